This is an optimization exercise on Yosys and OpenROAD, whose aim is small area, a short achievable clock period and few clock cycles per item, not a production implementation.
Where RTL was checked, it was by simulation tests only, not by an equivalence proof against the original.
Runs are listed by start time; runs that overlapped did not see each other's results, and the first one shown may already differ from the original design.
Some runs may be left out. An edit can pass the tests and still lose a function that they never use.
Function not checked in runs 2 to 6, 10, 15, 16, 18, 20, 21 and 24 to 26: the RTL went through the layout flow alone.
Power figures rest on the tool's default switching activity, not on a simulated workload.

[flow/run.sh]
#!/bin/bash
# synth_recipe.tcl (not shown) runs the flow's synth.tcl, then flattens the netlist and writes it again
# the make line also repeats each setting of config.mk as NAME=value (left out here)
make -C /OpenROAD-flow-scripts/flow DESIGN_CONFIG=/design/flow/config.mk WORK_HOME=/design/flow/orfs CLKGATE_MAP_FILE= SYNTH_SCRIPT=/design/flow/synth_recipe.tcl finish
[flow/design.v]
module fpdivsqrt (
    input  wire        clk,
    input  wire        rst,      
    input  wire        start,    
    input  wire        op,       
    input  wire [31:0] a,
    input  wire [31:0] b,
    output wire        ready,
    output reg         done,
    output reg  [31:0] result,
    output reg  [4:0]  flags
);
    localparam [31:0] QNAN = 32'h7FC0_0000;
    localparam [1:0] S_IDLE  = 2'd0,
                     S_ITER  = 2'd1,
                     S_ROUND = 2'd2;
    reg  [1:0]  state;
    reg  [4:0]  count;       
    reg         op_q;        
    reg         sign_q;      
    reg  signed [9:0] exp_q;  
    reg  [23:0] div_q;       
    reg  [27:0] rem;         
    reg  [49:0] rad;         
    reg  [24:0] q;           
    assign ready = (state == S_IDLE);
    wire        sa = a[31];
    wire        sb = b[31];
    wire [7:0]  ea = a[30:23];
    wire [7:0]  eb = b[30:23];
    wire [22:0] fa = a[22:0];
    wire [22:0] fb = b[22:0];
    wire a_zero = (ea == 8'd0);              
    wire b_zero = (eb == 8'd0);
    wire a_inf  = (ea == 8'hFF) && (fa == 23'd0);
    wire b_inf  = (eb == 8'hFF) && (fb == 23'd0);
    wire a_nan  = (ea == 8'hFF) && (fa != 23'd0);
    wire b_nan  = (eb == 8'hFF) && (fb != 23'd0);
    wire a_snan = a_nan && !fa[22];
    wire b_snan = b_nan && !fb[22];
    wire [23:0] ma = {1'b1, fa};
    wire [23:0] mb = {1'b1, fb};
    reg        spec;
    reg [31:0] spec_res;
    reg [4:0]  spec_flg;
    always @(*) begin
        spec     = 1'b1;
        spec_res = QNAN;
        spec_flg = 5'd0;
        if (!op) begin
            if (a_nan || b_nan) begin
                spec_res = QNAN;
                spec_flg = {4'd0, a_snan | b_snan};
            end else if (a_inf && b_inf) begin
                spec_res = QNAN;
                spec_flg = 5'b00001;
            end else if (a_inf) begin
                spec_res = {sa ^ sb, 8'hFF, 23'd0};
            end else if (b_inf) begin
                spec_res = {sa ^ sb, 31'd0};
            end else if (b_zero && a_zero) begin
                spec_res = QNAN;
                spec_flg = 5'b00001;
            end else if (b_zero) begin
                spec_res = {sa ^ sb, 8'hFF, 23'd0};
                spec_flg = 5'b00010;
            end else if (a_zero) begin
                spec_res = {sa ^ sb, 31'd0};
            end else begin
                spec = 1'b0;
            end
        end else begin
            if (a_nan) begin
                spec_res = QNAN;
                spec_flg = {4'd0, a_snan};
            end else if (a_zero) begin
                spec_res = {sa, 31'd0};
            end else if (sa) begin
                spec_res = QNAN;
                spec_flg = 5'b00001;
            end else if (a_inf) begin
                spec_res = {1'b0, 8'hFF, 23'd0};
            end else begin
                spec = 1'b0;
            end
        end
    end
    wire        a_lt_b   = (ma < mb);
    wire signed [9:0] div_exp = $signed({2'b00, ea}) - $signed({2'b00, eb})
                                + 10'sd127 - (a_lt_b ? 10'sd1 : 10'sd0);
    wire        sq_odd   = ~ea[0];           
    wire [9:0]  sq_sum   = {2'b00, ea} + 10'd127 - {9'd0, sq_odd};
    wire signed [9:0] sq_exp = $signed({1'b0, sq_sum[9:1]});
    wire [24:0] sq_m     = sq_odd ? {ma, 1'b0} : {1'b0, ma};
    wire [27:0] part  = op_q ? {rem[25:0], rad[49:48]} : rem;
    wire [27:0] dvs   = op_q ? {1'b0, q, 2'b01} : {4'd0, div_q};
    wire [28:0] diff  = {1'b0, part} - {1'b0, dvs};
    wire        ge    = !diff[28];
    wire [27:0] part_n = ge ? diff[27:0] : part;
    wire        sticky  = (rem != 28'd0);
    wire        rbit    = q[0];
    wire        rinc    = rbit & (sticky | q[1]);
    wire [24:0] mant_r  = {1'b0, q[24:1]} + {24'd0, rinc};
    wire        carry   = mant_r[24];
    wire signed [9:0] exp_r = exp_q + (carry ? 10'sd1 : 10'sd0);
    wire        inexact = rbit | sticky;
    reg [31:0] rnd_res;
    reg [4:0]  rnd_flg;
    always @(*) begin
        if (exp_q <= 10'sd0) begin
            rnd_res = {sign_q, 31'd0};
            rnd_flg = 5'b11000;              
        end else if (exp_r >= 10'sd255) begin
            rnd_res = {sign_q, 8'hFF, 23'd0};
            rnd_flg = 5'b10100;              
        end else begin
            rnd_res = {sign_q, exp_r[7:0], mant_r[22:0]};
            rnd_flg = {inexact, 4'd0};
        end
    end
    always @(posedge clk) begin
        if (rst) begin
            state  <= S_IDLE;
            count  <= 5'd0;
            done   <= 1'b0;
            result <= 32'd0;
            flags  <= 5'd0;
            op_q   <= 1'b0;
            sign_q <= 1'b0;
            exp_q  <= 10'sd0;
            div_q  <= 24'd0;
            rem    <= 28'd0;
            rad    <= 50'd0;
            q      <= 25'd0;
        end else begin
            done <= 1'b0;
            case (state)
                S_IDLE: begin
                    if (start) begin
                        if (spec) begin
                            done   <= 1'b1;
                            result <= spec_res;
                            flags  <= spec_flg;
                        end else begin
                            state <= S_ITER;
                            count <= 5'd24;
                            op_q  <= op;
                            q     <= 25'd0;
                            if (!op) begin
                                sign_q <= sa ^ sb;
                                exp_q  <= div_exp;
                                div_q  <= mb;
                                rem    <= a_lt_b ? {3'd0, ma, 1'b0} : {4'd0, ma};
                                rad    <= 50'd0;
                            end else begin
                                sign_q <= 1'b0;
                                exp_q  <= sq_exp;
                                div_q  <= 24'd0;
                                rem    <= 28'd0;
                                rad    <= {sq_m, 25'd0};
                            end
                        end
                    end
                end
                S_ITER: begin
                    q   <= {q[23:0], ge};
                    rem <= op_q ? part_n : {part_n[26:0], 1'b0};
                    rad <= {rad[47:0], 2'b00};
                    if (count == 5'd0)
                        state <= S_ROUND;
                    else
                        count <= count - 5'd1;
                end
                S_ROUND: begin
                    state  <= S_IDLE;
                    done   <= 1'b1;
                    result <= rnd_res;
                    flags  <= rnd_flg;
                end
                default: state <= S_IDLE;
            endcase
        end
    end
endmodule
[flow/config.mk]
export PLATFORM = sky130hd
export DESIGN_NAME = fpdivsqrt
export DESIGN_NICKNAME = fpdivsqrt
export VERILOG_FILES = /design/flow/design.v
export SDC_FILE = /design/flow/constraint.sdc
export NUM_CORES = 4
export LEC_CHECK = 0
export CAP_MARGIN = 20
export CORE_MARGIN = 2
export CORE_UTILIZATION = 40
export SLEW_MARGIN = 20
[flow/constraint.sdc]
create_clock -name core_clock -period 5.0 [get_ports {clk}]
set_input_delay 1.0000 -clock core_clock [delete_from_list [all_inputs] [get_ports {clk}]]
set_output_delay 1.0000 -clock core_clock [all_outputs]
set_load 0.01 [all_outputs]
==> results of run 1 <==
==> registers in the layout, indices dropped and copies added (netlist names) <==
name / flops
q: 25
state: 2
div_q: 24
done: 1
rad: 25
rem: 28
exp_q: 10
count: 5
flags: 5
result: 32
sign_q: 1
op_q: 1
==> through the flow <==
| step | worst slack (ns) | instance area [µm²] | total power, µW | instances | hold slack, ns |
|---|---|---|---|---|---|
| final | 0.695 | 13600 | 6300 | 1864 | 0.446 |
| after global routing | 0.332 | 13600 | 6700 | 1864 | 0.468 |
| after CTS | 0.710 | 13600 | 6270 | 1864 | 0.449 |
| after detailed placement | 0.253 | 13000 | 4920 | 1833 | 0.440 |
| after global placement | 0.345 | 13000 | 4910 | 1833 | 0.434 |
| after floorplan | 0.851 | 11700 | 4170 | 1404 | 0.426 |
==> power breakdown <==
part           internal, µW  switching (µW)  total, µW
combinational          1420            2020       3430
clock                   764             567       1330
sequential             1390             154       1540
==> metal layers <==
metal  up-vias  share of wire (%)  global-route usage (%)
li1       5281                  -                       -
met1      5172                 48                    33.2
met2       334                 44                    35.6
met3        37                5.9                    3.94
met4         0                2.0                    6.08
met5         -                  0                       0
==> worst register-to-register path: cells and delay by family, from the launching register on <==
| kind | cells | cell delay (ns) |
|---|---|---|
| buf+inv | 1 | 0.07 |
| flops | 1 | 0.42 |
| xor+xnor | 1 | 0.14 |
| simple gates | 8 | 1.58 |
| fa+ha+maj | 2 | 0.48 |
| compound gates | 6 | 1.40 |
==> worst min-delay path by stage <==
stage,startpoint,endpoint,slack [ns],depth (start not counted)
after floorplan,div_q[23],div_q[23],0.43,1
after detailed placement,result[2],result[2],0.44,2
final,result[2],result[2],0.45,2
after CTS,result[2],result[2],0.45,2
after global placement,result[4],result[4],0.43,2
after global routing,result[2],result[2],0.47,2
==> logic make-up (layout without fill, tap and decap cells) <==
kind of cell / after synthesis / count (layout) / synth area share (%)
buffers and inverters: 156 / 232 / 5.78
AOI/OAI and AO/OA: 393 / 393 / 23.7
and+or+nand+nor: 414 / 414 / 16.7
DFF: 159 / 159 / 27.3
adders and majority gates: 92 / 92 / 10.1
xor gates and xnor gates: 71 / 71 / 5.33
muxes: 119 / 119 / 11.1
==> final cells by class <==
class / instances / area share [%]
multi-input combinational: 1089 / 57.7
clock inverter: 11 / 0.976
sequential: 159 / 23.4
tap: 384 / 3.53
timing repair buffer: 128 / 9.00
clock buffer: 20 / 3.36
inverter: 73 / 2.02
==> cells in the final DEF, fill, tap and decap left out, drive strengths merged, types with 38 or more instances in the layout <==
cell type / netlist / final
mux2: 69 / 69
o21ai: 71 / 71
nand2: 113 / 113
dfxtp: 159 / 159
inv: 73 / 75
xnor2: 38 / 38
clkdlybuf4s50: 0 / 105
mux2i: 49 / 49
ha: 88 / 88
a21oi: 103 / 103
nor2: 132 / 132
a22oi: 49 / 49
==> results.sh, run 1 <==
export IMPL_postRouteAntennaNets=0
export IMPL_cp_num_buf_inv=4
export IMPL_period_needed_ns=4.31
export IMPL_grt_first_pass_wirelength_um=56300
export IMPL_ys_warn_count=1
export IMPL_antennaDiodeCount=0
export IMPL_avgSynthCellArea_um2=8.31
export IMPL_postSynthCellCount=1404
export IMPL_crit_required_ns=5.32
export IMPL_drive_gt1_share_pct=10.1
export IMPL_worstReg2RegEnd="result[30]"
export IMPL_run_status="complete, no violations"
export IMPL_synthFlopType="dfxtp_1"
export IMPL_fin_util_pct=47.4
export IMPL_grt_overflow=0
export IMPL_vias=10824
export IMPL_reg2regPathDepth=18
export IMPL_crit_path_end="exp_q[7]"
export IMPL_drtIter0Drc=1018
export IMPL_start_util_pct=40.6
export IMPL_core_region_area_mm2=0.0287
export IMPL_worst_slew_pin_slew_ns=0.888
export IMPL_synthToLayoutAreaGrowth_pct=16.6
export IMPL_rsz0062_at_grt="false"
export IMPL_dieArea_mm2=0.0305
export IMPL_portBuffers=106
export IMPL_fill_cells=2873
export IMPL_die_y_um=175
export IMPL_grt_pass1_vias=10205
export IMPL_grt_start_max_net_pins=64
export IMPL_wl_um=35500
export IMPL_synth_most_common_cell="dfxtp_1"
export IMPL_regArea_mm2=0.00319
export IMPL_worstSetupEndpointType="register"
export IMPL_h_tree_depth=4
export IMPL_rows=62
export IMPL_critPathSlowestCell="clkdlybuf4s50_1"
export IMPL_clock_latency_ns=0.43
export IMPL_setup_violations_final=0
export IMPL_synth_commonest_cells="dfxtp_1 (159), nor2_1 (130), nand2_1 (112), a21oi_1 (94), ha_1 (88)"
export IMPL_postCtsSetupBuffers=0
export IMPL_max_freq_ghz=0.232
export IMPL_viasPerCell=5.81
export IMPL_fin_skew_ns=0.00863
export IMPL_r2r_setup_slack_ns=0.75
export IMPL_gp_congestion=0.900
export IMPL_slew_headroom_pct=40.8
export IMPL_async_reset_ff_share_pct=0
export IMPL_fin_nets=1628
export IMPL_seq_area_frac_synth_pct=27.3
export IMPL_ios=107
export IMPL_grt_total_usage_pct=23.1
export IMPL_maxCapViolations=0
export IMPL_clkTransAtPathRegs_ns=0.06
export IMPL_synth_top_area_cell="dfxtp_1"
export IMPL_ir_drop_mv=0.324
export IMPL_p_per_area_mw_per_mm2=464
export IMPL_clk_path_buf_depth=2
export IMPL_critPathMaxFanout=3
export IMPL_crit_type="in -> reg"
export IMPL_first_pass_iters=6
export IMPL_ys_seq_elements=159
export IMPL_tritoncts="built"
export IMPL_drt_drc_violations_left=0
export IMPL_cts_hold_buf=0
export IMPL_leakage_uw=0.00537
export IMPL_fin_tns_setup_ns=0
export IMPL_hold_viol=0
export IMPL_synthTopCellsByArea="dfxtp_1 (27%), ha_1 (9.4%), mux2_2 (6.4%)"
export IMPL_dp_final_hpwl_um=26600
export IMPL_synth_top_area_share_pct=27.3
export IMPL_synth_area_mm2=0.0117
export IMPL_crit_cells=22
export IMPL_slew_violations=0
export IMPL_path_cells="clkdlybuf4s50_1, inv_1, ha_1, nand2_1, o21ai_0, nand4_1, a311oi_1, o21a_1, nor2_2, inv_1, ha_1, ha_1, inv_1, fa_1, nor2b_1, o21ai_0, nand2_1, a21o_1, a21oi_1, xnor2_1, o21ai_0, a21oi_1"
export IMPL_cts_buffers=17
export IMPL_finalCritPeriodShare_pct=86.1
export IMPL_wire_per_inst_um=19.1
export IMPL_die_w_um=175
export IMPL_synth_cell_types=83
export IMPL_antenna_found_initial=0
export IMPL_r2r_start="q[1]"
export IMPL_cts_sinks=159
export IMPL_crit_family="compound AO/OA/AOI/OAI gates"
export IMPL_synth_edf_count=0
export IMPL_critPathArrivalTime_ns=4.62
export IMPL_start_kind="primary input"
export IMPL_hp_class="reg -> reg"
export IMPL_multi_input_area_mm2=0.00784
export IMPL_cts_resized=0
export IMPL_cts_root_buf="clkbuf_16"
export IMPL_max_stage_delay_ns=0.53
export IMPL_crit_start="b[2]"
Testbench counts, summed over its fixed seeds: cycles 324,000, ops 12,000.
==> inputs of run 2 (changes only) <==
==> flow/design.v (replaced) <==
module fpdivsqrt (
    input  wire        clk,
    input  wire        rst,      
    input  wire        start,    
    input  wire        op,       
    input  wire [31:0] a,
    input  wire [31:0] b,
    output wire        ready,
    output reg         done,
    output reg  [31:0] result,
    output reg  [4:0]  flags
);
    localparam integer K  = 2;                   
    localparam integer NC = (26 + K - 1) / K;    
    localparam integer NS = NC * K;              
    localparam integer FR = NS - 1;              
    localparam integer W  = FR + 3;              
    localparam integer T  = NS - 1;              
    localparam [31:0] QNAN = 32'h7FC0_0000;
    wire        sa = a[31];
    wire        sb = b[31];
    wire [7:0]  ea = a[30:23];
    wire [7:0]  eb = b[30:23];
    wire [22:0] fa = a[22:0];
    wire [22:0] fb = b[22:0];
    wire a_zero = (ea == 8'd0);
    wire b_zero = (eb == 8'd0);
    wire a_max  = (ea == 8'hFF);
    wire b_max  = (eb == 8'hFF);
    wire a_fz   = (fa == 23'd0);
    wire b_fz   = (fb == 23'd0);
    wire a_inf  = a_max & a_fz;
    wire b_inf  = b_max & b_fz;
    wire a_nan  = a_max & ~a_fz;
    wire b_nan  = b_max & ~b_fz;
    wire a_snan = a_nan & ~fa[22];
    wire b_snan = b_nan & ~fb[22];
    reg  sp, sp_nan, sp_inf, sp_nv, sp_dz, sp_sign;
    always @(*) begin
        sp = 1'b1; sp_nan = 1'b0; sp_inf = 1'b0; sp_nv = 1'b0; sp_dz = 1'b0;
        sp_sign = op ? sa : (sa ^ sb);
        if (!op) begin
            if (a_nan | b_nan) begin
                sp_nan = 1'b1; sp_nv = a_snan | b_snan;
            end else if (a_inf & b_inf) begin
                sp_nan = 1'b1; sp_nv = 1'b1;
            end else if (a_inf) begin
                sp_inf = 1'b1;
            end else if (b_inf) begin
            end else if (b_zero & a_zero) begin
                sp_nan = 1'b1; sp_nv = 1'b1;
            end else if (b_zero) begin
                sp_inf = 1'b1; sp_dz = 1'b1;
            end else if (a_zero) begin
            end else begin
                sp = 1'b0;
            end
        end else begin
            if (a_nan) begin
                sp_nan = 1'b1; sp_nv = a_snan;
            end else if (a_zero) begin
            end else if (sa) begin
                sp_nan = 1'b1; sp_nv = 1'b1;
            end else if (a_inf) begin
                sp_inf = 1'b1;
            end else begin
                sp = 1'b0;
            end
        end
    end
    wire [23:0] ma = {1'b1, fa};
    wire [23:0] mb = {1'b1, fb};
    wire [9:0]  div_exp = {2'b00, ea} + {2'b11, ~eb} + 10'd128;   
    wire [8:0]  sq_sum  = {1'b0, ea} + 9'd127;
    wire [9:0]  sq_exp  = {2'b00, sq_sum[8:1]};
    wire [24:0] sq_m    = ea[0] ? {1'b0, ma} : {ma, 1'b0};
    wire [W-1:0] w_init = op ? ({{(W-25){1'b0}}, sq_m} << (FR - 23))
                             : ({{(W-24){1'b0}}, ma} << (FR - 23));
    reg          busy;       
    reg          fin;        
    reg [NC-1:0] m;          
    reg          op_q;
    reg          sign_q;
    reg [9:0]    exp_q;      
    reg [W-1:0]  w;          
    reg [W-1:0]  dv;         
    reg [NS-1:0] s;          
    reg          spq, spq_nan, spq_inf, spq_nv, spq_dz;
    assign ready = ~busy;
    reg [W-1:0]  wc;
    reg [NS-1:0] sc;
    reg [NS-1:0] mk;
    reg [W-1:0]  f;
    reg [W:0]    t;
    integer k, i;
    always @(*) begin
        wc = w;
        sc = s;
        for (k = 0; k < K; k = k + 1) begin
            mk = {NS{1'b0}};
            for (i = 0; i < NC; i = i + 1)
                mk[NS-1-K*i-k] = m[i];
            f = op_q ? ({1'b0, sc, 1'b0} | {2'b00, mk}) : dv;
            t = {1'b0, wc} - {1'b0, f};
            if (!t[W]) begin
                sc = sc | mk;
                wc = {t[W-2:0], 1'b0};
            end else begin
                wc = {wc[W-2:0], 1'b0};
            end
        end
    end
    wire        hi     = s[T];
    wire [23:0] mant   = hi ? s[T:T-23] : s[T-1:T-24];
    wire        rbit   = hi ? s[T-24] : s[T-25];
    wire [NS-1:0] lowm = hi ? ({NS{1'b1}} >> (NS - (T - 24)))
                            : ({NS{1'b1}} >> (NS - (T - 25)));
    wire        sticky = ((s & lowm) != {NS{1'b0}}) | (w != {W{1'b0}});
    wire        rinc   = rbit & (sticky | mant[0]);
    wire [24:0] mant_r = {1'b0, mant} + {24'd0, rinc};
    wire [9:0]  exp_n  = exp_q - {9'd0, ~hi};
    wire [9:0]  exp_r  = exp_n + {9'd0, mant_r[24]};
    wire        inexact = rbit | sticky;
    reg [31:0] rnd_res;
    reg [4:0]  rnd_flg;
    always @(*) begin
        if (spq) begin
            rnd_res = spq_nan ? QNAN : {sign_q, spq_inf ? 8'hFF : 8'h00, 23'd0};
            rnd_flg = {3'b000, spq_dz, spq_nv};
        end else if ($signed(exp_n) <= 10'sd0) begin
            rnd_res = {sign_q, 31'd0};
            rnd_flg = 5'b11000;
        end else if ($signed(exp_r) >= 10'sd255) begin
            rnd_res = {sign_q, 8'hFF, 23'd0};
            rnd_flg = 5'b10100;
        end else begin
            rnd_res = {sign_q, exp_r[7:0], mant_r[22:0]};
            rnd_flg = {inexact, 4'd0};
        end
    end
    always @(posedge clk) begin
        if (rst) begin
            busy <= 1'b0;
            fin  <= 1'b0;
            done <= 1'b0;
        end else begin
            done <= fin;
            if (!busy) begin
                busy <= start & ~sp;
                fin  <= start & sp;
            end else begin
                busy <= ~m[NC-1];
                fin  <= m[NC-1];
            end
        end
        result <= rnd_res;
        flags  <= rnd_flg;
        if (!busy) begin
            m       <= {{(NC-1){1'b0}}, 1'b1};
            op_q    <= op;
            sign_q  <= sp ? sp_sign : (op ? 1'b0 : (sa ^ sb));
            exp_q   <= op ? sq_exp : div_exp;
            w       <= w_init;
            dv      <= {{(W-24){1'b0}}, mb} << (FR - 23);
            s       <= {NS{1'b0}};
            spq     <= sp;
            spq_nan <= sp_nan;
            spq_inf <= sp_inf;
            spq_nv  <= sp_nv;
            spq_dz  <= sp_dz;
        end else begin
            m <= m << 1;
            w <= wc;
            s <= sc;
        end
    end
endmodule
==> run 2 against run 1 <==
Now fails the layout checks on setup timing. Non-clock buffer count increased by 228. Setup slack got worse by 0.84 ns. Combinational power increased to 2.8 times the previous value. Core utilization increased by 11 points. Maximum frequency decreased by 16%. Hold slack got worse by 0.0079 ns. Sequential share of layout area decreased by 1.5 points. Sequential cell count decreased by 13. Sequential power increased by 5%.
==> results.sh, run 2 <==
export IMPL_rows=59
export IMPL_fin_skew_ns=0.0180
export IMPL_core_region_area_mm2=0.0258
export IMPL_seq_area_frac_synth_pct=31.9
export IMPL_fin_nets=1680
export IMPL_intPower_uw=7010
export IMPL_check_failures="setup timing"
export IMPL_critPathMaxFanout=12
export IMPL_worstSetupEndpointType="register"
export IMPL_power_switching_uw=5370
export IMPL_ys_warn_count=1
export IMPL_hold_viol=0
export IMPL_largest_register_ff_count=32
export IMPL_synth_top_area_share_pct=20.4
export IMPL_grt_first_pass_wirelength_um=51700
export IMPL_clk_path_buf_depth=2
export IMPL_leakage_uw=0.00611
export IMPL_p_total_uw=12400
export IMPL_wire_per_inst_um=18.8
export IMPL_grt_overflow=0
export IMPL_die_y_um=165
export IMPL_postSynthCellCount=1215
export IMPL_ir_drop_mv=0.540
export IMPL_rsz0062_at_grt="true"
export IMPL_grt_total_usage_pct=24.8
export IMPL_worst_slew_pin_slew_ns=0.768
export IMPL_path_cells="buf_6, buf_12, buf_4, nor2b_1, nor2b_1, ha_1, a21o_1, a211oi_1, nand2_2, a31o_4, buf_12, nand2_1, nand2_1, ha_1, o21ai_2, o211ai_1, nand4_1, nand3_2, a41oi_2, o21ai_2, a2111o_2, clkbuf_16, a21oi_1, nor2_1"
export IMPL_period_needed_ns=5.15
export IMPL_grt_start_max_net_pins=64
export IMPL_tritoncts="built"
export IMPL_r2r_setup_slack_ns=-0.15
export IMPL_maxCapViolations=0
export IMPL_ys_seq_elements=146
export IMPL_reg_top3="result x32, w x27, s x26"
export IMPL_cts_hold_buf=0
export IMPL_slew_violations=0
export IMPL_switching_share_pct=43.4
export IMPL_synth_most_common_cell="nor2_1"
export IMPL_cts_buffers=17
export IMPL_drive_gt1_share_pct=28.3
export IMPL_layout_common_cells="buf_4 (226), nor2_1 (121), clkdlybuf4s50_1 (106)"
export IMPL_max_stage_delay_ns=0.49
export IMPL_viasPerCell=5.49
export IMPL_ios=107
export IMPL_final_common_cell="buf_4"
export IMPL_dp_final_hpwl_um=26400
export IMPL_setup_slack_ns=-0.150
export IMPL_setup_violations_final=36
export IMPL_synth_commonest_cells="nor2_1 (128), a21oi_1 (112), dfxtp_1 (106), nand2_1 (78), ha_1 (75)"
export IMPL_max_freq_ghz=0.194
export IMPL_async_reset_ff_share_pct=0
export IMPL_start_util_pct=40.3
export IMPL_slew_headroom_pct=48.8
export IMPL_synth_top_area_cell="dfxtp_1"
export IMPL_clock_power_share_pct=10.7
export IMPL_gp_congestion=0.975
export IMPL_h_tree_depth=4
export IMPL_run_status="finished with violations"
export IMPL_dieArea_mm2=0.0274
export IMPL_start_kind="register"
export IMPL_hp_class="reg -> reg"
export IMPL_cts_root_buf="clkbuf_16"
export IMPL_layout_cells_non_filler=1883
export IMPL_fin_hold_ws_ns=0.438
export IMPL_vias=10339
export IMPL_cp_num_buf_inv=5
export IMPL_critPathSlowestCell="a2111o_2"
export IMPL_cts_sinks=146
export IMPL_comb_power_share_pct=76.2
export IMPL_regMostFlops="result"
export IMPL_die_w_um=165
export IMPL_drtIter0Drc=748
export IMPL_grt_pass1_vias=9845
export IMPL_clock_latency_ns=0.45
export IMPL_antennaDiodeCount=0
export IMPL_synthToLayoutAreaGrowth_pct=45.3
export IMPL_crit_type="reg -> reg"
export IMPL_placed_cells=1813
export IMPL_place_ws_ns=-0.495
export IMPL_fin_tns_setup_ns=-3.59
export IMPL_crit_family="compound AO/OA/AOI/OAI gates"
export IMPL_critPathArrivalTime_ns=5.45
export IMPL_portBuffers=106
export IMPL_crit_required_ns=5.30
export IMPL_synth_edf_count=40
export IMPL_drt_drc_violations_left=0
export IMPL_wl_um=35300
export IMPL_clkTransAtPathRegs_ns=0.07
export IMPL_power_share_sequential_pct=13.1
export IMPL_finalCritPeriodShare_pct=103
export IMPL_avgSynthCellArea_um2=8.58
export IMPL_p_per_area_mw_per_mm2=818
export IMPL_synthTopCellsByArea="dfxtp_1 (20%), edfxtp_1 (12%), ha_1 (9.0%)"
export IMPL_synthFlopType="dfxtp_1"
export IMPL_synth_cell_types=85
export IMPL_synth_area_mm2=0.0104
export IMPL_first_pass_iters=5
export IMPL_postRouteAntennaNets=0
export IMPL_antenna_found_initial=1
[run 2: cell count changes after synthesis, sizes merged, moves of 12 or more]
cell    previous run  this run
nor2b             12        28
a21boi             1        15
a22oi             49        18
dfxtp            159       106
ha                88        75
mux2              69         9
nand2            113        79
edfxtp             0        40
clkbuf            52        40
a22o              25         1
buf               31        16
inv               73        47
a222oi            21         0
[run 2: layout make-up]
cell class,instances,area [µm²]
clock buffer,17,425
timing repair buffer,356,3150
multi-input combinational,966,7470
inverter,48,180
tap,335,419
sequential,146,3320
fill,2283,10700
clock inverter,15,169
[run 2: timing repair]
action,in CTS,in global routing
endpoints found under the setup margin,40,40
setup buffers,6,30
hold endpoints to repair,0,0
gates resized for setup,31,133
pin swaps,8,44
cloned,1,3
[run 2: cell families after synthesis]
| family | count (synthesis) | synth area share [%] |
|---|---|---|
| adders and majority gates | 77 | 9.39 |
| and+or+nand+nor | 404 | 19.5 |
| AOI/OAI and AO/OA | 330 | 21.1 |
| DFF | 146 | 31.9 |
| muxes | 63 | 6.16 |
| xor gates and xnor gates | 91 | 7.72 |
| buffers and inverters | 104 | 4.18 |
[run 2: path summary, 6_finish.rpt]
kind	from	end	cells past startpoint
min reg2reg	sign_q	result[31]	1
max	op_q	s[18]	24
min	sign_q	result[31]	1
max reg2reg	op_q	s[18]	24
[run 2: power groups by stage]
stage               combinational [µW]  sequential, µW  clock, µW
floorplan                         4700            1540          0
global placement                  7600            1630          0
detailed placement                7620            1630          0
CTS                               7920            1600       1340
global route                     10200            1630       1380
finish                            9440            1620       1330
[run 2: metrics by stage]
stage	utilization (%)	instance area (µm²)
final	58.6	15100
after CTS	54.8	14200
after floorplan	-	10600
after global routing	58.6	15100
after global placement	51.8	13400
after detailed placement	51.8	13400
[run 2: per-layer routing]
layer  track usage (%)  vias up  part of all wire, %
met2              42.5      309                   49
li1                  -     5071                    -
met1              30.5     4880                   42
met3              4.77       77                  5.5
met4              9.95        2                  3.7
met5                 0        -                0.037
==> inputs of run 3 (changes only) <==
--- a/flow/design.v
+++ b/flow/design.v
@@ -70,11 +70,11 @@
     end
     wire [23:0] ma = {1'b1, fa};
     wire [23:0] mb = {1'b1, fb};
-    wire [9:0]  div_exp = {2'b00, ea} + {2'b11, ~eb} + 10'd128;   
-    wire [8:0]  sq_sum  = {1'b0, ea} + 9'd127;
-    wire [9:0]  sq_exp  = {2'b00, sq_sum[8:1]};
-    wire [24:0] sq_m    = ea[0] ? {1'b0, ma} : {ma, 1'b0};
-    wire [W-1:0] w_init = op ? ({{(W-25){1'b0}}, sq_m} << (FR - 23))
+    wire [9:0]  div_exp = {2'b00, ea} + {2'b11, ~eb} + 10'd127;   
+    wire [8:0]  sq_sum  = {1'b0, ea} + 9'd125;
+    wire [9:0]  sq_exp  = {2'b00, sq_sum[8:1]};                   
+    wire [24:0] sq_m1  = ea[0] ? {2'b00, fa} : {fa[22], ~fa[22], fa[21:0], 1'b0};
+    wire [W-1:0] w_init = op ? ({{(W-25){1'b0}}, sq_m1} << (FR - 22))
                              : ({{(W-24){1'b0}}, ma} << (FR - 23));
     reg          busy;       
     reg          fin;        
@@ -83,59 +83,94 @@
     reg          sign_q;
     reg [9:0]    exp_q;      
     reg [W-1:0]  w;          
-    reg [W-1:0]  dv;         
+    reg [W-1:0]  p;          
     reg [NS-1:0] s;          
     reg          spq, spq_nan, spq_inf, spq_nv, spq_dz;
     assign ready = ~busy;
-    reg [W-1:0]  wc;
-    reg [NS-1:0] sc;
-    reg [NS-1:0] mk;
-    reg [W-1:0]  f;
-    reg [W:0]    t;
-    integer k, i;
-    always @(*) begin
-        wc = w;
-        sc = s;
-        for (k = 0; k < K; k = k + 1) begin
-            mk = {NS{1'b0}};
-            for (i = 0; i < NC; i = i + 1)
-                mk[NS-1-K*i-k] = m[i];
-            f = op_q ? ({1'b0, sc, 1'b0} | {2'b00, mk}) : dv;
-            t = {1'b0, wc} - {1'b0, f};
-            if (!t[W]) begin
-                sc = sc | mk;
-                wc = {t[W-2:0], 1'b0};
-            end else begin
-                wc = {wc[W-2:0], 1'b0};
-            end
-        end
-    end
-    wire        hi     = s[T];
-    wire [23:0] mant   = hi ? s[T:T-23] : s[T-1:T-24];
-    wire        rbit   = hi ? s[T-24] : s[T-25];
-    wire [NS-1:0] lowm = hi ? ({NS{1'b1}} >> (NS - (T - 24)))
-                            : ({NS{1'b1}} >> (NS - (T - 25)));
-    wire        sticky = ((s & lowm) != {NS{1'b0}}) | (w != {W{1'b0}});
-    wire        rinc   = rbit & (sticky | mant[0]);
-    wire [24:0] mant_r = {1'b0, mant} + {24'd0, rinc};
-    wire [9:0]  exp_n  = exp_q - {9'd0, ~hi};
-    wire [9:0]  exp_r  = exp_n + {9'd0, mant_r[24]};
+    wire   last  = m[NC-1] | (op_q & m[NC-2]);    
+    reg [NS-1:0] mk1, mk2;
+    integer i;
+    always @(*) begin
+        mk1 = {NS{1'b0}};
+        mk2 = {NS{1'b0}};
+        for (i = 0; i < NC; i = i + 1) begin
+            if (op_q) begin
+                if (i < NC - 1) begin
+                    mk1[NS-2-2*i] = m[i];
+                    mk2[NS-3-2*i] = m[i];
+                end
+            end else begin
+                mk1[NS-1-2*i] = m[i];
+                mk2[NS-2-2*i] = m[i];
+            end
+        end
+    end
+    wire [W-1:0] b1  = op_q ? {2'b00, mk1} : {W{1'b0}};
+    wire [W-1:0] b2  = op_q ? {2'b00, mk2} : {W{1'b0}};
+    wire [W-1:0] f1  = p | b1;
+    wire [W-1:0] f2b = p | b2;
+    wire [W-1:0] f2a = p | (b1 << 1) | b2;
+    wire [W+2:0] a2  = {2'b00, p, 1'b0} | {2'b00, b1, 1'b0};
+    wire [W+2:0] cx = {2'b00, w, 1'b1};
+    wire [W+2:0] cy = ~a2;
+    wire [W+2:0] cz = ~{3'b000, f2a};
+    wire [W+2:0] cs = cx ^ cy ^ cz;
+    wire [W+2:0] cc = (cx & cy) | (cx & cz) | (cy & cz);
+    wire [W:0]   t1;
+    wire [W+1:0] t2b;
+    wire [W+2:0] t2a;
+    pfx_add #(W+1) u_t1  (.a({1'b0, w}), .b(~{1'b0, f1}), .ci(1'b1), .s(t1));
+    pfx_add #(W+2) u_t2b (.a({1'b0, w, 1'b0}), .b(~{2'b00, f2b}), .ci(1'b1), .s(t2b));
+    pfx_add #(W+3) u_t2a (.a(cs), .b({cc[W+1:0], 1'b1}), .ci(1'b0), .s(t2a));
+    wire d1 = ~t1[W];
+    wire d2 = d1 ? ~t2a[W+2] : ~t2b[W+1];
+    reg [W-1:0] wn;
+    always @(*) begin
+        case ({d1, d2})
+            2'b11: wn = {t2a[W-2:0], 1'b0};
+            2'b10: wn = {t1[W-3:0], 2'b00};
+            2'b01: wn = {t2b[W-2:0], 1'b0};
+            default: wn = {w[W-3:0], 2'b00};
+        endcase
+    end
+    wire [NS-1:0] sn = s | (d1 ? mk1 : {NS{1'b0}}) | (d2 ? mk2 : {NS{1'b0}});
+    wire        hi      = s[T];
+    wire [22:0] frac    = hi ? s[T-1:T-23] : s[T-2:T-24];
+    wire        rbit    = hi ? s[T-24] : s[T-25];
+    wire        sticky  = (hi & s[T-25]) | (w != {W{1'b0}});
+    wire        rinc    = rbit & (sticky | frac[0]);
     wire        inexact = rbit | sticky;
+    wire [30:0] xin = {exp_q[7:0], frac};
+    reg  [30:0] pa, pn;      
+    integer d, n;
+    always @(*) begin
+        pa = {xin[29:0], 1'b1};
+        for (d = 1; d < 31; d = d * 2) begin
+            pn = pa;
+            for (n = d; n < 31; n = n + 1)
+                pn[n] = pa[n] & pa[n-d];
+            pa = pn;
+        end
+    end
+    wire [30:0] inc = xin ^ (pa & {31{rinc}});
+    wire uf      = exp_q[9] | (exp_q == 10'd0);
+    wire of_big  = ~exp_q[9] & (exp_q[8] | (exp_q[7:0] == 8'hFF));
+    wire of_rnd  = (exp_q == 10'd254) & rinc & (&frac);
     reg [31:0] rnd_res;
     reg [4:0]  rnd_flg;
     always @(*) begin
         if (spq) begin
             rnd_res = spq_nan ? QNAN : {sign_q, spq_inf ? 8'hFF : 8'h00, 23'd0};
             rnd_flg = {3'b000, spq_dz, spq_nv};
-        end else if ($signed(exp_n) <= 10'sd0) begin
+        end else if (uf) begin
             rnd_res = {sign_q, 31'd0};
             rnd_flg = 5'b11000;
-        end else if ($signed(exp_r) >= 10'sd255) begin
+        end else if (of_big) begin
             rnd_res = {sign_q, 8'hFF, 23'd0};
             rnd_flg = 5'b10100;
         end else begin
-            rnd_res = {sign_q, exp_r[7:0], mant_r[22:0]};
-            rnd_flg = {inexact, 4'd0};
+            rnd_res = {sign_q, inc};
+            rnd_flg = {inexact, 1'b0, of_rnd, 2'b00};
         end
     end
     always @(posedge clk) begin
@@ -149,8 +184,8 @@
                 busy <= start & ~sp;
                 fin  <= start & sp;
             end else begin
-                busy <= ~m[NC-1];
-                fin  <= m[NC-1];
+                busy <= ~last;
+                fin  <= last;
             end
         end
         result <= rnd_res;
@@ -161,8 +196,9 @@
             sign_q  <= sp ? sp_sign : (op ? 1'b0 : (sa ^ sb));
             exp_q   <= op ? sq_exp : div_exp;
             w       <= w_init;
-            dv      <= {{(W-24){1'b0}}, mb} << (FR - 23);
-            s       <= {NS{1'b0}};
+            p       <= op ? ({{(W-1){1'b0}}, 1'b1} << (NS))
+                          : ({{(W-24){1'b0}}, mb} << (FR - 23));
+            s       <= op ? ({{(NS-1){1'b0}}, 1'b1} << (NS - 1)) : {NS{1'b0}};
             spq     <= sp;
             spq_nan <= sp_nan;
             spq_inf <= sp_inf;
@@ -170,8 +206,37 @@
             spq_dz  <= sp_dz;
         end else begin
             m <= m << 1;
-            w <= wc;
-            s <= sc;
+            w <= wn;
+            s <= sn;
+            if (m[1]) exp_q <= exp_q + {9'd0, s[T]};
+            if (op_q) p <= {1'b0, sn, 1'b0};
         end
     end
 endmodule
+module pfx_add #(
+    parameter integer N = 8
+) (
+    input  wire [N-1:0] a,
+    input  wire [N-1:0] b,
+    input  wire         ci,
+    output wire [N-1:0] s
+);
+    reg [N-1:0] g, p, gn, pn;
+    integer d, i;
+    always @(*) begin
+        g = a & b;
+        p = a ^ b;
+        for (d = 1; d < N; d = d * 2) begin
+            gn = g;
+            pn = p;
+            for (i = d; i < N; i = i + 1) begin
+                gn[i] = g[i] | (p[i] & g[i-d]);
+                pn[i] = p[i] & p[i-d];
+            end
+            g = gn;
+            p = pn;
+        end
+    end
+    wire [N-1:0] c = {g[N-2:0] | (p[N-2:0] & {(N-1){ci}}), ci};
+    assign s = a ^ b ^ c;
+endmodule
--- a/flow/config.mk
+++ b/flow/config.mk
@@ -5,6 +5,7 @@
 export SDC_FILE = /design/flow/constraint.sdc
 export NUM_CORES = 4
 export LEC_CHECK = 0
+export ABC_CLOCK_PERIOD_IN_PS = 2500
 export CAP_MARGIN = 20
 export CORE_MARGIN = 2
 export CORE_UTILIZATION = 40
==> run 3 against run 2 <==
Cell count grew 16%. Setup slack gained 0.68 ns. Via count rose by 22%. Global-route usage grew 1.1 points. Largest power group unchanged. Hold slack lost 0.0014 ns. First-iteration DRC count increased by 67%. Clock power is 7% higher. Sequential share of layout area rose by 0.27 points. Now clean on timing, DRC and antenna. Final area increased by 1.6%. Highest routed layer is now met4. Synthesized area rose by 27%. Sequential cell count grew 3.
==> results.sh, run 3 <==
export IMPL_run_status="complete, no violations"
export IMPL_grt_pass1_vias=11666
export IMPL_critPathArrivalTime_ns=4.86
export IMPL_cts_buffers=17
export IMPL_grt_total_usage_pct=25.9
export IMPL_synth_cell_types=83
export IMPL_fin_skew_ns=0.0116
export IMPL_worstSetupEndpointType="register"
export IMPL_wire_per_inst_um=20.1
export IMPL_wl_um=44100
export IMPL_tritoncts="built"
export IMPL_h_tree_depth=4
export IMPL_gr_usage_met2_pct=39.0
export IMPL_ir_drop_mv=0.285
export IMPL_postSynthCellCount=1677
export IMPL_ios=107
export IMPL_synth_top_area_share_pct=16.0
export IMPL_start_util_pct=40.7
export IMPL_fill_cells=3229
export IMPL_r2r_start="op_q"
export IMPL_crit_type="reg -> reg"
export IMPL_synthFlopType="dfxtp_1"
export IMPL_clk_path_buf_depth=2
export IMPL_maxCapViolations=0
export IMPL_fin_util_pct=47.3
export IMPL_portBuffers=106
export IMPL_slew_headroom_pct=39.0
export IMPL_vias=12567
export IMPL_setup_slack_ns=0.527
export IMPL_start_kind="register"
export IMPL_viasPerCell=5.74
export IMPL_slew_violations=0
export IMPL_drive_gt1_share_pct=5.37
export IMPL_synth_most_common_cell="inv_1"
export IMPL_async_reset_ff_share_pct=0
export IMPL_ys_warn_count=4
export IMPL_reg_top3="result x32, w x27"
export IMPL_final_common_cell="inv_1"
export IMPL_max_freq_ghz=0.224
export IMPL_grt_use_met1_pct=37.8
export IMPL_avgSynthCellArea_um2=7.90
export IMPL_cts_resized=0
export IMPL_crit_start="op_q"
export IMPL_drtIter0Drc=1252
export IMPL_rsz0062_at_grt="false"
export IMPL_hp_class="reg -> reg"
export IMPL_die_y_um=186
export IMPL_finalCritPeriodShare_pct=89.5
export IMPL_first_pass_iters=6
export IMPL_grt_overflow=0
export IMPL_die_w_um=186
export IMPL_place_ws_ns=0.620
export IMPL_seq_area_frac_synth_pct=25.8
export IMPL_largest_register_ff_count=32
export IMPL_layout_common_cells="inv_1 (162), nand2_1 (159), a21oi_1 (141)"
export IMPL_p_per_area_mw_per_mm2=587
export IMPL_synth_edf_count=43
export IMPL_period_needed_ns=4.47
export IMPL_hold_viol=0
export IMPL_antenna_found_initial=0
export IMPL_postCtsSetupBuffers=0
export IMPL_placed_cell_area_mm2=0.0147
export IMPL_cts_hold_buf=0
export IMPL_worst_slew_pin_slew_ns=0.907
export IMPL_leakage_uw=0.00638
export IMPL_crit_required_ns=5.38
export IMPL_synthTopCellsByArea="dfxtp_1 (16%), ha_1 (9.8%), edfxtp_1 (9.7%)"
export IMPL_clkTransAtPathRegs_ns=0.07
export IMPL_clock_latency_ns=0.44
export IMPL_p_total_uw=9020
export IMPL_cts_root_buf="clkbuf_16"
export IMPL_synth_commonest_cells="inv_1 (162), nand2_1 (159), a21oi_1 (142), nor2_1 (109), dfxtp_1 (106)"
export IMPL_postRouteAntennaNets=0
export IMPL_min_from="fin"
export IMPL_final_area_mm2=0.0154
export IMPL_ys_seq_elements=149
export IMPL_grt_first_pass_wirelength_um=68400
export IMPL_rows=66
export IMPL_cts_sinks=149
export IMPL_core_region_area_mm2=0.0325
export IMPL_critPathMaxFanout=19
export IMPL_fin_tns_setup_ns=0
export IMPL_grtUsageMet3_pct=3.33
export IMPL_synth_area_mm2=0.0132
export IMPL_top_usage_layer="met2"
export IMPL_antennaDiodeCount=0
export IMPL_dp_final_hpwl_um=35200
export IMPL_fin_nets=1935
export IMPL_synthToLayoutAreaGrowth_pct=16.1
export IMPL_multi_input_area_mm2=0.00887
export IMPL_drt_drc_violations_left=0
export IMPL_dieArea_mm2=0.0346
export IMPL_regArea_mm2=0.00342
export IMPL_grt_start_max_net_pins=61
export IMPL_regMostFlops="result"
export IMPL_gp_congestion=0.968
export IMPL_synth_top_area_cell="dfxtp_1"
export IMPL_setup_violations_final=0
## run 3: cell types whose count changed after synthesis, moves of 19 or more
| cell | delta |
|---|---|
| inv_1 | +116 |
| nand2_1 | +81 |
| clkbuf_1 | +39 |
| o21ai_0 | +31 |
| a21oi_1 | +30 |
| ha_1 | +29 |
| fa_1 | +25 |
| a21o_1 | +23 |
| xnor2_1 | +23 |
| nor2_1 | -19 |
## run 3: power breakdown
| group | internal [µW] | total (µW) | switching (µW) |
|---|---|---|---|
| Combinational | 2290 | 5890 | 3600 |
| Clock | 850 | 1420 | 572 |
| Sequential | 1430 | 1710 | 282 |
| Total | 4570 | 9020 | 4450 |
## run 3: through the flow
stage	hold WS (ns)	std cells
2_1_floorplan	0.414	1678
3_3_place_gp	0.423	2158
3_5_place_dp	0.423	2159
4_1_cts	0.439	2191
5_1_grt	0.480	2191
6_report	0.436	2191
## run 3: layer usage
metal / up-vias / share of wire, %
met3: 49 / 6.4
met4: 0 / 3.1
met2: 472 / 43
met1: 5928 / 48
met5: - / 0
li1: 6118 / -
## run 3: area by class of cell
| class | count | area share [%] |
|---|---|---|
| well taps | 442 | 3.60 |
| clock inverters | 15 | 1.41 |
| multi-input cells | 1273 | 57.7 |
| clock buffers | 17 | 2.77 |
| repair buffers | 131 | 8.30 |
| flip-flops and latches | 149 | 22.2 |
| inverters | 164 | 4.00 |
## run 3: kinds of logic after synthesis
| family | Yosys count | share of synthesized area [%] |
|---|---|---|
| xor gates and xnor gates | 110 | 7.27 |
| AOI/OAI and AO/OA | 485 | 24.0 |
| DFF | 149 | 25.8 |
| adders and majority gates | 131 | 13.9 |
| other | 2 | 0.0567 |
| muxes | 40 | 3.06 |
| buffers and inverters | 256 | 7.38 |
| and+or+nand+nor | 504 | 18.6 |
## run 3: final timing paths
kind           to  slack (ns)  cells after the start
min          done        0.44                      1
max reg2reg  w[7]        0.53                     13
max          w[7]        0.53                     13
min reg2reg  done        0.44                      1
## run 3: worst max-delay path, cell delays in order, from the launching register on
cell and delay (ns):
edfxtp_1 0.39, buf_4 0.18, a21oi_1 0.28, nor2b_1 0.25
fa_1 0.46, ha_1 0.25, o31ai_1 0.59, a21o_1 0.24
a41oi_1 0.18, a31oi_2 0.31, buf_12 0.19, clkinv_1 0.30
o311ai_0 0.57, a31o_2 0.23
==> inputs of run 4 (changes only) <==
--- a/flow/config.mk
+++ b/flow/config.mk
@@ -9,4 +9,5 @@
 export CAP_MARGIN = 20
 export CORE_MARGIN = 2
 export CORE_UTILIZATION = 40
+export SETUP_SLACK_MARGIN = 2.0
 export SLEW_MARGIN = 20
==> run 4 against run 3 <==
Final area grew 7.4%. Non-clock buffer count rose by 44. Setup slack gained 0.52 ns. Global-route usage is 1.4 points higher. First-iteration DRC count about the same. Clock skew increased by 0.0028 ns. Total power rose by 13%. Hold slack improved by 0.017 ns. Combinational power rose by 23%. Maximum frequency increased by 13%. Critical endpoint is now p[6].
==> results.sh, run 4 <==
export IMPL_synthTopCellsByArea="dfxtp_1 (16%), ha_1 (9.8%), edfxtp_1 (9.7%)"
export IMPL_intPower_uw=5200
export IMPL_grt_overflow=0
export IMPL_dieArea_mm2=0.0346
export IMPL_top_usage_layer="met2"
export IMPL_viasPerCell=5.77
export IMPL_final_common_cell="inv_1"
export IMPL_max_stage_delay_ns=0.46
export IMPL_grtUsageMet3_pct=3.80
export IMPL_crit_family="compound AO/OA/AOI/OAI gates"
export IMPL_hp_class="reg -> reg"
export IMPL_critPathMaxFanout=13
export IMPL_vias=12905
export IMPL_rsz0062_at_grt="true"
export IMPL_regMostFlops="result"
export IMPL_fin_nets=1982
export IMPL_clock_latency_ns=0.44
export IMPL_drive_gt1_share_pct=14.9
export IMPL_critPathSlowestCell="fa_1"
export IMPL_fin_tns_setup_ns=0
export IMPL_comb_power_share_pct=70.5
export IMPL_regArea_mm2=0.00343
export IMPL_synthToLayoutAreaGrowth_pct=24.7
export IMPL_hold_viol=0
export IMPL_fin_hold_ws_ns=0.453
export IMPL_path_cells="buf_6, and2_2, nor2b_2, fa_1, ha_1, o21a_1, o31ai_4, a21o_1, a41oi_4, a31oi_4, buf_4, and2_4, nor3_1, o31a_1, a21o_1"
export IMPL_dp_final_hpwl_um=35600
export IMPL_gp_congestion=0.931
export IMPL_crit_required_ns=5.20
export IMPL_synth_edf_count=43
export IMPL_grt_first_pass_wirelength_um=71500
export IMPL_synthFlopType="dfxtp_1"
export IMPL_period_needed_ns=3.96
export IMPL_setup_violations_final=0
export IMPL_drtIter0Drc=1251
export IMPL_worstReg2RegEnd="p[6]"
export IMPL_synth_cell_types=83
export IMPL_synth_top_area_cell="dfxtp_1"
export IMPL_postSynthCellCount=1677
export IMPL_max_freq_ghz=0.253
export IMPL_cts_hold_buf=0
export IMPL_portBuffers=106
export IMPL_ys_warn_count=4
export IMPL_crit_start="op_q"
export IMPL_run_status="complete, no violations"
export IMPL_layout_common_cells="inv_1 (151), nand2_1 (144), a21oi_1 (121)"
export IMPL_whs_path_depth=1
export IMPL_synth_area_mm2=0.0132
export IMPL_die_w_um=186
export IMPL_reg_top3="result x32, w x27"
export IMPL_power_switching_uw=5040
export IMPL_synth_most_common_cell="inv_1"
export IMPL_slew_headroom_pct=38.0
export IMPL_slew_violations=0
export IMPL_fill_cells=3148
export IMPL_clkTransAtPathRegs_ns=0.07
export IMPL_ios=107
export IMPL_critPathMostFrequentCell="a21o_1"
export IMPL_ir_drop_mv=0.343
export IMPL_postRouteAntennaNets=0
export IMPL_drt_drc_violations_left=0
export IMPL_largest_register_ff_count=32
export IMPL_cp_num_buf_inv=2
export IMPL_first_pass_iters=5
export IMPL_crit_path_end="p[6]"
export IMPL_multi_input_area_mm2=0.00965
export IMPL_gr_usage_met2_pct=43.0
export IMPL_rows=66
export IMPL_crit_cells=15
export IMPL_maxCapViolations=0
export IMPL_synth_top_area_share_pct=16.0
export IMPL_die_y_um=186
export IMPL_clock_power_share_pct=12.7
export IMPL_cts_sinks=149
export IMPL_antenna_found_initial=0
export IMPL_finalCritPeriodShare_pct=79.1
export IMPL_wl_um=46600
export IMPL_crit_type="reg -> reg"
export IMPL_p_per_area_mw_per_mm2=620
export IMPL_ys_seq_elements=149
export IMPL_core_region_area_mm2=0.0325
export IMPL_synth_commonest_cells="inv_1 (162), nand2_1 (159), a21oi_1 (142), nor2_1 (109), dfxtp_1 (106)"
export IMPL_r2r_start="op_q"
export IMPL_cts_root_buf="clkbuf_16"
export IMPL_grt_start_max_net_pins=69
export IMPL_worst_slew_pin_slew_ns=0.921
export IMPL_async_reset_ff_share_pct=0
export IMPL_fin_skew_ns=0.0144
export IMPL_r2r_setup_slack_ns=1.04
export IMPL_power_share_sequential_pct=16.8
export IMPL_h_tree_depth=4
export IMPL_grt_total_usage_pct=27.3
export IMPL_worstSetupEndpointType="register"
export IMPL_critPathArrivalTime_ns=4.16
export IMPL_start_util_pct=40.7
export IMPL_tritoncts="built"
export IMPL_clk_path_buf_depth=2
export IMPL_avgSynthCellArea_um2=7.90
export IMPL_antennaDiodeCount=0
export IMPL_start_kind="register"
export IMPL_seq_area_frac_synth_pct=25.8
export IMPL_grt_pass1_vias=12264
export IMPL_switching_share_pct=49.2
export IMPL_leakage_uw=0.00669
export IMPL_grt_use_met1_pct=37.9
export IMPL_wire_per_inst_um=20.8
export IMPL_reg2regPathDepth=15
export IMPL_cts_buffers=17
## run 4: cell types whose count changed in the layout (fill, tap and decap cells not counted), sizes merged, moves of 2 or more
cell / change
clkdlybuf4s50: -10
buf: +49
clkbuf: +2
clkinvlp: +3
bufinv: -2
and2: +2
dlygate4sd2: +3
## run 4: how the worst min path moves through the flow
| stage | start | to |
|---|---|---|
| after floorplan | fin | done |
| after global placement | fin | done |
| after detailed placement | fin | done |
| after CTS | fin | done |
| after global routing | fin | done |
| final | fin | done |
## run 4: metal layers
layer  wire [µm]  share of wire, %  vias up
met5           0                 0        -
met4        1660               3.5        0
met3        3270               7.0       71
met2       20800                45      512
met1       20900                45     6125
li1            -                 -     6197
## run 4: through the flow
step	area [µm²]	std cells	util (%)	power, µW	setup WS (ns)
3_5_place_dp	14800	2154	45.5	7520	0.451
4_1_cts	16200	2228	49.9	9860	1.10
6_report	16500	2238	50.8	10200	1.04
2_1_floorplan	13500	1678	-	5820	1.21
3_3_place_gp	14800	2154	45.5	7550	0.500
5_1_grt	16500	2238	50.8	10900	0.893
## run 4: worst register-to-register path: cells and delay by family, from the launching register on
| family | cells | cell delay, ns |
|---|---|---|
| simple gates | 4 | 0.70 |
| buf+inv | 2 | 0.37 |
| fa+ha+maj | 2 | 0.82 |
| flops | 1 | 0.40 |
| compound gates | 7 | 1.44 |
## run 4: kinds of logic (layout without fill, tap and decap cells)
kind of cell | after synthesis | count (layout) | share of synthesized area, %
AOI/OAI and AO/OA | 485 | 486 | 24.0
and+or+nand+nor | 504 | 506 | 18.6
xor gates and xnor gates | 110 | 110 | 7.27
adders and majority gates | 131 | 131 | 13.9
other | 2 | 3 | 0.0567
muxes | 40 | 40 | 3.06
DFF | 149 | 149 | 25.8
buffers and inverters | 256 | 371 | 7.38
## run 4: layout make-up
cell class	instances	share of cell area (%)
clock buffers	18	2.60
clock inverters	14	0.894
inverters	164	3.82
repair buffers	175	10.1
multi-input cells	1276	58.4
well taps	442	3.35
flip-flops and latches	149	20.8
## run 4: power groups by stage
stage | clock [µW] | combinational [µW] | sequential, µW
floorplan | 0 | 4230 | 1600
global placement | 0 | 5820 | 1730
detailed placement | 0 | 5790 | 1730
CTS | 1310 | 6840 | 1700
global route | 1360 | 7770 | 1740
finish | 1300 | 7220 | 1720
## run 4: timing repair
item	CTS	global route
gates resized for setup	137	56
cloned	5	0
setup buffers	37	10
setup endpoints to repair	98	94
pin swaps	29	24
hold endpoints to repair	0	0
==> inputs of run 5 (changes only) <==
--- a/flow/design.v
+++ b/flow/design.v
@@ -10,12 +10,8 @@
     output reg  [31:0] result,
     output reg  [4:0]  flags
 );
-    localparam integer K  = 2;                   
-    localparam integer NC = (26 + K - 1) / K;    
-    localparam integer NS = NC * K;              
-    localparam integer FR = NS - 1;              
-    localparam integer W  = FR + 3;              
-    localparam integer T  = NS - 1;              
+    localparam integer FR = 24;          
+    localparam integer W  = FR + 3;      
     localparam [31:0] QNAN = 32'h7FC0_0000;
     wire        sa = a[31];
     wire        sb = b[31];
@@ -35,10 +31,9 @@
     wire b_nan  = b_max & ~b_fz;
     wire a_snan = a_nan & ~fa[22];
     wire b_snan = b_nan & ~fb[22];
-    reg  sp, sp_nan, sp_inf, sp_nv, sp_dz, sp_sign;
+    reg  sp, sp_nan, sp_inf, sp_nv, sp_dz;
     always @(*) begin
         sp = 1'b1; sp_nan = 1'b0; sp_inf = 1'b0; sp_nv = 1'b0; sp_dz = 1'b0;
-        sp_sign = op ? sa : (sa ^ sb);
         if (!op) begin
             if (a_nan | b_nan) begin
                 sp_nan = 1'b1; sp_nv = a_snan | b_snan;
@@ -68,45 +63,42 @@
             end
         end
     end
-    wire [23:0] ma = {1'b1, fa};
-    wire [23:0] mb = {1'b1, fb};
     wire [9:0]  div_exp = {2'b00, ea} + {2'b11, ~eb} + 10'd127;   
     wire [8:0]  sq_sum  = {1'b0, ea} + 9'd125;
     wire [9:0]  sq_exp  = {2'b00, sq_sum[8:1]};                   
     wire [24:0] sq_m1  = ea[0] ? {2'b00, fa} : {fa[22], ~fa[22], fa[21:0], 1'b0};
-    wire [W-1:0] w_init = op ? ({{(W-25){1'b0}}, sq_m1} << (FR - 22))
-                             : ({{(W-24){1'b0}}, ma} << (FR - 23));
+    wire [W-1:0] w_init = op ? {sq_m1, 2'b00} : {3'b001, fa, 1'b0};
     reg          busy;       
     reg          fin;        
-    reg [NC-1:0] m;          
-    reg          op_q;
+    reg  [12:0]  md;         
+    reg  [11:0]  ms;         
     reg          sign_q;
-    reg [9:0]    exp_q;      
-    reg [W-1:0]  w;          
-    reg [W-1:0]  p;          
-    reg [NS-1:0] s;          
+    reg  [9:0]   exp_q;      
+    reg  [W-1:0] w;          
+    reg  [W-1:0] p;          
+    reg  [25:0]  s;          
     reg          spq, spq_nan, spq_inf, spq_nv, spq_dz;
     assign ready = ~busy;
-    wire   last  = m[NC-1] | (op_q & m[NC-2]);    
-    reg [NS-1:0] mk1, mk2;
+    wire   last  = md[12] | ms[11];
+    reg [W-1:0] b1, b2;      
+    reg [25:0]  k1, k2;      
     integer i;
     always @(*) begin
-        mk1 = {NS{1'b0}};
-        mk2 = {NS{1'b0}};
-        for (i = 0; i < NC; i = i + 1) begin
-            if (op_q) begin
-                if (i < NC - 1) begin
-                    mk1[NS-2-2*i] = m[i];
-                    mk2[NS-3-2*i] = m[i];
-                end
-            end else begin
-                mk1[NS-1-2*i] = m[i];
-                mk2[NS-2-2*i] = m[i];
-            end
-        end
-    end
-    wire [W-1:0] b1  = op_q ? {2'b00, mk1} : {W{1'b0}};
-    wire [W-1:0] b2  = op_q ? {2'b00, mk2} : {W{1'b0}};
+        b1 = {W{1'b0}};
+        b2 = {W{1'b0}};
+        k1 = 26'd0;
+        k2 = 26'd0;
+        for (i = 0; i < 12; i = i + 1) begin
+            b1[FR-1-2*i] = ms[i];
+            b2[FR-2-2*i] = ms[i];
+            k1[24-2*i] = ms[i];
+            k2[23-2*i] = ms[i];
+        end
+        for (i = 0; i < 13; i = i + 1) begin
+            k1[25-2*i] = k1[25-2*i] | md[i];
+            k2[24-2*i] = k2[24-2*i] | md[i];
+        end
+    end
     wire [W-1:0] f1  = p | b1;
     wire [W-1:0] f2b = p | b2;
     wire [W-1:0] f2a = p | (b1 << 1) | b2;
@@ -127,17 +119,17 @@
     reg [W-1:0] wn;
     always @(*) begin
         case ({d1, d2})
-            2'b11: wn = {t2a[W-2:0], 1'b0};
-            2'b10: wn = {t1[W-3:0], 2'b00};
-            2'b01: wn = {t2b[W-2:0], 1'b0};
+            2'b11:   wn = {t2a[W-2:0], 1'b0};
+            2'b10:   wn = {t1[W-3:0], 2'b00};
+            2'b01:   wn = {t2b[W-2:0], 1'b0};
             default: wn = {w[W-3:0], 2'b00};
         endcase
     end
-    wire [NS-1:0] sn = s | (d1 ? mk1 : {NS{1'b0}}) | (d2 ? mk2 : {NS{1'b0}});
-    wire        hi      = s[T];
-    wire [22:0] frac    = hi ? s[T-1:T-23] : s[T-2:T-24];
-    wire        rbit    = hi ? s[T-24] : s[T-25];
-    wire        sticky  = (hi & s[T-25]) | (w != {W{1'b0}});
+    wire [25:0] sn = s | (d1 ? k1 : 26'd0) | (d2 ? k2 : 26'd0);
+    wire        hi      = s[25];
+    wire [22:0] frac    = hi ? s[24:2] : s[23:1];
+    wire        rbit    = hi ? s[1] : s[0];
+    wire        sticky  = (hi & s[0]) | (w != {W{1'b0}});
     wire        rinc    = rbit & (sticky | frac[0]);
     wire        inexact = rbit | sticky;
     wire [30:0] xin = {exp_q[7:0], frac};
@@ -191,25 +183,25 @@
         result <= rnd_res;
         flags  <= rnd_flg;
         if (!busy) begin
-            m       <= {{(NC-1){1'b0}}, 1'b1};
-            op_q    <= op;
-            sign_q  <= sp ? sp_sign : (op ? 1'b0 : (sa ^ sb));
-            exp_q   <= op ? sq_exp : div_exp;
+            md      <= {12'd0, ~op};
+            ms      <= {11'd0, op};
+            sign_q  <= op ? sa : (sa ^ sb);
+            exp_q   <= op ? {1'b0, sq_exp} : div_exp;
             w       <= w_init;
-            p       <= op ? ({{(W-1){1'b0}}, 1'b1} << (NS))
-                          : ({{(W-24){1'b0}}, mb} << (FR - 23));
-            s       <= op ? ({{(NS-1){1'b0}}, 1'b1} << (NS - 1)) : {NS{1'b0}};
+            p       <= op ? {2'b01, 25'd0} : {3'b001, fb, 1'b0};
+            s       <= op ? {1'b1, 25'd0} : 26'd0;
             spq     <= sp;
             spq_nan <= sp_nan;
             spq_inf <= sp_inf;
             spq_nv  <= sp_nv;
             spq_dz  <= sp_dz;
         end else begin
-            m <= m << 1;
-            w <= wn;
-            s <= sn;
-            if (m[1]) exp_q <= exp_q + {9'd0, s[T]};
-            if (op_q) p <= {1'b0, sn, 1'b0};
+            md <= md << 1;
+            ms <= ms << 1;
+            w  <= wn;
+            s  <= sn;
+            if (ms != 12'd0) p <= {1'b0, sn};
+            if (md[1] | ms[1]) exp_q <= exp_q + {9'd0, s[25]};
         end
     end
 endmodule
@@ -230,8 +222,10 @@
             gn = g;
             pn = p;
             for (i = d; i < N; i = i + 1) begin
-                gn[i] = g[i] | (p[i] & g[i-d]);
-                pn[i] = p[i] & p[i-d];
+                if ((i / d) % 2 == 1) begin
+                    gn[i] = g[i] | (p[i] & g[(i / d) * d - 1]);
+                    pn[i] = p[i] & p[(i / d) * d - 1];
+                end
             end
             g = gn;
             p = pn;
--- a/flow/config.mk
+++ b/flow/config.mk
@@ -9,5 +9,5 @@
 export CAP_MARGIN = 20
 export CORE_MARGIN = 2
 export CORE_UTILIZATION = 40
-export SETUP_SLACK_MARGIN = 2.0
+export SETUP_SLACK_MARGIN = 1.5
 export SLEW_MARGIN = 20
==> run 5 against run 4 <==
Clock power down 5%. Global-route usage down 0.53 points. Still clean. Combinational power about the same. Die area down 1.6%. Synthesized area down 1.7%. Cell count down 5.0%.
==> results.sh, run 5 <==
export IMPL_slew_headroom_pct=39.6
export IMPL_synth_most_common_cell="nor2_1"
export IMPL_cts_root_buf="clkbuf_16"
export IMPL_die_y_um=184
export IMPL_crit_family="compound AO/OA/AOI/OAI gates"
export IMPL_hp_class="reg -> reg"
export IMPL_drt_drc_violations_left=0
export IMPL_final_common_cell="nor2_1"
export IMPL_postRouteAntennaNets=0
export IMPL_grt_total_usage_pct=26.7
export IMPL_worst_slew_pin_slew_ns=0.898
export IMPL_slew_violations=0
export IMPL_grt_pass1_vias=11769
export IMPL_rows=66
export IMPL_synth_commonest_cells="nor2_1 (132), inv_1 (119), dfxtp_1 (117), a21oi_1 (111), ha_1 (100)"
export IMPL_placed_cell_area_mm2=0.0146
export IMPL_final_area_mm2=0.0165
export IMPL_grt_overflow=0
export IMPL_ys_seq_elements=159
export IMPL_gp_congestion=0.979
export IMPL_finalCritPeriodShare_pct=78.2
export IMPL_synth_comb_area_leader="compound AO/OA/AOI/OAI gates"
export IMPL_grt_first_pass_wirelength_um=68900
export IMPL_fill_cells=3003
export IMPL_fin_util_pct=51.0
export IMPL_synth_top_area_share_pct=18.0
export IMPL_fin_nets=1872
export IMPL_ys_warn_count=4
export IMPL_synth_cell_types=90
export IMPL_synthToLayoutAreaGrowth_pct=26.3
export IMPL_drtIter0Drc=1221
export IMPL_grt_start_max_net_pins=57
export IMPL_whs_path_depth=1
export IMPL_p_total_uw=10200
export IMPL_p_per_area_mw_per_mm2=622
export IMPL_portBuffers=106
export IMPL_crit_cells=14
export IMPL_viasPerCell=5.87
export IMPL_postSynthCellCount=1531
export IMPL_start_util_pct=40.3
export IMPL_fin_skew_ns=0.0177
export IMPL_async_reset_ff_share_pct=0
export IMPL_synthFlopType="dfxtp_1"
export IMPL_hold_viol=0
export IMPL_core_region_area_mm2=0.0323
export IMPL_crit_type="reg -> reg"
export IMPL_antennaDiodeCount=0
export IMPL_fin_tns_setup_ns=0
export IMPL_maxCapViolations=0
export IMPL_run_status="complete, no violations"
export IMPL_avgSynthCellArea_um2=8.51
export IMPL_synthTopCellsByArea="dfxtp_1 (18%), edfxtp_1 (9.7%), ha_1 (9.6%)"
export IMPL_tritoncts="built"
export IMPL_worstSetupEndpointType="register"
export IMPL_cts_sinks=159
export IMPL_setup_violations_final=0
export IMPL_synth_fa_ha_area_share_pct=14.5
export IMPL_crit_required_ns=5.19
export IMPL_synthSimpleGateAreaFrac_pct=18.9
export IMPL_critPathMaxFanout=9
export IMPL_dieArea_mm2=0.0340
export IMPL_rsz0062_at_grt="true"
export IMPL_path_cells="or3_1, fa_1, inv_1, ha_1, a21oi_1, o211ai_1, a32o_2, o21ai_4, a31oi_4, nor4_4, a211oi_4, buf_6, buf_12, a221o_1"
export IMPL_clkTransAtPathRegs_ns=0.07
export IMPL_start_kind="register"
export IMPL_ir_drop_mv=0.309
export IMPL_synth_compound_area_share_pct=24.7
export IMPL_wire_per_inst_um=21.3
export IMPL_cp_num_buf_inv=3
export IMPL_max_freq_ghz=0.256
export IMPL_max_stage_delay_ns=0.40
export IMPL_synth_edf_count=42
export IMPL_cts_buffers=17
export IMPL_synth_top_area_cell="dfxtp_1"
export IMPL_seq_area_frac_synth_pct=27.7
export IMPL_die_w_um=184
export IMPL_leakage_uw=0.00661
export IMPL_wl_um=45200
export IMPL_antenna_found_initial=0
export IMPL_place_ws_ns=0.768
export IMPL_ios=107
export IMPL_synth_area_mm2=0.0130
export IMPL_reg2regPathDepth=14
export IMPL_clock_latency_ns=0.45
export IMPL_period_needed_ns=3.91
export IMPL_setup_slack_ns=1.09
export IMPL_drive_gt1_share_pct=15.3
export IMPL_first_pass_iters=5
export IMPL_vias=12475
export IMPL_regMostFlops="result"
export IMPL_critPathSlowestCell="fa_1"
export IMPL_synth_xor_area_share_pct=5.38
export IMPL_clk_path_buf_depth=2
export IMPL_largest_register_ff_count=32
export IMPL_cts_hold_buf=0
export IMPL_layout_common_cells="nor2_1 (128), inv_1 (115), dfxtp_1 (105)"
export IMPL_h_tree_depth=4
export IMPL_muxShareOfSynthArea_pct=3.01
export IMPL_dp_final_hpwl_um=33400
export IMPL_critPathArrivalTime_ns=4.10
-- run 5: layer usage --
metal,global-route usage (%),share of wire (%),up-vias
li1,-,-,5925
met1,39.2,48,5995
met2,39.6,43,497
met3,4.70,6.6,58
met4,8.48,2.3,0
met5,0,0,-
-- run 5: final timing paths --
check	start	to	slack (ns)
worst max register to register	ms[6]	p[4]	1.09
worst max-delay path	ms[6]	p[4]	1.09
worst min register to register	fin	done	0.44
worst min-delay path	fin	done	0.44
-- run 5: power by group --
| part | leakage, µW | switching [µW] | total (µW) | internal [µW] |
|---|---|---|---|---|
| registers | 0.00143 | 273 | 1780 | 1510 |
| logic | 0.00492 | 4060 | 7210 | 3160 |
| clock network | 0.000257 | 589 | 1240 | 650 |
-- run 5: worst register-to-register path, cell delays in order (launching register included) --
cell,delay [ns]
dfxtp_4,0.37
or3_1,0.40
fa_1,0.40
inv_1,0.08
ha_1,0.30
a21oi_1,0.18
o211ai_1,0.16
a32o_2,0.33
o21ai_4,0.16
a31oi_4,0.13
nor4_4,0.41
a211oi_4,0.10
buf_6,0.17
buf_12,0.13
a221o_1,0.35
-- run 5: area by class of cell --
class	instances	area [µm²]	share of cell area (%)
clock buffers	20	447	2.71
multi-input cells	1182	9300	56.5
repair buffers	191	1990	12.1
clock inverters	12	82.6	0.502
inverters	121	454	2.76
flip-flops and latches	159	3630	22.0
well taps	442	553	3.36
-- run 5: cell families (layout without fill, tap and decap cells) --
group / Yosys count / count (layout)
mux: 39 / 39
xor+xnor: 80 / 80
fa+ha+maj: 132 / 132
compound gates: 461 / 461
flops: 159 / 159
buf+inv: 192 / 344
simple gates: 468 / 470
-- run 5: repair_timing --
action / 4_1_cts / 5_1_grt
cloned: 9 / 1
pin swaps: 69 / 49
endpoints found under the hold margin: 0 / 0
setup endpoints to repair: 78 / 86
setup buffers: 36 / 21
gates resized for setup: 95 / 58
-- run 5: metrics by stage --
stage / hold WS [ns] / cells
after CTS: 0.449 / 2105
final: 0.441 / 2127
after detailed placement: 0.431 / 2028
after global placement: 0.418 / 2028
after global routing: 0.459 / 2127
after floorplan: 0.414 / 1531
==> inputs of run 6 (changes only) <==
--- a/flow/config.mk
+++ b/flow/config.mk
@@ -8,6 +8,6 @@
 export ABC_CLOCK_PERIOD_IN_PS = 2500
 export CAP_MARGIN = 20
 export CORE_MARGIN = 2
-export CORE_UTILIZATION = 40
+export CORE_UTILIZATION = 60
 export SETUP_SLACK_MARGIN = 1.5
 export SLEW_MARGIN = 20
==> run 6 against run 5 <==
Combinational power down 3.6%. Sequential cell count unchanged. Die area down 33%. Largest power group unchanged.
==> results.sh, run 6 <==
export IMPL_run_status="complete, no violations"
export IMPL_finalCritPeriodShare_pct=77.3
export IMPL_synthTopCellsByArea="dfxtp_1 (18%), edfxtp_1 (9.7%), ha_1 (9.6%)"
export IMPL_critPathArrivalTime_ns=4.05
export IMPL_synth_area_mm2=0.0130
export IMPL_critPathSlowestCell="edfxtp_1"
export IMPL_power_share_sequential_pct=17.7
export IMPL_avgSynthCellArea_um2=8.51
export IMPL_clkTransAtPathRegs_ns=0.07
export IMPL_seq_area_frac_synth_pct=27.7
export IMPL_postRouteAntennaNets=0
export IMPL_layout_common_cells="nor2_1 (126), inv_1 (113), a21oi_1 (103), dfxtp_1 (103), clkdlybuf4s50_1 (103)"
export IMPL_core_region_area_mm2=0.0212
export IMPL_layout_cells_non_filler=1957
export IMPL_fin_util_pct=76.8
export IMPL_cts_buffers=17
export IMPL_ys_seq_elements=159
export IMPL_slew_violations=0
export IMPL_async_reset_ff_share_pct=0
export IMPL_drtIter0Drc=1423
export IMPL_cp_num_buf_inv=4
export IMPL_critPathMaxFanout=6
export IMPL_p_total_uw=10100
export IMPL_dieArea_mm2=0.0229
export IMPL_cts_root_buf="clkbuf_16"
export IMPL_largest_register_ff_count=32
export IMPL_regMostFlops="result"
export IMPL_h_tree_depth=4
export IMPL_fin_skew_ns=0.0104
export IMPL_gp_congestion=1.02
export IMPL_fin_tns_setup_ns=0
export IMPL_start_util_pct=61.6
export IMPL_critPathMostFrequentCell="buf_12"
export IMPL_max_stage_delay_ns=0.39
export IMPL_start_kind="register"
export IMPL_rsz0062_at_grt="true"
export IMPL_grt_pass1_vias=12251
export IMPL_p_per_area_mw_per_mm2=624
export IMPL_postSynthCellCount=1531
export IMPL_wire_per_inst_um=23.0
export IMPL_dp_final_hpwl_um=31500
export IMPL_power_switching_uw=4890
export IMPL_clock_power_share_pct=13.7
export IMPL_synth_cell_types=90
export IMPL_ys_warn_count=4
export IMPL_worstSetupEndpointType="register"
export IMPL_grt_first_pass_wirelength_um=66400
export IMPL_vias=13070
export IMPL_wl_um=44900
export IMPL_grt_total_usage_pct=38.1
export IMPL_cts_hold_buf=0
export IMPL_period_needed_ns=3.87
export IMPL_worst_slew_pin_slew_ns=1.15
export IMPL_grt_start_max_net_pins=66
export IMPL_synth_commonest_cells="nor2_1 (132), inv_1 (119), dfxtp_1 (117), a21oi_1 (111), ha_1 (100)"
export IMPL_grt_overflow=0
export IMPL_crit_type="reg -> reg"
export IMPL_final_common_cell="nor2_1"
export IMPL_crit_required_ns=5.18
export IMPL_tritoncts="built"
export IMPL_drive_gt1_share_pct=15.4
export IMPL_intPower_uw=5240
export IMPL_ir_drop_mv=0.384
export IMPL_portBuffers=106
export IMPL_synth_top_area_share_pct=18.0
export IMPL_maxCapViolations=0
export IMPL_antennaDiodeCount=0
export IMPL_clock_latency_ns=0.44
export IMPL_fin_hold_ws_ns=0.453
export IMPL_cts_sinks=159
export IMPL_max_freq_ghz=0.259
export IMPL_crit_family="compound AO/OA/AOI/OAI gates"
export IMPL_synthFlopType="dfxtp_1"
export IMPL_antenna_found_initial=0
export IMPL_first_pass_iters=6
export IMPL_synth_top_area_cell="dfxtp_1"
export IMPL_die_y_um=151
export IMPL_path_cells="or2_2, inv_1, ha_4, nand2_1, a2111oi_4, buf_4, o2111ai_4, a21o_4, o211a_4, nor4_4, a211oi_4, buf_12, buf_12, a221o_1"
export IMPL_synthToLayoutAreaGrowth_pct=24.7
export IMPL_hold_viol=0
export IMPL_drt_drc_violations_left=0
export IMPL_placed_cells=1854
export IMPL_synth_edf_count=42
export IMPL_setup_violations_final=0
export IMPL_leakage_uw=0.00658
export IMPL_comb_power_share_pct=68.6
export IMPL_viasPerCell=6.68
export IMPL_fin_nets=1869
export IMPL_die_w_um=151
export IMPL_switching_share_pct=48.3
export IMPL_slew_headroom_pct=23.6
export IMPL_hp_class="reg -> reg"
export IMPL_rows=53
export IMPL_synth_most_common_cell="nor2_1"
export IMPL_ios=107
export IMPL_clk_path_buf_depth=2
-- run 6: changes by cell type in the layout (fill, tap and decap cells not counted), moves of 4 or more --
cell     change
buf_6        -4
ha_1         -6
ha_2         +6
o21ai_1      +7
-- run 6: kinds of logic after synthesis --
kind of cell,Yosys count,share of synthesized area (%)
compound gates,461,24.7
fa+ha+maj,132,14.5
mux,39,3.01
xor+xnor,80,5.38
buf+inv,192,5.83
flops,159,27.7
simple gates,468,18.9
-- run 6: stage by stage --
| stage | cell area [µm²] | worst slack [ns] |
|---|---|---|
| after floorplan | 13200 | 1.39 |
| after global placement | 14300 | 0.829 |
| after global routing | 16200 | 1.04 |
| final | 16200 | 1.13 |
| after detailed placement | 14300 | 0.749 |
| after CTS | 15800 | 1.11 |
-- run 6: routing by layer --
metal  wire [µm]  vias to the layer above  global-route usage, %
met5          91                        -                   2.95
met4        2570                        2                   18.5
met3        4710                      188                   7.95
met2       19500                      838                   58.6
met1       18000                     6130                   50.7
li1            -                     5912                      -
-- run 6: power by group through the flow --
stage	combinational [µW]	sequential, µW	clock (µW)
final	6950	1790	1390
after global routing	7320	1800	1430
after CTS	6210	1770	1370
after floorplan	3850	1680	0
after global placement	5150	1790	0
after detailed placement	5190	1790	0
-- run 6: cell type report --
type | instances | area [µm²]
clock inverter | 13 | 139
fill | 1479 | 4910
multi-input combinational | 1181 | 9250
sequential | 159 | 3640
tap | 275 | 344
timing repair buffer | 189 | 1940
clock buffer | 19 | 475
inverter | 121 | 458
-- run 6: timing repair --
item | CTS | global route
cloned | 6 | 2
endpoints found under the hold margin | 0 | 0
resized for setup | 88 | 61
setup buffers | 39 | 24
pin swaps | 49 | 85
setup endpoints to repair | 81 | 79
-- run 6: final timing paths --
check,start,endpoint,slack (ns),cells after the start
worst min register to register,fin,done,0.45,1
worst max register to register,p[7],p[20],1.13,14
worst max-delay path,p[7],p[20],1.13,14
worst min-delay path,fin,done,0.45,1
==> inputs of run 7 (changes only) <==
--- a/flow/design.v
+++ b/flow/design.v
@@ -75,7 +75,7 @@
     reg          sign_q;
     reg  [9:0]   exp_q;      
     reg  [W-1:0] w;          
-    reg  [W-1:0] p;          
+    reg  [W-1:0] pn;         
     reg  [25:0]  s;          
     reg          spq, spq_nan, spq_inf, spq_nv, spq_dz;
     assign ready = ~busy;
@@ -99,20 +99,20 @@
             k2[24-2*i] = k2[24-2*i] | md[i];
         end
     end
-    wire [W-1:0] f1  = p | b1;
-    wire [W-1:0] f2b = p | b2;
-    wire [W-1:0] f2a = p | (b1 << 1) | b2;
-    wire [W+2:0] a2  = {2'b00, p, 1'b0} | {2'b00, b1, 1'b0};
+    wire [W-1:0] f1n  = pn & ~b1;
+    wire [W-1:0] f2bn = pn & ~b2;
+    wire [W-1:0] f2an = pn & ~(b1 << 1) & ~b2;
+    wire [W+2:0] a2n  = {2'b11, pn, 1'b1} & ~{2'b00, b1, 1'b0};
     wire [W+2:0] cx = {2'b00, w, 1'b1};
-    wire [W+2:0] cy = ~a2;
-    wire [W+2:0] cz = ~{3'b000, f2a};
+    wire [W+2:0] cy = a2n;
+    wire [W+2:0] cz = {3'b111, f2an};
     wire [W+2:0] cs = cx ^ cy ^ cz;
     wire [W+2:0] cc = (cx & cy) | (cx & cz) | (cy & cz);
     wire [W:0]   t1;
     wire [W+1:0] t2b;
     wire [W+2:0] t2a;
-    pfx_add #(W+1) u_t1  (.a({1'b0, w}), .b(~{1'b0, f1}), .ci(1'b1), .s(t1));
-    pfx_add #(W+2) u_t2b (.a({1'b0, w, 1'b0}), .b(~{2'b00, f2b}), .ci(1'b1), .s(t2b));
+    pfx_add #(W+1) u_t1  (.a({1'b0, w}), .b({1'b1, f1n}), .ci(1'b1), .s(t1));
+    pfx_add #(W+2) u_t2b (.a({1'b0, w, 1'b0}), .b({2'b11, f2bn}), .ci(1'b1), .s(t2b));
     pfx_add #(W+3) u_t2a (.a(cs), .b({cc[W+1:0], 1'b1}), .ci(1'b0), .s(t2a));
     wire d1 = ~t1[W];
     wire d2 = d1 ? ~t2a[W+2] : ~t2b[W+1];
@@ -133,15 +133,15 @@
     wire        rinc    = rbit & (sticky | frac[0]);
     wire        inexact = rbit | sticky;
     wire [30:0] xin = {exp_q[7:0], frac};
-    reg  [30:0] pa, pn;      
+    reg  [30:0] pa, pb;      
     integer d, n;
     always @(*) begin
         pa = {xin[29:0], 1'b1};
         for (d = 1; d < 31; d = d * 2) begin
-            pn = pa;
+            pb = pa;
             for (n = d; n < 31; n = n + 1)
-                pn[n] = pa[n] & pa[n-d];
-            pa = pn;
+                pb[n] = pa[n] & pa[n-d];
+            pa = pb;
         end
     end
     wire [30:0] inc = xin ^ (pa & {31{rinc}});
@@ -188,7 +188,7 @@
             sign_q  <= op ? sa : (sa ^ sb);
             exp_q   <= op ? {1'b0, sq_exp} : div_exp;
             w       <= w_init;
-            p       <= op ? {2'b01, 25'd0} : {3'b001, fb, 1'b0};
+            pn      <= op ? ~{2'b01, 25'd0} : ~{3'b001, fb, 1'b0};
             s       <= op ? {1'b1, 25'd0} : 26'd0;
             spq     <= sp;
             spq_nan <= sp_nan;
@@ -200,7 +200,7 @@
             ms <= ms << 1;
             w  <= wn;
             s  <= sn;
-            if (ms != 12'd0) p <= {1'b0, sn};
+            if (ms != 12'd0) pn <= ~{1'b0, sn};
             if (md[1] | ms[1]) exp_q <= exp_q + {9'd0, s[25]};
         end
     end
--- a/flow/config.mk
+++ b/flow/config.mk
@@ -8,6 +8,6 @@
 export ABC_CLOCK_PERIOD_IN_PS = 2500
 export CAP_MARGIN = 20
 export CORE_MARGIN = 2
-export CORE_UTILIZATION = 60
+export CORE_UTILIZATION = 40
 export SETUP_SLACK_MARGIN = 1.5
 export SLEW_MARGIN = 20
==> run 7 against run 6 <==
Still clean on timing, DRC and antenna. Via count down 13%. Cell count up 1.2%. Clock skew up 0.0082 ns. Core utilization down 26 points. Sequential power about the same. Maximum frequency up 5.5%. Sequential cell count unchanged. First-iteration DRC count down 36%. Register-to-register slack better by 0.20 ns. Synthesized cell count down 5.6%.
==> results.sh, run 7 <==
export IMPL_p_per_area_mw_per_mm2=553
export IMPL_fill_cells=2784
export IMPL_clkTransAtPathRegs_ns=0.08
export IMPL_finalCritPeriodShare_pct=73.3
export IMPL_grt_overflow=0
export IMPL_die_w_um=180
export IMPL_power_switching_uw=3930
export IMPL_critPathMaxFanout=8
export IMPL_clock_latency_ns=0.44
export IMPL_layout_common_cells="a21oi_1 (127), nand2_1 (107), nor2_1 (105), dfxtp_1 (105), clkdlybuf4s50_1 (100)"
export IMPL_async_reset_ff_share_pct=0
export IMPL_grt_total_usage_pct=23.9
export IMPL_synthToLayoutAreaGrowth_pct=26.6
export IMPL_path_cells="nor2b_4, nor2b_4, fa_1, ha_4, o21ai_4, a21oi_2, nor2_4, or3b_4, o31ai_4, nor2_4, mux2i_4, buf_12, clkbuf_16, o2bb2ai_2, a21oi_1"
export IMPL_worst_slew_pin_slew_ns=0.867
export IMPL_tritoncts="built"
export IMPL_leakage_uw=0.00614
export IMPL_crit_required_ns=5.17
export IMPL_cts_sinks=159
export IMPL_regArea_mm2=0.00362
export IMPL_postSynthCellCount=1446
export IMPL_postRouteAntennaNets=0
export IMPL_power_share_sequential_pct=20.4
export IMPL_h_tree_depth=4
export IMPL_final_common_cell="a21oi_1"
export IMPL_crit_type="reg -> reg"
export IMPL_ys_seq_elements=159
export IMPL_cts_hold_buf=0
export IMPL_synthTopCellsByArea="dfxtp_1 (19%), edfxtp_1 (10%), ha_1 (10%)"
export IMPL_hold_viol=0
export IMPL_cts_root_buf="clkbuf_16"
export IMPL_max_stage_delay_ns=0.51
export IMPL_critPathSlowestCell="fa_1"
export IMPL_core_region_area_mm2=0.0305
export IMPL_fin_skew_ns=0.0187
export IMPL_drtIter0Drc=910
export IMPL_cp_num_buf_inv=2
export IMPL_viasPerCell=5.73
export IMPL_worstSetupEndpointType="register"
export IMPL_vias=11351
export IMPL_synth_edf_count=42
export IMPL_ios=107
export IMPL_maxCapViolations=0
export IMPL_ir_drop_mv=0.469
export IMPL_antenna_found_initial=1
export IMPL_cts_buffers=17
export IMPL_die_y_um=180
export IMPL_synth_most_common_cell="a21oi_1"
export IMPL_synth_area_mm2=0.0124
export IMPL_drt_drc_violations_left=0
export IMPL_fin_tns_setup_ns=0
export IMPL_run_status="complete, no violations"
export IMPL_start_util_pct=40.5
export IMPL_rows=64
export IMPL_seq_area_frac_synth_pct=29.2
export IMPL_layout_cells_non_filler=1980
export IMPL_switching_share_pct=45.5
export IMPL_period_needed_ns=3.66
export IMPL_grt_pass1_vias=10893
export IMPL_comb_power_share_pct=62.9
export IMPL_crit_family="simple AND/OR/NAND/NOR gates"
export IMPL_gp_congestion=0.988
export IMPL_synthFlopType="dfxtp_1"
export IMPL_synth_cell_types=76
export IMPL_critPathArrivalTime_ns=3.83
export IMPL_dieArea_mm2=0.0323
export IMPL_first_pass_iters=5
export IMPL_hp_class="reg -> reg"
export IMPL_wire_per_inst_um=20.0
export IMPL_regMostFlops="result"
export IMPL_grt_first_pass_wirelength_um=61400
export IMPL_clk_path_buf_depth=2
export IMPL_synth_top_area_cell="dfxtp_1"
export IMPL_clock_power_share_pct=16.7
export IMPL_ys_warn_count=4
export IMPL_intPower_uw=4710
export IMPL_largest_register_ff_count=32
export IMPL_dp_final_hpwl_um=29400
export IMPL_multi_input_area_mm2=0.00890
export IMPL_synth_top_area_share_pct=19.0
export IMPL_rsz0062_at_grt="true"
export IMPL_antennaDiodeCount=0
export IMPL_setup_violations_final=0
export IMPL_max_freq_ghz=0.273
export IMPL_synth_commonest_cells="a21oi_1 (147), dfxtp_1 (117), nor2_1 (111), nand2_1 (107), ha_1 (100)"
export IMPL_portBuffers=106
export IMPL_fin_nets=1771
export IMPL_avgSynthCellArea_um2=8.54
export IMPL_slew_headroom_pct=42.2
export IMPL_wl_um=39600
export IMPL_grt_start_max_net_pins=52
export IMPL_slew_violations=0
export IMPL_drive_gt1_share_pct=14.9
export IMPL_start_kind="register"
export IMPL_placed_cells=1902
==> run 7: cell types whose count changed after synthesis, moves of 23 or more <==
cell and change:
nor2b_1 +24, o2bb2ai_1 +23, nand3_1 -28, inv_1 -27, a21oi_1 +36, nand2_1 +30
a221o_1 -27
==> run 7: cells by family after synthesis <==
logic type / count (synthesis) / share of synthesized area [%]
muxes: 50 / 4.18
AOI/OAI and AO/OA: 409 / 21.1
DFF: 159 / 29.2
adders and majority gates: 132 / 15.3
xor gates and xnor gates: 94 / 6.66
buffers and inverters: 154 / 4.90
and+or+nand+nor: 448 / 18.7
==> run 7: layout make-up <==
cell class	count	area share, %
Tap cell	396	3.17
Sequential cell	159	23.1
Clock inverter	15	1.27
Multi-Input combinational cell	1133	56.9
Clock buffer	17	2.72
Inverter	92	2.21
Timing Repair Buffer	168	10.6
==> run 7: final timing paths <==
check | start | to | slack [ns] | cells past startpoint
worst max register to register | pn[14] | pn[1] | 1.34 | 15
worst min-delay path | spq_dz | flags[1] | 0.45 | 1
worst min register to register | spq_dz | flags[1] | 0.45 | 1
worst max-delay path | pn[14] | pn[1] | 1.34 | 15
==> run 7: layer usage <==
layer | wire (µm) | part of all wire (%) | vias up | global-route usage (%)
li1 | - | - | 5473 | -
met1 | 18600 | 47 | 5450 | 34.7
met2 | 17800 | 45 | 374 | 38.0
met3 | 2480 | 6.3 | 52 | 2.80
met4 | 734 | 1.9 | 2 | 5.82
met5 | 16 | 0.040 | - | 0
==> run 7: power groups by stage <==
stage / sequential [µW] / clock [µW] / combinational [µW]
after floorplan: 1660 / 0 / 3070
after detailed placement: 1780 / 0 / 4130
after global routing: 1790 / 1510 / 5870
after CTS: 1750 / 1450 / 4730
after global placement: 1780 / 0 / 4110
final: 1760 / 1440 / 5430
==> run 7: repair_timing <==
action / in CTS / in global routing
pin swaps: 21 / 30
setup buffers: 30 / 13
gates resized for setup: 81 / 90
endpoints found under the setup margin: 81 / 84
cloned: 1 / 2
==> run 7: stage by stage <==
step / setup slack (ns) / utilization [%] / total power, µW / hold WS (ns) / cell area (µm²)
floorplan: 1.46 / - / 4730 / 0.414 / 12400
global placement: 0.798 / 45.2 / 5890 / 0.431 / 13800
detailed placement: 0.815 / 45.2 / 5920 / 0.438 / 13800
CTS: 1.45 / 49.3 / 7940 / 0.454 / 15000
global route: 1.20 / 51.2 / 9160 / 0.482 / 15600
finish: 1.34 / 51.2 / 8640 / 0.451 / 15600
Testbench counts for the RTL of run 7, summed over its fixed seeds: cycles 162,076, ops 12,000.
==> inputs of run 8 (changes only) <==
--- a/flow/config.mk
+++ b/flow/config.mk
@@ -8,6 +8,6 @@
 export ABC_CLOCK_PERIOD_IN_PS = 2500
 export CAP_MARGIN = 20
 export CORE_MARGIN = 2
-export CORE_UTILIZATION = 40
+export CORE_UTILIZATION = 60
 export SETUP_SLACK_MARGIN = 1.5
 export SLEW_MARGIN = 20
==> run 8 against run 7 <==
Still clean. Sequential power barely moved. Setup slack worse by 0.092 ns. Clock-buffer cell count did not move. Largest power group unchanged.
==> results.sh, run 8 <==
export IMPL_critPathMaxFanout=5
export IMPL_max_freq_ghz=0.266
export IMPL_synthTopCellsByArea="dfxtp_1 (19%), edfxtp_1 (10%), ha_1 (10%)"
export IMPL_wire_per_inst_um=22.0
export IMPL_max_stage_delay_ns=0.52
export IMPL_synth_top_area_share_pct=19.0
export IMPL_grt_first_pass_wirelength_um=61300
export IMPL_maxCapViolations=0
export IMPL_setup_slack_ns=1.25
export IMPL_fin_tns_setup_ns=0
export IMPL_fin_nets=1780
export IMPL_core_region_area_mm2=0.0202
export IMPL_cts_root_buf="clkbuf_16"
export IMPL_ys_warn_count=4
export IMPL_r2r_start="pn[22]"
export IMPL_synth_commonest_cells="a21oi_1 (147), dfxtp_1 (117), nor2_1 (111), nand2_1 (107), ha_1 (100)"
export IMPL_dieArea_mm2=0.0218
export IMPL_vias=12014
export IMPL_tritoncts="built"
export IMPL_synth_edf_count=42
export IMPL_fill_cells=1429
export IMPL_finalCritPeriodShare_pct=75.1
export IMPL_run_status="complete, no violations"
export IMPL_worstSetupEndpointType="register"
export IMPL_avgSynthCellArea_um2=8.54
export IMPL_largest_register_ff_count=32
export IMPL_hp_class="reg -> reg"
export IMPL_synth_cell_types=76
export IMPL_place_ws_ns=0.897
export IMPL_rows=52
export IMPL_postSynthCellCount=1446
export IMPL_crit_type="reg -> reg"
export IMPL_first_pass_iters=5
export IMPL_grt_overflow=0
export IMPL_grt_start_max_net_pins=60
export IMPL_synthFlopType="dfxtp_1"
export IMPL_slew_headroom_pct=29.9
export IMPL_cts_sinks=159
export IMPL_die_y_um=147
export IMPL_fin_skew_ns=0.0174
export IMPL_wl_um=40900
export IMPL_hold_viol=0
export IMPL_ir_drop_mv=0.601
export IMPL_postRouteAntennaNets=0
export IMPL_cts_hold_buf=0
export IMPL_p_per_area_mw_per_mm2=581
export IMPL_antenna_found_initial=1
export IMPL_die_w_um=147
export IMPL_start_util_pct=61.0
export IMPL_leakage_uw=0.00627
export IMPL_cts_buffers=17
export IMPL_grt_total_usage_pct=36.2
export IMPL_critPathArrivalTime_ns=4.08
export IMPL_r2r_setup_slack_ns=1.25
export IMPL_ios=107
export IMPL_period_needed_ns=3.75
export IMPL_viasPerCell=6.45
export IMPL_slew_violations=0
export IMPL_critPathSlowestCell="fa_1"
export IMPL_final_common_cell="a21oi_1"
export IMPL_start_kind="register"
export IMPL_crit_path_end="w[15]"
export IMPL_grt_pass1_vias=11177
export IMPL_reg2regPathDepth=13
export IMPL_drt_drc_violations_left=0
export IMPL_layout_common_cells="a21oi_1 (123), nor2_1 (108), nand2_1 (105)"
export IMPL_path_cells="nor2b_4, nor2b_4, fa_1, ha_4, and4_4, or3b_4, o31ai_4, nor2_4, buf_12, buf_12, clkbuf_16, a221o_1, a31o_1"
export IMPL_rsz0062_at_grt="true"
export IMPL_setup_violations_final=0
export IMPL_portBuffers=106
export IMPL_seq_area_frac_synth_pct=29.2
export IMPL_synthToLayoutAreaGrowth_pct=27.9
export IMPL_worst_slew_pin_slew_ns=1.05
export IMPL_synth_most_common_cell="a21oi_1"
export IMPL_ys_seq_elements=159
export IMPL_async_reset_ff_share_pct=0
export IMPL_regMostFlops="result"
export IMPL_worstReg2RegEnd="w[15]"
export IMPL_drive_gt1_share_pct=15.8
export IMPL_p_total_uw=9170
export IMPL_clock_latency_ns=0.44
export IMPL_h_tree_depth=4
export IMPL_gp_congestion=0.951
export IMPL_synth_top_area_cell="dfxtp_1"
export IMPL_crit_required_ns=5.33
export IMPL_crit_start="pn[22]"
export IMPL_synth_area_mm2=0.0124
export IMPL_drtIter0Drc=956
export IMPL_clkTransAtPathRegs_ns=0.07
export IMPL_dp_final_hpwl_um=28200
export IMPL_clk_path_buf_depth=2
==> run 8: repair_timing <==
| action | CTS | global route |
|---|---|---|
| setup buffers | 37 | 10 |
| setup endpoints to repair | 78 | 84 |
| resized for setup | 122 | 62 |
| pin swaps | 30 | 38 |
| endpoints found under the hold margin | 0 | 0 |
| cloned | 3 | 6 |
==> run 8: logic make-up after synthesis <==
| group | share of synthesized area, % |
|---|---|
| and+or+nand+nor | 18.7 |
| AOI/OAI and AO/OA | 21.1 |
| DFF | 29.2 |
| buffers and inverters | 4.90 |
| adders and majority gates | 15.3 |
| xor gates and xnor gates | 6.66 |
| muxes | 4.18 |
==> run 8: worst max-delay path, delay by kind of cell (launching register included) <==
kind                     cells  cell delay, ns
adder cells (fa/ha/maj)      2            0.83
flip-flops                   1            0.47
AO/OA/AOI/OAI                3            0.89
buffers and inverters        3            0.47
AND/OR/NAND/NOR              5            0.98
==> run 8: worst min path at each step <==
stage               from    to  slack [ns]  cells past startpoint
CTS                  fin  done        0.45                      1
global route         fin  done        0.47                      1
detailed placement   fin  done        0.43                      1
global placement     fin  done        0.42                      1
finish               fin  done        0.45                      1
floorplan            fin  done        0.41                      1
==> run 8: report_power, final <==
part           internal (µW)  switching [µW]  leakage [µW]  total (µW)
clock                    714             623      0.000289        1340
combinational           2780            3300       0.00461        6080
sequential              1490             267       0.00137        1760
total                   4980            4190       0.00627        9170
==> run 8: cell type report <==
class,count,area (µm²),share of cell area [%]
diodes,1,2.50,0.0158
clock inverters,15,174,1.10
multi-input cells,1133,9040,57.2
flip-flops and latches,159,3620,22.9
inverters,92,345,2.19
clock buffers,17,425,2.69
well taps,270,338,2.14
repair buffers,177,1850,11.7
==> run 8: layer usage <==
layer	share of wire (%)	track usage, %
met4	5.1	17.0
met3	9.0	7.84
met5	0	0
met2	46	58.6
met1	40	46.4
==> run 8: through the flow <==
| step | instance area [µm²] | hold slack, ns | utilization, % | std cells |
|---|---|---|---|---|
| floorplan | 12400 | 0.414 | - | 1446 |
| global placement | 13600 | 0.420 | 67.5 | 1775 |
| detailed placement | 13700 | 0.430 | 67.5 | 1775 |
| CTS | 15300 | 0.448 | 75.7 | 1847 |
| global route | 15800 | 0.466 | 78.0 | 1863 |
| finish | 15800 | 0.446 | 78.1 | 1864 |
==> inputs of run 9 (changes only) <==
--- a/flow/config.mk
+++ b/flow/config.mk
@@ -9,5 +9,5 @@
 export CAP_MARGIN = 20
 export CORE_MARGIN = 2
 export CORE_UTILIZATION = 60
-export SETUP_SLACK_MARGIN = 1.5
+export SETUP_SLACK_MARGIN = 2.5
 export SLEW_MARGIN = 20
==> run 9 against run 8 <==
Clock power is essentially flat. Register-to-register slack gained 0.06 ns. First-iteration DRC count rose by 36%. Maximum frequency rose by 1.5%.
==> results.sh, run 9 <==
export IMPL_finalCritPeriodShare_pct=74.0
export IMPL_grt_first_pass_wirelength_um=67000
export IMPL_p_total_uw=9650
export IMPL_synthFlopType="dfxtp_1"
export IMPL_synth_top_area_cell="dfxtp_1"
export IMPL_wire_per_inst_um=24.4
export IMPL_layout_common_cells="a21oi_1 (111), nor2_1 (103), nand2_1 (102)"
export IMPL_ys_seq_elements=159
export IMPL_crit_type="reg -> reg"
export IMPL_grt_overflow=0
export IMPL_synth_top_area_share_pct=19.0
export IMPL_ir_drop_mv=0.477
export IMPL_clock_latency_ns=0.44
export IMPL_antenna_found_initial=0
export IMPL_crit_required_ns=5.19
export IMPL_antennaDiodeCount=0
export IMPL_synth_most_common_cell="a21oi_1"
export IMPL_synth_edf_count=42
export IMPL_seq_area_frac_synth_pct=29.2
export IMPL_p_per_area_mw_per_mm2=568
export IMPL_leakage_uw=0.00685
export IMPL_async_reset_ff_share_pct=0
export IMPL_synthTopCellsByArea="dfxtp_1 (19%), edfxtp_1 (10%), ha_1 (10%)"
export IMPL_period_needed_ns=3.70
export IMPL_final_common_cell="a21oi_1"
export IMPL_regMostFlops="result"
export IMPL_tritoncts="built"
export IMPL_start_util_pct=61.0
export IMPL_postSynthCellCount=1446
export IMPL_fin_util_pct=83.9
export IMPL_clkTransAtPathRegs_ns=0.07
export IMPL_rows=52
export IMPL_slew_headroom_pct=43.3
export IMPL_ys_warn_count=4
export IMPL_drt_drc_violations_left=0
export IMPL_max_freq_ghz=0.270
export IMPL_synth_area_mm2=0.0124
export IMPL_postRouteAntennaNets=0
export IMPL_vias=12796
export IMPL_drtIter0Drc=1299
export IMPL_fin_skew_ns=0.0131
export IMPL_first_pass_iters=8
export IMPL_critPathArrivalTime_ns=3.88
export IMPL_slew_violations=0
export IMPL_drive_gt1_share_pct=24.9
export IMPL_grt_start_max_net_pins=75
export IMPL_fin_nets=1834
export IMPL_core_region_area_mm2=0.0202
export IMPL_dieArea_mm2=0.0218
export IMPL_synthToLayoutAreaGrowth_pct=37.4
export IMPL_cts_sinks=159
export IMPL_die_w_um=147
export IMPL_die_y_um=147
export IMPL_avgSynthCellArea_um2=8.54
export IMPL_run_status="complete, no violations"
export IMPL_maxCapViolations=0
export IMPL_fin_tns_setup_ns=0
export IMPL_viasPerCell=6.68
export IMPL_wl_um=46800
export IMPL_cts_hold_buf=0
export IMPL_worstSetupEndpointType="register"
export IMPL_clk_path_buf_depth=2
export IMPL_synth_cell_types=76
export IMPL_grt_total_usage_pct=40.0
export IMPL_grt_pass1_vias=12100
export IMPL_hold_viol=0
export IMPL_largest_register_ff_count=32
export IMPL_critPathMaxFanout=6
export IMPL_rsz0062_at_grt="true"
export IMPL_cts_buffers=17
export IMPL_start_kind="register"
export IMPL_setup_violations_final=0
export IMPL_ios=107
export IMPL_gp_congestion=0.945
export IMPL_worst_slew_pin_slew_ns=0.850
export IMPL_dp_final_hpwl_um=29000
export IMPL_cts_root_buf="clkbuf_16"
export IMPL_fill_cells=1157
export IMPL_hp_class="reg -> reg"
export IMPL_h_tree_depth=4
export IMPL_portBuffers=106
export IMPL_synth_commonest_cells="a21oi_1 (147), dfxtp_1 (117), nor2_1 (111), nand2_1 (107), ha_1 (100)"
-- run 9: power breakdown --
part	internal [µW]	switching (µW)
sequential	1490	269
combinational	3020	3540
clock	671	659
-- run 9: stage by stage --
| stage | hold WS (ns) | instance area, µm² | setup slack [ns] | cells |
|---|---|---|---|---|
| finish | 0.470 | 17000 | 1.30 | 1917 |
| floorplan | 0.414 | 13000 | 1.60 | 1446 |
| global placement | 0.445 | 14100 | 0.724 | 1773 |
| detailed placement | 0.455 | 14100 | 0.680 | 1773 |
| CTS | 0.466 | 16200 | 1.40 | 1883 |
| global route | 0.487 | 17000 | 1.18 | 1917 |
-- run 9: kinds of logic after synthesis --
group           count (synthesis)  synth area share, %
flops                         159                 29.2
simple gates                  448                 18.7
buf+inv                       154                 4.90
compound gates                409                 21.1
fa+ha+maj                     132                 15.3
xor+xnor                       94                 6.66
mux                            50                 4.18
-- run 9: final timing paths --
kind | start | to | slack (ns) | depth (start not counted)
max | pn[18] | pn[9] | 1.30 | 14
min | fin | done | 0.47 | 1
max reg2reg | pn[18] | pn[9] | 1.30 | 14
min reg2reg | fin | done | 0.47 | 1
-- run 9: timing repair --
item                                    4_1_cts  5_1_grt
setup buffers                                71       29
pin swaps                                    59       81
gates cloned                                  7        5
endpoints found under the setup margin      108      102
gates resized for setup                     188      135
-- run 9: final cells by class --
type / count / area, µm² / area share (%)
Sequential cell: 159 / 3640 / 21.5
Clock inverter: 15 / 165 / 0.973
Timing Repair inverter: 1 / 8.76 / 0.0516
Tap cell: 270 / 338 / 1.99
Clock buffer: 17 / 425 / 2.51
Inverter: 92 / 395 / 2.33
Multi-Input combinational cell: 1134 / 9630 / 56.7
Timing Repair Buffer: 229 / 2370 / 14.0
-- run 9: per-layer routing --
layer / vias to the layer above / global-route usage [%] / share of wire, %
met3: 213 / 7.01 / 8.4
met2: 794 / 66.4 / 47
met4: 0 / 22.3 / 6.7
li1: 5599 / - / -
met1: 6190 / 49.7 / 38
met5: - / 0 / 0
-- run 9: critical path, cell delays in order, from the launching register on --
cell       delay, ns
edfxtp_1        0.40
nor2b_2         0.19
nand2b_1        0.09
fa_1            0.51
inv_1           0.05
ha_1            0.36
nand4_1         0.20
or3b_4          0.44
o31ai_4         0.25
nor2_4          0.12
mux2i_4         0.30
buf_6           0.17
buf_12          0.14
o2bb2ai_4       0.15
a21oi_2         0.05
==> inputs of run 10 (changes only) <==
--- a/flow/design.v
+++ b/flow/design.v
@@ -6,7 +6,7 @@
     input  wire [31:0] a,
     input  wire [31:0] b,
     output wire        ready,
-    output reg         done,
+    output wire        done,
     output reg  [31:0] result,
     output reg  [4:0]  flags
 );
@@ -148,30 +148,27 @@
     wire uf      = exp_q[9] | (exp_q == 10'd0);
     wire of_big  = ~exp_q[9] & (exp_q[8] | (exp_q[7:0] == 8'hFF));
     wire of_rnd  = (exp_q == 10'd254) & rinc & (&frac);
-    reg [31:0] rnd_res;
-    reg [4:0]  rnd_flg;
+    assign done = fin;
     always @(*) begin
         if (spq) begin
-            rnd_res = spq_nan ? QNAN : {sign_q, spq_inf ? 8'hFF : 8'h00, 23'd0};
-            rnd_flg = {3'b000, spq_dz, spq_nv};
+            result = spq_nan ? QNAN : {sign_q, spq_inf ? 8'hFF : 8'h00, 23'd0};
+            flags  = {3'b000, spq_dz, spq_nv};
         end else if (uf) begin
-            rnd_res = {sign_q, 31'd0};
-            rnd_flg = 5'b11000;
+            result = {sign_q, 31'd0};
+            flags  = 5'b11000;
         end else if (of_big) begin
-            rnd_res = {sign_q, 8'hFF, 23'd0};
-            rnd_flg = 5'b10100;
-        end else begin
-            rnd_res = {sign_q, inc};
-            rnd_flg = {inexact, 1'b0, of_rnd, 2'b00};
+            result = {sign_q, 8'hFF, 23'd0};
+            flags  = 5'b10100;
+        end else begin
+            result = {sign_q, inc};
+            flags  = {inexact, 1'b0, of_rnd, 2'b00};
         end
     end
     always @(posedge clk) begin
         if (rst) begin
             busy <= 1'b0;
             fin  <= 1'b0;
-            done <= 1'b0;
-        end else begin
-            done <= fin;
+        end else begin
             if (!busy) begin
                 busy <= start & ~sp;
                 fin  <= start & sp;
@@ -180,8 +177,6 @@
                 fin  <= last;
             end
         end
-        result <= rnd_res;
-        flags  <= rnd_flg;
         if (!busy) begin
             md      <= {12'd0, ~op};
             ms      <= {11'd0, op};
--- a/flow/config.mk
+++ b/flow/config.mk
@@ -8,6 +8,6 @@
 export ABC_CLOCK_PERIOD_IN_PS = 2500
 export CAP_MARGIN = 20
 export CORE_MARGIN = 2
-export CORE_UTILIZATION = 60
-export SETUP_SLACK_MARGIN = 2.5
+export CORE_UTILIZATION = 40
+export SETUP_SLACK_MARGIN = 1.5
 export SLEW_MARGIN = 20
==> run 10 against run 9 <==
Synthesized area is 2.0% lower. Sequential power is 19% lower. Sequential share of layout area is 3.6 points lower. Largest cell class unchanged. Clock skew is 0.0057 ns lower. Cell count is 6.3% higher. Global-route usage is 13 points lower.
==> results.sh, run 10 <==
export IMPL_gp_congestion=0.925
export IMPL_grt_first_pass_wirelength_um=65200
export IMPL_setup_violations_final=0
export IMPL_synth_top_area_share_pct=13.1
export IMPL_clkTransAtPathRegs_ns=0.06
export IMPL_avgSynthCellArea_um2=8.40
export IMPL_wire_per_inst_um=21.6
export IMPL_antennaDiodeCount=0
export IMPL_grt_pass1_vias=11364
export IMPL_max_freq_ghz=0.249
export IMPL_crit_start="s[25]"
export IMPL_synth_comb_area_leader="compound AO/OA/AOI/OAI gates"
export IMPL_r2r_start="pn[16]"
export IMPL_final_common_cell="nor2_1"
export IMPL_dieArea_mm2=0.0317
export IMPL_dp_final_hpwl_um=30400
export IMPL_period_needed_ns=4.02
export IMPL_grtUsageMet3_pct=3.92
export IMPL_reg2regPathDepth=17
export IMPL_synth_top_area_cell="dfxtp_1"
export IMPL_grt_total_usage_pct=27.0
export IMPL_crit_required_ns=4.00
export IMPL_ir_drop_mv=0.469
export IMPL_maxCapViolations=0
export IMPL_die_w_um=178
export IMPL_portBuffers=106
export IMPL_fin_util_pct=54.4
export IMPL_fin_nets=1834
export IMPL_drive_gt1_share_pct=23.0
export IMPL_grt_start_max_net_pins=65
export IMPL_layout_common_cells="nor2_1 (104), ha_1 (91), inv_1 (86), buf_4 (86), nand2_1 (81)"
export IMPL_wl_um=44100
export IMPL_crit_cells=11
export IMPL_leakage_uw=0.00667
export IMPL_max_stage_delay_ns=0.58
export IMPL_synth_cell_types=85
export IMPL_cts_hold_buf=0
export IMPL_rows=63
export IMPL_viasPerCell=6.00
export IMPL_rsz0062_at_grt="true"
export IMPL_synthTopCellsByArea="dfxtp_1 (13%), edfxtp_1 (10%), ha_1 (10%)"
export IMPL_postRouteAntennaNets=0
export IMPL_cts_buffers=17
export IMPL_critPathMaxFanout=5
export IMPL_antenna_found_initial=0
export IMPL_grt_overflow=0
export IMPL_tritoncts="built"
export IMPL_finalCritPeriodShare_pct=80.5
export IMPL_synth_compound_area_share_pct=24.3
export IMPL_synth_edf_count=42
export IMPL_synth_fa_ha_area_share_pct=15.6
export IMPL_seq_area_frac_synth_pct=23.5
export IMPL_synthSimpleGateAreaFrac_pct=20.4
export IMPL_postSynthCellCount=1440
export IMPL_core_region_area_mm2=0.0297
export IMPL_drt_drc_violations_left=0
export IMPL_worstSetupEndpointType="primary output"
export IMPL_first_pass_iters=6
export IMPL_fin_skew_ns=0.00735
export IMPL_start_kind="register"
export IMPL_synth_most_common_cell="nor2_1"
export IMPL_clock_latency_ns=0.44
export IMPL_hold_viol=0
export IMPL_synth_xor_area_share_pct=7.02
export IMPL_ys_seq_elements=121
export IMPL_cp_num_buf_inv=3
export IMPL_top_usage_layer="met2"
export IMPL_async_reset_ff_share_pct=0
export IMPL_path_cells="buf_6, nand2b_4, a211o_1, or4b_4, nor4_4, nand4_1, buf_4, nor2_2, xnor2_1, a21oi_1, buf_2"
export IMPL_ys_warn_count=4
export IMPL_grt_use_met1_pct=37.5
export IMPL_worst_slew_pin_slew_ns=0.871
export IMPL_p_per_area_mw_per_mm2=628
export IMPL_gr_usage_met2_pct=43.0
export IMPL_synthToLayoutAreaGrowth_pct=33.6
export IMPL_synth_area_mm2=0.0121
export IMPL_h_tree_depth=4
export IMPL_synth_commonest_cells="nor2_1 (115), ha_1 (100), a21oi_1 (90), inv_1 (88), nand2_1 (84)"
export IMPL_clk_path_buf_depth=2
export IMPL_worstReg2RegEnd="w[26]"
export IMPL_start_util_pct=40.7
export IMPL_synthFlopType="dfxtp_1"
export IMPL_crit_family="simple AND/OR/NAND/NOR gates"
export IMPL_crit_type="reg -> out"
export IMPL_hp_class="reg -> reg"
export IMPL_slew_headroom_pct=41.9
export IMPL_ios=107
export IMPL_r2r_setup_slack_ns=1.14
export IMPL_crit_path_end="result[27]"
export IMPL_muxShareOfSynthArea_pct=3.90
export IMPL_vias=12229
export IMPL_reg_top3="pn x26, s x26, w x26"
export IMPL_slew_violations=0
export IMPL_run_status="complete, no violations"
export IMPL_drtIter0Drc=1056
export IMPL_critPathSlowestCell="or4b_4"
export IMPL_fin_tns_setup_ns=0
export IMPL_critPathArrivalTime_ns=3.02
export IMPL_die_y_um=178
export IMPL_cts_root_buf="clkbuf_16"
export IMPL_cts_sinks=121
export IMPL_fill_cells=2603
run 10: routing by layer:
layer	vias up	share of wire, %
li1	5765	-
met3	79	6.8
met5	-	0
met2	493	46
met4	0	2.7
met1	5892	45
run 10: report_power, final:
| part | leakage (µW) | total, µW | switching [µW] | internal (µW) |
|---|---|---|---|---|
| combinational | 0.00530 | 7430 | 3890 | 3540 |
| clock | 0.000305 | 1310 | 560 | 747 |
| sequential | 0.00107 | 1420 | 258 | 1160 |
run 10: per-stage QoR:
stage          hold WS, ns  area, µm²  setup slack (ns)  instances  total power, µW
2_1_floorplan        0.479      12100              1.39       1440             5050
3_3_place_gp         0.502      13500             0.723       1887             6310
3_5_place_dp         0.514      13500             0.681       1887             6340
4_1_cts              0.530      15500             0.990       2007             9140
5_1_grt              0.548      16200             0.795       2037            10700
6_report             0.529      16200             0.977       2037            10200
run 10: kinds of logic after synthesis:
group / Yosys count
xor+xnor: 97
compound gates: 411
simple gates: 474
fa+ha+maj: 132
flops: 121
mux: 46
buf+inv: 159
run 10: cell type report:
class	count	area, µm²	share of cell area (%)
Tap cell	390	488	3.02
Clock buffer	20	500	3.09
Inverter	89	335	2.07
Sequential cell	121	2890	17.9
Multi-Input combinational cell	1161	9440	58.4
Clock inverter	12	113	0.696
Timing Repair Buffer	244	2400	14.9
run 10: timing repair:
item,CTS,global route
endpoints found under the setup margin,112,112
resized for setup,264,93
cloned,7,4
setup buffers,81,26
pin swaps,73,71
run 10: worst register-to-register path, cell delays in order, from the launching register on:
cell and delay (ns):
edfxtp_1 0.46, nor2b_4 0.20, nand2b_1 0.09, fa_1 0.51, inv_1 0.05, ha_2 0.16, a21o_1 0.19, a221o_1 0.33
a221o_1 0.37, and3_4 0.19, a31o_4 0.23, nor2_8 0.11, buf_6 0.11, buf_6 0.08, buf_8 0.13, buf_6 0.13
mux2i_2 0.26, o211ai_1 0.12
run 10: worst min path at each step:
stage	startpoint	slack [ns]	cells after the start	to
4_1_cts	md[6]	0.53	1	md[7]
2_1_floorplan	md[11]	0.48	1	md[12]
3_5_place_dp	md[2]	0.51	1	md[3]
3_3_place_gp	md[8]	0.50	1	md[9]
6_report	md[6]	0.53	1	md[7]
5_1_grt	md[2]	0.55	1	md[3]
==> inputs of run 11 (changes only) <==
--- a/flow/design.v
+++ b/flow/design.v
@@ -6,7 +6,7 @@
     input  wire [31:0] a,
     input  wire [31:0] b,
     output wire        ready,
-    output wire        done,
+    output reg         done,
     output reg  [31:0] result,
     output reg  [4:0]  flags
 );
@@ -148,27 +148,30 @@
     wire uf      = exp_q[9] | (exp_q == 10'd0);
     wire of_big  = ~exp_q[9] & (exp_q[8] | (exp_q[7:0] == 8'hFF));
     wire of_rnd  = (exp_q == 10'd254) & rinc & (&frac);
-    assign done = fin;
+    reg [31:0] rnd_res;
+    reg [4:0]  rnd_flg;
     always @(*) begin
         if (spq) begin
-            result = spq_nan ? QNAN : {sign_q, spq_inf ? 8'hFF : 8'h00, 23'd0};
-            flags  = {3'b000, spq_dz, spq_nv};
+            rnd_res = spq_nan ? QNAN : {sign_q, spq_inf ? 8'hFF : 8'h00, 23'd0};
+            rnd_flg = {3'b000, spq_dz, spq_nv};
         end else if (uf) begin
-            result = {sign_q, 31'd0};
-            flags  = 5'b11000;
+            rnd_res = {sign_q, 31'd0};
+            rnd_flg = 5'b11000;
         end else if (of_big) begin
-            result = {sign_q, 8'hFF, 23'd0};
-            flags  = 5'b10100;
-        end else begin
-            result = {sign_q, inc};
-            flags  = {inexact, 1'b0, of_rnd, 2'b00};
+            rnd_res = {sign_q, 8'hFF, 23'd0};
+            rnd_flg = 5'b10100;
+        end else begin
+            rnd_res = {sign_q, inc};
+            rnd_flg = {inexact, 1'b0, of_rnd, 2'b00};
         end
     end
     always @(posedge clk) begin
         if (rst) begin
             busy <= 1'b0;
             fin  <= 1'b0;
-        end else begin
+            done <= 1'b0;
+        end else begin
+            done <= fin;
             if (!busy) begin
                 busy <= start & ~sp;
                 fin  <= start & sp;
@@ -177,6 +180,8 @@
                 fin  <= last;
             end
         end
+        result <= rnd_res;
+        flags  <= rnd_flg;
         if (!busy) begin
             md      <= {12'd0, ~op};
             ms      <= {11'd0, op};
--- a/flow/config.mk
+++ b/flow/config.mk
@@ -5,7 +5,7 @@
 export SDC_FILE = /design/flow/constraint.sdc
 export NUM_CORES = 4
 export LEC_CHECK = 0
-export ABC_CLOCK_PERIOD_IN_PS = 2500
+export ABC_AREA = 1
 export CAP_MARGIN = 20
 export CORE_MARGIN = 2
 export CORE_UTILIZATION = 40
==> run 11 against run 10 <==
Critical path type is now reg -> reg. Sequential share of layout area rose by 4.3 points. Sequential cell count up 38. Combinational power shrank 27%. Non-clock buffer count is 106 lower. Die area up 14%. Hold slack worse by 0.12 ns. Critical endpoint is now w[17]. Core utilization shrank 7.2 points. Global-route usage fell by 1.9 points. Final area rose by 0.44%. Cell count is 33% higher.
==> results.sh, run 11 <==
export IMPL_synth_compound_area_share_pct=13.7
export IMPL_clkTransAtPathRegs_ns=0.08
export IMPL_synth_commonest_cells="nand2_1 (535), inv_1 (401), nor2_1 (216), a21oi_1 (145), nand3_1 (122)"
export IMPL_portBuffers=106
export IMPL_clock_latency_ns=0.45
export IMPL_path_cells="inv_1, nor2_1, nand2_1, fa_1, inv_1, ha_1, nand2_1, inv_1, a21oi_1, nand2_4, nand2_2, nand2_4, inv_1, fa_1, or2_2, nand3_1, nand2_1, nand2_1"
export IMPL_gp_congestion=0.900
export IMPL_clk_path_buf_depth=2
export IMPL_period_needed_ns=3.29
export IMPL_crit_start="pn[6]"
export IMPL_synthTopCellsByArea="dfxtp_1 (17%), nand2_1 (14%), inv_1 (11%)"
export IMPL_regMostFlops="result"
export IMPL_synthFlopType="dfxtp_1"
export IMPL_dp_final_hpwl_um=35900
export IMPL_synth_top_area_share_pct=16.9
export IMPL_synth_top_area_cell="dfxtp_1"
export IMPL_tritoncts="built"
export IMPL_regArea_mm2=0.00361
export IMPL_maxCapViolations=0
export IMPL_max_freq_ghz=0.304
export IMPL_rows=68
export IMPL_synthToLayoutAreaGrowth_pct=17.1
export IMPL_finalCritPeriodShare_pct=65.7
export IMPL_slew_violations=0
export IMPL_drt_drc_violations_left=0
export IMPL_ys_seq_elements=159
export IMPL_crit_family="adder cells"
export IMPL_cts_hold_buf=0
export IMPL_critPathSlowestCell="fa_1"
export IMPL_synth_edf_count=42
export IMPL_fin_skew_ns=0.0132
export IMPL_multi_input_area_mm2=0.00859
export IMPL_synth_most_common_cell="nand2_1"
export IMPL_postRouteAntennaNets=0
export IMPL_ios=107
export IMPL_r2r_start="pn[6]"
export IMPL_crit_required_ns=5.40
export IMPL_h_tree_depth=4
export IMPL_crit_type="reg -> reg"
export IMPL_grt_start_max_net_pins=50
export IMPL_die_y_um=190
export IMPL_max_stage_delay_ns=0.51
export IMPL_layout_common_cells="nand2_1 (528), inv_1 (400), nor2_1 (209)"
export IMPL_layout_cells_non_filler=2706
export IMPL_hold_viol=0
export IMPL_start_util_pct=40.4
export IMPL_die_w_um=190
export IMPL_fin_nets=2437
export IMPL_rsz0062_at_grt="true"
export IMPL_fill_cells=3628
export IMPL_wire_per_inst_um=16.6
export IMPL_grt_pass1_vias=13251
export IMPL_dieArea_mm2=0.0362
export IMPL_fin_hold_ws_ns=0.414
export IMPL_synthSimpleGateAreaFrac_pct=31.6
export IMPL_viasPerCell=5.15
export IMPL_cts_buffers=17
export IMPL_start_kind="register"
export IMPL_hp_class="reg -> reg"
export IMPL_drtIter0Drc=1065
export IMPL_worstSetupEndpointType="register"
export IMPL_setup_violations_final=0
export IMPL_ir_drop_mv=0.311
export IMPL_cp_num_buf_inv=4
export IMPL_core_region_area_mm2=0.0344
export IMPL_grt_total_usage_pct=25.0
export IMPL_leakage_uw=0.00790
export IMPL_p_per_area_mw_per_mm2=527
export IMPL_first_pass_iters=7
export IMPL_place_ws_ns=0.869
export IMPL_setup_slack_ns=1.71
export IMPL_seq_area_frac_synth_pct=26.0
export IMPL_final_common_cell="nand2_1"
export IMPL_largest_register_ff_count=32
export IMPL_grt_overflow=0
export IMPL_async_reset_ff_share_pct=0
export IMPL_fin_tns_setup_ns=0
export IMPL_critPathArrivalTime_ns=3.68
export IMPL_synth_comb_area_leader="simple AND/OR/NAND/NOR gates"
export IMPL_run_status="complete, no violations"
export IMPL_cts_sinks=159
export IMPL_synth_xor_area_share_pct=2.08
export IMPL_postSynthCellCount=2128
export IMPL_synth_area_mm2=0.0139
export IMPL_crit_path_end="w[17]"
export IMPL_vias=13924
export IMPL_synth_fa_ha_area_share_pct=13.6
export IMPL_critPathMaxFanout=7
export IMPL_antenna_found_initial=1
export IMPL_ys_warn_count=4
export IMPL_r2r_setup_slack_ns=1.71
export IMPL_reg2regPathDepth=18
export IMPL_avgSynthCellArea_um2=6.52
export IMPL_synth_cell_types=55
export IMPL_crit_cells=18
export IMPL_muxShareOfSynthArea_pct=0
export IMPL_wl_um=44900
export IMPL_placed_cells=2661
export IMPL_slew_headroom_pct=40.1
export IMPL_worstReg2RegEnd="w[17]"
export IMPL_drive_gt1_share_pct=7.07
export IMPL_worst_slew_pin_slew_ns=0.898
export IMPL_grt_first_pass_wirelength_um=70400
export IMPL_cts_root_buf="clkbuf_16"
[run 11: cell count changes after synthesis, moves of 51 or more]
cell,change
nand2_1,+451
nand3_1,+84
nor2_1,+101
inv_1,+313
a21oi_1,+55
o21ai_0,+51
[run 11: through the flow]
stage               cell area [µm²]  utilization (%)  power, µW
CTS                           16100             46.7       8380
finish                        16200             47.3       8560
detailed placement            15400             44.8       6870
floorplan                     13900                -       5460
global route                  16200             47.2       9340
global placement              15400             44.8       6800
[run 11: cell type report]
cell class | instances | area share (%)
antenna | 1 | 0.0154
clock buffer | 17 | 2.62
clock inverter | 15 | 1.18
inverter | 408 | 9.47
multi-input combinational | 1513 | 52.9
sequential | 159 | 22.2
tap | 455 | 3.50
timing repair buffer | 138 | 8.13
[run 11: power breakdown]
group,internal (µW),switching (µW),total [µW]
clock,763,640,1400
combinational,1960,3490,5450
sequential,1500,211,1710
total,4220,4340,8560
[run 11: metal layers]
metal  up-vias  share of wire (%)  GRT usage (%)
met1      6380                 46           33.8
li1       7055                  -              -
met4         0                3.0           9.09
met5         -                  0              0
met3        70                5.6           3.85
met2       419                 45           40.5
[run 11: worst min path at each step]
stage / from / depth (start not counted) / endpoint
after floorplan: fin / 2 / done
after detailed placement: fin / 2 / done
final: fin / 2 / done
after global routing: fin / 2 / done
after CTS: fin / 2 / done
after global placement: fin / 2 / done
[run 11: repair_timing]
item / CTS / global route
setup buffers: 1 / 11
hold endpoints to repair: 0 / 0
gates resized for setup: 10 / 31
pin swaps: 1 / 6
setup endpoints to repair: 73 / 60
[run 11: worst register-to-register path: stages, from the launching register on]
cell and delay [ns]:
edfxtp_1 0.38, inv_1 0.05, nor2_1 0.13, nand2_1 0.09, fa_1 0.51, inv_1 0.04, ha_1 0.32, nand2_1 0.11
inv_1 0.05, a21oi_1 0.23, nand2_4 0.14, nand2_2 0.11, nand2_4 0.07, inv_1 0.09, fa_1 0.43, or2_2 0.30
nand3_1 0.08, nand2_1 0.05, nand2_1 0.05
[run 11: kinds of logic (layout without fill, tap and decap cells)]
family / count (synthesis) / in the layout
AOI/OAI and AO/OA: 332 / 332
adders and majority gates: 132 / 132
and+or+nand+nor: 1016 / 1016
buffers and inverters: 456 / 578
xor gates and xnor gates: 33 / 33
other: 0 / 1
DFF: 159 / 159
Testbench counts for the RTL of run 11, summed over its fixed seeds: cycles 162,076, ops 12,000.
==> inputs of run 12 (changes only) <==
==> flow/flow/run.sh (new file) <==
#!/bin/bash
# The standard layout (standard.sh) with two changes:
#  - port buffers are the smallest buffer, sky130_fd_sc_hd__buf_1, which the
#    resizer may still upsize where timing or slew needs it;
#  - clock tree synthesis inserts no dummy loads.
# make's full output goes to run_make.log in this folder; ORFS's own per-step
# logs are under orfs/logs/.
set -euo pipefail
bash standard.sh \
  "BUFFER_PORTS_ARGS=-buffer_cell sky130_fd_sc_hd__buf_1" \
  "CTS_ARGS=-sink_clustering_enable -repair_clock_nets -dont_use_dummy_load" \
  finish > run_make.log 2>&1
==> flow/standard.sh (new file) <==
#!/bin/bash
# synth_recipe.tcl (not shown) runs the flow's synth.tcl, then flattens the netlist and writes it again
# the make line also repeats each setting of config.mk as NAME=value (left out here)
make -C /OpenROAD-flow-scripts/flow DESIGN_CONFIG=/design/flow/config.mk WORK_HOME=/design/flow/orfs CLKGATE_MAP_FILE= SYNTH_SCRIPT=/design/flow/synth_recipe.tcl "${@:-finish}"
--- a/flow/config.mk
+++ b/flow/config.mk
@@ -5,7 +5,7 @@
 export SDC_FILE = /design/flow/constraint.sdc
 export NUM_CORES = 4
 export LEC_CHECK = 0
-export ABC_AREA = 1
+export ABC_CLOCK_PERIOD_IN_PS = 2500
 export CAP_MARGIN = 20
 export CORE_MARGIN = 2
 export CORE_UTILIZATION = 40
removed: flow/run.sh
==> run 12 against run 11 <==
Still clean on timing, DRC and antenna. Final area is 12% lower. Hold slack better by 0.027 ns. Clock power down 23%. Combinational power down 11%. Die area decreased by 11%. Clock-buffer cell count unchanged. First-iteration DRC count shrank 27%. Non-clock buffer count grew 18. Cell count decreased by 28%. Sequential cell count is the same. Sequential power up 2%. Wire length is 14% lower. Largest cell class unchanged.
==> results.sh, run 12 <==
export IMPL_start_util_pct=40.5
export IMPL_critPathSlowestCell="fa_1"
export IMPL_worst_slew_pin_slew_ns=0.832
export IMPL_largest_register_ff_count=32
export IMPL_dieArea_mm2=0.0323
export IMPL_slew_violations=0
export IMPL_core_region_area_mm2=0.0305
export IMPL_synth_cell_types=76
export IMPL_synth_top_area_cell="dfxtp_1"
export IMPL_h_tree_depth=4
export IMPL_leakage_uw=0.00561
export IMPL_fin_tns_setup_ns=0
export IMPL_fin_nets=1759
export IMPL_grt_total_usage_pct=23.7
export IMPL_cts_buffers=17
export IMPL_antennaDiodeCount=0
export IMPL_die_y_um=180
export IMPL_async_reset_ff_share_pct=0
export IMPL_synth_compound_area_share_pct=21.1
export IMPL_hold_viol=0
export IMPL_max_stage_delay_ns=0.57
export IMPL_antenna_found_initial=0
export IMPL_slew_headroom_pct=44.5
export IMPL_crit_required_ns=5.27
export IMPL_start_kind="register"
export IMPL_worstSetupEndpointType="register"
export IMPL_run_status="complete, no violations"
export IMPL_synthToLayoutAreaGrowth_pct=16.3
export IMPL_gp_congestion=0.933
export IMPL_muxShareOfSynthArea_pct=4.18
export IMPL_regMostFlops="result"
export IMPL_critPathArrivalTime_ns=3.95
export IMPL_synth_area_mm2=0.0124
export IMPL_critPathMostFrequentCell="buf_12"
export IMPL_grt_overflow=0
export IMPL_clock_latency_ns=0.44
export IMPL_fill_cells=2982
export IMPL_crit_type="reg -> reg"
export IMPL_wire_per_inst_um=19.7
export IMPL_crit_family="simple AND/OR/NAND/NOR gates"
export IMPL_viasPerCell=5.73
export IMPL_postRouteAntennaNets=0
export IMPL_critPathMaxFanout=7
export IMPL_fin_skew_ns=0.0183
export IMPL_dp_final_hpwl_um=29100
export IMPL_p_per_area_mw_per_mm2=534
export IMPL_synthFlopType="dfxtp_1"
export IMPL_ys_seq_elements=159
export IMPL_path_cells="nor2b_4, nand2b_1, fa_1, inv_1, ha_2, a211oi_2, nor2_2, or4_4, a21oi_4, o31ai_4, nor2_4, mux2i_4, buf_12, buf_12, o2bb2ai_1, a21oi_1"
export IMPL_drt_drc_violations_left=0
export IMPL_drtIter0Drc=774
export IMPL_synthSimpleGateAreaFrac_pct=18.7
export IMPL_final_common_cell="a21oi_1"
export IMPL_maxCapViolations=0
export IMPL_period_needed_ns=3.68
export IMPL_cts_sinks=159
export IMPL_hp_class="reg -> reg"
export IMPL_avgSynthCellArea_um2=8.54
export IMPL_cp_num_buf_inv=3
export IMPL_layout_common_cells="a21oi_1 (130), nor2_1 (107), nand2_1 (107), dfxtp_1 (107), buf_1 (104)"
export IMPL_cts_root_buf="clkbuf_16"
export IMPL_ir_drop_mv=0.455
export IMPL_first_pass_iters=5
export IMPL_ios=107
export IMPL_synth_top_area_share_pct=19.0
export IMPL_grt_start_max_net_pins=64
export IMPL_placed_cell_area_mm2=0.0131
export IMPL_clkTransAtPathRegs_ns=0.06
export IMPL_grt_first_pass_wirelength_um=60700
export IMPL_synth_most_common_cell="a21oi_1"
export IMPL_max_freq_ghz=0.272
export IMPL_vias=11182
export IMPL_finalCritPeriodShare_pct=73.5
export IMPL_synth_fa_ha_area_share_pct=15.3
export IMPL_ys_warn_count=4
export IMPL_postSynthCellCount=1446
export IMPL_synth_xor_area_share_pct=6.66
export IMPL_synth_commonest_cells="a21oi_1 (147), dfxtp_1 (117), nor2_1 (111), nand2_1 (107), ha_1 (100)"
export IMPL_setup_violations_final=0
export IMPL_portBuffers=106
export IMPL_rows=64
export IMPL_die_w_um=180
export IMPL_tritoncts="built"
export IMPL_synthTopCellsByArea="dfxtp_1 (19%), edfxtp_1 (10%), ha_1 (10%)"
export IMPL_rsz0062_at_grt="true"
export IMPL_clk_path_buf_depth=2
export IMPL_synth_edf_count=42
export IMPL_wl_um=38500
export IMPL_seq_area_frac_synth_pct=29.2
export IMPL_final_area_mm2=0.0144
export IMPL_grt_pass1_vias=10921
export IMPL_drive_gt1_share_pct=11.1
export IMPL_synth_comb_area_leader="compound AO/OA/AOI/OAI gates"
run 12: area by class of cell:
| cell class | instances | area [µm²] | share of cell area, % |
|---|---|---|---|
| clock buffers | 17 | 425 | 2.96 |
| inverters | 92 | 345 | 2.40 |
| multi-input cells | 1133 | 8620 | 60.0 |
| flip-flops and latches | 159 | 3620 | 25.2 |
| well taps | 396 | 495 | 3.45 |
| repair buffers | 156 | 871 | 6.06 |
run 12: logic make-up after synthesis:
logic type	count (synthesis)
AND/OR/NAND/NOR	448
AO/OA/AOI/OAI	409
flip-flops	159
buffers and inverters	154
adder cells (fa/ha/maj)	132
XOR/XNOR	94
multiplexers	50
run 12: per-stage QoR:
step,std cells,total power [µW],hold WS [ns],utilization (%),worst slack (ns)
after floorplan,1446,4730,0.414,-,1.46
after global placement,1899,5780,0.431,43.0,0.812
after detailed placement,1899,5800,0.436,43.0,0.812
after CTS,1946,7360,0.442,46.2,1.44
after global routing,1953,8210,0.457,47.1,1.24
final,1953,7670,0.440,47.1,1.32
run 12: repair_timing:
item,in CTS,in global routing
cloned,0,1
setup buffers,30,6
endpoints found under the hold margin,0,0
setup endpoints to repair,78,77
hold buffers,0,0
pin swaps,13,7
resized for setup,66,44
run 12: final timing paths:
| path | to | from | cells after the start | slack [ns] |
|---|---|---|---|---|
| max reg2reg | pn[17] | pn[8] | 16 | 1.32 |
| max | pn[17] | pn[8] | 16 | 1.32 |
| min | flags[0] | spq_nv | 1 | 0.44 |
| min reg2reg | flags[0] | spq_nv | 1 | 0.44 |
run 12: layer usage:
metal	GRT usage, %	wire (µm)	part of all wire (%)	vias up
met5	0	0	0	-
met3	4.50	2500	6.5	47
met1	33.0	18000	47	5340
met2	36.8	16900	44	354
li1	-	-	-	5441
met4	8.00	977	2.5	0
run 12: power by group:
| part | leakage (µW) | total, µW | internal, µW | switching [µW] |
|---|---|---|---|---|
| registers | 0.00137 | 1750 | 1490 | 257 |
| clock network | 0.000209 | 1080 | 590 | 493 |
| logic | 0.00403 | 4840 | 2050 | 2790 |
==> inputs of run 13 (changes only) <==
==> flow/flow/run.sh (replaced) <==
#!/bin/bash
# The standard layout (standard.sh) with these changes:
#  - port buffers are the smallest buffer, sky130_fd_sc_hd__buf_1, which the
#    resizer may still upsize where timing or slew needs it;
#  - clock tree synthesis builds the tree from small clock buffers and
#    inserts no dummy loads.
# make's full output goes to run_make.log in this folder; ORFS's own per-step
# logs are under orfs/logs/.
set -euo pipefail
bash standard.sh \
  "BUFFER_PORTS_ARGS=-buffer_cell sky130_fd_sc_hd__buf_1" \
  "CTS_ARGS=-sink_clustering_enable -repair_clock_nets -dont_use_dummy_load -buf_list {sky130_fd_sc_hd__clkbuf_2 sky130_fd_sc_hd__clkbuf_4 sky130_fd_sc_hd__clkbuf_8}" \
  finish > run_make.log 2>&1
--- a/flow/config.mk
+++ b/flow/config.mk
@@ -5,7 +5,7 @@
 export SDC_FILE = /design/flow/constraint.sdc
 export NUM_CORES = 4
 export LEC_CHECK = 0
-export ABC_CLOCK_PERIOD_IN_PS = 2500
+export ABC_AREA = 1
 export CAP_MARGIN = 20
 export CORE_MARGIN = 2
 export CORE_UTILIZATION = 40
==> run 13 against run 12 <==
Sequential cell count unchanged. Final area increased by 6.0%. Largest cell class unchanged. Setup slack improved by 0.39 ns. Still clean on timing, DRC and antenna. Clock skew increased by 0.019 ns.
==> results.sh, run 13 <==
export IMPL_run_status="complete, no violations"
export IMPL_grt_pass1_vias=12982
export IMPL_avgSynthCellArea_um2=6.52
export IMPL_synth_commonest_cells="nand2_1 (535), inv_1 (401), nor2_1 (216), a21oi_1 (145), nand3_1 (122)"
export IMPL_critPathSlowestCell="dfxtp_1"
export IMPL_grt_overflow=0
export IMPL_max_stage_delay_ns=0.56
export IMPL_layout_common_cells="nand2_1 (529), inv_1 (400), nor2_1 (209)"
export IMPL_crit_required_ns=5.35
export IMPL_intPower_uw=3740
export IMPL_slew_violations=0
export IMPL_muxShareOfSynthArea_pct=0
export IMPL_clk_path_buf_depth=2
export IMPL_clock_latency_ns=0.48
export IMPL_ys_seq_elements=159
export IMPL_cts_sinks=159
export IMPL_period_needed_ns=3.29
export IMPL_async_reset_ff_share_pct=0
export IMPL_cp_num_buf_inv=5
export IMPL_antenna_found_initial=1
export IMPL_synth_top_area_share_pct=16.9
export IMPL_final_common_cell="nand2_1"
export IMPL_synth_edf_count=42
export IMPL_path_cells="inv_1, nand2_1, inv_1, ha_1, nand2_1, inv_1, nand2_1, nand2_1, nand2_1, nand2_1, a21oi_1, nand2_1, nor2_1, buf_4, nand2_2, nand2_8, buf_4, o22ai_2, nor2_1"
export IMPL_gp_congestion=0.900
export IMPL_die_w_um=190
export IMPL_rows=68
export IMPL_drtIter0Drc=1031
export IMPL_finalCritPeriodShare_pct=65.8
export IMPL_synth_top_area_cell="dfxtp_1"
export IMPL_ios=107
export IMPL_largest_register_ff_count=32
export IMPL_clock_power_share_pct=9.7
export IMPL_fin_skew_ns=0.0377
export IMPL_critPathMostFrequentCell="nand2_1"
export IMPL_postRouteAntennaNets=0
export IMPL_hp_class="reg -> reg"
export IMPL_p_per_area_mw_per_mm2=520
export IMPL_wl_um=43400
export IMPL_synth_compound_area_share_pct=13.7
export IMPL_power_switching_uw=4180
export IMPL_critPathArrivalTime_ns=3.64
export IMPL_setup_violations_final=0
export IMPL_synth_comb_area_leader="simple AND/OR/NAND/NOR gates"
export IMPL_switching_share_pct=52.8
export IMPL_fin_util_pct=44.3
export IMPL_slew_headroom_pct=41.3
export IMPL_portBuffers=106
export IMPL_critPathMaxFanout=25
export IMPL_vias=13768
export IMPL_synthToLayoutAreaGrowth_pct=9.71
export IMPL_grt_first_pass_wirelength_um=68200
export IMPL_start_kind="register"
export IMPL_cts_buffers=17
export IMPL_synthSimpleGateAreaFrac_pct=31.6
export IMPL_synth_cell_types=55
export IMPL_viasPerCell=5.13
export IMPL_max_freq_ghz=0.304
export IMPL_antennaDiodeCount=0
export IMPL_synthFlopType="dfxtp_1"
export IMPL_die_y_um=190
export IMPL_cts_root_buf="clkbuf_8"
export IMPL_fin_nets=2433
export IMPL_wire_per_inst_um=16.2
export IMPL_tritoncts="built"
export IMPL_maxCapViolations=0
export IMPL_drive_gt1_share_pct=6.36
export IMPL_start_util_pct=40.4
export IMPL_clkTransAtPathRegs_ns=0.10
export IMPL_grt_start_max_net_pins=50
export IMPL_synthTopCellsByArea="dfxtp_1 (17%), nand2_1 (14%), inv_1 (11%)"
export IMPL_grt_total_usage_pct=24.3
export IMPL_synth_xor_area_share_pct=2.08
export IMPL_leakage_uw=0.00745
export IMPL_ir_drop_mv=0.351
export IMPL_first_pass_iters=5
export IMPL_worst_slew_pin_slew_ns=0.871
export IMPL_regMostFlops="result"
export IMPL_seq_area_frac_synth_pct=26.0
export IMPL_dp_final_hpwl_um=35000
export IMPL_comb_power_share_pct=68.6
export IMPL_h_tree_depth=4
export IMPL_drt_drc_violations_left=0
export IMPL_synth_most_common_cell="nand2_1"
export IMPL_cts_hold_buf=0
export IMPL_fill_cells=3740
export IMPL_synth_area_mm2=0.0139
export IMPL_dieArea_mm2=0.0362
export IMPL_fin_tns_setup_ns=0
export IMPL_worstSetupEndpointType="register"
export IMPL_ys_warn_count=4
export IMPL_core_region_area_mm2=0.0344
export IMPL_crit_family="simple AND/OR/NAND/NOR gates"
export IMPL_crit_type="reg -> reg"
export IMPL_postSynthCellCount=2128
export IMPL_power_share_sequential_pct=21.7
export IMPL_rsz0062_at_grt="true"
export IMPL_hold_viol=0
export IMPL_synth_fa_ha_area_share_pct=13.6
run 13: cell types whose count changed after synthesis, sizes merged, moves of 29 or more:
cell / before / now
and2: 32 / 3
a211oi: 32 / 0
nand2: 107 / 543
inv: 92 / 406
o21ai: 76 / 121
mux2i: 47 / 0
nand2b: 30 / 0
nor2: 112 / 227
nor2b: 38 / 0
nand3: 24 / 126
xor2: 48 / 15
run 13: power by group through the flow:
stage | Combinational, µW | Sequential [µW] | Clock, µW
global route | 6090 | 1740 | 827
CTS | 5130 | 1720 | 775
finish | 5430 | 1720 | 767
global placement | 4930 | 1750 | 0
detailed placement | 4990 | 1750 | 0
floorplan | 3790 | 1670 | 0
run 13: metrics by stage:
step | hold WS [ns] | setup WS (ns) | instances | area, µm² | power, µW
final | 0.411 | 1.71 | 2686 | 15200 | 7910
after global routing | 0.446 | 1.45 | 2686 | 15200 | 8650
after floorplan | 0.388 | 1.70 | 2128 | 13900 | 5460
after detailed placement | 0.405 | 0.940 | 2660 | 14700 | 6730
after global placement | 0.405 | 0.984 | 2660 | 14700 | 6680
after CTS | 0.414 | 1.52 | 2679 | 15000 | 7620
run 13: repair_timing:
item                                    CTS  global route
setup buffers                             2             7
pin swaps                                 0             4
gates cloned                              0             0
resized for setup                        18            29
endpoints found under the setup margin   76            54
endpoints found under the hold margin     0             0
run 13: worst reg2reg max path: stages, from the launching register on:
cell and delay (ns):
dfxtp_1 0.56, inv_1 0.10, nand2_1 0.12, inv_1 0.06
ha_1 0.33, nand2_1 0.13, inv_1 0.05, nand2_1 0.06
nand2_1 0.13, nand2_1 0.09, nand2_1 0.08, a21oi_1 0.29
nand2_1 0.09, nor2_1 0.09, buf_4 0.21, nand2_2 0.16
nand2_8 0.22, buf_4 0.21, o22ai_2 0.08, nor2_1 0.10
run 13: final cells by class:
class                           instances  area, µm²  area share [%]
Clock buffer                           17        234            1.54
Inverter                              408       1540            10.1
Multi-Input combinational cell       1513       8620            56.6
Sequential cell                       159       3610            23.7
Tap cell                              455        569            3.74
Timing Repair Buffer                  134        653            4.29
run 13: cells by family after synthesis:
logic type | Yosys count
compound gates | 332
xor+xnor | 33
fa+ha+maj | 132
buf+inv | 456
flops | 159
simple gates | 1016
run 13: path summary, 6_finish.rpt:
| kind | cells after the start | from | slack [ns] | to |
|---|---|---|---|---|
| worst min register to register | 2 | fin | 0.41 | done |
| worst min-delay path | 2 | fin | 0.41 | done |
| worst max register to register | 19 | ms[2] | 1.71 | pn[20] |
| worst max-delay path | 19 | ms[2] | 1.71 | pn[20] |
run 13: layer usage:
metal	vias to the layer above	track usage, %	share of wire, %
li1	7016	-	-
met3	73	2.87	5.0
met1	6287	33.2	47
met2	392	40.1	46
met5	-	0	0
met4	0	7.63	2.5
==> inputs of run 14 (changes only) <==
--- a/flow/config.mk
+++ b/flow/config.mk
@@ -9,5 +9,5 @@
 export CAP_MARGIN = 20
 export CORE_MARGIN = 2
 export CORE_UTILIZATION = 40
-export SETUP_SLACK_MARGIN = 1.5
+export SETUP_SLACK_MARGIN = 2.0
 export SLEW_MARGIN = 20
==> run 14 against run 13 <==
Still clean on timing, DRC and antenna. First-iteration DRC count increased by 8.1%. Hold slack got worse by 0.0029 ns. Global-route usage increased by 2.0 points. Critical path type unchanged. Maximum frequency is 6.3% higher. Final area up 10%.
==> results.sh, run 14 <==
export IMPL_max_stage_delay_ns=0.46
export IMPL_met1_length_um=21900
export IMPL_antenna_found_initial=0
export IMPL_start_util_pct=40.4
export IMPL_period_needed_ns=3.09
export IMPL_regArea_mm2=0.00365
export IMPL_dp_final_hpwl_um=36500
export IMPL_ys_seq_elements=159
export IMPL_cp_num_buf_inv=4
export IMPL_layout_common_cells="nand2_1 (479), inv_1 (376), nor2_1 (187)"
export IMPL_async_reset_ff_share_pct=0
export IMPL_die_w_um=190
export IMPL_critPathSlowestCell="fa_1"
export IMPL_leakage_uw=0.00797
export IMPL_synth_commonest_cells="nand2_1 (535), inv_1 (401), nor2_1 (216), a21oi_1 (145), nand3_1 (122)"
export IMPL_place_ws_ns=1.18
export IMPL_grt_overflow=0
export IMPL_wl_met3_um=2880
export IMPL_grt_start_max_net_pins=51
export IMPL_ir_drop_mv=0.366
export IMPL_hold_viol=0
export IMPL_worst_slew_pin_slew_ns=0.894
export IMPL_finalCritPeriodShare_pct=61.9
export IMPL_antennaDiodeCount=0
export IMPL_grt_total_usage_pct=26.3
export IMPL_hp_class="reg -> reg"
export IMPL_synthFlopType="dfxtp_1"
export IMPL_maxCapViolations=0
export IMPL_viasPerCell=5.28
export IMPL_seq_area_frac_synth_pct=26.0
export IMPL_cts_hold_buf=0
export IMPL_cts_buffers=17
export IMPL_multi_input_area_mm2=0.00946
export IMPL_drtIter0Drc=1115
export IMPL_dieArea_mm2=0.0362
export IMPL_postRouteAntennaNets=0
export IMPL_clock_latency_ns=0.48
export IMPL_synth_most_common_cell="nand2_1"
export IMPL_h_tree_depth=4
export IMPL_gp_congestion=0.960
export IMPL_regMostFlops="result"
export IMPL_critPathMaxFanout=7
export IMPL_grt_first_pass_wirelength_um=73800
export IMPL_crit_family="adder cells"
export IMPL_clkTransAtPathRegs_ns=0.09
export IMPL_setup_violations_final=0
export IMPL_setup_slack_ns=1.91
export IMPL_synth_top_area_share_pct=16.9
export IMPL_cts_sinks=159
export IMPL_die_y_um=190
export IMPL_drt_drc_violations_left=0
export IMPL_ios=107
export IMPL_fin_skew_ns=0.0460
export IMPL_drive_gt1_share_pct=16.2
export IMPL_start_kind="register"
export IMPL_rows=68
export IMPL_tritoncts="built"
export IMPL_synth_area_mm2=0.0139
export IMPL_slew_violations=0
export IMPL_critPathArrivalTime_ns=3.30
export IMPL_worstSetupEndpointType="register"
export IMPL_synth_edf_count=42
export IMPL_first_pass_iters=5
export IMPL_p_per_area_mw_per_mm2=593
export IMPL_ys_warn_count=4
export IMPL_synth_top_area_cell="dfxtp_1"
export IMPL_synthToLayoutAreaGrowth_pct=21.2
export IMPL_crit_type="reg -> reg"
export IMPL_final_common_cell="nand2_1"
export IMPL_wire_per_inst_um=17.6
export IMPL_dr_wl_met2_um=22500
export IMPL_fill_cells=3587
export IMPL_max_freq_ghz=0.323
export IMPL_slew_headroom_pct=40.3
export IMPL_largest_register_ff_count=32
export IMPL_cts_root_buf="clkbuf_8"
export IMPL_core_region_area_mm2=0.0344
export IMPL_crit_required_ns=5.20
export IMPL_critPathMostFrequentCell="nand2_4"
export IMPL_fin_nets=2504
export IMPL_rsz0062_at_grt="true"
export IMPL_grt_pass1_vias=13774
export IMPL_portBuffers=106
export IMPL_p_total_uw=9970
export IMPL_run_status="complete, no violations"
export IMPL_synthTopCellsByArea="dfxtp_1 (17%), nand2_1 (14%), inv_1 (11%)"
export IMPL_avgSynthCellArea_um2=6.52
export IMPL_clk_path_buf_depth=2
export IMPL_vias=14562
export IMPL_routed_top_layer="met4"
export IMPL_wl_um=48600
export IMPL_fin_tns_setup_ns=0
export IMPL_path_cells="buf_4, fa_1, ha_1, inv_2, nor3_4, and2_4, nand2_4, nand2_4, a21oi_4, nand2_4, nand2_4, buf_12, buf_16, o22ai_4, nor2_1"
export IMPL_postSynthCellCount=2128
export IMPL_synth_cell_types=55
==> run 14: cell types whose count changed in the layout (fill, tap and decap cells not counted), sizes merged <==
cell | previous run | this run
buf | 134 | 199
bufbuf | 0 | 1
clkbuf | 17 | 18
clkinv | 1 | 3
inv | 406 | 407
nand2 | 543 | 544
==> run 14: logic make-up (layout without fill, tap and decap cells) <==
logic type / Yosys count / after routing / synth area share [%]
flip-flops: 159 / 159 / 26.0
AO/OA/AOI/OAI: 332 / 332 / 13.7
XOR/XNOR: 33 / 33 / 2.08
AND/OR/NAND/NOR: 1016 / 1017 / 31.6
adder cells (fa/ha/maj): 132 / 132 / 13.6
buffers and inverters: 456 / 629 / 13.0
==> run 14: final cells by class <==
type / count / area share [%]
clock buffers: 17 / 1.39
flip-flops and latches: 159 / 21.7
repair buffers: 201 / 7.84
multi-input cells: 1514 / 56.2
inverters: 408 / 9.31
well taps: 455 / 3.38
repair inverters: 3 / 0.156
==> run 14: tightest hold or removal path: stages, from the launching register on <==
cell and delay, ns:
dfxtp_1 0.30, inv_1 0.04, nor2_1 0.03
==> run 14: final timing paths <==
path / depth (start not counted) / endpoint / startpoint / slack (ns)
setup / recovery: 15 / pn[22] / pn[15] / 1.91
hold / removal: 2 / done / fin / 0.41
setup reg to reg: 15 / pn[22] / pn[15] / 1.91
hold reg to reg: 2 / done / fin / 0.41
==> run 14: per-layer routing <==
layer / GRT usage (%) / up-vias
li1: - / 7185
met1: 35.2 / 6805
met2: 43.9 / 483
met3: 3.17 / 89
met4: 8.88 / 0
met5: 0 / -
==> run 14: repair_timing <==
item | CTS | global route
gates resized for setup | 174 | 104
endpoints found under the setup margin | 78 | 79
pin swaps | 51 | 64
cloned | 4 | 6
setup buffers | 57 | 17
==> run 14: power breakdown <==
part           internal (µW)  switching, µW  total [µW]
Sequential              1500            217        1710
Combinational           2990           4510        7490
Clock                    301            464         765
==> run 14: through the flow <==
stage | utilization, % | instance area, µm² | hold WS (ns) | std cells
2_1_floorplan | - | 14000 | 0.388 | 2128
3_3_place_gp | 42.9 | 14800 | 0.403 | 2656
3_5_place_dp | 42.9 | 14800 | 0.405 | 2656
4_1_cts | 47.2 | 16200 | 0.412 | 2734
5_1_grt | 48.9 | 16800 | 0.437 | 2757
6_report | 48.9 | 16800 | 0.409 | 2757
==> inputs of run 15 (changes only) <==
--- a/flow/design.v
+++ b/flow/design.v
@@ -102,20 +102,17 @@
     wire [W-1:0] f1n  = pn & ~b1;
     wire [W-1:0] f2bn = pn & ~b2;
     wire [W-1:0] f2an = pn & ~(b1 << 1) & ~b2;
-    wire [W+2:0] a2n  = {2'b11, pn, 1'b1} & ~{2'b00, b1, 1'b0};
-    wire [W+2:0] cx = {2'b00, w, 1'b1};
-    wire [W+2:0] cy = a2n;
-    wire [W+2:0] cz = {3'b111, f2an};
-    wire [W+2:0] cs = cx ^ cy ^ cz;
-    wire [W+2:0] cc = (cx & cy) | (cx & cz) | (cy & cz);
-    wire [W:0]   t1;
-    wire [W+1:0] t2b;
-    wire [W+2:0] t2a;
-    pfx_add #(W+1) u_t1  (.a({1'b0, w}), .b({1'b1, f1n}), .ci(1'b1), .s(t1));
-    pfx_add #(W+2) u_t2b (.a({1'b0, w, 1'b0}), .b({2'b11, f2bn}), .ci(1'b1), .s(t2b));
-    pfx_add #(W+3) u_t2a (.a(cs), .b({cc[W+1:0], 1'b1}), .ci(1'b0), .s(t2a));
-    wire d1 = ~t1[W];
-    wire d2 = d1 ? ~t2a[W+2] : ~t2b[W+1];
+    wire [W-1:0] cx = {w[W-2:0], 1'b1};
+    wire [W-1:0] cy = {f1n[W-2:0], 1'b1};
+    wire [W-1:0] cz = f2an;
+    wire [W-1:0] cs = cx ^ cy ^ cz;
+    wire [W-1:0] cc = (cx & cy) | (cx & cz) | (cy & cz);
+    wire [W-1:0] t1, t2b, t2a;
+    pfx_add #(W) u_t1  (.a(w), .b(f1n), .ci(1'b1), .s(t1));
+    pfx_add #(W) u_t2b (.a({w[W-2:0], 1'b0}), .b(f2bn), .ci(1'b1), .s(t2b));
+    pfx_add #(W) u_t2a (.a(cs), .b({cc[W-2:0], 1'b1}), .ci(1'b0), .s(t2a));
+    wire d1 = ~t1[W-1];
+    wire d2 = d1 ? ~t2a[W-1] : ~t2b[W-1];
     reg [W-1:0] wn;
     always @(*) begin
         case ({d1, d2})
--- a/flow/config.mk
+++ b/flow/config.mk
@@ -9,5 +9,5 @@
 export CAP_MARGIN = 20
 export CORE_MARGIN = 2
 export CORE_UTILIZATION = 40
-export SETUP_SLACK_MARGIN = 2.0
+export SETUP_SLACK_MARGIN = 1.5
 export SLEW_MARGIN = 20
==> run 15 against run 14 <==
Still clean on timing, DRC and antenna. Clock power about the same. Clock skew fell by 0.0039 ns. Sequential cell count is the same. Cell count shrank 0.91%. Die area up 0.69%. Via count is 2.4% lower. Sequential power up 3%. Largest cell class unchanged. Highest routed layer is now met5.
==> results.sh, run 15 <==
export IMPL_seq_area_frac_synth_pct=25.8
export IMPL_avgSynthCellArea_um2=6.47
export IMPL_crit_required_ns=5.18
export IMPL_slew_headroom_pct=28.7
export IMPL_crit_family="simple AND/OR/NAND/NOR gates"
export IMPL_hold_viol=0
export IMPL_crit_type="reg -> reg"
export IMPL_run_status="complete, no violations"
export IMPL_final_area_mm2=0.0157
export IMPL_critPathMaxFanout=7
export IMPL_synth_commonest_cells="nand2_1 (561), inv_1 (407), nor2_1 (192), nand3_1 (141), a21oi_1 (118)"
export IMPL_cts_buffers=17
export IMPL_drt_drc_violations_left=0
export IMPL_regMostFlops="result"
export IMPL_layout_common_cells="nand2_1 (546), inv_1 (402), nor2_1 (184)"
export IMPL_setup_violations_final=0
export IMPL_slew_violations=0
export IMPL_fin_hold_ws_ns=0.408
export IMPL_cp_num_buf_inv=4
export IMPL_wire_per_inst_um=16.6
export IMPL_path_cells="inv_2, nor2_4, nand2_2, fa_1, inv_2, ha_4, nand2_4, inv_4, nand2_4, nor3_4, nand2_2, nand2_4, nand2_4, nand2_4, nand2_4, nand2_4, nand2_8, nand2_8, buf_12, a21oi_2, nor2_1, nor2_1"
export IMPL_antennaDiodeCount=0
export IMPL_viasPerCell=5.20
export IMPL_synth_cell_types=60
export IMPL_hp_class="reg -> reg"
export IMPL_first_pass_iters=6
export IMPL_synthFlopType="dfxtp_1"
export IMPL_antenna_found_initial=1
export IMPL_async_reset_ff_share_pct=0
export IMPL_critPathArrivalTime_ns=3.57
export IMPL_h_tree_depth=4
export IMPL_critPathSlowestCell="fa_1"
export IMPL_finalCritPeriodShare_pct=67.8
export IMPL_clock_latency_ns=0.47
export IMPL_synth_top_area_share_pct=16.8
export IMPL_largest_register_ff_count=32
export IMPL_start_util_pct=40.6
export IMPL_grt_pass1_vias=13322
export IMPL_rsz0062_at_grt="true"
export IMPL_fin_util_pct=45.5
export IMPL_final_common_cell="nand2_1"
export IMPL_synth_top_area_cell="dfxtp_1"
export IMPL_postSynthCellCount=2160
export IMPL_grt_start_max_net_pins=68
export IMPL_worstSetupEndpointType="register"
export IMPL_max_freq_ghz=0.295
export IMPL_tritoncts="built"
export IMPL_portBuffers=106
export IMPL_fin_nets=2476
export IMPL_cts_hold_buf=0
export IMPL_placed_cell_area_mm2=0.0148
export IMPL_maxCapViolations=0
export IMPL_die_w_um=191
export IMPL_vias=14206
export IMPL_grt_total_usage_pct=24.9
export IMPL_fin_skew_ns=0.0421
export IMPL_dieArea_mm2=0.0364
export IMPL_max_stage_delay_ns=0.58
export IMPL_ys_warn_count=2
export IMPL_ir_drop_mv=0.384
export IMPL_rows=68
export IMPL_drtIter0Drc=1192
export IMPL_synthToLayoutAreaGrowth_pct=12.2
export IMPL_leakage_uw=0.00784
export IMPL_postRouteAntennaNets=0
export IMPL_start_kind="register"
export IMPL_gp_congestion=0.906
export IMPL_cts_sinks=159
export IMPL_p_per_area_mw_per_mm2=591
export IMPL_ios=107
export IMPL_dp_final_hpwl_um=35100
export IMPL_synth_edf_count=42
export IMPL_synth_most_common_cell="nand2_1"
export IMPL_fin_tns_setup_ns=0
export IMPL_critPathMostFrequentCell="nand2_4"
export IMPL_synth_area_mm2=0.0140
export IMPL_worst_slew_pin_slew_ns=1.07
export IMPL_clk_path_buf_depth=2
export IMPL_period_needed_ns=3.39
export IMPL_grt_first_pass_wirelength_um=70500
export IMPL_synthTopCellsByArea="dfxtp_1 (17%), nand2_1 (15%), inv_1 (11%)"
export IMPL_wl_um=45500
export IMPL_ys_seq_elements=159
export IMPL_grt_overflow=0
export IMPL_cts_root_buf="clkbuf_8"
export IMPL_drive_gt1_share_pct=7.91
export IMPL_clkTransAtPathRegs_ns=0.10
export IMPL_die_y_um=191
export IMPL_core_region_area_mm2=0.0345
-- run 15: cell types whose count changed after synthesis, moves of 6 or more --
cell / before / now
a21oi_1: 145 / 118
nand2_1: 535 / 561
nor2_1: 216 / 192
nand3_1: 122 / 141
nand4_1: 47 / 60
o21ai_0: 99 / 110
o22ai_2: 10 / 0
nor4_1: 11 / 18
or2_2: 10 / 3
buf_1: 0 / 6
buf_2: 13 / 19
inv_1: 401 / 407
-- run 15: kinds of logic after synthesis --
group / Yosys count / synth area share (%)
flops: 159 / 25.8
xor+xnor: 42 / 2.63
compound gates: 302 / 12.1
buf+inv: 468 / 12.9
simple gates: 1060 / 33.3
fa+ha+maj: 129 / 13.3
-- run 15: metrics by stage --
| step | setup slack [ns] | instances | power [µW] |
|---|---|---|---|
| final | 1.61 | 2732 | 9270 |
| after global routing | 1.41 | 2732 | 10100 |
| after CTS | 1.49 | 2708 | 8720 |
| after detailed placement | 0.884 | 2683 | 7550 |
| after global placement | 0.895 | 2683 | 7490 |
| after floorplan | 1.69 | 2160 | 6150 |
-- run 15: path summary, 6_finish.rpt --
check / from / to / slack [ns] / depth (start not counted)
setup / recovery: pn[8] / pn[1] / 1.61 / 22
hold / removal: fin / done / 0.41 / 2
setup reg to reg: pn[8] / pn[1] / 1.61 / 22
hold reg to reg: fin / done / 0.41 / 2
-- run 15: final cells by class --
class                           instances  area (µm²)
Inverter                              415        1580
Fill cell                            3706       18800
Tap cell                              455         569
Timing Repair Buffer                  150         781
Sequential cell                       159        3610
Clock buffer                           17         234
Multi-Input combinational cell       1536        8900
-- run 15: what timing repair did --
action / 4_1_cts / 5_1_grt
pin swaps: 4 / 24
gates resized for setup: 26 / 65
gates cloned: 3 / 0
endpoints found under the setup margin: 77 / 77
setup buffers: 5 / 24
-- run 15: where the power goes --
part	leakage [µW]	internal, µW	switching, µW	total [µW]
combinational	0.00635	2350	4390	6750
clock	0.000122	301	462	763
sequential	0.00137	1510	252	1760
total	0.00784	4160	5110	9270
-- run 15: worst reg2reg max path, cell delays in order (launching register included) --
cell and delay [ns]:
edfxtp_1 0.43, inv_2 0.06, nor2_4 0.12, nand2_2 0.07, fa_1 0.59, inv_2 0.06, ha_4 0.27, nand2_4 0.05
inv_4 0.06, nand2_4 0.05, nor3_4 0.17, nand2_2 0.08, nand2_4 0.14, nand2_4 0.09, nand2_4 0.08, nand2_4 0.05
nand2_4 0.12, nand2_8 0.11, nand2_8 0.14, buf_12 0.12, a21oi_2 0.04, nor2_1 0.13, nor2_1 0.06
-- run 15: routing by layer --
metal	share of wire [%]	up-vias	GRT usage, %
li1	-	7128	-
met1	46	6559	33.3
met2	46	445	41.4
met3	5.6	72	3.38
met4	2.9	2	7.72
met5	0.024	-	0
==> inputs of run 16 (changes only) <==
--- a/flow/design.v
+++ b/flow/design.v
@@ -215,6 +215,7 @@
     always @(*) begin
         g = a & b;
         p = a ^ b;
+        g[0] = g[0] | (p[0] & ci);
         for (d = 1; d < N; d = d * 2) begin
             gn = g;
             pn = p;
@@ -228,6 +229,5 @@
             p = pn;
         end
     end
-    wire [N-1:0] c = {g[N-2:0] | (p[N-2:0] & {(N-1){ci}}), ci};
-    assign s = a ^ b ^ c;
+    assign s = a ^ b ^ {g[N-2:0], ci};
 endmodule
==> run 16 against run 15 <==
Final area shrank 3.2%. Still clean on timing, DRC and antenna. Sequential share of layout area grew 0.77 points. Synthesized area shrank 3.8%. Critical path type unchanged.
==> results.sh, run 16 <==
export IMPL_run_status="complete, no violations"
export IMPL_slew_headroom_pct=36.0
export IMPL_hp_class="reg -> reg"
export IMPL_grt_first_pass_wirelength_um=67100
export IMPL_wire_per_inst_um=17.0
export IMPL_finalCritPeriodShare_pct=68.5
export IMPL_synthTopCellsByArea="dfxtp_1 (17%), nand2_1 (14%), inv_1 (10%)"
export IMPL_start_util_pct=40.4
export IMPL_r2r_start="pn[16]"
export IMPL_setup_violations_final=0
export IMPL_viasPerCell=5.19
export IMPL_cp_num_buf_inv=2
export IMPL_wl_um=43200
export IMPL_placed_cells=2483
export IMPL_maxCapViolations=0
export IMPL_synth_most_common_cell="nand2_1"
export IMPL_period_needed_ns=3.43
export IMPL_antennaDiodeCount=0
export IMPL_hold_viol=0
export IMPL_synth_commonest_cells="nand2_1 (490), inv_1 (358), nor2_1 (122)"
export IMPL_die_w_um=187
export IMPL_largest_register_ff_count=32
export IMPL_synthFlopType="dfxtp_1"
export IMPL_drtIter0Drc=923
export IMPL_clock_power_share_pct=8.3
export IMPL_critPathSlowestCell="fa_1"
export IMPL_postSynthCellCount=1964
export IMPL_leakage_uw=0.00736
export IMPL_ir_drop_mv=0.341
export IMPL_critPathMaxFanout=8
export IMPL_rsz0062_at_grt="true"
export IMPL_worstSetupEndpointType="register"
export IMPL_place_ws_ns=1.08
export IMPL_cts_sinks=159
export IMPL_die_y_um=187
export IMPL_power_switching_uw=4750
export IMPL_dp_final_hpwl_um=33400
export IMPL_postRouteAntennaNets=0
export IMPL_path_cells="buf_4, fa_1, ha_4, nand2_1, nand2_1, nand2_2, nand2_2, nand2_1, nand2_2, a21oi_2, nand2_1, nand2_2, nand2_4, nand2_8, clkinvlp_4, nand3_1, nand3_1, nor2_1, nor2_1"
export IMPL_avgSynthCellArea_um2=6.84
export IMPL_layout_cells_non_filler=2545
export IMPL_h_tree_depth=4
export IMPL_clock_latency_ns=0.46
export IMPL_crit_family="simple AND/OR/NAND/NOR gates"
export IMPL_worst_slew_pin_slew_ns=0.953
export IMPL_intPower_uw=4260
export IMPL_grt_pass1_vias=12717
export IMPL_gp_congestion=0.939
export IMPL_setup_slack_ns=1.57
export IMPL_clkTransAtPathRegs_ns=0.09
export IMPL_crit_start="pn[16]"
export IMPL_grt_total_usage_pct=24.3
export IMPL_synthToLayoutAreaGrowth_pct=12.9
export IMPL_layout_common_cells="nand2_1 (476), inv_1 (350), nand3_1 (115)"
export IMPL_final_common_cell="nand2_1"
export IMPL_min_from="fin"
export IMPL_fin_hold_ws_ns=0.411
export IMPL_ios=107
export IMPL_drive_gt1_share_pct=11.5
export IMPL_portBuffers=106
export IMPL_crit_required_ns=5.33
export IMPL_p_per_area_mw_per_mm2=594
export IMPL_ys_warn_count=2
export IMPL_switching_share_pct=52.7
export IMPL_synth_area_mm2=0.0134
export IMPL_synth_cell_types=62
export IMPL_cts_root_buf="clkbuf_8"
export IMPL_fin_nets=2301
export IMPL_tritoncts="built"
export IMPL_ys_seq_elements=159
export IMPL_synth_top_area_share_pct=17.4
export IMPL_max_stage_delay_ns=0.56
export IMPL_synth_edf_count=42
export IMPL_grt_overflow=0
export IMPL_dieArea_mm2=0.0351
export IMPL_clk_path_buf_depth=2
export IMPL_drt_drc_violations_left=0
export IMPL_fill_cells=3531
export IMPL_slew_violations=0
export IMPL_fin_tns_setup_ns=0
export IMPL_seq_area_frac_synth_pct=26.8
export IMPL_p_total_uw=9010
export IMPL_critPathArrivalTime_ns=3.75
export IMPL_regMostFlops="result"
export IMPL_async_reset_ff_share_pct=0
export IMPL_max_freq_ghz=0.292
export IMPL_crit_type="reg -> reg"
export IMPL_comb_power_share_pct=72.1
export IMPL_antenna_found_initial=1
export IMPL_synth_top_area_cell="dfxtp_1"
export IMPL_grt_start_max_net_pins=56
export IMPL_cts_buffers=17
export IMPL_rows=67
export IMPL_fin_skew_ns=0.0339
export IMPL_start_kind="register"
export IMPL_first_pass_iters=6
export IMPL_vias=13205
export IMPL_power_share_sequential_pct=19.7
export IMPL_core_region_area_mm2=0.0333
run 16: worst reg2reg max path, cell delays in order, from the launching register on:
cell and delay [ns]:
edfxtp_1 0.51, buf_4 0.20, fa_1 0.56, ha_4 0.22
nand2_1 0.05, nand2_1 0.07, nand2_2 0.08, nand2_2 0.06
nand2_1 0.07, nand2_2 0.07, a21oi_2 0.18, nand2_1 0.10
nand2_2 0.10, nand2_4 0.11, nand2_8 0.17, clkinvlp_4 0.27
nand3_1 0.15, nand3_1 0.08, nor2_1 0.18, nor2_1 0.06
run 16: power groups by stage:
stage               logic [µW]  registers, µW  clock network, µW
global placement          5180           1800                  0
detailed placement        5240           1800                  0
floorplan                 3980           1710                  0
global route              7160           1800                802
finish                    6490           1770                744
CTS                       5530           1770                760
run 16: what timing repair did:
item	CTS	global route
setup buffers	7	32
pin swaps	3	13
resized for setup	8	62
hold buffers	0	0
setup endpoints to repair	72	61
cloned	3	3
run 16: path summary, 6_finish.rpt:
kind	slack, ns	depth (start not counted)	end
worst min register to register	0.41	2	done
worst max-delay path	1.57	19	w[24]
worst max register to register	1.57	19	w[24]
worst min-delay path	0.41	2	done
run 16: logic make-up after synthesis:
logic type,share of synthesized area (%)
DFF,26.8
buffers and inverters,12.4
AOI/OAI and AO/OA,14.1
xor gates and xnor gates,2.41
adders and majority gates,14.7
and+or+nand+nor,29.6
run 16: area by class of cell:
| type | instances | area [µm²] | share of cell area (%) |
|---|---|---|---|
| Multi-Input combinational cell | 1391 | 8470 | 55.8 |
| Inverter | 371 | 1400 | 9.23 |
| Clock buffer | 17 | 234 | 1.54 |
| Sequential cell | 159 | 3610 | 23.8 |
| Tap cell | 448 | 561 | 3.69 |
| Timing Repair Buffer | 159 | 898 | 5.92 |
run 16: through the flow:
stage	cell area, µm²	utilization, %
final	15200	45.6
after global routing	15200	45.6
after CTS	14600	43.8
after detailed placement	14200	42.7
after global placement	14200	42.7
after floorplan	13400	-
run 16: metal layers:
| metal | track usage (%) | routed length (µm) |
|---|---|---|
| met2 | 39.4 | 19400 |
| met4 | 9.49 | 1670 |
| met5 | 0 | 0 |
| met1 | 33.0 | 19600 |
| met3 | 2.89 | 2590 |
==> inputs of run 17 (changes only) <==
--- a/flow/design.v
+++ b/flow/design.v
@@ -102,17 +102,20 @@
     wire [W-1:0] f1n  = pn & ~b1;
     wire [W-1:0] f2bn = pn & ~b2;
     wire [W-1:0] f2an = pn & ~(b1 << 1) & ~b2;
-    wire [W-1:0] cx = {w[W-2:0], 1'b1};
-    wire [W-1:0] cy = {f1n[W-2:0], 1'b1};
-    wire [W-1:0] cz = f2an;
-    wire [W-1:0] cs = cx ^ cy ^ cz;
-    wire [W-1:0] cc = (cx & cy) | (cx & cz) | (cy & cz);
-    wire [W-1:0] t1, t2b, t2a;
-    pfx_add #(W) u_t1  (.a(w), .b(f1n), .ci(1'b1), .s(t1));
-    pfx_add #(W) u_t2b (.a({w[W-2:0], 1'b0}), .b(f2bn), .ci(1'b1), .s(t2b));
-    pfx_add #(W) u_t2a (.a(cs), .b({cc[W-2:0], 1'b1}), .ci(1'b0), .s(t2a));
-    wire d1 = ~t1[W-1];
-    wire d2 = d1 ? ~t2a[W-1] : ~t2b[W-1];
+    wire [W+2:0] a2n  = {2'b11, pn, 1'b1} & ~{2'b00, b1, 1'b0};
+    wire [W+2:0] cx = {2'b00, w, 1'b1};
+    wire [W+2:0] cy = a2n;
+    wire [W+2:0] cz = {3'b111, f2an};
+    wire [W+2:0] cs = cx ^ cy ^ cz;
+    wire [W+2:0] cc = (cx & cy) | (cx & cz) | (cy & cz);
+    wire [W:0]   t1;
+    wire [W+1:0] t2b;
+    wire [W+2:0] t2a;
+    pfx_add #(W+1) u_t1  (.a({1'b0, w}), .b({1'b1, f1n}), .ci(1'b1), .s(t1));
+    pfx_add #(W+2) u_t2b (.a({1'b0, w, 1'b0}), .b({2'b11, f2bn}), .ci(1'b1), .s(t2b));
+    pfx_add #(W+3) u_t2a (.a(cs), .b({cc[W+1:0], 1'b1}), .ci(1'b0), .s(t2a));
+    wire d1 = ~t1[W];
+    wire d2 = d1 ? ~t2a[W+2] : ~t2b[W+1];
     reg [W-1:0] wn;
     always @(*) begin
         case ({d1, d2})
@@ -215,7 +218,6 @@
     always @(*) begin
         g = a & b;
         p = a ^ b;
-        g[0] = g[0] | (p[0] & ci);
         for (d = 1; d < N; d = d * 2) begin
             gn = g;
             pn = p;
@@ -229,5 +231,6 @@
             p = pn;
         end
     end
-    assign s = a ^ b ^ {g[N-2:0], ci};
+    wire [N-1:0] c = {g[N-2:0] | (p[N-2:0] & {(N-1){ci}}), ci};
+    assign s = a ^ b ^ c;
 endmodule
--- a/flow/config.mk
+++ b/flow/config.mk
@@ -8,6 +8,6 @@
 export ABC_AREA = 1
 export CAP_MARGIN = 20
 export CORE_MARGIN = 2
-export CORE_UTILIZATION = 40
+export CORE_UTILIZATION = 60
 export SETUP_SLACK_MARGIN = 1.5
 export SLEW_MARGIN = 20
==> run 17 against run 16 <==
Clock-buffer cell count unchanged. Non-clock buffer count shrank 18. Largest cell class unchanged. Sequential power down 3%. Combinational power decreased by 16%. Sequential share of layout area rose by 0.19 points. Final area down 0.91%. Maximum frequency increased by 0.36%. Synthesized area grew 3.3%. Clock skew is 0.021 ns higher. Highest routed layer unchanged. Clock power about the same. Largest power group unchanged. Global-route usage is 11 points higher. Die area fell by 31%.
==> results.sh, run 17 <==
export IMPL_synthSimpleGateAreaFrac_pct=31.6
export IMPL_synth_xor_area_share_pct=2.08
export IMPL_synth_most_common_cell="nand2_1"
export IMPL_cts_hold_buf=0
export IMPL_synthFlopType="dfxtp_1"
export IMPL_seq_area_frac_synth_pct=26.0
export IMPL_slew_violations=0
export IMPL_hp_class="reg -> reg"
export IMPL_cts_sinks=159
export IMPL_clk_path_buf_depth=2
export IMPL_synth_top_area_share_pct=16.9
export IMPL_synth_area_mm2=0.0139
export IMPL_antenna_found_initial=1
export IMPL_core_region_area_mm2=0.0226
export IMPL_fin_skew_ns=0.0551
export IMPL_die_y_um=156
export IMPL_grt_total_usage_pct=35.0
export IMPL_avgSynthCellArea_um2=6.52
export IMPL_clock_latency_ns=0.47
export IMPL_drt_drc_violations_left=0
export IMPL_synth_commonest_cells="nand2_1 (535), inv_1 (401), nor2_1 (216), a21oi_1 (145), nand3_1 (122)"
export IMPL_async_reset_ff_share_pct=0
export IMPL_ys_seq_elements=159
export IMPL_fin_nets=2440
export IMPL_p_per_area_mw_per_mm2=527
export IMPL_gp_congestion=0.961
export IMPL_critPathSlowestCell="fa_1"
export IMPL_critPathMostFrequentCell="nand2_1"
export IMPL_p_total_uw=7930
export IMPL_final_common_cell="nand2_1"
export IMPL_postSynthCellCount=2128
export IMPL_worst_slew_pin_slew_ns=0.825
export IMPL_layout_common_cells="nand2_1 (530), inv_1 (399), nor2_1 (205)"
export IMPL_grt_first_pass_wirelength_um=66200
export IMPL_postRouteAntennaNets=0
export IMPL_muxShareOfSynthArea_pct=0
export IMPL_fill_cells=2150
export IMPL_dp_final_hpwl_um=34200
export IMPL_ys_warn_count=4
export IMPL_hold_viol=0
export IMPL_synth_comb_area_leader="simple AND/OR/NAND/NOR gates"
export IMPL_fin_hold_ws_ns=0.430
export IMPL_regArea_mm2=0.00361
export IMPL_synth_cell_types=55
export IMPL_max_stage_delay_ns=0.51
export IMPL_regMostFlops="result"
export IMPL_viasPerCell=5.64
export IMPL_path_cells="inv_1, nor2_2, nand2_1, fa_1, inv_1, ha_4, nand2_1, nor2_2, nand2_1, nand2_1, nand2_1, nand2_1, a21oi_4, nand2_2, buf_12, clkinvlp_4, nand2_1, nand2_1, o21ai_0, nand2_1"
export IMPL_multi_input_area_mm2=0.00862
export IMPL_finalCritPeriodShare_pct=68.3
export IMPL_largest_register_ff_count=32
export IMPL_cts_buffers=17
export IMPL_rows=55
export IMPL_worstSetupEndpointType="register"
export IMPL_maxCapViolations=0
export IMPL_synth_top_area_cell="dfxtp_1"
export IMPL_placed_cells=2488
export IMPL_tritoncts="built"
export IMPL_synthTopCellsByArea="dfxtp_1 (17%), nand2_1 (14%), inv_1 (11%)"
export IMPL_drive_gt1_share_pct=6.79
export IMPL_die_w_um=156
export IMPL_vias=14236
export IMPL_grt_overflow=0
export IMPL_clkTransAtPathRegs_ns=0.10
export IMPL_fin_tns_setup_ns=0
export IMPL_critPathArrivalTime_ns=3.72
export IMPL_portBuffers=106
export IMPL_synth_compound_area_share_pct=13.7
export IMPL_drtIter0Drc=1284
export IMPL_crit_type="reg -> reg"
export IMPL_cts_root_buf="clkbuf_8"
export IMPL_ir_drop_mv=0.389
export IMPL_critPathMaxFanout=13
export IMPL_layout_cells_non_filler=2524
export IMPL_rsz0062_at_grt="true"
export IMPL_grt_start_max_net_pins=59
export IMPL_synth_edf_count=42
export IMPL_crit_required_ns=5.30
export IMPL_slew_headroom_pct=44.9
export IMPL_setup_violations_final=0
export IMPL_run_status="complete, no violations"
export IMPL_ios=107
export IMPL_grt_pass1_vias=12941
export IMPL_synth_fa_ha_area_share_pct=13.6
export IMPL_leakage_uw=0.00747
export IMPL_wl_um=42600
export IMPL_dieArea_mm2=0.0244
export IMPL_first_pass_iters=6
export IMPL_r2r_setup_slack_ns=1.59
export IMPL_h_tree_depth=4
export IMPL_start_kind="register"
export IMPL_period_needed_ns=3.41
export IMPL_max_freq_ghz=0.293
export IMPL_start_util_pct=61.3
export IMPL_wire_per_inst_um=16.9
export IMPL_synthToLayoutAreaGrowth_pct=8.33
[run 17: worst max-delay path: cells and delay by family (launching register included)]
family / cells / cell delay, ns
fa+ha+maj: 2 / 0.79
compound gates: 2 / 0.19
flops: 1 / 0.42
buf+inv: 4 / 0.51
simple gates: 12 / 1.34
[run 17: path summary, 6_finish.rpt]
| kind | start | endpoint | cells past startpoint |
|---|---|---|---|
| worst max-delay path | pn[20] | w[12] | 20 |
| worst max register to register | pn[20] | w[12] | 20 |
| worst min register to register | fin | done | 2 |
| worst min-delay path | fin | done | 2 |
[run 17: per-stage QoR]
stage               cell area, µm²  setup WS [ns]  util (%)
global placement             14500           1.01      64.0
detailed placement           14500          0.833      64.0
finish                       15000           1.59      66.4
global route                 15000           1.45      66.4
floorplan                    13900           1.70         -
CTS                          14800           1.50      65.6
[run 17: logic make-up after synthesis]
logic type                 after synthesis
xor gates and xnor gates                33
adders and majority gates              132
buffers and inverters                  456
AOI/OAI and AO/OA                      332
DFF                                    159
and+or+nand+nor                       1016
[run 17: final cells by class]
class | count | area share [%]
multi-input combinational | 1513 | 57.3
sequential | 159 | 24.0
clock buffer | 17 | 1.56
inverter | 408 | 10.2
timing repair buffer | 141 | 4.50
antenna | 1 | 0.0166
tap | 285 | 2.37
[run 17: per-layer routing]
| metal | wire (µm) | global-route usage, % | vias up |
|---|---|---|---|
| met4 | 1680 | 14.8 | 0 |
| li1 | - | - | 7039 |
| met1 | 18200 | 46.3 | 6480 |
| met3 | 3800 | 7.47 | 109 |
| met5 | 0 | 0 | - |
| met2 | 18900 | 55.4 | 608 |
[run 17: what timing repair did]
item	4_1_cts	5_1_grt
endpoints found under the setup margin	75	51
setup buffers	8	10
pin swaps	2	3
gates resized for setup	19	27
[run 17: where the power goes]
part / internal (µW) / switching, µW / leakage (µW)
Clock: 301 / 444 / 0.000122
Combinational: 1950 / 3510 / 0.00598
Sequential: 1500 / 216 / 0.00137
Total: 3760 / 4170 / 0.00747
Testbench counts for the RTL of run 17, summed over its fixed seeds: cycles 162,076, ops 12,000.
==> inputs of run 18 (changes only) <==
--- a/flow/design.v
+++ b/flow/design.v
@@ -102,20 +102,17 @@
     wire [W-1:0] f1n  = pn & ~b1;
     wire [W-1:0] f2bn = pn & ~b2;
     wire [W-1:0] f2an = pn & ~(b1 << 1) & ~b2;
-    wire [W+2:0] a2n  = {2'b11, pn, 1'b1} & ~{2'b00, b1, 1'b0};
-    wire [W+2:0] cx = {2'b00, w, 1'b1};
-    wire [W+2:0] cy = a2n;
-    wire [W+2:0] cz = {3'b111, f2an};
-    wire [W+2:0] cs = cx ^ cy ^ cz;
-    wire [W+2:0] cc = (cx & cy) | (cx & cz) | (cy & cz);
-    wire [W:0]   t1;
-    wire [W+1:0] t2b;
-    wire [W+2:0] t2a;
-    pfx_add #(W+1) u_t1  (.a({1'b0, w}), .b({1'b1, f1n}), .ci(1'b1), .s(t1));
-    pfx_add #(W+2) u_t2b (.a({1'b0, w, 1'b0}), .b({2'b11, f2bn}), .ci(1'b1), .s(t2b));
-    pfx_add #(W+3) u_t2a (.a(cs), .b({cc[W+1:0], 1'b1}), .ci(1'b0), .s(t2a));
-    wire d1 = ~t1[W];
-    wire d2 = d1 ? ~t2a[W+2] : ~t2b[W+1];
+    wire [W-1:0] cx = {w[W-2:0], 1'b1};
+    wire [W-1:0] cy = {f1n[W-2:0], 1'b1};
+    wire [W-1:0] cz = f2an;
+    wire [W-1:0] cs = cx ^ cy ^ cz;
+    wire [W-1:0] cc = (cx & cy) | (cx & cz) | (cy & cz);
+    wire [W-1:0] t1, t2b, t2a;
+    pfx_add #(W) u_t1  (.a(w), .b(f1n), .ci(1'b1), .s(t1));
+    pfx_add #(W) u_t2b (.a({w[W-2:0], 1'b0}), .b(f2bn), .ci(1'b1), .s(t2b));
+    pfx_add #(W) u_t2a (.a(cs), .b({cc[W-2:0], 1'b1}), .ci(1'b0), .s(t2a));
+    wire d1 = ~t1[W-1];
+    wire d2 = d1 ? ~t2a[W-1] : ~t2b[W-1];
     reg [W-1:0] wn;
     always @(*) begin
         case ({d1, d2})
@@ -218,6 +215,7 @@
     always @(*) begin
         g = a & b;
         p = a ^ b;
+        g[0] = g[0] | (p[0] & ci);
         for (d = 1; d < N; d = d * 2) begin
             gn = g;
             pn = p;
@@ -231,6 +229,5 @@
             p = pn;
         end
     end
-    wire [N-1:0] c = {g[N-2:0] | (p[N-2:0] & {(N-1){ci}}), ci};
-    assign s = a ^ b ^ c;
+    assign s = a ^ b ^ {g[N-2:0], ci};
 endmodule
--- a/flow/config.mk
+++ b/flow/config.mk
@@ -8,6 +8,6 @@
 export ABC_AREA = 1
 export CAP_MARGIN = 20
 export CORE_MARGIN = 2
-export CORE_UTILIZATION = 60
-export SETUP_SLACK_MARGIN = 1.5
+export CORE_UTILIZATION = 40
+export SETUP_SLACK_MARGIN = 1.1
 export SLEW_MARGIN = 20
==> run 18 against run 17 <==
Core utilization fell by 22 points. Critical path type unchanged. Maximum frequency shrank 7.0%. Synthesized cell count shrank 7.7%. Sequential cell count unchanged. Still clean on timing, DRC and antenna. Highest routed layer unchanged. Via count down 8.8%. Clock-buffer cell count did not move. Sequential power is 2% higher. First-iteration DRC count is 1.9% lower.
==> results.sh, run 18 <==
export IMPL_drtIter0Drc=1259
export IMPL_portBuffers=106
export IMPL_postSynthCellCount=1964
export IMPL_cts_sinks=159
export IMPL_ys_seq_elements=159
export IMPL_largest_register_ff_count=32
export IMPL_fin_tns_setup_ns=0
export IMPL_drive_gt1_share_pct=8.09
export IMPL_dp_final_hpwl_um=33400
export IMPL_synthFlopType="dfxtp_1"
export IMPL_grt_pass1_vias=12152
export IMPL_min_from="fin"
export IMPL_r2r_start="ms[4]"
export IMPL_ys_warn_count=2
export IMPL_cts_buffers=17
export IMPL_synth_area_mm2=0.0134
export IMPL_rows=67
export IMPL_hold_viol=0
export IMPL_cts_root_buf="clkbuf_8"
export IMPL_layout_common_cells="nand2_1 (490), inv_1 (356), nor2_1 (118)"
export IMPL_clkTransAtPathRegs_ns=0.10
export IMPL_viasPerCell=5.17
export IMPL_synthTopCellsByArea="dfxtp_1 (17%), nand2_1 (14%), inv_1 (10%)"
export IMPL_clock_latency_ns=0.49
export IMPL_clock_power_share_pct=9.4
export IMPL_ios=107
export IMPL_p_per_area_mw_per_mm2=555
export IMPL_seq_area_frac_synth_pct=26.8
export IMPL_critPathSlowestCell="dfxtp_1"
export IMPL_dieArea_mm2=0.0351
export IMPL_hp_class="reg -> reg"
export IMPL_crit_required_ns=5.34
export IMPL_fin_skew_ns=0.0403
export IMPL_maxCapViolations=0
export IMPL_vias=12984
export IMPL_async_reset_ff_share_pct=0
export IMPL_gp_congestion=0.959
export IMPL_finalCritPeriodShare_pct=73.4
export IMPL_wire_per_inst_um=16.9
export IMPL_power_share_sequential_pct=21.7
export IMPL_worst_slew_pin_slew_ns=0.916
export IMPL_synth_cell_types=62
export IMPL_start_util_pct=40.4
export IMPL_comb_power_share_pct=68.9
export IMPL_slew_violations=0
export IMPL_critPathMostFrequentCell="nand2_1"
export IMPL_period_needed_ns=3.67
export IMPL_postRouteAntennaNets=0
export IMPL_drt_drc_violations_left=0
export IMPL_antennaDiodeCount=0
export IMPL_max_stage_delay_ns=0.45
export IMPL_crit_start="ms[4]"
export IMPL_final_common_cell="nand2_1"
export IMPL_core_region_area_mm2=0.0333
export IMPL_synthToLayoutAreaGrowth_pct=8.82
export IMPL_synth_edf_count=42
export IMPL_slew_headroom_pct=38.4
export IMPL_regMostFlops="result"
export IMPL_clk_path_buf_depth=2
export IMPL_setup_violations_final=0
export IMPL_h_tree_depth=4
export IMPL_path_cells="inv_1, nand2_1, inv_1, ha_1, nand2_1, inv_1, nand2_1, nand2_1, a21oi_2, nand2_4, nand2_2, nand2_1, nand2_1, nand2_8, nand2_8, buf_4, inv_1, nor2_1, nand2_1, o21bai_1, nand2_1"
export IMPL_wl_um=42500
export IMPL_die_y_um=187
export IMPL_run_status="complete, no violations"
export IMPL_max_freq_ghz=0.272
export IMPL_regArea_mm2=0.00361
export IMPL_first_pass_iters=6
export IMPL_synth_top_area_cell="dfxtp_1"
export IMPL_ir_drop_mv=0.371
export IMPL_crit_type="reg -> reg"
export IMPL_fin_nets=2268
export IMPL_switching_share_pct=54.6
export IMPL_critPathArrivalTime_ns=4.01
export IMPL_synth_commonest_cells="nand2_1 (490), inv_1 (358), nor2_1 (122)"
export IMPL_intPower_uw=3680
export IMPL_rsz0062_at_grt="false"
export IMPL_p_total_uw=8110
export IMPL_critPathMaxFanout=37
export IMPL_avgSynthCellArea_um2=6.84
export IMPL_grt_total_usage_pct=24.0
export IMPL_cts_hold_buf=0
export IMPL_grt_overflow=0
export IMPL_leakage_uw=0.00714
export IMPL_synth_top_area_share_pct=17.4
export IMPL_start_kind="register"
export IMPL_synth_most_common_cell="nand2_1"
export IMPL_multi_input_area_mm2=0.00825
export IMPL_power_switching_uw=4430
export IMPL_antenna_found_initial=1
export IMPL_fill_cells=3490
export IMPL_die_w_um=187
export IMPL_grt_start_max_net_pins=56
export IMPL_grt_first_pass_wirelength_um=65900
export IMPL_tritoncts="built"
export IMPL_worstSetupEndpointType="register"
==> run 18: worst max-delay path: cells and delay by family (launching register included) <==
| kind | cells | cell delay (ns) |
|---|---|---|
| buffers and inverters | 5 | 0.87 |
| AO/OA/AOI/OAI | 2 | 0.28 |
| AND/OR/NAND/NOR | 13 | 1.60 |
| flip-flops | 1 | 0.45 |
| adder cells (fa/ha/maj) | 1 | 0.31 |
==> run 18: final timing paths <==
check | end | cells past startpoint | slack [ns]
setup / recovery | w[25] | 21 | 1.33
hold / removal | done | 2 | 0.41
setup reg to reg | w[25] | 21 | 1.33
hold reg to reg | done | 2 | 0.41
==> run 18: cell families after synthesis <==
| kind of cell | after synthesis | share of synthesized area (%) |
|---|---|---|
| and+or+nand+nor | 887 | 29.6 |
| buffers and inverters | 419 | 12.4 |
| AOI/OAI and AO/OA | 328 | 14.1 |
| DFF | 159 | 26.8 |
| adders and majority gates | 134 | 14.7 |
| xor gates and xnor gates | 37 | 2.41 |
==> run 18: power groups by stage <==
stage	sequential (µW)	clock [µW]	combinational, µW
after floorplan	1710	0	3980
after detailed placement	1800	0	5210
final	1760	761	5590
after global routing	1790	812	6240
after global placement	1790	0	5190
after CTS	1770	775	5280
==> run 18: cell type report <==
cell class	count	share of cell area, %
Clock buffer	17	1.60
Inverter	371	9.55
Multi-Input combinational cell	1388	56.4
Sequential cell	159	24.7
Tap cell	448	3.83
Timing Repair Buffer	129	3.93
==> run 18: what timing repair did <==
item	CTS	global route
gates cloned	0	2
endpoints found under the setup margin	11	52
resized for setup	4	13
hold endpoints to repair	0	0
setup buffers	0	11
pin swaps	0	3
==> run 18: layer usage <==
layer	up-vias	track usage, %	routed length (µm)
li1	6506	-	-
met1	5950	33.3	19700
met2	461	38.2	18800
met3	67	3.71	2820
met4	0	7.94	1160
met5	-	0	0
==> run 18: through the flow <==
stage	worst slack (ns)	area (µm²)	instances	utilization, %	hold slack (ns)
global route	1.08	14600	2512	43.9	0.447
global placement	0.859	14200	2482	42.7	0.401
detailed placement	0.850	14200	2482	42.7	0.404
finish	1.33	14600	2512	43.9	0.413
CTS	1.11	14500	2499	43.5	0.416
floorplan	1.30	13400	1964	-	0.388
==> inputs of run 19 (changes only) <==
--- a/flow/design.v
+++ b/flow/design.v
@@ -102,17 +102,20 @@
     wire [W-1:0] f1n  = pn & ~b1;
     wire [W-1:0] f2bn = pn & ~b2;
     wire [W-1:0] f2an = pn & ~(b1 << 1) & ~b2;
-    wire [W-1:0] cx = {w[W-2:0], 1'b1};
-    wire [W-1:0] cy = {f1n[W-2:0], 1'b1};
-    wire [W-1:0] cz = f2an;
-    wire [W-1:0] cs = cx ^ cy ^ cz;
-    wire [W-1:0] cc = (cx & cy) | (cx & cz) | (cy & cz);
-    wire [W-1:0] t1, t2b, t2a;
-    pfx_add #(W) u_t1  (.a(w), .b(f1n), .ci(1'b1), .s(t1));
-    pfx_add #(W) u_t2b (.a({w[W-2:0], 1'b0}), .b(f2bn), .ci(1'b1), .s(t2b));
-    pfx_add #(W) u_t2a (.a(cs), .b({cc[W-2:0], 1'b1}), .ci(1'b0), .s(t2a));
-    wire d1 = ~t1[W-1];
-    wire d2 = d1 ? ~t2a[W-1] : ~t2b[W-1];
+    wire [W+2:0] a2n  = {2'b11, pn, 1'b1} & ~{2'b00, b1, 1'b0};
+    wire [W+2:0] cx = {2'b00, w, 1'b1};
+    wire [W+2:0] cy = a2n;
+    wire [W+2:0] cz = {3'b111, f2an};
+    wire [W+2:0] cs = cx ^ cy ^ cz;
+    wire [W+2:0] cc = (cx & cy) | (cx & cz) | (cy & cz);
+    wire [W:0]   t1;
+    wire [W+1:0] t2b;
+    wire [W+2:0] t2a;
+    pfx_add #(W+1) u_t1  (.a({1'b0, w}), .b({1'b1, f1n}), .ci(1'b1), .s(t1));
+    pfx_add #(W+2) u_t2b (.a({1'b0, w, 1'b0}), .b({2'b11, f2bn}), .ci(1'b1), .s(t2b));
+    pfx_add #(W+3) u_t2a (.a(cs), .b({cc[W+1:0], 1'b1}), .ci(1'b0), .s(t2a));
+    wire d1 = ~t1[W];
+    wire d2 = d1 ? ~t2a[W+2] : ~t2b[W+1];
     reg [W-1:0] wn;
     always @(*) begin
         case ({d1, d2})
@@ -215,7 +218,6 @@
     always @(*) begin
         g = a & b;
         p = a ^ b;
-        g[0] = g[0] | (p[0] & ci);
         for (d = 1; d < N; d = d * 2) begin
             gn = g;
             pn = p;
@@ -229,5 +231,6 @@
             p = pn;
         end
     end
-    assign s = a ^ b ^ {g[N-2:0], ci};
+    wire [N-1:0] c = {g[N-2:0] | (p[N-2:0] & {(N-1){ci}}), ci};
+    assign s = a ^ b ^ c;
 endmodule
--- a/flow/config.mk
+++ b/flow/config.mk
@@ -9,5 +9,6 @@
 export CAP_MARGIN = 20
 export CORE_MARGIN = 2
 export CORE_UTILIZATION = 40
-export SETUP_SLACK_MARGIN = 1.1
+export PLACE_DENSITY = 0.8
+export SETUP_SLACK_MARGIN = 1.5
 export SLEW_MARGIN = 20
==> run 19 against run 18 <==
Die area up 3.2%. Register-to-register slack better by 0.34 ns. Final area up 4.4%. Critical endpoint is now w[9]. Combinational power down 0.9%. Cell count up 7.2%.
==> results.sh, run 19 <==
export IMPL_critPathSlowestCell="fa_1"
export IMPL_synth_cell_types=55
export IMPL_fin_util_pct=44.4
export IMPL_antenna_found_initial=0
export IMPL_die_w_um=190
export IMPL_rows=68
export IMPL_leakage_uw=0.00748
export IMPL_cts_root_buf="clkbuf_8"
export IMPL_crit_family="simple AND/OR/NAND/NOR gates"
export IMPL_crit_type="reg -> reg"
export IMPL_maxCapViolations=0
export IMPL_fin_tns_setup_ns=0
export IMPL_path_cells="inv_1, nor2_1, nand2_1, fa_1, inv_1, ha_1, nand2_1, inv_1, a21oi_2, nand2_4, nand2_1, nand2_4, a21oi_4, nand2_4, buf_12, o21ai_0, o21ai_1, nand2_1"
export IMPL_cts_sinks=159
export IMPL_grt_pass1_vias=13497
export IMPL_clk_path_buf_depth=2
export IMPL_core_region_area_mm2=0.0344
export IMPL_rsz0062_at_grt="false"
export IMPL_h_tree_depth=4
export IMPL_ys_warn_count=4
export IMPL_tritoncts="built"
export IMPL_critPathMaxFanout=9
export IMPL_period_needed_ns=3.33
export IMPL_synthToLayoutAreaGrowth_pct=10.1
export IMPL_critPathArrivalTime_ns=3.73
export IMPL_worstSetupEndpointType="register"
export IMPL_worst_slew_pin_slew_ns=0.934
export IMPL_synth_fa_ha_area_share_pct=13.6
export IMPL_cts_buffers=17
export IMPL_drtIter0Drc=1111
export IMPL_drive_gt1_share_pct=6.88
export IMPL_run_status="complete, no violations"
export IMPL_p_per_area_mw_per_mm2=522
export IMPL_grt_total_usage_pct=23.4
export IMPL_avgSynthCellArea_um2=6.52
export IMPL_ys_seq_elements=159
export IMPL_max_freq_ghz=0.300
export IMPL_ir_drop_mv=0.281
export IMPL_cp_num_buf_inv=4
export IMPL_final_common_cell="nand2_1"
export IMPL_hp_class="reg -> reg"
export IMPL_first_pass_iters=6
export IMPL_slew_violations=0
export IMPL_slew_headroom_pct=37.7
export IMPL_postSynthCellCount=2128
export IMPL_synth_commonest_cells="nand2_1 (535), inv_1 (401), nor2_1 (216), a21oi_1 (145), nand3_1 (122)"
export IMPL_regArea_mm2=0.00361
export IMPL_layout_common_cells="nand2_1 (527), inv_1 (399), nor2_1 (210)"
export IMPL_crit_required_ns=5.40
export IMPL_hold_viol=0
export IMPL_postRouteAntennaNets=0
export IMPL_fill_cells=3608
export IMPL_synthTopCellsByArea="dfxtp_1 (17%), nand2_1 (14%), inv_1 (11%)"
export IMPL_clkTransAtPathRegs_ns=0.07
export IMPL_start_util_pct=40.4
export IMPL_place_ws_ns=0.916
export IMPL_fin_skew_ns=0.0392
export IMPL_vias=14231
export IMPL_setup_violations_final=0
export IMPL_multi_input_area_mm2=0.00863
export IMPL_regMostFlops="result"
export IMPL_p_total_uw=7970
export IMPL_synthSimpleGateAreaFrac_pct=31.6
export IMPL_async_reset_ff_share_pct=0
export IMPL_largest_register_ff_count=32
export IMPL_synth_edf_count=42
export IMPL_grt_first_pass_wirelength_um=67000
export IMPL_fin_nets=2441
export IMPL_muxShareOfSynthArea_pct=0
export IMPL_gp_congestion=0.948
export IMPL_synth_top_area_cell="dfxtp_1"
export IMPL_seq_area_frac_synth_pct=26.0
export IMPL_grt_start_max_net_pins=59
export IMPL_synth_xor_area_share_pct=2.08
export IMPL_drt_drc_violations_left=0
export IMPL_antennaDiodeCount=0
export IMPL_synthFlopType="dfxtp_1"
export IMPL_viasPerCell=5.28
export IMPL_portBuffers=106
export IMPL_wl_um=42600
export IMPL_dieArea_mm2=0.0362
export IMPL_setup_slack_ns=1.67
export IMPL_synth_most_common_cell="nand2_1"
export IMPL_finalCritPeriodShare_pct=66.6
export IMPL_fin_hold_ws_ns=0.421
export IMPL_ios=107
export IMPL_grt_overflow=0
export IMPL_clock_latency_ns=0.48
export IMPL_synth_comb_area_leader="simple AND/OR/NAND/NOR gates"
export IMPL_dp_final_hpwl_um=33900
export IMPL_synth_area_mm2=0.0139
export IMPL_synth_compound_area_share_pct=13.7
export IMPL_start_kind="register"
export IMPL_die_y_um=190
export IMPL_max_stage_delay_ns=0.51
export IMPL_synth_top_area_share_pct=16.9
export IMPL_wire_per_inst_um=15.8
export IMPL_critPathMostFrequentCell="nand2_1"
-- run 19: worst paths after layout --
check	startpoint	end	slack (ns)	cells after the start
worst max-delay path	pn[6]	w[9]	1.67	18
worst max register to register	pn[6]	w[9]	1.67	18
worst min register to register	fin	done	0.42	2
worst min-delay path	fin	done	0.42	2
-- run 19: where the power goes --
group	total [µW]	switching, µW	internal [µW]
logic	5540	3570	1970
registers	1710	206	1500
clock network	729	429	300
-- run 19: logic make-up (layout without fill, tap and decap cells) --
logic type,after synthesis,after routing
simple gates,1016,1017
buf+inv,456,566
fa+ha+maj,132,132
flops,159,159
xor+xnor,33,33
compound gates,332,332
-- run 19: what timing repair did --
| action | 4_1_cts | 5_1_grt |
|---|---|---|
| resized for setup | 12 | 34 |
| hold buffers | 0 | 0 |
| setup endpoints to repair | 74 | 60 |
| gates cloned | 0 | 1 |
| pin swaps | 0 | 6 |
| setup buffers | 3 | 16 |
-- run 19: through the flow --
stage                     cell area [µm²]  std cells
final                               15300       2694
after global routing                15300       2694
after CTS                           15000       2677
after detailed placement            14700       2657
after global placement              14700       2657
after floorplan                     13900       2128
-- run 19: final cells by class --
| cell class | count | area share [%] |
|---|---|---|
| sequential | 159 | 23.6 |
| clock buffer | 17 | 1.53 |
| timing repair buffer | 141 | 4.54 |
| tap | 455 | 3.73 |
| multi-input combinational | 1514 | 56.5 |
| inverter | 408 | 10.1 |
-- run 19: worst register-to-register path: stages (launching register included) --
cell and delay [ns]:
edfxtp_1 0.39, inv_1 0.05, nor2_1 0.13, nand2_1 0.11, fa_1 0.52, inv_1 0.04, ha_1 0.32, nand2_1 0.10
inv_1 0.05, a21oi_2 0.17, nand2_4 0.11, nand2_1 0.12, nand2_4 0.10, a21oi_4 0.26, nand2_4 0.15, buf_12 0.19
o21ai_0 0.28, o21ai_1 0.12, nand2_1 0.06
-- run 19: per-layer routing --
layer	vias to the layer above	share of wire, %	global-route usage [%]
met5	-	0	0
met4	0	3.8	10.1
met3	106	6.8	2.96
met2	528	46	39.5
met1	6567	43	29.9
li1	7030	-	-
Testbench counts for the RTL of run 19, summed over its fixed seeds: cycles 162,076, ops 12,000.
==> inputs of run 20 (changes only) <==
--- a/flow/design.v
+++ b/flow/design.v
@@ -101,21 +101,21 @@
     end
     wire [W-1:0] f1n  = pn & ~b1;
     wire [W-1:0] f2bn = pn & ~b2;
-    wire [W-1:0] f2an = pn & ~(b1 << 1) & ~b2;
-    wire [W+2:0] a2n  = {2'b11, pn, 1'b1} & ~{2'b00, b1, 1'b0};
-    wire [W+2:0] cx = {2'b00, w, 1'b1};
-    wire [W+2:0] cy = a2n;
-    wire [W+2:0] cz = {3'b111, f2an};
-    wire [W+2:0] cs = cx ^ cy ^ cz;
-    wire [W+2:0] cc = (cx & cy) | (cx & cz) | (cy & cz);
-    wire [W:0]   t1;
-    wire [W+1:0] t2b;
-    wire [W+2:0] t2a;
-    pfx_add #(W+1) u_t1  (.a({1'b0, w}), .b({1'b1, f1n}), .ci(1'b1), .s(t1));
-    pfx_add #(W+2) u_t2b (.a({1'b0, w, 1'b0}), .b({2'b11, f2bn}), .ci(1'b1), .s(t2b));
-    pfx_add #(W+3) u_t2a (.a(cs), .b({cc[W+1:0], 1'b1}), .ci(1'b0), .s(t2a));
-    wire d1 = ~t1[W];
-    wire d2 = d1 ? ~t2a[W+2] : ~t2b[W+1];
+    wire [W-1:0] cx  = {w[W-2:0], 1'b1};
+    wire [W-1:0] pn1 = {pn[W-2:0], 1'b1};
+    wire [W-1:0] u   = ~{b1[W-2:0], 1'b0};
+    wire [W-1:0] pv  = pn & ~b2;
+    wire [W-1:0] yx  = u & (pn1 ^ pv);
+    wire [W-1:0] ya  = u & pn1 & pv;
+    wire [W-1:0] yo  = u & (pn1 | pv);
+    wire [W-1:0] cs  = cx ^ yx;
+    wire [W-1:0] cc  = ya | (cx & yo);
+    wire [W-1:0] t1, t2b, t2a;
+    pfx_add #(W) u_t1  (.a(w), .b(f1n), .ci(1'b1), .s(t1));
+    pfx_add #(W) u_t2b (.a({w[W-2:0], 1'b0}), .b(f2bn), .ci(1'b1), .s(t2b));
+    pfx_add #(W) u_t2a (.a(cs), .b({cc[W-2:0], 1'b1}), .ci(1'b0), .s(t2a));
+    wire d1 = ~t1[W-1];
+    wire d2 = d1 ? ~t2a[W-1] : ~t2b[W-1];
     reg [W-1:0] wn;
     always @(*) begin
         case ({d1, d2})
@@ -218,6 +218,7 @@
     always @(*) begin
         g = a & b;
         p = a ^ b;
+        g[0] = g[0] | (p[0] & ci);
         for (d = 1; d < N; d = d * 2) begin
             gn = g;
             pn = p;
@@ -231,6 +232,5 @@
             p = pn;
         end
     end
-    wire [N-1:0] c = {g[N-2:0] | (p[N-2:0] & {(N-1){ci}}), ci};
-    assign s = a ^ b ^ c;
+    assign s = a ^ b ^ {g[N-2:0], ci};
 endmodule
--- a/flow/config.mk
+++ b/flow/config.mk
@@ -9,6 +9,5 @@
 export CAP_MARGIN = 20
 export CORE_MARGIN = 2
 export CORE_UTILIZATION = 40
-export PLACE_DENSITY = 0.8
 export SETUP_SLACK_MARGIN = 1.5
 export SLEW_MARGIN = 20
==> run 20 against run 19 <==
Hold slack worse by 0.012 ns. Clock-buffer cell count stayed put. Critical path depth is 7 higher. Sequential share of layout area is 0.088 points lower. Critical endpoint is now w[26]. Largest cell class unchanged.
==> results.sh, run 20 <==
export IMPL_run_status="complete, no violations"
export IMPL_die_y_um=188
export IMPL_worst_slew_pin_slew_ns=1.05
export IMPL_seq_area_frac_synth_pct=26.5
export IMPL_async_reset_ff_share_pct=0
export IMPL_ys_seq_elements=159
export IMPL_ios=107
export IMPL_fin_tns_setup_ns=0
export IMPL_synth_edf_count=42
export IMPL_ir_drop_mv=0.484
export IMPL_intPower_uw=4190
export IMPL_core_region_area_mm2=0.0334
export IMPL_comb_power_share_pct=72.6
export IMPL_ys_warn_count=2
export IMPL_synth_top_area_share_pct=17.3
export IMPL_wl_um=44200
export IMPL_synth_top_area_cell="dfxtp_1"
export IMPL_synth_most_common_cell="nand2_1"
export IMPL_start_util_pct=40.6
export IMPL_largest_register_ff_count=32
export IMPL_maxCapViolations=0
export IMPL_h_tree_depth=4
export IMPL_synth_xor_area_share_pct=3.16
export IMPL_critPathMaxFanout=6
export IMPL_setup_violations_final=0
export IMPL_crit_required_ns=5.34
export IMPL_start_kind="register"
export IMPL_viasPerCell=5.24
export IMPL_postSynthCellCount=2003
export IMPL_first_pass_iters=6
export IMPL_layout_common_cells="nand2_1 (512), inv_1 (343), nor2_1 (131)"
export IMPL_switching_share_pct=55.0
export IMPL_fin_util_pct=45.9
export IMPL_grt_first_pass_wirelength_um=67400
export IMPL_max_freq_ghz=0.295
export IMPL_grt_pass1_vias=12530
export IMPL_fin_nets=2326
export IMPL_synth_commonest_cells="nand2_1 (526), inv_1 (350), nor2_1 (139), dfxtp_1 (117)"
export IMPL_antenna_found_initial=0
export IMPL_postRouteAntennaNets=0
export IMPL_tritoncts="built"
export IMPL_drtIter0Drc=1121
export IMPL_dieArea_mm2=0.0354
export IMPL_clock_latency_ns=0.47
export IMPL_gp_congestion=0.937
export IMPL_finalCritPeriodShare_pct=67.7
export IMPL_period_needed_ns=3.39
export IMPL_synth_compound_area_share_pct=13.8
export IMPL_cts_hold_buf=0
export IMPL_synth_cell_types=65
export IMPL_place_ws_ns=0.907
export IMPL_crit_type="reg -> reg"
export IMPL_final_common_cell="nand2_1"
export IMPL_rsz0062_at_grt="true"
export IMPL_fin_skew_ns=0.0359
export IMPL_cts_buffers=17
export IMPL_grt_overflow=0
export IMPL_rows=67
export IMPL_wire_per_inst_um=17.2
export IMPL_clock_power_share_pct=8.1
export IMPL_cts_root_buf="clkbuf_8"
export IMPL_synth_area_mm2=0.0136
export IMPL_power_share_sequential_pct=19.3
export IMPL_hold_viol=0
export IMPL_leakage_uw=0.00765
export IMPL_p_per_area_mw_per_mm2=608
export IMPL_cts_sinks=159
export IMPL_hp_class="reg -> reg"
export IMPL_slew_headroom_pct=29.7
export IMPL_clkTransAtPathRegs_ns=0.08
export IMPL_grt_start_max_net_pins=49
export IMPL_critPathArrivalTime_ns=3.73
export IMPL_dp_final_hpwl_um=33300
export IMPL_muxShareOfSynthArea_pct=0
export IMPL_clk_path_buf_depth=2
export IMPL_synthTopCellsByArea="dfxtp_1 (17%), nand2_1 (15%), ha_1 (9.9%)"
export IMPL_regMostFlops="result"
export IMPL_portBuffers=106
export IMPL_synthToLayoutAreaGrowth_pct=13.0
export IMPL_drive_gt1_share_pct=10.6
export IMPL_die_w_um=188
export IMPL_synth_fa_ha_area_share_pct=13.8
export IMPL_synthFlopType="dfxtp_1"
export IMPL_drt_drc_violations_left=0
export IMPL_synthSimpleGateAreaFrac_pct=30.4
export IMPL_power_switching_uw=5130
export IMPL_worstSetupEndpointType="register"
export IMPL_setup_slack_ns=1.61
export IMPL_synth_comb_area_leader="simple AND/OR/NAND/NOR gates"
export IMPL_slew_violations=0
export IMPL_avgSynthCellArea_um2=6.78
export IMPL_antennaDiodeCount=0
export IMPL_vias=13468
export IMPL_grt_total_usage_pct=24.1
==> run 20: changes by cell type in the layout (fill, tap and decap cells not counted), sizes merged, moves of 16 or more <==
cell   change
nor2      -73
inv       -43
a21oi     -39
o21ai     +24
nand3     -17
xor2      +17
nand4     -16
==> run 20: worst max-delay path, stage by stage, from the launching register on <==
cell and delay [ns]:
dfxtp_1 0.39, nor2_4 0.16, inv_1 0.08, ha_1 0.28, nand2_1 0.11, xor2_2 0.18, inv_1 0.06, ha_1 0.27
nand2_1 0.06, inv_1 0.06, nand2_1 0.06, nor3_1 0.18, nand2_2 0.10, nand2_4 0.11, nand2_2 0.08, nand2_1 0.09
nand2_2 0.07, nand2_4 0.17, nor2_4 0.07, buf_6 0.15, inv_6 0.12, nor2_1 0.05, nor2_1 0.18, nand2_1 0.09
nand2_1 0.08, nand2_1 0.05
==> run 20: power by group through the flow <==
stage	logic, µW	registers (µW)	clock network [µW]
after global placement	5300	1820	0
after detailed placement	5370	1820	0
final	6770	1800	756
after global routing	7410	1820	817
after floorplan	4010	1720	0
after CTS	5670	1790	767
==> run 20: area by class of cell <==
| class | count | area (µm²) |
|---|---|---|
| fillers | 3479 | 18100 |
| multi-input cells | 1435 | 8750 |
| flip-flops and latches | 159 | 3610 |
| inverters | 366 | 1400 |
| repair buffers | 144 | 776 |
| well taps | 448 | 561 |
| clock buffers | 17 | 234 |
| repair inverters | 1 | 8.76 |
==> run 20: final timing paths <==
check | end | slack (ns) | cells past startpoint | from
setup / recovery | w[26] | 1.61 | 25 | ms[7]
hold / removal | done | 0.41 | 2 | fin
setup reg to reg | w[26] | 1.61 | 25 | ms[7]
hold reg to reg | done | 0.41 | 2 | fin
==> run 20: repair_timing <==
action	CTS	global route
gates cloned	2	11
setup buffers	2	17
setup endpoints to repair	76	62
gates resized for setup	35	75
pin swaps	3	13
==> run 20: kinds of logic after synthesis <==
logic type               after synthesis
AND/OR/NAND/NOR                      922
flip-flops                           159
adder cells (fa/ha/maj)              134
AO/OA/AOI/OAI                        324
buffers and inverters                415
XOR/XNOR                              49
==> run 20: layer usage <==
metal | wire length (µm) | track usage [%]
met1 | 19500 | 31.9
met3 | 3210 | 4.71
met2 | 20300 | 40.2
met5 | 0 | 0
met4 | 1230 | 6.33
==> run 20: metrics by stage <==
step	area, µm²	std cells	power, µW	hold slack, ns
floorplan	13600	2003	5730	0.388
global placement	14300	2521	7120	0.397
detailed placement	14300	2521	7190	0.400
CTS	14800	2542	8220	0.412
global route	15300	2570	10100	0.440
finish	15300	2570	9320	0.410
==> inputs of run 21 (changes only) <==
--- a/flow/design.v
+++ b/flow/design.v
@@ -99,17 +99,15 @@
             k2[24-2*i] = k2[24-2*i] | md[i];
         end
     end
-    wire [W-1:0] f1n  = pn & ~b1;
-    wire [W-1:0] f2bn = pn & ~b2;
-    wire [W-1:0] cx  = {w[W-2:0], 1'b1};
-    wire [W-1:0] pn1 = {pn[W-2:0], 1'b1};
-    wire [W-1:0] u   = ~{b1[W-2:0], 1'b0};
-    wire [W-1:0] pv  = pn & ~b2;
-    wire [W-1:0] yx  = u & (pn1 ^ pv);
-    wire [W-1:0] ya  = u & pn1 & pv;
-    wire [W-1:0] yo  = u & (pn1 | pv);
-    wire [W-1:0] cs  = cx ^ yx;
-    wire [W-1:0] cc  = ya | (cx & yo);
+    wire [W-1:0] pl   = pn & ~({1'b0, s} & ((b1 << 3) | (b1 << 2)));
+    wire [W-1:0] f1n  = pl & ~b1;
+    wire [W-1:0] f2bn = pl & ~b2;
+    wire [W-1:0] f2an = pl & ~(b1 << 1) & ~b2;
+    wire [W-1:0] cx = {w[W-2:0], 1'b1};
+    wire [W-1:0] cy = {f1n[W-2:0], 1'b1};
+    wire [W-1:0] cz = f2an;
+    wire [W-1:0] cs = cx ^ cy ^ cz;
+    wire [W-1:0] cc = (cx & cy) | (cx & cz) | (cy & cz);
     wire [W-1:0] t1, t2b, t2a;
     pfx_add #(W) u_t1  (.a(w), .b(f1n), .ci(1'b1), .s(t1));
     pfx_add #(W) u_t2b (.a({w[W-2:0], 1'b0}), .b(f2bn), .ci(1'b1), .s(t2b));
@@ -200,7 +198,7 @@
             ms <= ms << 1;
             w  <= wn;
             s  <= sn;
-            if (ms != 12'd0) pn <= ~{1'b0, sn};
+            if (ms != 12'd0) pn <= ~{1'b0, s};
             if (md[1] | ms[1]) exp_q <= exp_q + {9'd0, s[25]};
         end
     end
--- a/flow/config.mk
+++ b/flow/config.mk
@@ -9,5 +9,5 @@
 export CAP_MARGIN = 20
 export CORE_MARGIN = 2
 export CORE_UTILIZATION = 40
-export SETUP_SLACK_MARGIN = 1.5
+export SETUP_SLACK_MARGIN = 1.6
 export SLEW_MARGIN = 20
==> run 21 against run 20 <==
Clock-buffer cell count did not move. Wire length rose by 5.1%. Still clean on timing, DRC and antenna. Clock power fell by 0.7%. First-iteration DRC count fell by 3.6%. Combinational power fell by 2%. Hold slack improved by 0.0079 ns. Critical endpoint is now s[8]. Clock skew rose by 0.0048 ns.
==> results.sh, run 21 <==
export IMPL_run_status="complete, no violations"
export IMPL_async_reset_ff_share_pct=0
export IMPL_postRouteAntennaNets=0
export IMPL_crit_type="reg -> reg"
export IMPL_layout_cells_non_filler=2619
export IMPL_setup_slack_ns=1.70
export IMPL_wire_per_inst_um=17.7
export IMPL_ys_warn_count=2
export IMPL_start_util_pct=40.6
export IMPL_cts_buffers=17
export IMPL_slew_violations=0
export IMPL_critPathArrivalTime_ns=3.62
export IMPL_clock_latency_ns=0.48
export IMPL_critPathMaxFanout=5
export IMPL_gp_congestion=0.925
export IMPL_power_share_sequential_pct=19.1
export IMPL_portBuffers=106
export IMPL_fin_util_pct=47.6
export IMPL_worstSetupEndpointType="register"
export IMPL_antenna_found_initial=1
export IMPL_layout_common_cells="nand2_1 (489), inv_1 (353), nor2_1 (125)"
export IMPL_power_switching_uw=4850
export IMPL_clk_path_buf_depth=2
export IMPL_rows=67
export IMPL_start_kind="register"
export IMPL_clkTransAtPathRegs_ns=0.08
export IMPL_synth_most_common_cell="nand2_1"
export IMPL_setup_violations_final=0
export IMPL_largest_register_ff_count=32
export IMPL_grt_overflow=0
export IMPL_comb_power_share_pct=72.7
export IMPL_fin_nets=2374
export IMPL_p_total_uw=9150
export IMPL_max_freq_ghz=0.303
export IMPL_met1_length_um=20900
export IMPL_vias=13846
export IMPL_seq_area_frac_synth_pct=26.4
export IMPL_place_ws_ns=0.739
export IMPL_routed_top_layer="met4"
export IMPL_regMostFlops="result"
export IMPL_postSynthCellCount=2036
export IMPL_hold_viol=0
export IMPL_first_pass_iters=5
export IMPL_ios=107
export IMPL_hp_class="reg -> reg"
export IMPL_drive_gt1_share_pct=13.5
export IMPL_period_needed_ns=3.30
export IMPL_p_per_area_mw_per_mm2=574
export IMPL_cts_root_buf="clkbuf_8"
export IMPL_dp_final_hpwl_um=35400
export IMPL_fin_tns_setup_ns=0
export IMPL_maxCapViolations=0
export IMPL_synth_area_mm2=0.0136
export IMPL_clock_power_share_pct=8.2
export IMPL_drtIter0Drc=1081
export IMPL_fin_skew_ns=0.0407
export IMPL_intPower_uw=4300
export IMPL_tritoncts="built"
export IMPL_synthFlopType="dfxtp_1"
export IMPL_finalCritPeriodShare_pct=66.0
export IMPL_placed_cells=2553
export IMPL_slew_headroom_pct=31.9
export IMPL_h_tree_depth=4
export IMPL_rsz0062_at_grt="true"
export IMPL_synthTopCellsByArea="dfxtp_1 (17%), nand2_1 (14%), inv_1 (11%)"
export IMPL_viasPerCell=5.29
export IMPL_worst_slew_pin_slew_ns=1.01
export IMPL_synth_top_area_share_pct=17.2
export IMPL_grt_first_pass_wirelength_um=70700
export IMPL_r2r_setup_slack_ns=1.70
export IMPL_dr_wl_met2_um=21200
export IMPL_grt_pass1_vias=12983
export IMPL_leakage_uw=0.00756
export IMPL_synth_edf_count=42
export IMPL_crit_required_ns=5.32
export IMPL_final_common_cell="nand2_1"
export IMPL_synth_commonest_cells="nand2_1 (514), inv_1 (383), nor2_1 (139), o21ai_0 (133), dfxtp_1 (117)"
export IMPL_grt_start_max_net_pins=70
export IMPL_grt_total_usage_pct=25.5
export IMPL_dieArea_mm2=0.0356
export IMPL_synth_cell_types=55
export IMPL_ir_drop_mv=0.449
export IMPL_switching_share_pct=53.0
export IMPL_core_region_area_mm2=0.0335
export IMPL_wl_met3_um=3230
export IMPL_synth_top_area_cell="dfxtp_1"
export IMPL_die_y_um=189
export IMPL_drt_drc_violations_left=0
export IMPL_ys_seq_elements=159
export IMPL_cts_sinks=159
export IMPL_synthToLayoutAreaGrowth_pct=17.0
export IMPL_avgSynthCellArea_um2=6.69
export IMPL_die_w_um=189
export IMPL_cts_hold_buf=0
export IMPL_wl_um=46400
-- run 21: area by class of cell --
type / count / area [µm²]
fill: 3482 / 17600
multi-input combinational: 1431 / 8940
sequential: 159 / 3670
inverter: 393 / 1510
timing repair buffer: 170 / 1040
tap: 448 / 561
clock buffer: 17 / 234
antenna: 1 / 2.50
-- run 21: worst paths after layout --
kind / startpoint / endpoint / cells past startpoint
hold reg to reg: fin / done / 2
setup / recovery: ms[11] / s[8] / 21
setup reg to reg: ms[11] / s[8] / 21
hold / removal: fin / done / 2
-- run 21: critical path: stages (launching register included) --
cell and delay (ns):
dfxtp_4 0.38, a21oi_4 0.14, inv_2 0.07, nor2_2 0.10, inv_1 0.07, fa_1 0.54
inv_1 0.05, ha_1 0.27, nand2_1 0.07, nor2_1 0.08, nand3_1 0.10, nand2_2 0.12
nand2_2 0.07, nand2_4 0.09, nand2_2 0.06, nand2_1 0.08, nand2_2 0.08, nand2_4 0.12
nand2_8 0.10, buf_12 0.15, nand3_1 0.28, o221ai_1 0.15
-- run 21: timing repair --
action,4_1_cts,5_1_grt
setup endpoints to repair,51,53
resized for setup,93,144
pin swaps,15,48
setup buffers,8,35
gates cloned,2,2
-- run 21: power groups by stage --
stage	clock network (µW)	registers [µW]	logic [µW]
after floorplan	0	1700	3890
after global placement	0	1780	5200
after detailed placement	0	1780	5250
after CTS	763	1750	5780
after global routing	807	1770	7290
final	751	1750	6650
-- run 21: kinds of logic after synthesis --
family                     Yosys count  synth area share, %
DFF                                159                 26.4
AOI/OAI and AO/OA                  344                 14.3
buffers and inverters              447                 12.7
xor gates and xnor gates            41                 2.63
and+or+nand+nor                    911                 29.5
adders and majority gates          134                 14.5
-- run 21: routing by layer --
layer / vias up / GRT usage, %
met4: 0 / 7.00
li1: 6813 / -
met2: 438 / 41.5
met5: - / 0
met1: 6531 / 35.2
met3: 64 / 4.02
-- run 21: metrics by stage --
step,hold slack [ns],instance area [µm²]
2_1_floorplan,0.388,13600
5_1_grt,0.437,15900
3_3_place_gp,0.399,14500
3_5_place_dp,0.408,14500
4_1_cts,0.424,15100
6_report,0.418,16000
==> inputs of run 22 (changes only) <==
--- a/flow/design.v
+++ b/flow/design.v
@@ -99,21 +99,23 @@
             k2[24-2*i] = k2[24-2*i] | md[i];
         end
     end
-    wire [W-1:0] pl   = pn & ~({1'b0, s} & ((b1 << 3) | (b1 << 2)));
-    wire [W-1:0] f1n  = pl & ~b1;
-    wire [W-1:0] f2bn = pl & ~b2;
-    wire [W-1:0] f2an = pl & ~(b1 << 1) & ~b2;
-    wire [W-1:0] cx = {w[W-2:0], 1'b1};
-    wire [W-1:0] cy = {f1n[W-2:0], 1'b1};
-    wire [W-1:0] cz = f2an;
-    wire [W-1:0] cs = cx ^ cy ^ cz;
-    wire [W-1:0] cc = (cx & cy) | (cx & cz) | (cy & cz);
-    wire [W-1:0] t1, t2b, t2a;
-    pfx_add #(W) u_t1  (.a(w), .b(f1n), .ci(1'b1), .s(t1));
-    pfx_add #(W) u_t2b (.a({w[W-2:0], 1'b0}), .b(f2bn), .ci(1'b1), .s(t2b));
-    pfx_add #(W) u_t2a (.a(cs), .b({cc[W-2:0], 1'b1}), .ci(1'b0), .s(t2a));
-    wire d1 = ~t1[W-1];
-    wire d2 = d1 ? ~t2a[W-1] : ~t2b[W-1];
+    wire [W-1:0] f1n  = pn & ~b1;
+    wire [W-1:0] f2bn = pn & ~b2;
+    wire [W-1:0] f2an = pn & ~(b1 << 1) & ~b2;
+    wire [W+2:0] a2n  = {2'b11, pn, 1'b1} & ~{2'b00, b1, 1'b0};
+    wire [W+2:0] cx = {2'b00, w, 1'b1};
+    wire [W+2:0] cy = a2n;
+    wire [W+2:0] cz = {3'b111, f2an};
+    wire [W+2:0] cs = cx ^ cy ^ cz;
+    wire [W+2:0] cc = (cx & cy) | (cx & cz) | (cy & cz);
+    wire [W:0]   t1;
+    wire [W+1:0] t2b;
+    wire [W+2:0] t2a;
+    pfx_add #(W+1) u_t1  (.a({1'b0, w}), .b({1'b1, f1n}), .ci(1'b1), .s(t1));
+    pfx_add #(W+2) u_t2b (.a({1'b0, w, 1'b0}), .b({2'b11, f2bn}), .ci(1'b1), .s(t2b));
+    pfx_add #(W+3) u_t2a (.a(cs), .b({cc[W+1:0], 1'b1}), .ci(1'b0), .s(t2a));
+    wire d1 = ~t1[W];
+    wire d2 = d1 ? ~t2a[W+2] : ~t2b[W+1];
     reg [W-1:0] wn;
     always @(*) begin
         case ({d1, d2})
@@ -198,7 +200,7 @@
             ms <= ms << 1;
             w  <= wn;
             s  <= sn;
-            if (ms != 12'd0) pn <= ~{1'b0, s};
+            if (ms != 12'd0) pn <= ~{1'b0, sn};
             if (md[1] | ms[1]) exp_q <= exp_q + {9'd0, s[25]};
         end
     end
@@ -216,7 +218,6 @@
     always @(*) begin
         g = a & b;
         p = a ^ b;
-        g[0] = g[0] | (p[0] & ci);
         for (d = 1; d < N; d = d * 2) begin
             gn = g;
             pn = p;
@@ -230,5 +231,6 @@
             p = pn;
         end
     end
-    assign s = a ^ b ^ {g[N-2:0], ci};
+    wire [N-1:0] c = {g[N-2:0] | (p[N-2:0] & {(N-1){ci}}), ci};
+    assign s = a ^ b ^ c;
 endmodule
--- a/flow/config.mk
+++ b/flow/config.mk
@@ -9,5 +9,5 @@
 export CAP_MARGIN = 20
 export CORE_MARGIN = 2
 export CORE_UTILIZATION = 40
-export SETUP_SLACK_MARGIN = 1.6
+export SETUP_SLACK_MARGIN = 1.7
 export SLEW_MARGIN = 20
==> run 22 against run 21 <==
Still clean on timing, DRC and antenna. Sequential cell count did not move. Sequential share of layout area rose by 0.064 points. Synthesized area rose by 1.8%. Register-to-register slack improved by 0.11 ns. Combinational power fell by 13%. Largest power group unchanged.
==> results.sh, run 22 <==
export IMPL_grt_first_pass_wirelength_um=69200
export IMPL_synth_most_common_cell="nand2_1"
export IMPL_maxCapViolations=0
export IMPL_run_status="complete, no violations"
export IMPL_hold_viol=0
export IMPL_p_total_uw=8270
export IMPL_fill_cells=3655
export IMPL_async_reset_ff_share_pct=0
export IMPL_grt_pass1_vias=13265
export IMPL_dp_final_hpwl_um=35400
export IMPL_slew_violations=0
export IMPL_rows=68
export IMPL_vias=14161
export IMPL_leakage_uw=0.00765
export IMPL_top_usage_layer="met2"
export IMPL_period_needed_ns=3.20
export IMPL_synthFlopType="dfxtp_1"
export IMPL_slew_headroom_pct=42.1
export IMPL_die_y_um=190
export IMPL_synthToLayoutAreaGrowth_pct=13.3
export IMPL_drt_drc_violations_left=0
export IMPL_ys_seq_elements=159
export IMPL_avgSynthCellArea_um2=6.52
export IMPL_synthTopCellsByArea="dfxtp_1 (17%), nand2_1 (14%), inv_1 (11%)"
export IMPL_fin_skew_ns=0.0479
export IMPL_start_util_pct=40.4
export IMPL_power_share_sequential_pct=20.7
export IMPL_synth_cell_types=55
export IMPL_antennaDiodeCount=0
export IMPL_setup_violations_final=0
export IMPL_clk_path_buf_depth=2
export IMPL_grt_total_usage_pct=24.6
export IMPL_grtUsageMet3_pct=3.26
export IMPL_ir_drop_mv=0.363
export IMPL_p_per_area_mw_per_mm2=526
export IMPL_gp_congestion=0.957
export IMPL_clock_latency_ns=0.50
export IMPL_comb_power_share_pct=70.1
export IMPL_core_region_area_mm2=0.0344
export IMPL_fin_nets=2470
export IMPL_portBuffers=106
export IMPL_clkTransAtPathRegs_ns=0.07
export IMPL_wire_per_inst_um=16.5
export IMPL_crit_required_ns=4.00
export IMPL_first_pass_iters=8
export IMPL_grt_use_met1_pct=32.9
export IMPL_synth_top_area_share_pct=16.9
export IMPL_worst_slew_pin_slew_ns=0.859
export IMPL_seq_area_frac_synth_pct=26.0
export IMPL_layout_common_cells="nand2_1 (513), inv_1 (397), nor2_1 (203)"
export IMPL_h_tree_depth=4
export IMPL_cts_buffers=17
export IMPL_postRouteAntennaNets=0
export IMPL_viasPerCell=5.20
export IMPL_fin_tns_setup_ns=0
export IMPL_clock_power_share_pct=9.2
export IMPL_gr_usage_met2_pct=40.3
export IMPL_final_common_cell="nand2_1"
export IMPL_synth_commonest_cells="nand2_1 (535), inv_1 (401), nor2_1 (216), a21oi_1 (145), nand3_1 (122)"
export IMPL_grt_overflow=0
export IMPL_max_freq_ghz=0.312
export IMPL_critPathArrivalTime_ns=2.20
export IMPL_synth_edf_count=42
export IMPL_ios=107
export IMPL_tritoncts="built"
export IMPL_switching_share_pct=52.5
export IMPL_synth_area_mm2=0.0139
export IMPL_dieArea_mm2=0.0362
export IMPL_grt_start_max_net_pins=59
export IMPL_postSynthCellCount=2128
export IMPL_synth_top_area_cell="dfxtp_1"
export IMPL_largest_register_ff_count=32
export IMPL_cts_hold_buf=0
export IMPL_intPower_uw=3930
export IMPL_wl_um=44900
export IMPL_antenna_found_initial=1
export IMPL_rsz0062_at_grt="true"
export IMPL_ys_warn_count=4
export IMPL_crit_type="reg -> out"
export IMPL_cts_root_buf="clkbuf_8"
export IMPL_power_switching_uw=4340
export IMPL_drive_gt1_share_pct=10.1
export IMPL_cts_sinks=159
export IMPL_finalCritPeriodShare_pct=64.1
export IMPL_drtIter0Drc=1162
export IMPL_critPathMaxFanout=58
export IMPL_start_kind="register"
export IMPL_worstSetupEndpointType="primary output"
export IMPL_regMostFlops="result"
export IMPL_die_w_um=190
export IMPL_hp_class="reg -> reg"
run 22: kinds of logic after synthesis:
kind of cell               count (synthesis)  synth area share [%]
and+or+nand+nor                         1016                  31.6
adders and majority gates                132                  13.6
DFF                                      159                  26.0
AOI/OAI and AO/OA                        332                  13.7
buffers and inverters                    456                  13.0
xor gates and xnor gates                  33                  2.08
run 22: path summary, 6_finish.rpt:
| kind | from | to | slack, ns | cells past startpoint |
|---|---|---|---|---|
| min | fin | done | 0.41 | 2 |
| min reg2reg | fin | done | 0.41 | 2 |
| max | busy | ready | 1.80 | 4 |
| max reg2reg | pn[17] | w[2] | 1.81 | 20 |
run 22: layout make-up:
type | count | area [µm²] | share of cell area [%]
Multi-Input combinational cell | 1513 | 8810 | 56.0
Sequential cell | 159 | 3630 | 23.1
Inverter | 408 | 1540 | 9.78
Timing Repair Buffer | 171 | 942 | 5.99
Tap cell | 455 | 569 | 3.62
Clock buffer | 17 | 234 | 1.49
run 22: critical path, stage by stage, from the launching register on:
cell,delay [ns]
dfxtp_1,0.63
buf_4,0.48
inv_2,0.09
buf_6,0.29
buf_1,0.20
run 22: power by group through the flow:
| stage | clock (µW) | sequential [µW] | combinational (µW) |
|---|---|---|---|
| 3_3_place_gp | 0 | 1760 | 4980 |
| 6_report | 759 | 1710 | 5800 |
| 4_1_cts | 776 | 1720 | 5230 |
| 5_1_grt | 819 | 1730 | 6480 |
| 3_5_place_dp | 0 | 1760 | 5000 |
| 2_1_floorplan | 0 | 1670 | 3790 |
run 22: layer usage:
| metal | wire (µm) | vias up |
|---|---|---|
| met5 | 0 | - |
| met4 | 1520 | 0 |
| met3 | 2460 | 89 |
| met2 | 20500 | 458 |
| met1 | 20400 | 6516 |
| li1 | - | 7098 |
run 22: metrics by stage:
step / cells / area (µm²) / util (%) / hold WS [ns] / setup slack [ns]
after floorplan: 2128 / 13900 / - / 0.388 / 1.76
after global placement: 2658 / 14700 / 42.8 / 0.405 / 0.950
after detailed placement: 2658 / 14700 / 42.8 / 0.406 / 0.883
after CTS: 2683 / 15100 / 44.0 / 0.414 / 1.73
after global routing: 2723 / 15700 / 45.8 / 0.436 / 1.65
final: 2723 / 15700 / 45.8 / 0.410 / 1.80
run 22: what timing repair did:
| item | in CTS | in global routing |
|---|---|---|
| pin swaps | 4 | 21 |
| cloned | 0 | 0 |
| setup endpoints to repair | 76 | 56 |
| setup buffers | 8 | 40 |
| gates resized for setup | 31 | 81 |
Testbench counts for the RTL of run 22, summed over its fixed seeds: cycles 162,076, ops 12,000.
==> inputs of run 23 (changes only) <==
--- a/flow/config.mk
+++ b/flow/config.mk
@@ -9,5 +9,5 @@
 export CAP_MARGIN = 20
 export CORE_MARGIN = 2
 export CORE_UTILIZATION = 40
-export SETUP_SLACK_MARGIN = 1.7
+export SETUP_SLACK_MARGIN = 1.8
 export SLEW_MARGIN = 20
==> run 23 against run 22 <==
Still clean. Via count up 0.33%. Hold slack better by 0.0030 ns. Synthesized cell count unchanged. Sequential cell count unchanged. Maximum frequency about the same. First-iteration DRC count down 3.7%. Highest routed layer unchanged. Critical path type is now reg -> reg. Setup slack about the same. Critical endpoint is now w[19]. Die area unchanged. Critical path depth up 14. Largest cell class unchanged. Wire length up 0.34%. Synthesized area unchanged.
==> results.sh, run 23 <==
export IMPL_run_status="complete, no violations"
export IMPL_cts_buffers=17
export IMPL_maxCapViolations=0
export IMPL_die_w_um=190
export IMPL_synth_top_area_cell="dfxtp_1"
export IMPL_whs_path_depth=2
export IMPL_slew_violations=0
export IMPL_drtIter0Drc=1119
export IMPL_top_usage_layer="met2"
export IMPL_final_common_cell="nand2_1"
export IMPL_seq_area_frac_synth_pct=26.0
export IMPL_fin_tns_setup_ns=0
export IMPL_layout_common_cells="nand2_1 (517), inv_1 (393), nor2_1 (202)"
export IMPL_grt_start_max_net_pins=50
export IMPL_largest_register_ff_count=32
export IMPL_avgSynthCellArea_um2=6.52
export IMPL_viasPerCell=5.23
export IMPL_async_reset_ff_share_pct=0
export IMPL_synthTopCellsByArea="dfxtp_1 (17%), nand2_1 (14%), inv_1 (11%)"
export IMPL_crit_type="reg -> reg"
export IMPL_synth_most_common_cell="nand2_1"
export IMPL_drive_gt1_share_pct=9.73
export IMPL_dieArea_mm2=0.0362
export IMPL_cts_sinks=159
export IMPL_portBuffers=106
export IMPL_slew_headroom_pct=42.5
export IMPL_worstSetupEndpointType="register"
export IMPL_crit_required_ns=5.41
export IMPL_setup_violations_final=0
export IMPL_h_tree_depth=4
export IMPL_clk_path_buf_depth=2
export IMPL_max_freq_ghz=0.312
export IMPL_postSynthCellCount=2128
export IMPL_ir_drop_mv=0.299
export IMPL_first_pass_iters=5
export IMPL_tritoncts="built"
export IMPL_rows=68
export IMPL_drt_drc_violations_left=0
export IMPL_finalCritPeriodShare_pct=64.1
export IMPL_synthToLayoutAreaGrowth_pct=13.3
export IMPL_ios=107
export IMPL_core_region_area_mm2=0.0344
export IMPL_p_per_area_mw_per_mm2=537
export IMPL_antennaDiodeCount=0
export IMPL_placed_cells=2659
export IMPL_start_kind="register"
export IMPL_ys_warn_count=4
export IMPL_layout_cells_non_filler=2717
export IMPL_fin_hold_ws_ns=0.413
export IMPL_grt_pass1_vias=13058
export IMPL_postRouteAntennaNets=0
export IMPL_leakage_uw=0.00763
export IMPL_clkTransAtPathRegs_ns=0.11
export IMPL_grt_total_usage_pct=24.2
export IMPL_start_util_pct=40.4
export IMPL_wl_um=45000
export IMPL_grt_overflow=0
export IMPL_final_area_mm2=0.0157
export IMPL_wire_per_inst_um=16.6
export IMPL_synth_area_mm2=0.0139
export IMPL_hold_viol=0
export IMPL_vias=14208
export IMPL_grt_first_pass_wirelength_um=68400
export IMPL_synth_commonest_cells="nand2_1 (535), inv_1 (401), nor2_1 (216), a21oi_1 (145), nand3_1 (122)"
export IMPL_fill_cells=3692
export IMPL_grt_use_met1_pct=32.7
export IMPL_period_needed_ns=3.20
export IMPL_reg2regPathDepth=18
export IMPL_synth_top_area_share_pct=16.9
export IMPL_synth_edf_count=42
export IMPL_hp_class="reg -> reg"
export IMPL_synthFlopType="dfxtp_1"
export IMPL_grtUsageMet3_pct=3.26
export IMPL_gp_congestion=0.950
export IMPL_clock_latency_ns=0.47
export IMPL_fin_skew_ns=0.0456
export IMPL_worst_slew_pin_slew_ns=0.862
export IMPL_antenna_found_initial=1
export IMPL_dp_final_hpwl_um=35500
export IMPL_critPathMaxFanout=8
export IMPL_rsz0062_at_grt="true"
export IMPL_die_y_um=190
export IMPL_placed_cell_area_mm2=0.0147
export IMPL_regMostFlops="result"
export IMPL_ys_seq_elements=159
export IMPL_gr_usage_met2_pct=39.6
export IMPL_synth_cell_types=55
export IMPL_fin_nets=2464
export IMPL_cts_root_buf="clkbuf_8"
export IMPL_critPathArrivalTime_ns=3.61
[run 23: cell counts after synthesis]
Identical to the previous run, type by type.
[run 23: per-layer routing]
metal  part of all wire, %  vias up  wire length (µm)
li1                      -     7069                 -
met1                    45     6584             20500
met2                    46      478             20600
met3                   5.9       77              2670
met4                   2.9        0              1320
met5                     0        -                 0
[run 23: cells by family (layout without fill, tap and decap cells)]
family	Yosys count	after routing	share of synthesized area (%)
adders and majority gates	132	132	13.6
AOI/OAI and AO/OA	332	332	13.7
xor gates and xnor gates	33	33	2.08
and+or+nand+nor	1016	1017	31.6
DFF	159	159	26.0
buffers and inverters	456	589	13.0
[run 23: layout make-up]
cell class | count | area [µm²] | share of cell area [%]
multi-input cells | 1514 | 8860 | 56.3
flip-flops and latches | 159 | 3620 | 23.0
inverters | 408 | 1540 | 9.81
repair buffers | 164 | 901 | 5.73
well taps | 455 | 569 | 3.62
clock buffers | 17 | 234 | 1.49
[run 23: report_power, final]
part	total, µW	internal, µW	switching [µW]
Combinational	5980	2200	3780
Clock	754	301	453
Sequential	1720	1500	216
[run 23: through the flow]
stage / total power, µW / setup slack (ns) / util (%)
6_report: 8440 / 1.80 / 45.8
5_1_grt: 9140 / 1.65 / 45.8
4_1_cts: 7810 / 1.77 / 44.4
3_5_place_dp: 6770 / 0.949 / 42.8
3_3_place_gp: 6720 / 1.01 / 42.8
2_1_floorplan: 5460 / 1.80 / -
[run 23: path summary, 6_finish.rpt]
check	from	endpoint	slack (ns)
worst max-delay path	pn[20]	w[19]	1.80
worst min-delay path	fin	done	0.41
worst max register to register	pn[20]	w[19]	1.80
worst min register to register	fin	done	0.41
[run 23: critical path, stage by stage (launching register included)]
cell      delay, ns
edfxtp_1       0.43
buf_4          0.17
fa_1           0.47
ha_1           0.36
nand2_1        0.11
nand2_1        0.10
a21boi_2       0.17
nand2_2        0.10
nand2_1        0.11
nand2_2        0.08
a21oi_4        0.18
nand2_4        0.12
buf_12         0.17
buf_4          0.19
nor2_2         0.12
nor2_1         0.04
nand2_1        0.06
nand2_1        0.06
nand2_1        0.06
[run 23: repair_timing]
item | in CTS | in global routing
cloned | 0 | 1
gates resized for setup | 51 | 71
pin swaps | 10 | 26
setup buffers | 19 | 21
hold buffers | 0 | 0
endpoints found under the setup margin | 77 | 72
==> inputs of run 24 (changes only) <==
--- a/flow/design.v
+++ b/flow/design.v
@@ -64,7 +64,7 @@
         end
     end
     wire [9:0]  div_exp = {2'b00, ea} + {2'b11, ~eb} + 10'd127;   
-    wire [8:0]  sq_sum  = {1'b0, ea} + 9'd125;
+    wire [8:0]  sq_sum  = {1'b0, ea} + 9'd127;
     wire [9:0]  sq_exp  = {2'b00, sq_sum[8:1]};                   
     wire [24:0] sq_m1  = ea[0] ? {2'b00, fa} : {fa[22], ~fa[22], fa[21:0], 1'b0};
     wire [W-1:0] w_init = op ? {sq_m1, 2'b00} : {3'b001, fa, 1'b0};
@@ -81,41 +81,30 @@
     assign ready = ~busy;
     wire   last  = md[12] | ms[11];
     reg [W-1:0] b1, b2;      
-    reg [25:0]  k1, k2;      
     integer i;
     always @(*) begin
         b1 = {W{1'b0}};
         b2 = {W{1'b0}};
-        k1 = 26'd0;
-        k2 = 26'd0;
         for (i = 0; i < 12; i = i + 1) begin
             b1[FR-1-2*i] = ms[i];
             b2[FR-2-2*i] = ms[i];
-            k1[24-2*i] = ms[i];
-            k2[23-2*i] = ms[i];
-        end
-        for (i = 0; i < 13; i = i + 1) begin
-            k1[25-2*i] = k1[25-2*i] | md[i];
-            k2[24-2*i] = k2[24-2*i] | md[i];
-        end
-    end
-    wire [W-1:0] f1n  = pn & ~b1;
-    wire [W-1:0] f2bn = pn & ~b2;
-    wire [W-1:0] f2an = pn & ~(b1 << 1) & ~b2;
-    wire [W+2:0] a2n  = {2'b11, pn, 1'b1} & ~{2'b00, b1, 1'b0};
-    wire [W+2:0] cx = {2'b00, w, 1'b1};
-    wire [W+2:0] cy = a2n;
-    wire [W+2:0] cz = {3'b111, f2an};
-    wire [W+2:0] cs = cx ^ cy ^ cz;
-    wire [W+2:0] cc = (cx & cy) | (cx & cz) | (cy & cz);
-    wire [W:0]   t1;
-    wire [W+1:0] t2b;
-    wire [W+2:0] t2a;
-    pfx_add #(W+1) u_t1  (.a({1'b0, w}), .b({1'b1, f1n}), .ci(1'b1), .s(t1));
-    pfx_add #(W+2) u_t2b (.a({1'b0, w, 1'b0}), .b({2'b11, f2bn}), .ci(1'b1), .s(t2b));
-    pfx_add #(W+3) u_t2a (.a(cs), .b({cc[W+1:0], 1'b1}), .ci(1'b0), .s(t2a));
-    wire d1 = ~t1[W];
-    wire d2 = d1 ? ~t2a[W+2] : ~t2b[W+1];
+        end
+    end
+    wire [W-1:0] pl   = pn & ~(({W{s[1]}} & (b1 << 3)) | ({W{s[0]}} & (b1 << 2)));
+    wire [W-1:0] f1n  = pl & ~b1;
+    wire [W-1:0] f2bn = pl & ~b2;
+    wire [W-1:0] f2an = pl & ~(b1 << 1) & ~b2;
+    wire [W-1:0] cx = {w[W-2:0], 1'b1};
+    wire [W-1:0] cy = {f1n[W-2:0], 1'b1};
+    wire [W-1:0] cz = f2an;
+    wire [W-1:0] cs = cx ^ cy ^ cz;
+    wire [W-1:0] cc = (cx & cy) | (cx & cz) | (cy & cz);
+    wire [W-1:0] t1, t2b, t2a;
+    pfx_add #(W) u_t1  (.a(w), .b(f1n), .ci(1'b1), .s(t1));
+    pfx_add #(W) u_t2b (.a({w[W-2:0], 1'b0}), .b(f2bn), .ci(1'b1), .s(t2b));
+    pfx_add #(W) u_t2a (.a(cs), .b({cc[W-2:0], 1'b1}), .ci(1'b0), .s(t2a));
+    wire d1 = ~t1[W-1];
+    wire d2 = d1 ? ~t2a[W-1] : ~t2b[W-1];
     reg [W-1:0] wn;
     always @(*) begin
         case ({d1, d2})
@@ -125,7 +114,6 @@
             default: wn = {w[W-3:0], 2'b00};
         endcase
     end
-    wire [25:0] sn = s | (d1 ? k1 : 26'd0) | (d2 ? k2 : 26'd0);
     wire        hi      = s[25];
     wire [22:0] frac    = hi ? s[24:2] : s[23:1];
     wire        rbit    = hi ? s[1] : s[0];
@@ -189,7 +177,7 @@
             exp_q   <= op ? {1'b0, sq_exp} : div_exp;
             w       <= w_init;
             pn      <= op ? ~{2'b01, 25'd0} : ~{3'b001, fb, 1'b0};
-            s       <= op ? {1'b1, 25'd0} : 26'd0;
+            s       <= {25'd0, op};         
             spq     <= sp;
             spq_nan <= sp_nan;
             spq_inf <= sp_inf;
@@ -199,9 +187,9 @@
             md <= md << 1;
             ms <= ms << 1;
             w  <= wn;
-            s  <= sn;
-            if (ms != 12'd0) pn <= ~{1'b0, sn};
-            if (md[1] | ms[1]) exp_q <= exp_q + {9'd0, s[25]};
+            s  <= {s[23:0], d1, d2};
+            if (ms != 12'd0) pn <= pl;
+            if (md[1]) exp_q <= exp_q + {9'd0, s[1]};
         end
     end
 endmodule
@@ -218,6 +206,7 @@
     always @(*) begin
         g = a & b;
         p = a ^ b;
+        g[0] = g[0] | (p[0] & ci);
         for (d = 1; d < N; d = d * 2) begin
             gn = g;
             pn = p;
@@ -231,6 +220,5 @@
             p = pn;
         end
     end
-    wire [N-1:0] c = {g[N-2:0] | (p[N-2:0] & {(N-1){ci}}), ci};
-    assign s = a ^ b ^ c;
+    assign s = a ^ b ^ {g[N-2:0], ci};
 endmodule
--- a/flow/config.mk
+++ b/flow/config.mk
@@ -9,5 +9,5 @@
 export CAP_MARGIN = 20
 export CORE_MARGIN = 2
 export CORE_UTILIZATION = 40
-export SETUP_SLACK_MARGIN = 1.8
+export SETUP_SLACK_MARGIN = 1.7
 export SLEW_MARGIN = 20
==> run 24 against run 23 <==
Largest power group unchanged. Highest routed layer unchanged. Via count shrank 3.8%. Wire length shrank 5.2%. Core utilization increased by 2.0 points. Critical endpoint is now w[3].
==> results.sh, run 24 <==
export IMPL_first_pass_iters=6
export IMPL_die_y_um=190
export IMPL_synth_top_area_cell="dfxtp_1"
export IMPL_regMostFlops="result"
export IMPL_critPathSlowestCell="fa_1"
export IMPL_antennaDiodeCount=0
export IMPL_synthTopCellsByArea="dfxtp_1 (17%), nand2_1 (14%), inv_1 (12%)"
export IMPL_setup_violations_final=0
export IMPL_worst_slew_pin_slew_ns=0.950
export IMPL_finalCritPeriodShare_pct=65.6
export IMPL_drive_gt1_share_pct=14.9
export IMPL_rows=67
export IMPL_regArea_mm2=0.00363
export IMPL_seq_area_frac_synth_pct=26.1
export IMPL_place_ws_ns=0.744
export IMPL_clk_path_buf_depth=2
export IMPL_crit_type="reg -> reg"
export IMPL_core_region_area_mm2=0.0337
export IMPL_max_freq_ghz=0.305
export IMPL_dieArea_mm2=0.0360
export IMPL_gp_congestion=0.904
export IMPL_synth_top_area_share_pct=17.0
export IMPL_final_common_cell="nand2_1"
export IMPL_clock_latency_ns=0.51
export IMPL_leakage_uw=0.00788
export IMPL_cts_hold_buf=0
export IMPL_layout_common_cells="nand2_1 (469), inv_1 (426), nand3_1 (105), buf_1 (105)"
export IMPL_ys_seq_elements=159
export IMPL_critPathMostFrequentCell="nand2_2"
export IMPL_synth_most_common_cell="nand2_1"
export IMPL_fill_cells=3518
export IMPL_fin_nets=2401
export IMPL_path_cells="clkinvlp_4, buf_12, o21ai_4, nor2_4, inv_2, fa_1, inv_1, ha_2, nand2_2, nor2_4, nand2_2, nor2_2, nand2_4, nand2_2, nand2_2, nand2_4, nor2_4, buf_6, buf_16, nand2_2, nand3_2, nand2_1, nand2_1"
export IMPL_worstSetupEndpointType="register"
export IMPL_wl_um=42700
export IMPL_postSynthCellCount=2062
export IMPL_drt_drc_violations_left=0
export IMPL_synth_commonest_cells="nand2_1 (514), inv_1 (451), nor2_1 (125), o21ai_0 (121), nand3_1 (118)"
export IMPL_grt_start_max_net_pins=63
export IMPL_postRouteAntennaNets=0
export IMPL_fin_skew_ns=0.0504
export IMPL_ir_drop_mv=0.326
export IMPL_synthToLayoutAreaGrowth_pct=16.7
export IMPL_dp_final_hpwl_um=31900
export IMPL_maxCapViolations=0
export IMPL_fin_tns_setup_ns=0
export IMPL_async_reset_ff_share_pct=0
export IMPL_cts_buffers=17
export IMPL_critPathArrivalTime_ns=3.66
export IMPL_cts_sinks=159
export IMPL_slew_violations=0
export IMPL_grt_overflow=0
export IMPL_grt_total_usage_pct=23.5
export IMPL_synthFlopType="dfxtp_1"
export IMPL_largest_register_ff_count=32
export IMPL_hold_viol=0
export IMPL_setup_slack_ns=1.72
export IMPL_clkTransAtPathRegs_ns=0.08
export IMPL_synth_area_mm2=0.0138
export IMPL_ios=107
export IMPL_antenna_found_initial=0
export IMPL_start_util_pct=40.9
export IMPL_h_tree_depth=4
export IMPL_vias=13671
export IMPL_grt_pass1_vias=12685
export IMPL_period_needed_ns=3.28
export IMPL_tritoncts="built"
export IMPL_p_per_area_mw_per_mm2=567
export IMPL_portBuffers=106
export IMPL_synth_edf_count=42
export IMPL_avgSynthCellArea_um2=6.69
export IMPL_crit_required_ns=5.38
export IMPL_ys_warn_count=2
export IMPL_crit_family="simple AND/OR/NAND/NOR gates"
export IMPL_start_kind="register"
export IMPL_viasPerCell=5.17
export IMPL_die_w_um=190
export IMPL_critPathMaxFanout=8
export IMPL_run_status="complete, no violations"
export IMPL_synth_cell_types=63
export IMPL_grt_first_pass_wirelength_um=66200
export IMPL_wire_per_inst_um=16.1
export IMPL_cts_root_buf="clkbuf_8"
export IMPL_multi_input_area_mm2=0.00898
export IMPL_rsz0062_at_grt="true"
export IMPL_hp_class="reg -> reg"
export IMPL_cp_num_buf_inv=6
export IMPL_drtIter0Drc=1054
export IMPL_max_stage_delay_ns=0.54
export IMPL_slew_headroom_pct=36.6
run 24: cell types whose count changed in the layout (fill, tap and decap cells not counted), moves of 15 or more:
cell / change
o21ai_4: +21
inv_1: +33
o21ai_1: +21
nand2_2: +27
nand3_1: -15
nor2_1: -98
nand2_1: -48
a22oi_1: +22
a21oi_1: -50
run 24: per-layer routing:
metal	global-route usage, %	share of wire, %	wire, µm	vias to the layer above
met4	9.69	3.8	1640	0
met5	0	0	0	-
li1	-	-	-	6787
met1	30.1	43	18500	6317
met3	3.73	5.7	2450	86
met2	39.6	47	20100	481
run 24: what timing repair did:
action / CTS / global route
setup buffers: 16 / 29
pin swaps: 11 / 84
gates resized for setup: 99 / 165
gates cloned: 2 / 0
setup endpoints to repair: 27 / 29
run 24: path summary, 6_finish.rpt:
check                            from     end  slack [ns]  cells past startpoint
worst min register to register  md[9]  md[10]        0.39                      2
worst max-delay path             s[0]    w[3]        1.72                     23
worst min-delay path            md[9]  md[10]        0.39                      2
worst max register to register   s[0]    w[3]        1.72                     23
run 24: cells by family (layout without fill, tap and decap cells):
| group | after synthesis | count (layout) | share of synthesized area, % |
|---|---|---|---|
| flops | 159 | 159 | 26.1 |
| simple gates | 894 | 894 | 28.9 |
| compound gates | 330 | 330 | 13.7 |
| buf+inv | 505 | 640 | 14.5 |
| xor+xnor | 40 | 40 | 2.60 |
| fa+ha+maj | 134 | 134 | 14.2 |
run 24: report_power, final:
part	switching, µW	leakage (µW)	internal (µW)
clock	451	0.000122	300
combinational	4040	0.00638	2570
sequential	252	0.00138	1500
run 24: area by class of cell:
| type | count | area share (%) |
|---|---|---|
| clock buffer | 17 | 1.45 |
| timing repair buffer | 162 | 5.58 |
| multi-input combinational | 1398 | 55.9 |
| timing repair inverter | 1 | 0.0700 |
| sequential | 159 | 22.6 |
| inverter | 460 | 11.0 |
| tap | 448 | 3.48 |
run 24: worst reg2reg max path: stages (launching register included):
cell and delay [ns]:
dfxtp_4 0.35, clkinvlp_4 0.10, buf_12 0.18, o21ai_4 0.10
nor2_4 0.13, inv_2 0.05, fa_1 0.54, inv_1 0.06
ha_2 0.32, nand2_2 0.08, nor2_4 0.17, nand2_2 0.08
nor2_2 0.15, nand2_4 0.07, nand2_2 0.07, nand2_2 0.06
nand2_4 0.09, nor2_4 0.06, buf_6 0.12, buf_16 0.15
nand2_2 0.07, nand3_2 0.07, nand2_1 0.06, nand2_1 0.04
run 24: metrics by stage:
step | cell area, µm² | util (%) | hold WS [ns] | instances | total power (µW)
global placement | 14600 | 43.2 | 0.394 | 2581 | 6860
detailed placement | 14600 | 43.2 | 0.401 | 2581 | 6930
floorplan | 13800 | - | 0.388 | 2062 | 5710
finish | 16100 | 47.7 | 0.386 | 2645 | 9130
global route | 16100 | 47.7 | 0.404 | 2645 | 9950
CTS | 15300 | 45.3 | 0.389 | 2616 | 8230
==> inputs of run 25 (changes only) <==
--- a/flow/design.v
+++ b/flow/design.v
@@ -70,7 +70,8 @@
     wire [W-1:0] w_init = op ? {sq_m1, 2'b00} : {3'b001, fa, 1'b0};
     reg          busy;       
     reg          fin;        
-    reg  [12:0]  md;         
+    reg          dv;         
+    reg  [3:0]   cyc;        
     reg  [11:0]  ms;         
     reg          sign_q;
     reg  [9:0]   exp_q;      
@@ -79,7 +80,7 @@
     reg  [25:0]  s;          
     reg          spq, spq_nan, spq_inf, spq_nv, spq_dz;
     assign ready = ~busy;
-    wire   last  = md[12] | ms[11];
+    wire   last  = (dv & (cyc == 4'd12)) | ms[11];
     reg [W-1:0] b1, b2;      
     integer i;
     always @(*) begin
@@ -171,7 +172,8 @@
         result <= rnd_res;
         flags  <= rnd_flg;
         if (!busy) begin
-            md      <= {12'd0, ~op};
+            dv      <= ~op;
+            cyc     <= 4'd0;
             ms      <= {11'd0, op};
             sign_q  <= op ? sa : (sa ^ sb);
             exp_q   <= op ? {1'b0, sq_exp} : div_exp;
@@ -184,12 +186,12 @@
             spq_nv  <= sp_nv;
             spq_dz  <= sp_dz;
         end else begin
-            md <= md << 1;
+            cyc <= cyc + 4'd1;
             ms <= ms << 1;
             w  <= wn;
             s  <= {s[23:0], d1, d2};
             if (ms != 12'd0) pn <= pl;
-            if (md[1]) exp_q <= exp_q + {9'd0, s[1]};
+            if (dv & (cyc == 4'd1)) exp_q <= exp_q + {9'd0, s[1]};
         end
     end
 endmodule
==> run 25 against run 24 <==
Still clean. Global-route usage up 1.1 points. Sequential power down 4%. Synthesized cell count increased by 0.39%.
==> results.sh, run 25 <==
export IMPL_placed_cells=2592
export IMPL_critPathMaxFanout=8
export IMPL_fin_tns_setup_ns=0
export IMPL_crit_start="s[0]"
export IMPL_worstReg2RegEnd="w[12]"
export IMPL_path_cells="clkinvlp_4, buf_12, o21ai_4, nor2_2, inv_1, fa_1, inv_1, ha_1, nand2_1, nand2_2, nand2_2, nand2_4, nand2_2, nand2_4, a21oi_4, nand2_4, nand2_4, nand2_8, nor2_4, buf_6, nand2_1, nand4_1, nand2_1, nand2_1"
export IMPL_grt_pass1_vias=13182
export IMPL_cp_num_buf_inv=5
export IMPL_die_y_um=190
export IMPL_drive_gt1_share_pct=14.2
export IMPL_cts_sinks=151
export IMPL_postSynthCellCount=2070
export IMPL_vias=13914
export IMPL_layout_cells_non_filler=2668
export IMPL_crit_path_end="w[12]"
export IMPL_cts_hold_buf=0
export IMPL_final_common_cell="nand2_1"
export IMPL_grt_first_pass_wirelength_um=69500
export IMPL_ys_seq_elements=151
export IMPL_ios=107
export IMPL_setup_violations_final=0
export IMPL_slew_violations=0
export IMPL_synth_area_mm2=0.0139
export IMPL_seq_area_frac_synth_pct=24.9
export IMPL_clkTransAtPathRegs_ns=0.07
export IMPL_gp_congestion=0.938
export IMPL_regMostFlops="result"
export IMPL_antennaDiodeCount=0
export IMPL_rsz0062_at_grt="true"
export IMPL_tritoncts="built"
export IMPL_grt_overflow=0
export IMPL_portBuffers=106
export IMPL_critPathArrivalTime_ns=3.83
export IMPL_cts_buffers=17
export IMPL_async_reset_ff_share_pct=0
export IMPL_reg2regPathDepth=24
export IMPL_max_freq_ghz=0.292
export IMPL_ys_warn_count=2
export IMPL_max_stage_delay_ns=0.54
export IMPL_drt_drc_violations_left=0
export IMPL_dp_final_hpwl_um=32400
export IMPL_wire_per_inst_um=16.9
export IMPL_synthToLayoutAreaGrowth_pct=17.0
export IMPL_clk_path_buf_depth=2
export IMPL_postRouteAntennaNets=0
export IMPL_crit_required_ns=5.41
export IMPL_largest_register_ff_count=32
export IMPL_layout_common_cells="nand2_1 (492), inv_1 (403), nor2_1 (113)"
export IMPL_grt_total_usage_pct=24.7
export IMPL_antenna_found_initial=0
export IMPL_r2r_setup_slack_ns=1.58
export IMPL_worstSetupEndpointType="register"
export IMPL_slew_headroom_pct=35.9
export IMPL_final_area_mm2=0.0162
export IMPL_core_region_area_mm2=0.0344
export IMPL_ir_drop_mv=0.409
export IMPL_cts_root_buf="clkbuf_8"
export IMPL_place_ws_ns=0.711
export IMPL_critPathSlowestCell="fa_1"
export IMPL_crit_family="simple AND/OR/NAND/NOR gates"
export IMPL_crit_type="reg -> reg"
export IMPL_synthFlopType="dfxtp_1"
export IMPL_synthTopCellsByArea="dfxtp_1 (16%), nand2_1 (14%), inv_1 (11%)"
export IMPL_start_kind="register"
export IMPL_hold_viol=0
export IMPL_r2r_start="s[0]"
export IMPL_viasPerCell=5.22
export IMPL_first_pass_iters=8
export IMPL_fin_hold_ws_ns=0.412
export IMPL_clock_latency_ns=0.50
export IMPL_h_tree_depth=4
export IMPL_dieArea_mm2=0.0362
export IMPL_fin_nets=2420
export IMPL_crit_cells=24
export IMPL_synth_most_common_cell="nand2_1"
export IMPL_synth_commonest_cells="nand2_1 (518), inv_1 (417), nor2_1 (139), dfxtp_1 (108), o21ai_0 (102)"
export IMPL_avgSynthCellArea_um2=6.70
export IMPL_worst_slew_pin_slew_ns=0.960
export IMPL_finalCritPeriodShare_pct=68.5
export IMPL_period_needed_ns=3.42
export IMPL_setup_slack_ns=1.58
export IMPL_p_per_area_mw_per_mm2=617
export IMPL_maxCapViolations=0
export IMPL_die_w_um=190
export IMPL_hp_class="reg -> reg"
export IMPL_min_from="fin"
export IMPL_grt_start_max_net_pins=66
export IMPL_run_status="complete, no violations"
export IMPL_synth_top_area_share_pct=15.6
export IMPL_synth_cell_types=61
export IMPL_synth_top_area_cell="dfxtp_1"
export IMPL_fin_skew_ns=0.0377
export IMPL_rows=68
export IMPL_start_util_pct=40.3
export IMPL_placed_cell_area_mm2=0.0147
export IMPL_leakage_uw=0.00783
export IMPL_wl_um=45100
export IMPL_drtIter0Drc=1105
export IMPL_fill_cells=3563
export IMPL_synth_edf_count=43
## run 25: cell types whose count changed after synthesis, sizes merged, moves of 5 or more
cell    change
a21oi       +5
nor2        +6
o21ai      -39
nand3b     +31
nand3      -24
dfxtp       -9
nand2       +9
inv        -15
buf         +7
nand4      +37
## run 25: metal layers
metal,share of wire [%],global-route usage (%)
met5,0,0
met1,43,31.8
met2,47,41.2
met4,3.6,10.1
met3,6.0,3.89
## run 25: worst min path at each step
stage            to  slack, ns  cells after the start
5_1_grt        done       0.45                      2
6_report       done       0.41                      2
2_1_floorplan  done       0.39                      2
3_3_place_gp   done       0.40                      2
3_5_place_dp   done       0.40                      2
4_1_cts        done       0.42                      2
## run 25: per-stage QoR
stage | power (µW) | utilization, %
2_1_floorplan | 6290 | -
3_3_place_gp | 7500 | 42.7
3_5_place_dp | 7590 | 42.7
4_1_cts | 9200 | 45.5
5_1_grt | 10800 | 47.2
6_report | 10000 | 47.2
## run 25: area by class of cell
| cell class | count | area (µm²) | area share [%] |
|---|---|---|---|
| multi-input cells | 1436 | 9350 | 57.6 |
| repair inverters | 1 | 11.3 | 0.0694 |
| repair buffers | 164 | 902 | 5.56 |
| flip-flops and latches | 151 | 3480 | 21.4 |
| well taps | 455 | 569 | 3.51 |
| inverters | 444 | 1690 | 10.4 |
| clock buffers | 17 | 234 | 1.44 |
## run 25: logic make-up after synthesis
group | Yosys count | synth area share (%)
XOR/XNOR | 43 | 2.77
flip-flops | 151 | 24.9
AND/OR/NAND/NOR | 952 | 31.7
buffers and inverters | 494 | 14.1
AO/OA/AOI/OAI | 293 | 12.1
adder cells (fa/ha/maj) | 137 | 14.4
## run 25: worst min-delay path, cell delays in order (launching register included)
cell and delay [ns]:
dfxtp_1 0.30, inv_1 0.04, nor2_1 0.03
## run 25: repair_timing
item,in CTS,in global routing
endpoints found under the setup margin,28,28
gates cloned,8,4
resized for setup,113,89
setup buffers,28,19
pin swaps,23,53
## run 25: where the power goes
part	switching, µW	total (µW)	internal [µW]	leakage, µW
clock network	446	746	300	0.000122
logic	4720	7570	2850	0.00639
registers	244	1690	1440	0.00131
total	5410	10000	4590	0.00783
==> inputs of run 26 (changes only) <==
--- a/flow/design.v
+++ b/flow/design.v
@@ -70,8 +70,7 @@
     wire [W-1:0] w_init = op ? {sq_m1, 2'b00} : {3'b001, fa, 1'b0};
     reg          busy;       
     reg          fin;        
-    reg          dv;         
-    reg  [3:0]   cyc;        
+    reg  [12:0]  md;         
     reg  [11:0]  ms;         
     reg          sign_q;
     reg  [9:0]   exp_q;      
@@ -80,7 +79,7 @@
     reg  [25:0]  s;          
     reg          spq, spq_nan, spq_inf, spq_nv, spq_dz;
     assign ready = ~busy;
-    wire   last  = (dv & (cyc == 4'd12)) | ms[11];
+    wire   last  = md[12] | ms[11];
     reg [W-1:0] b1, b2;      
     integer i;
     always @(*) begin
@@ -129,7 +128,8 @@
         for (d = 1; d < 31; d = d * 2) begin
             pb = pa;
             for (n = d; n < 31; n = n + 1)
-                pb[n] = pa[n] & pa[n-d];
+                if ((n / d) % 2 == 1)
+                    pb[n] = pa[n] & pa[(n / d) * d - 1];
             pa = pb;
         end
     end
@@ -172,8 +172,7 @@
         result <= rnd_res;
         flags  <= rnd_flg;
         if (!busy) begin
-            dv      <= ~op;
-            cyc     <= 4'd0;
+            md      <= {12'd0, ~op};
             ms      <= {11'd0, op};
             sign_q  <= op ? sa : (sa ^ sb);
             exp_q   <= op ? {1'b0, sq_exp} : div_exp;
@@ -186,12 +185,12 @@
             spq_nv  <= sp_nv;
             spq_dz  <= sp_dz;
         end else begin
-            cyc <= cyc + 4'd1;
+            md <= md << 1;
             ms <= ms << 1;
             w  <= wn;
             s  <= {s[23:0], d1, d2};
             if (ms != 12'd0) pn <= pl;
-            if (dv & (cyc == 4'd1)) exp_q <= exp_q + {9'd0, s[1]};
+            if (md[1]) exp_q <= exp_q + {9'd0, s[1]};
         end
     end
 endmodule
==> run 26 against run 25 <==
Wire length fell by 9.9%. Synthesized cell count fell by 4.0%. Largest cell class unchanged. First-iteration DRC count rose by 11%. Maximum frequency rose by 1.8%.
==> results.sh, run 26 <==
export IMPL_slew_headroom_pct=33.4
export IMPL_cts_hold_buf=0
export IMPL_whs_path_depth=2
export IMPL_ys_seq_elements=159
export IMPL_first_pass_iters=6
export IMPL_synthTopCellsByArea="dfxtp_1 (18%), nand2_1 (14%), inv_1 (12%)"
export IMPL_hold_viol=0
export IMPL_fin_skew_ns=0.0401
export IMPL_synth_edf_count=42
export IMPL_grt_pass1_vias=12279
export IMPL_ys_warn_count=2
export IMPL_grt_total_usage_pct=23.9
export IMPL_seq_area_frac_synth_pct=27.1
export IMPL_dieArea_mm2=0.0347
export IMPL_maxCapViolations=0
export IMPL_synth_fa_ha_area_share_pct=14.8
export IMPL_dp_final_hpwl_um=30100
export IMPL_cts_buffers=17
export IMPL_run_status="complete, no violations"
export IMPL_intPower_uw=4220
export IMPL_synth_most_common_cell="nand2_1"
export IMPL_comb_power_share_pct=71.7
export IMPL_die_w_um=186
export IMPL_hold_path_end="md[8]"
export IMPL_fin_nets=2325
export IMPL_reg2regPathDepth=25
export IMPL_min_from="md[7]"
export IMPL_period_needed_ns=3.36
export IMPL_r2r_setup_slack_ns=1.64
export IMPL_synthToLayoutAreaGrowth_pct=15.3
export IMPL_critPathSlowestCell="fa_1"
export IMPL_fin_util_pct=47.0
export IMPL_wl_um=40600
export IMPL_synth_top_area_share_pct=17.6
export IMPL_antenna_found_initial=3
export IMPL_clk_path_buf_depth=2
export IMPL_worstSetupEndpointType="register"
export IMPL_postSynthCellCount=1988
export IMPL_rows=66
export IMPL_wire_per_inst_um=15.8
export IMPL_power_switching_uw=4650
export IMPL_avgSynthCellArea_um2=6.68
export IMPL_setup_slack_ns=1.64
export IMPL_clkTransAtPathRegs_ns=0.09
export IMPL_ios=107
export IMPL_viasPerCell=5.05
export IMPL_clock_power_share_pct=8.5
export IMPL_max_freq_ghz=0.297
export IMPL_worst_slew_pin_slew_ns=0.998
export IMPL_grt_overflow=0
export IMPL_synth_area_mm2=0.0133
export IMPL_grt_start_max_net_pins=64
export IMPL_vias=12944
export IMPL_synth_top_area_cell="dfxtp_1"
export IMPL_rsz0062_at_grt="true"
export IMPL_regMostFlops="result"
export IMPL_synthFlopType="dfxtp_1"
export IMPL_gp_congestion=0.938
export IMPL_synth_commonest_cells="nand2_1 (502), inv_1 (440), o21ai_0 (147), dfxtp_1 (117), nor2_1 (111)"
export IMPL_clock_latency_ns=0.49
export IMPL_critPathMostFrequentCell="nand2_1"
export IMPL_p_per_area_mw_per_mm2=579
export IMPL_muxShareOfSynthArea_pct=0
export IMPL_start_util_pct=40.7
export IMPL_crit_type="reg -> reg"
export IMPL_async_reset_ff_share_pct=0
export IMPL_finalCritPeriodShare_pct=67.3
export IMPL_postRouteAntennaNets=0
export IMPL_core_region_area_mm2=0.0326
export IMPL_setup_violations_final=0
export IMPL_cts_root_buf="clkbuf_8"
export IMPL_layout_common_cells="nand2_1 (477), inv_1 (430), o21ai_0 (120)"
export IMPL_fin_tns_setup_ns=0
export IMPL_hp_class="reg -> reg"
export IMPL_leakage_uw=0.00784
export IMPL_synth_comb_area_leader="simple AND/OR/NAND/NOR gates"
export IMPL_ir_drop_mv=0.358
export IMPL_largest_register_ff_count=32
export IMPL_place_ws_ns=0.670
export IMPL_final_common_cell="nand2_1"
export IMPL_die_y_um=186
export IMPL_synth_compound_area_share_pct=13.5
export IMPL_drive_gt1_share_pct=10.7
export IMPL_synth_xor_area_share_pct=2.97
export IMPL_fin_hold_ws_ns=0.407
export IMPL_start_kind="register"
export IMPL_cts_sinks=159
export IMPL_crit_required_ns=5.42
export IMPL_critPathMaxFanout=7
export IMPL_worstReg2RegEnd="w[8]"
export IMPL_max_stage_delay_ns=0.54
export IMPL_critPathArrivalTime_ns=3.78
export IMPL_fill_cells=3416
export IMPL_synthSimpleGateAreaFrac_pct=27.2
export IMPL_drt_drc_violations_left=0
export IMPL_h_tree_depth=4
export IMPL_switching_share_pct=52.4
export IMPL_power_share_sequential_pct=19.8
export IMPL_synth_cell_types=55
export IMPL_r2r_start="s[1]"
export IMPL_slew_violations=0
export IMPL_portBuffers=106
export IMPL_drtIter0Drc=1226
export IMPL_tritoncts="built"
export IMPL_grt_first_pass_wirelength_um=63900
-- run 26: cell count changes in the layout (fill, tap and decap cells not counted), moves of 15 or more --
cell,before,now
o21ai_0,80,120
inv_2,37,14
nand4_1,69,25
nand3b_1,40,8
nor2_2,29,12
nand2_1,492,477
inv_1,403,430
-- run 26: kinds of logic after synthesis --
kind of cell / Yosys count
simple gates: 832
fa+ha+maj: 134
compound gates: 323
xor+xnor: 45
flops: 159
buf+inv: 495
-- run 26: timing repair --
action,4_1_cts,5_1_grt
endpoints found under the setup margin,28,28
gates resized for setup,92,89
pin swaps,12,34
setup buffers,19,15
gates cloned,3,1
-- run 26: per-stage QoR --
stage          instance area [µm²]  std cells  total power [µW]
3_3_place_gp                 14200       2508              6930
4_1_cts                      14800       2547              8200
2_1_floorplan                13300       1988              5610
6_report                     15300       2564              8870
5_1_grt                      15300       2564              9680
3_5_place_dp                 14200       2508              6940
-- run 26: routing by layer --
metal / GRT usage (%) / part of all wire [%] / up-vias
met5: 0 / 0.054 / -
met4: 7.62 / 2.3 / 4
met3: 3.64 / 6.2 / 54
met2: 39.2 / 46 / 391
met1: 32.4 / 46 / 5967
li1: - / - / 6528
-- run 26: layout make-up --
class / count / area, µm² / area share (%)
timing repair buffer: 157 / 878 / 5.73
inverter: 451 / 1710 / 11.2
tap: 442 / 553 / 3.61
timing repair inverter: 2 / 22.5 / 0.147
antenna: 1 / 2.50 / 0.0163
sequential: 159 / 3620 / 23.6
clock buffer: 17 / 234 / 1.53
multi-input combinational: 1335 / 8300 / 54.2
-- run 26: worst max-delay path, delay by kind of cell (launching register included) --
kind / cells / cell delay [ns]
buffers and inverters: 5 / 0.62
adders and majority gates: 2 / 0.73
AOI/OAI and AO/OA: 2 / 0.26
DFF: 1 / 0.35
and+or+nand+nor: 16 / 1.32
-- run 26: power groups by stage --
| stage | Combinational, µW | Sequential, µW | Clock (µW) |
|---|---|---|---|
| after floorplan | 3930 | 1680 | 0 |
| after global placement | 5160 | 1770 | 0 |
| after detailed placement | 5170 | 1770 | 0 |
| after CTS | 5690 | 1750 | 757 |
| after global routing | 7100 | 1780 | 803 |
| final | 6360 | 1760 | 751 |
-- run 26: worst max-delay path by stage --
stage          slack, ns   from  endpoint
2_1_floorplan       1.70  a[23]  exp_q[9]
6_report            1.64   s[1]      w[8]
3_5_place_dp        0.67   s[1]     w[11]
3_3_place_gp        0.80   s[1]     w[17]
5_1_grt             1.44   s[1]     w[24]
4_1_cts             1.70   s[0]     w[13]
==> inputs of run 27 (changes only) <==
--- a/flow/design.v
+++ b/flow/design.v
@@ -64,7 +64,7 @@
         end
     end
     wire [9:0]  div_exp = {2'b00, ea} + {2'b11, ~eb} + 10'd127;   
-    wire [8:0]  sq_sum  = {1'b0, ea} + 9'd127;
+    wire [8:0]  sq_sum  = {1'b0, ea} + 9'd125;
     wire [9:0]  sq_exp  = {2'b00, sq_sum[8:1]};                   
     wire [24:0] sq_m1  = ea[0] ? {2'b00, fa} : {fa[22], ~fa[22], fa[21:0], 1'b0};
     wire [W-1:0] w_init = op ? {sq_m1, 2'b00} : {3'b001, fa, 1'b0};
@@ -81,30 +81,41 @@
     assign ready = ~busy;
     wire   last  = md[12] | ms[11];
     reg [W-1:0] b1, b2;      
+    reg [25:0]  k1, k2;      
     integer i;
     always @(*) begin
         b1 = {W{1'b0}};
         b2 = {W{1'b0}};
+        k1 = 26'd0;
+        k2 = 26'd0;
         for (i = 0; i < 12; i = i + 1) begin
             b1[FR-1-2*i] = ms[i];
             b2[FR-2-2*i] = ms[i];
-        end
-    end
-    wire [W-1:0] pl   = pn & ~(({W{s[1]}} & (b1 << 3)) | ({W{s[0]}} & (b1 << 2)));
-    wire [W-1:0] f1n  = pl & ~b1;
-    wire [W-1:0] f2bn = pl & ~b2;
-    wire [W-1:0] f2an = pl & ~(b1 << 1) & ~b2;
-    wire [W-1:0] cx = {w[W-2:0], 1'b1};
-    wire [W-1:0] cy = {f1n[W-2:0], 1'b1};
-    wire [W-1:0] cz = f2an;
-    wire [W-1:0] cs = cx ^ cy ^ cz;
-    wire [W-1:0] cc = (cx & cy) | (cx & cz) | (cy & cz);
-    wire [W-1:0] t1, t2b, t2a;
-    pfx_add #(W) u_t1  (.a(w), .b(f1n), .ci(1'b1), .s(t1));
-    pfx_add #(W) u_t2b (.a({w[W-2:0], 1'b0}), .b(f2bn), .ci(1'b1), .s(t2b));
-    pfx_add #(W) u_t2a (.a(cs), .b({cc[W-2:0], 1'b1}), .ci(1'b0), .s(t2a));
-    wire d1 = ~t1[W-1];
-    wire d2 = d1 ? ~t2a[W-1] : ~t2b[W-1];
+            k1[24-2*i] = ms[i];
+            k2[23-2*i] = ms[i];
+        end
+        for (i = 0; i < 13; i = i + 1) begin
+            k1[25-2*i] = k1[25-2*i] | md[i];
+            k2[24-2*i] = k2[24-2*i] | md[i];
+        end
+    end
+    wire [W-1:0] f1n  = pn & ~b1;
+    wire [W-1:0] f2bn = pn & ~b2;
+    wire [W-1:0] f2an = pn & ~(b1 << 1) & ~b2;
+    wire [W+2:0] a2n  = {2'b11, pn, 1'b1} & ~{2'b00, b1, 1'b0};
+    wire [W+2:0] cx = {2'b00, w, 1'b1};
+    wire [W+2:0] cy = a2n;
+    wire [W+2:0] cz = {3'b111, f2an};
+    wire [W+2:0] cs = cx ^ cy ^ cz;
+    wire [W+2:0] cc = (cx & cy) | (cx & cz) | (cy & cz);
+    wire [W:0]   t1;
+    wire [W+1:0] t2b;
+    wire [W+2:0] t2a;
+    pfx_add #(W+1) u_t1  (.a({1'b0, w}), .b({1'b1, f1n}), .ci(1'b1), .s(t1));
+    pfx_add #(W+2) u_t2b (.a({1'b0, w, 1'b0}), .b({2'b11, f2bn}), .ci(1'b1), .s(t2b));
+    pfx_add #(W+3) u_t2a (.a(cs), .b({cc[W+1:0], 1'b1}), .ci(1'b0), .s(t2a));
+    wire d1 = ~t1[W];
+    wire d2 = d1 ? ~t2a[W+2] : ~t2b[W+1];
     reg [W-1:0] wn;
     always @(*) begin
         case ({d1, d2})
@@ -114,6 +125,7 @@
             default: wn = {w[W-3:0], 2'b00};
         endcase
     end
+    wire [25:0] sn = s | (d1 ? k1 : 26'd0) | (d2 ? k2 : 26'd0);
     wire        hi      = s[25];
     wire [22:0] frac    = hi ? s[24:2] : s[23:1];
     wire        rbit    = hi ? s[1] : s[0];
@@ -178,7 +190,7 @@
             exp_q   <= op ? {1'b0, sq_exp} : div_exp;
             w       <= w_init;
             pn      <= op ? ~{2'b01, 25'd0} : ~{3'b001, fb, 1'b0};
-            s       <= {25'd0, op};         
+            s       <= op ? {1'b1, 25'd0} : 26'd0;
             spq     <= sp;
             spq_nan <= sp_nan;
             spq_inf <= sp_inf;
@@ -188,9 +200,9 @@
             md <= md << 1;
             ms <= ms << 1;
             w  <= wn;
-            s  <= {s[23:0], d1, d2};
-            if (ms != 12'd0) pn <= pl;
-            if (md[1]) exp_q <= exp_q + {9'd0, s[1]};
+            s  <= sn;
+            if (ms != 12'd0) pn <= ~{1'b0, sn};
+            if (md[1] | ms[1]) exp_q <= exp_q + {9'd0, s[25]};
         end
     end
 endmodule
@@ -207,7 +219,6 @@
     always @(*) begin
         g = a & b;
         p = a ^ b;
-        g[0] = g[0] | (p[0] & ci);
         for (d = 1; d < N; d = d * 2) begin
             gn = g;
             pn = p;
@@ -221,5 +232,6 @@
             p = pn;
         end
     end
-    assign s = a ^ b ^ {g[N-2:0], ci};
+    wire [N-1:0] c = {g[N-2:0] | (p[N-2:0] & {(N-1){ci}}), ci};
+    assign s = a ^ b ^ c;
 endmodule
--- a/flow/config.mk
+++ b/flow/config.mk
@@ -9,5 +9,5 @@
 export CAP_MARGIN = 20
 export CORE_MARGIN = 2
 export CORE_UTILIZATION = 40
-export SETUP_SLACK_MARGIN = 1.7
+export SETUP_SLACK_MARGIN = 1.6
 export SLEW_MARGIN = 20
==> run 27 against run 26 <==
Setup slack gained 0.12 ns. Global-route usage is 0.31 points higher. Clock power grew 0.7%. Clock-buffer cell count is the same. First-iteration DRC count shrank 27%. Critical path type unchanged. Highest routed layer is now met4. Critical endpoint is now pn[6]. Synthesized cell count rose by 2.6%.
==> results.sh, run 27 <==
export IMPL_run_status="complete, no violations"
export IMPL_start_kind="register"
export IMPL_tritoncts="built"
export IMPL_ys_warn_count=4
export IMPL_path_cells="inv_1, nor2_2, nand2_1, fa_1, inv_1, ha_1, nand2_1, nor2_4, nand2_1, nor4_2, nand2_1, nand2_4, inv_4, nand2_8, nand2_4, o22ai_2, nor2_1"
export IMPL_rsz0062_at_grt="true"
export IMPL_gp_congestion=0.923
export IMPL_first_pass_iters=6
export IMPL_grt_total_usage_pct=24.2
export IMPL_portBuffers=106
export IMPL_clock_latency_ns=0.47
export IMPL_wl_um=44200
export IMPL_hold_viol=0
export IMPL_max_stage_delay_ns=0.52
export IMPL_synth_commonest_cells="nand2_1 (497), inv_1 (351), nor2_1 (212), a21oi_1 (138), nand3_1 (124)"
export IMPL_layout_common_cells="nand2_1 (487), inv_1 (349), nor2_1 (201)"
export IMPL_fin_hold_ws_ns=0.409
export IMPL_critPathArrivalTime_ns=3.43
export IMPL_crit_family="simple AND/OR/NAND/NOR gates"
export IMPL_period_needed_ns=3.24
export IMPL_ios=107
export IMPL_postRouteAntennaNets=0
export IMPL_maxCapViolations=0
export IMPL_hp_class="reg -> reg"
export IMPL_leakage_uw=0.00739
export IMPL_cts_sinks=159
export IMPL_async_reset_ff_share_pct=0
export IMPL_grt_start_max_net_pins=61
export IMPL_grt_pass1_vias=12663
export IMPL_slew_headroom_pct=37.0
export IMPL_h_tree_depth=4
export IMPL_cp_num_buf_inv=3
export IMPL_min_from="fin"
export IMPL_dieArea_mm2=0.0357
export IMPL_synth_top_area_cell="dfxtp_1"
export IMPL_synth_edf_count=42
export IMPL_regMostFlops="result"
export IMPL_antennaDiodeCount=0
export IMPL_largest_register_ff_count=32
export IMPL_synthFlopType="dfxtp_1"
export IMPL_seq_area_frac_synth_pct=26.3
export IMPL_worstSetupEndpointType="register"
export IMPL_rows=67
export IMPL_drtIter0Drc=889
export IMPL_viasPerCell=5.24
export IMPL_synth_most_common_cell="nand2_1"
export IMPL_ir_drop_mv=0.331
export IMPL_slew_violations=0
export IMPL_crit_required_ns=5.19
export IMPL_synthToLayoutAreaGrowth_pct=12.3
export IMPL_wire_per_inst_um=16.9
export IMPL_worst_slew_pin_slew_ns=0.945
export IMPL_dp_final_hpwl_um=33800
export IMPL_antenna_found_initial=0
export IMPL_synth_cell_types=63
export IMPL_critPathMostFrequentCell="nand2_1"
export IMPL_max_freq_ghz=0.309
export IMPL_cts_hold_buf=0
export IMPL_clk_path_buf_depth=2
export IMPL_synth_top_area_share_pct=17.1
export IMPL_die_y_um=189
export IMPL_avgSynthCellArea_um2=6.71
export IMPL_vias=13740
export IMPL_r2r_start="pn[16]"
export IMPL_drive_gt1_share_pct=9.85
export IMPL_fin_nets=2375
export IMPL_critPathMaxFanout=7
export IMPL_clkTransAtPathRegs_ns=0.12
export IMPL_finalCritPeriodShare_pct=64.8
export IMPL_crit_start="pn[16]"
export IMPL_synth_area_mm2=0.0137
export IMPL_ys_seq_elements=159
export IMPL_grt_overflow=0
export IMPL_synthTopCellsByArea="dfxtp_1 (17%), nand2_1 (14%), inv_1 (9.6%)"
export IMPL_postSynthCellCount=2039
export IMPL_start_util_pct=40.7
export IMPL_cts_root_buf="clkbuf_8"
export IMPL_p_total_uw=8390
export IMPL_cts_buffers=17
export IMPL_p_per_area_mw_per_mm2=546
export IMPL_core_region_area_mm2=0.0336
export IMPL_setup_violations_final=0
export IMPL_drt_drc_violations_left=0
export IMPL_fin_tns_setup_ns=0
export IMPL_critPathSlowestCell="fa_1"
export IMPL_die_w_um=189
export IMPL_fin_skew_ns=0.0531
export IMPL_grt_first_pass_wirelength_um=68200
export IMPL_crit_type="reg -> reg"
export IMPL_final_common_cell="nand2_1"
## run 27: changes by cell type in the layout (fill, tap and decap cells not counted), moves of 21 or more
| cell | previous run | this run |
|---|---|---|
| o22ai_2 | 0 | 23 |
| a22oi_1 | 22 | 1 |
| nor2_1 | 99 | 201 |
| a21oi_1 | 97 | 135 |
| o21ai_0 | 120 | 89 |
| inv_1 | 430 | 349 |
| nand3_1 | 101 | 123 |
## run 27: power by group
group	leakage (µW)	internal, µW	switching [µW]
Sequential	0.00137	1500	217
Clock	0.000122	301	455
Combinational	0.00590	2170	3750
## run 27: path summary, 6_finish.rpt
check / slack [ns] / cells after the start / to
setup reg to reg: 1.76 / 17 / pn[6]
hold / removal: 0.41 / 2 / done
hold reg to reg: 0.41 / 2 / done
setup / recovery: 1.76 / 17 / pn[6]
## run 27: repair_timing
item                                    CTS  global route
setup buffers                             9            29
endpoints found under the setup margin   72            78
pin swaps                                 2            17
cloned                                    1             5
gates resized for setup                  12            50
## run 27: worst register-to-register path, delay by kind of cell, from the launching register on
family          cells  cell delay [ns]
buf+inv             3             0.20
simple gates       11             1.40
flops               1             0.41
fa+ha+maj           2             0.81
compound gates      1             0.14
## run 27: cell families (layout without fill, tap and decap cells)
logic type | Yosys count | in the layout | synth area share, %
AOI/OAI and AO/OA | 328 | 328 | 14.5
buffers and inverters | 412 | 540 | 12.0
muxes | 2 | 2 | 0.146
adders and majority gates | 132 | 132 | 13.8
and+or+nand+nor | 975 | 981 | 31.2
DFF | 159 | 159 | 26.3
xor gates and xnor gates | 31 | 31 | 1.98
## run 27: area by class of cell
class	instances	area, µm²
Sequential cell	159	3610
Multi-Input combinational cell	1474	8750
Clock buffer	17	234
Fill cell	3548	18200
Inverter	368	1390
Timing Repair Buffer	155	823
Tap cell	448	561
## run 27: stage by stage
stage               setup WS (ns)  area (µm²)  util (%)  cells
CTS                          1.59       14900      44.3   2587
global placement             1.26       14500      43.0   2560
global route                 1.55       15400      45.7   2621
floorplan                    1.76       13700         -   2039
finish                       1.76       15400      45.7   2621
detailed placement           1.25       14500      43.0   2560
## run 27: routing by layer
| metal | part of all wire, % | routed length (µm) | global-route usage (%) | vias to the layer above |
|---|---|---|---|---|
| met5 | 0 | 0 | 0 | - |
| li1 | - | - | - | 6844 |
| met2 | 47 | 20800 | 41.1 | 440 |
| met1 | 46 | 20200 | 32.7 | 6409 |
| met4 | 1.8 | 787 | 5.86 | 0 |
| met3 | 5.6 | 2480 | 3.02 | 47 |
Testbench counts for the RTL of run 27, summed over its fixed seeds: cycles 162,076, ops 12,000.
==> inputs of run 28 (changes only) <==
--- a/flow/config.mk
+++ b/flow/config.mk
@@ -9,5 +9,5 @@
 export CAP_MARGIN = 20
 export CORE_MARGIN = 2
 export CORE_UTILIZATION = 40
-export SETUP_SLACK_MARGIN = 1.6
+export SETUP_SLACK_MARGIN = 1.7
 export SLEW_MARGIN = 20
==> run 28 against run 27 <==
Still clean. Non-clock buffer count up 3. Critical endpoint is now pn[10]. Clock-buffer cell count unchanged. Largest power group unchanged. Largest cell class unchanged. Core utilization up 0.58 points. Sequential power about the same. Critical path type unchanged. Total power up 3.0%.
==> results.sh, run 28 <==
export IMPL_run_status="complete, no violations"
export IMPL_worst_slew_pin_slew_ns=0.940
export IMPL_grt_first_pass_wirelength_um=69200
export IMPL_power_share_sequential_pct=19.9
export IMPL_postSynthCellCount=2039
export IMPL_synth_fa_ha_area_share_pct=13.8
export IMPL_synthToLayoutAreaGrowth_pct=13.8
export IMPL_layout_common_cells="nand2_1 (479), inv_1 (341), nor2_1 (199)"
export IMPL_synth_compound_area_share_pct=14.5
export IMPL_ios=107
export IMPL_synth_edf_count=42
export IMPL_synth_top_area_share_pct=17.1
export IMPL_setup_violations_final=0
export IMPL_synth_commonest_cells="nand2_1 (497), inv_1 (351), nor2_1 (212), a21oi_1 (138), nand3_1 (124)"
export IMPL_muxShareOfSynthArea_pct=0.146
export IMPL_grt_total_usage_pct=24.7
export IMPL_final_common_cell="nand2_1"
export IMPL_die_w_um=189
export IMPL_synth_xor_area_share_pct=1.98
export IMPL_grt_overflow=0
export IMPL_fin_tns_setup_ns=0
export IMPL_largest_register_ff_count=32
export IMPL_gp_congestion=0.923
export IMPL_seq_area_frac_synth_pct=26.3
export IMPL_drt_drc_violations_left=0
export IMPL_clock_latency_ns=0.47
export IMPL_cts_sinks=159
export IMPL_rsz0062_at_grt="true"
export IMPL_rows=67
export IMPL_viasPerCell=5.22
export IMPL_dieArea_mm2=0.0357
export IMPL_maxCapViolations=0
export IMPL_comb_power_share_pct=71.5
export IMPL_ys_seq_elements=159
export IMPL_r2r_setup_slack_ns=1.83
export IMPL_synthTopCellsByArea="dfxtp_1 (17%), nand2_1 (14%), inv_1 (9.6%)"
export IMPL_placed_cells=2560
export IMPL_intPower_uw=4120
export IMPL_crit_start="pn[16]"
export IMPL_r2r_start="pn[16]"
export IMPL_antenna_found_initial=0
export IMPL_core_region_area_mm2=0.0336
export IMPL_first_pass_iters=7
export IMPL_hp_class="reg -> reg"
export IMPL_fin_hold_ws_ns=0.409
export IMPL_hold_viol=0
export IMPL_regMostFlops="result"
export IMPL_antennaDiodeCount=0
export IMPL_die_y_um=189
export IMPL_fin_nets=2378
export IMPL_tritoncts="built"
export IMPL_dp_final_hpwl_um=33800
export IMPL_synth_most_common_cell="nand2_1"
export IMPL_slew_violations=0
export IMPL_period_needed_ns=3.17
export IMPL_finalCritPeriodShare_pct=63.3
export IMPL_max_freq_ghz=0.316
export IMPL_clock_power_share_pct=8.7
export IMPL_p_total_uw=8640
export IMPL_fin_skew_ns=0.0531
export IMPL_portBuffers=106
export IMPL_power_switching_uw=4520
export IMPL_critPathArrivalTime_ns=3.33
export IMPL_synth_area_mm2=0.0137
export IMPL_synth_cell_types=63
export IMPL_synthSimpleGateAreaFrac_pct=31.2
export IMPL_critPathSlowestCell="fa_1"
export IMPL_drtIter0Drc=817
export IMPL_slew_headroom_pct=37.3
export IMPL_avgSynthCellArea_um2=6.71
export IMPL_grt_start_max_net_pins=61
export IMPL_synth_top_area_cell="dfxtp_1"
export IMPL_cts_root_buf="clkbuf_8"
export IMPL_crit_required_ns=5.17
export IMPL_clk_path_buf_depth=2
export IMPL_path_cells="inv_1, nor2_2, nand2_1, fa_1, inv_1, ha_1, nand2_2, nor2_4, nand2_2, nor4_2, nand2_1, nand2_4, inv_6, nand2_8, nand2_8, o22ai_2, nor2_1"
export IMPL_crit_type="reg -> reg"
export IMPL_switching_share_pct=52.3
export IMPL_placed_cell_area_mm2=0.0145
export IMPL_worstSetupEndpointType="register"
export IMPL_cp_num_buf_inv=3
export IMPL_leakage_uw=0.00744
export IMPL_ir_drop_mv=0.388
export IMPL_cts_buffers=17
export IMPL_ys_warn_count=4
export IMPL_start_util_pct=40.7
export IMPL_max_stage_delay_ns=0.52
export IMPL_critPathMaxFanout=7
export IMPL_async_reset_ff_share_pct=0
export IMPL_vias=13687
export IMPL_postRouteAntennaNets=0
export IMPL_crit_family="simple AND/OR/NAND/NOR gates"
export IMPL_wl_um=44400
export IMPL_wire_per_inst_um=16.9
export IMPL_fill_cells=3515
export IMPL_synth_comb_area_leader="simple AND/OR/NAND/NOR gates"
export IMPL_h_tree_depth=4
export IMPL_layout_cells_non_filler=2624
export IMPL_clkTransAtPathRegs_ns=0.12
export IMPL_min_from="fin"
export IMPL_drive_gt1_share_pct=11.3
export IMPL_p_per_area_mw_per_mm2=555
export IMPL_grt_pass1_vias=12786
export IMPL_start_kind="register"
export IMPL_final_area_mm2=0.0156
export IMPL_synthFlopType="dfxtp_1"
export IMPL_cts_hold_buf=0
-- run 28: final timing paths --
| check | to | cells past startpoint |
|---|---|---|
| max | pn[10] | 17 |
| min | done | 2 |
| max reg2reg | pn[10] | 17 |
| min reg2reg | done | 2 |
-- run 28: timing repair --
action                     CTS  global route
cloned                       4             2
setup buffers               17            24
setup endpoints to repair   76            78
pin swaps                    8            31
resized for setup           30            75
-- run 28: routing by layer --
| metal | vias to the layer above | GRT usage [%] | share of wire [%] |
|---|---|---|---|
| met3 | 49 | 3.11 | 5.0 |
| met5 | - | 0 | 0 |
| li1 | 6855 | - | - |
| met2 | 373 | 41.1 | 47 |
| met4 | 0 | 7.18 | 2.2 |
| met1 | 6410 | 33.4 | 46 |
-- run 28: kinds of logic after synthesis --
kind of cell    count (synthesis)
flops                         159
simple gates                  975
xor+xnor                       31
fa+ha+maj                     132
compound gates                328
buf+inv                       412
mux                             2
-- run 28: cell type report --
cell class	count	area [µm²]	share of cell area [%]
flip-flops and latches	159	3620	23.3
clock buffers	17	234	1.50
repair buffers	158	916	5.88
inverters	368	1390	8.95
well taps	448	561	3.60
multi-input cells	1474	8840	56.8
-- run 28: power groups by stage --
| stage | registers [µW] | logic [µW] | clock network, µW |
|---|---|---|---|
| 6_report | 1720 | 6170 | 749 |
| 3_5_place_dp | 1750 | 4910 | 0 |
| 4_1_cts | 1720 | 5570 | 762 |
| 2_1_floorplan | 1670 | 3820 | 0 |
| 5_1_grt | 1740 | 6800 | 801 |
| 3_3_place_gp | 1750 | 4880 | 0 |
-- run 28: tightest hold or removal path: stages (launching register included) --
cell,delay (ns)
dfxtp_1,0.30
inv_1,0.04
nor2_1,0.03
-- run 28: through the flow --
stage | util [%] | setup WS (ns)
3_5_place_dp | 43.0 | 1.25
4_1_cts | 44.9 | 1.70
3_3_place_gp | 43.0 | 1.26
5_1_grt | 46.3 | 1.66
6_report | 46.3 | 1.83
2_1_floorplan | - | 1.76
==> inputs of run 29 (changes only) <==
--- a/flow/config.mk
+++ b/flow/config.mk
@@ -9,5 +9,6 @@
 export CAP_MARGIN = 20
 export CORE_MARGIN = 2
 export CORE_UTILIZATION = 40
+export GPL_ROUTABILITY_DRIVEN = 0
 export SETUP_SLACK_MARGIN = 1.7
 export SLEW_MARGIN = 20
==> run 29 against run 28 <==
Register-to-register slack got worse by 0.04 ns. Synthesized cell count unchanged. Sequential share of layout area down 0.25 points. Hold slack better by 0.0067 ns. Largest power group unchanged. Highest routed layer unchanged.
==> results.sh, run 29 <==
export IMPL_clk_path_buf_depth=2
export IMPL_final_common_cell="nand2_1"
export IMPL_postRouteAntennaNets=0
export IMPL_wl_um=45100
export IMPL_cts_sinks=159
export IMPL_ys_seq_elements=159
export IMPL_synthFlopType="dfxtp_1"
export IMPL_avgSynthCellArea_um2=6.71
export IMPL_fin_hold_ws_ns=0.415
export IMPL_synth_top_area_share_pct=17.1
export IMPL_grt_first_pass_wirelength_um=69100
export IMPL_fin_skew_ns=0.0607
export IMPL_synthToLayoutAreaGrowth_pct=14.9
export IMPL_crit_required_ns=5.17
export IMPL_synth_top_area_cell="dfxtp_1"
export IMPL_tritoncts="built"
export IMPL_finalCritPeriodShare_pct=64.1
export IMPL_start_kind="register"
export IMPL_setup_violations_final=0
export IMPL_worstSetupEndpointType="register"
export IMPL_cts_root_buf="clkbuf_8"
export IMPL_vias=14007
export IMPL_drt_drc_violations_left=0
export IMPL_crit_type="reg -> reg"
export IMPL_hp_class="reg -> reg"
export IMPL_seq_area_frac_synth_pct=26.3
export IMPL_largest_register_ff_count=32
export IMPL_rows=67
export IMPL_core_region_area_mm2=0.0336
export IMPL_critPathArrivalTime_ns=3.37
export IMPL_slew_violations=0
export IMPL_max_freq_ghz=0.312
export IMPL_clkTransAtPathRegs_ns=0.08
export IMPL_viasPerCell=5.31
export IMPL_synthTopCellsByArea="dfxtp_1 (17%), nand2_1 (14%), inv_1 (9.6%)"
export IMPL_ios=107
export IMPL_async_reset_ff_share_pct=0
export IMPL_synth_commonest_cells="nand2_1 (497), inv_1 (351), nor2_1 (212), a21oi_1 (138), nand3_1 (124)"
export IMPL_ir_drop_mv=0.412
export IMPL_cp_num_buf_inv=4
export IMPL_p_per_area_mw_per_mm2=555
export IMPL_leakage_uw=0.00750
export IMPL_dp_final_hpwl_um=33800
export IMPL_postSynthCellCount=2039
export IMPL_dieArea_mm2=0.0357
export IMPL_maxCapViolations=0
export IMPL_ys_warn_count=4
export IMPL_critPathMaxFanout=7
export IMPL_start_util_pct=40.7
export IMPL_path_cells="inv_1, nor2_4, nand2_1, fa_2, inv_1, ha_1, nand2_1, inv_2, nand2_1, nor3_2, nand2_2, nand2_4, nand2_2, nand2_4, inv_6, nand2_8, nand2_8, o22ai_4, nor2_1"
export IMPL_first_pass_iters=6
export IMPL_h_tree_depth=4
export IMPL_slew_headroom_pct=31.3
export IMPL_fin_nets=2390
export IMPL_wire_per_inst_um=17.1
export IMPL_worst_slew_pin_slew_ns=1.03
export IMPL_drtIter0Drc=1315
export IMPL_crit_family="simple AND/OR/NAND/NOR gates"
export IMPL_cts_buffers=17
export IMPL_drive_gt1_share_pct=11.7
export IMPL_die_w_um=189
export IMPL_grt_overflow=0
export IMPL_synth_edf_count=42
export IMPL_hold_viol=0
export IMPL_synth_most_common_cell="nand2_1"
export IMPL_max_stage_delay_ns=0.54
export IMPL_die_y_um=189
export IMPL_antenna_found_initial=1
export IMPL_synth_cell_types=63
export IMPL_grt_total_usage_pct=24.6
export IMPL_critPathMostFrequentCell="nand2_1"
export IMPL_run_status="complete, no violations"
export IMPL_r2r_setup_slack_ns=1.79
export IMPL_fill_cells=3394
export IMPL_grt_pass1_vias=12865
export IMPL_period_needed_ns=3.21
export IMPL_rsz0062_at_grt="true"
export IMPL_grt_start_max_net_pins=47
export IMPL_critPathSlowestCell="fa_2"
export IMPL_portBuffers=106
export IMPL_clock_latency_ns=0.47
export IMPL_synth_area_mm2=0.0137
export IMPL_fin_tns_setup_ns=0
export IMPL_layout_common_cells="nand2_1 (479), inv_1 (346), nor2_1 (201)"
export IMPL_regMostFlops="result"
## run 29: cell types whose count changed in the layout (fill, tap and decap cells not counted), moves of 3 or more
cell	change
buf_4	+18
buf_12	-6
inv_1	+5
inv_2	-5
o22ai_2	-5
o22ai_4	+5
ha_1	-4
ha_4	+4
o21ai_0	-4
o21ai_1	+3
## run 29: area by class of cell
type                    count  area [µm²]  area share (%)
diodes                      1        2.50          0.0159
clock buffers              17         234            1.49
inverters                 368        1390            8.85
multi-input cells        1473        8960            57.0
flip-flops and latches    159        3620            23.0
well taps                 448         561            3.57
repair buffers            171         957            6.09
## run 29: worst register-to-register path: stages, from the launching register on
cell and delay (ns):
edfxtp_1 0.40, inv_1 0.09, nor2_4 0.11, nand2_1 0.08, fa_2 0.54, inv_1 0.05
ha_1 0.27, nand2_1 0.06, inv_2 0.07, nand2_1 0.10, nor3_2 0.16, nand2_2 0.09
nand2_4 0.13, nand2_2 0.09, nand2_4 0.13, inv_6 0.06, nand2_8 0.16, nand2_8 0.13
o22ai_4 0.15, nor2_1 0.06
## run 29: logic make-up (layout without fill, tap and decap cells)
kind of cell / after synthesis / after routing / synth area share (%)
simple gates: 975 / 980 / 31.2
buf+inv: 412 / 556 / 12.0
compound gates: 328 / 328 / 14.5
flops: 159 / 159 / 26.3
fa+ha+maj: 132 / 132 / 13.8
xor+xnor: 31 / 31 / 1.98
mux: 2 / 2 / 0.146
other cells: 0 / 1 / 0
## run 29: final timing paths
kind | cells past startpoint | to | startpoint
setup reg to reg | 19 | pn[12] | pn[8]
setup / recovery | 19 | pn[12] | pn[8]
hold reg to reg | 2 | done | fin
hold / removal | 2 | done | fin
## run 29: where the power goes
part           total, µW  switching (µW)  internal, µW
Sequential          1720             221          1500
Clock                750             449           301
Combinational       6250            3930          2330
## run 29: per-layer routing
metal | vias up | part of all wire, % | track usage, %
li1 | 6877 | - | -
met1 | 6558 | 45 | 33.5
met2 | 489 | 46 | 40.3
met3 | 83 | 5.9 | 3.28
met4 | 0 | 3.4 | 7.96
met5 | - | 0 | 0
## run 29: repair_timing
action,CTS,global route
endpoints found under the setup margin,76,78
gates cloned,5,2
setup buffers,16,37
hold buffers,0,0
resized for setup,32,87
pin swaps,11,37
## run 29: per-stage QoR
step | util, % | cells | power (µW) | worst slack (ns) | cell area (µm²)
final | 46.8 | 2637 | 8720 | 1.79 | 15700
after global routing | 46.8 | 2637 | 9420 | 1.66 | 15700
after global placement | 43.0 | 2559 | 6570 | 1.22 | 14500
after floorplan | - | 2039 | 5500 | 1.76 | 13700
after CTS | 44.7 | 2597 | 7970 | 1.71 | 15000
after detailed placement | 43.0 | 2559 | 6650 | 1.09 | 14500
==> inputs of run 30 (changes only) <==
--- a/flow/design.v
+++ b/flow/design.v
@@ -116,16 +116,18 @@
     pfx_add #(W+3) u_t2a (.a(cs), .b({cc[W+1:0], 1'b1}), .ci(1'b0), .s(t2a));
     wire d1 = ~t1[W];
     wire d2 = d1 ? ~t2a[W+2] : ~t2b[W+1];
-    reg [W-1:0] wn;
-    always @(*) begin
-        case ({d1, d2})
-            2'b11:   wn = {t2a[W-2:0], 1'b0};
-            2'b10:   wn = {t1[W-3:0], 2'b00};
-            2'b01:   wn = {t2b[W-2:0], 1'b0};
-            default: wn = {w[W-3:0], 2'b00};
-        endcase
-    end
-    wire [25:0] sn = s | (d1 ? k1 : 26'd0) | (d2 ? k2 : 26'd0);
+    wire [W-1:0] wa = d1 ? {t2a[W-2:0], 1'b0} : {t2b[W-2:0], 1'b0};
+    wire [W-1:0] wb = !busy ? w_init : d1 ? {t1[W-3:0], 2'b00} : {w[W-3:0], 2'b00};
+    wire [W-1:0] wn = (busy & d2) ? wa : wb;
+    wire        sq    = (ms != 12'd0);        
+    wire [25:0] s_b   = busy ? s : (op ? {1'b1, 25'd0} : 26'd0);
+    wire [25:0] kb1   = busy ? k1 : 26'd0;
+    wire [25:0] kb2   = busy ? k2 : 26'd0;
+    wire [25:0] sn    = s_b | ({26{d1}} & kb1) | ({26{d2}} & kb2);
+    wire [W-1:0] pn_b = !busy ? (op ? ~{2'b01, 25'd0} : ~{3'b001, fb, 1'b0})
+                      : sq ? ~{1'b0, s} : pn;
+    wire [W-1:0] pnn  = pn_b & ~{1'b0, {26{d1 & sq}} & kb1}
+                             & ~{1'b0, {26{d2 & sq}} & kb2};
     wire        hi      = s[25];
     wire [22:0] frac    = hi ? s[24:2] : s[23:1];
     wire        rbit    = hi ? s[1] : s[0];
@@ -182,15 +184,15 @@
             end
         end
         result <= rnd_res;
+        w      <= wn;
+        s      <= sn;
+        pn     <= pnn;
         flags  <= rnd_flg;
         if (!busy) begin
             md      <= {12'd0, ~op};
             ms      <= {11'd0, op};
             sign_q  <= op ? sa : (sa ^ sb);
             exp_q   <= op ? {1'b0, sq_exp} : div_exp;
-            w       <= w_init;
-            pn      <= op ? ~{2'b01, 25'd0} : ~{3'b001, fb, 1'b0};
-            s       <= op ? {1'b1, 25'd0} : 26'd0;
             spq     <= sp;
             spq_nan <= sp_nan;
             spq_inf <= sp_inf;
@@ -199,9 +201,6 @@
         end else begin
             md <= md << 1;
             ms <= ms << 1;
-            w  <= wn;
-            s  <= sn;
-            if (ms != 12'd0) pn <= ~{1'b0, sn};
             if (md[1] | ms[1]) exp_q <= exp_q + {9'd0, s[25]};
         end
     end
--- a/flow/config.mk
+++ b/flow/config.mk
@@ -9,6 +9,5 @@
 export CAP_MARGIN = 20
 export CORE_MARGIN = 2
 export CORE_UTILIZATION = 40
-export GPL_ROUTABILITY_DRIVEN = 0
 export SETUP_SLACK_MARGIN = 1.7
 export SLEW_MARGIN = 20
==> run 30 against run 29 <==
Final area down 3.1%. Wire length is 1.3% higher. Cell count grew 1.4%. Clock power is 2% lower. Global-route usage is 0.48 points higher. Setup slack gained 0.033 ns. Sequential share of layout area fell by 0.89 points. Largest power group unchanged. Maximum frequency is 1.0% higher. Critical path depth fell by 4.
==> results.sh, run 30 <==
export IMPL_p_total_uw=8640
export IMPL_fin_skew_ns=0.0240
export IMPL_clk_path_buf_depth=2
export IMPL_fin_nets=2422
export IMPL_portBuffers=106
export IMPL_dp_final_hpwl_um=34500
export IMPL_synthSimpleGateAreaFrac_pct=31.9
export IMPL_start_util_pct=40.3
export IMPL_ir_drop_mv=0.262
export IMPL_postSynthCellCount=2134
export IMPL_drive_gt1_share_pct=7.75
export IMPL_postRouteAntennaNets=0
export IMPL_clkTransAtPathRegs_ns=0.08
export IMPL_maxCapViolations=0
export IMPL_wl_um=45700
export IMPL_path_cells="inv_1, nor2_2, fa_1, ha_1, inv_1, nor3_2, nand2_1, nand3_1, nand3b_4, nand2_8, nor2_4, buf_4, nand2_1, nand2_1, inv_1"
export IMPL_antenna_found_initial=0
export IMPL_core_region_area_mm2=0.0343
export IMPL_p_per_area_mw_per_mm2=567
export IMPL_fill_cells=3654
export IMPL_die_w_um=190
export IMPL_cts_hold_buf=0
export IMPL_hp_class="reg -> reg"
export IMPL_period_needed_ns=3.17
export IMPL_grt_pass1_vias=13016
export IMPL_synth_comb_area_leader="simple AND/OR/NAND/NOR gates"
export IMPL_synth_compound_area_share_pct=16.6
export IMPL_synth_top_area_share_pct=20.7
export IMPL_drtIter0Drc=1181
export IMPL_cts_buffers=17
export IMPL_crit_required_ns=5.36
export IMPL_grt_overflow=0
export IMPL_fin_tns_setup_ns=0
export IMPL_critPathSlowestCell="dfxtp_1"
export IMPL_worst_slew_pin_slew_ns=0.991
export IMPL_start_kind="register"
export IMPL_layout_common_cells="nand2_1 (570), inv_1 (305), nor2_1 (182)"
export IMPL_place_ws_ns=1.16
export IMPL_clock_latency_ns=0.48
export IMPL_synth_cell_types=59
export IMPL_grt_start_max_net_pins=68
export IMPL_grt_first_pass_wirelength_um=71000
export IMPL_dieArea_mm2=0.0361
export IMPL_run_status="complete, no violations"
export IMPL_crit_type="reg -> reg"
export IMPL_rows=68
export IMPL_synth_commonest_cells="nand2_1 (576), inv_1 (306), nor2_1 (193), a21oi_1 (153), dfxtp_1 (143)"
export IMPL_multi_input_area_mm2=0.00918
export IMPL_antennaDiodeCount=0
export IMPL_max_stage_delay_ns=0.48
export IMPL_vias=14112
export IMPL_drt_drc_violations_left=0
export IMPL_setup_violations_final=0
export IMPL_synthFlopType="dfxtp_1"
export IMPL_leakage_uw=0.00732
export IMPL_synth_fa_ha_area_share_pct=13.7
export IMPL_h_tree_depth=4
export IMPL_ys_warn_count=4
export IMPL_setup_slack_ns=1.83
export IMPL_die_y_um=190
export IMPL_critPathMaxFanout=15
export IMPL_wire_per_inst_um=17.1
export IMPL_synth_area_mm2=0.0138
export IMPL_final_common_cell="nand2_1"
export IMPL_regArea_mm2=0.00337
export IMPL_critPathArrivalTime_ns=3.53
export IMPL_worstSetupEndpointType="register"
export IMPL_finalCritPeriodShare_pct=63.5
export IMPL_cts_sinks=159
export IMPL_synthTopCellsByArea="dfxtp_1 (21%), nand2_1 (16%), ha_1 (9.0%)"
export IMPL_synthToLayoutAreaGrowth_pct=10.1
export IMPL_ios=107
export IMPL_tritoncts="built"
export IMPL_synth_xor_area_share_pct=2.34
export IMPL_ys_seq_elements=159
export IMPL_cts_root_buf="clkbuf_8"
export IMPL_synth_top_area_cell="dfxtp_1"
export IMPL_gp_congestion=0.950
export IMPL_slew_headroom_pct=33.8
export IMPL_max_freq_ghz=0.315
export IMPL_viasPerCell=5.28
export IMPL_synth_most_common_cell="nand2_1"
export IMPL_largest_register_ff_count=32
export IMPL_regMostFlops="result"
export IMPL_hold_viol=0
export IMPL_synth_edf_count=16
export IMPL_async_reset_ff_share_pct=0
export IMPL_rsz0062_at_grt="true"
export IMPL_seq_area_frac_synth_pct=24.2
export IMPL_avgSynthCellArea_um2=6.48
export IMPL_first_pass_iters=7
export IMPL_slew_violations=0
export IMPL_grt_total_usage_pct=25.1
export IMPL_muxShareOfSynthArea_pct=0.0724
export IMPL_fin_util_pct=44.4
## run 30: where the power goes
| part | total, µW | switching [µW] | internal [µW] |
|---|---|---|---|
| logic | 6100 | 3950 | 2150 |
| clock network | 738 | 438 | 300 |
| registers | 1800 | 302 | 1490 |
## run 30: cells by family after synthesis
logic type,after synthesis
compound gates,403
xor+xnor,37
fa+ha+maj,132
buf+inv,382
flops,159
mux,1
simple gates,1020
## run 30: path summary, 6_finish.rpt
path	slack (ns)	endpoint	startpoint	cells after the start
setup reg to reg	1.83	pn[22]	pn[23]	15
hold / removal	0.42	done	fin	2
hold reg to reg	0.42	done	fin	2
setup / recovery	1.83	pn[22]	pn[23]	15
## run 30: repair_timing
| item | in CTS | in global routing |
|---|---|---|
| resized for setup | 24 | 57 |
| pin swaps | 6 | 8 |
| cloned | 3 | 1 |
| endpoints found under the setup margin | 77 | 80 |
| hold endpoints to repair | 0 | 0 |
| setup buffers | 8 | 3 |
## run 30: through the flow
| stage | hold slack (ns) | std cells | cell area (µm²) |
|---|---|---|---|
| global placement | 0.398 | 2643 | 14500 |
| detailed placement | 0.409 | 2643 | 14500 |
| floorplan | 0.388 | 2134 | 13800 |
| global route | 0.428 | 2675 | 15200 |
| finish | 0.415 | 2675 | 15200 |
| CTS | 0.417 | 2671 | 15000 |
## run 30: critical path: cells and delay by family (launching register included)
kind	cells	cell delay [ns]
DFF	1	0.48
adders and majority gates	2	0.79
buffers and inverters	4	0.42
and+or+nand+nor	9	1.36
## run 30: layer usage
layer | wire [µm] | vias to the layer above | global-route usage [%]
met5 | 0 | - | 0
met1 | 21200 | 6437 | 35.6
met4 | 1660 | 0 | 9.00
li1 | - | 7101 | -
met3 | 3230 | 75 | 3.38
met2 | 19500 | 499 | 38.9
## run 30: final cells by class
type,count,area share (%)
Clock buffer,17,1.54
Inverter,319,7.94
Multi-Input combinational cell,1596,60.3
Sequential cell,159,22.1
Tap cell,455,3.74
Timing Repair Buffer,129,4.37
Testbench counts for the RTL of run 30, summed over its fixed seeds: cycles 162,076, ops 12,000.
==> inputs of run 31 (changes only) <==
--- a/flow/design.v
+++ b/flow/design.v
@@ -119,15 +119,7 @@
     wire [W-1:0] wa = d1 ? {t2a[W-2:0], 1'b0} : {t2b[W-2:0], 1'b0};
     wire [W-1:0] wb = !busy ? w_init : d1 ? {t1[W-3:0], 2'b00} : {w[W-3:0], 2'b00};
     wire [W-1:0] wn = (busy & d2) ? wa : wb;
-    wire        sq    = (ms != 12'd0);        
-    wire [25:0] s_b   = busy ? s : (op ? {1'b1, 25'd0} : 26'd0);
-    wire [25:0] kb1   = busy ? k1 : 26'd0;
-    wire [25:0] kb2   = busy ? k2 : 26'd0;
-    wire [25:0] sn    = s_b | ({26{d1}} & kb1) | ({26{d2}} & kb2);
-    wire [W-1:0] pn_b = !busy ? (op ? ~{2'b01, 25'd0} : ~{3'b001, fb, 1'b0})
-                      : sq ? ~{1'b0, s} : pn;
-    wire [W-1:0] pnn  = pn_b & ~{1'b0, {26{d1 & sq}} & kb1}
-                             & ~{1'b0, {26{d2 & sq}} & kb2};
+    wire [25:0] sn = s | (d1 ? k1 : 26'd0) | (d2 ? k2 : 26'd0);
     wire        hi      = s[25];
     wire [22:0] frac    = hi ? s[24:2] : s[23:1];
     wire        rbit    = hi ? s[1] : s[0];
@@ -185,14 +177,14 @@
         end
         result <= rnd_res;
         w      <= wn;
-        s      <= sn;
-        pn     <= pnn;
         flags  <= rnd_flg;
         if (!busy) begin
             md      <= {12'd0, ~op};
             ms      <= {11'd0, op};
             sign_q  <= op ? sa : (sa ^ sb);
             exp_q   <= op ? {1'b0, sq_exp} : div_exp;
+            pn      <= op ? ~{2'b01, 25'd0} : ~{3'b001, fb, 1'b0};
+            s       <= op ? {1'b1, 25'd0} : 26'd0;
             spq     <= sp;
             spq_nan <= sp_nan;
             spq_inf <= sp_inf;
@@ -201,6 +193,8 @@
         end else begin
             md <= md << 1;
             ms <= ms << 1;
+            s  <= sn;
+            if (ms != 12'd0) pn <= ~{1'b0, sn};
             if (md[1] | ms[1]) exp_q <= exp_q + {9'd0, s[25]};
         end
     end
==> run 31 against run 30 <==
Synthesized area decreased by 2.9%. Still clean. Global-route usage decreased by 1.3 points. Critical path depth increased by 2. Clock skew increased by 0.018 ns. Combinational power decreased by 1%. Non-clock buffer count increased by 34. Cell count decreased by 2.4%. Critical path type unchanged. Die area decreased by 2.8%. First-iteration DRC count increased by 6.4%. Largest cell class unchanged.
==> results.sh, run 31 <==
export IMPL_antenna_found_initial=0
export IMPL_clock_latency_ns=0.47
export IMPL_synthFlopType="dfxtp_1"
export IMPL_setup_slack_ns=1.79
export IMPL_switching_share_pct=51.8
export IMPL_grt_pass1_vias=12721
export IMPL_intPower_uw=4140
export IMPL_final_common_cell="nand2_1"
export IMPL_r2r_setup_slack_ns=1.79
export IMPL_cts_buffers=17
export IMPL_grt_overflow=0
export IMPL_multi_input_area_mm2=0.00860
export IMPL_worstSetupEndpointType="register"
export IMPL_dieArea_mm2=0.0351
export IMPL_whs_path_depth=2
export IMPL_fill_cells=3473
export IMPL_p_per_area_mw_per_mm2=564
export IMPL_slew_headroom_pct=39.0
export IMPL_maxCapViolations=0
export IMPL_critPathArrivalTime_ns=3.54
export IMPL_synth_most_common_cell="nand2_1"
export IMPL_synthTopCellsByArea="dfxtp_1 (17%), nand2_1 (14%), edfxtp_1 (9.4%)"
export IMPL_fin_util_pct=45.7
export IMPL_synth_edf_count=42
export IMPL_viasPerCell=5.27
export IMPL_die_w_um=187
export IMPL_first_pass_iters=6
export IMPL_rsz0062_at_grt="false"
export IMPL_placed_cell_area_mm2=0.0142
export IMPL_postSynthCellCount=2033
export IMPL_place_ws_ns=1.08
export IMPL_setup_violations_final=0
export IMPL_clkTransAtPathRegs_ns=0.11
export IMPL_crit_type="reg -> reg"
export IMPL_max_stage_delay_ns=0.51
export IMPL_async_reset_ff_share_pct=0
export IMPL_synth_area_mm2=0.0134
export IMPL_cts_sinks=159
export IMPL_drtIter0Drc=1256
export IMPL_synth_top_area_cell="dfxtp_1"
export IMPL_cts_root_buf="clkbuf_8"
export IMPL_fin_tns_setup_ns=0
export IMPL_h_tree_depth=4
export IMPL_postRouteAntennaNets=0
export IMPL_ir_drop_mv=0.288
export IMPL_dp_final_hpwl_um=32000
export IMPL_portBuffers=106
export IMPL_critPathMaxFanout=7
export IMPL_critPathMostFrequentCell="nand2_1"
export IMPL_hold_viol=0
export IMPL_hold_path_end="done"
export IMPL_start_kind="register"
export IMPL_finalCritPeriodShare_pct=64.3
export IMPL_reg2regPathDepth=17
export IMPL_start_util_pct=40.4
export IMPL_rows=67
export IMPL_antennaDiodeCount=0
export IMPL_vias=13763
export IMPL_layout_common_cells="nand2_1 (487), inv_1 (312), nor2_1 (188)"
export IMPL_avgSynthCellArea_um2=6.61
export IMPL_regMostFlops="result"
export IMPL_leakage_uw=0.00726
export IMPL_gp_congestion=0.890
export IMPL_synth_cell_types=54
export IMPL_drt_drc_violations_left=0
export IMPL_min_from="fin"
export IMPL_fin_nets=2366
export IMPL_grt_start_max_net_pins=48
export IMPL_final_area_mm2=0.0152
export IMPL_comb_power_share_pct=70.3
export IMPL_regArea_mm2=0.00362
export IMPL_worstReg2RegEnd="w[11]"
export IMPL_cp_num_buf_inv=4
export IMPL_max_freq_ghz=0.311
export IMPL_run_status="complete, no violations"
export IMPL_ys_seq_elements=159
export IMPL_period_needed_ns=3.21
export IMPL_crit_family="simple AND/OR/NAND/NOR gates"
export IMPL_core_region_area_mm2=0.0333
export IMPL_ios=107
export IMPL_synth_commonest_cells="nand2_1 (494), inv_1 (314), nor2_1 (201), nand3_1 (166), a21oi_1 (139)"
export IMPL_r2r_start="pn[16]"
export IMPL_die_y_um=187
export IMPL_critPathSlowestCell="fa_1"
export IMPL_grt_first_pass_wirelength_um=66700
export IMPL_worst_slew_pin_slew_ns=0.912
export IMPL_path_cells="inv_1, nor2_2, nand2_1, fa_1, inv_1, ha_4, nand2_4, nor2_4, nand2_2, nor2_2, a21oi_2, nand2_2, buf_6, nand3_4, buf_6, nand2_1, nand2_1"
export IMPL_slew_violations=0
export IMPL_grt_total_usage_pct=23.8
export IMPL_hp_class="reg -> reg"
export IMPL_synth_top_area_share_pct=17.4
export IMPL_fin_skew_ns=0.0423
export IMPL_wl_um=43500
export IMPL_crit_required_ns=5.32
export IMPL_seq_area_frac_synth_pct=26.8
export IMPL_ys_warn_count=4
export IMPL_wire_per_inst_um=16.6
export IMPL_clock_power_share_pct=8.6
export IMPL_largest_register_ff_count=32
export IMPL_tritoncts="built"
export IMPL_power_share_sequential_pct=21.1
export IMPL_power_switching_uw=4440
export IMPL_clk_path_buf_depth=2
export IMPL_drive_gt1_share_pct=8.69
export IMPL_synthToLayoutAreaGrowth_pct=13.2
-- run 31: changes by cell type after synthesis, moves of 9 or more --
| cell | delta |
|---|---|
| edfxtp_1 | +26 |
| nand3_1 | +32 |
| nand4_1 | +14 |
| o211ai_1 | -10 |
| a21oi_1 | -14 |
| o21ai_0 | -43 |
| buf_4 | +9 |
| o21ai_1 | +31 |
| o22ai_2 | -10 |
| dfxtp_1 | -26 |
| nand2_1 | -82 |
-- run 31: cell families after synthesis --
| family | after synthesis | synth area share [%] |
|---|---|---|
| adders and majority gates | 132 | 14.1 |
| buffers and inverters | 384 | 11.3 |
| DFF | 159 | 26.8 |
| and+or+nand+nor | 984 | 31.8 |
| xor gates and xnor gates | 35 | 2.28 |
| muxes | 1 | 0.0745 |
| AOI/OAI and AO/OA | 338 | 13.6 |
-- run 31: through the flow --
stage               hold slack [ns]  cells  total power (µW)
floorplan                     0.388   2033              5700
global placement              0.399   2545              6820
detailed placement            0.395   2545              6860
CTS                           0.417   2574              7940
global route                  0.425   2612              9330
finish                        0.417   2612              8580
-- run 31: worst max-delay path by stage --
stage	from	to	slack, ns	cells after the start
after floorplan	a[23]	exp_q[7]	1.70	18
after global placement	ms[11]	w[24]	1.13	17
after detailed placement	ms[11]	w[24]	1.08	17
after CTS	pn[17]	w[25]	1.71	17
after global routing	pn[16]	w[11]	1.64	17
final	pn[16]	w[11]	1.79	17
-- run 31: cell type report --
| cell class | instances | share of cell area [%] |
|---|---|---|
| clock buffer | 17 | 1.54 |
| sequential | 159 | 23.8 |
| timing repair inverter | 3 | 0.165 |
| timing repair buffer | 163 | 6.02 |
| inverter | 330 | 8.25 |
| tap | 448 | 3.69 |
| multi-input combinational | 1492 | 56.5 |
-- run 31: routing by layer --
layer,up-vias,global-route usage (%),wire length (µm)
li1,6857,-,-
met5,-,0,0
met2,469,38.5,19600
met4,0,7.54,1410
met1,6350,32.6,19800
met3,87,3.43,2670
-- run 31: power groups by stage --
stage                     Combinational [µW]  Sequential (µW)  Clock, µW
after CTS                               5380             1810        749
after floorplan                         3970             1740          0
after global routing                    6700             1830        799
after global placement                  4980             1840          0
after detailed placement                5020             1840          0
final                                   6030             1810        739
-- run 31: what timing repair did --
item	4_1_cts	5_1_grt
setup buffers	9	34
hold endpoints to repair	0	0
hold buffers	0	0
cloned	3	4
pin swaps	4	18
setup endpoints to repair	78	65
resized for setup	21	66
-- run 31: worst min-delay path, cell delays in order, from the launching register on --
cell and delay, ns:
dfxtp_1 0.31, inv_1 0.04, nor2_1 0.03
Testbench counts for the RTL of run 31, summed over its fixed seeds: cycles 162,076, ops 12,000.
==> inputs of run 32 (changes only) <==
--- a/flow/design.v
+++ b/flow/design.v
@@ -75,7 +75,7 @@
     reg          sign_q;
     reg  [9:0]   exp_q;      
     reg  [W-1:0] w;          
-    reg  [W-1:0] pn;         
+    reg  [W-1:0] pq;         
     reg  [25:0]  s;          
     reg          spq, spq_nan, spq_inf, spq_nv, spq_dz;
     assign ready = ~busy;
@@ -99,10 +99,10 @@
             k2[24-2*i] = k2[24-2*i] | md[i];
         end
     end
-    wire [W-1:0] f1n  = pn & ~b1;
-    wire [W-1:0] f2bn = pn & ~b2;
-    wire [W-1:0] f2an = pn & ~(b1 << 1) & ~b2;
-    wire [W+2:0] a2n  = {2'b11, pn, 1'b1} & ~{2'b00, b1, 1'b0};
+    wire [W-1:0] f1n  = ~(pq | b1);
+    wire [W-1:0] f2bn = ~(pq | b2);
+    wire [W-1:0] f2an = ~(pq | (b1 << 1) | b2);
+    wire [W+2:0] a2n  = {2'b11, f1n, 1'b1};
     wire [W+2:0] cx = {2'b00, w, 1'b1};
     wire [W+2:0] cy = a2n;
     wire [W+2:0] cz = {3'b111, f2an};
@@ -119,7 +119,15 @@
     wire [W-1:0] wa = d1 ? {t2a[W-2:0], 1'b0} : {t2b[W-2:0], 1'b0};
     wire [W-1:0] wb = !busy ? w_init : d1 ? {t1[W-3:0], 2'b00} : {w[W-3:0], 2'b00};
     wire [W-1:0] wn = (busy & d2) ? wa : wb;
-    wire [25:0] sn = s | (d1 ? k1 : 26'd0) | (d2 ? k2 : 26'd0);
+    wire        sq    = (ms != 12'd0);        
+    wire [25:0] s_b   = busy ? s : (op ? {1'b1, 25'd0} : 26'd0);
+    wire [25:0] kb1   = busy ? k1 : 26'd0;
+    wire [25:0] kb2   = busy ? k2 : 26'd0;
+    wire [25:0] sn    = s_b | ({26{d1}} & kb1) | ({26{d2}} & kb2);
+    wire [W-1:0] pq_b = !busy ? (op ? {2'b01, 25'd0} : {3'b001, fb, 1'b0})
+                      : sq ? {1'b0, s} : pq;
+    wire [W-1:0] pqn  = pq_b | {1'b0, {26{d1 & sq}} & kb1}
+                             | {1'b0, {26{d2 & sq}} & kb2};
     wire        hi      = s[25];
     wire [22:0] frac    = hi ? s[24:2] : s[23:1];
     wire        rbit    = hi ? s[1] : s[0];
@@ -177,14 +185,14 @@
         end
         result <= rnd_res;
         w      <= wn;
+        s      <= sn;
+        pq     <= pqn;
         flags  <= rnd_flg;
         if (!busy) begin
             md      <= {12'd0, ~op};
             ms      <= {11'd0, op};
             sign_q  <= op ? sa : (sa ^ sb);
             exp_q   <= op ? {1'b0, sq_exp} : div_exp;
-            pn      <= op ? ~{2'b01, 25'd0} : ~{3'b001, fb, 1'b0};
-            s       <= op ? {1'b1, 25'd0} : 26'd0;
             spq     <= sp;
             spq_nan <= sp_nan;
             spq_inf <= sp_inf;
@@ -193,8 +201,6 @@
         end else begin
             md <= md << 1;
             ms <= ms << 1;
-            s  <= sn;
-            if (ms != 12'd0) pn <= ~{1'b0, sn};
             if (md[1] | ms[1]) exp_q <= exp_q + {9'd0, s[25]};
         end
     end
==> run 32 against run 31 <==
Still clean on timing, DRC and antenna. Non-clock buffer count down 18. Core utilization down 0.73 points. Critical path depth unchanged. Setup slack better by 0.071 ns. Clock skew down 0.015 ns. Largest power group unchanged. Highest routed layer unchanged.
==> results.sh, run 32 <==
export IMPL_crit_required_ns=5.34
export IMPL_cts_root_buf="clkbuf_8"
export IMPL_postSynthCellCount=2142
export IMPL_synthToLayoutAreaGrowth_pct=11.7
export IMPL_worstReg2RegEnd="pq[24]"
export IMPL_wire_per_inst_um=16.8
export IMPL_drtIter0Drc=1239
export IMPL_slew_violations=0
export IMPL_grt_start_max_net_pins=66
export IMPL_gp_congestion=0.936
export IMPL_grt_first_pass_wirelength_um=70500
export IMPL_place_ws_ns=0.997
export IMPL_die_w_um=190
export IMPL_synth_commonest_cells="nand2_1 (516), inv_1 (340), nor2_1 (185), o21ai_0 (172), a21oi_1 (154)"
export IMPL_cts_sinks=159
export IMPL_cts_buffers=17
export IMPL_synthTopCellsByArea="dfxtp_1 (21%), nand2_1 (14%), inv_1 (9.2%)"
export IMPL_vias=14175
export IMPL_finalCritPeriodShare_pct=62.8
export IMPL_placed_cell_area_mm2=0.0145
export IMPL_dp_final_hpwl_um=33700
export IMPL_max_freq_ghz=0.318
export IMPL_grt_pass1_vias=12976
export IMPL_ios=107
export IMPL_first_pass_iters=6
export IMPL_synth_edf_count=16
export IMPL_dieArea_mm2=0.0360
export IMPL_maxCapViolations=0
export IMPL_synth_xor_area_share_pct=2.28
export IMPL_synth_top_area_share_pct=20.7
export IMPL_clkTransAtPathRegs_ns=0.08
export IMPL_wl_um=45300
export IMPL_rsz0062_at_grt="true"
export IMPL_min_from="fin"
export IMPL_muxShareOfSynthArea_pct=0
export IMPL_reg2regPathDepth=17
export IMPL_hold_viol=0
export IMPL_postRouteAntennaNets=0
export IMPL_die_y_um=190
export IMPL_synth_most_common_cell="nand2_1"
export IMPL_slew_headroom_pct=30.4
export IMPL_hold_path_end="done"
export IMPL_synth_comb_area_leader="simple AND/OR/NAND/NOR gates"
export IMPL_antenna_found_initial=1
export IMPL_final_area_mm2=0.0154
export IMPL_r2r_setup_slack_ns=1.86
export IMPL_setup_slack_ns=1.86
export IMPL_clk_path_buf_depth=2
export IMPL_final_common_cell="nand2_1"
export IMPL_run_status="complete, no violations"
export IMPL_critPathMaxFanout=13
export IMPL_avgSynthCellArea_um2=6.44
export IMPL_start_util_pct=40.2
export IMPL_period_needed_ns=3.14
export IMPL_clock_latency_ns=0.47
export IMPL_portBuffers=106
export IMPL_fill_cells=3626
export IMPL_fin_nets=2448
export IMPL_largest_register_ff_count=32
export IMPL_worstSetupEndpointType="register"
export IMPL_synthSimpleGateAreaFrac_pct=30.0
export IMPL_p_per_area_mw_per_mm2=576
export IMPL_whs_path_depth=2
export IMPL_ys_warn_count=4
export IMPL_worst_slew_pin_slew_ns=1.04
export IMPL_synthFlopType="dfxtp_1"
export IMPL_r2r_start="ms[7]"
export IMPL_layout_common_cells="nand2_1 (512), inv_1 (339), nor2_1 (169)"
export IMPL_h_tree_depth=4
export IMPL_setup_violations_final=0
export IMPL_crit_type="reg -> reg"
export IMPL_fin_tns_setup_ns=0
export IMPL_core_region_area_mm2=0.0343
export IMPL_synth_area_mm2=0.0138
export IMPL_synth_cell_types=59
export IMPL_critPathArrivalTime_ns=3.49
export IMPL_tritoncts="built"
export IMPL_ir_drop_mv=0.352
export IMPL_grt_total_usage_pct=24.8
export IMPL_regMostFlops="result"
export IMPL_drt_drc_violations_left=0
export IMPL_ys_seq_elements=159
export IMPL_leakage_uw=0.00739
export IMPL_seq_area_frac_synth_pct=24.2
export IMPL_start_kind="register"
export IMPL_hp_class="reg -> reg"
export IMPL_rows=68
export IMPL_async_reset_ff_share_pct=0
export IMPL_drive_gt1_share_pct=7.17
export IMPL_fin_skew_ns=0.0272
export IMPL_synth_compound_area_share_pct=17.8
export IMPL_synth_top_area_cell="dfxtp_1"
export IMPL_viasPerCell=5.25
export IMPL_synth_fa_ha_area_share_pct=13.7
export IMPL_grt_overflow=0
==> run 32: layout make-up <==
class / count / area, µm² / share of cell area, %
multi-input cells: 1574 / 9080 / 58.9
flip-flops and latches: 159 / 3350 / 21.7
inverters: 349 / 1320 / 8.58
repair buffers: 145 / 843 / 5.47
well taps: 455 / 569 / 3.69
clock buffers: 17 / 234 / 1.52
repair inverters: 2 / 17.5 / 0.114
diodes: 1 / 2.50 / 0.0162
==> run 32: timing repair <==
item	in CTS	in global routing
hold endpoints to repair	0	0
endpoints found under the setup margin	77	64
pin swaps	7	16
gates resized for setup	19	51
hold buffers	0	0
setup buffers	11	14
cloned	3	5
==> run 32: kinds of logic (layout without fill, tap and decap cells) <==
logic type / Yosys count / after routing
adders and majority gates: 132 / 132
xor gates and xnor gates: 36 / 36
buffers and inverters: 413 / 513
and+or+nand+nor: 960 / 964
AOI/OAI and AO/OA: 442 / 442
other: 0 / 1
DFF: 159 / 159
==> run 32: worst max-delay path by stage <==
stage | startpoint | end
finish | ms[7] | pq[24]
global route | a[23] | exp_q[9]
CTS | ms[6] | w[18]
detailed placement | ms[11] | w[9]
global placement | ms[11] | w[13]
floorplan | a[23] | exp_q[9]
==> run 32: metal layers <==
layer / share of wire [%] / track usage, % / routed length, µm / vias up
met5: 0 / 0 / 0 / -
met4: 3.0 / 7.27 / 1350 / 0
met3: 6.3 / 3.38 / 2850 / 65
met2: 44 / 39.3 / 19700 / 532
met1: 47 / 35.1 / 21400 / 6424
li1: - / - / - / 7154
==> run 32: metrics by stage <==
stage | total power [µW] | hold slack [ns] | std cells | utilization [%]
2_1_floorplan | 5900 | 0.388 | 2142 | -
3_3_place_gp | 7120 | 0.422 | 2651 | 42.4
3_5_place_dp | 7180 | 0.409 | 2651 | 42.4
4_1_cts | 8330 | 0.417 | 2682 | 43.7
5_1_grt | 9710 | 0.433 | 2702 | 45.0
6_report | 8880 | 0.424 | 2702 | 45.0
==> run 32: where the power goes <==
part           internal (µW)  switching [µW]
Clock                    301             450
Sequential              1500             306
Combinational           2380            3950
Total                   4180            4700
==> run 32: worst max-delay path, stage by stage, from the launching register on <==
cell and delay, ns:
dfxtp_1 0.36, nor2_2 0.23, nand2_1 0.11, fa_1 0.51
inv_1 0.07, ha_1 0.20, a21oi_1 0.25, o21ai_2 0.11
a21oi_1 0.16, nand2_2 0.13, a21oi_2 0.20, nand2_4 0.09
buf_12 0.14, nand2_8 0.10, nor2_4 0.05, buf_12 0.16
nand2_1 0.06, nand3_1 0.06
Testbench counts for the RTL of run 32, summed over its fixed seeds: cycles 162,076, ops 12,000.
==> inputs of run 33 (changes only) <==
--- a/flow/design.v
+++ b/flow/design.v
@@ -75,7 +75,7 @@
     reg          sign_q;
     reg  [9:0]   exp_q;      
     reg  [W-1:0] w;          
-    reg  [W-1:0] pq;         
+    reg  [W-1:0] pn;         
     reg  [25:0]  s;          
     reg          spq, spq_nan, spq_inf, spq_nv, spq_dz;
     assign ready = ~busy;
@@ -99,10 +99,10 @@
             k2[24-2*i] = k2[24-2*i] | md[i];
         end
     end
-    wire [W-1:0] f1n  = ~(pq | b1);
-    wire [W-1:0] f2bn = ~(pq | b2);
-    wire [W-1:0] f2an = ~(pq | (b1 << 1) | b2);
-    wire [W+2:0] a2n  = {2'b11, f1n, 1'b1};
+    wire [W-1:0] f1n  = pn & ~b1;
+    wire [W-1:0] f2bn = pn & ~b2;
+    wire [W-1:0] f2an = pn & ~(b1 << 1) & ~b2;
+    wire [W+2:0] a2n  = {2'b11, pn, 1'b1} & ~{2'b00, b1, 1'b0};
     wire [W+2:0] cx = {2'b00, w, 1'b1};
     wire [W+2:0] cy = a2n;
     wire [W+2:0] cz = {3'b111, f2an};
@@ -124,10 +124,10 @@
     wire [25:0] kb1   = busy ? k1 : 26'd0;
     wire [25:0] kb2   = busy ? k2 : 26'd0;
     wire [25:0] sn    = s_b | ({26{d1}} & kb1) | ({26{d2}} & kb2);
-    wire [W-1:0] pq_b = !busy ? (op ? {2'b01, 25'd0} : {3'b001, fb, 1'b0})
-                      : sq ? {1'b0, s} : pq;
-    wire [W-1:0] pqn  = pq_b | {1'b0, {26{d1 & sq}} & kb1}
-                             | {1'b0, {26{d2 & sq}} & kb2};
+    wire [W-1:0] pn_b = !busy ? (op ? ~{2'b01, 25'd0} : ~{3'b001, fb, 1'b0})
+                      : sq ? ~{1'b0, s} : pn;
+    wire [W-1:0] pnn  = pn_b & ~{1'b0, {26{d1 & sq}} & kb1}
+                             & ~{1'b0, {26{d2 & sq}} & kb2};
     wire        hi      = s[25];
     wire [22:0] frac    = hi ? s[24:2] : s[23:1];
     wire        rbit    = hi ? s[1] : s[0];
@@ -186,7 +186,7 @@
         result <= rnd_res;
         w      <= wn;
         s      <= sn;
-        pq     <= pqn;
+        pn     <= pnn;
         flags  <= rnd_flg;
         if (!busy) begin
             md      <= {12'd0, ~op};
--- a/flow/config.mk
+++ b/flow/config.mk
@@ -9,5 +9,5 @@
 export CAP_MARGIN = 20
 export CORE_MARGIN = 2
 export CORE_UTILIZATION = 40
-export SETUP_SLACK_MARGIN = 1.7
+export SETUP_SLACK_MARGIN = 2.1
 export SLEW_MARGIN = 20
==> run 33 against run 32 <==
Non-clock buffer count increased by 39. First-iteration DRC count up 20%. Critical endpoint is now w[18]. Cell count increased by 1.2%. Hold slack got worse by 0.011 ns. Still clean. Via count up 3.8%. Clock skew rose by 0.016 ns.
==> results.sh, run 33 <==
export IMPL_p_per_area_mw_per_mm2=616
export IMPL_synthToLayoutAreaGrowth_pct=21.1
export IMPL_critPathMaxFanout=4
export IMPL_largest_register_ff_count=32
export IMPL_run_status="complete, no violations"
export IMPL_synth_comb_area_leader="simple AND/OR/NAND/NOR gates"
export IMPL_slew_violations=0
export IMPL_worst_slew_pin_slew_ns=1.05
export IMPL_hold_viol=0
export IMPL_synth_edf_count=16
export IMPL_hp_class="reg -> reg"
export IMPL_max_freq_ghz=0.319
export IMPL_drt_drc_violations_left=0
export IMPL_muxShareOfSynthArea_pct=0.0724
export IMPL_clkTransAtPathRegs_ns=0.08
export IMPL_synth_top_area_share_pct=20.7
export IMPL_postSynthCellCount=2134
export IMPL_crit_required_ns=5.40
export IMPL_synthTopCellsByArea="dfxtp_1 (21%), nand2_1 (16%), ha_1 (9.0%)"
export IMPL_ir_drop_mv=0.285
export IMPL_cts_root_buf="clkbuf_8"
export IMPL_first_pass_iters=6
export IMPL_worstSetupEndpointType="register"
export IMPL_core_region_area_mm2=0.0343
export IMPL_async_reset_ff_share_pct=0
export IMPL_r2r_setup_slack_ns=1.86
export IMPL_regMostFlops="result"
export IMPL_dieArea_mm2=0.0361
export IMPL_rsz0062_at_grt="true"
export IMPL_finalCritPeriodShare_pct=62.7
export IMPL_tritoncts="built"
export IMPL_final_area_mm2=0.0167
export IMPL_cts_hold_buf=0
export IMPL_die_w_um=190
export IMPL_layout_common_cells="nand2_1 (510), inv_1 (289), nor2_1 (172)"
export IMPL_crit_start="ms[5]"
export IMPL_antennaDiodeCount=0
export IMPL_cts_sinks=159
export IMPL_seq_area_frac_synth_pct=24.2
export IMPL_h_tree_depth=4
export IMPL_grt_start_max_net_pins=63
export IMPL_clk_path_buf_depth=2
export IMPL_grt_pass1_vias=13897
export IMPL_viasPerCell=5.38
export IMPL_synth_area_mm2=0.0138
export IMPL_synth_cell_types=59
export IMPL_synth_most_common_cell="nand2_1"
export IMPL_setup_violations_final=0
export IMPL_ys_seq_elements=159
export IMPL_synth_compound_area_share_pct=16.6
export IMPL_grt_total_usage_pct=27.2
export IMPL_slew_headroom_pct=29.6
export IMPL_placed_cells=2646
export IMPL_layout_cells_non_filler=2735
export IMPL_die_y_um=190
export IMPL_synth_xor_area_share_pct=2.34
export IMPL_fin_skew_ns=0.0436
export IMPL_portBuffers=106
export IMPL_postRouteAntennaNets=0
export IMPL_cts_buffers=17
export IMPL_fin_nets=2482
export IMPL_gp_congestion=0.934
export IMPL_synth_commonest_cells="nand2_1 (576), inv_1 (306), nor2_1 (193), a21oi_1 (153), dfxtp_1 (143)"
export IMPL_maxCapViolations=0
export IMPL_antenna_found_initial=1
export IMPL_drive_gt1_share_pct=17.2
export IMPL_setup_slack_ns=1.86
export IMPL_fin_tns_setup_ns=0
export IMPL_clock_latency_ns=0.48
export IMPL_fill_cells=3466
export IMPL_reg2regPathDepth=15
export IMPL_synthFlopType="dfxtp_1"
export IMPL_synth_fa_ha_area_share_pct=13.7
export IMPL_wl_um=49100
export IMPL_avgSynthCellArea_um2=6.48
export IMPL_period_needed_ns=3.14
export IMPL_ys_warn_count=4
export IMPL_placed_cell_area_mm2=0.0146
export IMPL_worstReg2RegEnd="w[18]"
export IMPL_grt_first_pass_wirelength_um=76400
export IMPL_place_ws_ns=1.19
export IMPL_wire_per_inst_um=18.0
export IMPL_r2r_start="ms[5]"
export IMPL_vias=14719
export IMPL_synthSimpleGateAreaFrac_pct=31.9
export IMPL_leakage_uw=0.00787
export IMPL_fin_util_pct=48.8
export IMPL_grt_overflow=0
export IMPL_synth_top_area_cell="dfxtp_1"
export IMPL_final_common_cell="nand2_1"
export IMPL_dp_final_hpwl_um=35200
export IMPL_start_kind="register"
export IMPL_ios=107
export IMPL_crit_type="reg -> reg"
export IMPL_crit_path_end="w[18]"
export IMPL_start_util_pct=40.3
export IMPL_critPathArrivalTime_ns=3.54
export IMPL_drtIter0Drc=1484
export IMPL_rows=68
## run 33: cell count changes in the layout (fill, tap and decap cells not counted), moves of 15 or more
cell and change:
ha_1 -15, o211ai_1 +16, o21bai_1 -20, dfxtp_4 +15
buf_4 +20, inv_1 -50, dfxtp_2 +19, nand3_1 -21
o21ai_0 -57, dfxtp_1 -34, nand2_2 +48
## run 33: repair_timing
action,4_1_cts,5_1_grt
cloned,11,1
gates resized for setup,188,149
pin swaps,50,51
setup buffers,38,22
endpoints found under the setup margin,80,98
## run 33: cells by family after synthesis
logic type | count (synthesis)
compound gates | 403
fa+ha+maj | 132
simple gates | 1020
mux | 1
flops | 159
xor+xnor | 37
buf+inv | 382
## run 33: how the worst min path moves through the flow
stage | cells after the start | slack [ns] | endpoint | from
after floorplan | 2 | 0.39 | done | fin
after global placement | 2 | 0.40 | done | fin
after detailed placement | 2 | 0.40 | done | fin
after CTS | 2 | 0.42 | done | fin
after global routing | 2 | 0.43 | done | fin
final | 2 | 0.41 | done | fin
## run 33: per-layer routing
| layer | GRT usage [%] | wire length [µm] | vias up |
|---|---|---|---|
| li1 | - | - | 7223 |
| met1 | 36.9 | 21400 | 6795 |
| met2 | 42.9 | 21500 | 600 |
| met3 | 4.37 | 4100 | 101 |
| met4 | 11.8 | 2160 | 0 |
| met5 | 0 | 0 | - |
## run 33: report_power, final
| group | leakage, µW | total [µW] | internal [µW] | switching [µW] |
|---|---|---|---|---|
| Combinational | 0.00639 | 7780 | 3130 | 4650 |
| Sequential | 0.00135 | 1800 | 1490 | 304 |
| Clock | 0.000122 | 745 | 301 | 445 |
## run 33: stage by stage
step / total power, µW / hold WS [ns]
2_1_floorplan: 6050 / 0.388
3_3_place_gp: 7290 / 0.396
3_5_place_dp: 7350 / 0.404
4_1_cts: 9390 / 0.416
5_1_grt: 11100 / 0.432
6_report: 10300 / 0.413
## run 33: area by class of cell
type,count,area (µm²),area share (%)
sequential,159,3430,20.5
timing repair inverter,4,61.3,0.366
tap,455,569,3.40
inverter,319,1250,7.46
multi-input combinational,1597,9880,59.0
clock buffer,17,234,1.40
timing repair buffer,184,1330,7.91
## run 33: critical path, cell delays in order, from the launching register on
cell and delay (ns):
dfxtp_4 0.38, or2_4 0.27, nor2_4 0.16, fa_1 0.47, ha_4 0.31, nand2_4 0.06, nor4_4 0.26, nand2_2 0.10
nand2_4 0.11, buf_6 0.12, inv_2 0.04, fa_2 0.33, xor2_1 0.15, o21ai_1 0.18, nand2_1 0.07, nand2_1 0.06
Testbench counts for the RTL of run 33, summed over its fixed seeds: cycles 162,076, ops 12,000.
==> inputs of run 34 (changes only) <==
--- a/flow/config.mk
+++ b/flow/config.mk
@@ -9,5 +9,5 @@
 export CAP_MARGIN = 20
 export CORE_MARGIN = 2
 export CORE_UTILIZATION = 40
-export SETUP_SLACK_MARGIN = 2.1
+export SETUP_SLACK_MARGIN = 1.9
 export SLEW_MARGIN = 20
==> run 34 against run 33 <==
Maximum frequency grew 2.5%. Combinational power down 18%. Clock skew shrank 0.012 ns. Highest routed layer unchanged. Clock power barely moved. Hold slack about the same. Sequential cell count unchanged. Still clean. Synthesized area unchanged. Setup slack better by 0.076 ns. Non-clock buffer count fell by 35.
==> results.sh, run 34 <==
export IMPL_clock_power_share_pct=8.3
export IMPL_portBuffers=106
export IMPL_fill_cells=3586
export IMPL_power_switching_uw=4720
export IMPL_async_reset_ff_share_pct=0
export IMPL_ios=107
export IMPL_cts_sinks=159
export IMPL_leakage_uw=0.00748
export IMPL_dieArea_mm2=0.0361
export IMPL_synth_top_area_cell="dfxtp_1"
export IMPL_worstReg2RegEnd="w[18]"
export IMPL_r2r_start="pn[19]"
export IMPL_antenna_found_initial=0
export IMPL_ys_seq_elements=159
export IMPL_avgSynthCellArea_um2=6.48
export IMPL_hp_class="reg -> reg"
export IMPL_synth_top_area_share_pct=20.7
export IMPL_cts_hold_buf=0
export IMPL_grt_overflow=0
export IMPL_synth_edf_count=16
export IMPL_first_pass_iters=6
export IMPL_run_status="complete, no violations"
export IMPL_cts_buffers=17
export IMPL_crit_required_ns=5.35
export IMPL_worstSetupEndpointType="register"
export IMPL_place_ws_ns=1.19
export IMPL_clkTransAtPathRegs_ns=0.08
export IMPL_dp_final_hpwl_um=34900
export IMPL_cts_root_buf="clkbuf_8"
export IMPL_r2r_setup_slack_ns=1.94
export IMPL_layout_common_cells="nand2_1 (560), inv_1 (300), nor2_1 (177)"
export IMPL_crit_family="simple AND/OR/NAND/NOR gates"
export IMPL_synthTopCellsByArea="dfxtp_1 (21%), nand2_1 (16%), ha_1 (9.0%)"
export IMPL_hold_path_end="done"
export IMPL_wl_um=45200
export IMPL_grt_start_max_net_pins=71
export IMPL_clock_latency_ns=0.48
export IMPL_final_common_cell="nand2_1"
export IMPL_h_tree_depth=4
export IMPL_drt_drc_violations_left=0
export IMPL_postSynthCellCount=2134
export IMPL_critPathArrivalTime_ns=3.41
export IMPL_die_y_um=190
export IMPL_max_freq_ghz=0.327
export IMPL_grt_total_usage_pct=25.1
export IMPL_ys_warn_count=4
export IMPL_regMostFlops="result"
export IMPL_fin_skew_ns=0.0312
export IMPL_p_per_area_mw_per_mm2=569
export IMPL_synth_cell_types=59
export IMPL_ir_drop_mv=0.263
export IMPL_rsz0062_at_grt="true"
export IMPL_tritoncts="built"
export IMPL_intPower_uw=4190
export IMPL_maxCapViolations=0
export IMPL_gp_congestion=0.938
export IMPL_final_area_mm2=0.0157
export IMPL_synthToLayoutAreaGrowth_pct=13.2
export IMPL_hold_viol=0
export IMPL_worst_slew_pin_slew_ns=0.974
export IMPL_critPathMostFrequentCell="nand2_1"
export IMPL_grt_first_pass_wirelength_um=70800
export IMPL_synth_area_mm2=0.0138
export IMPL_critPathMaxFanout=8
export IMPL_fin_tns_setup_ns=0
export IMPL_rows=68
export IMPL_start_kind="register"
export IMPL_switching_share_pct=53.0
export IMPL_period_needed_ns=3.06
export IMPL_grt_pass1_vias=12977
export IMPL_drive_gt1_share_pct=10.5
export IMPL_core_region_area_mm2=0.0343
export IMPL_largest_register_ff_count=32
export IMPL_max_stage_delay_ns=0.50
export IMPL_clk_path_buf_depth=2
export IMPL_path_cells="inv_1, nor2_1, fa_1, ha_4, nand2_1, nor3_4, nand2_2, nor2_2, nand3_2, nand3b_4, nand3_4, buf_4, nand2_1, nand2_1"
export IMPL_slew_violations=0
export IMPL_cp_num_buf_inv=2
export IMPL_wire_per_inst_um=16.8
export IMPL_drtIter0Drc=1150
export IMPL_postRouteAntennaNets=0
export IMPL_seq_area_frac_synth_pct=24.2
export IMPL_placed_cells=2648
export IMPL_finalCritPeriodShare_pct=61.2
export IMPL_min_from="fin"
export IMPL_antennaDiodeCount=0
export IMPL_comb_power_share_pct=71.5
export IMPL_vias=14149
export IMPL_synthFlopType="dfxtp_1"
export IMPL_power_share_sequential_pct=20.2
export IMPL_slew_headroom_pct=35.0
export IMPL_crit_type="reg -> reg"
export IMPL_synth_most_common_cell="nand2_1"
export IMPL_synth_commonest_cells="nand2_1 (576), inv_1 (306), nor2_1 (193), a21oi_1 (153), dfxtp_1 (143)"
export IMPL_crit_cells=14
export IMPL_setup_violations_final=0
export IMPL_whs_path_depth=2
export IMPL_fin_nets=2440
export IMPL_die_w_um=190
export IMPL_start_util_pct=40.3
export IMPL_reg2regPathDepth=14
export IMPL_placed_cell_area_mm2=0.0146
export IMPL_setup_slack_ns=1.94
export IMPL_critPathSlowestCell="fa_1"
export IMPL_fin_hold_ws_ns=0.413
export IMPL_viasPerCell=5.25
export IMPL_layout_cells_non_filler=2693
-- run 34: cells by family after synthesis --
family	share of synthesized area, %
compound gates	16.6
flops	24.2
buf+inv	11.2
simple gates	31.9
mux	0.0724
fa+ha+maj	13.7
xor+xnor	2.34
-- run 34: per-stage QoR --
step	power (µW)	util, %
6_report	8910	45.6
5_1_grt	9720	45.6
4_1_cts	8440	44.5
3_5_place_dp	7270	42.6
3_3_place_gp	7220	42.6
2_1_floorplan	5980	-
-- run 34: layer usage --
layer / wire length, µm / GRT usage (%) / up-vias / part of all wire, %
met5: 0 / 0 / - / 0
met4: 1550 / 8.50 / 0 / 3.4
met3: 2780 / 3.45 / 58 / 6.1
met2: 19600 / 39.5 / 452 / 43
met1: 21300 / 35.3 / 6513 / 47
li1: - / - / 7126 / -
-- run 34: power groups by stage --
stage | registers [µW] | logic, µW | clock network [µW]
final | 1800 | 6370 | 744
after global routing | 1830 | 7090 | 805
after CTS | 1790 | 5900 | 754
after detailed placement | 1820 | 5460 | 0
after global placement | 1810 | 5410 | 0
after floorplan | 1710 | 4270 | 0
-- run 34: how the worst max path moves through the flow --
stage	start	end	slack [ns]
floorplan	a[23]	exp_q[7]	1.90
detailed placement	pn[10]	pn[8]	1.19
global route	ms[11]	w[18]	1.79
finish	pn[19]	w[18]	1.94
CTS	pn[4]	w[17]	1.90
global placement	pn[10]	pn[24]	1.23
-- run 34: layout make-up --
cell class	count	area [µm²]	area share, %
well taps	455	569	3.64
flip-flops and latches	159	3410	21.8
repair buffers	149	848	5.42
inverters	319	1220	7.83
clock buffers	17	234	1.49
multi-input cells	1594	9370	59.9
-- run 34: worst min-delay path: stages, from the launching register on --
cell     delay (ns)
dfxtp_1        0.30
inv_1          0.04
nor2_1         0.03
-- run 34: repair_timing --
action,4_1_cts,5_1_grt
gates resized for setup,81,76
endpoints found under the setup margin,79,80
setup buffers,10,15
gates cloned,2,1
pin swaps,17,25
==> inputs of run 35 (changes only) <==
--- a/flow/design.v
+++ b/flow/design.v
@@ -75,7 +75,7 @@
     reg          sign_q;
     reg  [9:0]   exp_q;      
     reg  [W-1:0] w;          
-    reg  [W-1:0] pn;         
+    reg  [W-1:0] pq;         
     reg  [25:0]  s;          
     reg          spq, spq_nan, spq_inf, spq_nv, spq_dz;
     assign ready = ~busy;
@@ -99,10 +99,10 @@
             k2[24-2*i] = k2[24-2*i] | md[i];
         end
     end
-    wire [W-1:0] f1n  = pn & ~b1;
-    wire [W-1:0] f2bn = pn & ~b2;
-    wire [W-1:0] f2an = pn & ~(b1 << 1) & ~b2;
-    wire [W+2:0] a2n  = {2'b11, pn, 1'b1} & ~{2'b00, b1, 1'b0};
+    wire [W-1:0] f1n  = ~(pq | b1);
+    wire [W-1:0] f2bn = ~(pq | b2);
+    wire [W-1:0] f2an = ~(pq | (b1 << 1) | b2);
+    wire [W+2:0] a2n  = {2'b11, f1n, 1'b1};
     wire [W+2:0] cx = {2'b00, w, 1'b1};
     wire [W+2:0] cy = a2n;
     wire [W+2:0] cz = {3'b111, f2an};
@@ -124,10 +124,10 @@
     wire [25:0] kb1   = busy ? k1 : 26'd0;
     wire [25:0] kb2   = busy ? k2 : 26'd0;
     wire [25:0] sn    = s_b | ({26{d1}} & kb1) | ({26{d2}} & kb2);
-    wire [W-1:0] pn_b = !busy ? (op ? ~{2'b01, 25'd0} : ~{3'b001, fb, 1'b0})
-                      : sq ? ~{1'b0, s} : pn;
-    wire [W-1:0] pnn  = pn_b & ~{1'b0, {26{d1 & sq}} & kb1}
-                             & ~{1'b0, {26{d2 & sq}} & kb2};
+    wire [W-1:0] pq_b = !busy ? (op ? {2'b01, 25'd0} : {3'b001, fb, 1'b0})
+                      : sq ? {1'b0, s} : pq;
+    wire [W-1:0] pqn  = pq_b | {1'b0, {26{d1 & sq}} & kb1}
+                             | {1'b0, {26{d2 & sq}} & kb2};
     wire        hi      = s[25];
     wire [22:0] frac    = hi ? s[24:2] : s[23:1];
     wire        rbit    = hi ? s[1] : s[0];
@@ -186,7 +186,7 @@
         result <= rnd_res;
         w      <= wn;
         s      <= sn;
-        pn     <= pnn;
+        pq     <= pqn;
         flags  <= rnd_flg;
         if (!busy) begin
             md      <= {12'd0, ~op};
==> run 35 against run 34 <==
Still clean on timing, DRC and antenna. First-iteration DRC count up 3.2%. Global-route usage barely moved. Hold slack improved by 0.030 ns. Clock-buffer cell count did not move. Register-to-register slack about the same. Cell count is 0.33% higher. Sequential cell count stayed put. Die area down 0.22%. Non-clock buffer count fell by 1. Clock power hardly changed. Synthesized cell count rose by 0.37%.
==> results.sh, run 35 <==
export IMPL_synth_top_area_cell="dfxtp_1"
export IMPL_clkTransAtPathRegs_ns=0.09
export IMPL_grt_overflow=0
export IMPL_start_util_pct=40.2
export IMPL_fin_tns_setup_ns=0
export IMPL_synth_area_mm2=0.0138
export IMPL_drt_drc_violations_left=0
export IMPL_viasPerCell=5.32
export IMPL_whs_path_depth=2
export IMPL_critPathMostFrequentCell="nand2_1"
export IMPL_first_pass_iters=6
export IMPL_reg2regPathDepth=14
export IMPL_cts_buffers=17
export IMPL_fin_skew_ns=0.0255
export IMPL_synthTopCellsByArea="dfxtp_1 (21%), nand2_1 (14%), inv_1 (9.2%)"
export IMPL_vias=14380
export IMPL_grt_first_pass_wirelength_um=71500
export IMPL_core_region_area_mm2=0.0343
export IMPL_regMostFlops="result"
export IMPL_antenna_found_initial=1
export IMPL_synth_comb_area_leader="simple AND/OR/NAND/NOR gates"
export IMPL_synthFlopType="dfxtp_1"
export IMPL_dp_final_hpwl_um=34400
export IMPL_synth_top_area_share_pct=20.7
export IMPL_synth_edf_count=16
export IMPL_crit_start="pq[7]"
export IMPL_clk_path_buf_depth=2
export IMPL_cts_sinks=159
export IMPL_postSynthCellCount=2142
export IMPL_synth_xor_area_share_pct=2.28
export IMPL_worstSetupEndpointType="register"
export IMPL_synth_compound_area_share_pct=17.8
export IMPL_grt_start_max_net_pins=49
export IMPL_largest_register_ff_count=32
export IMPL_critPathMaxFanout=3
export IMPL_slew_headroom_pct=25.5
export IMPL_start_kind="register"
export IMPL_gp_congestion=0.950
export IMPL_finalCritPeriodShare_pct=61.1
export IMPL_cts_root_buf="clkbuf_8"
export IMPL_fin_hold_ws_ns=0.443
export IMPL_postRouteAntennaNets=0
export IMPL_min_from="fin"
export IMPL_rows=68
export IMPL_ios=107
export IMPL_p_per_area_mw_per_mm2=577
export IMPL_r2r_setup_slack_ns=1.94
export IMPL_tritoncts="built"
export IMPL_period_needed_ns=3.06
export IMPL_fin_nets=2448
export IMPL_r2r_start="pq[7]"
export IMPL_grt_pass1_vias=13230
export IMPL_clock_latency_ns=0.47
export IMPL_fill_cells=3612
export IMPL_seq_area_frac_synth_pct=24.2
export IMPL_die_y_um=190
export IMPL_run_status="complete, no violations"
export IMPL_ys_seq_elements=159
export IMPL_drtIter0Drc=1187
export IMPL_synth_cell_types=59
export IMPL_ys_warn_count=4
export IMPL_h_tree_depth=4
export IMPL_hold_viol=0
export IMPL_muxShareOfSynthArea_pct=0
export IMPL_hp_class="reg -> reg"
export IMPL_die_w_um=190
export IMPL_crit_required_ns=5.34
export IMPL_portBuffers=106
export IMPL_critPathArrivalTime_ns=3.40
export IMPL_wire_per_inst_um=16.9
export IMPL_setup_violations_final=0
export IMPL_leakage_uw=0.00743
export IMPL_synthToLayoutAreaGrowth_pct=12.6
export IMPL_synthSimpleGateAreaFrac_pct=30.0
export IMPL_maxCapViolations=0
export IMPL_rsz0062_at_grt="true"
export IMPL_max_stage_delay_ns=0.58
export IMPL_slew_violations=0
export IMPL_path_cells="nor2_4, inv_1, fa_1, inv_1, ha_1, nand2_1, nor4_2, nand2_1, nand2_2, inv_2, fa_2, o21ai_1, nand2_1, nand2_1"
export IMPL_dieArea_mm2=0.0360
export IMPL_final_common_cell="nand2_1"
export IMPL_synth_fa_ha_area_share_pct=13.7
export IMPL_grt_total_usage_pct=25.1
export IMPL_drive_gt1_share_pct=9.08
export IMPL_synth_most_common_cell="nand2_1"
export IMPL_ir_drop_mv=0.240
export IMPL_crit_type="reg -> reg"
export IMPL_async_reset_ff_share_pct=0
export IMPL_worst_slew_pin_slew_ns=1.12
export IMPL_avgSynthCellArea_um2=6.44
export IMPL_wl_um=45700
export IMPL_critPathSlowestCell="fa_2"
export IMPL_max_freq_ghz=0.327
export IMPL_layout_common_cells="nand2_1 (505), inv_1 (336), nor2_1 (165)"
export IMPL_synth_commonest_cells="nand2_1 (516), inv_1 (340), nor2_1 (185), o21ai_0 (172), a21oi_1 (154)"
[run 35: changes by cell type after synthesis, moves of 10 or more]
cell / delta
o22ai_2: -10
o211ai_1: -16
o21ai_0: +39
inv_1: +34
nand2_1: -60
o21bai_1: +20
nand3_1: +16
[run 35: cell type report]
| class | count | area, µm² | area share, % |
|---|---|---|---|
| inverter | 349 | 1320 | 8.51 |
| tap | 455 | 569 | 3.66 |
| multi-input combinational | 1573 | 9220 | 59.4 |
| sequential | 159 | 3370 | 21.7 |
| clock buffer | 17 | 234 | 1.51 |
| antenna | 1 | 2.50 | 0.0161 |
| timing repair buffer | 148 | 812 | 5.23 |
[run 35: path summary, 6_finish.rpt]
path	endpoint
max	w[17]
min	done
max reg2reg	w[17]
min reg2reg	done
[run 35: cell families after synthesis]
group | count (synthesis)
simple gates | 960
compound gates | 442
buf+inv | 413
flops | 159
fa+ha+maj | 132
xor+xnor | 36
[run 35: through the flow]
| step | area (µm²) | util [%] | instances | worst slack (ns) | total power, µW |
|---|---|---|---|---|---|
| after floorplan | 13800 | - | 2142 | 1.91 | 5940 |
| after global placement | 14600 | 42.5 | 2653 | 1.21 | 7210 |
| after detailed placement | 14600 | 42.5 | 2653 | 1.12 | 7260 |
| after CTS | 15200 | 44.2 | 2690 | 1.89 | 8560 |
| after global routing | 15500 | 45.3 | 2702 | 1.83 | 9760 |
| final | 15500 | 45.3 | 2702 | 1.94 | 8960 |
[run 35: layer usage]
metal  track usage, %  routed length [µm]
met1             35.4               21200
met2             39.7               19800
met3             2.69                2910
met4             8.86                1780
met5                0                   0
[run 35: critical path: cells and delay by family (launching register included)]
family / cells / cell delay (ns)
simple gates: 7 / 0.86
fa+ha+maj: 3 / 1.40
buf+inv: 3 / 0.23
compound gates: 1 / 0.07
flops: 1 / 0.36
[run 35: power by group]
part	switching, µW	total (µW)	leakage [µW]	internal, µW
clock	442	743	0.000122	301
combinational	4040	6420	0.00595	2380
sequential	297	1790	0.00136	1500
total	4780	8960	0.00743	4180
[run 35: what timing repair did]
item	4_1_cts	5_1_grt
gates resized for setup	42	81
setup buffers	16	10
pin swaps	12	24
hold endpoints to repair	0	0
gates cloned	4	1
hold buffers	0	0
setup endpoints to repair	78	78
Testbench counts for the RTL of run 35, summed over its fixed seeds: cycles 162,076, ops 12,000.
==> inputs of run 36 (changes only) <==
--- a/flow/config.mk
+++ b/flow/config.mk
@@ -9,5 +9,5 @@
 export CAP_MARGIN = 20
 export CORE_MARGIN = 2
 export CORE_UTILIZATION = 40
-export SETUP_SLACK_MARGIN = 1.9
+export SETUP_SLACK_MARGIN = 2.2
 export SLEW_MARGIN = 20
==> run 36 against run 35 <==
Critical path depth grew 3. Synthesized cell count did not move. Final area rose by 5.7%. Still clean on timing, DRC and antenna. Non-clock buffer count rose by 18. Register-to-register slack better by 0.07 ns. Synthesized area did not move. First-iteration DRC count rose by 8.5%. Sequential share of layout area fell by 1.1 points. Combinational power grew 16%. Global-route usage decreased by 0.28 points.
==> results.sh, run 36 <==
export IMPL_run_status="complete, no violations"
export IMPL_critPathMaxFanout=7
export IMPL_synth_edf_count=16
export IMPL_rows=68
export IMPL_synth_area_mm2=0.0138
export IMPL_power_switching_uw=5250
export IMPL_drt_drc_violations_left=0
export IMPL_postSynthCellCount=2142
export IMPL_regMostFlops="result"
export IMPL_cts_buffers=17
export IMPL_gp_congestion=0.922
export IMPL_intPower_uw=4750
export IMPL_synthToLayoutAreaGrowth_pct=19.0
export IMPL_cts_sinks=159
export IMPL_ir_drop_mv=0.282
export IMPL_cts_hold_buf=0
export IMPL_leakage_uw=0.00777
export IMPL_synth_most_common_cell="nand2_1"
export IMPL_wire_per_inst_um=16.9
export IMPL_avgSynthCellArea_um2=6.44
export IMPL_max_freq_ghz=0.335
export IMPL_slew_violations=0
export IMPL_viasPerCell=5.31
export IMPL_tritoncts="built"
export IMPL_placed_cells=2651
export IMPL_drive_gt1_share_pct=14.4
export IMPL_critPathArrivalTime_ns=3.33
export IMPL_p_per_area_mw_per_mm2=609
export IMPL_ys_warn_count=4
export IMPL_largest_register_ff_count=32
export IMPL_grt_overflow=0
export IMPL_switching_share_pct=52.5
export IMPL_clkTransAtPathRegs_ns=0.07
export IMPL_cts_root_buf="clkbuf_8"
export IMPL_dieArea_mm2=0.0360
export IMPL_first_pass_iters=7
export IMPL_maxCapViolations=0
export IMPL_fin_nets=2473
export IMPL_h_tree_depth=4
export IMPL_period_needed_ns=2.98
export IMPL_p_total_uw=9990
export IMPL_die_y_um=190
export IMPL_ys_seq_elements=159
export IMPL_synth_comb_area_leader="simple AND/OR/NAND/NOR gates"
export IMPL_synth_top_area_share_pct=20.7
export IMPL_worst_slew_pin_slew_ns=1.00
export IMPL_grt_total_usage_pct=24.8
export IMPL_grt_start_max_net_pins=63
export IMPL_portBuffers=106
export IMPL_synth_commonest_cells="nand2_1 (516), inv_1 (340), nor2_1 (185), o21ai_0 (172), a21oi_1 (154)"
export IMPL_synth_top_area_cell="dfxtp_1"
export IMPL_seq_area_frac_synth_pct=24.2
export IMPL_clock_power_share_pct=7.4
export IMPL_start_util_pct=40.2
export IMPL_die_w_um=190
export IMPL_synth_fa_ha_area_share_pct=13.7
export IMPL_postRouteAntennaNets=0
export IMPL_ios=107
export IMPL_muxShareOfSynthArea_pct=0
export IMPL_vias=14481
export IMPL_hp_class="reg -> reg"
export IMPL_slew_headroom_pct=33.1
export IMPL_core_region_area_mm2=0.0343
export IMPL_fin_hold_ws_ns=0.433
export IMPL_hold_viol=0
export IMPL_start_kind="register"
export IMPL_fin_tns_setup_ns=0
export IMPL_synth_compound_area_share_pct=17.8
export IMPL_antenna_found_initial=1
export IMPL_final_common_cell="nand2_1"
export IMPL_finalCritPeriodShare_pct=59.6
export IMPL_crit_required_ns=5.34
export IMPL_synthFlopType="dfxtp_1"
export IMPL_synth_xor_area_share_pct=2.28
export IMPL_drtIter0Drc=1288
export IMPL_clock_latency_ns=0.48
export IMPL_async_reset_ff_share_pct=0
export IMPL_synth_cell_types=59
export IMPL_clk_path_buf_depth=2
export IMPL_synthSimpleGateAreaFrac_pct=30.0
export IMPL_dp_final_hpwl_um=33500
export IMPL_crit_type="reg -> reg"
export IMPL_rsz0062_at_grt="true"
export IMPL_fin_skew_ns=0.0275
export IMPL_synthTopCellsByArea="dfxtp_1 (21%), nand2_1 (14%), inv_1 (9.2%)"
export IMPL_layout_common_cells="nand2_1 (460), inv_1 (326), nor2_1 (161)"
export IMPL_layout_cells_non_filler=2727
export IMPL_worstSetupEndpointType="register"
export IMPL_grt_first_pass_wirelength_um=70400
export IMPL_wl_um=46100
export IMPL_power_share_sequential_pct=18.0
export IMPL_setup_violations_final=0
export IMPL_comb_power_share_pct=74.6
export IMPL_grt_pass1_vias=13167
export IMPL_fin_util_pct=47.9
[run 36: changes by cell type in the layout (fill, tap and decap cells not counted), sizes merged]
cell	previous run	this run
clkbuf	19	24
clkinv	2	4
clkinvlp	0	1
nand3	155	156
bufbuf	1	0
nand2	532	535
buf	145	159
[run 36: layer usage]
metal  global-route usage (%)  routed length (µm)  vias up
met1                     35.1               21400     6650
met3                     3.03                2720       72
met5                        0                   0        -
met4                     8.23                1550        0
met2                     39.2               20300      529
li1                         -                   -     7230
[run 36: final cells by class]
class	count	area, µm²
Antenna cell	1	2.50
Clock buffer	17	234
Fill cell	3491	17900
Inverter	349	1340
Multi-Input combinational cell	1577	9740
Sequential cell	159	3380
Tap cell	455	569
Timing Repair Buffer	166	1110
Timing Repair inverter	3	48.8
[run 36: logic make-up (layout without fill, tap and decap cells)]
| kind of cell | Yosys count | after routing |
|---|---|---|
| AND/OR/NAND/NOR | 960 | 967 |
| AO/OA/AOI/OAI | 442 | 442 |
| buffers and inverters | 413 | 535 |
| flip-flops | 159 | 159 |
| adder cells (fa/ha/maj) | 132 | 132 |
| XOR/XNOR | 36 | 36 |
| other | 0 | 1 |
[run 36: through the flow]
step	setup WS, ns	area, µm²
final	2.02	16400
after global routing	1.92	16400
after CTS	2.08	15800
after detailed placement	1.37	14600
after global placement	1.42	14600
after floorplan	2.05	13900
[run 36: path summary, 6_finish.rpt]
kind | from | slack [ns] | cells past startpoint | end
setup / recovery | pq[19] | 2.02 | 17 | pq[24]
hold / removal | fin | 0.43 | 2 | done
setup reg to reg | pq[19] | 2.02 | 17 | pq[24]
hold reg to reg | fin | 0.43 | 2 | done
[run 36: power groups by stage]
stage	registers (µW)	logic [µW]	clock network, µW
final	1800	7460	736
after global routing	1820	8180	789
after CTS	1780	6690	748
after detailed placement	1800	5450	0
after global placement	1800	5400	0
after floorplan	1700	4300	0
[run 36: what timing repair did]
item                                    CTS  global route
gates cloned                             10             3
endpoints found under the setup margin   82            92
resized for setup                       148           115
pin swaps                                39            41
setup buffers                            28            17
[run 36: worst max-delay path, cell delays in order, from the launching register on]
cell and delay [ns]:
dfxtp_1 0.44, inv_1 0.13, fa_1 0.47, ha_1 0.39, a21oi_2 0.21, o21ai_4 0.09, nand2_1 0.08, nand3_2 0.10
nand2_1 0.08, nand2_1 0.08, a21oi_4 0.14, nand2_4 0.09, buf_12 0.14, nand2_8 0.09, nor2_4 0.06, buf_12 0.17
nand2_4 0.05, nand3_2 0.06
==> inputs of run 37 (changes only) <==
--- a/flow/config.mk
+++ b/flow/config.mk
@@ -9,5 +9,5 @@
 export CAP_MARGIN = 20
 export CORE_MARGIN = 2
 export CORE_UTILIZATION = 40
-export SETUP_SLACK_MARGIN = 2.2
+export SETUP_SLACK_MARGIN = 2.0
 export SLEW_MARGIN = 20
==> run 37 against run 36 <==
Sequential power hardly changed. Register-to-register slack worse by 0.05 ns. Global-route usage hardly changed. Synthesized cell count stayed put. Critical path depth is 3 lower. Critical path type unchanged. Synthesized area stayed put. Die area stayed put. Setup slack worse by 0.048 ns. Still clean. Core utilization is 3.0 points lower. Maximum frequency is 1.6% lower. Sequential cell count stayed put. Wire length is 3.4% lower.
==> results.sh, run 37 <==
export IMPL_ys_seq_elements=159
export IMPL_reg2regPathDepth=14
export IMPL_ir_drop_mv=0.266
export IMPL_setup_slack_ns=1.97
export IMPL_largest_register_ff_count=32
export IMPL_muxShareOfSynthArea_pct=0
export IMPL_hold_viol=0
export IMPL_critPathArrivalTime_ns=3.38
export IMPL_cts_buffers=17
export IMPL_hp_class="reg -> reg"
export IMPL_grt_start_max_net_pins=60
export IMPL_r2r_setup_slack_ns=1.97
export IMPL_dieArea_mm2=0.0360
export IMPL_worst_slew_pin_slew_ns=0.982
export IMPL_max_freq_ghz=0.330
export IMPL_synth_most_common_cell="nand2_1"
export IMPL_synth_fa_ha_area_share_pct=13.7
export IMPL_final_area_mm2=0.0154
export IMPL_gp_congestion=0.954
export IMPL_async_reset_ff_share_pct=0
export IMPL_layout_common_cells="nand2_1 (508), inv_1 (337), nor2_1 (168)"
export IMPL_crit_required_ns=5.35
export IMPL_synth_comb_area_leader="simple AND/OR/NAND/NOR gates"
export IMPL_critPathMaxFanout=4
export IMPL_synthFlopType="dfxtp_1"
export IMPL_synth_xor_area_share_pct=2.28
export IMPL_antenna_found_initial=0
export IMPL_grt_first_pass_wirelength_um=70300
export IMPL_tritoncts="built"
export IMPL_die_y_um=190
export IMPL_synth_commonest_cells="nand2_1 (516), inv_1 (340), nor2_1 (185), o21ai_0 (172), a21oi_1 (154)"
export IMPL_layout_cells_non_filler=2687
export IMPL_path_cells="or2_4, or2_4, fa_1, inv_2, ha_4, nand2_4, nor4_4, nand2_2, nand2_4, inv_2, fa_2, o21ai_1, nand2_1, nand2_1"
export IMPL_drive_gt1_share_pct=7.66
export IMPL_vias=14040
export IMPL_start_util_pct=40.2
export IMPL_synthSimpleGateAreaFrac_pct=30.0
export IMPL_ys_warn_count=4
export IMPL_die_w_um=190
export IMPL_rows=68
export IMPL_start_kind="register"
export IMPL_avgSynthCellArea_um2=6.44
export IMPL_regMostFlops="result"
export IMPL_synth_compound_area_share_pct=17.8
export IMPL_worstReg2RegEnd="w[17]"
export IMPL_cts_hold_buf=0
export IMPL_seq_area_frac_synth_pct=24.2
export IMPL_place_ws_ns=1.29
export IMPL_fill_cells=3632
export IMPL_setup_violations_final=0
export IMPL_maxCapViolations=0
export IMPL_final_common_cell="nand2_1"
export IMPL_postSynthCellCount=2142
export IMPL_clk_path_buf_depth=2
export IMPL_leakage_uw=0.00732
export IMPL_grt_overflow=0
export IMPL_wire_per_inst_um=16.6
export IMPL_placed_cells=2653
export IMPL_antennaDiodeCount=0
export IMPL_postRouteAntennaNets=0
export IMPL_synth_cell_types=59
export IMPL_fin_skew_ns=0.0340
export IMPL_grt_pass1_vias=13001
export IMPL_slew_violations=0
export IMPL_wl_um=44500
export IMPL_max_stage_delay_ns=0.54
export IMPL_grt_total_usage_pct=24.8
export IMPL_portBuffers=106
export IMPL_slew_headroom_pct=34.4
export IMPL_r2r_start="ms[7]"
export IMPL_core_region_area_mm2=0.0343
export IMPL_crit_path_end="w[17]"
export IMPL_synth_edf_count=16
export IMPL_run_status="complete, no violations"
export IMPL_drt_drc_violations_left=0
export IMPL_finalCritPeriodShare_pct=60.6
export IMPL_p_per_area_mw_per_mm2=575
export IMPL_crit_type="reg -> reg"
export IMPL_drtIter0Drc=1164
export IMPL_cts_root_buf="clkbuf_8"
export IMPL_ios=107
export IMPL_synth_area_mm2=0.0138
export IMPL_period_needed_ns=3.03
export IMPL_cts_sinks=159
export IMPL_first_pass_iters=5
export IMPL_placed_cell_area_mm2=0.0146
export IMPL_clkTransAtPathRegs_ns=0.08
export IMPL_h_tree_depth=4
export IMPL_crit_start="ms[7]"
export IMPL_rsz0062_at_grt="true"
export IMPL_worstSetupEndpointType="register"
export IMPL_fin_tns_setup_ns=0
export IMPL_fin_nets=2434
export IMPL_synthToLayoutAreaGrowth_pct=11.4
export IMPL_synth_top_area_share_pct=20.7
export IMPL_viasPerCell=5.23
export IMPL_synthTopCellsByArea="dfxtp_1 (21%), nand2_1 (14%), inv_1 (9.2%)"
export IMPL_synth_top_area_cell="dfxtp_1"
export IMPL_critPathSlowestCell="fa_2"
export IMPL_dp_final_hpwl_um=34200
export IMPL_clock_latency_ns=0.47
==> run 37: changes by cell type in the layout (fill, tap and decap cells not counted), moves of 9 or more <==
cell     before  now
nand2_1     460  508
nand2_2      57   16
buf_4        38   18
o21ai_0     150  165
dfxtp_1     124  136
inv_1       326  337
ha_1         85   95
inv_2        17    7
o21ai_2      16    6
nor2_4       16    7
==> run 37: cells by family (layout without fill, tap and decap cells) <==
logic type	Yosys count	after routing
and+or+nand+nor	960	963
DFF	159	159
adders and majority gates	132	132
AOI/OAI and AO/OA	442	442
xor gates and xnor gates	36	36
buffers and inverters	413	500
==> run 37: worst max-delay path: cells and delay by family, from the launching register on <==
family | cells | cell delay [ns]
AND/OR/NAND/NOR | 8 | 1.10
flip-flops | 1 | 0.35
AO/OA/AOI/OAI | 1 | 0.07
adder cells (fa/ha/maj) | 3 | 1.30
buffers and inverters | 2 | 0.09
==> run 37: worst min path at each step <==
stage / end / cells past startpoint / from
3_3_place_gp: done / 2 / fin
2_1_floorplan: done / 2 / fin
6_report: done / 2 / fin
5_1_grt: done / 2 / fin
3_5_place_dp: done / 2 / fin
4_1_cts: done / 2 / fin
==> run 37: cell type report <==
type	instances	area, µm²	area share (%)
Multi-Input combinational cell	1573	9180	59.7
Sequential cell	159	3350	21.8
Inverter	349	1330	8.62
Timing Repair Buffer	134	712	4.63
Tap cell	455	569	3.70
Clock buffer	17	234	1.52
==> run 37: power breakdown <==
group | internal [µW] | leakage (µW) | switching, µW | total [µW]
registers | 1500 | 0.00135 | 288 | 1780
clock network | 300 | 0.000122 | 441 | 741
logic | 2320 | 0.00585 | 3990 | 6310
total | 4110 | 0.00732 | 4720 | 8840
==> run 37: timing repair <==
item,CTS,global route
cloned,3,1
resized for setup,56,39
pin swaps,14,5
setup buffers,11,2
setup endpoints to repair,79,78
==> run 37: layer usage <==
layer / global-route usage, % / vias up / share of wire [%]
li1: - / 7118 / -
met5: 0 / - / 0
met1: 35.1 / 6409 / 48
met4: 7.75 / 0 / 3.1
met3: 3.56 / 52 / 6.2
met2: 38.9 / 461 / 43
==> run 37: through the flow <==
stage          hold slack [ns]  total power (µW)  util, %
6_report                 0.412              8840     44.8
5_1_grt                  0.431              9680     44.8
4_1_cts                  0.411              8580     44.4
3_5_place_dp             0.408              7250     42.5
3_3_place_gp             0.414              7230     42.5
2_1_floorplan            0.388              5960        -
==> inputs of run 38 (changes only) <==
--- a/flow/config.mk
+++ b/flow/config.mk
@@ -8,6 +8,6 @@
 export ABC_AREA = 1
 export CAP_MARGIN = 20
 export CORE_MARGIN = 2
-export CORE_UTILIZATION = 40
+export CORE_UTILIZATION = 50
 export SETUP_SLACK_MARGIN = 2.0
 export SLEW_MARGIN = 20
==> run 38 against run 37 <==
Non-clock buffer count increased by 24. Register-to-register slack got worse by 0.03 ns. Clock power shrank 0.5%. Global-route usage up 6.9 points. Via count up 3.8%. Still clean. Maximum frequency is 1.1% lower. Critical path type unchanged. Wire length up 6.7%. Critical path depth decreased by 1.
==> results.sh, run 38 <==
export IMPL_run_status="complete, no violations"
export IMPL_vias=14577
export IMPL_fill_cells=2683
export IMPL_wl_um=47500
export IMPL_clock_latency_ns=0.46
export IMPL_grt_pass1_vias=13023
export IMPL_postRouteAntennaNets=0
export IMPL_p_per_area_mw_per_mm2=600
export IMPL_intPower_uw=4440
export IMPL_ir_drop_mv=0.319
export IMPL_dieArea_mm2=0.0289
export IMPL_grt_first_pass_wirelength_um=71500
export IMPL_whs_path_depth=2
export IMPL_antenna_found_initial=0
export IMPL_crit_type="reg -> reg"
export IMPL_synth_edf_count=16
export IMPL_synthFlopType="dfxtp_1"
export IMPL_drive_gt1_share_pct=12.3
export IMPL_drtIter0Drc=1476
export IMPL_comb_power_share_pct=73.4
export IMPL_cts_root_buf="clkbuf_8"
export IMPL_drt_drc_violations_left=0
export IMPL_fin_nets=2464
export IMPL_synthTopCellsByArea="dfxtp_1 (21%), nand2_1 (14%), inv_1 (9.2%)"
export IMPL_seq_area_frac_synth_pct=24.2
export IMPL_synth_area_mm2=0.0138
export IMPL_setup_violations_final=0
export IMPL_ys_seq_elements=159
export IMPL_clkTransAtPathRegs_ns=0.08
export IMPL_r2r_start="pq[14]"
export IMPL_power_share_sequential_pct=18.9
export IMPL_slew_headroom_pct=32.2
export IMPL_die_y_um=170
export IMPL_start_util_pct=51.1
export IMPL_die_w_um=170
export IMPL_gp_congestion=0.974
export IMPL_hold_viol=0
export IMPL_layout_cells_non_filler=2603
export IMPL_max_freq_ghz=0.326
export IMPL_grt_overflow=0
export IMPL_hp_class="reg -> reg"
export IMPL_avgSynthCellArea_um2=6.44
export IMPL_fin_tns_setup_ns=0
export IMPL_fin_hold_ws_ns=0.412
export IMPL_reg2regPathDepth=13
export IMPL_cts_sinks=159
export IMPL_viasPerCell=5.60
export IMPL_period_needed_ns=3.06
export IMPL_ios=107
export IMPL_hold_path_end="done"
export IMPL_critPathArrivalTime_ns=3.40
export IMPL_ys_warn_count=4
export IMPL_routed_top_layer="met4"
export IMPL_synth_most_common_cell="nand2_1"
export IMPL_cts_buffers=17
export IMPL_crit_start="pq[14]"
export IMPL_async_reset_ff_share_pct=0
export IMPL_slew_violations=0
export IMPL_min_from="fin"
export IMPL_r2r_setup_slack_ns=1.94
export IMPL_core_region_area_mm2=0.0270
export IMPL_final_common_cell="nand2_1"
export IMPL_synth_top_area_cell="dfxtp_1"
export IMPL_rsz0062_at_grt="true"
export IMPL_largest_register_ff_count=32
export IMPL_worstReg2RegEnd="w[8]"
export IMPL_synth_cell_types=59
export IMPL_synth_top_area_share_pct=20.7
export IMPL_p_total_uw=9530
export IMPL_start_kind="register"
export IMPL_wire_per_inst_um=18.2
export IMPL_critPathMaxFanout=7
export IMPL_fin_skew_ns=0.0417
export IMPL_grt_total_usage_pct=31.7
export IMPL_worstSetupEndpointType="register"
export IMPL_dr_wl_met2_um=20800
export IMPL_portBuffers=106
export IMPL_clock_power_share_pct=7.7
export IMPL_worst_slew_pin_slew_ns=1.02
export IMPL_met1_length_um=21600
export IMPL_first_pass_iters=6
export IMPL_antennaDiodeCount=0
export IMPL_placed_cells=2536
export IMPL_synthToLayoutAreaGrowth_pct=15.1
export IMPL_clk_path_buf_depth=2
export IMPL_finalCritPeriodShare_pct=61.3
export IMPL_switching_share_pct=53.4
export IMPL_rows=60
export IMPL_synth_commonest_cells="nand2_1 (516), inv_1 (340), nor2_1 (185), o21ai_0 (172), a21oi_1 (154)"
export IMPL_dp_final_hpwl_um=34300
export IMPL_regMostFlops="result"
export IMPL_layout_common_cells="nand2_1 (462), inv_1 (333), nor2_1 (165)"
export IMPL_postSynthCellCount=2142
export IMPL_crit_required_ns=5.34
export IMPL_power_switching_uw=5090
export IMPL_h_tree_depth=4
export IMPL_tritoncts="built"
export IMPL_maxCapViolations=0
export IMPL_wl_met3_um=3680
export IMPL_cts_hold_buf=0
export IMPL_leakage_uw=0.00762
export IMPL_grt_start_max_net_pins=71
## run 38: how the worst max path moves through the flow
stage / end / slack [ns] / depth (start not counted)
4_1_cts: w[12] / 1.94 / 15
6_report: w[8] / 1.94 / 13
3_5_place_dp: w[8] / 0.97 / 17
5_1_grt: w[10] / 1.87 / 14
2_1_floorplan: exp_q[9] / 2.00 / 14
3_3_place_gp: w[11] / 0.97 / 17
## run 38: power by group through the flow
stage	registers (µW)	clock network, µW	logic, µW
6_report	1800	737	6990
5_1_grt	1830	790	7690
4_1_cts	1780	742	6110
3_5_place_dp	1810	0	5410
3_3_place_gp	1810	0	5360
2_1_floorplan	1700	0	4250
## run 38: final cells by class
cell class	count	area, µm²	share of cell area [%]
multi-input cells	1576	9500	59.8
flip-flops and latches	159	3380	21.3
inverters	349	1330	8.36
repair buffers	158	976	6.14
well taps	341	427	2.69
clock buffers	17	234	1.47
repair inverters	3	43.8	0.276
## run 38: kinds of logic (layout without fill, tap and decap cells)
logic type,count (synthesis),count (layout),share of synthesized area (%)
fa+ha+maj,132,132,13.7
flops,159,159,24.2
compound gates,442,442,17.8
simple gates,960,966,30.0
xor+xnor,36,36,2.28
buf+inv,413,527,12.0
## run 38: timing repair
item / in CTS / in global routing
endpoints found under the hold margin: 0 / 0
pin swaps: 17 / 58
gates cloned: 4 / 7
endpoints found under the setup margin: 79 / 80
gates resized for setup: 62 / 141
setup buffers: 21 / 18
## run 38: worst max-delay path: stages (launching register included)
cell,delay [ns]
dfxtp_1,0.49
inv_1,0.16
fa_1,0.50
ha_1,0.36
nand2_2,0.11
nor4_4,0.29
nand2_2,0.11
nand2_4,0.12
a21oi_4,0.08
nand2_4,0.12
buf_4,0.17
nand3_4,0.21
nand2_2,0.16
nand2_2,0.05
## run 38: per-layer routing
layer | vias up | track usage, %
li1 | 7185 | -
met1 | 6654 | 46.2
met2 | 651 | 49.6
met3 | 87 | 3.70
met4 | 0 | 7.99
met5 | - | 0
## run 38: metrics by stage
step	setup slack (ns)	area, µm²	utilization, %
after floorplan	2.00	13900	-
after detailed placement	0.965	14400	53.3
after global placement	0.966	14400	53.3
after CTS	1.94	15100	55.9
after global routing	1.87	15900	58.8
final	1.94	15900	58.8

[port drivers added, routing unchanged]
How much do the figures lean on ideal ports? The routed layouts below were timed once more, with nothing changed but the port constraints. Step 1 sets driving cells, clkbuf_16 on the clock port and buf_2 on the other inputs (assumed; they add their load-dependent delay and slew). Step 2 moves the port delays by t, midway between the first and last clock arrival at a register: inputs arrive t later, outputs are due t later. That takes back most of the time a late clock gives input paths. Slacks: no drivers / after step 1 / after step 2; pairs: no drivers / after step 1.
run	t (ns)	slack for setup (ns)	worst setup path at the end	slew at the worst register clock pin (ns)	worst data-port slew with drivers (ns)
run 1	0.476	0.695 / 0.712 / 0.236	input to register	0.07 / 0.07	0.06
run 2	0.486	-0.150 / -0.150 / -0.150	register to register	0.08 / 0.08	0.07
run 3	0.479	0.527 / 0.527 / 0.527	register to register	0.07 / 0.07	0.05
run 4	0.482	1.043 / 1.043 / 1.043	register to register	0.07 / 0.07	0.05
run 5	0.488	1.089 / 1.089 / 1.048	input to register	0.08 / 0.08	0.06
run 6	0.487	1.134 / 1.134 / 1.134	register to register	0.07 / 0.07	0.05
run 7	0.482	1.337 / 1.337 / 1.263	input to register	0.08 / 0.08	0.04
run 8	0.480	1.245 / 1.245 / 1.233	input to register	0.08 / 0.08	0.08
run 9	0.485	1.301 / 1.301 / 1.301	register to register	0.08 / 0.08	0.19
run 10	0.484	0.977 / 0.930 / 1.139	register to register	0.07 / 0.07	0.06
run 11	0.489	1.713 / 1.713 / 1.257	input to register	0.08 / 0.08	0.05
run 12	0.475	1.324 / 1.324 / 1.296	input to register	0.07 / 0.07	0.05
run 13	0.509	1.710 / 1.710 / 1.586	input to register	0.10 / 0.10	0.06
run 14	0.505	1.906 / 1.906 / 1.677	input to register	0.11 / 0.11	0.05
run 15	0.494	1.610 / 1.610 / 1.311	input to register	0.11 / 0.11	0.04
run 16	0.486	1.575 / 1.575 / 1.361	input to register	0.10 / 0.10	0.04
run 17	0.487	1.587 / 1.587 / 1.499	input to register	0.11 / 0.11	0.06
run 18	0.509	1.330 / 1.330 / 1.296	input to register	0.11 / 0.11	0.04
run 19	0.512	1.672 / 1.672 / 1.580	input to register	0.11 / 0.11	0.04
run 20	0.497	1.614 / 1.614 / 1.345	input to register	0.10 / 0.10	0.07
run 21	0.502	1.700 / 1.700 / 1.345	input to register	0.11 / 0.11	0.04
run 22	0.522	1.797 / 1.750 / 1.616	input to register	0.11 / 0.11	0.05
run 23	0.496	1.797 / 1.797 / 1.587	input to register	0.11 / 0.11	0.04
run 24	0.529	1.719 / 1.719 / 1.436	input to register	0.11 / 0.11	0.04
run 25	0.530	1.576 / 1.576 / 1.417	input to register	0.10 / 0.10	0.03
run 26	0.521	1.637 / 1.637 / 1.487	input to register	0.11 / 0.11	0.09
run 27	0.495	1.759 / 1.759 / 1.430	input to register	0.12 / 0.12	0.06
run 28	0.490	1.834 / 1.834 / 1.523	input to register	0.12 / 0.12	0.06
run 29	0.491	1.793 / 1.793 / 1.463	input to register	0.11 / 0.11	0.08
run 30	0.514	1.825 / 1.825 / 1.428	input to register	0.09 / 0.09	0.06
run 31	0.489	1.787 / 1.787 / 1.411	input to register	0.11 / 0.11	0.06
run 32	0.500	1.858 / 1.858 / 1.392	input to register	0.09 / 0.09	0.09
run 33	0.504	1.864 / 1.864 / 1.504	input to register	0.11 / 0.11	0.07
run 34	0.509	1.940 / 1.940 / 1.520	input to register	0.10 / 0.10	0.06
run 35	0.501	1.945 / 1.945 / 1.495	input to register	0.09 / 0.09	0.09
run 36	0.514	2.019 / 2.019 / 1.757	input to register	0.10 / 0.10	0.09
run 37	0.505	1.971 / 1.971 / 1.603	input to register	0.10 / 0.10	0.08
run 38	0.482	1.937 / 1.937 / 1.686	input to register	0.11 / 0.11	0.06
For run 32, which loses most, drivers alone change the setup slack by 0.000 ns; drivers and shift together by -0.466 ns.
